Source: an optimization exercise on an open RTL-to-GDS flow (aim: small area, a short achievable clock period and few clock cycles per item). Production flows keep margins and buffers that such runs may drop. At most, simulation tests tie the RTL to the original design; equivalence was not proved. Order is by start time. A run may have started before the one above it ended, and the first run may already hold edits. Some runs may be left out. An edit can pass the tests and still lose a function that they never use. No functional check of the RTL was part of runs 2 to 5, 7, 11, 12, 24, 26 and 27.

===== flow/config.mk =====
export PLATFORM = sky130hd
export DESIGN_NAME = gra_mac
export DESIGN_NICKNAME = gra_mac
export VERILOG_FILES = /design/flow/design.v
export SDC_FILE = /design/flow/constraint.sdc
export NUM_CORES = 4
export LEC_CHECK = 0
export CAP_MARGIN = 20
export CORE_MARGIN = 2
export CORE_UTILIZATION = 40
export SLEW_MARGIN = 20

===== flow/constraint.sdc =====
create_clock -name core_clock -period 10.0 [get_ports {clk}]
set_input_delay 2.0000 -clock core_clock [delete_from_list [all_inputs] [get_ports {clk}]]
set_output_delay 2.0000 -clock core_clock [all_outputs]
set_load 0.01 [all_outputs]

===== flow/design.v =====
module gra_mac (
    input  wire         clk,
    input  wire         rst,
    input  wire         start,
    input  wire [6:0]   nwords,      
    input  wire [255:0] key,
    input  wire [63:0]  ctr,
    output wire         ready,
    input  wire         in_valid,
    input  wire [31:0]  in_data,
    output wire         in_ready,
    output reg          done,
    output reg  [127:0] mac
);
    localparam [1:0] S_IDLE  = 2'd0,
                     S_FILL  = 2'd1,
                     S_ROUND = 2'd2,
                     S_ADD   = 2'd3;
    function [31:0] bswap;
        input [31:0] x;
        bswap = {x[7:0], x[15:8], x[23:16], x[31:24]};
    endfunction
    function [31:0] rotr;
        input [31:0] x;
        input integer n;
        rotr = (x >> n) | (x << (32 - n));
    endfunction
    function [31:0] bsig0;
        input [31:0] x;
        bsig0 = rotr(x, 2) ^ rotr(x, 13) ^ rotr(x, 22);
    endfunction
    function [31:0] bsig1;
        input [31:0] x;
        bsig1 = rotr(x, 6) ^ rotr(x, 11) ^ rotr(x, 25);
    endfunction
    function [31:0] ssig0;
        input [31:0] x;
        ssig0 = rotr(x, 7) ^ rotr(x, 18) ^ (x >> 3);
    endfunction
    function [31:0] ssig1;
        input [31:0] x;
        ssig1 = rotr(x, 17) ^ rotr(x, 19) ^ (x >> 10);
    endfunction
    localparam [2047:0] KTAB = {
        32'h428a2f98, 32'h71374491, 32'hb5c0fbcf, 32'he9b5dba5,
        32'h3956c25b, 32'h59f111f1, 32'h923f82a4, 32'hab1c5ed5,
        32'hd807aa98, 32'h12835b01, 32'h243185be, 32'h550c7dc3,
        32'h72be5d74, 32'h80deb1fe, 32'h9bdc06a7, 32'hc19bf174,
        32'he49b69c1, 32'hefbe4786, 32'h0fc19dc6, 32'h240ca1cc,
        32'h2de92c6f, 32'h4a7484aa, 32'h5cb0a9dc, 32'h76f988da,
        32'h983e5152, 32'ha831c66d, 32'hb00327c8, 32'hbf597fc7,
        32'hc6e00bf3, 32'hd5a79147, 32'h06ca6351, 32'h14292967,
        32'h27b70a85, 32'h2e1b2138, 32'h4d2c6dfc, 32'h53380d13,
        32'h650a7354, 32'h766a0abb, 32'h81c2c92e, 32'h92722c85,
        32'ha2bfe8a1, 32'ha81a664b, 32'hc24b8b70, 32'hc76c51a3,
        32'hd192e819, 32'hd6990624, 32'hf40e3585, 32'h106aa070,
        32'h19a4c116, 32'h1e376c08, 32'h2748774c, 32'h34b0bcb5,
        32'h391c0cb3, 32'h4ed8aa4a, 32'h5b9cca4f, 32'h682e6ff3,
        32'h748f82ee, 32'h78a5636f, 32'h84c87814, 32'h8cc70208,
        32'h90befffa, 32'ha4506ceb, 32'hbef9a3f7, 32'hc67178f2};
    localparam [255:0] IV = {32'h6a09e667, 32'hbb67ae85, 32'h3c6ef372, 32'ha54ff53a,
                             32'h510e527f, 32'h9b05688c, 32'h1f83d9ab, 32'h5be0cd19};
    reg  [1:0]   state;
    reg          outer;       
    reg  [7:0]   pos;         
    reg  [5:0]   rnd;         
    reg  [31:0]  w [0:15];    
    reg  [31:0]  a, b, c, d, e, f, g, h;
    reg  [255:0] hv;          
    reg  [255:0] ihash;       
    wire [8:0]  n9        = {2'b0, nwords};
    wire [8:0]  msg_end   = 9'd22 + n9;               
    wire [8:0]  nblk_in   = (n9 + 9'd42) >> 4;        
    wire [3:0]  last_blk  = outer ? 4'd1 : nblk_in[3:0] - 4'd1;
    wire [31:0] len_bits  = outer ? 32'd768 : (32'd768 + {20'd0, nwords, 5'd0});
    wire [3:0]  blk       = pos[7:4];
    wire        in_last   = (blk == last_blk);
    wire [8:0]  p9        = {1'b0, pos};
    reg  [31:0] fill_word;
    reg         fill_from_in;
    always @(*) begin
        fill_word    = 32'd0;
        fill_from_in = 1'b0;
        if (pos < 8'd16) begin
            fill_word = bswap(key[32*pos[2:0] +: 32]) ^ (outer ? 32'h5c5c5c5c : 32'h36363636);
            if (pos[3]) fill_word = outer ? 32'h5c5c5c5c : 32'h36363636;
        end else if (in_last && pos[3:0] == 4'd15) begin
            fill_word = len_bits;
        end else if (in_last && pos[3:0] == 4'd14) begin
            fill_word = 32'd0;
        end else if (!outer) begin
            if (p9 < msg_end) begin
                fill_word    = bswap(in_data);
                fill_from_in = 1'b1;
            end else if (p9 == msg_end) begin
                fill_word = bswap(ctr[31:0]);
            end else if (p9 == msg_end + 9'd1) begin
                fill_word = bswap(ctr[63:32]);
            end else if (p9 == msg_end + 9'd2) begin
                fill_word = 32'h80000000;
            end
        end else begin
            if (pos < 8'd24)
                fill_word = ihash[255 - 32*pos[2:0] -: 32];
            else if (pos == 8'd24)
                fill_word = 32'h80000000;
        end
    end
    wire fill_step = (state == S_FILL) && (!fill_from_in || in_valid);
    assign in_ready = (state == S_FILL) && fill_from_in;
    assign ready    = (state == S_IDLE);
    wire [31:0] ch    = (e & f) ^ (~e & g);
    wire [31:0] maj   = (a & b) ^ (a & c) ^ (b & c);
    wire [31:0] t1    = h + bsig1(e) + ch + KTAB[2047 - 32*rnd -: 32] + w[0];
    wire [31:0] t2    = bsig0(a) + maj;
    wire [31:0] w_new = ssig1(w[14]) + w[9] + ssig0(w[1]) + w[0];
    wire [255:0] hsum = {hv[255:224] + a, hv[223:192] + b, hv[191:160] + c, hv[159:128] + d,
                         hv[127:96]  + e, hv[95:64]   + f, hv[63:32]   + g, hv[31:0]    + h};
    integer i;
    always @(posedge clk) begin
        if (rst) begin
            state <= S_IDLE;
            done  <= 1'b0;
        end else begin
            done <= 1'b0;
            case (state)
                S_IDLE: begin
                    if (start) begin
                        outer <= 1'b0;
                        pos   <= 8'd0;
                        hv    <= IV;
                        state <= S_FILL;
                    end
                end
                S_FILL: begin
                    if (fill_step) begin
                        for (i = 0; i < 15; i = i + 1)
                            w[i] <= w[i+1];
                        w[15] <= fill_word;
                        pos   <= pos + 8'd1;
                        if (pos[3:0] == 4'd15) begin
                            {a, b, c, d, e, f, g, h} <= hv;
                            rnd   <= 6'd0;
                            state <= S_ROUND;
                        end
                    end
                end
                S_ROUND: begin
                    h <= g;
                    g <= f;
                    f <= e;
                    e <= d + t1;
                    d <= c;
                    c <= b;
                    b <= a;
                    a <= t1 + t2;
                    for (i = 0; i < 15; i = i + 1)
                        w[i] <= w[i+1];
                    w[15] <= w_new;
                    rnd <= rnd + 6'd1;
                    if (rnd == 6'd63)
                        state <= S_ADD;
                end
                S_ADD: begin
                    if (pos[7:4] - 4'd1 == last_blk) begin
                        if (!outer) begin
                            ihash <= hsum;
                            hv    <= IV;
                            outer <= 1'b1;
                            pos   <= 8'd0;
                            state <= S_FILL;
                        end else begin
                            mac   <= {bswap(hsum[159:128]), bswap(hsum[191:160]),
                                      bswap(hsum[223:192]), bswap(hsum[255:224])};
                            done  <= 1'b1;
                            state <= S_IDLE;
                        end
                    end else begin
                        hv    <= hsum;
                        state <= S_FILL;
                    end
                end
            endcase
        end
    end
endmodule

===== flow/run.sh =====
#!/bin/bash
# synth_recipe.tcl (not shown) runs the flow's synth.tcl, then flattens the netlist and writes it again
# the make line also repeats each setting of config.mk as NAME=value (left out here)
make -C /OpenROAD-flow-scripts/flow DESIGN_CONFIG=/design/flow/config.mk WORK_HOME=/design/flow/orfs CLKGATE_MAP_FILE= SYNTH_SCRIPT=/design/flow/synth_recipe.tcl finish

==> impl_metrics.toml, run 1 <==
[finish]
nets = 8402
drive_above_1_share_pct = 12.4
seq_area_um2 = 42800
area_growth_pct = 18.5
multiInputGateArea_um2 = 38200
n_fill_cell = 18400

[drt]
route.antenna.remaining_nets = 0
vias = 60100
drcViolationCount = 0
routed_via_density = 5.80
drt_first_pass_iters = 6
wire_per_inst_um = 30.3
drtIter0Drc = 6293
drt_wl_total_um = 314000

[worst_setup_path]
crit_path_start_kind = "flop"
critical_path_class = "reg -> reg"
worstPathRequired_ns = 10.58
crit_start = "rnd[1]$_SDFFCE_PN0P_"
regToRegStartpoint = "rnd[1]$_SDFFCE_PN0P_"
arrival_ns = 9.90
worstSetupEndpointType = "flop"
slowest_stage = "a2111oi_0"
cpMostUsedCell = "ha_1"
max_stage_delay_ns = 1.03
critical_path_peak_fanout = 22

[placement]
place.gp.congestion = 0.990
port_buffers = 493
dp_hpwl_um = 243000
dp_slack_ns = 0.919

[sta]
hold_viol = 0
worst_pin_slew_ns = 1.23
rsz0062_at_grt = "false"
period_needed_ns = 9.32
skew_ns = 0.0353
maxSlewHeadroom_pct = 16.8
final.period_utilization_pct = 93.2
fin_ws_ns = 0.682
fmax_ghz = 0.107
setup_viol = 0
finalMaxSlewViolations = 0

[synth]
async_flop_share_pct = 0
synth_area_leaders = "edfxtp_1, ha_1, xnor2_1, fa_1, mux2_2"
synth-edff-count = 1423
ys_warn_count = 2
syn-mean-instance-area_um2 = 12.3
syn_area_um2 = 83300
synth_top_cell_area_share_pct = 51.3
ys_dominant_reg_cell = "edfxtp_1"
synthMostInstantiatedCell = "edfxtp_1"
synth_top_area_cell = "edfxtp_1"
synth_seq_cells = 1426
synth_nets = 7763
synth.distinct_cells = 91
synthTopCellsByCount = "edfxtp_1, xnor2_1, a21oi_1, ha_1, nor2_1"
syn_inst = 6790
synth_seq_area_share_pct = 51.3

[die]
num_io_pins = 494
initial_utilization_pct = 40.2
die_w_um = 460
dieHeight_um = 460
rows = 167
die-area_um2 = 212000
fp.coreArea_um2 = 207000

[clocking]
cts_hold_buffers = 0
cts_sinks = 1426
cts-root-buf = "clkbuf_16"
clockBufferDepth = 3
ctsResizeCount = 0
cts_tree = "done"
clkSlewWorstSetupHoldPaths_ns = 0.06
cts_buffers = 162
h-tree-depth = 4
insertion_delay_ns = 0.83
cts_setup_buffers = 0

[global_routing]
grt_pass1_wl_um = 438000
grt_max_degree = 169
grt_use_total_pct = 29.1
overflow = 0
grt_pass1_vias = 58500
antenna_found_initial = 23

[run]
maxCapViolations = 0

[run_status]
status = "timing/DRC/antenna clean"

[hold_path]
min_from = "w[7][25]$_DFFE_PP_"
hold_path.class = "reg -> reg"
-- final cells by class --
class / instances / area share (%)
repair buffers: 764 / 7.30
inverters: 397 / 1.51
clock buffers: 189 / 4.27
well taps: 2788 / 3.53
diodes: 15 / 0.0380
flip-flops and latches: 1426 / 43.3
multi-input cells: 4678 / 38.7
clock inverters: 108 / 1.34
-- kinds of logic after synthesis --
family / count (synthesis) / synth area share [%]
compound gates: 1636 / 12.7
flops: 1426 / 51.3
simple gates: 1339 / 7.92
buf+inv: 686 / 3.12
xor+xnor: 648 / 6.85
fa+ha+maj: 613 / 11.0
mux: 442 / 7.12
-- worst paths after layout --
| path | to | slack (ns) | depth (start not counted) |
|---|---|---|---|
| min reg2reg | w[6][25]$_DFFE_PP_ | 0.41 | 0 |
| max | a[30]$_DFFE_PP_ | 0.68 | 32 |
| min | w[6][25]$_DFFE_PP_ | 0.41 | 0 |
| max reg2reg | a[30]$_DFFE_PP_ | 0.68 | 32 |
-- metal layers --
layer | GRT usage [%] | up-vias | part of all wire, %
li1 | - | 26500 | -
met1 | 39.1 | 30600 | 42
met2 | 46.6 | 2544 | 47
met3 | 4.49 | 428 | 6.9
met4 | 12.8 | 10 | 4.7
met5 | 0 | - | 0.018
-- cell usage in the layout, fill, tap and decap left out, types with 54 or more instances in the layout --
cell	n
a211oi_1	82
fa_1	195
mux2_2	240
nand2_1	263
buf_4	250
edfxtp_1	1423
mux2i_1	105
ha_1	410
a21o_1	229
nand3_1	77
xor2_1	194
nand2b_1	174
mux4_2	97
xnor2_1	445
a31oi_1	60
clkdlybuf4s50_1	493
nor3_1	86
a21oi_1	428
nor2_1	393
o21a_1	54
inv_1	389
o21ai_0	366
clkbuf_16	165
and2_1	139
-- state kept, by name, summed over array words and instances (netlist names), 2 cells and up --
name,cells
b,32
h,32
w,512
ihash,256
a,32
hv,256
e,32
pos,8
c,32
state,2
d,32
rnd,6
f,32
mac,128
g,32
-- stage by stage --
stage	instance area (um2)	hold WS (ns)	cells	TNS, ns	utilization, %
after global routing	98800	0.415	10400	0	47.7
after CTS	98800	0.402	10400	0	47.7
after global placement	93200	0.400	10100	0	45.0
after floorplan	83500	0.400	6790	-1437.08	-
after detailed placement	93200	0.405	10100	0	45.0
final	98800	0.406	10400	0	47.7
-- worst max-delay path: cells and delay by family, from the launching register on --
| kind | cells | cell delay [ns] |
|---|---|---|
| fa+ha+maj | 6 | 1.44 |
| buf+inv | 4 | 0.41 |
| compound gates | 13 | 3.68 |
| xor+xnor | 2 | 0.95 |
| flops | 1 | 0.48 |
| simple gates | 5 | 1.48 |
| mux | 2 | 0.64 |
Testbench counts, summed over its fixed seeds: cycles 124,744, items 320.
Power of run 1 is left out: the tool's default activity adds up to more than one toggle a clock period on the data nets, which glitch-free logic cannot reach.
==> run 2: changes to the inputs <==
==> flow/design.v (replaced) <==
module gra_mac (
    input  wire         clk,
    input  wire         rst,
    input  wire         start,
    input  wire [6:0]   nwords,      
    input  wire [255:0] key,
    input  wire [63:0]  ctr,
    output wire         ready,
    input  wire         in_valid,
    input  wire [31:0]  in_data,
    output wire         in_ready,
    output wire         done,
    output wire [127:0] mac
);
    localparam [2:0] S_IDLE = 3'd0,
                     S_PRE  = 3'd1,      
                     S_INIT = 3'd2,      
                     S_RND  = 3'd3,
                     S_ADD  = 3'd4,      
                     S_WAIT = 3'd5;      
    function [31:0] bswap;
        input [31:0] x;
        bswap = {x[7:0], x[15:8], x[23:16], x[31:24]};
    endfunction
    function [31:0] rotr;
        input [31:0] x;
        input integer n;
        rotr = (x >> n) | (x << (32 - n));
    endfunction
    function [31:0] bsig0;
        input [31:0] x;
        bsig0 = rotr(x, 2) ^ rotr(x, 13) ^ rotr(x, 22);
    endfunction
    function [31:0] bsig1;
        input [31:0] x;
        bsig1 = rotr(x, 6) ^ rotr(x, 11) ^ rotr(x, 25);
    endfunction
    function [31:0] ssig0;
        input [31:0] x;
        ssig0 = rotr(x, 7) ^ rotr(x, 18) ^ (x >> 3);
    endfunction
    function [31:0] ssig1;
        input [31:0] x;
        ssig1 = rotr(x, 17) ^ rotr(x, 19) ^ (x >> 10);
    endfunction
    localparam [2047:0] KTAB = {
        32'h428a2f98, 32'h71374491, 32'hb5c0fbcf, 32'he9b5dba5,
        32'h3956c25b, 32'h59f111f1, 32'h923f82a4, 32'hab1c5ed5,
        32'hd807aa98, 32'h12835b01, 32'h243185be, 32'h550c7dc3,
        32'h72be5d74, 32'h80deb1fe, 32'h9bdc06a7, 32'hc19bf174,
        32'he49b69c1, 32'hefbe4786, 32'h0fc19dc6, 32'h240ca1cc,
        32'h2de92c6f, 32'h4a7484aa, 32'h5cb0a9dc, 32'h76f988da,
        32'h983e5152, 32'ha831c66d, 32'hb00327c8, 32'hbf597fc7,
        32'hc6e00bf3, 32'hd5a79147, 32'h06ca6351, 32'h14292967,
        32'h27b70a85, 32'h2e1b2138, 32'h4d2c6dfc, 32'h53380d13,
        32'h650a7354, 32'h766a0abb, 32'h81c2c92e, 32'h92722c85,
        32'ha2bfe8a1, 32'ha81a664b, 32'hc24b8b70, 32'hc76c51a3,
        32'hd192e819, 32'hd6990624, 32'hf40e3585, 32'h106aa070,
        32'h19a4c116, 32'h1e376c08, 32'h2748774c, 32'h34b0bcb5,
        32'h391c0cb3, 32'h4ed8aa4a, 32'h5b9cca4f, 32'h682e6ff3,
        32'h748f82ee, 32'h78a5636f, 32'h84c87814, 32'h8cc70208,
        32'h90befffa, 32'ha4506ceb, 32'hbef9a3f7, 32'hc67178f2};
    localparam [255:0] IV = {32'h6a09e667, 32'hbb67ae85, 32'h3c6ef372, 32'ha54ff53a,
                             32'h510e527f, 32'h9b05688c, 32'h1f83d9ab, 32'h5be0cd19};
    reg  [2:0]   state;
    reg          outer;       
    reg  [2:0]   blk;         
    reg  [5:0]   rnd;         
    reg  [3:0]   slot_r;      
    reg  [4:0]   have_r;      
    reg          nbrk;        
    reg  [31:0]  w [0:15];    
    reg  [31:0]  a, b, c, d, e, f, g, h;
    reg  [31:0]  p;           
    reg  [255:0] hv;          
    wire [8:0]  n9       = {2'b0, nwords};
    wire [8:0]  nblk_in  = (n9 + 9'd42) >> 4;             
    wire        last_in  = !outer && (blk == nblk_in[2:0] - 3'd1);
    wire        keyblk   = (blk == 3'd0);
    wire        fin_blk  = outer && blk[0];                
    wire        in_rnd   = (state == S_RND);
    wire        in_add   = (state == S_ADD);
    wire        in_init  = (state == S_INIT);
    wire        in_wait  = (state == S_WAIT);
    wire        in_idle  = (state == S_IDLE);
    wire        in_pre   = (state == S_PRE);
    assign done  = in_add && fin_blk;
    assign ready = in_idle || done;
    wire        cont     = !last_in && !fin_blk;    
    wire        r62      = in_rnd && (rnd == 6'd62);
    wire        r63      = in_rnd && (rnd == 6'd63);
    wire        early    = in_rnd && (rnd <= 6'd12);
    reg         feed;         
    reg         newfeed;      
    reg  [3:0]  slot;
    reg         f_outer;
    reg  [2:0]  f_blk;
    always @(*) begin
        feed    = 1'b0;
        newfeed = 1'b0;
        slot    = 4'd0;
        f_outer = outer;
        f_blk   = blk;
        if (in_idle || done) begin
            feed = 1'b1; newfeed = 1'b1; slot = 4'd0;
            f_outer = 1'b0; f_blk = 3'd0;
        end else if (in_pre) begin
            feed = 1'b1; slot = 4'd1;
            f_outer = 1'b0; f_blk = 3'd0;
        end else if (in_init) begin
            feed = 1'b1; slot = 4'd2;
        end else if (in_wait) begin
            feed = 1'b1; slot = slot_r;
        end else if (early) begin
            feed = 1'b1; slot = rnd[3:0] + 4'd3;
        end else if ((r62 && cont) || (r63 && !cont && !fin_blk)) begin
            feed = 1'b1; newfeed = 1'b1; slot = 4'd0;
        end else if (r63 && cont) begin
            feed = 1'b1; slot = 4'd1;
        end else if (in_add && cont) begin
            feed = 1'b1; slot = 4'd2;
        end else if (in_add && last_in) begin
            feed = 1'b1; slot = 4'd1;
        end
        if (((in_rnd && rnd[5]) || in_add) && !fin_blk) begin
            if (last_in) begin
                f_outer = 1'b1; f_blk = 3'd0;
            end else begin
                f_blk = blk + 3'd1;
            end
        end
    end
    wire [4:0]  have     = newfeed ? 5'd0 : have_r;
    wire [8:0]  fpos     = {2'b0, f_blk, slot};           
    wire [8:0]  msg_end  = 9'd22 + n9;                    
    wire        f_last   = (f_blk == nblk_in[2:0] - 3'd1);
    wire [31:0] len_bits = 32'd768 + {20'd0, nwords, 5'd0};
    wire [31:0] pad      = f_outer ? 32'h5c5c5c5c : 32'h36363636;
    reg  [31:0] src_word;
    reg         src_in;       
    always @(*) begin
        src_word = 32'd0;
        src_in   = 1'b0;
        if (f_blk == 3'd0) begin
            src_word = pad;
            if (!slot[3]) src_word = bswap(key[32*slot[2:0] +: 32]) ^ pad;
        end else if (f_outer) begin
            if (!slot[3])            src_word = hv[255 - 32*slot[2:0] -: 32];
            else if (slot == 4'd8)   src_word = 32'h80000000;
            else if (slot == 4'd15)  src_word = 32'd768;
        end else begin
            if (fpos < msg_end) begin
                src_word = bswap(in_data);
                src_in   = 1'b1;
            end else if (fpos == msg_end)           src_word = bswap(ctr[31:0]);
            else if (fpos == msg_end + 9'd1)        src_word = bswap(ctr[63:32]);
            else if (fpos == msg_end + 9'd2)        src_word = 32'h80000000;
            else if (f_last && slot == 4'd15)       src_word = len_bits;
        end
    end
    wire        want     = feed && ({1'b0, slot} == have);
    wire        avail    = !src_in || in_valid;
    wire        take     = want && avail;
    wire        miss     = want && !avail;
    assign in_ready = want && src_in;
    wire [31:0] w_new = ssig1(w[14]) + w[9] + ssig0(w[1]) + w[0];
    reg  [31:0] tail;
    always @(*) begin
        if (take)
            tail = src_word;
        else if (feed)
            tail = w[0];              
        else
            tail = w_new;
    end
    wire         use_iv  = (in_add || in_init) && keyblk;
    wire         use_st  = in_add;
    wire [255:0] hb      = use_iv ? IV : hv;
    wire [255:0] st      = use_st ? {a, b, c, d, e, f, g, h} : 256'd0;
    wire [255:0] hsum    = {hb[255:224] + st[255:224], hb[223:192] + st[223:192],
                            hb[191:160] + st[191:160], hb[159:128] + st[159:128],
                            hb[127:96]  + st[127:96],  hb[95:64]   + st[95:64],
                            hb[63:32]   + st[63:32],   hb[31:0]    + st[31:0]};
    assign mac = {bswap(hsum[159:128]), bswap(hsum[191:160]),
                  bswap(hsum[223:192]), bswap(hsum[255:224])};
    wire [31:0] ch    = (e & f) ^ (~e & g);
    wire [31:0] maj   = (a & b) ^ (a & c) ^ (b & c);
    wire [31:0] s1    = bsig1(e);
    wire [31:0] s0    = bsig0(a);
    wire [31:0] a_new = p + s1 + ch + s0 + maj;
    wire [31:0] e_new = p + s1 + ch + d;
    wire [5:0]  kidx  = in_rnd ? rnd + 6'd1 : 6'd0;
    wire [31:0] kval  = KTAB[2047 - 32*kidx -: 32];
    wire [31:0] hnext = in_rnd ? g : hsum[31:0];
    wire [31:0] p_new = hnext + kval + w[14];
    integer i;
    always @(posedge clk) begin
        for (i = 0; i < 15; i = i + 1)
            w[i] <= w[i+1];
        w[15] <= tail;
        p <= p_new;
        if (in_rnd) begin
            a <= a_new; b <= a; c <= b; d <= c;
            e <= e_new; f <= e; g <= f; h <= g;
        end else begin
            {a, b, c, d, e, f, g, h} <= hsum;
        end
    end
    always @(posedge clk) begin
        if (in_add) begin
            if (outer && keyblk)
                hv[255:160] <= hsum[255:160];     
            else
                hv <= hsum;
        end else if (in_rnd && fin_blk && rnd == 6'd0) begin
            hv[159:128] <= d;                      
        end
    end
    always @(posedge clk) begin
        if (feed) begin
            slot_r <= slot + 4'd1;
            have_r <= take ? have + 5'd1 : have;
        end else begin
            slot_r <= slot_r + 4'd1;
        end
        if (rst) begin
            state <= S_IDLE;
            nbrk  <= 1'b0;
        end else begin
            case (state)
                S_IDLE: begin
                    if (start) state <= S_PRE;
                end
                S_PRE: begin
                    outer <= 1'b0;
                    blk   <= 3'd0;
                    nbrk  <= 1'b0;
                    state <= S_INIT;
                end
                S_INIT: begin
                    rnd   <= 6'd0;
                    if (miss) state <= S_WAIT;
                    else      state <= S_RND;
                end
                S_WAIT: begin
                    if (slot_r == 4'd1 && (have_r > 5'd1 || (have_r == 5'd1 && avail)))
                        state <= S_INIT;
                end
                S_RND: begin
                    rnd <= rnd + 6'd1;
                    if (rnd >= 6'd62 && miss) nbrk <= 1'b1;
                    if (early && miss)
                        state <= S_WAIT;
                    else if (rnd == 6'd63)
                        state <= S_ADD;
                end
                S_ADD: begin
                    rnd  <= 6'd0;
                    nbrk <= 1'b0;
                    if (fin_blk) begin
                        state <= start ? S_PRE : S_IDLE;
                    end else begin
                        if (last_in) begin
                            outer <= 1'b1;
                            blk   <= 3'd0;
                            state <= S_INIT;
                        end else begin
                            blk   <= blk + 3'd1;
                            state <= (nbrk || miss) ? S_WAIT : S_RND;
                        end
                    end
                end
                default: state <= S_IDLE;
            endcase
        end
    end
endmodule
==> run 2 against run 1 <==
Against the previous run: count of clock-buffer cells in the layout decreased by 25; clock skew grew 0.051 ns; first-iteration DRC count grew 1.3%; non-clock buffer count down 164; flip-flop and latch count is 347 lower; worst hold slack worse by 0.16 ns; sequential share of layout area shrank 13 points; critical path depth decreased by 12; synthesized area shrank 17%.
==> impl_metrics.toml, run 2 <==
[sta]
setup_viol = 0
tns_ns = 0
hold_viol = 0
period_needed_ns = 9.50
maxSlewHeadroom_pct = 26.1
rsz0062_at_grt = "false"
final.period_utilization_pct = 95.0
skew_ns = 0.0862
fmax_ghz = 0.105
worst_pin_slew_ns = 1.10
finalMaxSlewViolations = 0

[placement]
dp_hpwl_um = 225000
post_dp_cell_area_um2 = 75300
port_buffers = 493
place.gp.congestion = 1.01

[synth]
syn_inst = 7939
synthTopCellsByCount = "nand2_1, dfxtp_1, xnor2_1, a21oi_1, o21ai_0"
synth_top_cell_area_share_pct = 23.4
synth_top_area_cell = "dfxtp_1"
synth_seq_area_share_pct = 35.2
synthMostInstantiatedCell = "nand2_1"
ys_dominant_reg_cell = "dfxtp_1"
synth.distinct_cells = 101
synth_nets = 8910
ys_warn_count = 2
syn_area_um2 = 69000
synth_area_leaders = "dfxtp_1, edfxtp_1, ha_1, nand2_1, xnor2_1"
async_flop_share_pct = 0
synth_seq_cells = 1079
syn-mean-instance-area_um2 = 8.70
synth-edff-count = 271

[global_routing]
grt_pass1_wl_um = 404000
grt_use_total_pct = 31.6
grt_pass1_vias = 57000
overflow = 0
grt_max_degree = 156
antenna_found_initial = 18

[finish]
fin_area_um2 = 79500
nets = 9105
area_growth_pct = 15.1
top_regs = "w: 512 flops, hv: 256 flops"
fin_util_pct = 46.3
final_common_cell = "nand2_1"
largest_reg_flops = 512
top_register = "w"
drive_above_1_share_pct = 5.51
final_cell_mix = "nand2_1, dfxtp_1, clkdlybuf4s50_1, a21oi_1, xnor2_1"

[drt]
routed_via_density = 5.69
drtIter0Drc = 6372
drt_first_pass_iters = 6
vias = 60100
drcViolationCount = 0
wire_per_inst_um = 27.1
drt_wl_total_um = 286000
route.antenna.remaining_nets = 0

[die]
die-area_um2 = 176000
rows = 152
dieHeight_um = 419
die_w_um = 419
initial_utilization_pct = 40.2
num_io_pins = 494
fp.coreArea_um2 = 172000

[clocking]
cts-root-buf = "clkbuf_16"
cts_buffers = 118
cts_hold_buffers = 0
clockBufferDepth = 3
clkSlewWorstSetupHoldPaths_ns = 0.07
ctsResizeCount = 0
insertion_delay_ns = 0.82
cts_setup_buffers = 0
cts_sinks = 1079
cts_tree = "done"
h-tree-depth = 3

[worst_setup_path]
ff2ff_path_depth = 32
arrival_ns = 7.50
worstPathRequired_ns = 8.00
crit_start = "blk[0]$_SDFFCE_PN0P_"
worstSetupEndpointType = "output port"
crit_path_start_kind = "flop"
critical_path_peak_fanout = 19
regToRegStartpoint = "blk[0]$_SDFFCE_PN0P_"
critical_path_class = "reg -> out"

[hold_path]
hold_path.class = "reg -> reg"
min_from = "w[8][22]$_DFF_P_"
whs_path_depth = 0

[run]
maxCapViolations = 0

[run_status]
status = "timing/DRC/antenna clean"
-- run 2: changes by cell type in the layout (fill, tap and decap cells not counted), moves of 37 or more --
| cell | previous run | this run |
|---|---|---|
| buf_4 | 250 | 102 |
| mux2_2 | 240 | 43 |
| o21ai_0 | 366 | 443 |
| a21o_1 | 229 | 192 |
| dfxtp_1 | 3 | 808 |
| clkbuf_16 | 165 | 122 |
| mux4_2 | 97 | 15 |
| nor3_1 | 86 | 124 |
| nand3_1 | 77 | 258 |
| and2_1 | 139 | 376 |
| mux2i_1 | 105 | 54 |
| nand2_1 | 263 | 1143 |
| edfxtp_1 | 1423 | 271 |
-- run 2: kinds of logic (layout without fill, tap and decap cells) --
logic type / after synthesis / after routing / synth area share (%)
AOI/OAI and AO/OA: 1773 / 1773 / 16.4
and+or+nand+nor: 2760 / 2760 / 18.9
muxes: 112 / 112 / 1.97
adders and majority gates: 610 / 610 / 12.9
DFF: 1079 / 1079 / 35.2
buffers and inverters: 929 / 1230 / 5.94
xor gates and xnor gates: 676 / 676 / 8.69
other: 0 / 15 / 0
-- run 2: final timing paths --
kind,to,slack (ns)
min reg2reg,w[7][22]$_DFF_P_,0.25
max reg2reg,p[29]$_DFF_P_,1.61
max,mac[102],0.50
min,w[7][22]$_DFF_P_,0.25
-- run 2: through the flow --
| stage | setup slack (ns) | hold WS [ns] | std cells |
|---|---|---|---|
| finish | 0.500 | 0.249 | 10600 |
| detailed placement | 0.719 | 0.312 | 10300 |
| global route | 0.118 | 0.247 | 10600 |
| floorplan | 0.578 | 0.310 | 7939 |
| global placement | 0.567 | 0.310 | 10300 |
| CTS | 0.384 | 0.237 | 10600 |
-- run 2: layout make-up --
cell class	count	area [um2]
Antenna cell	15	37.5
Clock buffer	164	3400
Clock inverter	62	694
Fill cell	16800	92100
Inverter	404	1530
Multi-Input combinational cell	5931	40800
Sequential cell	1079	24300
Tap cell	2310	2890
Timing Repair Buffer	600	5800
-- run 2: worst max-delay path, stage by stage (launching register included) --
cell and delay, ns:
edfxtp_1 0.61, inv_1 0.31, ha_1 0.18, nor2b_1 0.45, nand2_4 0.31, and2_1 0.28
ha_1 0.22, fa_1 0.46, a21oi_1 0.17, o21bai_1 0.12, a21oi_1 0.22, o21ai_0 0.19
a41o_1 0.32, o21ai_0 0.56, a211oi_1 0.25, o31a_1 0.35, o21ai_0 0.32, a2111oi_0 0.18
a211oi_1 0.49, inv_1 0.14, clkdlybuf4s50_1 0.51
-- run 2: layer usage --
| layer | track usage (%) | up-vias | routed length (um) |
|---|---|---|---|
| met5 | 0 | - | 58 |
| met4 | 17.3 | 10 | 18000 |
| met3 | 4.33 | 560 | 20100 |
| met2 | 49.3 | 2650 | 128000 |
| met1 | 42.1 | 29300 | 120000 |
| li1 | - | 27600 | - |
Power of run 2 is left out for the same reason.
==> run 3: changes to the inputs <==
==> flow/design.v (replaced) <==
module gra_mac (
    input  wire         clk,
    input  wire         rst,
    input  wire         start,
    input  wire [6:0]   nwords,      
    input  wire [255:0] key,
    input  wire [63:0]  ctr,
    output wire         ready,
    input  wire         in_valid,
    input  wire [31:0]  in_data,
    output wire         in_ready,
    output wire         done,
    output wire [127:0] mac
);
    localparam integer S_IDLE = 0,
                       S_PRE  = 1,       
                       S_INIT = 2,       
                       S_RND  = 3,
                       S_ADD  = 4,       
                       S_ROT  = 5,       
                       S_WAIT = 6,       
                       S_DONE = 7;       
    function [31:0] bswap;
        input [31:0] x;
        bswap = {x[7:0], x[15:8], x[23:16], x[31:24]};
    endfunction
    function [31:0] rotr;
        input [31:0] x;
        input integer n;
        rotr = (x >> n) | (x << (32 - n));
    endfunction
    function [31:0] bsig0;
        input [31:0] x;
        bsig0 = rotr(x, 2) ^ rotr(x, 13) ^ rotr(x, 22);
    endfunction
    function [31:0] bsig1;
        input [31:0] x;
        bsig1 = rotr(x, 6) ^ rotr(x, 11) ^ rotr(x, 25);
    endfunction
    function [31:0] ssig0;
        input [31:0] x;
        ssig0 = rotr(x, 7) ^ rotr(x, 18) ^ (x >> 3);
    endfunction
    function [31:0] ssig1;
        input [31:0] x;
        ssig1 = rotr(x, 17) ^ rotr(x, 19) ^ (x >> 10);
    endfunction
    localparam [2047:0] KTAB = {
        32'h428a2f98, 32'h71374491, 32'hb5c0fbcf, 32'he9b5dba5,
        32'h3956c25b, 32'h59f111f1, 32'h923f82a4, 32'hab1c5ed5,
        32'hd807aa98, 32'h12835b01, 32'h243185be, 32'h550c7dc3,
        32'h72be5d74, 32'h80deb1fe, 32'h9bdc06a7, 32'hc19bf174,
        32'he49b69c1, 32'hefbe4786, 32'h0fc19dc6, 32'h240ca1cc,
        32'h2de92c6f, 32'h4a7484aa, 32'h5cb0a9dc, 32'h76f988da,
        32'h983e5152, 32'ha831c66d, 32'hb00327c8, 32'hbf597fc7,
        32'hc6e00bf3, 32'hd5a79147, 32'h06ca6351, 32'h14292967,
        32'h27b70a85, 32'h2e1b2138, 32'h4d2c6dfc, 32'h53380d13,
        32'h650a7354, 32'h766a0abb, 32'h81c2c92e, 32'h92722c85,
        32'ha2bfe8a1, 32'ha81a664b, 32'hc24b8b70, 32'hc76c51a3,
        32'hd192e819, 32'hd6990624, 32'hf40e3585, 32'h106aa070,
        32'h19a4c116, 32'h1e376c08, 32'h2748774c, 32'h34b0bcb5,
        32'h391c0cb3, 32'h4ed8aa4a, 32'h5b9cca4f, 32'h682e6ff3,
        32'h748f82ee, 32'h78a5636f, 32'h84c87814, 32'h8cc70208,
        32'h90befffa, 32'ha4506ceb, 32'hbef9a3f7, 32'hc67178f2};
    localparam [255:0] IV = {32'h6a09e667, 32'hbb67ae85, 32'h3c6ef372, 32'ha54ff53a,
                             32'h510e527f, 32'h9b05688c, 32'h1f83d9ab, 32'h5be0cd19};
    reg  [7:0]   st;          
    reg          outer;       
    reg          keyblk;      
    reg          opad;        
    reg          fin_blk;     
    reg          is_last;     
    reg  [5:0]   rnd;         
    reg  [3:0]   slot_r;      
    reg  [4:0]   have_r;      
    reg          nbrk;        
    reg  [7:0]   rem;         
    reg  [31:0]  w [0:15];    
    reg  [31:0]  a, b, c, d, e, f, g, h;
    reg  [31:0]  p;           
    reg  [31:0]  hv [0:7];    
    wire        in_idle  = st[S_IDLE];
    wire        in_pre   = st[S_PRE];
    wire        in_init  = st[S_INIT];
    wire        in_rnd   = st[S_RND];
    wire        in_add   = st[S_ADD];
    wire        in_rot   = st[S_ROT];
    wire        in_wait  = st[S_WAIT];
    wire        in_done  = st[S_DONE];
    wire        last_in  = !outer && is_last;
    assign done  = in_done;
    assign ready = in_idle || in_done;
    wire        cont     = !outer && !is_last;       
    wire        early    = in_rnd && (rnd <= 6'd12);
    wire        late     = (in_rnd && rnd[5]) || in_add;    
    reg         feed;         
    reg         newfeed;      
    reg  [3:0]  slot;
    always @(*) begin
        feed    = 1'b0;
        newfeed = 1'b0;
        slot    = 4'd0;
        if (in_idle || in_done) begin
            feed = 1'b1; newfeed = 1'b1; slot = 4'd0;
        end else if (in_pre) begin
            feed = 1'b1; slot = 4'd1;
        end else if (in_init) begin
            feed = 1'b1; slot = 4'd2;
        end else if (in_wait) begin
            feed = 1'b1; slot = slot_r;
        end else if (in_rot) begin
            feed = 1'b1; newfeed = (rnd[1:0] == 2'd0); slot = {2'b0, rnd[1:0]};
        end else if (early) begin
            feed = 1'b1; slot = rnd[3:0] + 4'd3;
        end else begin
            if (in_rnd && rnd == 6'd62 && cont) begin
                feed = 1'b1; newfeed = 1'b1; slot = 4'd0;
            end
            if (in_rnd && rnd == 6'd63 && (cont || last_in)) begin
                feed = 1'b1; newfeed = last_in; slot = {3'd0, cont};
            end
            if (in_add && (cont || last_in)) begin
                feed = 1'b1; slot = {2'd0, cont, last_in};
            end
        end
    end
    wire        f_key    = in_idle || in_pre || in_done || ((in_init || early) && keyblk) || (late && last_in);
    wire        f_opad   = outer || (late && last_in);       
    wire        f_ih     = in_rot || (early && fin_blk);
    wire [4:0]  have     = newfeed ? 5'd0 : have_r;
    wire [31:0] len_bits = 32'd768 + {20'd0, nwords, 5'd0};
    wire [31:0] pad      = (f_opad && !in_idle && !in_pre && !in_done) ? 32'h5c5c5c5c : 32'h36363636;
    wire        rem_pos  = !rem[7] && (rem != 8'd0);
    reg  [31:0] src_word;
    reg         src_in;       
    always @(*) begin
        src_word = 32'd0;
        src_in   = 1'b0;
        if (f_key) begin
            src_word = pad;
            if (!slot[3]) src_word = bswap(key[32*slot[2:0] +: 32]) ^ pad;
        end else if (f_ih) begin
            if (!slot[3])            src_word = hv[slot[2:0]];
            else if (slot == 4'd8)   src_word = 32'h80000000;
            else if (slot == 4'd15)  src_word = 32'd768;
        end else begin
            if (rem_pos) begin
                src_word = bswap(in_data);
                src_in   = 1'b1;
            end else if (rem == 8'd0)               src_word = bswap(ctr[31:0]);
            else if (rem == 8'hff)                  src_word = bswap(ctr[63:32]);
            else if (rem == 8'hfe)                  src_word = 32'h80000000;
            else if (slot == 4'd15 && rem != 8'hfd) src_word = len_bits;
        end
    end
    wire        want     = feed && ({1'b0, slot} == have);
    wire        avail    = !src_in || in_valid;
    wire        take     = want && avail;
    wire        miss     = want && !avail;
    wire        take_msg = take && !f_key && !f_ih;
    assign in_ready = want && src_in;
    wire [31:0] wq0   = ssig0(w[1]);
    wire [31:0] wq1   = ssig1(w[14]);
    wire [31:0] wx1   = w[0] ^ w[9] ^ wq0;
    wire [31:0] wy1   = {(w[0][30:0] & w[9][30:0]) | (w[0][30:0] & wq0[30:0]) | (w[9][30:0] & wq0[30:0]), 1'b0};
    wire [31:0] wx2   = wx1 ^ wy1 ^ wq1;
    wire [31:0] wy2   = {(wx1[30:0] & wy1[30:0]) | (wx1[30:0] & wq1[30:0]) | (wy1[30:0] & wq1[30:0]), 1'b0};
    wire [31:0] w_new = wx2 + wy2;
    reg  [31:0] tail;
    always @(*) begin
        if (take)
            tail = src_word;
        else if (feed)
            tail = w[0];              
        else
            tail = w_new;
    end
    wire        rot     = in_rot || (in_add && opad);
    reg  [1:0]  k;
    always @(*) begin
        if (in_rnd)      k = 2'd0 - rnd[1:0];
        else if (in_rot) k = 2'd2 - rnd[1:0];
        else if (rot)    k = 2'd3;
        else             k = 2'd0;
    end
    wire        ff_iv   = rot || keyblk;
    wire [31:0] hv_a    = ff_iv ? IV[255 - 32*k -: 32] : hv[k];
    wire [31:0] hv_e    = ff_iv ? IV[127 - 32*k -: 32] : hv[{1'b1, k}];
    wire [31:0] st_a    = rot ? d : (in_init ? 32'd0 : a);
    wire [31:0] st_e    = rot ? h : (in_init ? 32'd0 : e);
    wire [31:0] sum_a   = hv_a + st_a;
    wire [31:0] sum_e   = hv_e + st_e;
    wire        ld_iv   = in_init && keyblk;
    wire [31:0] ld1     = ld_iv ? IV[223:192] : hv[1];
    wire [31:0] ld2     = ld_iv ? IV[191:160] : hv[2];
    wire [31:0] ld3     = ld_iv ? IV[159:128] : hv[3];
    wire [31:0] ld5     = ld_iv ? IV[95:64]   : hv[5];
    wire [31:0] ld6     = ld_iv ? IV[63:32]   : hv[6];
    wire [31:0] ld7     = ld_iv ? IV[31:0]    : hv[7];
    wire [31:0] ch    = (e & f) ^ (~e & g);
    wire [31:0] maj   = (a & b) ^ (a & c) ^ (b & c);
    wire [31:0] s1    = bsig1(e);
    wire [31:0] s0    = bsig0(a);
    wire [31:0] x1    = p ^ s1 ^ ch;
    wire [31:0] y1    = {(p[30:0] & s1[30:0]) | (p[30:0] & ch[30:0]) | (s1[30:0] & ch[30:0]), 1'b0};
    wire [31:0] x2    = x1 ^ y1 ^ d;
    wire [31:0] y2    = {(x1[30:0] & y1[30:0]) | (x1[30:0] & d[30:0]) | (y1[30:0] & d[30:0]), 1'b0};
    wire [31:0] x3    = x1 ^ y1 ^ s0;
    wire [31:0] y3    = {(x1[30:0] & y1[30:0]) | (x1[30:0] & s0[30:0]) | (y1[30:0] & s0[30:0]), 1'b0};
    wire [31:0] x4    = x3 ^ y3 ^ maj;
    wire [31:0] y4    = {(x3[30:0] & y3[30:0]) | (x3[30:0] & maj[30:0]) | (y3[30:0] & maj[30:0]), 1'b0};
    wire [31:0] e_new = x2 + y2;
    wire [31:0] a_new = x4 + y4;
    wire        shift = in_rnd || rot;
    wire [5:0]  kidx  = in_rnd ? rnd + 6'd1 : 6'd0;
    wire [31:0] kval  = KTAB[2047 - 32*kidx -: 32];
    wire [31:0] hnext = shift ? g : ld7;
    wire [31:0] px    = hnext ^ kval ^ w[14];
    wire [31:0] py    = {(hnext[30:0] & kval[30:0]) | (hnext[30:0] & w[14][30:0]) | (kval[30:0] & w[14][30:0]), 1'b0};
    wire [31:0] p_new = px + py;
    integer i;
    always @(posedge clk) begin
        for (i = 0; i < 15; i = i + 1)
            w[i] <= w[i+1];
        w[15] <= tail;
        p <= p_new;
        a <= in_rnd ? a_new : sum_a;
        e <= in_rnd ? e_new : sum_e;
        if (shift) begin
            b <= a; c <= b; d <= c;
            f <= e; g <= f; h <= g;
        end else begin
            b <= ld1; c <= ld2; d <= ld3;
            f <= ld5; g <= ld6; h <= ld7;
        end
    end
    wire        ff_wr  = !opad && ((in_rnd && rnd >= 6'd61) || in_add);
    wire        h3_wr  = fin_blk && in_rnd && (rnd < 6'd4);       
    wire [31:0] bus_a  = h3_wr ? d : sum_a;
    wire [1:0]  wk     = h3_wr ? 2'd3 - rnd[1:0] : k;
    always @(posedge clk) begin
        if (ff_wr || h3_wr)
            hv[wk] <= bus_a;
        if (ff_wr)
            hv[{1'b1, k}] <= sum_e;
    end
    assign mac = {bswap(hv[3]), bswap(hv[2]), bswap(hv[1]), bswap(hv[0])};
    always @(posedge clk) begin
        if (feed) begin
            slot_r <= slot + 4'd1;
            have_r <= take ? have + 5'd1 : have;
        end else begin
            slot_r <= slot_r + 4'd1;
        end
        if (take_msg) begin
            rem <= rem - 8'd1;
            if (slot == 4'd15) is_last <= rem[7] && (rem <= 8'hfc);
        end
        if (rst) begin
            st    <= 8'd1 << S_IDLE;
            nbrk  <= 1'b0;
        end else begin
            st <= 8'd0;
            case (1'b1)
                in_idle: begin
                    st[start ? S_PRE : S_IDLE] <= 1'b1;
                end
                in_pre: begin
                    outer   <= 1'b0;
                    keyblk  <= 1'b1;
                    opad    <= 1'b0;
                    fin_blk <= 1'b0;
                    is_last <= 1'b0;
                    rem     <= {1'b0, nwords} + 8'd6;
                    nbrk    <= 1'b0;
                    st[S_INIT] <= 1'b1;
                end
                in_init: begin
                    rnd   <= 6'd0;
                    st[miss ? S_WAIT : S_RND] <= 1'b1;
                end
                in_wait: begin
                    st[(slot_r == 4'd1 && (have_r > 5'd1 || (have_r == 5'd1 && avail))) ? S_INIT : S_WAIT] <= 1'b1;
                end
                in_rnd: begin
                    rnd <= rnd + 6'd1;
                    if (rnd >= 6'd62 && miss) nbrk <= 1'b1;
                    if (early && miss)
                        st[S_WAIT] <= 1'b1;
                    else if (rnd == 6'd63)
                        st[S_ADD] <= 1'b1;
                    else
                        st[S_RND] <= 1'b1;
                end
                in_add: begin
                    rnd  <= 6'd0;
                    nbrk <= 1'b0;
                    if (fin_blk) begin
                        st[S_DONE] <= 1'b1;
                    end else if (opad) begin
                        keyblk  <= 1'b0;
                        opad    <= 1'b0;
                        fin_blk <= 1'b1;
                        st[S_ROT] <= 1'b1;
                    end else if (last_in) begin
                        outer   <= 1'b1;
                        keyblk  <= 1'b1;
                        opad    <= 1'b1;
                        st[S_INIT] <= 1'b1;
                    end else begin
                        keyblk  <= 1'b0;
                        st[(nbrk || miss) ? S_WAIT : S_RND] <= 1'b1;
                    end
                end
                in_rot: begin
                    rnd <= rnd + 6'd1;
                    if (rnd[1:0] == 2'd2) begin
                        rnd <= 6'd0;
                        st[S_RND] <= 1'b1;
                    end else begin
                        st[S_ROT] <= 1'b1;
                    end
                end
                in_done: begin
                    st[start ? S_PRE : S_IDLE] <= 1'b1;
                end
                default: st[S_IDLE] <= 1'b1;
            endcase
        end
    end
endmodule
--- a/flow/config.mk
+++ b/flow/config.mk
@@ -8,4 +8,5 @@
 export CAP_MARGIN = 20
 export CORE_MARGIN = 2
 export CORE_UTILIZATION = 40
+export SETUP_SLACK_MARGIN = 3
 export SLEW_MARGIN = 20
==> run 3 against run 2 <==
Against the previous run: synthesized cell count fell by 17%; worst hold slack better by 0.034 ns; sequential share of layout area is 4.2 points higher; worst setup slack better by 2.6 ns; count of clock-buffer cells in the layout decreased by 9; non-clock buffer count increased by 19; die area down 14%; critical path type unchanged; core utilization increased by 1.5 points; via count down 12%; flip-flop and latch count up 14.
==> impl_metrics.toml, run 3 <==
[run_status]
status = "timing/DRC/antenna clean"

[clocking]
cts-root-buf = "clkbuf_16"
cts_sinks = 1093
insertion_delay_ns = 0.79
clkSlewWorstSetupHoldPaths_ns = 0.06
h-tree-depth = 3
cts_tree = "done"
clockBufferDepth = 3
cts_buffers = 114

[global_routing]
overflow = 0
grt_max_degree = 154
grt_use_total_pct = 34.0
grt_pass1_wl_um = 370000
grt_pass1_vias = 49500
antenna_found_initial = 23

[drt]
drt_first_pass_iters = 9
routed_via_density = 5.93
route.antenna.remaining_nets = 0
drt_wl_total_um = 267000
drcViolationCount = 0
vias = 53000
wire_per_inst_um = 29.9
drtIter0Drc = 6944

[worst_setup_path]
cp_num_buf_inv = 2
r2r_slack_ns = 3.21
path_cells = "buf_8 > ha_1 > or3b_1 > o31a_1 > o311a_1 > nor2_4 > a31o_2 > nand3b_1 > nor4_1 > clkdlybuf4s50_1"
arrival_ns = 4.89
critPathTopFamily = "simple AND/OR/NAND/NOR gates"
critical_path_peak_fanout = 23
worstPathRequired_ns = 8.00
worstSetupEndpointType = "output port"
crit_path_start_kind = "flop"
slowest_stage = "clkdlybuf4s50_1"
critical_path_class = "reg -> out"
max_stage_delay_ns = 0.64

[synth]
synthTopCellsByCount = "nand2_1, dfxtp_1, o21ai_0, nand3_1, xnor2_1"
synth.distinct_cells = 99
ys_warn_count = 2
ys_dominant_reg_cell = "dfxtp_1"
synth_seq_cells = 1093
synth_top_area_cell = "dfxtp_1"
syn-mean-instance-area_um2 = 9.04
synth_top_cell_area_share_pct = 27.6
synth_area_leaders = "dfxtp_1, edfxtp_1, nand2_1, fa_1, xnor2_1"
synth_seq_area_share_pct = 41.3
synth_nets = 7394
synthMostInstantiatedCell = "nand2_1"
syn_area_um2 = 59600
async_flop_share_pct = 0
syn_inst = 6586
synth-edff-count = 271

[finish]
nets = 7716
drive_above_1_share_pct = 6.71
top_regs = "w: 512 flops, hv: 256 flops"
top_register = "w"
final_common_cell = "nand2_1"
stdcell_count = 8948
final_cell_mix = "nand2_1, dfxtp_1, clkdlybuf4s50_1, o21ai_0, nand3_1"
area_growth_pct = 18.6
largest_reg_flops = 512

[sta]
maxSlewHeadroom_pct = 12.4
final.period_utilization_pct = 68.9
worst_pin_slew_ns = 1.30
tns_ns = 0
finalMaxSlewViolations = 0
setup_viol = 0
fmax_ghz = 0.145
period_needed_ns = 6.89
skew_ns = 0.0624
rsz0062_at_grt = "true"
hold_viol = 0

[placement]
dpl.cell_count = 8695
dp_hpwl_um = 201000
port_buffers = 493
place.gp.congestion = 1.01

[hold_path]
hold_path.class = "reg -> reg"

[die]
rows = 141
num_io_pins = 494
die_w_um = 390
dieHeight_um = 390
initial_utilization_pct = 40.3
die-area_um2 = 152000
fp.coreArea_um2 = 148000

[run]
maxCapViolations = 0
-- run 3: cell types whose count changed after synthesis, sizes merged, moves of 53 or more --
| cell | change |
|---|---|
| and2 | -332 |
| nand2b | -81 |
| inv | -155 |
| buf | -86 |
| nand3 | +183 |
| xor2 | -93 |
| fa | +53 |
| nand2 | +209 |
| xnor2 | -135 |
| a21oi | -164 |
| nor3 | -56 |
| nor2 | -117 |
| a21o | -102 |
| ha | -216 |
-- run 3: per-stage QoR --
step / util, % / setup WS (ns) / instance area [um2] / hold slack (ns)
after floorplan: - / 3.11 / 59600 / 0.310
after global placement: 44.8 / 1.78 / 66300 / 0.310
after detailed placement: 44.8 / 1.51 / 66300 / 0.312
after CTS: 47.6 / 2.98 / 70300 / 0.273
after global routing: 47.8 / 2.89 / 70600 / 0.289
final: 47.8 / 3.11 / 70700 / 0.283
-- run 3: final cells by class --
type                            instances  area [um2]
Clock inverter                         57         659
Timing Repair Buffer                  619        6030
Clock buffer                          155        3190
Sequential cell                      1093       24600
Tap cell                             1930        2410
Inverter                              248         942
Multi-Input combinational cell       4832       32800
Antenna cell                           14        35.0
Fill cell                           14000       77200
-- run 3: final timing paths --
| path | from | to | depth (start not counted) |
|---|---|---|---|
| max | rnd[0]$_SDFFCE_PP0P_ | in_ready | 10 |
| min | w[7][20]$_DFF_P_ | w[6][20]$_DFF_P_ | 0 |
| min reg2reg | w[7][20]$_DFF_P_ | w[6][20]$_DFF_P_ | 0 |
| max reg2reg | rnd[0]$_SDFFCE_PP0P_ | p[31]$_DFF_P_ | 24 |
-- run 3: kinds of logic after synthesis --
| family | Yosys count | share of synthesized area, % |
|---|---|---|
| AND/OR/NAND/NOR | 2489 | 18.3 |
| buffers and inverters | 663 | 4.43 |
| adder cells (fa/ha/maj) | 477 | 12.7 |
| AO/OA/AOI/OAI | 1276 | 13.3 |
| XOR/XNOR | 443 | 6.53 |
| multiplexers | 145 | 3.47 |
| flip-flops | 1093 | 41.3 |
-- run 3: repair_timing --
action                     4_1_cts  5_1_grt
gates resized for setup         22       36
setup buffers                   15        9
cloned                           0        2
pin swaps                        2        2
hold buffers                     0        0
setup endpoints to repair       57       43
-- run 3: layer usage --
metal / vias up / share of wire [%] / track usage, %
met3: 566 / 11 / 8.88
li1: 23300 / - / -
met4: 16 / 5.4 / 16.7
met5: - / 0.072 / 0
met1: 26000 / 40 / 45.3
met2: 3096 / 43 / 51.2
Power of run 3 is left out for the same reason.
==> run 4: changes to the inputs <==
--- a/flow/config.mk
+++ b/flow/config.mk
@@ -8,5 +8,5 @@
 export CAP_MARGIN = 20
 export CORE_MARGIN = 2
 export CORE_UTILIZATION = 40
-export SETUP_SLACK_MARGIN = 3
+export SETUP_SLACK_MARGIN = 5
 export SLEW_MARGIN = 20
==> run 4 against run 3 <==
Against the previous run: register-to-register slack gained 1.0 ns; first-iteration DRC count rose by 12%; cell area rose by 8.3%; cell count is 3.0% higher; routed wire length rose by 7.0%; synthesized cell count unchanged; flip-flop and latch count stayed put; synthesized area unchanged; core utilization grew 3.9 points; fmax is 20% higher; highest routed layer unchanged; worst setup slack gained 1.1 ns.
==> impl_metrics.toml, run 4 <==
[synth]
synthTopCellsByCount = "nand2_1, dfxtp_1, o21ai_0, nand3_1, xnor2_1"
synth_seq_area_share_pct = 41.3
syn-mean-instance-area_um2 = 9.04
synth_top_area_cell = "dfxtp_1"
synthMostInstantiatedCell = "nand2_1"
ys_dominant_reg_cell = "dfxtp_1"
synth_comb_area_leader = "simple AND/OR/NAND/NOR gates"
synth_seq_cells = 1093
ys_warn_count = 2
synth-adder-area-share_pct = 12.7
synth_nets = 7394
synthSimpleGateAreaFrac_pct = 18.3
synth_top_cell_area_share_pct = 27.6
synth.distinct_cells = 99
synthMuxAreaShare_pct = 3.47
syn_area_um2 = 59600
async_flop_share_pct = 0
syn_inst = 6586
synth_area_leaders = "dfxtp_1, edfxtp_1, nand2_1, fa_1, xnor2_1"
synth-edff-count = 271
synth_compound_area_share_pct = 13.3
synth-xor-area-share_pct = 6.53

[finish]
nets = 7980
final_common_cell = "nand2_1"
n_fill_cell = 13500
top_regs = "w: 512 flops, hv: 256 flops"
area_growth_pct = 28.4
top_register = "w"
stdcell_count = 9217
final_cell_mix = "nand2_1, dfxtp_1, clkdlybuf4s50_1, nand3_1, o21ai_0"
fin_util_pct = 51.7
largest_reg_flops = 512
drive_above_1_share_pct = 15.7

[clocking]
cts_buffers = 115
clockBufferDepth = 3
clkSlewWorstSetupHoldPaths_ns = 0.07
cts-root-buf = "clkbuf_16"
h-tree-depth = 3
cts_sinks = 1093
cts_hold_buffers = 0
cts_tree = "done"
insertion_delay_ns = 0.82

[drt]
route.antenna.remaining_nets = 0
drt_first_pass_iters = 6
drt_wl_total_um = 286000
drtIter0Drc = 7760
routed_via_density = 6.01
vias = 55400
drcViolationCount = 0
wire_per_inst_um = 31.0

[sta]
worst_pin_slew_ns = 1.25
skew_ns = 0.108
rsz0062_at_grt = "true"
final.period_utilization_pct = 57.6
fmax_ghz = 0.174
setup_viol = 0
maxSlewHeadroom_pct = 16.6
period_needed_ns = 5.76
tns_ns = 0
finalMaxSlewViolations = 0
hold_viol = 0

[global_routing]
overflow = 0
grt_pass1_vias = 51900
grt_max_degree = 126
grt_pass1_wl_um = 392000
grt_use_total_pct = 36.2
antenna_found_initial = 28

[worst_setup_path]
worstSetupEndpointType = "flop"
ff2ff_path_depth = 24
worstPathRequired_ns = 10.63
critical_path_class = "reg -> reg"
arrival_ns = 6.39
critical_path_peak_fanout = 26
regToRegEndpoint = "p[29]$_DFF_P_"
crit_path_start_kind = "flop"
r2r_slack_ns = 4.24
regToRegStartpoint = "rnd[1]$_SDFFCE_PP0P_"

[hold_path]
min_to = "w[6][12]$_DFF_P_"
min_from = "w[7][12]$_DFF_P_"
whs_path_depth = 0
hold_path.class = "reg -> reg"

[placement]
dpl.cell_count = 8691
place.gp.congestion = 0.995
port_buffers = 493
dp_hpwl_um = 205000

[die]
num_io_pins = 494
die_w_um = 390
initial_utilization_pct = 40.3
rows = 141
fp.coreArea_um2 = 148000
die-area_um2 = 152000
dieHeight_um = 390

[run]
maxCapViolations = 0

[run_status]
status = "timing/DRC/antenna clean"
==> run 4: cell counts after synthesis <==
Identical to the previous run, type by type.
==> run 4: worst max-delay path by stage <==
stage	slack [ns]	cells past startpoint	start	endpoint
3_3_place_gp	2.27	22	rnd[0]$_SDFFCE_PP0P_	p[31]$_DFF_P_
2_1_floorplan	4.52	30	rnd[0]$_SDFFCE_PP0P_	p[31]$_DFF_P_
3_5_place_dp	2.17	22	rnd[0]$_SDFFCE_PP0P_	p[29]$_DFF_P_
6_report	4.24	24	rnd[1]$_SDFFCE_PP0P_	p[29]$_DFF_P_
4_1_cts	4.33	27	rnd[1]$_SDFFCE_PP0P_	p[29]$_DFF_P_
5_1_grt	4.06	24	rnd[1]$_SDFFCE_PP0P_	p[31]$_DFF_P_
==> run 4: worst max-delay path, cell delays in order (launching register included) <==
cell and delay (ns):
edfxtp_1 0.50, ha_4 0.25, xor2_4 0.32, nor2_4 0.08
xnor2_2 0.14, buf_6 0.16, nand2_8 0.13, buf_6 0.26
nand2_1 0.24, nand2_1 0.17, o311ai_0 0.16, a21oi_1 0.21
o21ai_1 0.15, fa_1 0.53, inv_1 0.05, ha_1 0.36
o2111a_1 0.18, or4_4 0.51, a21oi_4 0.18, and3_4 0.24
o31ai_4 0.08, a2111oi_4 0.39, o21bai_1 0.10, a21oi_1 0.17
xnor2_1 0.09
==> run 4: per-layer routing <==
| metal | part of all wire (%) | up-vias | routed length [um] | track usage (%) |
|---|---|---|---|---|
| li1 | - | 23900 | - | - |
| met1 | 38 | 26900 | 110000 | 47.6 |
| met2 | 41 | 3759 | 118000 | 52.2 |
| met3 | 13 | 821 | 37500 | 11.0 |
| met4 | 7.2 | 20 | 20700 | 21.9 |
| met5 | 0.042 | - | 121 | 0 |
==> run 4: kinds of logic (layout without fill, tap and decap cells) <==
| family | count (synthesis) | after routing |
|---|---|---|
| AND/OR/NAND/NOR | 2489 | 2499 |
| multiplexers | 145 | 145 |
| XOR/XNOR | 443 | 443 |
| buffers and inverters | 663 | 1339 |
| AO/OA/AOI/OAI | 1276 | 1279 |
| adder cells (fa/ha/maj) | 477 | 477 |
| flip-flops | 1093 | 1093 |
| other | 0 | 12 |
==> run 4: through the flow <==
step | hold slack [ns] | worst slack [ns] | area (um2)
5_1_grt | 0.306 | 4.06 | 76500
3_3_place_gp | 0.310 | 2.27 | 66400
6_report | 0.294 | 4.24 | 76500
3_5_place_dp | 0.312 | 2.17 | 66400
4_1_cts | 0.286 | 4.33 | 74600
2_1_floorplan | 0.310 | 4.52 | 60000
==> run 4: area by class of cell <==
class	instances	area (um2)	area share, %
Tap cell	1930	2410	3.16
Timing Repair inverter	1	8.76	0.0115
Timing Repair Buffer	870	8790	11.5
Sequential cell	1093	24700	32.2
Clock inverter	70	938	1.23
Inverter	248	992	1.30
Antenna cell	12	30.0	0.0393
Multi-Input combinational cell	4843	35500	46.4
Clock buffer	150	3160	4.13
==> run 4: timing repair <==
action / 4_1_cts / 5_1_grt
cloned: 27 / 3
setup buffers: 178 / 86
hold endpoints to repair: 0 / 0
setup endpoints to repair: 389 / 215
pin swaps: 148 / 135
resized for setup: 488 / 254
Power of run 4 is left out for the same reason.
==> run 5: changes to the inputs <==
--- a/flow/design.v
+++ b/flow/design.v
@@ -45,23 +45,95 @@
         input [31:0] x;
         ssig1 = rotr(x, 17) ^ rotr(x, 19) ^ (x >> 10);
     endfunction
-    localparam [2047:0] KTAB = {
-        32'h428a2f98, 32'h71374491, 32'hb5c0fbcf, 32'he9b5dba5,
-        32'h3956c25b, 32'h59f111f1, 32'h923f82a4, 32'hab1c5ed5,
-        32'hd807aa98, 32'h12835b01, 32'h243185be, 32'h550c7dc3,
-        32'h72be5d74, 32'h80deb1fe, 32'h9bdc06a7, 32'hc19bf174,
-        32'he49b69c1, 32'hefbe4786, 32'h0fc19dc6, 32'h240ca1cc,
-        32'h2de92c6f, 32'h4a7484aa, 32'h5cb0a9dc, 32'h76f988da,
-        32'h983e5152, 32'ha831c66d, 32'hb00327c8, 32'hbf597fc7,
-        32'hc6e00bf3, 32'hd5a79147, 32'h06ca6351, 32'h14292967,
-        32'h27b70a85, 32'h2e1b2138, 32'h4d2c6dfc, 32'h53380d13,
-        32'h650a7354, 32'h766a0abb, 32'h81c2c92e, 32'h92722c85,
-        32'ha2bfe8a1, 32'ha81a664b, 32'hc24b8b70, 32'hc76c51a3,
-        32'hd192e819, 32'hd6990624, 32'hf40e3585, 32'h106aa070,
-        32'h19a4c116, 32'h1e376c08, 32'h2748774c, 32'h34b0bcb5,
-        32'h391c0cb3, 32'h4ed8aa4a, 32'h5b9cca4f, 32'h682e6ff3,
-        32'h748f82ee, 32'h78a5636f, 32'h84c87814, 32'h8cc70208,
-        32'h90befffa, 32'ha4506ceb, 32'hbef9a3f7, 32'hc67178f2};
+    function [31:0] bkadd;
+        input [31:0] u, v;
+        reg   [31:0] gg, pp;
+        integer i, l;
+        begin
+            gg = u & v;
+            pp = u ^ v;
+            for (l = 1; l < 32; l = l * 2)
+                for (i = 2*l - 1; i < 32; i = i + 2*l) begin
+                    gg[i] = gg[i] | (pp[i] & gg[i-l]);
+                    pp[i] = pp[i] & pp[i-l];
+                end
+            for (l = 8; l >= 1; l = l / 2)
+                for (i = 3*l - 1; i < 32; i = i + 2*l) begin
+                    gg[i] = gg[i] | (pp[i] & gg[i-l]);
+                    pp[i] = pp[i] & pp[i-l];
+                end
+            bkadd = u ^ v ^ {gg[30:0], 1'b0};
+        end
+    endfunction
+    function [31:0] kconst;
+        input [5:0] i;
+        case (i)
+            6'd0: kconst = 32'h428a2f98;
+            6'd1: kconst = 32'h71374491;
+            6'd2: kconst = 32'hb5c0fbcf;
+            6'd3: kconst = 32'he9b5dba5;
+            6'd4: kconst = 32'h3956c25b;
+            6'd5: kconst = 32'h59f111f1;
+            6'd6: kconst = 32'h923f82a4;
+            6'd7: kconst = 32'hab1c5ed5;
+            6'd8: kconst = 32'hd807aa98;
+            6'd9: kconst = 32'h12835b01;
+            6'd10: kconst = 32'h243185be;
+            6'd11: kconst = 32'h550c7dc3;
+            6'd12: kconst = 32'h72be5d74;
+            6'd13: kconst = 32'h80deb1fe;
+            6'd14: kconst = 32'h9bdc06a7;
+            6'd15: kconst = 32'hc19bf174;
+            6'd16: kconst = 32'he49b69c1;
+            6'd17: kconst = 32'hefbe4786;
+            6'd18: kconst = 32'h0fc19dc6;
+            6'd19: kconst = 32'h240ca1cc;
+            6'd20: kconst = 32'h2de92c6f;
+            6'd21: kconst = 32'h4a7484aa;
+            6'd22: kconst = 32'h5cb0a9dc;
+            6'd23: kconst = 32'h76f988da;
+            6'd24: kconst = 32'h983e5152;
+            6'd25: kconst = 32'ha831c66d;
+            6'd26: kconst = 32'hb00327c8;
+            6'd27: kconst = 32'hbf597fc7;
+            6'd28: kconst = 32'hc6e00bf3;
+            6'd29: kconst = 32'hd5a79147;
+            6'd30: kconst = 32'h06ca6351;
+            6'd31: kconst = 32'h14292967;
+            6'd32: kconst = 32'h27b70a85;
+            6'd33: kconst = 32'h2e1b2138;
+            6'd34: kconst = 32'h4d2c6dfc;
+            6'd35: kconst = 32'h53380d13;
+            6'd36: kconst = 32'h650a7354;
+            6'd37: kconst = 32'h766a0abb;
+            6'd38: kconst = 32'h81c2c92e;
+            6'd39: kconst = 32'h92722c85;
+            6'd40: kconst = 32'ha2bfe8a1;
+            6'd41: kconst = 32'ha81a664b;
+            6'd42: kconst = 32'hc24b8b70;
+            6'd43: kconst = 32'hc76c51a3;
+            6'd44: kconst = 32'hd192e819;
+            6'd45: kconst = 32'hd6990624;
+            6'd46: kconst = 32'hf40e3585;
+            6'd47: kconst = 32'h106aa070;
+            6'd48: kconst = 32'h19a4c116;
+            6'd49: kconst = 32'h1e376c08;
+            6'd50: kconst = 32'h2748774c;
+            6'd51: kconst = 32'h34b0bcb5;
+            6'd52: kconst = 32'h391c0cb3;
+            6'd53: kconst = 32'h4ed8aa4a;
+            6'd54: kconst = 32'h5b9cca4f;
+            6'd55: kconst = 32'h682e6ff3;
+            6'd56: kconst = 32'h748f82ee;
+            6'd57: kconst = 32'h78a5636f;
+            6'd58: kconst = 32'h84c87814;
+            6'd59: kconst = 32'h8cc70208;
+            6'd60: kconst = 32'h90befffa;
+            6'd61: kconst = 32'ha4506ceb;
+            6'd62: kconst = 32'hbef9a3f7;
+            6'd63: kconst = 32'hc67178f2;
+        endcase
+    endfunction
     localparam [255:0] IV = {32'h6a09e667, 32'hbb67ae85, 32'h3c6ef372, 32'ha54ff53a,
                              32'h510e527f, 32'h9b05688c, 32'h1f83d9ab, 32'h5be0cd19};
     reg  [7:0]   st;          
@@ -70,7 +142,7 @@
     reg          opad;        
     reg          fin_blk;     
     reg          is_last;     
-    reg  [5:0]   rnd;         
+    reg  [5:0]   rc;          
     reg  [3:0]   slot_r;      
     reg  [4:0]   have_r;      
     reg          nbrk;        
@@ -91,8 +163,11 @@
     assign done  = in_done;
     assign ready = in_idle || in_done;
     wire        cont     = !outer && !is_last;       
-    wire        early    = in_rnd && (rnd <= 6'd12);
-    wire        late     = (in_rnd && rnd[5]) || in_add;    
+    wire        rc0      = (rc == 6'd0);
+    wire        r62      = in_rnd && (rc == 6'd63);
+    wire        r63      = in_rnd && rc0;
+    wire        early    = in_rnd && !rc0 && (rc <= 6'd13);
+    wire        late     = r62 || r63 || in_add;    
     reg         feed;         
     reg         newfeed;      
     reg  [3:0]  slot;
@@ -109,14 +184,14 @@
         end else if (in_wait) begin
             feed = 1'b1; slot = slot_r;
         end else if (in_rot) begin
-            feed = 1'b1; newfeed = (rnd[1:0] == 2'd0); slot = {2'b0, rnd[1:0]};
+            feed = 1'b1; newfeed = (rc[1:0] == 2'd2); slot = {2'b0, rc[1:0] ^ 2'b10};
         end else if (early) begin
-            feed = 1'b1; slot = rnd[3:0] + 4'd3;
+            feed = 1'b1; slot = rc[3:0] + 4'd2;
         end else begin
-            if (in_rnd && rnd == 6'd62 && cont) begin
+            if (r62 && cont) begin
                 feed = 1'b1; newfeed = 1'b1; slot = 4'd0;
             end
-            if (in_rnd && rnd == 6'd63 && (cont || last_in)) begin
+            if (r63 && (cont || last_in)) begin
                 feed = 1'b1; newfeed = last_in; slot = {3'd0, cont};
             end
             if (in_add && (cont || last_in)) begin
@@ -165,7 +240,7 @@
     wire [31:0] wy1   = {(w[0][30:0] & w[9][30:0]) | (w[0][30:0] & wq0[30:0]) | (w[9][30:0] & wq0[30:0]), 1'b0};
     wire [31:0] wx2   = wx1 ^ wy1 ^ wq1;
     wire [31:0] wy2   = {(wx1[30:0] & wy1[30:0]) | (wx1[30:0] & wq1[30:0]) | (wy1[30:0] & wq1[30:0]), 1'b0};
-    wire [31:0] w_new = wx2 + wy2;
+    wire [31:0] w_new = bkadd(wx2, wy2);
     reg  [31:0] tail;
     always @(*) begin
         if (take)
@@ -178,18 +253,39 @@
     wire        rot     = in_rot || (in_add && opad);
     reg  [1:0]  k;
     always @(*) begin
-        if (in_rnd)      k = 2'd0 - rnd[1:0];
-        else if (in_rot) k = 2'd2 - rnd[1:0];
-        else if (rot)    k = 2'd3;
-        else             k = 2'd0;
+        k = 2'd0;
+        if (in_rnd) begin
+            case (rc[1:0])
+                2'b10:   k = 2'd3;
+                2'b11:   k = 2'd2;
+                default: k = 2'd1;
+            endcase
+        end else if (in_rot) begin
+            case (rc[1:0])
+                2'b10:   k = 2'd2;
+                2'b11:   k = 2'd1;
+                default: k = 2'd0;
+            endcase
+        end else if (rot) begin
+            k = 2'd3;
+        end
     end
     wire        ff_iv   = rot || keyblk;
-    wire [31:0] hv_a    = ff_iv ? IV[255 - 32*k -: 32] : hv[k];
-    wire [31:0] hv_e    = ff_iv ? IV[127 - 32*k -: 32] : hv[{1'b1, k}];
+    reg  [31:0] iv_a, iv_e;
+    always @(*) begin
+        case (k)
+            2'd0: begin iv_a = IV[255:224]; iv_e = IV[127:96]; end
+            2'd1: begin iv_a = IV[223:192]; iv_e = IV[95:64];  end
+            2'd2: begin iv_a = IV[191:160]; iv_e = IV[63:32];  end
+            default: begin iv_a = IV[159:128]; iv_e = IV[31:0]; end
+        endcase
+    end
+    wire [31:0] hv_a    = ff_iv ? iv_a : hv[k];
+    wire [31:0] hv_e    = ff_iv ? iv_e : hv[{1'b1, k}];
     wire [31:0] st_a    = rot ? d : (in_init ? 32'd0 : a);
     wire [31:0] st_e    = rot ? h : (in_init ? 32'd0 : e);
-    wire [31:0] sum_a   = hv_a + st_a;
-    wire [31:0] sum_e   = hv_e + st_e;
+    wire [31:0] sum_a   = bkadd(hv_a, st_a);
+    wire [31:0] sum_e   = bkadd(hv_e, st_e);
     wire        ld_iv   = in_init && keyblk;
     wire [31:0] ld1     = ld_iv ? IV[223:192] : hv[1];
     wire [31:0] ld2     = ld_iv ? IV[191:160] : hv[2];
@@ -212,12 +308,11 @@
     wire [31:0] e_new = x2 + y2;
     wire [31:0] a_new = x4 + y4;
     wire        shift = in_rnd || rot;
-    wire [5:0]  kidx  = in_rnd ? rnd + 6'd1 : 6'd0;
-    wire [31:0] kval  = KTAB[2047 - 32*kidx -: 32];
+    wire [31:0] kval  = kconst(rc);
     wire [31:0] hnext = shift ? g : ld7;
     wire [31:0] px    = hnext ^ kval ^ w[14];
     wire [31:0] py    = {(hnext[30:0] & kval[30:0]) | (hnext[30:0] & w[14][30:0]) | (kval[30:0] & w[14][30:0]), 1'b0};
-    wire [31:0] p_new = px + py;
+    wire [31:0] p_new = bkadd(px, py);
     integer i;
     always @(posedge clk) begin
         for (i = 0; i < 15; i = i + 1)
@@ -234,10 +329,21 @@
             f <= ld5; g <= ld6; h <= ld7;
         end
     end
-    wire        ff_wr  = !opad && ((in_rnd && rnd >= 6'd61) || in_add);
-    wire        h3_wr  = fin_blk && in_rnd && (rnd < 6'd4);       
+    wire        ff_wr  = !opad && ((in_rnd && (rc0 || rc[5:1] == 5'b11111)) || in_add);
+    wire        h3_wr  = fin_blk && in_rnd && !rc0 && (rc <= 6'd4);    
     wire [31:0] bus_a  = h3_wr ? d : sum_a;
-    wire [1:0]  wk     = h3_wr ? 2'd3 - rnd[1:0] : k;
+    reg  [1:0]  wk;
+    always @(*) begin
+        wk = k;
+        if (h3_wr) begin
+            case (rc[1:0])
+                2'b01:   wk = 2'd3;
+                2'b10:   wk = 2'd2;
+                2'b11:   wk = 2'd1;
+                default: wk = 2'd0;
+            endcase
+        end
+    end
     always @(posedge clk) begin
         if (ff_wr || h3_wr)
             hv[wk] <= bus_a;
@@ -273,36 +379,40 @@
                     is_last <= 1'b0;
                     rem     <= {1'b0, nwords} + 8'd6;
                     nbrk    <= 1'b0;
+                    rc      <= 6'd0;
                     st[S_INIT] <= 1'b1;
                 end
                 in_init: begin
-                    rnd   <= 6'd0;
+                    rc    <= 6'd1;
                     st[miss ? S_WAIT : S_RND] <= 1'b1;
                 end
                 in_wait: begin
+                    rc    <= 6'd0;
                     st[(slot_r == 4'd1 && (have_r > 5'd1 || (have_r == 5'd1 && avail))) ? S_INIT : S_WAIT] <= 1'b1;
                 end
                 in_rnd: begin
-                    rnd <= rnd + 6'd1;
-                    if (rnd >= 6'd62 && miss) nbrk <= 1'b1;
+                    if (!rc0) rc <= rc + 6'd1;
+                    if ((r62 || r63) && miss) nbrk <= 1'b1;
                     if (early && miss)
                         st[S_WAIT] <= 1'b1;
-                    else if (rnd == 6'd63)
+                    else if (rc0)
                         st[S_ADD] <= 1'b1;
                     else
                         st[S_RND] <= 1'b1;
                 end
                 in_add: begin
-                    rnd  <= 6'd0;
+                    rc   <= 6'd1;
                     nbrk <= 1'b0;
                     if (fin_blk) begin
                         st[S_DONE] <= 1'b1;
                     end else if (opad) begin
+                        rc      <= 6'd62;
                         keyblk  <= 1'b0;
                         opad    <= 1'b0;
                         fin_blk <= 1'b1;
                         st[S_ROT] <= 1'b1;
                     end else if (last_in) begin
+                        rc      <= 6'd0;
                         outer   <= 1'b1;
                         keyblk  <= 1'b1;
                         opad    <= 1'b1;
@@ -313,13 +423,9 @@
                     end
                 end
                 in_rot: begin
-                    rnd <= rnd + 6'd1;
-                    if (rnd[1:0] == 2'd2) begin
-                        rnd <= 6'd0;
-                        st[S_RND] <= 1'b1;
-                    end else begin
-                        st[S_ROT] <= 1'b1;
-                    end
+                    rc <= rc + 6'd1;
+                    st[rc0 ? S_RND : S_ROT] <= 1'b1;
+                    if (rc0) rc <= 6'd1;
                 end
                 in_done: begin
                     st[start ? S_PRE : S_IDLE] <= 1'b1;
==> run 5 against run 4 <==
Against the previous run: routed wire length down 3.9%; core utilization down 0.58 points; register-to-register slack better by 0.04 ns; first-iteration DRC count down 16%; cell count down 6.9%; die area down 1.4%; fmax down 1.7%; largest cell class unchanged.
==> impl_metrics.toml, run 5 <==
[sta]
period_needed_ns = 5.86
tns_ns = 0
skew_ns = 0.108
setup_viol = 0
maxSlewHeadroom_pct = 6.71
fmax_ghz = 0.171
finalMaxSlewViolations = 0
rsz0062_at_grt = "true"
hold_viol = 0
worst_pin_slew_ns = 1.39
final.period_utilization_pct = 58.6

[placement]
port_buffers = 493
place.gp.congestion = 1.02
dp_hpwl_um = 198000

[worst_setup_path]
worstPathRequired_ns = 8.00
slowest_stage = "a311o_1"
path_cells = "buf_6 > inv_8 > ha_4 > or3b_4 > a311o_1 > o221ai_4 > and2_4 > xnor2_2 > a41oi_4 > or3_4 > nor3_2 > buf_4"
cp_num_buf_inv = 3
critical_path_class = "reg -> out"
critPathTopFamily = "simple AND/OR/NAND/NOR gates"
critical_path_peak_fanout = 8
max_stage_delay_ns = 0.42
crit_path_start_kind = "flop"
arrival_ns = 3.86
worstSetupEndpointType = "output port"

[synth]
synthMostInstantiatedCell = "nand2_1"
synth.distinct_cells = 103
syn-mean-instance-area_um2 = 9.80
syn_inst = 5995
synth_nets = 6846
synth_seq_cells = 1093
synth-edff-count = 271
syn_area_um2 = 58700
synth_top_area_cell = "dfxtp_1"
ys_warn_count = 2
async_flop_share_pct = 0
synthTopCellsByCount = "nand2_1, dfxtp_1, inv_1, o21ai_0, fa_1"
synth_seq_area_share_pct = 41.9
ys_dominant_reg_cell = "dfxtp_1"
synth_top_cell_area_share_pct = 28.0
synth_area_leaders = "dfxtp_1, edfxtp_1, fa_1, nand2_1, ha_1"

[drt]
route.antenna.remaining_nets = 0
wire_per_inst_um = 32.0
drt_wl_total_um = 275000
vias = 51400
drcViolationCount = 0
routed_via_density = 5.99
drtIter0Drc = 6522
drt_first_pass_iters = 7

[global_routing]
grt_max_degree = 113
antenna_found_initial = 22
grt_pass1_vias = 49400
grt_pass1_wl_um = 379000
overflow = 0
grt_use_total_pct = 35.5

[die]
die-area_um2 = 150000
die_w_um = 387
num_io_pins = 494
dieHeight_um = 387
rows = 140
fp.coreArea_um2 = 146000
initial_utilization_pct = 40.3

[finish]
final_cell_mix = "nand2_1, dfxtp_1, clkdlybuf4s50_1, inv_1, o21ai_0"
nets = 7409
top_regs = "w: 512 flops, hv: 256 flops"
final_common_cell = "nand2_1"
area_growth_pct = 26.9
top_register = "w"
drive_above_1_share_pct = 16.7
fin_util_pct = 51.2
largest_reg_flops = 512

[run_status]
status = "timing/DRC/antenna clean"

[clocking]
cts-root-buf = "clkbuf_16"
cts_buffers = 113
h-tree-depth = 3
cts_tree = "done"
insertion_delay_ns = 0.81
clkSlewWorstSetupHoldPaths_ns = 0.07
clockBufferDepth = 3
cts_sinks = 1093

[run]
maxCapViolations = 0

[hold_path]
hold_path.class = "reg -> reg"
run 5: cell count changes after synthesis, sizes merged, moves of 41 or more:
cell,change
nand2,-298
o21ai,-96
a21oi,-41
nor2,-59
fa,+57
mux2i,+54
inv,+124
clkbuf,-42
mux4,+56
nand3,-211
xnor2,-68
run 5: area by class of cell:
class                   instances  area [um2]
fillers                     13400       71200
multi-input cells            4169       33800
flip-flops and latches       1093       24700
repair buffers                806        8210
clock buffers                 143        3080
well taps                    1917        2400
inverters                     375        1490
clock inverters                68         900
diodes                          7        17.5
run 5: cells by family (layout without fill, tap and decap cells):
logic type               after synthesis  in the layout  synth area share [%]
AND/OR/NAND/NOR                     1888           1895                  14.3
multiplexers                         261            261                  6.71
buffers and inverters                741           1392                  5.08
AO/OA/AOI/OAI                       1105           1106                  11.8
XOR/XNOR                             387            387                  5.78
adder cells (fa/ha/maj)              520            520                  14.5
other                                  0              7                     0
flip-flops                          1093           1093                  41.9
run 5: metal layers:
layer / up-vias / share of wire (%) / GRT usage [%]
met5: - / 0.042 / 0
met3: 810 / 12 / 10.9
met1: 25400 / 37 / 44.3
met2: 3430 / 44 / 54.3
met4: 16 / 7.2 / 20.8
li1: 21700 / - / -
run 5: what timing repair did:
action                                  in CTS  in global routing
pin swaps                                  110                132
gates cloned                                21                  4
setup buffers                              145                 62
resized for setup                          385                222
endpoints found under the setup margin     362                228
hold buffers                                 0                  0
run 5: stage by stage:
step           setup slack, ns  instance area (um2)  hold WS, ns  std cells
2_1_floorplan             4.73                59100        0.310       5995
3_3_place_gp              2.72                65700        0.310       8128
3_5_place_dp              2.56                65700        0.312       8128
4_1_cts                   4.11                73100        0.281       8505
5_1_grt                   4.03                74500        0.287       8577
6_report                  4.14                74500        0.291       8578
run 5: path summary, 6_finish.rpt:
kind | slack, ns | cells after the start | endpoint | from
setup / recovery | 4.14 | 12 | in_ready | rc[1]$_SDFFCE_PP0P_
hold / removal | 0.29 | 0 | w[14][20]$_DFF_P_ | w[15][20]$_DFF_P_
setup reg to reg | 4.28 | 25 | p[31]$_DFF_P_ | rc[2]$_SDFFCE_PP0P_
hold reg to reg | 0.29 | 0 | w[14][20]$_DFF_P_ | w[15][20]$_DFF_P_
Power of run 5 is left out for the same reason.
==> run 6: changes to the inputs <==
--- a/flow/design.v
+++ b/flow/design.v
@@ -162,49 +162,61 @@
     wire        last_in  = !outer && is_last;
     assign done  = in_done;
     assign ready = in_idle || in_done;
+    function [8:0] fsel;
+        input [7:0] s;
+        input [5:0] r;
+        input       o, kb, fb, il;
+        input [3:0] sr;
+        reg         fd, nf, fk, fo, fi;
+        reg  [3:0]  sl;
+        reg         r0, e12, lt, ct, li;
+        begin
+            r0  = (r == 6'd0);
+            e12 = s[S_RND] && !r0 && (r <= 6'd13);
+            lt  = (s[S_RND] && (r0 || r == 6'd63)) || s[S_ADD];
+            ct  = !o && !il;
+            li  = !o && il;
+            fd = 1'b0; nf = 1'b0; sl = 4'd0;
+            if (s[S_IDLE] || s[S_DONE]) begin
+                fd = 1'b1; nf = 1'b1; sl = 4'd0;
+            end else if (s[S_PRE]) begin
+                fd = 1'b1; sl = 4'd1;
+            end else if (s[S_INIT]) begin
+                fd = 1'b1; sl = 4'd2;
+            end else if (s[S_WAIT]) begin
+                fd = 1'b1; sl = sr;
+            end else if (s[S_ROT]) begin
+                fd = 1'b1; nf = (r[1:0] == 2'd2); sl = {2'b0, r[1:0] ^ 2'b10};
+            end else if (e12) begin
+                fd = 1'b1; sl = r[3:0] + 4'd2;
+            end else begin
+                if (s[S_RND] && r == 6'd63 && ct) begin
+                    fd = 1'b1; nf = 1'b1; sl = 4'd0;
+                end
+                if (s[S_RND] && r0 && (ct || li)) begin
+                    fd = 1'b1; nf = li; sl = {3'd0, ct};
+                end
+                if (s[S_ADD] && (ct || li)) begin
+                    fd = 1'b1; sl = {2'd0, ct, li};
+                end
+            end
+            fk = s[S_IDLE] || s[S_PRE] || s[S_DONE] || ((s[S_INIT] || e12) && kb) || (lt && li);
+            fo = !s[S_IDLE] && !s[S_PRE] && !s[S_DONE] && (o || (lt && li));
+            fi = s[S_ROT] || (e12 && fb);
+            fsel = {fd, nf, sl, fk, fo, fi};
+        end
+    endfunction
     wire        cont     = !outer && !is_last;       
     wire        rc0      = (rc == 6'd0);
     wire        r62      = in_rnd && (rc == 6'd63);
     wire        r63      = in_rnd && rc0;
     wire        early    = in_rnd && !rc0 && (rc <= 6'd13);
-    wire        late     = r62 || r63 || in_add;    
-    reg         feed;         
-    reg         newfeed;      
-    reg  [3:0]  slot;
-    always @(*) begin
-        feed    = 1'b0;
-        newfeed = 1'b0;
-        slot    = 4'd0;
-        if (in_idle || in_done) begin
-            feed = 1'b1; newfeed = 1'b1; slot = 4'd0;
-        end else if (in_pre) begin
-            feed = 1'b1; slot = 4'd1;
-        end else if (in_init) begin
-            feed = 1'b1; slot = 4'd2;
-        end else if (in_wait) begin
-            feed = 1'b1; slot = slot_r;
-        end else if (in_rot) begin
-            feed = 1'b1; newfeed = (rc[1:0] == 2'd2); slot = {2'b0, rc[1:0] ^ 2'b10};
-        end else if (early) begin
-            feed = 1'b1; slot = rc[3:0] + 4'd2;
-        end else begin
-            if (r62 && cont) begin
-                feed = 1'b1; newfeed = 1'b1; slot = 4'd0;
-            end
-            if (r63 && (cont || last_in)) begin
-                feed = 1'b1; newfeed = last_in; slot = {3'd0, cont};
-            end
-            if (in_add && (cont || last_in)) begin
-                feed = 1'b1; slot = {2'd0, cont, last_in};
-            end
-        end
-    end
-    wire        f_key    = in_idle || in_pre || in_done || ((in_init || early) && keyblk) || (late && last_in);
-    wire        f_opad   = outer || (late && last_in);       
-    wire        f_ih     = in_rot || (early && fin_blk);
+    wire        feed, newfeed, f_key, f_opad, f_ih;
+    wire [3:0]  slot;
+    assign {feed, newfeed, slot, f_key, f_opad, f_ih} = fsel(st, rc, outer, keyblk, fin_blk, is_last, slot_r);
     wire [4:0]  have     = newfeed ? 5'd0 : have_r;
     wire [31:0] len_bits = 32'd768 + {20'd0, nwords, 5'd0};
-    wire [31:0] pad      = (f_opad && !in_idle && !in_pre && !in_done) ? 32'h5c5c5c5c : 32'h36363636;
+    wire [31:0] pad      = f_opad ? 32'h5c5c5c5c : 32'h36363636;
     wire        rem_pos  = !rem[7] && (rem != 8'd0);
     reg  [31:0] src_word;
     reg         src_in;       
@@ -233,7 +245,8 @@
     wire        take     = want && avail;
     wire        miss     = want && !avail;
     wire        take_msg = take && !f_key && !f_ih;
-    assign in_ready = want && src_in;
+    reg         in_ready_r;   
+    assign in_ready = in_ready_r;
     wire [31:0] wq0   = ssig0(w[1]);
     wire [31:0] wq1   = ssig1(w[14]);
     wire [31:0] wx1   = w[0] ^ w[9] ^ wq0;
@@ -297,16 +310,18 @@
     wire [31:0] maj   = (a & b) ^ (a & c) ^ (b & c);
     wire [31:0] s1    = bsig1(e);
     wire [31:0] s0    = bsig0(a);
-    wire [31:0] x1    = p ^ s1 ^ ch;
-    wire [31:0] y1    = {(p[30:0] & s1[30:0]) | (p[30:0] & ch[30:0]) | (s1[30:0] & ch[30:0]), 1'b0};
-    wire [31:0] x2    = x1 ^ y1 ^ d;
-    wire [31:0] y2    = {(x1[30:0] & y1[30:0]) | (x1[30:0] & d[30:0]) | (y1[30:0] & d[30:0]), 1'b0};
-    wire [31:0] x3    = x1 ^ y1 ^ s0;
-    wire [31:0] y3    = {(x1[30:0] & y1[30:0]) | (x1[30:0] & s0[30:0]) | (y1[30:0] & s0[30:0]), 1'b0};
-    wire [31:0] x4    = x3 ^ y3 ^ maj;
-    wire [31:0] y4    = {(x3[30:0] & y3[30:0]) | (x3[30:0] & maj[30:0]) | (y3[30:0] & maj[30:0]), 1'b0};
+    wire [31:0] x1    = p ^ d ^ ch;
+    wire [31:0] y1    = {(p[30:0] & d[30:0]) | (p[30:0] & ch[30:0]) | (d[30:0] & ch[30:0]), 1'b0};
+    wire [31:0] x2    = x1 ^ y1 ^ s1;
+    wire [31:0] y2    = {(x1[30:0] & y1[30:0]) | (x1[30:0] & s1[30:0]) | (y1[30:0] & s1[30:0]), 1'b0};
+    wire [31:0] u1    = p ^ ch ^ maj;
+    wire [31:0] v1    = {(p[30:0] & ch[30:0]) | (p[30:0] & maj[30:0]) | (ch[30:0] & maj[30:0]), 1'b0};
+    wire [31:0] u2    = u1 ^ v1 ^ s0;
+    wire [31:0] v2    = {(u1[30:0] & v1[30:0]) | (u1[30:0] & s0[30:0]) | (v1[30:0] & s0[30:0]), 1'b0};
+    wire [31:0] u3    = u2 ^ v2 ^ s1;
+    wire [31:0] v3    = {(u2[30:0] & v2[30:0]) | (u2[30:0] & s1[30:0]) | (v2[30:0] & s1[30:0]), 1'b0};
     wire [31:0] e_new = x2 + y2;
-    wire [31:0] a_new = x4 + y4;
+    wire [31:0] a_new = u3 + v3;
     wire        shift = in_rnd || rot;
     wire [31:0] kval  = kconst(rc);
     wire [31:0] hnext = shift ? g : ld7;
@@ -351,87 +366,122 @@
             hv[{1'b1, k}] <= sum_e;
     end
     assign mac = {bswap(hv[3]), bswap(hv[2]), bswap(hv[1]), bswap(hv[0])};
-    always @(posedge clk) begin
+    reg  [7:0]  st_n;
+    reg  [5:0]  rc_n;
+    reg         outer_n, keyblk_n, opad_n, fin_n, last_n, nbrk_n;
+    reg  [3:0]  slot_n;
+    reg  [4:0]  have_n;
+    reg  [7:0]  rem_n;
+    always @(*) begin
+        st_n     = 8'd0;
+        rc_n     = rc;
+        outer_n  = outer;
+        keyblk_n = keyblk;
+        opad_n   = opad;
+        fin_n    = fin_blk;
+        last_n   = is_last;
+        nbrk_n   = nbrk;
+        rem_n    = rem;
         if (feed) begin
-            slot_r <= slot + 4'd1;
-            have_r <= take ? have + 5'd1 : have;
+            slot_n = slot + 4'd1;
+            have_n = take ? have + 5'd1 : have;
         end else begin
-            slot_r <= slot_r + 4'd1;
+            slot_n = slot_r + 4'd1;
+            have_n = have_r;
         end
         if (take_msg) begin
-            rem <= rem - 8'd1;
-            if (slot == 4'd15) is_last <= rem[7] && (rem <= 8'hfc);
+            rem_n = rem - 8'd1;
+            if (slot == 4'd15) last_n = rem[7] && (rem <= 8'hfc);
         end
-        if (rst) begin
-            st    <= 8'd1 << S_IDLE;
-            nbrk  <= 1'b0;
-        end else begin
-            st <= 8'd0;
-            case (1'b1)
-                in_idle: begin
-                    st[start ? S_PRE : S_IDLE] <= 1'b1;
-                end
-                in_pre: begin
-                    outer   <= 1'b0;
-                    keyblk  <= 1'b1;
-                    opad    <= 1'b0;
-                    fin_blk <= 1'b0;
-                    is_last <= 1'b0;
-                    rem     <= {1'b0, nwords} + 8'd6;
-                    nbrk    <= 1'b0;
-                    rc      <= 6'd0;
-                    st[S_INIT] <= 1'b1;
-                end
-                in_init: begin
-                    rc    <= 6'd1;
-                    st[miss ? S_WAIT : S_RND] <= 1'b1;
-                end
-                in_wait: begin
-                    rc    <= 6'd0;
-                    st[(slot_r == 4'd1 && (have_r > 5'd1 || (have_r == 5'd1 && avail))) ? S_INIT : S_WAIT] <= 1'b1;
-                end
-                in_rnd: begin
-                    if (!rc0) rc <= rc + 6'd1;
-                    if ((r62 || r63) && miss) nbrk <= 1'b1;
-                    if (early && miss)
-                        st[S_WAIT] <= 1'b1;
-                    else if (rc0)
-                        st[S_ADD] <= 1'b1;
-                    else
-                        st[S_RND] <= 1'b1;
-                end
-                in_add: begin
-                    rc   <= 6'd1;
-                    nbrk <= 1'b0;
-                    if (fin_blk) begin
-                        st[S_DONE] <= 1'b1;
-                    end else if (opad) begin
-                        rc      <= 6'd62;
-                        keyblk  <= 1'b0;
-                        opad    <= 1'b0;
-                        fin_blk <= 1'b1;
-                        st[S_ROT] <= 1'b1;
-                    end else if (last_in) begin
-                        rc      <= 6'd0;
-                        outer   <= 1'b1;
-                        keyblk  <= 1'b1;
-                        opad    <= 1'b1;
-                        st[S_INIT] <= 1'b1;
-                    end else begin
-                        keyblk  <= 1'b0;
-                        st[(nbrk || miss) ? S_WAIT : S_RND] <= 1'b1;
-                    end
-                end
-                in_rot: begin
-                    rc <= rc + 6'd1;
-                    st[rc0 ? S_RND : S_ROT] <= 1'b1;
-                    if (rc0) rc <= 6'd1;
-                end
-                in_done: begin
-                    st[start ? S_PRE : S_IDLE] <= 1'b1;
+        case (1'b1)
+            in_idle: begin
+                st_n[start ? S_PRE : S_IDLE] = 1'b1;
+            end
+            in_pre: begin
+                outer_n  = 1'b0;
+                keyblk_n = 1'b1;
+                opad_n   = 1'b0;
+                fin_n    = 1'b0;
+                last_n   = 1'b0;
+                rem_n    = {1'b0, nwords} + 8'd6;
+                nbrk_n   = 1'b0;
+                rc_n     = 6'd0;
+                st_n[S_INIT] = 1'b1;
+            end
+            in_init: begin
+                rc_n = 6'd1;
+                st_n[miss ? S_WAIT : S_RND] = 1'b1;
+            end
+            in_wait: begin
+                rc_n = 6'd0;
+                st_n[(slot_r == 4'd1 && (have_r > 5'd1 || (have_r == 5'd1 && avail))) ? S_INIT : S_WAIT] = 1'b1;
+            end
+            in_rnd: begin
+                if (!rc0) rc_n = rc + 6'd1;
+                if ((r62 || r63) && miss) nbrk_n = 1'b1;
+                if (early && miss)
+                    st_n[S_WAIT] = 1'b1;
+                else if (rc0)
+                    st_n[S_ADD] = 1'b1;
+                else
+                    st_n[S_RND] = 1'b1;
+            end
+            in_add: begin
+                rc_n   = 6'd1;
+                nbrk_n = 1'b0;
+                if (fin_blk) begin
+                    st_n[S_DONE] = 1'b1;
+                end else if (opad) begin
+                    rc_n     = 6'd62;
+                    keyblk_n = 1'b0;
+                    opad_n   = 1'b0;
+                    fin_n    = 1'b1;
+                    st_n[S_ROT] = 1'b1;
+                end else if (last_in) begin
+                    rc_n     = 6'd0;
+                    outer_n  = 1'b1;
+                    keyblk_n = 1'b1;
+                    opad_n   = 1'b1;
+                    st_n[S_INIT] = 1'b1;
+                end else begin
+                    keyblk_n = 1'b0;
+                    st_n[(nbrk || miss) ? S_WAIT : S_RND] = 1'b1;
                 end
-                default: st[S_IDLE] <= 1'b1;
-            endcase
+            end
+            in_rot: begin
+                rc_n = rc0 ? 6'd1 : rc + 6'd1;
+                st_n[rc0 ? S_RND : S_ROT] = 1'b1;
+            end
+            in_done: begin
+                st_n[start ? S_PRE : S_IDLE] = 1'b1;
+            end
+            default: st_n[S_IDLE] = 1'b1;
+        endcase
+        if (rst) begin
+            st_n   = 8'd0;
+            st_n[S_IDLE] = 1'b1;
+            nbrk_n = 1'b0;
         end
     end
+    wire        feed_n, newfeed_n, f_key_n, f_opad_n, f_ih_n;
+    wire [3:0]  fslot_n;
+    assign {feed_n, newfeed_n, fslot_n, f_key_n, f_opad_n, f_ih_n} =
+        fsel(st_n, rc_n, outer_n, keyblk_n, fin_n, last_n, slot_n);
+    wire [4:0]  fhave_n  = newfeed_n ? 5'd0 : have_n;
+    wire        ready_n  = feed_n && ({1'b0, fslot_n} == fhave_n) && !f_key_n && !f_ih_n
+                           && !rem_n[7] && (rem_n != 8'd0);
+    always @(posedge clk) begin
+        st         <= st_n;
+        rc         <= rc_n;
+        outer      <= outer_n;
+        keyblk     <= keyblk_n;
+        opad       <= opad_n;
+        fin_blk    <= fin_n;
+        is_last    <= last_n;
+        nbrk       <= nbrk_n;
+        slot_r     <= slot_n;
+        have_r     <= have_n;
+        rem        <= rem_n;
+        in_ready_r <= ready_n;
+    end
 endmodule
==> run 6 against run 5 <==
Against the previous run: core utilization shrank 0.88 points; worst hold slack gained 0.027 ns; via count grew 4.5%; synthesized area grew 3.9%; register-to-register slack gained 0.11 ns; cell area grew 2.3%; cell count grew 8.0%; clock skew shrank 0.065 ns; sequential share of layout area is essentially flat.
==> impl_metrics.toml, run 6 <==
[run_status]
status = "timing/DRC/antenna clean"

[sta]
hold_viol = 0
setup_viol = 0
tns_ns = 0
fmax_ghz = 0.178
maxSlewHeadroom_pct = 12.7
worst_pin_slew_ns = 1.30
final.period_utilization_pct = 56.1
rsz0062_at_grt = "true"
skew_ns = 0.0431
period_needed_ns = 5.61
finalMaxSlewViolations = 0

[synth]
synth-edff-count = 257
syn-mean-instance-area_um2 = 9.16
synthSimpleGateAreaFrac_pct = 15.6
synth_nets = 7551
async_flop_share_pct = 0
synth.distinct_cells = 105
synth_seq_area_share_pct = 41.1
synthTopCellsByCount = "nand2_1, dfxtp_1, inv_1, o21ai_0, nor2_1"
synth_top_area_cell = "dfxtp_1"
synth_compound_area_share_pct = 13.3
synth_seq_cells = 1126
synth-xor-area-share_pct = 5.81
ys_dominant_reg_cell = "dfxtp_1"
ys_warn_count = 2
synth_top_cell_area_share_pct = 28.5
syn_inst = 6662
synthMostInstantiatedCell = "nand2_1"
synth_area_leaders = "dfxtp_1, edfxtp_1, fa_1, nand2_1, ha_1"
synthMuxAreaShare_pct = 3.79
synth_comb_area_leader = "simple AND/OR/NAND/NOR gates"
syn_area_um2 = 61000
synth-adder-area-share_pct = 14.6

[drt]
drt_wl_total_um = 265000
drtIter0Drc = 6854
drcViolationCount = 0
route.antenna.remaining_nets = 0
wire_per_inst_um = 28.6
drt_first_pass_iters = 6
routed_via_density = 5.79
vias = 53700

[global_routing]
grt_max_degree = 120
grt_use_met1_pct = 45.4
grt_pass1_wl_um = 371000
met3_usage_pct = 7.26
grt_pass1_vias = 51100
grt_use_total_pct = 32.9
grt-busiest-layer = "met2"
gr-usage-met2_pct = 49.0
overflow = 0
antenna_found_initial = 10

[hold_path]
min_from = "w[10][0]$_DFF_P_"
hold_path.class = "reg -> reg"
whs_path_depth = 0
min_to = "w[9][0]$_DFF_P_"

[finish]
top_regs = "w: 512 flops, hv: 256 flops"
final_cell_mix = "nand2_1, dfxtp_1, inv_1, clkdlybuf4s50_1, o21ai_0"
final_common_cell = "nand2_1"
largest_reg_flops = 512
area_growth_pct = 25.0
n_fill_cell = 14000
top_register = "w"
nets = 8024
drive_above_1_share_pct = 13.9

[clocking]
cts_buffers = 115
h-tree-depth = 3
cts_tree = "done"
cts_sinks = 1126
clkSlewWorstSetupHoldPaths_ns = 0.07
cts-root-buf = "clkbuf_16"
insertion_delay_ns = 0.79
clockBufferDepth = 3

[placement]
dp_hpwl_um = 189000
port_buffers = 493
place.gp.congestion = 0.987

[worst_setup_path]
max_stage_delay_ns = 0.52
worstPathRequired_ns = 10.50
ff2ff_path_depth = 21
arrival_ns = 6.11
slowest_stage = "edfxtp_1"
path_cells = "buf_6 > buf_12 > a21oi_4 > buf_12 > nand2b_2 > nand2_2 > nand2_1 > ha_1 > o21ai_2 > a21boi_2 > o22a_4 > a21oi_4 > o311a_4 > o311ai_4 > a21o_1 > a21o_1 > a31oi_4 > buf_6 > o211ai_1 > fa_2 > mux2_4"
r2r_slack_ns = 4.39
regToRegEndpoint = "hv[2][28]$_DFFE_PP_"
critical_path_peak_fanout = 10
regToRegStartpoint = "opad$_SDFFCE_PP0P_"
crit_path_start_kind = "flop"
critical_path_class = "reg -> reg"
worstSetupEndpointType = "flop"

[die]
initial_utilization_pct = 40.2
dieHeight_um = 395
num_io_pins = 494
die_w_um = 395
rows = 143
die-area_um2 = 156000
fp.coreArea_um2 = 152000

[run]
maxCapViolations = 0
[run 6: logic make-up (layout without fill, tap and decap cells)]
group,count (synthesis),after routing
buf+inv,934,1497
other cells,0,1
compound gates,1295,1296
simple gates,2219,2228
xor+xnor,405,405
flops,1126,1126
mux,156,156
fa+ha+maj,527,527
[run 6: area by class of cell]
class / instances / area, um2 / area share (%)
inverters: 526 / 2010 / 2.64
repair buffers: 754 / 7500 / 9.83
multi-input cells: 4612 / 34700 / 45.5
diodes: 1 / 2.50 / 0.00328
flip-flops and latches: 1126 / 25300 / 33.1
well taps: 2030 / 2540 / 3.33
clock buffers: 143 / 3190 / 4.18
clock inverters: 74 / 1080 / 1.42
[run 6: how the worst max path moves through the flow]
stage	startpoint	end	slack, ns	cells past startpoint
floorplan	st[4]$_DFF_P_	hv[0][30]$_DFFE_PP_	4.70	30
global placement	st[5]$_DFF_P_	hv[0][31]$_DFFE_PP_	3.01	24
detailed placement	st[5]$_DFF_P_	hv[3][31]$_DFFE_PP_	2.87	24
CTS	opad$_SDFFCE_PP0P_	hv[2][30]$_DFFE_PP_	4.35	26
global route	opad$_SDFFCE_PP0P_	e[30]$_DFF_P_	4.23	27
finish	opad$_SDFFCE_PP0P_	hv[2][28]$_DFFE_PP_	4.39	21
[run 6: layer usage]
metal / share of wire (%) / vias up
met2: 43 / 3253
met5: 0.017 / -
met3: 11 / 632
li1: - / 23400
met4: 5.4 / 8
met1: 41 / 26300
[run 6: critical path, delay by kind of cell, from the launching register on]
family,cells,cell delay [ns]
AOI/OAI and AO/OA,11,2.13
and+or+nand+nor,3,0.92
adders and majority gates,2,0.85
buffers and inverters,4,0.61
DFF,1,0.52
muxes,1,0.29
[run 6: metrics by stage]
stage                     setup WS (ns)  instance area, um2  hold slack [ns]  utilization, %  std cells
after floorplan                    4.70               61500            0.310               -       6662
after global placement             3.01               68100            0.310            44.9       8866
after detailed placement           2.87               68100            0.312            44.9       8866
after CTS                          4.35               75000            0.316            49.4       9203
after global routing               4.23               76300            0.327            50.3       9265
final                              4.39               76300            0.318            50.3       9266
[run 6: what timing repair did]
item	CTS	global route
cloned	16	2
pin swaps	116	129
endpoints found under the hold margin	0	0
setup buffers	104	60
setup endpoints to repair	334	202
resized for setup	345	179
hold buffers	0	0
Testbench counts for the RTL of run 6, summed over its fixed seeds: cycles 102,088, items 320.
Power of run 6 is left out for the same reason.
==> run 7: changes to the inputs <==
--- a/flow/design.v
+++ b/flow/design.v
@@ -134,6 +134,29 @@
             6'd63: kconst = 32'hc67178f2;
         endcase
     endfunction
+    function [1:0] kfun;
+        input [7:0] s;
+        input [5:0] r;
+        input       op;
+        begin
+            kfun = 2'd0;
+            if (s[S_RND]) begin
+                case (r[1:0])
+                    2'b10:   kfun = 2'd3;
+                    2'b11:   kfun = 2'd2;
+                    default: kfun = 2'd1;
+                endcase
+            end else if (s[S_ROT]) begin
+                case (r[1:0])
+                    2'b10:   kfun = 2'd2;
+                    2'b11:   kfun = 2'd1;
+                    default: kfun = 2'd0;
+                endcase
+            end else if (s[S_ADD] && op) begin
+                kfun = 2'd3;
+            end
+        end
+    endfunction
     localparam [255:0] IV = {32'h6a09e667, 32'hbb67ae85, 32'h3c6ef372, 32'ha54ff53a,
                              32'h510e527f, 32'h9b05688c, 32'h1f83d9ab, 32'h5be0cd19};
     reg  [7:0]   st;          
@@ -263,27 +286,9 @@
         else
             tail = w_new;
     end
-    wire        rot     = in_rot || (in_add && opad);
     reg  [1:0]  k;
-    always @(*) begin
-        k = 2'd0;
-        if (in_rnd) begin
-            case (rc[1:0])
-                2'b10:   k = 2'd3;
-                2'b11:   k = 2'd2;
-                default: k = 2'd1;
-            endcase
-        end else if (in_rot) begin
-            case (rc[1:0])
-                2'b10:   k = 2'd2;
-                2'b11:   k = 2'd1;
-                default: k = 2'd0;
-            endcase
-        end else if (rot) begin
-            k = 2'd3;
-        end
-    end
-    wire        ff_iv   = rot || keyblk;
+    reg         rot;
+    reg         ff_iv;
     reg  [31:0] iv_a, iv_e;
     always @(*) begin
         case (k)
@@ -306,22 +311,9 @@
     wire [31:0] ld5     = ld_iv ? IV[95:64]   : hv[5];
     wire [31:0] ld6     = ld_iv ? IV[63:32]   : hv[6];
     wire [31:0] ld7     = ld_iv ? IV[31:0]    : hv[7];
-    wire [31:0] ch    = (e & f) ^ (~e & g);
-    wire [31:0] maj   = (a & b) ^ (a & c) ^ (b & c);
-    wire [31:0] s1    = bsig1(e);
-    wire [31:0] s0    = bsig0(a);
-    wire [31:0] x1    = p ^ d ^ ch;
-    wire [31:0] y1    = {(p[30:0] & d[30:0]) | (p[30:0] & ch[30:0]) | (d[30:0] & ch[30:0]), 1'b0};
-    wire [31:0] x2    = x1 ^ y1 ^ s1;
-    wire [31:0] y2    = {(x1[30:0] & y1[30:0]) | (x1[30:0] & s1[30:0]) | (y1[30:0] & s1[30:0]), 1'b0};
-    wire [31:0] u1    = p ^ ch ^ maj;
-    wire [31:0] v1    = {(p[30:0] & ch[30:0]) | (p[30:0] & maj[30:0]) | (ch[30:0] & maj[30:0]), 1'b0};
-    wire [31:0] u2    = u1 ^ v1 ^ s0;
-    wire [31:0] v2    = {(u1[30:0] & v1[30:0]) | (u1[30:0] & s0[30:0]) | (v1[30:0] & s0[30:0]), 1'b0};
-    wire [31:0] u3    = u2 ^ v2 ^ s1;
-    wire [31:0] v3    = {(u2[30:0] & v2[30:0]) | (u2[30:0] & s1[30:0]) | (v2[30:0] & s1[30:0]), 1'b0};
-    wire [31:0] e_new = x2 + y2;
-    wire [31:0] a_new = u3 + v3;
+    wire [31:0] a_new, e_new;
+    gra_mac_round u_round (.a(a), .b(b), .c(c), .d(d), .e(e), .f(f), .g(g), .p(p),
+                           .a_new(a_new), .e_new(e_new));
     wire        shift = in_rnd || rot;
     wire [31:0] kval  = kconst(rc);
     wire [31:0] hnext = shift ? g : ld7;
@@ -344,21 +336,10 @@
             f <= ld5; g <= ld6; h <= ld7;
         end
     end
-    wire        ff_wr  = !opad && ((in_rnd && (rc0 || rc[5:1] == 5'b11111)) || in_add);
-    wire        h3_wr  = fin_blk && in_rnd && !rc0 && (rc <= 6'd4);    
-    wire [31:0] bus_a  = h3_wr ? d : sum_a;
+    reg         ff_wr;        
+    reg         h3_wr;        
     reg  [1:0]  wk;
-    always @(*) begin
-        wk = k;
-        if (h3_wr) begin
-            case (rc[1:0])
-                2'b01:   wk = 2'd3;
-                2'b10:   wk = 2'd2;
-                2'b11:   wk = 2'd1;
-                default: wk = 2'd0;
-            endcase
-        end
-    end
+    wire [31:0] bus_a  = h3_wr ? d : sum_a;
     always @(posedge clk) begin
         if (ff_wr || h3_wr)
             hv[wk] <= bus_a;
@@ -470,7 +451,29 @@
     wire [4:0]  fhave_n  = newfeed_n ? 5'd0 : have_n;
     wire        ready_n  = feed_n && ({1'b0, fslot_n} == fhave_n) && !f_key_n && !f_ih_n
                            && !rem_n[7] && (rem_n != 8'd0);
+    wire        rot_n   = st_n[S_ROT] || (st_n[S_ADD] && opad_n);
+    wire [1:0]  k_n     = kfun(st_n, rc_n, opad_n);
+    wire        ffwr_n  = !opad_n && ((st_n[S_RND] && (rc_n == 6'd0 || rc_n[5:1] == 5'b11111)) || st_n[S_ADD]);
+    wire        h3wr_n  = fin_n && st_n[S_RND] && (rc_n != 6'd0) && (rc_n <= 6'd4);
+    reg  [1:0]  wk_n;
+    always @(*) begin
+        wk_n = k_n;
+        if (h3wr_n) begin
+            case (rc_n[1:0])
+                2'b01:   wk_n = 2'd3;
+                2'b10:   wk_n = 2'd2;
+                2'b11:   wk_n = 2'd1;
+                default: wk_n = 2'd0;
+            endcase
+        end
+    end
     always @(posedge clk) begin
+        k          <= k_n;
+        rot        <= rot_n;
+        ff_iv      <= rot_n || keyblk_n;
+        ff_wr      <= ffwr_n;
+        h3_wr      <= h3wr_n;
+        wk         <= wk_n;
         st         <= st_n;
         rc         <= rc_n;
         outer      <= outer_n;
@@ -485,3 +488,37 @@
         in_ready_r <= ready_n;
     end
 endmodule
+module gra_mac_round (
+    input  wire [31:0] a, b, c, d, e, f, g, p,
+    output wire [31:0] a_new, e_new
+);
+    function [31:0] rotr;
+        input [31:0] x;
+        input integer n;
+        rotr = (x >> n) | (x << (32 - n));
+    endfunction
+    function [31:0] bsig0;
+        input [31:0] x;
+        bsig0 = rotr(x, 2) ^ rotr(x, 13) ^ rotr(x, 22);
+    endfunction
+    function [31:0] bsig1;
+        input [31:0] x;
+        bsig1 = rotr(x, 6) ^ rotr(x, 11) ^ rotr(x, 25);
+    endfunction
+    wire [31:0] ch    = (e & f) ^ (~e & g);
+    wire [31:0] maj   = (a & b) ^ (a & c) ^ (b & c);
+    wire [31:0] s1    = bsig1(e);
+    wire [31:0] s0    = bsig0(a);
+    wire [31:0] x1    = p ^ d ^ ch;
+    wire [31:0] y1    = {(p[30:0] & d[30:0]) | (p[30:0] & ch[30:0]) | (d[30:0] & ch[30:0]), 1'b0};
+    wire [31:0] x2    = x1 ^ y1 ^ s1;
+    wire [31:0] y2    = {(x1[30:0] & y1[30:0]) | (x1[30:0] & s1[30:0]) | (y1[30:0] & s1[30:0]), 1'b0};
+    wire [31:0] u1    = p ^ ch ^ maj;
+    wire [31:0] v1    = {(p[30:0] & ch[30:0]) | (p[30:0] & maj[30:0]) | (ch[30:0] & maj[30:0]), 1'b0};
+    wire [31:0] u2    = u1 ^ v1 ^ s0;
+    wire [31:0] v2    = {(u1[30:0] & v1[30:0]) | (u1[30:0] & s0[30:0]) | (v1[30:0] & s0[30:0]), 1'b0};
+    wire [31:0] u3    = u2 ^ v2 ^ s1;
+    wire [31:0] v3    = {(u2[30:0] & v2[30:0]) | (u2[30:0] & s1[30:0]) | (v2[30:0] & s1[30:0]), 1'b0};
+    assign e_new = x2 + y2;
+    assign a_new = u3 + v3;
+endmodule
--- a/flow/config.mk
+++ b/flow/config.mk
@@ -10,3 +10,4 @@
 export CORE_UTILIZATION = 40
 export SETUP_SLACK_MARGIN = 5
 export SLEW_MARGIN = 20
+export SYNTH_HIERARCHICAL = 1
==> run 7 against run 6 <==
Against the previous run: still clean; clock skew grew 0.015 ns; flip-flop and latch count grew 8; cell area shrank 1.9%; critical path type unchanged; critical endpoint is now w[15][31]$_DFF_P_.
==> impl_metrics.toml, run 7 <==
[drt]
drcViolationCount = 0
drtIter0Drc = 6846
vias = 51600
route.antenna.remaining_nets = 0
wire_per_inst_um = 31.2
drt_wl_total_um = 270000
drt_first_pass_iters = 8
routed_via_density = 5.97

[die]
fp.coreArea_um2 = 150000
num_io_pins = 494
dieHeight_um = 392
die_w_um = 392
rows = 142
die-area_um2 = 154000
initial_utilization_pct = 40.3

[synth]
syn-mean-instance-area_um2 = 10.0
ys_warn_count = 9
ys_dominant_reg_cell = "dfxtp_1"
synth.distinct_cells = 105
synthTopCellsByCount = "dfxtp_1, nand2_1, inv_1, nand3_1, fa_1"
async_flop_share_pct = 0
synth_seq_area_share_pct = 42.0
syn_inst = 6011
synth_top_cell_area_share_pct = 29.2
synth_top_area_cell = "dfxtp_1"
synth-edff-count = 256
synth_seq_cells = 1134
synth_nets = 6901
synth_area_leaders = "dfxtp_1, edfxtp_1, fa_1, nand2_1, ha_1"
synthMostInstantiatedCell = "dfxtp_1"
syn_area_um2 = 60200

[finish]
final_common_cell = "dfxtp_1"
top_register = "w"
nets = 7417
drive_above_1_share_pct = 14.6
area_growth_pct = 24.2
final_cell_mix = "dfxtp_1, nand2_1, inv_1, clkdlybuf4s50_1, nand3_1"
largest_reg_flops = 512
top_regs = "w: 512 flops, hv: 256 flops"

[sta]
setup_viol = 0
fmax_ghz = 0.165
period_needed_ns = 6.05
skew_ns = 0.0582
tns_ns = 0
maxSlewHeadroom_pct = 18.3
finalMaxSlewViolations = 0
rsz0062_at_grt = "true"
worst_pin_slew_ns = 1.23
final.period_utilization_pct = 60.5
hold_viol = 0

[worst_setup_path]
slowest_stage = "fa_1"
worstPathRequired_ns = 10.61
critical_path_class = "reg -> reg"
crit_path_start_kind = "flop"
arrival_ns = 6.66
critical_path_peak_fanout = 4
path_cells = "xor2_4 > xnor2_2 > fa_1 > fa_1 > inv_2 > ha_4 > a211oi_4 > o21ai_2 > a31o_2 > a211oi_4 > o21ai_2 > or4_4 > a2111oi_4 > a211oi_4 > a41o_1 > o41ai_2 > o311a_1 > a21oi_2 > fa_2 > xor2_1 > xnor2_1 > xnor2_1 > a211oi_1 > a31oi_1"
max_stage_delay_ns = 0.53
worstSetupEndpointType = "flop"
cpMostUsedCell = "a211oi_4"

[clocking]
cts_hold_buffers = 0
cts_tree = "done"
insertion_delay_ns = 0.78
clkSlewWorstSetupHoldPaths_ns = 0.07
cts_buffers = 114
cts_sinks = 1134
h-tree-depth = 3
clockBufferDepth = 3
cts-root-buf = "clkbuf_16"

[global_routing]
overflow = 0
grt_use_total_pct = 33.6
antenna_found_initial = 19
grt_pass1_vias = 48400
grt_pass1_wl_um = 366000
grt_max_degree = 138

[placement]
place.gp.congestion = 0.993
port_buffers = 493
dp_hpwl_um = 193000

[hold_path]
hold_path.class = "reg -> reg"

[run_status]
status = "timing/DRC/antenna clean"

[run]
maxCapViolations = 0
[run 7: cell count changes in the layout (fill, tap and decap cells not counted), sizes merged, moves of 23 or more]
cell,before,now
a21oi,269,207
a221o,3,26
a22o,3,149
and3,69,44
buf,254,204
mux2,43,113
nand2,1240,791
nand3,314,337
nor2,363,199
o21ai,501,270
o22a,2,105
[run 7: metal layers]
metal	share of wire (%)	wire, um	global-route usage (%)
met1	39	106000	45.5
met2	42	113000	49.2
met3	12	32900	8.18
met4	6.5	17700	18.7
met5	0.042	114	0
[run 7: path summary, 6_finish.rpt]
check,startpoint,end,slack (ns),cells past startpoint
max,w[1][9]$_DFF_P_,w[15][31]$_DFF_P_,3.95,24
min,w[13][19]$_DFF_P_,w[12][19]$_DFF_P_,0.32,0
max reg2reg,w[1][9]$_DFF_P_,w[15][31]$_DFF_P_,3.95,24
min reg2reg,w[13][19]$_DFF_P_,w[12][19]$_DFF_P_,0.32,0
[run 7: layout make-up]
type	count	area [um2]
Sequential cell	1134	25400
Inverter	532	2020
Fill cell	13600	74800
Antenna cell	10	25.0
Tap cell	2016	2520
Clock buffer	148	3250
Multi-Input combinational cell	4029	33400
Clock inverter	66	774
Timing Repair Buffer	716	7390
[run 7: repair_timing]
action                                  CTS  global route
endpoints found under the setup margin  219           130
pin swaps                                69            86
hold endpoints to repair                  0             0
setup buffers                            81            44
cloned                                   17             6
gates resized for setup                 269           178
[run 7: modules after synthesis (local to each module, per instance)]
module / cells inside / times used
gra_mac: 4943 / 1
gra_mac_round: 1068 / 1
[run 7: per-stage QoR]
stage               hold WS, ns  instance area, um2  std cells  utilization, %  worst slack (ns)
finish                    0.317               74800       8651            50.0              3.95
global route              0.320               74800       8643            50.0              3.77
CTS                       0.319               73600       8591            49.2              4.06
detailed placement        0.312               67400       8279            45.0              3.55
global placement          0.310               67400       8279            45.0              3.70
floorplan                 0.310               60400       6011               -              4.39
[run 7: critical path: cells and delay by family (launching register included)]
family | cells | cell delay, ns
buffers and inverters | 1 | 0.05
AO/OA/AOI/OAI | 13 | 2.64
AND/OR/NAND/NOR | 1 | 0.52
XOR/XNOR | 5 | 0.75
adder cells (fa/ha/maj) | 4 | 1.56
flip-flops | 1 | 0.38
[run 7: logic make-up after synthesis]
group | after synthesis | share of synthesized area (%)
simple gates | 1633 | 12.3
compound gates | 1223 | 14.2
flops | 1134 | 42.0
buf+inv | 855 | 5.35
fa+ha+maj | 548 | 15.1
xor+xnor | 403 | 5.86
mux | 215 | 5.19
Power of run 7 is left out for the same reason.
==> run 8: changes to the inputs <==
--- a/flow/design.v
+++ b/flow/design.v
@@ -65,75 +65,6 @@
             bkadd = u ^ v ^ {gg[30:0], 1'b0};
         end
     endfunction
-    function [31:0] kconst;
-        input [5:0] i;
-        case (i)
-            6'd0: kconst = 32'h428a2f98;
-            6'd1: kconst = 32'h71374491;
-            6'd2: kconst = 32'hb5c0fbcf;
-            6'd3: kconst = 32'he9b5dba5;
-            6'd4: kconst = 32'h3956c25b;
-            6'd5: kconst = 32'h59f111f1;
-            6'd6: kconst = 32'h923f82a4;
-            6'd7: kconst = 32'hab1c5ed5;
-            6'd8: kconst = 32'hd807aa98;
-            6'd9: kconst = 32'h12835b01;
-            6'd10: kconst = 32'h243185be;
-            6'd11: kconst = 32'h550c7dc3;
-            6'd12: kconst = 32'h72be5d74;
-            6'd13: kconst = 32'h80deb1fe;
-            6'd14: kconst = 32'h9bdc06a7;
-            6'd15: kconst = 32'hc19bf174;
-            6'd16: kconst = 32'he49b69c1;
-            6'd17: kconst = 32'hefbe4786;
-            6'd18: kconst = 32'h0fc19dc6;
-            6'd19: kconst = 32'h240ca1cc;
-            6'd20: kconst = 32'h2de92c6f;
-            6'd21: kconst = 32'h4a7484aa;
-            6'd22: kconst = 32'h5cb0a9dc;
-            6'd23: kconst = 32'h76f988da;
-            6'd24: kconst = 32'h983e5152;
-            6'd25: kconst = 32'ha831c66d;
-            6'd26: kconst = 32'hb00327c8;
-            6'd27: kconst = 32'hbf597fc7;
-            6'd28: kconst = 32'hc6e00bf3;
-            6'd29: kconst = 32'hd5a79147;
-            6'd30: kconst = 32'h06ca6351;
-            6'd31: kconst = 32'h14292967;
-            6'd32: kconst = 32'h27b70a85;
-            6'd33: kconst = 32'h2e1b2138;
-            6'd34: kconst = 32'h4d2c6dfc;
-            6'd35: kconst = 32'h53380d13;
-            6'd36: kconst = 32'h650a7354;
-            6'd37: kconst = 32'h766a0abb;
-            6'd38: kconst = 32'h81c2c92e;
-            6'd39: kconst = 32'h92722c85;
-            6'd40: kconst = 32'ha2bfe8a1;
-            6'd41: kconst = 32'ha81a664b;
-            6'd42: kconst = 32'hc24b8b70;
-            6'd43: kconst = 32'hc76c51a3;
-            6'd44: kconst = 32'hd192e819;
-            6'd45: kconst = 32'hd6990624;
-            6'd46: kconst = 32'hf40e3585;
-            6'd47: kconst = 32'h106aa070;
-            6'd48: kconst = 32'h19a4c116;
-            6'd49: kconst = 32'h1e376c08;
-            6'd50: kconst = 32'h2748774c;
-            6'd51: kconst = 32'h34b0bcb5;
-            6'd52: kconst = 32'h391c0cb3;
-            6'd53: kconst = 32'h4ed8aa4a;
-            6'd54: kconst = 32'h5b9cca4f;
-            6'd55: kconst = 32'h682e6ff3;
-            6'd56: kconst = 32'h748f82ee;
-            6'd57: kconst = 32'h78a5636f;
-            6'd58: kconst = 32'h84c87814;
-            6'd59: kconst = 32'h8cc70208;
-            6'd60: kconst = 32'h90befffa;
-            6'd61: kconst = 32'ha4506ceb;
-            6'd62: kconst = 32'hbef9a3f7;
-            6'd63: kconst = 32'hc67178f2;
-        endcase
-    endfunction
     function [1:0] kfun;
         input [7:0] s;
         input [5:0] r;
@@ -270,13 +201,8 @@
     wire        take_msg = take && !f_key && !f_ih;
     reg         in_ready_r;   
     assign in_ready = in_ready_r;
-    wire [31:0] wq0   = ssig0(w[1]);
-    wire [31:0] wq1   = ssig1(w[14]);
-    wire [31:0] wx1   = w[0] ^ w[9] ^ wq0;
-    wire [31:0] wy1   = {(w[0][30:0] & w[9][30:0]) | (w[0][30:0] & wq0[30:0]) | (w[9][30:0] & wq0[30:0]), 1'b0};
-    wire [31:0] wx2   = wx1 ^ wy1 ^ wq1;
-    wire [31:0] wy2   = {(wx1[30:0] & wy1[30:0]) | (wx1[30:0] & wq1[30:0]) | (wy1[30:0] & wq1[30:0]), 1'b0};
-    wire [31:0] w_new = bkadd(wx2, wy2);
+    wire [31:0] w_new;
+    gra_mac_sched u_sched (.w0(w[0]), .w1(w[1]), .w9(w[9]), .w14(w[14]), .w_new(w_new));
     reg  [31:0] tail;
     always @(*) begin
         if (take)
@@ -315,11 +241,9 @@
     gra_mac_round u_round (.a(a), .b(b), .c(c), .d(d), .e(e), .f(f), .g(g), .p(p),
                            .a_new(a_new), .e_new(e_new));
     wire        shift = in_rnd || rot;
-    wire [31:0] kval  = kconst(rc);
     wire [31:0] hnext = shift ? g : ld7;
-    wire [31:0] px    = hnext ^ kval ^ w[14];
-    wire [31:0] py    = {(hnext[30:0] & kval[30:0]) | (hnext[30:0] & w[14][30:0]) | (kval[30:0] & w[14][30:0]), 1'b0};
-    wire [31:0] p_new = bkadd(px, py);
+    wire [31:0] p_new;
+    gra_mac_pnext u_pnext (.rc(rc), .hnext(hnext), .w14(w[14]), .p_new(p_new));
     integer i;
     always @(posedge clk) begin
         for (i = 0; i < 15; i = i + 1)
@@ -522,3 +446,107 @@
     assign e_new = x2 + y2;
     assign a_new = u3 + v3;
 endmodule
+module gra_mac_sched (
+    input  wire [31:0] w0, w1, w9, w14,
+    output wire [31:0] w_new
+);
+    function [31:0] rotr;
+        input [31:0] x;
+        input integer n;
+        rotr = (x >> n) | (x << (32 - n));
+    endfunction
+    function [31:0] ssig0;
+        input [31:0] x;
+        ssig0 = rotr(x, 7) ^ rotr(x, 18) ^ (x >> 3);
+    endfunction
+    function [31:0] ssig1;
+        input [31:0] x;
+        ssig1 = rotr(x, 17) ^ rotr(x, 19) ^ (x >> 10);
+    endfunction
+    wire [31:0] wq0   = ssig0(w1);
+    wire [31:0] wq1   = ssig1(w14);
+    wire [31:0] wx1   = w0 ^ w9 ^ wq0;
+    wire [31:0] wy1   = {(w0[30:0] & w9[30:0]) | (w0[30:0] & wq0[30:0]) | (w9[30:0] & wq0[30:0]), 1'b0};
+    wire [31:0] wx2   = wx1 ^ wy1 ^ wq1;
+    wire [31:0] wy2   = {(wx1[30:0] & wy1[30:0]) | (wx1[30:0] & wq1[30:0]) | (wy1[30:0] & wq1[30:0]), 1'b0};
+    assign w_new = wx2 + wy2;
+endmodule
+module gra_mac_pnext (
+    input  wire [5:0]  rc,
+    input  wire [31:0] hnext, w14,
+    output wire [31:0] p_new
+);
+    function [31:0] kconst;
+        input [5:0] i;
+        case (i)
+            6'd0: kconst = 32'h428a2f98;
+            6'd1: kconst = 32'h71374491;
+            6'd2: kconst = 32'hb5c0fbcf;
+            6'd3: kconst = 32'he9b5dba5;
+            6'd4: kconst = 32'h3956c25b;
+            6'd5: kconst = 32'h59f111f1;
+            6'd6: kconst = 32'h923f82a4;
+            6'd7: kconst = 32'hab1c5ed5;
+            6'd8: kconst = 32'hd807aa98;
+            6'd9: kconst = 32'h12835b01;
+            6'd10: kconst = 32'h243185be;
+            6'd11: kconst = 32'h550c7dc3;
+            6'd12: kconst = 32'h72be5d74;
+            6'd13: kconst = 32'h80deb1fe;
+            6'd14: kconst = 32'h9bdc06a7;
+            6'd15: kconst = 32'hc19bf174;
+            6'd16: kconst = 32'he49b69c1;
+            6'd17: kconst = 32'hefbe4786;
+            6'd18: kconst = 32'h0fc19dc6;
+            6'd19: kconst = 32'h240ca1cc;
+            6'd20: kconst = 32'h2de92c6f;
+            6'd21: kconst = 32'h4a7484aa;
+            6'd22: kconst = 32'h5cb0a9dc;
+            6'd23: kconst = 32'h76f988da;
+            6'd24: kconst = 32'h983e5152;
+            6'd25: kconst = 32'ha831c66d;
+            6'd26: kconst = 32'hb00327c8;
+            6'd27: kconst = 32'hbf597fc7;
+            6'd28: kconst = 32'hc6e00bf3;
+            6'd29: kconst = 32'hd5a79147;
+            6'd30: kconst = 32'h06ca6351;
+            6'd31: kconst = 32'h14292967;
+            6'd32: kconst = 32'h27b70a85;
+            6'd33: kconst = 32'h2e1b2138;
+            6'd34: kconst = 32'h4d2c6dfc;
+            6'd35: kconst = 32'h53380d13;
+            6'd36: kconst = 32'h650a7354;
+            6'd37: kconst = 32'h766a0abb;
+            6'd38: kconst = 32'h81c2c92e;
+            6'd39: kconst = 32'h92722c85;
+            6'd40: kconst = 32'ha2bfe8a1;
+            6'd41: kconst = 32'ha81a664b;
+            6'd42: kconst = 32'hc24b8b70;
+            6'd43: kconst = 32'hc76c51a3;
+            6'd44: kconst = 32'hd192e819;
+            6'd45: kconst = 32'hd6990624;
+            6'd46: kconst = 32'hf40e3585;
+            6'd47: kconst = 32'h106aa070;
+            6'd48: kconst = 32'h19a4c116;
+            6'd49: kconst = 32'h1e376c08;
+            6'd50: kconst = 32'h2748774c;
+            6'd51: kconst = 32'h34b0bcb5;
+            6'd52: kconst = 32'h391c0cb3;
+            6'd53: kconst = 32'h4ed8aa4a;
+            6'd54: kconst = 32'h5b9cca4f;
+            6'd55: kconst = 32'h682e6ff3;
+            6'd56: kconst = 32'h748f82ee;
+            6'd57: kconst = 32'h78a5636f;
+            6'd58: kconst = 32'h84c87814;
+            6'd59: kconst = 32'h8cc70208;
+            6'd60: kconst = 32'h90befffa;
+            6'd61: kconst = 32'ha4506ceb;
+            6'd62: kconst = 32'hbef9a3f7;
+            6'd63: kconst = 32'hc67178f2;
+        endcase
+    endfunction
+    wire [31:0] kval  = kconst(rc);
+    wire [31:0] px    = hnext ^ kval ^ w14;
+    wire [31:0] py    = {(hnext[30:0] & kval[30:0]) | (hnext[30:0] & w14[30:0]) | (kval[30:0] & w14[30:0]), 1'b0};
+    assign p_new = px + py;
+endmodule
--- a/flow/config.mk
+++ b/flow/config.mk
@@ -5,9 +5,11 @@
 export SDC_FILE = /design/flow/constraint.sdc
 export NUM_CORES = 4
 export LEC_CHECK = 0
+export ABC_AREA = 1
 export CAP_MARGIN = 20
 export CORE_MARGIN = 2
 export CORE_UTILIZATION = 40
+export CTS_BUF_LIST = sky130_fd_sc_hd__clkbuf_4 sky130_fd_sc_hd__clkbuf_8
 export SETUP_SLACK_MARGIN = 5
 export SLEW_MARGIN = 20
 export SYNTH_HIERARCHICAL = 1
==> run 8 against run 7 <==
Against the previous run: register-to-register slack gained 1.1 ns; core utilization shrank 1.6 points; largest cell class unchanged; routed wire length grew 20%; fmax grew 23%; critical endpoint is now w[15][12]$_DFF_P_; synthesized area grew 4.9%; critical path type unchanged; global-route usage grew 5.6 points; cell area grew 1.3%; flip-flop and latch count shrank 32; critical path depth shrank 5; clock skew shrank 0.0037 ns; synthesized cell count grew 30%.
==> impl_metrics.toml, run 8 <==
[global_routing]
grt_max_degree = 91
grt_use_total_pct = 39.2
grt_pass1_vias = 55900
antenna_found_initial = 22
grt_pass1_wl_um = 442000
overflow = 0

[synth]
synth_nets = 8703
ys_dominant_reg_cell = "dfxtp_1"
synthTopCellsByCount = "nand2_1, inv_1, dfxtp_1, o21ai_0, nor2_1"
synth-edff-count = 256
synth_top_cell_area_share_pct = 26.8
synth_seq_cells = 1102
synthMostInstantiatedCell = "nand2_1"
syn_inst = 7831
syn_area_um2 = 63200
synth_seq_area_share_pct = 39.0
synth.distinct_cells = 80
ys_warn_count = 12
synth_top_area_cell = "dfxtp_1"
async_flop_share_pct = 0
synth_area_leaders = "dfxtp_1, edfxtp_1, nand2_1, fa_1, inv_1"
syn-mean-instance-area_um2 = 8.07

[sta]
setup_viol = 0
hold_viol = 0
fmax_ghz = 0.202
finalMaxSlewViolations = 0
period_needed_ns = 4.94
worst_pin_slew_ns = 1.21
skew_ns = 0.0546
final.period_utilization_pct = 49.4
tns_ns = 0
rsz0062_at_grt = "true"
maxSlewHeadroom_pct = 19.2

[clocking]
insertion_delay_ns = 0.98
clkSlewWorstSetupHoldPaths_ns = 0.06
cts_sinks = 1102
cts_buffers = 180
h-tree-depth = 4
cts_tree = "done"
clockBufferDepth = 3
cts-root-buf = "clkbuf_8"

[drt]
vias = 59700
drcViolationCount = 0
wl_met2_um = 131000
drtIter0Drc = 8862
wl_met1_um = 133000
routed_via_density = 5.64
highest_layer = "met5"
wl_met3_um = 43300
drt_wl_total_um = 325000
drt_first_pass_iters = 6
wire_per_inst_um = 30.7
route.antenna.remaining_nets = 0

[worst_setup_path]
crit_path_start_kind = "flop"
critical_path_class = "reg -> reg"
r2r_slack_ns = 5.06
worstSetupEndpointType = "flop"
arrival_ns = 5.79
regToRegStartpoint = "rc[0]$_DFF_P_"
regToRegEndpoint = "w[15][12]$_DFF_P_"
worstPathRequired_ns = 10.85
ff2ff_path_depth = 19
critical_path_peak_fanout = 70

[finish]
final_common_cell = "nand2_1"
top_regs = "w: 512 flops, hv: 256 flops"
area_growth_pct = 19.9
n_fill_cell = 15400
drive_above_1_share_pct = 9.27
largest_reg_flops = 512
top_register = "w"
final_cell_mix = "nand2_1, inv_1, dfxtp_1, o21ai_0, nor2_1"
fin_util_pct = 48.4
nets = 9237
multiInputGateArea_um2 = 33200
seq_area_um2 = 24700

[placement]
dp_hpwl_um = 257000
port_buffers = 493
place.gp.congestion = 1.02

[die]
die_w_um = 401
num_io_pins = 494
rows = 145
fp.coreArea_um2 = 157000
dieHeight_um = 401
die-area_um2 = 161000
initial_utilization_pct = 40.3

[hold_path]
whs_path_depth = 0
min_from = "w[10][28]$_DFF_P_"
hold_path.class = "reg -> reg"
min_to = "w[9][28]$_DFF_P_"

[run]
maxCapViolations = 0

[run_status]
status = "timing/DRC/antenna clean"
run 8: cell count changes in the layout (fill, tap and decap cells not counted), moves of 87 or more:
cell / delta
nor2_1: +353
clkbuf_16: -120
mux2_2: -87
clkbuf_8: +206
xnor2_1: -103
nand2_1: +874
inv_1: +654
a22o_1: -129
xor2_1: +98
o22a_1: -87
a21oi_1: +237
o21ai_0: +355
run 8: worst max-delay path: stages, from the launching register on:
cell and delay (ns):
dfxtp_1 0.31, buf_4 0.28, inv_1 0.13, ha_1 0.29, nor2_1 0.13, nand2_1 0.11
nand4_4 0.13, nand2_2 0.09, a21oi_1 0.14, nand2_1 0.12, nand2_1 0.09, nand2_2 0.12
nand2_8 0.37, buf_8 0.37, buf_8 0.41, nand2_1 0.09, a311oi_1 0.71, a31oi_1 0.39
o21ai_0 0.24, nand2_1 0.08
run 8: modules after synthesis, one instance, submodules excluded:
module	cells inside	cell area (um2)	flops+latches
gra_mac	4483	42100	1102
gra_mac_round	1503	10200	0
gra_mac_pnext	1085	5820	0
gra_mac_sched	760	5020	0
run 8: cell families (layout without fill, tap and decap cells):
| kind of cell | Yosys count | after routing | share of synthesized area [%] |
|---|---|---|---|
| and+or+nand+nor | 2775 | 2775 | 18.5 |
| AOI/OAI and AO/OA | 1532 | 1532 | 14.1 |
| buffers and inverters | 1501 | 2189 | 9.14 |
| DFF | 1102 | 1102 | 39.0 |
| adders and majority gates | 529 | 529 | 13.7 |
| xor gates and xnor gates | 371 | 371 | 5.16 |
| muxes | 21 | 21 | 0.362 |
| other | 0 | 8 | 0 |
run 8: cell type report:
type / instances / area share (%)
diodes: 8 / 0.0264
clock inverters: 62 / 1.06
clock buffers: 274 / 4.55
repair buffers: 636 / 8.41
flip-flops and latches: 1102 / 32.5
inverters: 1214 / 6.13
multi-input cells: 5228 / 43.8
well taps: 2058 / 3.40
repair inverters: 3 / 0.0545
run 8: worst max-delay path by stage:
stage	from	endpoint	slack, ns	cells past startpoint
3_5_place_dp	k[0]$_DFF_P_	hv[3][31]$_DFFE_PP_	3.33	31
6_report	rc[0]$_DFF_P_	w[15][12]$_DFF_P_	5.06	19
2_1_floorplan	k[1]$_DFF_P_	hv[0][31]$_DFFE_PP_	5.03	37
5_1_grt	k[0]$_DFF_P_	hv[5][31]$_DFFE_PP_	4.96	27
3_3_place_gp	k[0]$_DFF_P_	hv[1][31]$_DFFE_PP_	3.41	31
4_1_cts	st[0]$_DFF_P_	ready	4.99	3
run 8: timing repair:
action,CTS,global route
endpoints found under the hold margin,0,0
hold buffers,0,0
gates cloned,5,4
setup buffers,28,32
pin swaps,7,23
gates resized for setup,78,100
setup endpoints to repair,287,113
run 8: routing by layer:
metal  global-route usage (%)  vias up
met5                        0        -
met4                     17.9        8
met3                     14.6      629
met2                     55.3     3741
met1                     52.9    28800
li1                         -    26500
run 8: per-stage QoR:
step | setup slack, ns | hold WS, ns | cells | cell area, um2
floorplan | 5.03 | 0.310 | 7831 | 63200
global placement | 3.41 | 0.309 | 10200 | 70200
detailed placement | 3.33 | 0.312 | 10200 | 70200
CTS | 4.99 | 0.300 | 10500 | 75100
global route | 4.96 | 0.314 | 10600 | 75700
finish | 5.06 | 0.304 | 10600 | 75800
Testbench counts for the RTL of run 8, summed over its fixed seeds: cycles 102,088, items 320.
Power of run 8 is left out for the same reason.
==> run 9: changes to the inputs <==
--- a/flow/config.mk
+++ b/flow/config.mk
@@ -9,7 +9,6 @@
 export CAP_MARGIN = 20
 export CORE_MARGIN = 2
 export CORE_UTILIZATION = 40
-export CTS_BUF_LIST = sky130_fd_sc_hd__clkbuf_4 sky130_fd_sc_hd__clkbuf_8
 export SETUP_SLACK_MARGIN = 5
 export SLEW_MARGIN = 20
 export SYNTH_HIERARCHICAL = 1
==> run 9 against run 8 <==
Against the previous run: global-route usage down 0.23 points; first-iteration DRC count down 0.27%; core utilization down 0.10 points; synthesized area unchanged; via count down 0.73%; worst hold slack better by 0.0026 ns; non-clock buffer count down 3.
==> impl_metrics.toml, run 9 <==
[run_status]
status = "timing/DRC/antenna clean"

[sta]
final.period_utilization_pct = 49.3
setup_viol = 0
tns_ns = 0
period_needed_ns = 4.93
worst_pin_slew_ns = 1.16
finalMaxSlewViolations = 0
rsz0062_at_grt = "true"
fmax_ghz = 0.203
fin_ws_ns = 5.07
hold_viol = 0
skew_ns = 0.0568
maxSlewHeadroom_pct = 21.8

[clocking]
cts_buffers = 113
clockBufferDepth = 3
cts_sinks = 1102
cts-root-buf = "clkbuf_16"
cts_hold_buffers = 0
h-tree-depth = 3
cts_tree = "done"
clkSlewWorstSetupHoldPaths_ns = 0.07
insertion_delay_ns = 0.78

[worst_setup_path]
regToRegStartpoint = "e[3]$_DFF_P_"
critical_path_peak_fanout = 4
worstPathRequired_ns = 10.59
max_stage_delay_ns = 0.58
critPathTopFamily = "adder cells"
crit_path_start_kind = "flop"
cp_num_buf_inv = 2
arrival_ns = 5.52
critical_path_class = "reg -> reg"
cpMostUsedCell = "nand2_1"
slowest_stage = "fa_1"
crit_start = "e[3]$_DFF_P_"
path_cells = "inv_1 > or2_2 > o21ai_0 > fa_1 > fa_1 > fa_1 > inv_1 > ha_1 > nand3_1 > nand2_1 > nand2_1 > nand2_1 > nand2_1 > nand2_2 > nand2_1 > nand3_1 > nand2_1 > nand2_1 > o21ai_0"
worstSetupEndpointType = "flop"

[finish]
top_regs = "w: 512 flops, hv: 256 flops"
area_growth_pct = 19.7
final_common_cell = "nand2_1"
top_register = "w"
n_fill_cell = 15300
final_cell_mix = "nand2_1, inv_1, dfxtp_1, o21ai_0, nor2_1"
largest_reg_flops = 512
drive_above_1_share_pct = 7.80
nets = 9167
fin_util_pct = 48.3

[placement]
place.gp.congestion = 1.02
dp_hpwl_um = 257000
dp_slack_ns = 3.33
port_buffers = 493

[drt]
route.antenna.remaining_nets = 0
drtIter0Drc = 8838
wire_per_inst_um = 30.9
drt_wl_total_um = 323000
vias = 59300
routed_via_density = 5.66
drt_first_pass_iters = 7
drcViolationCount = 0

[die]
rows = 145
fp.coreArea_um2 = 157000
dieHeight_um = 401
die-area_um2 = 161000
die_w_um = 401
num_io_pins = 494
initial_utilization_pct = 40.3

[synth]
synth_top_area_cell = "dfxtp_1"
synth.distinct_cells = 80
async_flop_share_pct = 0
synth_area_leaders = "dfxtp_1, edfxtp_1, nand2_1, fa_1, inv_1"
ys_warn_count = 12
synth_seq_cells = 1102
synthMostInstantiatedCell = "nand2_1"
synth_nets = 8703
synth_seq_area_share_pct = 39.0
synth-edff-count = 256
ys_dominant_reg_cell = "dfxtp_1"
syn_inst = 7831
syn-mean-instance-area_um2 = 8.07
synth_top_cell_area_share_pct = 26.8
syn_area_um2 = 63200
synthTopCellsByCount = "nand2_1, inv_1, dfxtp_1, o21ai_0, nor2_1"

[global_routing]
overflow = 0
grt_pass1_wl_um = 440000
grt_pass1_vias = 55200
grt_max_degree = 91
antenna_found_initial = 23
grt_use_total_pct = 38.9

[run]
maxCapViolations = 0

[hold_path]
min_from = "w[4][23]$_DFF_P_"
hold_path.class = "reg -> reg"
==> run 9: cell count changes in the layout (fill, tap and decap cells not counted), sizes merged <==
| cell | delta |
|---|---|
| clkinv | +2 |
| clkinvlp | +3 |
| bufinv | +1 |
| clkbuf | -121 |
| buf | -2 |
| dlymetal6s2s | +1 |
| inv | -8 |
==> run 9: cell type report <==
type | instances | area [um2] | share of cell area, %
Multi-Input combinational cell | 5228 | 33200 | 43.9
Sequential cell | 1102 | 24700 | 32.6
Timing Repair Buffer | 633 | 6330 | 8.37
Inverter | 1214 | 4640 | 6.14
Clock buffer | 155 | 3290 | 4.36
Tap cell | 2058 | 2570 | 3.41
Clock inverter | 60 | 828 | 1.10
Timing Repair inverter | 3 | 41.3 | 0.0546
Antenna cell | 8 | 20.0 | 0.0265
==> run 9: modules after synthesis (local to each module, per instance) <==
module | times used | cell area [um2] | cells | flops+latches
gra_mac_round | 1 | 10200 | 1503 | 0
gra_mac_pnext | 1 | 5820 | 1085 | 0
gra_mac_sched | 1 | 5020 | 760 | 0
gra_mac | 1 | 42100 | 4483 | 1102
==> run 9: stage by stage <==
step,std cells,hold WS (ns),area (um2)
after floorplan,7831,0.310,63200
after global placement,10200,0.309,70200
after detailed placement,10200,0.312,70200
after CTS,10400,0.301,75000
after global routing,10500,0.313,75600
final,10500,0.307,75600
==> run 9: path summary, 6_finish.rpt <==
kind	endpoint	slack [ns]	cells after the start
setup reg to reg	a[30]$_DFF_P_	5.07	19
hold / removal	w[3][23]$_DFF_P_	0.31	0
hold reg to reg	w[3][23]$_DFF_P_	0.31	0
setup / recovery	a[30]$_DFF_P_	5.07	19
==> run 9: repair_timing <==
action	CTS	global route
resized for setup	83	101
setup buffers	29	29
endpoints found under the setup margin	289	106
cloned	5	2
pin swaps	8	23
==> run 9: cell families after synthesis <==
| logic type | count (synthesis) | synth area share (%) |
|---|---|---|
| AOI/OAI and AO/OA | 1532 | 14.1 |
| xor gates and xnor gates | 371 | 5.16 |
| adders and majority gates | 529 | 13.7 |
| buffers and inverters | 1501 | 9.14 |
| DFF | 1102 | 39.0 |
| muxes | 21 | 0.362 |
| and+or+nand+nor | 2775 | 18.5 |
==> run 9: per-layer routing <==
layer	GRT usage (%)	vias to the layer above	share of wire [%]
met3	13.8	605	13
met4	17.8	10	5.5
met2	55.1	3754	40
li1	-	26300	-
met1	52.9	28600	41
met5	0	-	0.018
==> run 9: worst reg2reg max path, cell delays in order, from the launching register on <==
cell,delay [ns]
dfxtp_1,0.42
inv_1,0.14
or2_2,0.29
o21ai_0,0.25
fa_1,0.58
fa_1,0.47
fa_1,0.51
inv_1,0.04
ha_1,0.43
nand3_1,0.11
nand2_1,0.26
nand2_1,0.09
nand2_1,0.22
nand2_1,0.10
nand2_2,0.13
nand2_1,0.08
nand3_1,0.08
nand2_1,0.06
nand2_1,0.31
o21ai_0,0.15
Power of run 9 is left out for the same reason.
==> run 10: changes to the inputs <==
--- a/flow/config.mk
+++ b/flow/config.mk
@@ -9,6 +9,7 @@
 export CAP_MARGIN = 20
 export CORE_MARGIN = 2
 export CORE_UTILIZATION = 40
+export CTS_CLUSTER_SIZE = 40
 export SETUP_SLACK_MARGIN = 5
 export SLEW_MARGIN = 20
 export SYNTH_HIERARCHICAL = 1
==> run 10 against run 9 <==
Against the previous run: cell count unchanged; flip-flop and latch count unchanged; core utilization unchanged; fmax unchanged; global-route usage unchanged; clock skew unchanged; sequential share of layout area unchanged.
==> impl_metrics.toml, run 10 <==
[run_status]
status = "timing/DRC/antenna clean"

[synth]
syn_inst = 7831
synthSimpleGateAreaFrac_pct = 18.5
async_flop_share_pct = 0
synth_compound_area_share_pct = 14.1
synth-xor-area-share_pct = 5.16
syn-mean-instance-area_um2 = 8.07
ys_dominant_reg_cell = "dfxtp_1"
synthMuxAreaShare_pct = 0.362
synth_seq_cells = 1102
syn_area_um2 = 63200
synth-adder-area-share_pct = 13.7
synthTopCellsByCount = "nand2_1, inv_1, dfxtp_1, o21ai_0, nor2_1"
synth_area_leaders = "dfxtp_1, edfxtp_1, nand2_1, fa_1, inv_1"
synthMostInstantiatedCell = "nand2_1"
synth_top_area_cell = "dfxtp_1"
ys_warn_count = 12
synth_comb_area_leader = "simple AND/OR/NAND/NOR gates"
synth.distinct_cells = 80
synth_top_cell_area_share_pct = 26.8
synth_seq_area_share_pct = 39.0
synth-edff-count = 256
synth_nets = 8703

[sta]
fmax_ghz = 0.203
finalMaxSlewViolations = 0
period_needed_ns = 4.93
hold_viol = 0
tns_ns = 0
worst_pin_slew_ns = 1.16
fin_ws_ns = 5.07
rsz0062_at_grt = "true"
skew_ns = 0.0568
final.period_utilization_pct = 49.3
setup_viol = 0
maxSlewHeadroom_pct = 21.8

[finish]
final_common_cell = "nand2_1"
drive_above_1_share_pct = 7.80
area_growth_pct = 19.7
largest_reg_flops = 512
fin_util_pct = 48.3
n_fill_cell = 15300
seq_area_um2 = 24700
multiInputGateArea_um2 = 33200
top_regs = "w: 512 flops, hv: 256 flops"
final_cell_mix = "nand2_1, inv_1, dfxtp_1, o21ai_0, nor2_1"
fin_area_um2 = 75600
top_register = "w"
nets = 9167

[global_routing]
grt_pass1_vias = 55200
antenna_found_initial = 23
grt_pass1_wl_um = 440000
grt_max_degree = 91
grt_use_total_pct = 38.9
overflow = 0

[drt]
drtIter0Drc = 8838
route.antenna.remaining_nets = 0
drcViolationCount = 0
drt_wl_total_um = 323000
drt_first_pass_iters = 7
routed_via_density = 5.66
wire_per_inst_um = 30.9
vias = 59300

[worst_setup_path]
critical_path_peak_fanout = 4
crit_path_start_kind = "flop"
worstSetupEndpointType = "flop"
worstPathRequired_ns = 10.59
path_cells = "inv_1 > or2_2 > o21ai_0 > fa_1 > fa_1 > fa_1 > inv_1 > ha_1 > nand3_1 > nand2_1 > nand2_1 > nand2_1 > nand2_1 > nand2_2 > nand2_1 > nand3_1 > nand2_1 > nand2_1 > o21ai_0"
regToRegStartpoint = "e[3]$_DFF_P_"
cpMostUsedCell = "nand2_1"
max_stage_delay_ns = 0.58
slowest_stage = "fa_1"
arrival_ns = 5.52
r2r_slack_ns = 5.07
regToRegEndpoint = "a[30]$_DFF_P_"
critical_path_class = "reg -> reg"
ff2ff_path_depth = 19

[placement]
port_buffers = 493
dp_hpwl_um = 257000
dp_slack_ns = 3.33
post_dp_cell_area_um2 = 70200
place.gp.congestion = 1.02

[die]
rows = 145
fp.coreArea_um2 = 157000
num_io_pins = 494
die_w_um = 401
dieHeight_um = 401
die-area_um2 = 161000
initial_utilization_pct = 40.3

[clocking]
h-tree-depth = 3
cts_hold_buffers = 0
cts-root-buf = "clkbuf_16"
cts_sinks = 1102
cts_tree = "done"
insertion_delay_ns = 0.78
cts_buffers = 113
clkSlewWorstSetupHoldPaths_ns = 0.07
clockBufferDepth = 3

[run]
maxCapViolations = 0

[hold_path]
whs_path_depth = 0
min_to = "w[3][23]$_DFF_P_"
hold_path.class = "reg -> reg"
min_from = "w[4][23]$_DFF_P_"
run 10: repair_timing:
action | CTS | global route
setup endpoints to repair | 289 | 106
resized for setup | 83 | 101
pin swaps | 8 | 23
cloned | 5 | 2
setup buffers | 29 | 29
run 10: metrics by stage:
stage               hold WS [ns]  cells
CTS                        0.301  10400
finish                     0.307  10500
global placement           0.309  10200
floorplan                  0.310   7831
global route               0.313  10500
detailed placement         0.312  10200
run 10: critical path: cells and delay by family, from the launching register on:
family,cells,cell delay [ns]
fa+ha+maj,4,1.99
simple gates,11,1.72
flops,1,0.42
compound gates,2,0.39
buf+inv,2,0.18
run 10: worst max path at each step:
stage / slack [ns] / depth (start not counted) / to / startpoint
finish: 5.07 / 19 / a[30]$_DFF_P_ / e[3]$_DFF_P_
global route: 4.91 / 26 / hv[5][31]$_DFFE_PP_ / k[0]$_DFF_P_
CTS: 5.00 / 26 / hv[5][31]$_DFFE_PP_ / k[0]$_DFF_P_
detailed placement: 3.33 / 31 / hv[3][31]$_DFFE_PP_ / k[0]$_DFF_P_
global placement: 3.41 / 31 / hv[1][31]$_DFFE_PP_ / k[0]$_DFF_P_
floorplan: 5.03 / 37 / hv[0][31]$_DFFE_PP_ / k[1]$_DFF_P_
run 10: routing by layer:
metal  global-route usage (%)  up-vias  wire (um)
met3                     13.8      605      42900
met4                     17.8       10      17700
met2                     55.1     3754     130000
met5                        0        -         58
met1                     52.9    28600     132000
li1                         -    26300          -
run 10: layout make-up:
type / instances / area share [%]
multi-input cells: 5228 / 43.9
clock buffers: 155 / 4.36
well taps: 2058 / 3.41
diodes: 8 / 0.0265
clock inverters: 60 / 1.10
inverters: 1214 / 6.14
repair buffers: 633 / 8.37
repair inverters: 3 / 0.0546
flip-flops and latches: 1102 / 32.6
run 10: logic make-up after synthesis:
kind of cell / after synthesis
compound gates: 1532
simple gates: 2775
fa+ha+maj: 529
buf+inv: 1501
mux: 21
flops: 1102
xor+xnor: 371
run 10: per-module statistics from Yosys (local to each module, per instance):
module / cells / flops+latches / times used / area (um2)
gra_mac_sched: 760 / 0 / 1 / 5020
gra_mac_pnext: 1085 / 0 / 1 / 5820
gra_mac: 4483 / 1102 / 1 / 42100
gra_mac_round: 1503 / 0 / 1 / 10200
Power of run 10 is left out for the same reason.
==> run 11: changes to the inputs <==
--- a/flow/design.v
+++ b/flow/design.v
@@ -169,6 +169,9 @@
     wire [3:0]  slot;
     assign {feed, newfeed, slot, f_key, f_opad, f_ih} = fsel(st, rc, outer, keyblk, fin_blk, is_last, slot_r);
     wire [4:0]  have     = newfeed ? 5'd0 : have_r;
+    reg  [1:0]  ksel;         
+    wire [31:0] hv_ar   = hv[ksel];
+    wire [31:0] hv_er   = hv[{1'b1, ksel}];
     wire [31:0] len_bits = 32'd768 + {20'd0, nwords, 5'd0};
     wire [31:0] pad      = f_opad ? 32'h5c5c5c5c : 32'h36363636;
     wire        rem_pos  = !rem[7] && (rem != 8'd0);
@@ -181,7 +184,7 @@
             src_word = pad;
             if (!slot[3]) src_word = bswap(key[32*slot[2:0] +: 32]) ^ pad;
         end else if (f_ih) begin
-            if (!slot[3])            src_word = hv[slot[2:0]];
+            if (!slot[3])            src_word = slot[2] ? hv_er : hv_ar;
             else if (slot == 4'd8)   src_word = 32'h80000000;
             else if (slot == 4'd15)  src_word = 32'd768;
         end else begin
@@ -224,8 +227,8 @@
             default: begin iv_a = IV[159:128]; iv_e = IV[31:0]; end
         endcase
     end
-    wire [31:0] hv_a    = ff_iv ? iv_a : hv[k];
-    wire [31:0] hv_e    = ff_iv ? iv_e : hv[{1'b1, k}];
+    wire [31:0] hv_a    = ff_iv ? iv_a : hv_ar;
+    wire [31:0] hv_e    = ff_iv ? iv_e : hv_er;
     wire [31:0] st_a    = rot ? d : (in_init ? 32'd0 : a);
     wire [31:0] st_e    = rot ? h : (in_init ? 32'd0 : e);
     wire [31:0] sum_a   = bkadd(hv_a, st_a);
@@ -393,6 +396,7 @@
     end
     always @(posedge clk) begin
         k          <= k_n;
+        ksel       <= (feed_n && f_ih_n) ? fslot_n[1:0] : k_n;
         rot        <= rot_n;
         ff_iv      <= rot_n || keyblk_n;
         ff_wr      <= ffwr_n;
--- a/flow/config.mk
+++ b/flow/config.mk
@@ -9,7 +9,6 @@
 export CAP_MARGIN = 20
 export CORE_MARGIN = 2
 export CORE_UTILIZATION = 40
-export CTS_CLUSTER_SIZE = 40
 export SETUP_SLACK_MARGIN = 5
 export SLEW_MARGIN = 20
 export SYNTH_HIERARCHICAL = 1
==> run 11 against run 10 <==
Against the previous run: critical path depth shrank 3; clock skew grew 0.023 ns; count of clock-buffer cells in the layout grew 10; synthesized area shrank 3.0%; synthesized cell count shrank 5.2%; register-to-register slack gained 0.02 ns; core utilization grew 0.58 points; non-clock buffer count grew 25; worst setup slack gained 0.016 ns; flip-flop and latch count grew 2; critical path type unchanged; critical endpoint is now p[20]$_DFF_P_.
==> impl_metrics.toml, run 11 <==
[drt]
route.antenna.remaining_nets = 0
drt_first_pass_iters = 8
drt_wl_total_um = 279000
routed_via_density = 5.55
drtIter0Drc = 6619
wire_per_inst_um = 27.7
vias = 56000
drcViolationCount = 0

[synth]
synth_compound_area_share_pct = 13.4
synth_seq_area_share_pct = 40.2
synth_area_leaders = "dfxtp_1, edfxtp_1, nand2_1, fa_1, inv_1"
synthMuxAreaShare_pct = 0.343
ys_dominant_reg_cell = "dfxtp_1"
synthTopCellsByCount = "nand2_1, inv_1, dfxtp_1, o21ai_0, nor2_1"
synth_nets = 8297
synth_top_area_cell = "dfxtp_1"
ys_warn_count = 12
syn_area_um2 = 61300
syn_inst = 7425
synth-adder-area-share_pct = 14.1
synth.distinct_cells = 73
synth_comb_area_leader = "simple AND/OR/NAND/NOR gates"
synth_seq_cells = 1104
synthMostInstantiatedCell = "nand2_1"
syn-mean-instance-area_um2 = 8.25
async_flop_share_pct = 0
synthSimpleGateAreaFrac_pct = 18.1
synth-xor-area-share_pct = 5.26
synth-edff-count = 256
synth_top_cell_area_share_pct = 27.7

[worst_setup_path]
crit_path_start_kind = "flop"
critical_path_class = "reg -> reg"
critical_path_peak_fanout = 41
regToRegStartpoint = "rot$_DFF_P_"
worstSetupEndpointType = "flop"
crit_start = "rot$_DFF_P_"
r2r_slack_ns = 5.08
worstPathRequired_ns = 10.56
arrival_ns = 5.48

[sta]
rsz0062_at_grt = "false"
fin_ws_ns = 5.08
tns_ns = 0
hold_viol = 0
worst_pin_slew_ns = 1.23
final.period_utilization_pct = 49.2
maxSlewHeadroom_pct = 17.1
period_needed_ns = 4.92
setup_viol = 0
skew_ns = 0.0797
fmax_ghz = 0.203
finalMaxSlewViolations = 0

[die]
die_w_um = 395
rows = 143
num_io_pins = 494
initial_utilization_pct = 40.3
fp.coreArea_um2 = 152000
die-area_um2 = 156000
dieHeight_um = 395

[finish]
final_cell_mix = "nand2_1, inv_1, dfxtp_1, nor2_1, o21ai_0"
fin_area_um2 = 74300
seq_area_um2 = 24700
top_register = "w"
largest_reg_flops = 512
multiInputGateArea_um2 = 31900
final_common_cell = "nand2_1"
nets = 8817
area_growth_pct = 21.3
n_fill_cell = 14600
stdcell_count = 10100
drive_above_1_share_pct = 8.21
top_regs = "w: 512 flops, hv: 256 flops"

[global_routing]
grt_use_total_pct = 34.7
antenna_found_initial = 19
grt_max_degree = 82
overflow = 0
grt_pass1_wl_um = 390000
grt_pass1_vias = 53500

[clocking]
cts_tree = "done"
cts_sinks = 1104
cts_buffers = 116
h-tree-depth = 3
insertion_delay_ns = 0.80
cts_hold_buffers = 0
clockBufferDepth = 3
clkSlewWorstSetupHoldPaths_ns = 0.07
cts-root-buf = "clkbuf_16"

[run_status]
status = "timing/DRC/antenna clean"

[hold_path]
min_from = "w[11][2]$_DFF_P_"
hold_path.class = "reg -> reg"

[placement]
post_dp_cell_area_um2 = 68300
dp_slack_ns = 2.71
dpl.cell_count = 9760
place.gp.congestion = 1.04
dp_hpwl_um = 217000
port_buffers = 493

[run]
maxCapViolations = 0
run 11: changes by cell type in the layout (fill, tap and decap cells not counted), moves of 42 or more:
| cell | delta |
|---|---|
| a21oi_1 | -130 |
| o211ai_1 | -48 |
| nand2_1 | -72 |
| inv_1 | -112 |
| nand3_1 | -49 |
| o22a_1 | +42 |
run 11: metrics by stage:
stage | utilization [%] | hold slack, ns
finish | 48.9 | 0.280
detailed placement | 44.9 | 0.312
floorplan | - | 0.310
global route | 48.8 | 0.261
global placement | 44.9 | 0.310
CTS | 48.4 | 0.254
run 11: area by class of cell:
cell class,instances,share of cell area [%]
timing repair buffer,658,9.04
antenna,12,0.0404
tap,2030,3.42
clock buffer,165,4.66
inverter,1096,5.66
clock inverter,51,0.978
timing repair inverter,4,0.0657
sequential,1104,33.2
multi-input combinational,4965,42.9
run 11: critical path, cell delays in order, from the launching register on:
cell	delay, ns
dfxtp_4	0.35
buf_12	0.14
nor2_4	0.09
buf_4	0.53
clkinv_4	0.53
buf_4	0.44
nand2_1	0.10
o21ai_0	0.26
fa_1	0.57
ha_1	0.41
nand2_1	0.15
nor2_1	0.19
inv_1	0.13
nor2_1	0.18
nand4_1	0.16
nand4_1	0.13
nand2_1	0.29
run 11: per-layer routing:
layer | track usage, % | vias to the layer above | routed length (um) | share of wire (%)
met3 | 8.40 | 585 | 29000 | 10
met2 | 52.4 | 3052 | 120000 | 43
li1 | - | 25100 | - | -
met4 | 17.2 | 16 | 16500 | 5.9
met1 | 46.4 | 27200 | 114000 | 41
met5 | 0 | - | 102 | 0.037
run 11: per-module statistics from Yosys, one instance, submodules excluded:
module / flops+latches / copies in the design
gra_mac: 1104 / 1
gra_mac_round: 0 / 1
gra_mac_pnext: 0 / 1
gra_mac_sched: 0 / 1
run 11: logic make-up after synthesis:
| kind of cell | Yosys count |
|---|---|
| AO/OA/AOI/OAI | 1379 |
| XOR/XNOR | 367 |
| adder cells (fa/ha/maj) | 529 |
| buffers and inverters | 1356 |
| flip-flops | 1104 |
| multiplexers | 19 |
| AND/OR/NAND/NOR | 2671 |
run 11: final timing paths:
| kind | endpoint | cells past startpoint |
|---|---|---|
| hold reg to reg | w[10][2]$_DFF_P_ | 0 |
| setup reg to reg | p[20]$_DFF_P_ | 16 |
| hold / removal | w[10][2]$_DFF_P_ | 0 |
| setup / recovery | p[20]$_DFF_P_ | 16 |
run 11: timing repair:
action                                  CTS  global route
gates resized for setup                 125            88
setup buffers                            48            35
pin swaps                                17            39
endpoints found under the setup margin  300           110
gates cloned                              9             5
Power of run 11 is left out for the same reason.
==> run 12: changes to the inputs <==
==> flow/flow/run.sh (new file) <==
#!/bin/bash
set -euo pipefail
export BUFFER_PORTS_ARGS="-buffer_cell sky130_fd_sc_hd__buf_2"
sed -e 's/SETUP_SLACK_MARGIN=5/SETUP_SLACK_MARGIN=6/' standard.sh > standard_custom.sh
grep -q 'SETUP_SLACK_MARGIN=6' standard_custom.sh
bash standard_custom.sh > flow.log 2>&1
==> flow/standard.sh (new file) <==
#!/bin/bash
# synth_recipe.tcl (not shown) runs the flow's synth.tcl, then flattens the netlist and writes it again
# the make line also repeats each setting of config.mk as NAME=value (left out here)
make -C /OpenROAD-flow-scripts/flow DESIGN_CONFIG=/design/flow/config.mk WORK_HOME=/design/flow/orfs CLKGATE_MAP_FILE= SYNTH_SCRIPT=/design/flow/synth_recipe.tcl "${@:-finish}"
removed: flow/run.sh
==> run 12 against run 11 <==
Against the previous run: synthesized cell count unchanged; global-route usage up 1.6 points; fmax down 0.62%; flip-flop and latch count unchanged; via count up 2.5%; core utilization up 1.1 points; synthesized area unchanged; worst hold slack better by 0.028 ns; cell count up 1.4%; sequential share of layout area down 0.47 points; count of clock-buffer cells in the layout down 1; critical path type unchanged; highest routed layer unchanged.
==> impl_metrics.toml, run 12 <==
[run_status]
status = "timing/DRC/antenna clean"

[synth]
async_flop_share_pct = 0
synth-edff-count = 256
synth_area_leaders = "dfxtp_1, edfxtp_1, nand2_1, fa_1, inv_1"
synthMuxAreaShare_pct = 0.343
synth.distinct_cells = 73
synth-adder-area-share_pct = 14.1
ys_warn_count = 12
synth_seq_cells = 1104
synth_compound_area_share_pct = 13.4
synth_seq_area_share_pct = 40.2
syn-mean-instance-area_um2 = 8.25
synth_top_area_cell = "dfxtp_1"
syn_inst = 7425
synthTopCellsByCount = "nand2_1, inv_1, dfxtp_1, o21ai_0, nor2_1"
synthSimpleGateAreaFrac_pct = 18.1
synth_nets = 8297
synthMostInstantiatedCell = "nand2_1"
ys_dominant_reg_cell = "dfxtp_1"
synth_comb_area_leader = "simple AND/OR/NAND/NOR gates"
synth_top_cell_area_share_pct = 27.7
syn_area_um2 = 61300
synth-xor-area-share_pct = 5.26

[worst_setup_path]
cpMostUsedCell = "nand2_2"
crit_path_start_kind = "flop"
slowest_stage = "fa_2"
worstSetupEndpointType = "flop"
critical_path_class = "reg -> reg"
critical_path_peak_fanout = 19
max_stage_delay_ns = 0.42
arrival_ns = 5.47
worstPathRequired_ns = 10.52

[drt]
routed_via_density = 5.61
route.antenna.remaining_nets = 0
vias = 57400
drt_first_pass_iters = 6
wire_per_inst_um = 28.8
drt_wl_total_um = 295000
drcViolationCount = 0
drtIter0Drc = 6318

[clocking]
h-tree-depth = 3
insertion_delay_ns = 0.79
clockBufferDepth = 3
clkSlewWorstSetupHoldPaths_ns = 0.06
cts_sinks = 1104
cts-root-buf = "clkbuf_16"
cts_buffers = 115
cts_tree = "done"

[global_routing]
antenna_found_initial = 22
overflow = 0
grt_max_degree = 92
grt_use_total_pct = 36.3
grt_pass1_wl_um = 406000
grt_pass1_vias = 54800

[placement]
place.gp.congestion = 1.05
port_buffers = 493
dp_hpwl_um = 224000

[sta]
fmax_ghz = 0.202
final.period_utilization_pct = 49.5
setup_viol = 0
period_needed_ns = 4.95
hold_viol = 0
rsz0062_at_grt = "true"
maxSlewHeadroom_pct = 22.2
finalMaxSlewViolations = 0
worst_pin_slew_ns = 1.16
skew_ns = 0.0653
tns_ns = 0

[finish]
n_fill_cell = 14600
largest_reg_flops = 512
drive_above_1_share_pct = 22.1
area_growth_pct = 24.0
top_register = "w"
final_common_cell = "nand2_1"
final_cell_mix = "nand2_1, inv_1, dfxtp_1, nor2_1, o21ai_0"
nets = 8956
top_regs = "w: 512 flops, hv: 256 flops"

[die]
initial_utilization_pct = 40.3
rows = 143
die-area_um2 = 156000
fp.coreArea_um2 = 152000
num_io_pins = 494
die_w_um = 395
dieHeight_um = 395

[run]
maxCapViolations = 0

[hold_path]
hold_path.class = "reg -> reg"
min_from = "w[7][6]$_DFF_P_"
-- run 12: cell counts after synthesis --
No cell type changed its count.
-- run 12: timing repair --
item,in CTS,in global routing
endpoints found under the setup margin,356,231
cloned,21,6
hold buffers,0,0
setup buffers,127,82
pin swaps,95,166
hold endpoints to repair,0,0
gates resized for setup,607,448
-- run 12: kinds of logic (layout without fill, tap and decap cells) --
group           count (synthesis)  count (layout)
buf+inv                      1356            2114
simple gates                 2671            2675
compound gates               1379            1379
xor+xnor                      367             367
fa+ha+maj                     529             529
mux                            19              19
other cells                     0               5
flops                        1104            1104
-- run 12: final timing paths --
path         slack [ns]  depth (start not counted)                  end
max                5.05                         30  hv[6][31]$_DFFE_PP_
min                0.31                          0      w[6][6]$_DFF_P_
max reg2reg        5.05                         30  hv[6][31]$_DFFE_PP_
min reg2reg        0.31                          0      w[6][6]$_DFF_P_
-- run 12: layer usage --
metal  vias to the layer above  part of all wire, %  GRT usage (%)
li1                      25400                    -              -
met1                     27900                   40           47.7
met2                      3246                   43           55.5
met3                       794                  9.7           7.56
met4                        22                  7.4           20.7
met5                         -                0.050              0
-- run 12: per-module statistics from Yosys, one instance, submodules excluded --
| module | flip-flops and latches | area [um2] | times used |
|---|---|---|---|
| gra_mac_round | 0 | 10200 | 1 |
| gra_mac | 1104 | 40300 | 1 |
| gra_mac_pnext | 0 | 5770 | 1 |
| gra_mac_sched | 0 | 4950 | 1 |
-- run 12: area by class of cell --
cell class	count	area (um2)	area share, %
multi-input combinational	4969	34400	45.3
sequential	1104	24900	32.8
timing repair buffer	794	5810	7.65
inverter	1096	4300	5.65
clock buffer	164	3320	4.37
tap	2030	2540	3.34
clock inverter	56	609	0.802
timing repair inverter	4	51.3	0.0675
antenna	5	12.5	0.0165
-- run 12: worst max-delay path: cells and delay by family (launching register included) --
kind | cells | cell delay (ns)
buffers and inverters | 7 | 0.85
flip-flops | 1 | 0.40
adder cells (fa/ha/maj) | 2 | 0.68
AND/OR/NAND/NOR | 13 | 1.40
AO/OA/AOI/OAI | 7 | 1.10
XOR/XNOR | 1 | 0.21
-- run 12: metrics by stage --
step	instances	cell area [um2]	setup WS, ns	hold slack (ns)	util (%)
global placement	9760	66000	3.95	0.310	43.4
CTS	10100	73600	5.19	0.291	48.4
global route	10200	76000	4.87	0.300	50.0
detailed placement	9761	66000	3.79	0.312	43.4
floorplan	7425	61600	5.66	0.310	-
finish	10200	76000	5.05	0.308	50.0
Power of run 12 is left out for the same reason.
==> run 13: changes to the inputs <==
--- a/flow/design.v
+++ b/flow/design.v
@@ -45,26 +45,6 @@
         input [31:0] x;
         ssig1 = rotr(x, 17) ^ rotr(x, 19) ^ (x >> 10);
     endfunction
-    function [31:0] bkadd;
-        input [31:0] u, v;
-        reg   [31:0] gg, pp;
-        integer i, l;
-        begin
-            gg = u & v;
-            pp = u ^ v;
-            for (l = 1; l < 32; l = l * 2)
-                for (i = 2*l - 1; i < 32; i = i + 2*l) begin
-                    gg[i] = gg[i] | (pp[i] & gg[i-l]);
-                    pp[i] = pp[i] & pp[i-l];
-                end
-            for (l = 8; l >= 1; l = l / 2)
-                for (i = 3*l - 1; i < 32; i = i + 2*l) begin
-                    gg[i] = gg[i] | (pp[i] & gg[i-l]);
-                    pp[i] = pp[i] & pp[i-l];
-                end
-            bkadd = u ^ v ^ {gg[30:0], 1'b0};
-        end
-    endfunction
     function [1:0] kfun;
         input [7:0] s;
         input [5:0] r;
@@ -231,8 +211,9 @@
     wire [31:0] hv_e    = ff_iv ? iv_e : hv_er;
     wire [31:0] st_a    = rot ? d : (in_init ? 32'd0 : a);
     wire [31:0] st_e    = rot ? h : (in_init ? 32'd0 : e);
-    wire [31:0] sum_a   = bkadd(hv_a, st_a);
-    wire [31:0] sum_e   = bkadd(hv_e, st_e);
+    wire [31:0] sum_a, sum_e;
+    gra_mac_add32 u_ffa (.x(hv_a), .y(st_a), .s(sum_a));
+    gra_mac_add32 u_ffe (.x(hv_e), .y(st_e), .s(sum_e));
     wire        ld_iv   = in_init && keyblk;
     wire [31:0] ld1     = ld_iv ? IV[223:192] : hv[1];
     wire [31:0] ld2     = ld_iv ? IV[191:160] : hv[2];
@@ -454,6 +435,26 @@
     input  wire [31:0] w0, w1, w9, w14,
     output wire [31:0] w_new
 );
+    function [31:0] bkadd;
+        input [31:0] u, v;
+        reg   [31:0] gg, pp;
+        integer i, l;
+        begin
+            gg = u & v;
+            pp = u ^ v;
+            for (l = 1; l < 32; l = l * 2)
+                for (i = 2*l - 1; i < 32; i = i + 2*l) begin
+                    gg[i] = gg[i] | (pp[i] & gg[i-l]);
+                    pp[i] = pp[i] & pp[i-l];
+                end
+            for (l = 8; l >= 1; l = l / 2)
+                for (i = 3*l - 1; i < 32; i = i + 2*l) begin
+                    gg[i] = gg[i] | (pp[i] & gg[i-l]);
+                    pp[i] = pp[i] & pp[i-l];
+                end
+            bkadd = u ^ v ^ {gg[30:0], 1'b0};
+        end
+    endfunction
     function [31:0] rotr;
         input [31:0] x;
         input integer n;
@@ -473,13 +474,33 @@
     wire [31:0] wy1   = {(w0[30:0] & w9[30:0]) | (w0[30:0] & wq0[30:0]) | (w9[30:0] & wq0[30:0]), 1'b0};
     wire [31:0] wx2   = wx1 ^ wy1 ^ wq1;
     wire [31:0] wy2   = {(wx1[30:0] & wy1[30:0]) | (wx1[30:0] & wq1[30:0]) | (wy1[30:0] & wq1[30:0]), 1'b0};
-    assign w_new = wx2 + wy2;
+    assign w_new = bkadd(wx2, wy2);
 endmodule
 module gra_mac_pnext (
     input  wire [5:0]  rc,
     input  wire [31:0] hnext, w14,
     output wire [31:0] p_new
 );
+    function [31:0] bkadd;
+        input [31:0] u, v;
+        reg   [31:0] gg, pp;
+        integer i, l;
+        begin
+            gg = u & v;
+            pp = u ^ v;
+            for (l = 1; l < 32; l = l * 2)
+                for (i = 2*l - 1; i < 32; i = i + 2*l) begin
+                    gg[i] = gg[i] | (pp[i] & gg[i-l]);
+                    pp[i] = pp[i] & pp[i-l];
+                end
+            for (l = 8; l >= 1; l = l / 2)
+                for (i = 3*l - 1; i < 32; i = i + 2*l) begin
+                    gg[i] = gg[i] | (pp[i] & gg[i-l]);
+                    pp[i] = pp[i] & pp[i-l];
+                end
+            bkadd = u ^ v ^ {gg[30:0], 1'b0};
+        end
+    endfunction
     function [31:0] kconst;
         input [5:0] i;
         case (i)
@@ -552,5 +573,31 @@
     wire [31:0] kval  = kconst(rc);
     wire [31:0] px    = hnext ^ kval ^ w14;
     wire [31:0] py    = {(hnext[30:0] & kval[30:0]) | (hnext[30:0] & w14[30:0]) | (kval[30:0] & w14[30:0]), 1'b0};
-    assign p_new = px + py;
+    assign p_new = bkadd(px, py);
+endmodule
+module gra_mac_add32 (
+    input  wire [31:0] x, y,
+    output wire [31:0] s
+);
+    function [31:0] bkadd;
+        input [31:0] u, v;
+        reg   [31:0] gg, pp;
+        integer i, l;
+        begin
+            gg = u & v;
+            pp = u ^ v;
+            for (l = 1; l < 32; l = l * 2)
+                for (i = 2*l - 1; i < 32; i = i + 2*l) begin
+                    gg[i] = gg[i] | (pp[i] & gg[i-l]);
+                    pp[i] = pp[i] & pp[i-l];
+                end
+            for (l = 8; l >= 1; l = l / 2)
+                for (i = 3*l - 1; i < 32; i = i + 2*l) begin
+                    gg[i] = gg[i] | (pp[i] & gg[i-l]);
+                    pp[i] = pp[i] & pp[i-l];
+                end
+            bkadd = u ^ v ^ {gg[30:0], 1'b0};
+        end
+    endfunction
+    assign s = bkadd(x, y);
 endmodule
==> flow/flow/run.sh (replaced) <==
#!/bin/bash
set -euo pipefail
export BUFFER_PORTS_ARGS="-buffer_cell sky130_fd_sc_hd__buf_1"
export CTS_ARGS="-sink_clustering_enable -repair_clock_nets -dont_use_dummy_load"
sed -e 's/SETUP_SLACK_MARGIN=5/SETUP_SLACK_MARGIN=6/' standard.sh > standard_custom.sh
grep -q 'SETUP_SLACK_MARGIN=6' standard_custom.sh
bash standard_custom.sh > flow.log 2>&1
==> run 13 against run 12 <==
Against the previous run: first-iteration DRC count rose by 26%; non-clock buffer count is 42 higher; worst setup slack gained 0.39 ns; synthesized area fell by 1.8%; critical endpoint is now p[31]$_DFF_P_; largest cell class unchanged; highest routed layer unchanged.
==> impl_metrics.toml, run 13 <==
[finish]
top_regs = "w: 512 flops, hv: 256 flops"
area_growth_pct = 24.5
stdcell_count = 9732
top_register = "w"
largest_reg_flops = 512
final_cell_mix = "nand2_1, inv_1, dfxtp_1, buf_1, o21ai_0"
nets = 8602
fin_util_pct = 50.0
final_common_cell = "nand2_1"
drive_above_1_share_pct = 18.8

[sta]
fin_ws_ns = 5.44
setup_viol = 0
worst_pin_slew_ns = 1.34
hold_viol = 0
final.period_utilization_pct = 45.6
maxSlewHeadroom_pct = 9.72
finalMaxSlewViolations = 0
tns_ns = 0
fmax_ghz = 0.219
period_needed_ns = 4.56
rsz0062_at_grt = "true"
skew_ns = 0.0933

[die]
initial_utilization_pct = 40.2
rows = 142
fp.coreArea_um2 = 150000
die-area_um2 = 153000
die_w_um = 392
num_io_pins = 494
dieHeight_um = 392

[clocking]
insertion_delay_ns = 0.76
cts_tree = "done"
cts_buffers = 110
cts_sinks = 1104
cts-root-buf = "clkbuf_16"
h-tree-depth = 3
clkSlewWorstSetupHoldPaths_ns = 0.06
clockBufferDepth = 3

[worst_setup_path]
max_stage_delay_ns = 0.53
arrival_ns = 5.15
critical_path_peak_fanout = 10
cp.depth = 22
cp_num_buf_inv = 5
path_cells = "clkinvlp_4 > buf_6 > nor2_4 > inv_1 > a311oi_2 > o31ai_4 > fa_1 > inv_1 > ha_1 > nand4_1 > inv_1 > a21oi_2 > nand2_4 > nand2_2 > nand2_2 > nand2_2 > nand2_2 > fa_2 > xnor2_2 > xnor2_1 > nand3b_1 > nand2_1"
slowest_stage = "fa_1"
worstPathRequired_ns = 10.59
critPathTopFamily = "adder cells"
r2r_slack_ns = 5.44
cpMostUsedCell = "nand2_2"
critical_path_class = "reg -> reg"
ff2ff_path_depth = 22
worstSetupEndpointType = "flop"
crit_path_start_kind = "flop"

[global_routing]
grt_pass1_vias = 51200
grt-busiest-layer = "met2"
grt_pass1_wl_um = 383000
grt_use_met1_pct = 48.6
grt_max_degree = 88
grt_use_total_pct = 35.1
gr-usage-met2_pct = 49.3
antenna_found_initial = 33
met3_usage_pct = 10.2
overflow = 0

[synth]
synth_nets = 7899
syn_area_um2 = 60100
synthMostInstantiatedCell = "nand2_1"
syn_inst = 6997
synth_area_leaders = "dfxtp_1, edfxtp_1, fa_1, nand2_1, inv_1"
synth_top_cell_area_share_pct = 28.2
synth-edff-count = 256
ys_dominant_reg_cell = "dfxtp_1"
syn-mean-instance-area_um2 = 8.60
synth_seq_area_share_pct = 41.0
synth.distinct_cells = 74
synth_seq_cells = 1104
synthTopCellsByCount = "nand2_1, inv_1, dfxtp_1, o21ai_0, nor2_1"
synth_top_area_cell = "dfxtp_1"
async_flop_share_pct = 0
ys_warn_count = 13

[run_status]
status = "timing/DRC/antenna clean"

[placement]
port_buffers = 493
dp_hpwl_um = 209000
dpl.cell_count = 9308
dp_slack_ns = 3.92
place.gp.congestion = 1.03

[hold_path]
whs_path_depth = 0
hold_path.class = "reg -> reg"

[run]
maxCapViolations = 0

[drt]
drcViolationCount = 0
drt_first_pass_iters = 9
vias = 56100
drt_wl_total_um = 287000
route.antenna.remaining_nets = 0
drtIter0Drc = 7958
routed_via_density = 5.76
wire_per_inst_um = 29.5
[run 13: cell count changes after synthesis, moves of 32 or more]
cell	change
o21ai_0	-42
a21oi_1	+32
nor2_1	-145
nand2_1	-322
nand3_1	-72
inv_1	+71
[run 13: repair_timing]
item                                    in CTS  in global routing
pin swaps                                  163                294
gates resized for setup                    758                592
setup buffers                              110                145
endpoints found under the setup margin     394                257
cloned                                      21                 20
hold buffers                                 0                  0
[run 13: path summary, 6_finish.rpt]
path | from | to
max reg2reg | rc[1]$_DFF_P_ | p[31]$_DFF_P_
max | rc[1]$_DFF_P_ | p[31]$_DFF_P_
min | w[2][20]$_DFF_P_ | w[1][20]$_DFF_P_
min reg2reg | w[2][20]$_DFF_P_ | w[1][20]$_DFF_P_
[run 13: layout make-up]
cell class,count,area [um2]
Antenna cell,18,45.0
Clock buffer,110,2750
Sequential cell,1104,25000
Multi-Input combinational cell,4465,34100
Fill cell,14300,74700
Timing Repair Buffer,836,5730
Inverter,1177,4600
Timing Repair inverter,6,70.1
Tap cell,2016,2520
[run 13: kinds of logic (layout without fill, tap and decap cells)]
group	after synthesis	in the layout	share of synthesized area, %
xor gates and xnor gates	372	372	5.43
buffers and inverters	1434	2129	9.07
DFF	1104	1104	41.0
adders and majority gates	559	559	15.4
other	0	18	0
and+or+nand+nor	2119	2125	14.8
muxes	21	21	0.377
AOI/OAI and AO/OA	1388	1388	14.0
[run 13: worst reg2reg max path: stages (launching register included)]
cell and delay, ns:
dfxtp_4 0.39, clkinvlp_4 0.20, buf_6 0.19, nor2_4 0.37, inv_1 0.16, a311oi_2 0.35, o31ai_4 0.17, fa_1 0.53
inv_1 0.08, ha_1 0.30, nand4_1 0.13, inv_1 0.07, a21oi_2 0.18, nand2_4 0.10, nand2_2 0.07, nand2_2 0.05
nand2_2 0.07, nand2_2 0.05, fa_2 0.36, xnor2_2 0.15, xnor2_1 0.19, nand3b_1 0.13, nand2_1 0.08
[run 13: modules after synthesis (local to each module, per instance)]
module / flops+latches / cells / cell area, um2 / copies in the design
gra_mac_sched: 0 / 464 / 4030 / 1
gra_mac_pnext: 0 / 791 / 4850 / 1
gra_mac: 1104 / 3893 / 38400 / 1
gra_mac_round: 0 / 1503 / 10200 / 1
gra_mac_add32: 0 / 173 / 1360 / 2
[run 13: stage by stage]
stage	cell area (um2)	hold WS, ns
floorplan	60300	0.310
global placement	64200	0.310
detailed placement	64200	0.312
CTS	71100	0.303
global route	74800	0.307
finish	74900	0.292
[run 13: layer usage]
layer | up-vias | wire [um]
li1 | 24000 | -
met1 | 27200 | 114000
met2 | 3984 | 115000
met3 | 850 | 38800
met4 | 28 | 18600
met5 | - | 281
Testbench counts for the RTL of run 13, summed over its fixed seeds: cycles 102,088, items 320.
Power of run 13 is left out for the same reason.
==> run 14: changes to the inputs <==
==> flow/run.sh (new file) <==
#!/bin/bash
# synth_recipe.tcl (not shown) runs the flow's synth.tcl, then flattens the netlist and writes it again
# the make line also repeats each setting of config.mk as NAME=value (left out here)
make -C /OpenROAD-flow-scripts/flow DESIGN_CONFIG=/design/flow/config.mk WORK_HOME=/design/flow/orfs CLKGATE_MAP_FILE= SYNTH_SCRIPT=/design/flow/synth_recipe.tcl finish
removed: flow/flow/run.sh
removed: flow/standard.sh
==> run 14 against run 13 <==
Against the previous run: critical path type unchanged; flip-flop and latch count did not move; fmax down 6.6%; global-route usage down 0.40 points; largest cell class unchanged; critical endpoint unchanged; synthesized area stayed put; core utilization shrank 1.7 points; count of clock-buffer cells in the layout rose by 33; routed wire length fell by 4.0%; clock skew decreased by 0.020 ns; die area is the same; cell area fell by 3.4%.
==> impl_metrics.toml, run 14 <==
[synth]
synth_seq_cells = 1104
synthMuxAreaShare_pct = 0.377
synthTopCellsByCount = "nand2_1, inv_1, dfxtp_1, o21ai_0, nor2_1"
synth-xor-area-share_pct = 5.43
ys_warn_count = 13
synthSimpleGateAreaFrac_pct = 14.8
synthMostInstantiatedCell = "nand2_1"
synth_area_leaders = "dfxtp_1, edfxtp_1, fa_1, nand2_1, inv_1"
synth.distinct_cells = 74
async_flop_share_pct = 0
syn-mean-instance-area_um2 = 8.60
synth_seq_area_share_pct = 41.0
synth_comb_area_leader = "adder cells"
synth_nets = 7899
synth_top_cell_area_share_pct = 28.2
syn_inst = 6997
synth_top_area_cell = "dfxtp_1"
syn_area_um2 = 60100
ys_dominant_reg_cell = "dfxtp_1"
synth-edff-count = 256
synth-adder-area-share_pct = 15.4
synth_compound_area_share_pct = 14.0

[finish]
area_growth_pct = 20.2
seq_area_um2 = 24700
final_common_cell = "nand2_1"
nets = 8342
largest_reg_flops = 512
n_fill_cell = 14400
top_register = "w"
top_regs = "w: 512 flops, hv: 256 flops"
final_cell_mix = "nand2_1, inv_1, dfxtp_1, o21ai_0, clkdlybuf4s50_1"
multiInputGateArea_um2 = 30600
drive_above_1_share_pct = 7.93

[placement]
port_buffers = 493
place.gp.congestion = 1.02
dp_hpwl_um = 217000

[worst_setup_path]
crit_path_start_kind = "flop"
arrival_ns = 5.50
cp_num_buf_inv = 6
slowest_stage = "fa_1"
critical_path_peak_fanout = 21
cpMostUsedCell = "inv_1"
max_stage_delay_ns = 0.56
worstPathRequired_ns = 10.61
worstSetupEndpointType = "flop"
critical_path_class = "reg -> reg"
critPathTopFamily = "adder cells"

[drt]
drtIter0Drc = 7367
route.antenna.remaining_nets = 0
routed_via_density = 5.58
drcViolationCount = 0
wire_per_inst_um = 28.8
vias = 53500
drt_wl_total_um = 275000
drt_first_pass_iters = 8

[run]
maxCapViolations = 0

[sta]
final.period_utilization_pct = 48.9
hold_viol = 0
skew_ns = 0.0733
setup_viol = 0
period_needed_ns = 4.89
maxSlewHeadroom_pct = 15.8
worst_pin_slew_ns = 1.26
rsz0062_at_grt = "true"
finalMaxSlewViolations = 0
tns_ns = 0
fmax_ghz = 0.205

[die]
num_io_pins = 494
die-area_um2 = 153000
dieHeight_um = 392
rows = 142
fp.coreArea_um2 = 150000
die_w_um = 392
initial_utilization_pct = 40.2

[clocking]
cts_buffers = 114
clockBufferDepth = 3
insertion_delay_ns = 0.79
cts_hold_buffers = 0
cts_tree = "done"
cts_sinks = 1104
h-tree-depth = 3
clkSlewWorstSetupHoldPaths_ns = 0.07
cts-root-buf = "clkbuf_16"

[run_status]
status = "timing/DRC/antenna clean"

[global_routing]
grt_use_total_pct = 34.7
grt_max_degree = 86
grt_pass1_wl_um = 378000
overflow = 0
grt_pass1_vias = 49800
antenna_found_initial = 25

[hold_path]
hold_path.class = "reg -> reg"
run 14: cell type report:
type	count	share of cell area, %
antenna	17	0.0588
clock buffer	143	4.33
clock inverter	73	1.26
inverter	1177	6.18
multi-input combinational	4459	42.3
sequential	1104	34.2
tap	2016	3.49
timing repair buffer	583	8.23
timing repair inverter	1	0.00692
run 14: kinds of logic after synthesis:
| family | Yosys count |
|---|---|
| flops | 1104 |
| compound gates | 1388 |
| mux | 21 |
| simple gates | 2119 |
| fa+ha+maj | 559 |
| xor+xnor | 372 |
| buf+inv | 1434 |
run 14: per-module statistics from Yosys, one instance, submodules excluded:
module,cells,flops+latches
gra_mac_sched,464,0
gra_mac_pnext,791,0
gra_mac_add32,173,0
gra_mac,3893,1104
gra_mac_round,1503,0
run 14: final timing paths:
kind | startpoint | endpoint | slack (ns) | cells after the start
min reg2reg | w[10][25]$_DFF_P_ | w[9][25]$_DFF_P_ | 0.30 | 0
max | rc[1]$_DFF_P_ | p[31]$_DFF_P_ | 5.11 | 26
min | w[10][25]$_DFF_P_ | w[9][25]$_DFF_P_ | 0.30 | 0
max reg2reg | rc[1]$_DFF_P_ | p[31]$_DFF_P_ | 5.11 | 26
run 14: per-layer routing:
metal  routed length (um)  vias up  track usage, %
met5                   83        -               0
met4                13200       16            14.7
met3                30200      534            6.99
met2               113000     3197            49.7
met1               118000    26200            50.6
li1                     -    23500               -
run 14: metrics by stage:
stage / worst slack, ns / hold slack, ns / instance area, um2 / util, % / std cells
after floorplan: 5.35 / 0.310 / 60100 / - / 6997
final: 5.11 / 0.297 / 72300 / 48.3 / 9573
after detailed placement: 4.04 / 0.312 / 67200 / 44.9 / 9316
after global routing: 4.85 / 0.307 / 72300 / 48.3 / 9559
after CTS: 5.00 / 0.298 / 71600 / 47.9 / 9541
after global placement: 4.00 / 0.309 / 67200 / 44.9 / 9316
run 14: what timing repair did:
action,CTS,global route
endpoints found under the setup margin,256,77
gates resized for setup,87,141
cloned,2,3
setup buffers,7,12
pin swaps,0,17
Power of run 14 is left out for the same reason.
==> run 15: changes to the inputs <==
==> flow/flow/run.sh (new file) <==
#!/bin/bash
set -euo pipefail
export BUFFER_PORTS_ARGS="-buffer_cell sky130_fd_sc_hd__buf_1"
export CTS_ARGS="-sink_clustering_enable -repair_clock_nets -dont_use_dummy_load"
sed -e 's/SETUP_SLACK_MARGIN=5/SETUP_SLACK_MARGIN=5/' standard.sh > standard_custom.sh
grep -q 'SETUP_SLACK_MARGIN=5' standard_custom.sh
bash standard_custom.sh > flow.log 2>&1
==> flow/standard.sh (new file) <==
#!/bin/bash
# synth_recipe.tcl (not shown) runs the flow's synth.tcl, then flattens the netlist and writes it again
# the make line also repeats each setting of config.mk as NAME=value (left out here)
make -C /OpenROAD-flow-scripts/flow DESIGN_CONFIG=/design/flow/config.mk WORK_HOME=/design/flow/orfs CLKGATE_MAP_FILE= SYNTH_SCRIPT=/design/flow/synth_recipe.tcl "${@:-finish}"
removed: flow/run.sh
==> run 15 against run 14 <==
Against the previous run: critical path depth is 10 lower; cell area decreased by 6.6%; core utilization shrank 3.2 points; clock skew rose by 0.013 ns; cell count fell by 1.2%; register-to-register slack worse by 0.05 ns; worst setup slack worse by 0.046 ns; sequential share of layout area rose by 2.4 points; flip-flop and latch count unchanged; global-route usage down 1.2 points; die area is the same.
==> impl_metrics.toml, run 15 <==
[worst_setup_path]
max_stage_delay_ns = 0.75
critical_path_class = "reg -> reg"
worstPathRequired_ns = 10.64
critical_path_peak_fanout = 37
critPathTopFamily = "compound AO/OA/AOI/OAI gates"
arrival_ns = 5.57
path_cells = "buf_4 > inv_4 > buf_6 > a21oi_1 > o21ai_0 > ha_1 > nand4_1 > inv_1 > a21oi_4 > nand2_4 > nand3_1 > nand2_1 > fa_1 > xor2_1 > nand2_1 > nand2_1"
crit_path_start_kind = "flop"
cp_num_buf_inv = 4
slowest_stage = "a21oi_1"
cpMostUsedCell = "nand2_1"
worstSetupEndpointType = "flop"

[run_status]
status = "timing/DRC/antenna clean"

[synth]
ys_warn_count = 13
synth_area_leaders = "dfxtp_1, edfxtp_1, fa_1, nand2_1, inv_1"
synth_top_area_cell = "dfxtp_1"
synth.distinct_cells = 74
syn-mean-instance-area_um2 = 8.60
syn_area_um2 = 60100
synthTopCellsByCount = "nand2_1, inv_1, dfxtp_1, o21ai_0, nor2_1"
synth_top_cell_area_share_pct = 28.2
synth-edff-count = 256
synth_seq_cells = 1104
syn_inst = 6997
ys_dominant_reg_cell = "dfxtp_1"
synthMostInstantiatedCell = "nand2_1"
async_flop_share_pct = 0
synth_seq_area_share_pct = 41.0
synth_nets = 7899

[clocking]
cts-root-buf = "clkbuf_16"
clkSlewWorstSetupHoldPaths_ns = 0.06
cts_hold_buffers = 0
h-tree-depth = 3
cts_buffers = 111
insertion_delay_ns = 0.75
cts_tree = "done"
cts_sinks = 1104
clockBufferDepth = 3

[die]
die-area_um2 = 153000
rows = 142
die_w_um = 392
initial_utilization_pct = 40.2
fp.coreArea_um2 = 150000
num_io_pins = 494
dieHeight_um = 392

[drt]
wire_per_inst_um = 28.0
drt_first_pass_iters = 8
routed_via_density = 5.61
drtIter0Drc = 7125
drcViolationCount = 0
route.antenna.remaining_nets = 0
drt_wl_total_um = 265000
vias = 53000

[global_routing]
grt_max_degree = 91
grt_use_total_pct = 33.5
antenna_found_initial = 22
grt_pass1_vias = 49400
overflow = 0
grt_pass1_wl_um = 366000

[sta]
hold_viol = 0
finalMaxSlewViolations = 0
final.period_utilization_pct = 49.3
setup_viol = 0
whs_ns = 0.280
fmax_ghz = 0.203
period_needed_ns = 4.93
tns_ns = 0
worst_pin_slew_ns = 1.29
skew_ns = 0.0859
maxSlewHeadroom_pct = 13.1
rsz0062_at_grt = "true"
fin_ws_ns = 5.07

[run]
maxCapViolations = 0

[finish]
top_register = "w"
top_regs = "w: 512 flops, hv: 256 flops"
final_common_cell = "nand2_1"
area_growth_pct = 12.3
nets = 8333
largest_reg_flops = 512
fin_area_um2 = 67600
drive_above_1_share_pct = 6.50
final_cell_mix = "nand2_1, inv_1, dfxtp_1, o21ai_0, buf_1"

[placement]
dp_hpwl_um = 211000
post_dp_cell_area_um2 = 64100
port_buffers = 493
dp_slack_ns = 4.06
place.gp.congestion = 1.03

[hold_path]
hold_path.class = "reg -> reg"
## run 15: kinds of logic after synthesis
family / synth area share [%]
buffers and inverters: 9.07
DFF: 41.0
and+or+nand+nor: 14.8
AOI/OAI and AO/OA: 14.0
muxes: 0.377
xor gates and xnor gates: 5.43
adders and majority gates: 15.4
## run 15: stage by stage
step | util [%] | cells
floorplan | - | 6997
global placement | 42.8 | 9314
detailed placement | 42.8 | 9314
CTS | 44.9 | 9432
global route | 45.2 | 9451
finish | 45.2 | 9455
## run 15: per-module statistics from Yosys, one instance, submodules excluded
module,area (um2),cells
gra_mac_add32,1360,173
gra_mac_pnext,4850,791
gra_mac_round,10200,1503
gra_mac_sched,4030,464
gra_mac,38400,3893
## run 15: area by class of cell
type	count	area, um2
well taps	2016	2520
multi-input cells	4460	30400
clock buffers	111	2780
fillers	14800	82000
flip-flops and latches	1104	24700
diodes	10	25.0
repair buffers	577	2660
inverters	1177	4460
## run 15: repair_timing
| action | CTS | global route |
|---|---|---|
| setup buffers | 6 | 12 |
| cloned | 1 | 1 |
| setup endpoints to repair | 112 | 87 |
| resized for setup | 68 | 104 |
| pin swaps | 2 | 15 |
## run 15: worst reg2reg max path: cells and delay by family (launching register included)
| family | cells | cell delay, ns |
|---|---|---|
| compound gates | 3 | 1.31 |
| buf+inv | 4 | 1.27 |
| fa+ha+maj | 2 | 0.76 |
| simple gates | 6 | 0.73 |
| xor+xnor | 1 | 0.44 |
| flops | 1 | 0.31 |
## run 15: path summary, 6_finish.rpt
kind,from,to,slack (ns),cells after the start
hold / removal,w[10][28]$_DFF_P_,w[9][28]$_DFF_P_,0.28,0
hold reg to reg,w[10][28]$_DFF_P_,w[9][28]$_DFF_P_,0.28,0
setup reg to reg,flop,e[27]$_DFF_P_,5.07,16
setup / recovery,flop,e[27]$_DFF_P_,5.07,16
## run 15: per-layer routing
layer | vias to the layer above | global-route usage (%) | share of wire (%)
met1 | 25900 | 48.8 | 43
met5 | - | 0.447 | 0.060
li1 | 23400 | - | -
met3 | 488 | 7.60 | 12
met2 | 3249 | 47.2 | 41
met4 | 12 | 13.9 | 4.7
Power of run 15 is left out for the same reason.
==> run 16: changes to the inputs <==
--- a/flow/config.mk
+++ b/flow/config.mk
@@ -5,7 +5,6 @@
 export SDC_FILE = /design/flow/constraint.sdc
 export NUM_CORES = 4
 export LEC_CHECK = 0
-export ABC_AREA = 1
 export CAP_MARGIN = 20
 export CORE_MARGIN = 2
 export CORE_UTILIZATION = 40
==> run 16 against run 15 <==
Against the previous run: synthesized cell count fell by 19%; non-clock buffer count rose by 54; worst setup slack worse by 0.050 ns; fmax fell by 1.0%; synthesized area down 2.3%; cell area shrank 0.26%; first-iteration DRC count is 39% lower; critical path depth shrank 2; largest cell class unchanged.
==> impl_metrics.toml, run 16 <==
[clocking]
clkSlewWorstSetupHoldPaths_ns = 0.06
cts-root-buf = "clkbuf_16"
cts_tree = "done"
cts_buffers = 110
insertion_delay_ns = 0.75
h-tree-depth = 3
cts_sinks = 1104
clockBufferDepth = 3

[die]
rows = 140
fp.coreArea_um2 = 146000
initial_utilization_pct = 40.3
die_w_um = 387
die-area_um2 = 150000
dieHeight_um = 387
num_io_pins = 494

[drt]
routed_via_density = 5.70
vias = 45800
drcViolationCount = 0
drt_wl_total_um = 218000
drtIter0Drc = 4320
wire_per_inst_um = 27.2
drt_first_pass_iters = 8
route.antenna.remaining_nets = 0

[synth]
synthTopCellsByCount = "dfxtp_1, inv_1, nand2_1, fa_1, xnor2_1"
synth_area_leaders = "dfxtp_1, edfxtp_1, fa_1, ha_1, inv_1"
synth_nets = 6547
synth-edff-count = 256
synth_seq_cells = 1104
syn_inst = 5645
syn-mean-instance-area_um2 = 10.4
syn_area_um2 = 58800
ys_dominant_reg_cell = "dfxtp_1"
synthMostInstantiatedCell = "dfxtp_1"
async_flop_share_pct = 0
synth_top_area_cell = "dfxtp_1"
ys_warn_count = 13
synth.distinct_cells = 107
synth_top_cell_area_share_pct = 28.9
synth_seq_area_share_pct = 42.0

[finish]
top_regs = "w: 512 flops, hv: 256 flops"
area_growth_pct = 14.6
top_register = "w"
nets = 7015
drive_above_1_share_pct = 12.4
largest_reg_flops = 512
final_cell_mix = "dfxtp_1, inv_1, nand2_1, buf_1, fa_1"
final_common_cell = "dfxtp_1"

[placement]
port_buffers = 493
place.gp.congestion = 0.974
dp_hpwl_um = 168000

[worst_setup_path]
critPathTopFamily = "simple AND/OR/NAND/NOR gates"
worstPathRequired_ns = 10.60
critical_path_class = "reg -> reg"
crit_path_start_kind = "flop"
path_cells = "buf_8 > nand2b_1 > or3_4 > a221o_2 > a21o_4 > or4_1 > nor4_1 > mux2i_1 > buf_4 > inv_1 > a21boi_1 > o211ai_1 > xor2_1 > a2111oi_2"
critical_path_peak_fanout = 38
max_stage_delay_ns = 0.56
worstSetupEndpointType = "flop"
cp_num_buf_inv = 3
arrival_ns = 5.58
slowest_stage = "dfxtp_4"

[sta]
fmax_ghz = 0.201
hold_viol = 0
rsz0062_at_grt = "true"
tns_ns = 0
setup_viol = 0
worst_pin_slew_ns = 1.19
final.period_utilization_pct = 49.8
period_needed_ns = 4.98
skew_ns = 0.0945
maxSlewHeadroom_pct = 18.7
finalMaxSlewViolations = 0

[global_routing]
grt_pass1_wl_um = 312000
grt_use_total_pct = 28.2
antenna_found_initial = 8
overflow = 0
grt_pass1_vias = 45000
grt_max_degree = 98

[run]
maxCapViolations = 0

[run_status]
status = "timing/DRC/antenna clean"

[hold_path]
hold_path.class = "reg -> reg"
-- run 16: worst register-to-register path: stages, from the launching register on --
cell and delay (ns):
dfxtp_4 0.56, buf_8 0.35, nand2b_1 0.39, or3_4 0.54
a221o_2 0.51, a21o_4 0.40, or4_1 0.52, nor4_1 0.31
mux2i_1 0.23, buf_4 0.15, inv_1 0.05, a21boi_1 0.22
o211ai_1 0.13, xor2_1 0.18, a2111oi_2 0.34
-- run 16: final timing paths --
| path | from | slack [ns] | to | cells past startpoint |
|---|---|---|---|---|
| max | st[3]$_DFF_P_ | 5.02 | in_ready_r$_DFF_P_ | 14 |
| min | w[12][29]$_DFF_P_ | 0.27 | w[11][29]$_DFF_P_ | 0 |
| max reg2reg | st[3]$_DFF_P_ | 5.02 | in_ready_r$_DFF_P_ | 14 |
| min reg2reg | w[12][29]$_DFF_P_ | 0.27 | w[11][29]$_DFF_P_ | 0 |
-- run 16: routing by layer --
metal	track usage (%)	wire (um)	vias up
met5	0	27	-
met1	36.0	87200	22800
met2	47.2	103000	2143
met3	5.07	16800	500
li1	-	-	20400
met4	11.7	11000	4
-- run 16: area by class of cell --
cell class	instances	area, um2
tap	1917	2400
inverter	654	2480
sequential	1104	24800
clock buffer	110	2750
antenna	4	10.0
multi-input combinational	3612	31800
timing repair buffer	631	3120
fill	13800	78400
-- run 16: timing repair --
| item | CTS | global route |
|---|---|---|
| endpoints found under the setup margin | 243 | 64 |
| resized for setup | 217 | 161 |
| cloned | 4 | 1 |
| pin swaps | 28 | 54 |
| setup buffers | 32 | 36 |
| hold buffers | 0 | 0 |
| endpoints found under the hold margin | 0 | 0 |
-- run 16: metrics by stage --
step	hold slack [ns]	cell area (um2)	utilization (%)	cells	setup WS [ns]
floorplan	0.310	58800	-	5645	5.06
global placement	0.310	62600	43.0	7845	3.83
detailed placement	0.312	62600	43.0	7845	3.84
CTS	0.261	66500	45.6	7991	4.97
global route	0.260	67400	46.2	8029	4.87
finish	0.268	67400	46.2	8032	5.02
-- run 16: cells by family after synthesis --
family | share of synthesized area, %
xor+xnor | 5.94
compound gates | 14.6
mux | 6.63
simple gates | 9.02
buf+inv | 6.04
fa+ha+maj | 15.8
flops | 42.0
-- run 16: per-module statistics from Yosys (local to each module, per instance) --
| module | cells | cell area, um2 |
|---|---|---|
| gra_mac_pnext | 760 | 5150 |
| gra_mac | 3100 | 38000 |
| gra_mac_add32 | 155 | 1360 |
| gra_mac_round | 1037 | 8890 |
| gra_mac_sched | 438 | 4010 |
Power of run 16 is left out for the same reason.
==> run 17: changes to the inputs <==
==> flow/flow/run.sh (replaced) <==
#!/bin/bash
set -euo pipefail
export BUFFER_PORTS_ARGS="-buffer_cell sky130_fd_sc_hd__buf_1"
export CTS_ARGS="-sink_clustering_enable -repair_clock_nets -dont_use_dummy_load -buf_list {sky130_fd_sc_hd__clkbuf_4 sky130_fd_sc_hd__clkbuf_8}"
sed -e 's/SETUP_SLACK_MARGIN=5/SETUP_SLACK_MARGIN=5/' standard.sh > standard_custom.sh
grep -q 'SETUP_SLACK_MARGIN=5' standard_custom.sh
bash standard_custom.sh > flow.log 2>&1
==> run 17 against run 16 <==
Against the previous run: still clean on timing, DRC and antenna; synthesized area unchanged; core utilization decreased by 0.26 points; fmax about the same; synthesized cell count unchanged; register-to-register slack about the same; die area unchanged; cell area decreased by 0.56%; via count increased by 0.88%; cell count increased by 0.87%; routed wire length increased by 0.57%.
==> impl_metrics.toml, run 17 <==
[finish]
multiInputGateArea_um2 = 31700
n_fill_cell = 13900
final_common_cell = "dfxtp_1"
largest_reg_flops = 512
fin_area_um2 = 67000
area_growth_pct = 14.0
final_cell_mix = "dfxtp_1, inv_1, nand2_1, buf_1, fa_1"
drive_above_1_share_pct = 13.2
top_regs = "w: 512 flops, hv: 256 flops"
seq_area_um2 = 24800
top_register = "w"
nets = 7083

[sta]
setup_viol = 0
final.period_utilization_pct = 49.9
fmax_ghz = 0.201
rsz0062_at_grt = "true"
skew_ns = 0.0834
finalMaxSlewViolations = 0
tns_ns = 0
worst_pin_slew_ns = 1.26
maxSlewHeadroom_pct = 15.8
hold_viol = 0
period_needed_ns = 4.99
whs_ns = 0.257

[synth]
synth_nets = 6547
syn-mean-instance-area_um2 = 10.4
syn_area_um2 = 58800
syn_inst = 5645
ys_dominant_reg_cell = "dfxtp_1"
synthMostInstantiatedCell = "dfxtp_1"
synth_top_cell_area_share_pct = 28.9
synth_area_leaders = "dfxtp_1, edfxtp_1, fa_1, ha_1, inv_1"
synth_seq_area_share_pct = 42.0
synth-edff-count = 256
synth_seq_cells = 1104
synth.distinct_cells = 107
synthTopCellsByCount = "dfxtp_1, inv_1, nand2_1, fa_1, xnor2_1"
ys_warn_count = 13
async_flop_share_pct = 0
synth_top_area_cell = "dfxtp_1"

[global_routing]
grt-busiest-layer = "met2"
grt_pass1_wl_um = 313000
overflow = 0
grt_pass1_vias = 45500
met3_usage_pct = 5.55
gr-usage-met2_pct = 47.1
antenna_found_initial = 11
grt_use_met1_pct = 35.9
grt_max_degree = 98
grt_use_total_pct = 28.4

[die]
rows = 140
fp.coreArea_um2 = 146000
num_io_pins = 494
dieHeight_um = 387
die-area_um2 = 150000
initial_utilization_pct = 40.3
die_w_um = 387

[run]
maxCapViolations = 0

[clocking]
cts-root-buf = "clkbuf_8"
h-tree-depth = 4
clkSlewWorstSetupHoldPaths_ns = 0.06
cts_tree = "done"
insertion_delay_ns = 0.92
cts_buffers = 177
cts_sinks = 1104
clockBufferDepth = 3

[worst_setup_path]
r2r_slack_ns = 5.01
arrival_ns = 5.78
regToRegStartpoint = "rc[1]$_DFF_P_"
regToRegEndpoint = "p[31]$_DFF_P_"
ff2ff_path_depth = 22
worstPathRequired_ns = 10.79
critical_path_class = "reg -> reg"
crit_start = "rc[1]$_DFF_P_"
crit_path_start_kind = "flop"
worstSetupEndpointType = "flop"
critical_path_peak_fanout = 8

[drt]
wire_per_inst_um = 27.1
vias = 46200
drtIter0Drc = 4447
route.antenna.remaining_nets = 0
drcViolationCount = 0
drt_first_pass_iters = 8
drt_wl_total_um = 220000
routed_via_density = 5.70

[hold_path]
min_to = "w[11][30]$_DFF_P_"
hold_path.class = "reg -> reg"
min_from = "w[12][30]$_DFF_P_"
whs_path_depth = 0

[placement]
post_dp_cell_area_um2 = 62600
place.gp.congestion = 0.974
dp_hpwl_um = 168000
port_buffers = 493

[run_status]
status = "timing/DRC/antenna clean"
==> run 17: cell counts after synthesis <==
Identical to the previous run, type by type.
==> run 17: what timing repair did <==
item | 4_1_cts | 5_1_grt
gates resized for setup | 232 | 129
hold buffers | 0 | 0
endpoints found under the setup margin | 238 | 57
setup buffers | 38 | 29
gates cloned | 4 | 3
endpoints found under the hold margin | 0 | 0
pin swaps | 38 | 48
==> run 17: area by class of cell <==
class / instances / area share [%]
multi-input combinational: 3612 / 47.3
sequential: 1104 / 37.1
timing repair buffer: 632 / 4.71
inverter: 654 / 3.71
clock buffer: 177 / 3.64
tap: 1917 / 3.58
antenna: 6 / 0.0224
==> run 17: through the flow <==
| stage | worst slack [ns] | utilization [%] | cells |
|---|---|---|---|
| after floorplan | 5.06 | - | 5645 |
| after global placement | 3.83 | 43.0 | 7845 |
| after detailed placement | 3.84 | 43.0 | 7845 |
| after CTS | 5.00 | 45.5 | 8064 |
| after global routing | 4.91 | 46.0 | 8100 |
| final | 5.01 | 46.0 | 8102 |
==> run 17: cell families (layout without fill, tap and decap cells) <==
group                      after synthesis  in the layout  share of synthesized area, %
AOI/OAI and AO/OA                     1208           1209                          14.6
xor gates and xnor gates               399            399                          5.94
adders and majority gates              560            560                          15.8
buffers and inverters                  933           1463                          6.04
DFF                                   1104           1104                          42.0
muxes                                  280            280                          6.63
other                                    0              6                             0
and+or+nand+nor                       1161           1164                          9.02
==> run 17: per-layer routing <==
metal,routed length [um],up-vias,share of wire (%)
met5,55,-,0.025
met4,10900,8,4.9
met3,17000,510,7.7
met2,104000,2198,47
met1,88000,23000,40
li1,-,20500,-
==> run 17: worst max-delay path by stage <==
| stage | to | slack (ns) | depth (start not counted) |
|---|---|---|---|
| finish | p[31]$_DFF_P_ | 5.01 | 22 |
| global route | p[31]$_DFF_P_ | 4.91 | 21 |
| CTS | a[31]$_DFF_P_ | 5.00 | 20 |
| detailed placement | p[31]$_DFF_P_ | 3.84 | 20 |
| global placement | p[31]$_DFF_P_ | 3.83 | 20 |
| floorplan | p[31]$_DFF_P_ | 5.06 | 20 |
==> run 17: critical path: stages, from the launching register on <==
cell and delay (ns):
dfxtp_4 0.36, buf_12 0.14, clkinvlp_4 0.22, buf_6 0.19
ha_4 0.19, nor2_2 0.30, a211oi_1 0.09, a31oi_1 0.17
a21oi_1 0.10, a21oi_2 0.33, fa_1 0.47, inv_1 0.07
ha_1 0.26, a21oi_1 0.17, o21ai_1 0.14, o2bb2ai_1 0.18
or3_1 0.37, o221ai_2 0.19, a21oi_2 0.10, fa_1 0.44
xnor2_1 0.17, xnor2_1 0.15, xnor2_1 0.08
==> run 17: Yosys stat by module (local to each module, per instance) <==
module / copies in the design / flops+latches
gra_mac: 1 / 1104
gra_mac_pnext: 1 / 0
gra_mac_add32: 2 / 0
gra_mac_sched: 1 / 0
gra_mac_round: 1 / 0
Power of run 17 is left out for the same reason.
==> run 18: changes to the inputs <==
==> flow/flow/run.sh (replaced) <==
#!/bin/bash
set -euo pipefail
export BUFFER_PORTS_ARGS="-buffer_cell sky130_fd_sc_hd__buf_1"
export CTS_ARGS="-sink_clustering_enable -repair_clock_nets -dont_use_dummy_load"
sed -e 's/SETUP_SLACK_MARGIN=5/SETUP_SLACK_MARGIN=5.5/' standard.sh > standard_custom.sh
grep -q 'SETUP_SLACK_MARGIN=5.5' standard_custom.sh
bash standard_custom.sh > flow.log 2>&1
--- a/flow/config.mk
+++ b/flow/config.mk
@@ -5,6 +5,7 @@
 export SDC_FILE = /design/flow/constraint.sdc
 export NUM_CORES = 4
 export LEC_CHECK = 0
+export ABC_AREA = 1
 export CAP_MARGIN = 20
 export CORE_MARGIN = 2
 export CORE_UTILIZATION = 40
==> run 18 against run 17 <==
Against the previous run: worst setup slack better by 0.47 ns; sequential share of layout area down 1.2 points; via count rose by 16%; register-to-register slack better by 0.47 ns; core utilization is 0.26 points higher; global-route usage up 5.9 points; non-clock buffer count fell by 22; count of clock-buffer cells in the layout decreased by 65; synthesized area up 2.3%; highest routed layer unchanged.
==> impl_metrics.toml, run 18 <==
[run_status]
status = "timing/DRC/antenna clean"

[worst_setup_path]
crit_start = "rc[0]$_DFF_P_"
crit_path_start_kind = "flop"
critical_path_peak_fanout = 6
regToRegStartpoint = "rc[0]$_DFF_P_"
critPathTopFamily = "simple AND/OR/NAND/NOR gates"
worstSetupEndpointType = "flop"
worstPathRequired_ns = 10.63
slowest_stage = "fa_1"
critical_path_class = "reg -> reg"
cp_num_buf_inv = 4
cpMostUsedCell = "nand2_1"
max_stage_delay_ns = 0.44
arrival_ns = 5.14

[synth]
async_flop_share_pct = 0
synth_seq_cells = 1104
synth_nets = 7899
synth_area_leaders = "dfxtp_1, edfxtp_1, fa_1, nand2_1, inv_1"
synth_seq_area_share_pct = 41.0
synth.distinct_cells = 74
synth_top_cell_area_share_pct = 28.2
synthTopCellsByCount = "nand2_1, inv_1, dfxtp_1, o21ai_0, nor2_1"
synthMostInstantiatedCell = "nand2_1"
synth-edff-count = 256
ys_dominant_reg_cell = "dfxtp_1"
synth_top_area_cell = "dfxtp_1"
syn_area_um2 = 60100
syn_inst = 6997
ys_warn_count = 13
syn-mean-instance-area_um2 = 8.60

[drt]
vias = 53500
drcViolationCount = 0
drt_wl_total_um = 274000
drt_first_pass_iters = 8
route.antenna.remaining_nets = 0
drtIter0Drc = 6880
routed_via_density = 5.64
wire_per_inst_um = 28.8

[finish]
drive_above_1_share_pct = 9.63
largest_reg_flops = 512
top_register = "w"
top_regs = "w: 512 flops, hv: 256 flops"
area_growth_pct = 15.0
stdcell_count = 9488
final_cell_mix = "nand2_1, inv_1, dfxtp_1, o21ai_0, buf_1"
final_common_cell = "nand2_1"
nets = 8367

[clocking]
cts_tree = "done"
h-tree-depth = 3
cts_buffers = 112
cts_hold_buffers = 0
insertion_delay_ns = 0.75
cts_sinks = 1104
clkSlewWorstSetupHoldPaths_ns = 0.06
cts-root-buf = "clkbuf_16"
clockBufferDepth = 3

[die]
rows = 142
num_io_pins = 494
die_w_um = 392
initial_utilization_pct = 40.2
die-area_um2 = 153000
fp.coreArea_um2 = 150000
dieHeight_um = 392

[global_routing]
grt_use_total_pct = 34.3
antenna_found_initial = 25
overflow = 0
grt_pass1_wl_um = 374000
grt_max_degree = 100
grt_pass1_vias = 49300

[sta]
tns_ns = 0
final.period_utilization_pct = 45.1
worst_pin_slew_ns = 1.28
period_needed_ns = 4.51
skew_ns = 0.103
fin_ws_ns = 5.49
whs_ns = 0.296
maxSlewHeadroom_pct = 13.7
rsz0062_at_grt = "true"
fmax_ghz = 0.222
hold_viol = 0
finalMaxSlewViolations = 0
setup_viol = 0

[run]
maxCapViolations = 0

[placement]
dpl.cell_count = 9311
dp_slack_ns = 4.26
place.gp.congestion = 1.04
dp_hpwl_um = 214000
port_buffers = 493

[hold_path]
hold_path.class = "reg -> reg"
min_from = "w[2][10]$_DFF_P_"
run 18: kinds of logic after synthesis:
group,count (synthesis),share of synthesized area [%]
AND/OR/NAND/NOR,2119,14.8
buffers and inverters,1434,9.07
AO/OA/AOI/OAI,1388,14.0
flip-flops,1104,41.0
adder cells (fa/ha/maj),559,15.4
XOR/XNOR,372,5.43
multiplexers,21,0.377
run 18: Yosys stat by module (local to each module, per instance):
module | cells | flip-flops and latches | copies in the design
gra_mac_pnext | 791 | 0 | 1
gra_mac_round | 1503 | 0 | 1
gra_mac_add32 | 173 | 0 | 2
gra_mac_sched | 464 | 0 | 1
gra_mac | 3893 | 1104 | 1
run 18: metrics by stage:
| stage | area [um2] | utilization (%) |
|---|---|---|
| after floorplan | 60200 | - |
| after global placement | 64100 | 42.8 |
| after detailed placement | 64100 | 42.8 |
| after CTS | 67900 | 45.4 |
| after global routing | 69200 | 46.2 |
| final | 69200 | 46.2 |
run 18: layer usage:
metal	part of all wire, %	GRT usage (%)	vias up
li1	-	-	23400
met1	43	49.8	26300
met2	42	49.6	3240
met3	12	8.18	498
met4	3.9	11.2	12
met5	0.025	0.606	-
run 18: final cells by class:
type / count / area (um2)
repair buffers: 610 / 3200
diodes: 9 / 22.5
flip-flops and latches: 1104 / 24800
clock buffers: 112 / 2800
well taps: 2016 / 2520
fillers: 14800 / 80400
inverters: 1177 / 4470
multi-input cells: 4460 / 31300
run 18: worst paths after layout:
path	cells after the start	to	slack [ns]
worst max register to register	29	p[31]$_DFF_P_	5.49
worst min register to register	0	w[1][10]$_DFF_P_	0.30
worst min-delay path	0	w[1][10]$_DFF_P_	0.30
worst max-delay path	29	p[31]$_DFF_P_	5.49
run 18: what timing repair did:
action	4_1_cts	5_1_grt
hold endpoints to repair	0	0
setup endpoints to repair	309	159
cloned	4	4
resized for setup	208	275
setup buffers	23	24
pin swaps	17	58
run 18: worst reg2reg max path, delay by kind of cell (launching register included):
kind / cells / cell delay [ns]
buf+inv: 4 / 0.53
simple gates: 16 / 1.49
xor+xnor: 2 / 0.32
compound gates: 3 / 0.44
fa+ha+maj: 4 / 1.26
flops: 1 / 0.39
Power of run 18 is left out for the same reason.
==> run 19: changes to the inputs <==
==> flow/flow/run.sh (replaced) <==
#!/bin/bash
set -euo pipefail
export BUFFER_PORTS_ARGS="-buffer_cell sky130_fd_sc_hd__buf_1"
export CTS_ARGS="-sink_clustering_enable -repair_clock_nets -dont_use_dummy_load -buf_list {sky130_fd_sc_hd__clkbuf_4 sky130_fd_sc_hd__clkbuf_8}"
sed -e 's/SETUP_SLACK_MARGIN=5/SETUP_SLACK_MARGIN=5.5/' standard.sh > standard_custom.sh
grep -q 'SETUP_SLACK_MARGIN=5.5' standard_custom.sh
bash standard_custom.sh > flow.log 2>&1
--- a/flow/config.mk
+++ b/flow/config.mk
@@ -5,7 +5,6 @@
 export SDC_FILE = /design/flow/constraint.sdc
 export NUM_CORES = 4
 export LEC_CHECK = 0
-export ABC_AREA = 1
 export CAP_MARGIN = 20
 export CORE_MARGIN = 2
 export CORE_UTILIZATION = 40
==> run 19 against run 18 <==
Against the previous run: critical path type unchanged; worst hold slack got worse by 0.050 ns; core utilization increased by 1.3 points; largest cell class unchanged; die area decreased by 2.2%.
==> impl_metrics.toml, run 19 <==
[run_status]
status = "timing/DRC/antenna clean"

[drt]
drcViolationCount = 0
vias = 47300
route.antenna.remaining_nets = 0
drt_wl_total_um = 224000
wire_per_inst_um = 27.3
drt_first_pass_iters = 6
drtIter0Drc = 4698
routed_via_density = 5.77

[sta]
hold_viol = 0
maxSlewHeadroom_pct = 17.7
setup_viol = 0
worst_pin_slew_ns = 1.23
tns_ns = 0
period_needed_ns = 4.88
skew_ns = 0.0956
final.period_utilization_pct = 48.8
fmax_ghz = 0.205
finalMaxSlewViolations = 0
rsz0062_at_grt = "true"

[clocking]
insertion_delay_ns = 0.90
clkSlewWorstSetupHoldPaths_ns = 0.06
clockBufferDepth = 3
h-tree-depth = 4
cts_buffers = 173
cts-root-buf = "clkbuf_8"
cts_sinks = 1104
cts_tree = "done"

[synth]
async_flop_share_pct = 0
syn_area_um2 = 58800
synth.distinct_cells = 107
synth_nets = 6547
synth_area_leaders = "dfxtp_1, edfxtp_1, fa_1, ha_1, inv_1"
synth_top_cell_area_share_pct = 28.9
synthTopCellsByCount = "dfxtp_1, inv_1, nand2_1, fa_1, xnor2_1"
ys_warn_count = 13
synth-edff-count = 256
synth_seq_cells = 1104
synth_seq_area_share_pct = 42.0
ys_dominant_reg_cell = "dfxtp_1"
synth_top_area_cell = "dfxtp_1"
syn-mean-instance-area_um2 = 10.4
syn_inst = 5645
synthMostInstantiatedCell = "dfxtp_1"

[global_routing]
grt_use_total_pct = 28.9
grt_pass1_wl_um = 318000
antenna_found_initial = 11
grt_max_degree = 108
grt_pass1_vias = 46100
overflow = 0

[hold_path]
hold_path.class = "reg -> reg"

[worst_setup_path]
worstSetupEndpointType = "flop"
critPathTopFamily = "compound AO/OA/AOI/OAI gates"
path_cells = "buf_12 > buf_4 > buf_4 > ha_4 > nand2_1 > a21boi_0 > o21ai_0 > a211oi_1 > a21oi_2 > fa_1 > inv_1 > ha_1 > a21oi_1 > o21ai_2 > o2bb2ai_2 > or3_1 > o221ai_2 > a21oi_2 > fa_2 > xnor2_2 > xnor2_1 > xnor2_1"
critical_path_class = "reg -> reg"
arrival_ns = 5.64
critical_path_peak_fanout = 12
slowest_stage = "fa_1"
crit_path_start_kind = "flop"
worstPathRequired_ns = 10.76
cp_num_buf_inv = 4
max_stage_delay_ns = 0.49

[placement]
port_buffers = 493
place.gp.congestion = 0.978
dp_hpwl_um = 165000

[finish]
top_register = "w"
area_growth_pct = 18.0
largest_reg_flops = 512
drive_above_1_share_pct = 17.6
final_cell_mix = "dfxtp_1, inv_1, nand2_1, buf_1, fa_1"
seq_area_um2 = 24900
nets = 7175
n_fill_cell = 13500
final_common_cell = "dfxtp_1"
multiInputGateArea_um2 = 32900
top_regs = "w: 512 flops, hv: 256 flops"

[die]
die-area_um2 = 150000
fp.coreArea_um2 = 146000
rows = 140
die_w_um = 387
initial_utilization_pct = 40.3
num_io_pins = 494
dieHeight_um = 387

[run]
maxCapViolations = 0
-- run 19: final cells by class --
| class | count | share of cell area (%) |
|---|---|---|
| repair buffers | 728 | 6.12 |
| inverters | 654 | 3.60 |
| well taps | 1917 | 3.46 |
| flip-flops and latches | 1104 | 35.9 |
| clock buffers | 173 | 3.43 |
| multi-input cells | 3612 | 47.5 |
| diodes | 5 | 0.0180 |
-- run 19: routing by layer --
metal	routed length, um	up-vias	GRT usage (%)
li1	-	20700	-
met1	88200	23500	36.8
met2	103000	2537	46.9
met3	19600	573	6.19
met4	12200	8	13.5
met5	46	-	0
-- run 19: per-module statistics from Yosys (local to each module, per instance) --
module	times used	cells	cell area (um2)
gra_mac	1	3100	38000
gra_mac_round	1	1037	8890
gra_mac_pnext	1	760	5150
gra_mac_sched	1	438	4010
gra_mac_add32	2	155	1360
-- run 19: cells by family (layout without fill, tap and decap cells) --
kind of cell    after synthesis  in the layout  share of synthesized area [%]
fa+ha+maj                   560            560                           15.8
mux                         280            280                           6.63
compound gates             1208           1209                           14.6
other cells                   0              5                              0
xor+xnor                    399            399                           5.94
simple gates               1161           1164                           9.02
buf+inv                     933           1555                           6.04
flops                      1104           1104                           42.0
-- run 19: metrics by stage --
step | util, % | setup WS, ns | std cells | instance area [um2] | hold WS [ns]
after global routing | 47.6 | 4.96 | 8189 | 69300 | 0.248
after detailed placement | 42.9 | 4.08 | 7832 | 62600 | 0.312
final | 47.6 | 5.12 | 8193 | 69400 | 0.246
after CTS | 46.5 | 5.16 | 8113 | 67800 | 0.240
after global placement | 42.9 | 4.11 | 7832 | 62600 | 0.310
after floorplan | - | 5.46 | 5645 | 58900 | 0.310
-- run 19: final timing paths --
path         cells past startpoint          endpoint        startpoint  slack [ns]
max                             22     p[31]$_DFF_P_     rc[0]$_DFF_P_        5.12
min                              0  w[12][7]$_DFF_P_  w[13][7]$_DFF_P_        0.25
max reg2reg                     22     p[31]$_DFF_P_     rc[0]$_DFF_P_        5.12
min reg2reg                      0  w[12][7]$_DFF_P_  w[13][7]$_DFF_P_        0.25
-- run 19: what timing repair did --
action                                  CTS  global route
setup buffers                           100            73
resized for setup                       487           207
hold buffers                              0             0
endpoints found under the setup margin  317           160
cloned                                    8             2
pin swaps                               110           113
endpoints found under the hold margin     0             0
Power of run 19 is left out for the same reason.
==> run 20: changes to the inputs <==
--- a/flow/design.v
+++ b/flow/design.v
@@ -401,6 +401,22 @@
     input  wire [31:0] a, b, c, d, e, f, g, p,
     output wire [31:0] a_new, e_new
 );
+    function [31:0] skadd;
+        input [31:0] u, v;
+        reg   [31:0] gg, pp;
+        integer i, l;
+        begin
+            gg = u & v;
+            pp = u ^ v;
+            for (l = 1; l < 32; l = l * 2)
+                for (i = 0; i < 32; i = i + 1)
+                    if ((i / l) % 2 == 1) begin
+                        gg[i] = gg[i] | (pp[i] & gg[(i / l) * l - 1]);
+                        pp[i] = pp[i] & pp[(i / l) * l - 1];
+                    end
+            skadd = u ^ v ^ {gg[30:0], 1'b0};
+        end
+    endfunction
     function [31:0] rotr;
         input [31:0] x;
         input integer n;
@@ -418,18 +434,16 @@
     wire [31:0] maj   = (a & b) ^ (a & c) ^ (b & c);
     wire [31:0] s1    = bsig1(e);
     wire [31:0] s0    = bsig0(a);
-    wire [31:0] x1    = p ^ d ^ ch;
-    wire [31:0] y1    = {(p[30:0] & d[30:0]) | (p[30:0] & ch[30:0]) | (d[30:0] & ch[30:0]), 1'b0};
-    wire [31:0] x2    = x1 ^ y1 ^ s1;
-    wire [31:0] y2    = {(x1[30:0] & y1[30:0]) | (x1[30:0] & s1[30:0]) | (y1[30:0] & s1[30:0]), 1'b0};
-    wire [31:0] u1    = p ^ ch ^ maj;
-    wire [31:0] v1    = {(p[30:0] & ch[30:0]) | (p[30:0] & maj[30:0]) | (ch[30:0] & maj[30:0]), 1'b0};
-    wire [31:0] u2    = u1 ^ v1 ^ s0;
-    wire [31:0] v2    = {(u1[30:0] & v1[30:0]) | (u1[30:0] & s0[30:0]) | (v1[30:0] & s0[30:0]), 1'b0};
-    wire [31:0] u3    = u2 ^ v2 ^ s1;
-    wire [31:0] v3    = {(u2[30:0] & v2[30:0]) | (u2[30:0] & s1[30:0]) | (v2[30:0] & s1[30:0]), 1'b0};
-    assign e_new = x2 + y2;
-    assign a_new = u3 + v3;
+    wire [31:0] x1    = p ^ s1 ^ ch;
+    wire [31:0] y1    = {(p[30:0] & s1[30:0]) | (p[30:0] & ch[30:0]) | (s1[30:0] & ch[30:0]), 1'b0};
+    wire [31:0] x2    = x1 ^ y1 ^ d;
+    wire [31:0] y2    = {(x1[30:0] & y1[30:0]) | (x1[30:0] & d[30:0]) | (y1[30:0] & d[30:0]), 1'b0};
+    wire [31:0] u2    = x1 ^ y1 ^ s0;
+    wire [31:0] v2    = {(x1[30:0] & y1[30:0]) | (x1[30:0] & s0[30:0]) | (y1[30:0] & s0[30:0]), 1'b0};
+    wire [31:0] u3    = u2 ^ v2 ^ maj;
+    wire [31:0] v3    = {(u2[30:0] & v2[30:0]) | (u2[30:0] & maj[30:0]) | (v2[30:0] & maj[30:0]), 1'b0};
+    assign e_new = skadd(x2, y2);
+    assign a_new = skadd(u3, v3);
 endmodule
 module gra_mac_sched (
     input  wire [31:0] w0, w1, w9, w14,
==> run 20 against run 19 <==
Against the previous run: register-to-register slack worse by 0.13 ns; routed wire length is 1.6% lower; critical path type unchanged; die area is 2.4% lower; still clean; clock skew is 0.0090 ns higher; synthesized area is 2.4% lower; global-route usage is 0.44 points higher; via count is 3.2% lower; cell count is 1.4% lower; critical path depth is 4 lower.
==> impl_metrics.toml, run 20 <==
[run_status]
status = "timing/DRC/antenna clean"

[hold_path]
hold_path.class = "reg -> reg"

[synth]
synth_seq_cells = 1104
synth_top_area_cell = "dfxtp_1"
synth-edff-count = 256
synth-xor-area-share_pct = 6.31
syn-mean-instance-area_um2 = 10.4
synthMuxAreaShare_pct = 6.24
synth_compound_area_share_pct = 13.7
synth_top_cell_area_share_pct = 29.6
synth-adder-area-share_pct = 15.0
async_flop_share_pct = 0
synthTopCellsByCount = "dfxtp_1, nand2_1, inv_1, xnor2_1, fa_1"
synth_comb_area_leader = "adder cells"
ys_warn_count = 13
syn_inst = 5530
synth_nets = 6405
synth.distinct_cells = 107
synth_area_leaders = "dfxtp_1, edfxtp_1, fa_1, ha_1, xnor2_1"
synthSimpleGateAreaFrac_pct = 10.1
synth_seq_area_share_pct = 43.0
ys_dominant_reg_cell = "dfxtp_1"
syn_area_um2 = 57400
synthMostInstantiatedCell = "dfxtp_1"

[sta]
final.period_utilization_pct = 50.1
fmax_ghz = 0.200
hold_viol = 0
setup_viol = 0
maxSlewHeadroom_pct = 20.5
tns_ns = 0
worst_pin_slew_ns = 1.19
finalMaxSlewViolations = 0
period_needed_ns = 5.01
rsz0062_at_grt = "true"
skew_ns = 0.105

[drt]
drt_first_pass_iters = 6
route.antenna.remaining_nets = 0
drt_wl_total_um = 220000
drtIter0Drc = 4854
vias = 45800
wire_per_inst_um = 27.2
drcViolationCount = 0
routed_via_density = 5.67

[global_routing]
grt_max_degree = 67
grt_pass1_vias = 45500
grt_use_total_pct = 29.3
overflow = 0
antenna_found_initial = 19
grt_pass1_wl_um = 313000

[finish]
top_regs = "w: 512 flops, hv: 256 flops"
nets = 7048
top_register = "w"
area_growth_pct = 18.0
final_common_cell = "dfxtp_1"
drive_above_1_share_pct = 16.8
final_cell_mix = "dfxtp_1, nand2_1, inv_1, buf_1, edfxtp_1"
largest_reg_flops = 512

[clocking]
h-tree-depth = 4
cts_tree = "done"
cts-root-buf = "clkbuf_8"
insertion_delay_ns = 0.92
cts_sinks = 1104
clkSlewWorstSetupHoldPaths_ns = 0.06
cts_buffers = 179
clockBufferDepth = 3

[die]
num_io_pins = 494
fp.coreArea_um2 = 142000
rows = 138
die_w_um = 383
initial_utilization_pct = 40.4
die-area_um2 = 146000
dieHeight_um = 383

[worst_setup_path]
critical_path_peak_fanout = 4
crit_path_start_kind = "flop"
arrival_ns = 5.74
critical_path_class = "reg -> reg"
worstPathRequired_ns = 10.73
worstSetupEndpointType = "flop"

[placement]
place.gp.congestion = 0.982
dp_hpwl_um = 162000
port_buffers = 493

[run]
maxCapViolations = 0
run 20: worst paths after layout:
path / endpoint / slack [ns] / startpoint / cells after the start
setup reg to reg: a[22]$_DFF_P_ / 4.99 / e[30]$_DFF_P_ / 18
setup / recovery: a[22]$_DFF_P_ / 4.99 / e[30]$_DFF_P_ / 18
hold reg to reg: w[10][19]$_DFF_P_ / 0.28 / w[11][19]$_DFF_P_ / 0
hold / removal: w[10][19]$_DFF_P_ / 0.28 / w[11][19]$_DFF_P_ / 0
run 20: cell type report:
type                            count  area, um2
Fill cell                       13400      74200
Multi-Input combinational cell   3570      31500
Sequential cell                  1104      24800
Timing Repair Buffer              715       4180
Clock buffer                      179       2460
Tap cell                         1890       2360
Inverter                          603       2290
Antenna cell                       14       35.0
run 20: what timing repair did:
item	in CTS	in global routing
resized for setup	360	201
setup endpoints to repair	318	126
hold endpoints to repair	0	0
pin swaps	101	111
hold buffers	0	0
cloned	9	3
setup buffers	96	57
run 20: worst max-delay path, cell delays in order, from the launching register on:
cell,delay (ns)
dfxtp_4,0.35
xnor2_2,0.15
xnor2_2,0.29
fa_2,0.55
fa_1,0.54
inv_1,0.06
fa_1,0.47
inv_1,0.06
ha_4,0.28
o211a_4,0.17
a21oi_4,0.08
or4_4,0.58
a211o_1,0.34
buf_6,0.14
a21bo_1,0.18
nand2b_1,0.12
a21oi_2,0.08
xnor2_1,0.13
mux2_4,0.26
run 20: through the flow:
stage | utilization [%] | cell area, um2 | setup WS [ns] | hold slack [ns] | cells
final | 47.7 | 67700 | 4.99 | 0.279 | 8075
after global routing | 47.7 | 67700 | 4.91 | 0.291 | 8068
after CTS | 46.7 | 66300 | 4.94 | 0.282 | 8001
after detailed placement | 43.2 | 61200 | 4.21 | 0.312 | 7717
after global placement | 43.1 | 61200 | 4.14 | 0.310 | 7717
after floorplan | - | 57500 | 5.43 | 0.310 | 5530
run 20: routing by layer:
layer	vias up	wire length, um	GRT usage, %
met2	2404	99800	46.5
met5	-	60	0
met1	22600	89300	37.9
met4	8	12900	15.4
met3	529	17900	5.88
li1	20200	-	-
run 20: kinds of logic (layout without fill, tap and decap cells):
group	count (synthesis)	in the layout
flops	1104	1104
compound gates	1105	1108
mux	248	248
fa+ha+maj	522	522
buf+inv	861	1497
simple gates	1277	1279
other cells	0	14
xor+xnor	413	413
run 20: Yosys stat by module (local to each module, per instance):
module / flops+latches / cell area, um2 / times used
gra_mac: 1104 / 37800 / 1
gra_mac_add32: 0 / 1360 / 2
gra_mac_pnext: 0 / 5150 / 1
gra_mac_round: 0 / 7640 / 1
gra_mac_sched: 0 / 4010 / 1
Testbench counts for the RTL of run 20, summed over its fixed seeds: cycles 102,088, items 320.
Power of run 20 is left out for the same reason.
==> run 21: changes to the inputs <==
==> flow/flow/run.sh (replaced) <==
#!/bin/bash
set -euo pipefail
export BUFFER_PORTS_ARGS="-buffer_cell sky130_fd_sc_hd__buf_1"
export CTS_ARGS="-sink_clustering_enable -repair_clock_nets -dont_use_dummy_load"
sed -e 's/SETUP_SLACK_MARGIN=5/SETUP_SLACK_MARGIN=5.5/' standard.sh > standard_custom.sh
grep -q 'SETUP_SLACK_MARGIN=5.5' standard_custom.sh
bash standard_custom.sh > flow.log 2>&1
--- a/flow/config.mk
+++ b/flow/config.mk
@@ -5,6 +5,7 @@
 export SDC_FILE = /design/flow/constraint.sdc
 export NUM_CORES = 4
 export LEC_CHECK = 0
+export ABC_AREA = 1
 export CAP_MARGIN = 20
 export CORE_MARGIN = 2
 export CORE_UTILIZATION = 40
==> run 21 against run 20 <==
Against the previous run: clock skew is 0.0052 ns higher; routed wire length is 6.6% higher; core utilization is 1.6 points lower; fmax is 6.9% higher; sequential share of layout area is 0.28 points higher; non-clock buffer count is 113 lower; critical path type unchanged; critical endpoint is now p[31]$_DFF_P_.
==> impl_metrics.toml, run 21 <==
[run_status]
status = "timing/DRC/antenna clean"

[drt]
routed_via_density = 5.44
wire_per_inst_um = 25.8
route.antenna.remaining_nets = 0
drt_first_pass_iters = 7
drt_wl_total_um = 235000
drtIter0Drc = 4973
drcViolationCount = 0
vias = 49500

[sta]
tns_ns = 0
hold_viol = 0
finalMaxSlewViolations = 0
fmax_ghz = 0.213
rsz0062_at_grt = "true"
skew_ns = 0.110
period_needed_ns = 4.69
maxSlewHeadroom_pct = 21.5
setup_viol = 0
worst_pin_slew_ns = 1.17
final.period_utilization_pct = 46.9

[global_routing]
grt_pass1_wl_um = 334000
antenna_found_initial = 17
overflow = 0
grt_use_total_pct = 30.5
grt_max_degree = 83
grt_pass1_vias = 48100

[die]
die_w_um = 387
dieHeight_um = 387
fp.coreArea_um2 = 146000
initial_utilization_pct = 40.3
rows = 140
num_io_pins = 494
die-area_um2 = 150000

[synth]
ys_warn_count = 13
synth_nets = 7602
synth_seq_area_share_pct = 42.1
synth.distinct_cells = 80
synthMostInstantiatedCell = "nand2_1"
synth-edff-count = 256
synth_area_leaders = "dfxtp_1, edfxtp_1, fa_1, nand2_1, inv_1"
syn_area_um2 = 58600
synth_seq_cells = 1104
ys_dominant_reg_cell = "dfxtp_1"
synth_top_cell_area_share_pct = 29.0
synth_top_area_cell = "dfxtp_1"
syn_inst = 6727
syn-mean-instance-area_um2 = 8.71
synthTopCellsByCount = "nand2_1, inv_1, dfxtp_1, o21ai_0, nor2_1"
async_flop_share_pct = 0

[finish]
drive_above_1_share_pct = 9.58
top_regs = "w: 512 flops, hv: 256 flops"
final_common_cell = "nand2_1"
final_cell_mix = "nand2_1, inv_1, dfxtp_1, o21ai_0, buf_1"
area_growth_pct = 14.6
largest_reg_flops = 512
nets = 8051
top_register = "w"
fin_area_um2 = 67200

[worst_setup_path]
crit_path_start_kind = "flop"
crit_start = "rc[1]$_DFF_P_"
critical_path_peak_fanout = 5
worstPathRequired_ns = 10.55
regToRegStartpoint = "rc[1]$_DFF_P_"
regToRegEndpoint = "p[31]$_DFF_P_"
arrival_ns = 5.24
worstSetupEndpointType = "flop"
r2r_slack_ns = 5.31
ff2ff_path_depth = 26
critical_path_class = "reg -> reg"

[hold_path]
min_to = "w[7][26]$_DFF_P_"
hold_path.class = "reg -> reg"
min_from = "w[8][26]$_DFF_P_"
whs_path_depth = 0

[clocking]
cts_buffers = 113
clockBufferDepth = 3
clkSlewWorstSetupHoldPaths_ns = 0.06
cts_sinks = 1104
h-tree-depth = 3
cts-root-buf = "clkbuf_16"
cts_tree = "done"
insertion_delay_ns = 0.77
cts_hold_buffers = 0

[placement]
place.gp.congestion = 1.00
port_buffers = 493
post_dp_cell_area_um2 = 62200
dp_hpwl_um = 182000

[run]
maxCapViolations = 0
==> run 21: changes by cell type after synthesis, sizes merged, moves of 48 or more <==
cell	before	now
xor2	125	184
nor2	149	483
a22o	154	45
a21o	73	18
xnor2	288	184
o22a	105	57
inv	600	1077
mux2	126	26
mux4	75	0
o21ai	184	578
nand2	646	1236
==> run 21: what timing repair did <==
| item | CTS | global route |
|---|---|---|
| gates resized for setup | 258 | 182 |
| gates cloned | 2 | 0 |
| setup endpoints to repair | 289 | 135 |
| setup buffers | 18 | 33 |
| pin swaps | 23 | 77 |
==> run 21: modules after synthesis, one instance, submodules excluded <==
module | cell area, um2 | cells inside
gra_mac | 38100 | 3884
gra_mac_round | 8880 | 1242
gra_mac_pnext | 4850 | 791
gra_mac_sched | 4030 | 464
gra_mac_add32 | 1360 | 173
==> run 21: logic make-up after synthesis <==
family / after synthesis / synth area share [%]
muxes: 29 / 0.551
buffers and inverters: 1351 / 8.85
AOI/OAI and AO/OA: 1330 / 13.8
xor gates and xnor gates: 368 / 5.50
adders and majority gates: 521 / 14.7
and+or+nand+nor: 2024 / 14.5
DFF: 1104 / 42.1
==> run 21: how the worst max path moves through the flow <==
stage                          to  cells past startpoint
finish              p[31]$_DFF_P_                     26
global placement    p[31]$_DFF_P_                     25
global route        p[31]$_DFF_P_                     28
floorplan           p[31]$_DFF_P_                     28
CTS                 p[31]$_DFF_P_                     28
detailed placement  p[31]$_DFF_P_                     29
==> run 21: layer usage <==
metal / global-route usage, % / vias to the layer above / part of all wire [%]
met1: 38.2 / 24100 / 39
met3: 5.78 / 549 / 7.9
met4: 17.0 / 16 / 6.7
met5: 0 / - / 0.050
met2: 49.6 / 2294 / 46
li1: - / 22600 / -
==> run 21: critical path: stages (launching register included) <==
cell and delay (ns):
dfxtp_4 0.40, clkinvlp_4 0.22, ha_4 0.42, nand2_8 0.09
buf_4 0.15, buf_4 0.13, nand3_1 0.07, nand2_1 0.05
o21ai_1 0.16, o21ai_1 0.17, fa_1 0.53, inv_1 0.05
ha_1 0.32, a21o_1 0.19, nand3_1 0.07, nand2_1 0.08
a21oi_2 0.17, nand2_4 0.08, nand2_2 0.07, nand2_2 0.05
nand2_2 0.07, nand2_2 0.06, fa_2 0.38, xnor2_2 0.17
xnor2_1 0.15, nand3b_1 0.13, nand2_1 0.06
==> run 21: area by class of cell <==
| class | count | area (um2) |
|---|---|---|
| multi-input cells | 4273 | 30000 |
| well taps | 1917 | 2400 |
| clock buffers | 113 | 2830 |
| inverters | 1082 | 4150 |
| diodes | 6 | 15.0 |
| flip-flops and latches | 1104 | 24800 |
| repair buffers | 602 | 2970 |
| fillers | 14200 | 78400 |
==> run 21: stage by stage <==
| stage | utilization (%) | setup WS [ns] | hold WS, ns | std cells |
|---|---|---|---|---|
| after detailed placement | 42.8 | 4.55 | 0.312 | 8925 |
| after global routing | 46.1 | 5.14 | 0.286 | 9095 |
| final | 46.1 | 5.31 | 0.298 | 9097 |
| after floorplan | - | 5.51 | 0.310 | 6727 |
| after global placement | 42.8 | 4.56 | 0.310 | 8925 |
| after CTS | 45.4 | 5.41 | 0.294 | 9058 |
Power of run 21 is left out for the same reason.
==> run 22: changes to the inputs <==
==> flow/flow/run.sh (replaced) <==
#!/bin/bash
set -euo pipefail
export BUFFER_PORTS_ARGS="-buffer_cell sky130_fd_sc_hd__buf_1"
export CTS_ARGS="-sink_clustering_enable -repair_clock_nets -dont_use_dummy_load -buf_list {sky130_fd_sc_hd__clkbuf_4 sky130_fd_sc_hd__clkbuf_8}"
sed -e 's/SETUP_SLACK_MARGIN=5/SETUP_SLACK_MARGIN=5.75/' standard.sh > standard_custom.sh
grep -q 'SETUP_SLACK_MARGIN=5.75' standard_custom.sh
bash standard_custom.sh > flow.log 2>&1
==> run 22 against run 21 <==
Against the previous run: critical endpoint unchanged; synthesized area is the same; sequential share of layout area shrank 1.3 points; core utilization grew 1.8 points; cell count grew 2.1%; highest routed layer unchanged; cell area grew 4.0%.
==> impl_metrics.toml, run 22 <==
[run_status]
status = "timing/DRC/antenna clean"

[sta]
finalMaxSlewViolations = 0
fin_ws_ns = 5.53
worst_pin_slew_ns = 1.34
setup_viol = 0
final.period_utilization_pct = 44.7
tns_ns = 0
period_needed_ns = 4.47
rsz0062_at_grt = "true"
skew_ns = 0.124
maxSlewHeadroom_pct = 9.66
hold_viol = 0
fmax_ghz = 0.224
whs_ns = 0.241

[clocking]
clkSlewWorstSetupHoldPaths_ns = 0.06
clockBufferDepth = 3
cts_sinks = 1104
cts_tree = "done"
cts_hold_buffers = 0
cts-root-buf = "clkbuf_8"
insertion_delay_ns = 0.95
h-tree-depth = 4
cts_buffers = 178

[worst_setup_path]
crit_path_start_kind = "flop"
arrival_ns = 5.20
cpMostUsedCell = "nand2_2"
r2r_slack_ns = 5.53
worstPathRequired_ns = 10.73
crit_start = "st[2]$_DFF_P_"
critPathTopFamily = "simple AND/OR/NAND/NOR gates"
regToRegEndpoint = "p[31]$_DFF_P_"
critical_path_class = "reg -> reg"
worstSetupEndpointType = "flop"
regToRegStartpoint = "st[2]$_DFF_P_"
cp_num_buf_inv = 4
ff2ff_path_depth = 26
critical_path_peak_fanout = 45
cp.depth = 26
crit_path_end = "p[31]$_DFF_P_"
slowest_stage = "dfxtp_2"
max_stage_delay_ns = 0.62

[run]
maxCapViolations = 0

[drt]
drt_first_pass_iters = 6
drt_wl_total_um = 248000
drtIter0Drc = 5250
wire_per_inst_um = 26.7
drcViolationCount = 0
route.antenna.remaining_nets = 0
routed_via_density = 5.53
vias = 51300

[hold_path]
hold_path.class = "reg -> reg"

[synth]
synth_top_cell_area_share_pct = 29.0
synth-edff-count = 256
synth_seq_cells = 1104
syn_inst = 6727
synth_nets = 7602
async_flop_share_pct = 0
syn_area_um2 = 58600
synth_seq_area_share_pct = 42.1
synth_top_area_cell = "dfxtp_1"
synthMostInstantiatedCell = "nand2_1"
synthTopCellsByCount = "nand2_1, inv_1, dfxtp_1, o21ai_0, nor2_1"
synth.distinct_cells = 80
synth_area_leaders = "dfxtp_1, edfxtp_1, fa_1, nand2_1, inv_1"
ys_dominant_reg_cell = "dfxtp_1"
ys_warn_count = 13
syn-mean-instance-area_um2 = 8.71

[die]
die_w_um = 387
die-area_um2 = 150000
num_io_pins = 494
rows = 140
initial_utilization_pct = 40.3
dieHeight_um = 387
fp.coreArea_um2 = 146000

[placement]
place.gp.congestion = 0.966
port_buffers = 493
dp_slack_ns = 3.75
dp_hpwl_um = 182000

[global_routing]
grt_max_degree = 97
antenna_found_initial = 25
overflow = 0
grt_pass1_vias = 49300
grt_use_total_pct = 31.5
grt_pass1_wl_um = 343000

[finish]
largest_reg_flops = 512
fin_util_pct = 48.0
top_regs = "w: 512 flops, hv: 256 flops"
final_common_cell = "nand2_1"
area_growth_pct = 19.2
nets = 8237
top_register = "w"
final_cell_mix = "nand2_1, inv_1, dfxtp_1, o21ai_0, buf_1"
drive_above_1_share_pct = 14.6
## run 22: changes by cell type in the layout (fill, tap and decap cells not counted), moves of 18 or more
cell | previous run | this run
nand2_1 | 1135 | 1094
clkbuf_8 | 1 | 178
ha_1 | 214 | 193
clkbuf_16 | 113 | 11
xnor2_1 | 160 | 138
o21ai_0 | 525 | 504
dfxtp_4 | 36 | 54
nand2_2 | 75 | 99
buf_4 | 76 | 149
## run 22: logic make-up after synthesis
| group | Yosys count | synth area share (%) |
|---|---|---|
| AO/OA/AOI/OAI | 1330 | 13.8 |
| XOR/XNOR | 368 | 5.50 |
| adder cells (fa/ha/maj) | 521 | 14.7 |
| buffers and inverters | 1351 | 8.85 |
| flip-flops | 1104 | 42.1 |
| multiplexers | 29 | 0.551 |
| AND/OR/NAND/NOR | 2024 | 14.5 |
## run 22: cell type report
cell class | count | area, um2
fillers | 14000 | 75700
multi-input cells | 4277 | 31300
flip-flops and latches | 1104 | 24900
repair buffers | 718 | 4510
inverters | 1082 | 4190
clock buffers | 178 | 2450
well taps | 1917 | 2400
diodes | 12 | 30.0
repair inverters | 1 | 16.3
## run 22: stage by stage
stage,instance area (um2),cells
finish,69800,9289
global route,69800,9284
CTS,67200,9187
detailed placement,62400,8933
global placement,62400,8932
floorplan,58700,6727
## run 22: worst min-delay path by stage
stage | start | endpoint | slack, ns | cells after the start
final | w[8][13]$_DFF_P_ | w[7][13]$_DFF_P_ | 0.24 | 0
after global routing | w[8][13]$_DFF_P_ | w[7][13]$_DFF_P_ | 0.21 | 0
after CTS | w[8][13]$_DFF_P_ | w[7][13]$_DFF_P_ | 0.21 | 0
after detailed placement | w[12][22]$_DFF_P_ | w[11][22]$_DFF_P_ | 0.31 | 0
after global placement | w[10][12]$_DFF_P_ | w[9][12]$_DFF_P_ | 0.31 | 0
after floorplan | w[11][0]$_DFF_P_ | w[10][0]$_DFF_P_ | 0.31 | 0
## run 22: timing repair
action / 4_1_cts / 5_1_grt
setup endpoints to repair: 317 / 211
pin swaps: 99 / 180
resized for setup: 424 / 372
gates cloned: 13 / 12
setup buffers: 63 / 78
## run 22: modules after synthesis, one instance, submodules excluded
| module | cells | area [um2] |
|---|---|---|
| gra_mac_add32 | 173 | 1360 |
| gra_mac | 3884 | 38100 |
| gra_mac_round | 1242 | 8880 |
| gra_mac_sched | 464 | 4030 |
| gra_mac_pnext | 791 | 4850 |
## run 22: layer usage
| layer | up-vias | routed length, um | track usage, % |
|---|---|---|---|
| met3 | 756 | 21500 | 5.84 |
| met4 | 14 | 18700 | 19.0 |
| met1 | 24900 | 95900 | 39.5 |
| met2 | 2788 | 112000 | 50.7 |
| met5 | - | 104 | 0 |
| li1 | 22900 | - | - |
Power of run 22 is left out for the same reason.
==> run 23: changes to the inputs <==
==> flow/flow/run.sh (replaced) <==
#!/bin/bash
set -euo pipefail
export BUFFER_PORTS_ARGS="-buffer_cell sky130_fd_sc_hd__buf_1"
export CTS_ARGS="-sink_clustering_enable -repair_clock_nets -dont_use_dummy_load -buf_list {sky130_fd_sc_hd__clkbuf_4 sky130_fd_sc_hd__clkbuf_8}"
sed -e 's/SETUP_SLACK_MARGIN=5/SETUP_SLACK_MARGIN=5.5/' standard.sh > standard_custom.sh
grep -q 'SETUP_SLACK_MARGIN=5.5' standard_custom.sh
bash standard_custom.sh > flow.log 2>&1
==> run 23 against run 22 <==
Against the previous run: still clean; via count fell by 2.8%; core utilization fell by 2.0 points; worst setup slack got worse by 0.17 ns; register-to-register slack got worse by 0.17 ns; critical path depth fell by 2; first-iteration DRC count fell by 4.8%; critical endpoint unchanged; largest cell class unchanged.
==> impl_metrics.toml, run 23 <==
[synth]
async_flop_share_pct = 0
synth-edff-count = 256
synthMostInstantiatedCell = "nand2_1"
synth_seq_area_share_pct = 42.1
syn_area_um2 = 58600
synth.distinct_cells = 80
synth_area_leaders = "dfxtp_1, edfxtp_1, fa_1, nand2_1, inv_1"
ys_dominant_reg_cell = "dfxtp_1"
syn_inst = 6727
synth_seq_cells = 1104
synth_top_area_cell = "dfxtp_1"
syn-mean-instance-area_um2 = 8.71
synth_top_cell_area_share_pct = 29.0
ys_warn_count = 13
synthTopCellsByCount = "nand2_1, inv_1, dfxtp_1, o21ai_0, nor2_1"
synth_nets = 7602

[clocking]
cts_sinks = 1104
h-tree-depth = 4
cts_buffers = 181
cts-root-buf = "clkbuf_8"
insertion_delay_ns = 0.94
cts_tree = "done"
clkSlewWorstSetupHoldPaths_ns = 0.06
clockBufferDepth = 3

[die]
die-area_um2 = 150000
num_io_pins = 494
initial_utilization_pct = 40.3
die_w_um = 387
dieHeight_um = 387
fp.coreArea_um2 = 146000
rows = 140

[worst_setup_path]
ff2ff_path_depth = 24
slowest_stage = "fa_1"
path_cells = "clkinvlp_4 > ha_4 > buf_4 > nor2_1 > o21ai_0 > o21ai_1 > nand2_1 > fa_1 > inv_1 > ha_1 > a21o_1 > nand3_1 > nand2_1 > a21oi_2 > nand2_4 > nand2_2 > nand2_2 > nand2_2 > nand2_2 > fa_2 > xnor2_2 > xnor2_1 > nand3b_1 > nand2_1"
worstPathRequired_ns = 10.73
worstSetupEndpointType = "flop"
critical_path_class = "reg -> reg"
critical_path_peak_fanout = 5
max_stage_delay_ns = 0.51
r2r_slack_ns = 5.37
arrival_ns = 5.36
crit_path_start_kind = "flop"
cpMostUsedCell = "nand2_2"

[sta]
final.period_utilization_pct = 46.3
skew_ns = 0.115
maxSlewHeadroom_pct = 18.6
hold_viol = 0
rsz0062_at_grt = "true"
setup_viol = 0
finalMaxSlewViolations = 0
fmax_ghz = 0.216
worst_pin_slew_ns = 1.22
period_needed_ns = 4.63
tns_ns = 0

[finish]
final_cell_mix = "nand2_1, inv_1, dfxtp_1, o21ai_0, buf_1"
final_common_cell = "nand2_1"
area_growth_pct = 14.2
largest_reg_flops = 512
stdcell_count = 9173
top_register = "w"
nets = 8127
fin_area_um2 = 66900
n_fill_cell = 14300
drive_above_1_share_pct = 10.7
top_regs = "w: 512 flops, hv: 256 flops"

[placement]
place.gp.congestion = 1.00
dpl.cell_count = 8925
post_dp_cell_area_um2 = 62200
port_buffers = 493
dp_hpwl_um = 182000

[global_routing]
antenna_found_initial = 20
grt_pass1_vias = 48600
grt_max_degree = 83
overflow = 0
grt_pass1_wl_um = 336000
grt_use_total_pct = 30.7

[drt]
drtIter0Drc = 4998
wire_per_inst_um = 25.7
vias = 49900
drcViolationCount = 0
drt_wl_total_um = 236000
route.antenna.remaining_nets = 0
drt_first_pass_iters = 6
routed_via_density = 5.44

[run_status]
status = "timing/DRC/antenna clean"

[hold_path]
hold_path.class = "reg -> reg"
whs_path_depth = 0

[run]
maxCapViolations = 0
[run 23: changes by cell type in the layout (fill, tap and decap cells not counted), sizes merged, moves of 3 or more]
cell / previous run / this run
inv: 1074 / 1071
clkbuf: 189 / 182
bufbuf: 8 / 0
buf: 699 / 608
diode: 12 / 6
[run 23: cells by family after synthesis]
kind of cell,share of synthesized area [%]
and+or+nand+nor,14.5
buffers and inverters,8.85
AOI/OAI and AO/OA,13.8
DFF,42.1
adders and majority gates,14.7
xor gates and xnor gates,5.50
muxes,0.551
[run 23: routing by layer]
metal  up-vias  GRT usage [%]  part of all wire [%]
met1     24300           38.1                    39
met2      2376           49.9                    46
met5         -              0                 0.070
li1      22700              -                     -
met3       573           6.35                   8.0
met4        21           16.8                   6.4
[run 23: layout make-up]
class / count / area, um2 / share of cell area, %
Tap cell: 1917 / 2400 / 3.58
Inverter: 1082 / 4140 / 6.18
Sequential cell: 1104 / 24800 / 37.1
Multi-Input combinational cell: 4274 / 30000 / 44.9
Antenna cell: 6 / 15.0 / 0.0224
Clock buffer: 181 / 2490 / 3.72
Timing Repair Buffer: 609 / 3000 / 4.49
[run 23: timing repair]
action | in CTS | in global routing
gates resized for setup | 227 | 227
endpoints found under the setup margin | 287 | 149
setup buffers | 21 | 38
pin swaps | 22 | 83
hold buffers | 0 | 0
cloned | 1 | 1
[run 23: final timing paths]
check,startpoint,to
worst max-delay path,rc[1]$_DFF_P_,p[31]$_DFF_P_
worst min-delay path,w[7][25]$_DFF_P_,w[6][25]$_DFF_P_
worst max register to register,rc[1]$_DFF_P_,p[31]$_DFF_P_
worst min register to register,w[7][25]$_DFF_P_,w[6][25]$_DFF_P_
[run 23: stage by stage]
step / utilization, % / hold slack, ns / setup slack (ns)
6_report: 46.0 / 0.256 / 5.37
3_5_place_dp: 42.8 / 0.312 / 4.55
4_1_cts: 45.1 / 0.252 / 5.39
5_1_grt: 46.0 / 0.271 / 5.16
3_3_place_gp: 42.8 / 0.310 / 4.56
2_1_floorplan: - / 0.310 / 5.51
[run 23: per-module statistics from Yosys (local to each module, per instance)]
module / copies in the design / flip-flops and latches / area (um2)
gra_mac_sched: 1 / 0 / 4030
gra_mac_add32: 2 / 0 / 1360
gra_mac_pnext: 1 / 0 / 4850
gra_mac_round: 1 / 0 / 8880
gra_mac: 1 / 1104 / 38100
[run 23: worst max-delay path, delay by kind of cell (launching register included)]
kind                       cells  cell delay [ns]
and+or+nand+nor               11             1.14
xor gates and xnor gates       2             0.32
adders and majority gates      4             1.43
buffers and inverters          3             0.38
AOI/OAI and AO/OA              4             0.80
DFF                            1             0.40
Power of run 23 is left out for the same reason.
==> run 24: changes to the inputs <==
--- a/flow/design.v
+++ b/flow/design.v
@@ -238,11 +238,12 @@
         e <= in_rnd ? e_new : sum_e;
         if (shift) begin
             b <= a; c <= b; d <= c;
-            f <= e; g <= f; h <= g;
+            f <= e; g <= f;
         end else begin
             b <= ld1; c <= ld2; d <= ld3;
-            f <= ld5; g <= ld6; h <= ld7;
+            f <= ld5; g <= ld6;
         end
+        h <= g;
     end
     reg         ff_wr;        
     reg         h3_wr;        
==> run 24 against run 23 <==
Against the previous run: synthesized cell count is 0.94% higher; worst setup slack better by 0.071 ns; register-to-register slack better by 0.07 ns; routed wire length is 0.20% lower; fmax is 1.5% higher; via count is 1.3% higher; critical path type unchanged.
==> impl_metrics.toml, run 24 <==
[run_status]
status = "timing/DRC/antenna clean"

[synth]
syn_inst = 6790
synth_seq_area_share_pct = 42.0
synth_top_cell_area_share_pct = 28.9
ys_dominant_reg_cell = "dfxtp_1"
synth_seq_cells = 1104
synth_nets = 7665
synth-edff-count = 256
syn-mean-instance-area_um2 = 8.66
syn_area_um2 = 58800
synth.distinct_cells = 79
async_flop_share_pct = 0
synth_area_leaders = "dfxtp_1, edfxtp_1, fa_1, nand2_1, inv_1"
synthTopCellsByCount = "nand2_1, inv_1, dfxtp_1, o21ai_0, nor2_1"
ys_warn_count = 13
synth_top_area_cell = "dfxtp_1"
synthMostInstantiatedCell = "nand2_1"

[sta]
worst_pin_slew_ns = 1.13
final.period_utilization_pct = 45.6
tns_ns = 0
hold_viol = 0
finalMaxSlewViolations = 0
maxSlewHeadroom_pct = 24.0
skew_ns = 0.107
fmax_ghz = 0.219
period_needed_ns = 4.56
whs_ns = 0.281
setup_viol = 0
rsz0062_at_grt = "true"

[finish]
drive_above_1_share_pct = 10.7
fin_area_um2 = 67500
top_regs = "w: 512 flops, hv: 256 flops"
final_cell_mix = "nand2_1, inv_1, dfxtp_1, o21ai_0, buf_1"
area_growth_pct = 14.8
largest_reg_flops = 512
final_common_cell = "nand2_1"
top_register = "w"
nets = 8205

[die]
num_io_pins = 494
fp.coreArea_um2 = 146000
initial_utilization_pct = 40.3
die-area_um2 = 150000
dieHeight_um = 387
rows = 140
die_w_um = 387

[worst_setup_path]
critical_path_class = "reg -> reg"
slowest_stage = "fa_1"
r2r_slack_ns = 5.44
worstPathRequired_ns = 10.71
max_stage_delay_ns = 0.44
crit_path_start_kind = "flop"
critical_path_peak_fanout = 5
worstSetupEndpointType = "flop"
path_cells = "clkinvlp_4 > ha_4 > clkinvlp_4 > nand2_4 > nand2_4 > nor2_1 > o311ai_1 > o21ai_1 > fa_1 > inv_1 > ha_1 > a21oi_1 > nand2_1 > a21oi_2 > nand2_4 > nand2_2 > nand2_2 > nand2_1 > nand2_1 > fa_2 > xnor2_2 > xnor2_1 > nand3b_1 > nand2_1"
arrival_ns = 5.27
cpMostUsedCell = "nand2_1"

[drt]
drcViolationCount = 0
wire_per_inst_um = 25.4
routed_via_density = 5.47
drtIter0Drc = 5184
drt_wl_total_um = 235000
vias = 50600
drt_first_pass_iters = 6
route.antenna.remaining_nets = 0

[clocking]
clkSlewWorstSetupHoldPaths_ns = 0.06
cts_hold_buffers = 0
cts-root-buf = "clkbuf_8"
h-tree-depth = 4
cts_buffers = 182
clockBufferDepth = 3
cts_sinks = 1104
insertion_delay_ns = 0.88
cts_tree = "done"

[global_routing]
grt-busiest-layer = "met2"
overflow = 0
grt_pass1_wl_um = 332000
antenna_found_initial = 15
grt_max_degree = 93
grt_pass1_vias = 48500
gr-usage-met2_pct = 45.6
grt_use_met1_pct = 41.7
met3_usage_pct = 6.63
grt_use_total_pct = 30.3

[placement]
port_buffers = 493
dp_hpwl_um = 179000
place.gp.congestion = 1.04
post_dp_cell_area_um2 = 62400

[run]
maxCapViolations = 0

[hold_path]
hold_path.class = "reg -> reg"
[run 24: cell types whose count changed in the layout (fill, tap and decap cells not counted), sizes merged, moves of 5 or more]
cell,change
a21oi,+16
nor2,+39
o22ai,-12
o211ai,-8
nand2,+42
o21ai,+8
a22oi,-5
a31o,-7
buf,+10
o221ai,+9
[run 24: cells by family (layout without fill, tap and decap cells)]
| logic type | after synthesis | count (layout) | synth area share [%] |
|---|---|---|---|
| other | 0 | 7 | 0 |
| AND/OR/NAND/NOR | 2100 | 2105 | 15.0 |
| XOR/XNOR | 368 | 368 | 5.48 |
| flip-flops | 1104 | 1104 | 42.0 |
| buffers and inverters | 1353 | 1886 | 8.83 |
| adder cells (fa/ha/maj) | 521 | 521 | 14.6 |
| AO/OA/AOI/OAI | 1316 | 1316 | 13.6 |
| multiplexers | 28 | 28 | 0.530 |
[run 24: final cells by class]
class	instances	area, um2
Inverter	1083	4120
Sequential cell	1104	24800
Clock buffer	182	2500
Timing Repair Buffer	621	3170
Antenna cell	7	17.5
Tap cell	1917	2400
Multi-Input combinational cell	4338	30400
Fill cell	14300	78300
[run 24: stage by stage]
step | utilization [%] | setup WS (ns) | cells
4_1_cts | 45.3 | 5.33 | 9204
3_5_place_dp | 42.8 | 4.34 | 8986
3_3_place_gp | 42.8 | 4.34 | 8986
5_1_grt | 46.3 | 5.24 | 9247
6_report | 46.3 | 5.44 | 9252
2_1_floorplan | - | 5.53 | 6790
[run 24: Yosys stat by module (local to each module, per instance)]
| module | times used | cells |
|---|---|---|
| gra_mac_add32 | 2 | 173 |
| gra_mac_round | 1 | 1242 |
| gra_mac | 1 | 3947 |
| gra_mac_pnext | 1 | 791 |
| gra_mac_sched | 1 | 464 |
[run 24: metal layers]
metal  share of wire, %  vias to the layer above
met2                 43                     2600
met4                5.0                       14
met1                 42                    24500
met3                9.6                      526
li1                   -                    22900
met5              0.031                        -
[run 24: critical path: cells and delay by family (launching register included)]
family                     cells  cell delay, ns
AOI/OAI and AO/OA              4            0.64
xor gates and xnor gates       2            0.31
adders and majority gates      4            1.41
buffers and inverters          3            0.43
DFF                            1            0.38
and+or+nand+nor               11            1.26
[run 24: path summary, 6_finish.rpt]
path | from | end | depth (start not counted)
worst max-delay path | rc[1]$_DFF_P_ | p[31]$_DFF_P_ | 24
worst min-delay path | w[2][26]$_DFF_P_ | w[1][26]$_DFF_P_ | 0
worst max register to register | rc[1]$_DFF_P_ | p[31]$_DFF_P_ | 24
worst min register to register | w[2][26]$_DFF_P_ | w[1][26]$_DFF_P_ | 0
[run 24: what timing repair did]
item	CTS	global route
cloned	5	4
setup buffers	31	37
pin swaps	32	78
gates resized for setup	229	220
endpoints found under the setup margin	269	162
Power of run 24 is left out for the same reason.
==> run 25: changes to the inputs <==
--- a/flow/design.v
+++ b/flow/design.v
@@ -238,12 +238,11 @@
         e <= in_rnd ? e_new : sum_e;
         if (shift) begin
             b <= a; c <= b; d <= c;
-            f <= e; g <= f;
+            f <= e; g <= f; h <= g;
         end else begin
             b <= ld1; c <= ld2; d <= ld3;
-            f <= ld5; g <= ld6;
+            f <= ld5; g <= ld6; h <= ld7;
         end
-        h <= g;
     end
     reg         ff_wr;        
     reg         h3_wr;        
--- a/flow/config.mk
+++ b/flow/config.mk
@@ -8,7 +8,7 @@
 export ABC_AREA = 1
 export CAP_MARGIN = 20
 export CORE_MARGIN = 2
-export CORE_UTILIZATION = 40
+export CORE_UTILIZATION = 50
 export SETUP_SLACK_MARGIN = 5
 export SLEW_MARGIN = 20
 export SYNTH_HIERARCHICAL = 1
==> run 25 against run 24 <==
Against the previous run: non-clock buffer count grew 19; die area shrank 20%; critical path depth did not move; cell count is 4.7% lower; global-route usage up 7.7 points; cell area decreased by 0.49%; fmax is 0.65% higher; synthesized cell count is 0.93% lower; sequential share of layout area grew 0.18 points.
==> impl_metrics.toml, run 25 <==
[global_routing]
grt_pass1_wl_um = 331000
antenna_found_initial = 17
grt_pass1_vias = 48600
grt_max_degree = 103
grt_use_total_pct = 38.0
overflow = 0

[synth]
ys_dominant_reg_cell = "dfxtp_1"
synthTopCellsByCount = "nand2_1, inv_1, dfxtp_1, o21ai_0, nor2_1"
synth_seq_cells = 1104
synth_nets = 7602
synth_top_cell_area_share_pct = 29.0
synth-edff-count = 256
synth_area_leaders = "dfxtp_1, edfxtp_1, fa_1, nand2_1, inv_1"
syn-mean-instance-area_um2 = 8.71
synth_top_area_cell = "dfxtp_1"
synthMostInstantiatedCell = "nand2_1"
syn_inst = 6727
ys_warn_count = 13
async_flop_share_pct = 0
syn_area_um2 = 58600
synth_seq_area_share_pct = 42.1
synth.distinct_cells = 80

[run_status]
status = "timing/DRC/antenna clean"

[placement]
dp_hpwl_um = 174000
place.gp.congestion = 0.985
port_buffers = 493

[worst_setup_path]
worstPathRequired_ns = 10.78
arrival_ns = 5.31
critical_path_class = "reg -> reg"
critical_path_peak_fanout = 4
crit_path_start_kind = "flop"
worstSetupEndpointType = "flop"

[drt]
vias = 50800
drt_first_pass_iters = 7
routed_via_density = 5.76
drcViolationCount = 0
drtIter0Drc = 5720
wire_per_inst_um = 26.7
route.antenna.remaining_nets = 0
drt_wl_total_um = 235000

[sta]
period_needed_ns = 4.53
fmax_ghz = 0.221
rsz0062_at_grt = "true"
tns_ns = 0
final.period_utilization_pct = 45.3
skew_ns = 0.122
hold_viol = 0
setup_viol = 0
finalMaxSlewViolations = 0
worst_pin_slew_ns = 1.14
maxSlewHeadroom_pct = 24.2

[clocking]
cts_buffers = 183
clkSlewWorstSetupHoldPaths_ns = 0.05
cts_sinks = 1104
cts_tree = "done"
clockBufferDepth = 3
cts-root-buf = "clkbuf_8"
h-tree-depth = 4
insertion_delay_ns = 0.97
cts_hold_buffers = 0

[finish]
nets = 8163
drive_above_1_share_pct = 11.3
top_register = "w"
top_regs = "w: 512 flops, hv: 256 flops"
final_common_cell = "nand2_1"
largest_reg_flops = 512
final_cell_mix = "nand2_1, inv_1, dfxtp_1, o21ai_0, buf_1"
area_growth_pct = 14.6

[hold_path]
hold_path.class = "reg -> reg"

[die]
dieHeight_um = 346
die_w_um = 346
rows = 125
num_io_pins = 494
initial_utilization_pct = 50.4
fp.coreArea_um2 = 116000
die-area_um2 = 120000

[run]
maxCapViolations = 0
[run 25: cell types whose count changed in the layout (fill, tap and decap cells not counted), sizes merged, moves of 5 or more]
cell / before / now
a21oi: 291 / 275
a22oi: 3 / 8
a31o: 0 / 7
buf: 618 / 630
nand2: 1279 / 1238
nor2: 522 / 483
o211ai: 18 / 26
o21ai: 586 / 578
o221ai: 62 / 53
o22ai: 55 / 67
[run 25: final cells by class]
class | count | area (um2)
flip-flops and latches | 1104 | 24800
repair inverters | 1 | 7.51
diodes | 9 | 22.5
repair buffers | 640 | 3510
multi-input cells | 4276 | 30200
clock buffers | 183 | 2520
fillers | 10700 | 49100
well taps | 1524 | 1910
inverters | 1082 | 4140
[run 25: logic make-up (layout without fill, tap and decap cells)]
group | after synthesis | after routing | share of synthesized area (%)
and+or+nand+nor | 2024 | 2028 | 14.5
buffers and inverters | 1351 | 1906 | 8.85
muxes | 29 | 29 | 0.551
adders and majority gates | 521 | 521 | 14.7
other | 0 | 9 | 0
DFF | 1104 | 1104 | 42.1
AOI/OAI and AO/OA | 1330 | 1330 | 13.8
xor gates and xnor gates | 368 | 368 | 5.50
[run 25: worst max-delay path, cell delays in order (launching register included)]
cell and delay, ns:
dfxtp_4 0.40, xnor2_4 0.18, xor2_2 0.16, fa_1 0.54
fa_1 0.57, inv_1 0.06, ha_1 0.28, nand2_1 0.08
inv_1 0.05, nand2_1 0.05, nand2_1 0.10, a21oi_2 0.22
nand2_4 0.09, nand2_4 0.06, nand2_4 0.06, nand2_2 0.06
nand2_2 0.06, nand2_2 0.07, nand2_2 0.06, fa_2 0.43
xor2_2 0.17, xnor2_2 0.18, xor2_1 0.22, nand2_1 0.08
a32oi_1 0.20
[run 25: worst paths after layout]
kind | startpoint | to | slack, ns | depth (start not counted)
max reg2reg | w[1][17]$_DFF_P_ | w[15][31]$_DFF_P_ | 5.47 | 24
max | w[1][17]$_DFF_P_ | w[15][31]$_DFF_P_ | 5.47 | 24
min reg2reg | w[4][28]$_DFF_P_ | w[3][28]$_DFF_P_ | 0.26 | 0
min | w[4][28]$_DFF_P_ | w[3][28]$_DFF_P_ | 0.26 | 0
[run 25: metrics by stage]
stage / hold slack, ns / instances / area, um2 / utilization [%] / setup slack, ns
floorplan: 0.310 / 6727 / 58600 / - / 5.51
global placement: 0.310 / 8533 / 61800 / 53.1 / 4.02
detailed placement: 0.312 / 8533 / 61800 / 53.1 / 3.99
CTS: 0.243 / 8764 / 65500 / 56.4 / 5.32
global route: 0.248 / 8818 / 67100 / 57.8 / 5.31
finish: 0.260 / 8819 / 67100 / 57.8 / 5.47
[run 25: modules after synthesis, one instance, submodules excluded]
| module | flip-flops and latches | cell area (um2) | cells | times used |
|---|---|---|---|---|
| gra_mac | 1104 | 38100 | 3884 | 1 |
| gra_mac_round | 0 | 8880 | 1242 | 1 |
| gra_mac_pnext | 0 | 4850 | 791 | 1 |
| gra_mac_sched | 0 | 4030 | 464 | 1 |
| gra_mac_add32 | 0 | 1360 | 173 | 2 |
[run 25: repair_timing]
action / in CTS / in global routing
resized for setup: 225 / 279
gates cloned: 9 / 5
setup endpoints to repair: 329 / 196
setup buffers: 39 / 41
pin swaps: 30 / 84
[run 25: per-layer routing]
metal / share of wire (%) / track usage (%) / vias to the layer above
met1: 38 / 46.9 / 24400
met4: 7.6 / 24.7 / 14
met2: 46 / 60.3 / 2795
li1: - / - / 22800
met3: 8.7 / 8.01 / 746
met5: 0.052 / 0 / -
Testbench counts for the RTL of run 25, summed over its fixed seeds: cycles 102,088, items 320.
Power of run 25 is left out for the same reason.
==> run 26: changes to the inputs <==
--- a/flow/design.v
+++ b/flow/design.v
@@ -238,11 +238,12 @@
         e <= in_rnd ? e_new : sum_e;
         if (shift) begin
             b <= a; c <= b; d <= c;
-            f <= e; g <= f; h <= g;
+            f <= e; g <= f;
         end else begin
             b <= ld1; c <= ld2; d <= ld3;
-            f <= ld5; g <= ld6; h <= ld7;
+            f <= ld5; g <= ld6;
         end
+        h <= g;
     end
     reg         ff_wr;        
     reg         h3_wr;        
==> run 26 against run 25 <==
Against the previous run: critical path depth up 1; non-clock buffer count shrank 19; critical endpoint is now p[31]$_DFF_P_; cell area down 0.52%; die area is 0.30% higher; worst setup slack got worse by 0.12 ns; clock skew up 0.018 ns; core utilization decreased by 0.38 points; via count is 0.99% higher; largest cell class unchanged; synthesized cell count up 0.94%; global-route usage is 1.5 points higher; count of clock-buffer cells in the layout down 3.
==> impl_metrics.toml, run 26 <==
[drt]
drt_wl_total_um = 245000
routed_via_density = 5.79
wire_per_inst_um = 27.7
drt_first_pass_iters = 7
drcViolationCount = 0
vias = 51300
route.antenna.remaining_nets = 0
drtIter0Drc = 6549

[sta]
maxSlewHeadroom_pct = 18.1
hold_viol = 0
skew_ns = 0.141
rsz0062_at_grt = "true"
setup_viol = 0
period_needed_ns = 4.65
fmax_ghz = 0.215
final.period_utilization_pct = 46.5
fin_ws_ns = 5.35
worst_pin_slew_ns = 1.22
tns_ns = 0
finalMaxSlewViolations = 0

[synth]
synth_seq_area_share_pct = 42.0
syn_area_um2 = 58800
synth_seq_cells = 1104
synth_nets = 7665
async_flop_share_pct = 0
syn_inst = 6790
ys_dominant_reg_cell = "dfxtp_1"
synth.distinct_cells = 79
synthTopCellsByCount = "nand2_1, inv_1, dfxtp_1, o21ai_0, nor2_1"
ys_warn_count = 13
synth_top_cell_area_share_pct = 28.9
synth_top_area_cell = "dfxtp_1"
synth_area_leaders = "dfxtp_1, edfxtp_1, fa_1, nand2_1, inv_1"
synthMostInstantiatedCell = "nand2_1"
syn-mean-instance-area_um2 = 8.66
synth-edff-count = 256

[placement]
dp_slack_ns = 3.92
post_dp_cell_area_um2 = 62000
port_buffers = 493
place.gp.congestion = 1.08
dp_hpwl_um = 186000

[worst_setup_path]
regToRegStartpoint = "rc[0]$_DFF_P_"
crit_path_start_kind = "flop"
critical_path_class = "reg -> reg"
r2r_slack_ns = 5.35
critical_path_peak_fanout = 7
worstSetupEndpointType = "flop"
regToRegEndpoint = "p[31]$_DFF_P_"
worstPathRequired_ns = 10.74
ff2ff_path_depth = 25
cpMostUsedCell = "nand2_1"
critPathTopFamily = "simple AND/OR/NAND/NOR gates"
max_stage_delay_ns = 0.43
arrival_ns = 5.39
slowest_stage = "fa_1"
cp_num_buf_inv = 2

[global_routing]
grt_max_degree = 92
overflow = 0
antenna_found_initial = 17
grt_pass1_vias = 48300
grt_pass1_wl_um = 342000
grt_use_total_pct = 39.4

[finish]
top_register = "w"
area_growth_pct = 13.6
nets = 8202
final_cell_mix = "nand2_1, inv_1, dfxtp_1, o21ai_0, buf_1"
fin_area_um2 = 66800
drive_above_1_share_pct = 10.1
final_common_cell = "nand2_1"
fin_util_pct = 57.4
largest_reg_flops = 512
top_regs = "w: 512 flops, hv: 256 flops"

[die]
die_w_um = 347
num_io_pins = 494
fp.coreArea_um2 = 116000
initial_utilization_pct = 50.5
die-area_um2 = 120000
rows = 125
dieHeight_um = 347

[clocking]
clkSlewWorstSetupHoldPaths_ns = 0.06
insertion_delay_ns = 0.94
cts-root-buf = "clkbuf_8"
cts_sinks = 1104
clockBufferDepth = 3
cts_tree = "done"
h-tree-depth = 4
cts_buffers = 180

[hold_path]
whs_path_depth = 0
min_to = "w[9][4]$_DFF_P_"
hold_path.class = "reg -> reg"
min_from = "w[10][4]$_DFF_P_"

[run]
maxCapViolations = 0

[run_status]
status = "timing/DRC/antenna clean"
## run 26: cell type report
| cell class | instances | area, um2 |
|---|---|---|
| fillers | 10800 | 49600 |
| multi-input cells | 4337 | 30100 |
| clock buffers | 180 | 2480 |
| repair buffers | 621 | 3330 |
| flip-flops and latches | 1104 | 24800 |
| inverters | 1083 | 4170 |
| diodes | 8 | 20.0 |
| well taps | 1524 | 1910 |
## run 26: metrics by stage
| step | hold WS (ns) | std cells |
|---|---|---|
| finish | 0.244 | 8857 |
| floorplan | 0.310 | 6790 |
| detailed placement | 0.312 | 8599 |
| global placement | 0.310 | 8599 |
| CTS | 0.230 | 8821 |
| global route | 0.217 | 8853 |
## run 26: worst max-delay path by stage
| stage | start | end | depth (start not counted) |
|---|---|---|---|
| 2_1_floorplan | st[3]$_DFF_P_ | p[31]$_DFF_P_ | 27 |
| 3_3_place_gp | rot$_DFF_P_ | p[31]$_DFF_P_ | 27 |
| 3_5_place_dp | rot$_DFF_P_ | p[31]$_DFF_P_ | 27 |
| 4_1_cts | rc[1]$_DFF_P_ | p[31]$_DFF_P_ | 27 |
| 5_1_grt | w[1][17]$_DFF_P_ | w[15][31]$_DFF_P_ | 24 |
| 6_report | rc[0]$_DFF_P_ | p[31]$_DFF_P_ | 25 |
## run 26: cells by family after synthesis
family / Yosys count / synth area share (%)
AND/OR/NAND/NOR: 2100 / 15.0
AO/OA/AOI/OAI: 1316 / 13.6
buffers and inverters: 1353 / 8.83
XOR/XNOR: 368 / 5.48
flip-flops: 1104 / 42.0
multiplexers: 28 / 0.530
adder cells (fa/ha/maj): 521 / 14.6
## run 26: repair_timing
action,4_1_cts,5_1_grt
setup endpoints to repair,293,142
endpoints found under the hold margin,0,0
setup buffers,33,24
hold buffers,0,0
cloned,9,4
gates resized for setup,245,163
pin swaps,46,48
## run 26: routing by layer
layer / global-route usage (%) / part of all wire [%] / vias to the layer above
met5: 0 / 0.033 / -
met4: 16.7 / 5.0 / 12
met3: 9.59 / 11 / 543
met2: 58.9 / 43 / 2926
met1: 54.5 / 41 / 24900
li1: - / - / 22900
## run 26: Yosys stat by module, one instance, submodules excluded
module         cell area, um2  copies in the design
gra_mac_pnext            4850                     1
gra_mac_sched            4030                     1
gra_mac                 38300                     1
gra_mac_add32            1360                     2
gra_mac_round            8880                     1
Power of run 26 is left out for the same reason.
==> run 27: changes to the inputs <==
--- a/flow/config.mk
+++ b/flow/config.mk
@@ -8,7 +8,7 @@
 export ABC_AREA = 1
 export CAP_MARGIN = 20
 export CORE_MARGIN = 2
-export CORE_UTILIZATION = 50
+export CORE_UTILIZATION = 55
 export SETUP_SLACK_MARGIN = 5
 export SLEW_MARGIN = 20
 export SYNTH_HIERARCHICAL = 1
==> run 27 against run 26 <==
Against the previous run: still clean; cell area up 1.1%; global-route usage up 3.0 points; die area down 9.0%; critical path depth unchanged; non-clock buffer count up 34; routed wire length down 1.1%; worst hold slack better by 0.029 ns; cell count down 1.1%; critical path type unchanged; largest cell class unchanged.
==> impl_metrics.toml, run 27 <==
[clocking]
cts_tree = "done"
cts-root-buf = "clkbuf_8"
cts_buffers = 173
clockBufferDepth = 3
cts_hold_buffers = 0
insertion_delay_ns = 0.86
clkSlewWorstSetupHoldPaths_ns = 0.06
h-tree-depth = 4
cts_sinks = 1104

[synth]
ys_dominant_reg_cell = "dfxtp_1"
ys_warn_count = 13
synth-edff-count = 256
synth-xor-area-share_pct = 5.48
synth_seq_cells = 1104
syn_area_um2 = 58800
synth.distinct_cells = 79
async_flop_share_pct = 0
synth_area_leaders = "dfxtp_1, edfxtp_1, fa_1, nand2_1, inv_1"
synth_compound_area_share_pct = 13.6
synthMuxAreaShare_pct = 0.530
synth_top_cell_area_share_pct = 28.9
syn_inst = 6790
synth-adder-area-share_pct = 14.6
syn-mean-instance-area_um2 = 8.66
synthMostInstantiatedCell = "nand2_1"
synth_comb_area_leader = "simple AND/OR/NAND/NOR gates"
synth_seq_area_share_pct = 42.0
synth_top_area_cell = "dfxtp_1"
synthSimpleGateAreaFrac_pct = 15.0
synthTopCellsByCount = "nand2_1, inv_1, dfxtp_1, o21ai_0, nor2_1"
synth_nets = 7665

[finish]
largest_reg_flops = 512
final_common_cell = "nand2_1"
seq_area_um2 = 24800
multiInputGateArea_um2 = 30600
top_regs = "w: 512 flops, hv: 256 flops"
n_fill_cell = 9008
final_cell_mix = "nand2_1, inv_1, dfxtp_1, o21ai_0, buf_1"
drive_above_1_share_pct = 11.6
nets = 8232
area_growth_pct = 14.8
top_register = "w"

[drt]
routed_via_density = 5.99
drt_first_pass_iters = 6
wire_per_inst_um = 27.7
drcViolationCount = 0
drtIter0Drc = 6891
route.antenna.remaining_nets = 0
vias = 52500
drt_wl_total_um = 242000

[global_routing]
grt_use_total_pct = 42.4
antenna_found_initial = 30
grt_pass1_vias = 48800
overflow = 0
grt_pass1_wl_um = 334000
grt_max_degree = 97

[die]
die_w_um = 331
fp.coreArea_um2 = 106000
dieHeight_um = 331
die-area_um2 = 110000
initial_utilization_pct = 55.6
num_io_pins = 494
rows = 119

[run]
maxCapViolations = 0

[placement]
dp_slack_ns = 3.75
dp_hpwl_um = 180000
place.gp.congestion = 1.04
port_buffers = 493

[sta]
worst_pin_slew_ns = 1.22
skew_ns = 0.0907
setup_viol = 0
period_needed_ns = 4.62
final.period_utilization_pct = 46.2
whs_ns = 0.273
hold_viol = 0
fmax_ghz = 0.216
fin_ws_ns = 5.38
finalMaxSlewViolations = 0
maxSlewHeadroom_pct = 17.5
rsz0062_at_grt = "true"
tns_ns = 0

[worst_setup_path]
critical_path_peak_fanout = 4
worstPathRequired_ns = 10.77
crit_path_start_kind = "flop"
arrival_ns = 5.39
worstSetupEndpointType = "flop"
critical_path_class = "reg -> reg"

[hold_path]
hold_path.class = "reg -> reg"

[run_status]
status = "timing/DRC/antenna clean"
## run 27: cell type report
| cell class | count | area share, % |
|---|---|---|
| multi-input cells | 4339 | 45.3 |
| inverters | 1083 | 6.19 |
| repair inverters | 1 | 0.0130 |
| flip-flops and latches | 1104 | 36.8 |
| repair buffers | 655 | 5.54 |
| well taps | 1391 | 2.58 |
| diodes | 13 | 0.0482 |
| clock buffers | 173 | 3.53 |
## run 27: per-layer routing
metal	GRT usage [%]	wire length [um]
met5	1.52	456
met4	21.9	15200
met3	14.4	32100
met2	61.4	102000
met1	56.2	93000
## run 27: through the flow
step | std cells | utilization [%] | instance area, um2
global placement | 8463 | 58.4 | 61800
detailed placement | 8463 | 58.4 | 61800
CTS | 8687 | 62.1 | 65600
global route | 8756 | 63.8 | 67500
floorplan | 6790 | - | 58800
finish | 8759 | 63.9 | 67500
## run 27: kinds of logic after synthesis
family,Yosys count
DFF,1104
adders and majority gates,521
buffers and inverters,1353
muxes,28
xor gates and xnor gates,368
AOI/OAI and AO/OA,1316
and+or+nand+nor,2100
## run 27: timing repair
| action | in CTS | in global routing |
|---|---|---|
| pin swaps | 42 | 95 |
| hold endpoints to repair | 0 | 0 |
| setup buffers | 40 | 50 |
| setup endpoints to repair | 277 | 127 |
| cloned | 11 | 8 |
| gates resized for setup | 247 | 309 |
## run 27: per-module statistics from Yosys (local to each module, per instance)
module | times used | cells inside | flops+latches | area, um2
gra_mac | 1 | 3947 | 1104 | 38300
gra_mac_pnext | 1 | 791 | 0 | 4850
gra_mac_add32 | 2 | 173 | 0 | 1360
gra_mac_round | 1 | 1242 | 0 | 8880
gra_mac_sched | 1 | 464 | 0 | 4030
## run 27: worst paths after layout
check / endpoint / cells past startpoint / startpoint / slack [ns]
max: w[15][31]$_DFF_P_ / 25 / w[1][10]$_DFF_P_ / 5.38
min: w[4][1]$_DFF_P_ / 0 / w[5][1]$_DFF_P_ / 0.27
max reg2reg: w[15][31]$_DFF_P_ / 25 / w[1][10]$_DFF_P_ / 5.38
min reg2reg: w[4][1]$_DFF_P_ / 0 / w[5][1]$_DFF_P_ / 0.27
## run 27: critical path, cell delays in order (launching register included)
cell     delay [ns]
dfxtp_4        0.38
buf_4          0.16
xnor2_4        0.18
xor2_4         0.26
fa_1           0.47
fa_1           0.49
inv_1          0.06
ha_4           0.22
nand2_1        0.08
inv_1          0.07
a21oi_4        0.14
nand2_2        0.09
nand2_1        0.09
nand2_2        0.09
nand2_2        0.09
nand2_4        0.08
nand2_4        0.07
nand2_4        0.05
nand2_2        0.07
nand2_2        0.05
fa_2           0.37
xor2_2         0.16
xnor2_1        0.23
xor2_1         0.25
nand2_1        0.10
a32oi_1        0.23
Power of run 27 is left out for the same reason.
==> run 28: changes to the inputs <==
--- a/flow/design.v
+++ b/flow/design.v
@@ -238,12 +238,11 @@
         e <= in_rnd ? e_new : sum_e;
         if (shift) begin
             b <= a; c <= b; d <= c;
-            f <= e; g <= f;
+            f <= e; g <= f; h <= g;
         end else begin
             b <= ld1; c <= ld2; d <= ld3;
-            f <= ld5; g <= ld6;
+            f <= ld5; g <= ld6; h <= ld7;
         end
-        h <= g;
     end
     reg         ff_wr;        
     reg         h3_wr;        
--- a/flow/config.mk
+++ b/flow/config.mk
@@ -8,7 +8,8 @@
 export ABC_AREA = 1
 export CAP_MARGIN = 20
 export CORE_MARGIN = 2
-export CORE_UTILIZATION = 55
+export CORE_UTILIZATION = 50
 export SETUP_SLACK_MARGIN = 5
 export SLEW_MARGIN = 20
 export SYNTH_HIERARCHICAL = 1
+export TNS_END_PERCENT = 0
==> run 28 against run 27 <==
Against the previous run: cell count rose by 0.58%; largest cell class unchanged; register-to-register slack better by 0.04 ns; critical path depth down 6; synthesized cell count fell by 0.93%; routed wire length down 3.2%; first-iteration DRC count is 18% lower; core utilization down 6.5 points; still clean; count of clock-buffer cells in the layout is 10 higher.
==> impl_metrics.toml, run 28 <==
[run_status]
status = "timing/DRC/antenna clean"

[placement]
dp_hpwl_um = 174000
dp_slack_ns = 3.99
port_buffers = 493
place.gp.congestion = 0.985

[sta]
fin_ws_ns = 5.41
setup_viol = 0
fmax_ghz = 0.218
maxSlewHeadroom_pct = 24.2
tns_ns = 0
finalMaxSlewViolations = 0
hold_viol = 0
rsz0062_at_grt = "true"
final.period_utilization_pct = 45.9
period_needed_ns = 4.59
skew_ns = 0.119
worst_pin_slew_ns = 1.14

[synth]
synthTopCellsByCount = "nand2_1, inv_1, dfxtp_1, o21ai_0, nor2_1"
synth_top_cell_area_share_pct = 29.0
syn_inst = 6727
synth_seq_cells = 1104
syn-mean-instance-area_um2 = 8.71
synth-edff-count = 256
synth_top_area_cell = "dfxtp_1"
async_flop_share_pct = 0
synth_seq_area_share_pct = 42.1
synthMostInstantiatedCell = "nand2_1"
synth_nets = 7602
ys_warn_count = 13
syn_area_um2 = 58600
synth_area_leaders = "dfxtp_1, edfxtp_1, fa_1, nand2_1, inv_1"
synth.distinct_cells = 80
ys_dominant_reg_cell = "dfxtp_1"

[die]
initial_utilization_pct = 50.4
rows = 125
die-area_um2 = 120000
num_io_pins = 494
dieHeight_um = 346
fp.coreArea_um2 = 116000
die_w_um = 346

[drt]
vias = 50700
drt_first_pass_iters = 7
routed_via_density = 5.75
drtIter0Drc = 5659
route.antenna.remaining_nets = 0
wire_per_inst_um = 26.6
drt_wl_total_um = 235000
drcViolationCount = 0

[finish]
fin_util_pct = 57.3
area_growth_pct = 13.7
final_cell_mix = "nand2_1, inv_1, dfxtp_1, o21ai_0, buf_1"
top_regs = "w: 512 flops, hv: 256 flops"
final_common_cell = "nand2_1"
largest_reg_flops = 512
top_register = "w"
seq_area_um2 = 24800
n_fill_cell = 10700
drive_above_1_share_pct = 10.4
nets = 8151
multiInputGateArea_um2 = 29900

[global_routing]
antenna_found_initial = 15
overflow = 0
grt_pass1_wl_um = 329000
grt_use_total_pct = 37.8
grt_max_degree = 103
grt_pass1_vias = 48400

[worst_setup_path]
critical_path_peak_fanout = 16
critical_path_class = "reg -> reg"
arrival_ns = 5.30
slowest_stage = "fa_1"
crit_path_start_kind = "flop"
path_cells = "xnor2_1 > xor2_1 > inv_1 > fa_1 > fa_1 > inv_1 > fa_1 > inv_1 > ha_1 > nand2_1 > nand2_2 > a21oi_4 > nand2_4 > nand2_2 > nand2_8 > fa_1 > xor2_1 > nand2_1 > o21ai_0"
worstPathRequired_ns = 10.72
cp_num_buf_inv = 3
max_stage_delay_ns = 0.51
critPathTopFamily = "adder cells"
cpMostUsedCell = "fa_1"
worstSetupEndpointType = "flop"

[clocking]
clockBufferDepth = 3
insertion_delay_ns = 0.97
h-tree-depth = 4
cts_tree = "done"
cts_buffers = 183
clkSlewWorstSetupHoldPaths_ns = 0.07
cts-root-buf = "clkbuf_8"
cts_sinks = 1104
cts_hold_buffers = 0

[run]
maxCapViolations = 0

[hold_path]
hold_path.class = "reg -> reg"
run 28: kinds of logic after synthesis:
logic type | Yosys count | share of synthesized area [%]
mux | 29 | 0.551
simple gates | 2024 | 14.5
fa+ha+maj | 521 | 14.7
xor+xnor | 368 | 5.50
compound gates | 1330 | 13.8
flops | 1104 | 42.1
buf+inv | 1351 | 8.85
run 28: metal layers:
metal / part of all wire [%] / vias up / global-route usage [%]
li1: - / 22800 / -
met1: 38 / 24300 / 46.7
met2: 45 / 2835 / 60.1
met3: 9.1 / 753 / 8.14
met4: 7.7 / 8 / 24.2
met5: 0.020 / - / 0
run 28: final cells by class:
| cell class | instances | share of cell area [%] |
|---|---|---|
| diodes | 12 | 0.0451 |
| clock buffers | 183 | 3.78 |
| inverters | 1082 | 6.20 |
| multi-input cells | 4276 | 44.9 |
| flip-flops and latches | 1104 | 37.2 |
| well taps | 1524 | 2.86 |
| repair buffers | 627 | 5.01 |
| repair inverters | 2 | 0.0188 |
run 28: worst reg2reg max path: cells and delay by family, from the launching register on:
kind	cells	cell delay, ns
flip-flops	1	0.39
AND/OR/NAND/NOR	6	0.61
buffers and inverters	3	0.20
AO/OA/AOI/OAI	2	0.22
adder cells (fa/ha/maj)	5	2.28
XOR/XNOR	3	0.72
run 28: worst paths after layout:
kind,from,end,slack (ns),cells after the start
max reg2reg,e[30]$_DFF_P_,a[17]$_DFF_P_,5.41,19
max,e[30]$_DFF_P_,a[17]$_DFF_P_,5.41,19
min,w[4][28]$_DFF_P_,w[3][28]$_DFF_P_,0.26,0
min reg2reg,w[4][28]$_DFF_P_,w[3][28]$_DFF_P_,0.26,0
run 28: repair_timing:
item	4_1_cts	5_1_grt
cloned	9	6
gates resized for setup	167	235
setup endpoints to repair	329	238
pin swaps	23	59
setup buffers	27	40
run 28: Yosys stat by module (local to each module, per instance):
module	area, um2	cells	times used	flops+latches
gra_mac_sched	4030	464	1	0
gra_mac	38100	3884	1	1104
gra_mac_pnext	4850	791	1	0
gra_mac_round	8880	1242	1	0
gra_mac_add32	1360	173	2	0
run 28: stage by stage:
| step | area (um2) | std cells | hold slack, ns |
|---|---|---|---|
| final | 66600 | 8810 | 0.259 |
| after detailed placement | 61800 | 8533 | 0.312 |
| after CTS | 65200 | 8752 | 0.243 |
| after floorplan | 58600 | 6727 | 0.310 |
| after global placement | 61800 | 8533 | 0.310 |
| after global routing | 66600 | 8806 | 0.248 |
Testbench counts for the RTL of run 28, summed over its fixed seeds: cycles 102,088, items 320.
Power of run 28 is left out for the same reason.
==> run 29: changes to the inputs <==
--- a/flow/config.mk
+++ b/flow/config.mk
@@ -12,4 +12,4 @@
 export SETUP_SLACK_MARGIN = 5
 export SLEW_MARGIN = 20
 export SYNTH_HIERARCHICAL = 1
-export TNS_END_PERCENT = 0
+export TNS_END_PERCENT = 10
==> run 29 against run 28 <==
Against the previous run: die area unchanged; still clean; cell count increased by 0.19%; synthesized area unchanged; count of clock-buffer cells in the layout unchanged; worst hold slack improved by 0.0049 ns; first-iteration DRC count increased by 2.3%; fmax increased by 0.95%; synthesized cell count unchanged; critical path depth increased by 2.
==> impl_metrics.toml, run 29 <==
[clocking]
cts-root-buf = "clkbuf_8"
clkSlewWorstSetupHoldPaths_ns = 0.06
insertion_delay_ns = 0.97
cts_tree = "done"
cts_hold_buffers = 0
clockBufferDepth = 3
h-tree-depth = 4
cts_buffers = 183
cts_sinks = 1104

[finish]
top_regs = "w: 512 flops, hv: 256 flops"
largest_reg_flops = 512
seq_area_um2 = 24800
stdcell_count = 8827
drive_above_1_share_pct = 11.2
final_common_cell = "nand2_1"
final_cell_mix = "nand2_1, inv_1, dfxtp_1, o21ai_0, buf_1"
n_fill_cell = 10700
multiInputGateArea_um2 = 30100
top_register = "w"
nets = 8172
area_growth_pct = 14.5
fin_area_um2 = 67100

[run_status]
status = "timing/DRC/antenna clean"

[synth]
syn_area_um2 = 58600
syn-mean-instance-area_um2 = 8.71
synth.distinct_cells = 80
synth_seq_area_share_pct = 42.1
synth_top_area_cell = "dfxtp_1"
ys_warn_count = 13
synth_top_cell_area_share_pct = 29.0
synth_seq_cells = 1104
synth_nets = 7602
ys_dominant_reg_cell = "dfxtp_1"
synthMostInstantiatedCell = "nand2_1"
synth_area_leaders = "dfxtp_1, edfxtp_1, fa_1, nand2_1, inv_1"
syn_inst = 6727
synth-edff-count = 256
async_flop_share_pct = 0
synthTopCellsByCount = "nand2_1, inv_1, dfxtp_1, o21ai_0, nor2_1"

[drt]
routed_via_density = 5.76
drcViolationCount = 0
route.antenna.remaining_nets = 0
drt_wl_total_um = 236000
drtIter0Drc = 5787
wire_per_inst_um = 26.7
drt_first_pass_iters = 7
vias = 50900

[die]
fp.coreArea_um2 = 116000
die-area_um2 = 120000
rows = 125
num_io_pins = 494
dieHeight_um = 346
initial_utilization_pct = 50.4
die_w_um = 346

[sta]
hold_viol = 0
finalMaxSlewViolations = 0
tns_ns = 0
skew_ns = 0.116
rsz0062_at_grt = "true"
worst_pin_slew_ns = 1.11
period_needed_ns = 4.54
fmax_ghz = 0.220
maxSlewHeadroom_pct = 25.7
setup_viol = 0
final.period_utilization_pct = 45.4

[placement]
dp_hpwl_um = 174000
place.gp.congestion = 0.985
port_buffers = 493
dpl.cell_count = 8533
post_dp_cell_area_um2 = 61800

[global_routing]
antenna_found_initial = 16
grt_pass1_wl_um = 330000
grt_max_degree = 103
overflow = 0
grt_use_total_pct = 37.9
grt_pass1_vias = 48400

[worst_setup_path]
ff2ff_path_depth = 21
crit_start = "w[1][9]$_DFF_P_"
r2r_slack_ns = 5.46
regToRegStartpoint = "w[1][9]$_DFF_P_"
worstPathRequired_ns = 10.74
critical_path_class = "reg -> reg"
arrival_ns = 5.29
critical_path_peak_fanout = 4
crit_path_start_kind = "flop"
crit_path_end = "w[15][12]$_DFF_P_"
worstSetupEndpointType = "flop"
regToRegEndpoint = "w[15][12]$_DFF_P_"

[run]
maxCapViolations = 0

[hold_path]
hold_path.class = "reg -> reg"
[run 29: changes by cell type in the layout (fill, tap and decap cells not counted), moves of 4 or more]
cell,previous run,this run
xor2_2,8,12
inv_1,1034,1030
nand2_1,1132,1128
a21oi_2,14,18
buf_12,13,18
a21oi_1,252,248
xor2_1,175,171
diode_2,12,8
buf_4,94,110
dfxtp_1,791,783
dfxtp_4,26,34
[run 29: worst min-delay path by stage]
stage,to,from,slack (ns),depth (start not counted)
4_1_cts,w[2][21]$_DFF_P_,w[3][21]$_DFF_P_,0.24,0
5_1_grt,w[10][19]$_DFF_P_,w[11][19]$_DFF_P_,0.25,0
3_3_place_gp,w[9][7]$_DFF_P_,w[10][7]$_DFF_P_,0.31,0
2_1_floorplan,w[10][0]$_DFF_P_,w[11][0]$_DFF_P_,0.31,0
3_5_place_dp,w[14][15]$_DFF_P_,w[15][15]$_DFF_P_,0.31,0
6_report,w[3][28]$_DFF_P_,w[4][28]$_DFF_P_,0.26,0
[run 29: layout make-up]
class | count | area share [%]
Timing Repair Buffer | 649 | 5.35
Tap cell | 1524 | 2.84
Timing Repair inverter | 1 | 0.0112
Multi-Input combinational cell | 4276 | 44.8
Clock buffer | 183 | 3.75
Antenna cell | 8 | 0.0298
Sequential cell | 1104 | 37.0
Inverter | 1082 | 6.17
[run 29: cells by family after synthesis]
logic type      share of synthesized area, %
simple gates                            14.5
buf+inv                                 8.85
compound gates                          13.8
flops                                   42.1
fa+ha+maj                               14.7
xor+xnor                                5.50
mux                                    0.551
[run 29: routing by layer]
metal  up-vias  GRT usage, %  wire length [um]
li1      22800             -                 -
met1     24500          46.8             88900
met2      2872          60.4            107000
met3       751          8.05             21800
met4        14          24.3             18100
met5         -             0                92
[run 29: critical path, stage by stage (launching register included)]
cell and delay, ns:
dfxtp_4 0.43, xnor2_2 0.13, xor2_1 0.24, fa_2 0.52
fa_1 0.57, inv_2 0.06, ha_4 0.26, nand2_2 0.06
nor2_2 0.09, nand3_2 0.07, nand2_2 0.11, buf_4 0.11
buf_4 0.09, buf_4 0.12, inv_1 0.08, o21bai_2 0.23
inv_1 0.09, fa_1 0.56, inv_1 0.05, nand2_1 0.08
a21oi_2 0.10, a211o_1 0.27
[run 29: per-module statistics from Yosys, one instance, submodules excluded]
module | area [um2] | cells | flops+latches
gra_mac_add32 | 1360 | 173 | 0
gra_mac | 38100 | 3884 | 1104
gra_mac_round | 8880 | 1242 | 0
gra_mac_pnext | 4850 | 791 | 0
gra_mac_sched | 4030 | 464 | 0
[run 29: stage by stage]
step | util [%] | setup slack, ns | hold slack, ns
floorplan | - | 5.51 | 0.310
global placement | 53.1 | 4.02 | 0.310
detailed placement | 53.1 | 3.99 | 0.312
CTS | 56.2 | 5.32 | 0.243
global route | 57.7 | 5.24 | 0.248
finish | 57.7 | 5.46 | 0.264
[run 29: what timing repair did]
item                                    CTS  global route
setup buffers                            35            53
endpoints found under the setup margin  329           193
gates resized for setup                 178           298
gates cloned                              9             6
pin swaps                                24            75
endpoints found under the hold margin     0             0
Power of run 29 is left out for the same reason.

## re-timing with driven ports
In the flow no input, the clock included, has a driving cell. The finished layouts below were timed again as built, in two steps.
Step 1 sets driving cells, clkbuf_16 on the clock port and buf_2 on the other inputs (assumed; they add their load-dependent delay and slew).
Step 2 times the ports against the registers' clock, not the clock port: input delays grow and output delays shrink by t, the midpoint of the rising clock arrivals with the driver on.
Slacks: ideal / step 1 / step 2; pairs: ideal / step 1.
| run | shift t [ns] | slack for setup (ns) | clock arrival spread, ns | slew at the worst register clock pin (ns) |
|---|---|---|---|---|
| run 1 | 0.899 | 0.682 / 0.682 / 0.682 | 0.037 / 0.036 | 0.07 / 0.07 |
| run 2 | 0.869 | 0.500 / 0.408 / 0.680 | 0.089 / 0.089 | 0.08 / 0.08 |
| run 3 | 0.843 | 3.108 / 3.021 / 3.209 | 0.071 / 0.071 | 0.07 / 0.07 |
| run 4 | 0.855 | 4.240 / 4.240 / 4.240 | 0.110 / 0.110 | 0.07 / 0.07 |
| run 5 | 0.837 | 4.138 / 4.059 / 4.279 | 0.108 / 0.108 | 0.07 / 0.07 |
| run 6 | 0.845 | 4.387 / 4.387 / 4.387 | 0.045 / 0.045 | 0.07 / 0.07 |
| run 7 | 0.836 | 3.948 / 3.948 / 3.948 | 0.059 / 0.059 | 0.08 / 0.08 |
| run 8 | 1.046 | 5.061 / 5.061 / 5.061 | 0.057 / 0.057 | 0.07 / 0.07 |
| run 9 | 0.844 | 5.065 / 5.065 / 5.065 | 0.057 / 0.058 | 0.07 / 0.07 |
| run 10 | 0.844 | 5.065 / 5.065 / 5.065 | 0.057 / 0.058 | 0.07 / 0.07 |
| run 11 | 0.851 | 5.082 / 5.082 / 5.082 | 0.080 / 0.079 | 0.08 / 0.08 |
| run 12 | 0.833 | 5.051 / 5.051 / 5.051 | 0.070 / 0.070 | 0.08 / 0.08 |
| run 13 | 0.800 | 5.438 / 5.438 / 5.438 | 0.093 / 0.094 | 0.07 / 0.07 |
| run 14 | 0.844 | 5.113 / 5.113 / 5.113 | 0.074 / 0.073 | 0.07 / 0.07 |
| run 15 | 0.792 | 5.067 / 5.067 / 5.067 | 0.086 / 0.086 | 0.07 / 0.07 |
| run 16 | 0.770 | 5.017 / 5.017 / 4.609 | 0.094 / 0.094 | 0.07 / 0.07 |
| run 17 | 0.961 | 5.014 / 5.014 / 4.695 | 0.094 / 0.094 | 0.06 / 0.06 |
| run 18 | 0.788 | 5.488 / 5.488 / 5.488 | 0.106 / 0.106 | 0.07 / 0.07 |
| run 19 | 0.938 | 5.124 / 5.124 / 4.816 | 0.100 / 0.100 | 0.07 / 0.07 |
| run 20 | 0.945 | 4.990 / 4.990 / 4.990 | 0.109 / 0.110 | 0.07 / 0.07 |
| run 21 | 0.794 | 5.312 / 5.312 / 5.312 | 0.112 / 0.112 | 0.07 / 0.07 |
| run 22 | 0.971 | 5.534 / 5.534 / 5.534 | 0.127 / 0.127 | 0.07 / 0.07 |
| run 23 | 0.951 | 5.368 / 5.368 / 5.368 | 0.142 / 0.142 | 0.06 / 0.06 |
| run 24 | 0.912 | 5.438 / 5.438 / 5.438 | 0.120 / 0.119 | 0.07 / 0.07 |
| run 25 | 0.967 | 5.468 / 5.468 / 5.468 | 0.147 / 0.147 | 0.07 / 0.07 |
| run 26 | 0.942 | 5.353 / 5.353 / 5.353 | 0.141 / 0.141 | 0.07 / 0.07 |
| run 27 | 0.914 | 5.375 / 5.375 / 5.375 | 0.128 / 0.128 | 0.06 / 0.06 |
| run 28 | 0.973 | 5.413 / 5.413 / 5.413 | 0.143 / 0.144 | 0.07 / 0.07 |
| run 29 | 0.971 | 5.456 / 5.456 / 5.456 | 0.141 / 0.140 | 0.07 / 0.07 |
After both steps setup and hold are still met in every run listed. For run 16, which loses most, drivers alone change the setup slack by 0.000 ns; drivers and shift together by -0.408 ns.
